From an optimization exercise on the open Yosys and OpenROAD flow, aimed at small area, a short achievable clock period and few clock cycles per item; shortcuts taken in it are not production practice.
Only simulation tests tie the RTL to the original design; equivalence was not proved.
Runs are listed by start time; runs that overlapped did not see each other's results, and the first one shown may already differ from the original design.
Not every run is shown, and edits may drop behaviour that the tests do not exercise.

[flow/config.mk]
export PLATFORM = sky130hd
export DESIGN_NAME = intake_corr
export DESIGN_NICKNAME = intake_corr
export VERILOG_FILES = /design/flow/design.v
export SDC_FILE = /design/flow/constraint.sdc
export NUM_CORES = 4
export LEC_CHECK = 0
export CAP_MARGIN = 20
export CORE_MARGIN = 2
export CORE_UTILIZATION = 40
export SLEW_MARGIN = 20
[flow/constraint.sdc]
create_clock -name core_clock -period 22.0 [get_ports {clk}]
set_input_delay 4.4000 -clock core_clock [delete_from_list [all_inputs] [get_ports {clk}]]
set_output_delay 4.4000 -clock core_clock [all_outputs]
set_load 0.01 [all_outputs]
[flow/design.v]
module intake_corr (
    input  wire        clk,
    input  wire        rst,
    input  wire [15:0] cfg_gain_l,    
    input  wire [15:0] cfg_gain_s,    
    input  wire [15:0] cfg_ratio,     
    input  wire [15:0] cfg_satlo,
    input  wire [3:0]  cfg_bw,        
    input  wire [3:0]  cfg_os,        
    input  wire [3:0]  cfg_gs,        
    input  wire        in_valid,
    output wire        in_ready,
    input  wire [15:0] in_long,
    input  wire [15:0] in_short,
    input  wire [15:0] in_dark,
    input  wire [15:0] in_gain,
    output wire        out_valid,
    input  wire        out_ready,
    output wire [15:0] out_pix
);
    wire adv = out_ready || !out_valid;    
    assign in_ready = adv;
    wire [31:0] pl = in_long  * cfg_gain_l;
    wire [31:0] ps = in_short * cfg_gain_s;
    wire [32:0] rl = ({1'b0, pl} + 33'd2048) >> 12;    
    wire [32:0] rs = ({1'b0, ps} + 33'd2048) >> 12;
    wire [15:0] gl = (rl > 33'd65535) ? 16'hFFFF : rl[15:0];
    wire [15:0] gs = (rs > 33'd65535) ? 16'hFFFF : rs[15:0];
    reg         v1;
    reg  [15:0] l1, s1, d1, g1;
    wire [31:0] sp   = s1 * cfg_ratio;                  
    wire [23:0] lp   = {l1, 8'd0};                      
    wire [12:0] bwp  = 13'd1 << cfg_bw;                 
    wire [16:0] hi   = {1'b0, cfg_satlo} + {4'd0, bwp};
    wire [12:0] w    = l1[12:0] - cfg_satlo[12:0];      
    wire [44:0] mix  = lp * (bwp - w) + sp * w;
    wire [44:0] mixr = (cfg_bw == 4'd0) ? mix : ((mix + (45'd1 << (cfg_bw - 4'd1))) >> cfg_bw);
    reg  [44:0] m;
    always @* begin
        if (l1 < cfg_satlo)              m = {21'd0, lp};
        else if ({1'b0, l1} >= hi)       m = {13'd0, sp};
        else                             m = mixr;
    end
    wire [4:0]  msh  = 5'd8 + {1'b0, cfg_os};
    wire [44:0] mr   = (m + (45'd1 << (msh - 5'd1))) >> msh;
    wire [15:0] xm   = (s1 >= cfg_satlo) ? 16'hFFFF :
                       (mr > 45'd65535) ? 16'hFFFF : mr[15:0];
    reg         v2;
    reg  [15:0] x2, d2, g2;
    wire [15:0] sub  = (x2 > d2) ? (x2 - d2) : 16'd0;
    wire [31:0] fp   = sub * g2;
    wire [31:0] fr   = (cfg_gs == 4'd0) ? fp : ((fp + (32'd1 << (cfg_gs - 4'd1))) >> cfg_gs);
    wire [15:0] fo   = (fr > 32'd65535) ? 16'hFFFF : fr[15:0];
    reg         v3;
    reg  [15:0] o3;
    assign out_valid = v3;
    assign out_pix   = o3;
    always @(posedge clk) begin
        if (rst) begin
            v1 <= 1'b0;
            v2 <= 1'b0;
            v3 <= 1'b0;
        end else if (adv) begin
            v1 <= in_valid;
            v2 <= v1;
            v3 <= v2;
        end
    end
    always @(posedge clk) begin
        if (adv) begin
            l1 <= gl;
            s1 <= gs;
            d1 <= in_dark;
            g1 <= in_gain;
            x2 <= xm;
            d2 <= d1;
            g2 <= g1;
            o3 <= fo;
        end
    end
endmodule
[flow/run.sh]
#!/bin/bash
# synth_recipe.tcl (not shown) runs the flow's synth.tcl, then flattens the netlist and writes it again
# the make line also repeats each setting of config.mk as NAME=value (left out here)
make -C /OpenROAD-flow-scripts/flow DESIGN_CONFIG=/design/flow/config.mk WORK_HOME=/design/flow/orfs CLKGATE_MAP_FILE= SYNTH_SCRIPT=/design/flow/synth_recipe.tcl finish
==> results by group, run 1 <==
Worst setup path
  – Critical path class: input pin to register
  – Crit path max fanout: 16
  – Slowest stage delay, CP: 610 ps
  – Worst Path Required: 22,220 ps
  – Critical Path AT: 21,520 ps
  – Crit path capture type: register
  – Reg2Reg Launch Point: s1[10]
  – CP dominant cell by count: fa_1
  – Crit start category: input pin
  – Critical Path Start: cfg_ratio[7]
  – Critical Path Slowest Stage Cell: fa_1

Synthesis
  – #FFs+latches synth: 131
  – Yosys top cell by area: fa_1
  – Post-synth EDFFs: 128
  – Ys async rst share: 0%
  – Top cells by area, synth: fa_1 (38%), ha_1 (13%), inv_1 (8.4%), nand2_1 (5.8%), edfxtp_1 (5.2%)
  – Synthesized netlist cell count: 8,714
  – Syn Area/Cell: 8.53 µm²
  – Synth top area share: 37.7%
  – Synth cell types: 116
  – Main flop type after synthesis: edfxtp_1
  – Yosys warns: 1
  – Synthesized area: 0.0743 mm²
  – Register area share after synthesis: 5.25%
  – Commonest cells in the netlist: inv_1 (1,667), fa_1 (1,400), nand2_1 (1,148)
  – Cell with the most instances after synthesis: inv_1

Clock tree
  – Root buffer cell: clkbuf_16
  – CTS buffer count: 17
  – Clk slew on worst S/H paths: ~60 ps
  – H-Tree Level Count: 4
  – Hold_buf cts: 0
  – CTS tree: built
  – CTS Buffer Depth: 2
  – Worst skew pair latency: 510 ps
  – Number of clock sinks: ~130

Floorplan
  – Io pins: 162
  – Row cnt: roughly 160
  – Effective utilization at floorplan: 40.2%
  – Chip Height: 435 µm
  – Die area: 0.189 mm²
  – Die width: between 400 and 500 µm
  – Core region area: 0.185 mm²

Route
  – Post-route DRC: 0
  – WL/cell: about 19 µm
  – DR vias: slightly above 60,000
  – Post-DR vias/cell: about 5.2
  – DR pass1 iterations: 6
  – Initial DRC count: 3,962
  – Total wire length: 231,000 µm
  – Post-DRT Antenna Nets: 0

Timing
  – Final hold violations: 0
  – Peak Freq: 47.0 MHz
  – Tcrit/Tclk final: 96.8%
  – Max Slew Vio Count: 0
  – Clock Skew: between 15 and 20 ps
  – Least-Margin Pin Slew: 1270 ps
  – Min Tclk post-route: 21,300 ps
  – Setup-failing EPs final: 0
  – Setup TNS: 0 ps
  – Slew headroom: 14.5%

Status
  – Status: finished clean

Global route
  – Largest net degree at the start of global routing: 68
  – GRT Overall Usage: 24.6%
  – Global route overflow: 0
  – First-pass GRT wire length: 369,000 µm
  – Initial antenna violation count: 12
  – Number of global-route vias before repair: about 66,000

Layout
  – Final core utilization: 46.0%
  – Area Overhead vs Synth: 14.4%
  – Fraction of layout cells with a size suffix above 1: a little under an eighth
  – Fin nets: 11,675

Hold path
  – Worst hold path type: register to register
  – Hold Path Origin: g1[6]

Placed design
  – Hpwl dp: 192,000 µm
  – Port bufs: 161
  – GP Congestion: 0.964

Job
  – Max_cap viols: 0
[path summary, 6_finish.rpt]
check / endpoint / cells after the start / slack [ps]
hold / removal: g2[6] / 0 / 420
setup / recovery: x2[9] / 74 / 700
hold reg to reg: g2[6] / 0 / 420
setup reg to reg: x2[9] / 71 / 3730
[cells by family (layout without fill, tap and decap cells)]
group | count (synthesis) | count (layout) | synth area share (%)
compound gates | 1102 | 1102 | 9.93
simple gates | 2873 | 2873 | 18.6
mux | 139 | 139 | 2.04
flops | 131 | 131 | 5.25
other cells | 1 | 14 | 0.00505
xor+xnor | 269 | 269 | 3.20
fa+ha+maj | 2161 | 2161 | 50.5
buf+inv | 2038 | 2696 | 10.4
[critical path: cells and delay by family]
kind | cells | cell delay (ps)
compound gates | 30 | 5070
xor+xnor | 1 | 170
buf+inv | 14 | 2150
fa+ha+maj | 15 | 6680
simple gates | 14 | 3030
[state kept, by name (all words and copies together), names as in the netlist]
signal / cells
l1: 16
v1: 1
g1: 16
v2: 1
d1: 16
d2: 16
x2: 16
s1: 16
v3: 1
g2: 16
o3: 16
[stage by stage]
stage               cell area [µm²]  cells  worst slack [ps]  hold slack (ps)
global route                  85000  11865              -110              427
global placement              83800  11818              -405              403
detailed placement            83800  11818              -614              405
floorplan                     74300   8726               273              400
finish                        85000  11865               702              416
CTS                           84500  11851              38.3              419
[per-layer routing]
layer / up-vias / wire length, µm / global-route usage (%)
li1: 28693 / - / -
met1: 31287 / 99700 / 33.0
met2: 1733 / 109000 / 41.3
met3: 333 / 12700 / 2.82
met4: 4 / 9060 / 8.43
met5: - / 27 / 0
[final cells by class]
class / instances / area, µm²
tap: 2480 / 3100
fill: 18224 / 100000
timing repair buffer: 986 / 7910
clock buffer: 17 / 425
inverter: 1678 / 6300
sequential: 131 / 3900
antenna: 1 / 2.50
multi-input combinational: 6557 / 63200
clock inverter: 15 / 201
[cell usage in the layout (no fill, tap or decap), types with 33 or more instances in the layout]
cell type and count:
a211oi_1 61, or2_2 38, nor2_1 518, edfxtp_1 128, o21a_1 36, clkdlybuf4s50_1 149
a21oi_1 270, a21o_1 125, o21ai_0 204, or3_1 33, a31oi_1 37, xnor2_1 155
and2_1 593, nor3_1 114, buf_4 811, ha_1 759, nand2_1 1144, xor2_1 102
nand3_1 86, nand2b_1 90, and3_1 33, inv_1 1666, fa_1 1399, mux2i_1 104
nor2b_1 75, o211ai_1 44
[timing repair]
item,CTS,global route
endpoints found under the setup margin,16,16
resized for setup,6,114
setup buffers,1,13
pin swaps,2,44
Testbench counts, summed over its fixed seeds: cycles 64,096, items 64,000.
Power of run 1 is left out: the tool's default activity adds up to more than one toggle a clock period on the data nets, which glitch-free logic cannot reach.
==> run 2, diff against run 1 <==
==> flow/design.v (replaced) <==
module intake_corr (
    input  wire        clk,
    input  wire        rst,
    input  wire [15:0] cfg_gain_l,
    input  wire [15:0] cfg_gain_s,
    input  wire [15:0] cfg_ratio,
    input  wire [15:0] cfg_satlo,
    input  wire [3:0]  cfg_bw,
    input  wire [3:0]  cfg_os,
    input  wire [3:0]  cfg_gs,
    input  wire        in_valid,
    output wire        in_ready,
    input  wire [15:0] in_long,
    input  wire [15:0] in_short,
    input  wire [15:0] in_dark,
    input  wire [15:0] in_gain,
    output wire        out_valid,
    input  wire        out_ready,
    output wire [15:0] out_pix
);
    reg [15:0] c_gl, c_gs, c_r, c_satlo;
    reg [3:0]  c_bw, c_os, c_gsh;
    reg [16:0] c_hi;       
    reg [3:0]  c_wsh;      
    reg [15:0] c_rmrg;     
    reg [14:0] c_rflat;    
    always @(posedge clk) begin
        c_gl    <= cfg_gain_l;
        c_gs    <= cfg_gain_s;
        c_r     <= cfg_ratio;
        c_satlo <= cfg_satlo;
        c_bw    <= cfg_bw;
        c_os    <= cfg_os;
        c_gsh   <= cfg_gs;
        c_hi    <= {1'b0, c_satlo} + (17'd1 << c_bw);
        c_wsh   <= 4'd12 - c_bw;
        c_rmrg  <= 16'd1 << (4'd7 + c_os);
        c_rflat <= (c_gsh == 4'd0) ? 15'd0 : (15'd1 << (c_gsh - 4'd1));
    end
    reg        en;                  
    reg        v0, v1, v2, v3;
    reg        va, vb;              
    reg        bl3;                 
    reg  [1:0] bs;                  
    wire       push = en && v3;
    wire       pop  = va && out_ready;
    wire       nva  = (!va || pop) ? (vb || push) : 1'b1;
    wire       nvb  = (!va || pop) ? 1'b0 : (vb || push);
    wire       bwork = v2 && bl3 && (bs != 2'd3);
    wire [1:0] nbs  = en ? 2'd0 : (bwork ? bs + 2'd1 : bs);
    wire       nv2  = en ? v1 : v2;
    wire       nbl  = en ? bl2 : bl3;
    wire       nstall = nv2 && nbl && (nbs != 2'd3);
    always @(posedge clk) begin
        if (rst) begin
            {v0, v1, v2, v3} <= 4'd0;
            va <= 1'b0;
            vb <= 1'b0;
            en <= 1'b1;
            bs <= 2'd0;
        end else begin
            if (en) begin
                v0 <= in_valid; v1 <= v0; v2 <= v1; v3 <= v2;
            end
            va <= nva;
            vb <= nvb;
            bs <= nbs;
            en <= !(nva && nvb) && !nstall;
        end
    end
    assign in_ready  = en;
    assign out_valid = va;
    reg [15:0] l0, s0, d0, g0;
    always @(posedge clk) if (en) begin
        l0 <= in_long; s0 <= in_short; d0 <= in_dark; g0 <= in_gain;
    end
    wire [32:0] pl = l0 * c_gl + 33'd2048;
    wire [32:0] ps = s0 * c_gs + 33'd2048;
    wire [15:0] gl = (|pl[32:28]) ? 16'hFFFF : pl[27:12];
    wire [15:0] gs = (|ps[32:28]) ? 16'hFFFF : ps[27:12];
    reg  [15:0] l1, s1, d1, g1;
    always @(posedge clk) if (en) begin
        l1 <= gl; s1 <= gs; d1 <= d0; g1 <= g0;
    end
    reg  signed [33:0] acc;         
    reg  [15:0] l3, d3, g3;
    reg  [11:0] w3;
    reg         lo3, ss3;
    wire        bsel = v2 && bl3 && (bs == 2'd1 || bs == 2'd2);
    wire signed [17:0] ma = !bsel ? {2'b00, s1} :
                            (bs == 2'd1) ? {2'b00, acc[15:0]} : acc[33:16];
    wire signed [16:0] mb = !bsel ? {1'b0, c_r} : {5'd0, w3};
    wire signed [34:0] mp = ma * mb;
    wire        lt  = l1 < c_satlo;
    wire        ge  = {1'b0, l1} >= c_hi;
    wire        ss  = s1 >= c_satlo;
    wire [15:0] wl  = l1 - c_satlo;
    wire [11:0] wd  = wl[11:0] << c_wsh;
    wire        bl2 = !lt && !ge && !ss;
    wire [28:0] q1 = {1'b0, mp[27:0]} + 29'd2048;    
    always @(posedge clk) begin
        if (en) begin
            acc <= {2'b00, mp[31:0]};
            l3 <= l1; w3 <= wd; lo3 <= lt; ss3 <= ss; bl3 <= bl2; d3 <= d1; g3 <= g1;
        end else if (bwork) begin
            case (bs)
                2'd0: acc <= acc - {10'd0, l3, 8'd0};
                2'd1: acc[15:0] <= {3'd0, q1[28:16]};
                default: acc <= ({14'd0, l3, 4'd0} + mp[33:0] + {18'd0, acc[15:0]}) << 4;
            endcase
        end
    end
    wire [31:0] vm  = lo3 ? {8'd0, l3, 8'd0} : acc[31:0];
    wire [32:0] vr  = {1'b0, vm} + {17'd0, c_rmrg};
    wire [24:0] xs  = vr[32:8] >> c_os;
    wire [15:0] xm  = (ss3 || (|xs[24:16])) ? 16'hFFFF : xs[15:0];
    wire [15:0] sub = (xm > d3) ? (xm - d3) : 16'd0;
    reg  [15:0] u4, g4;
    always @(posedge clk) if (en) begin
        u4 <= sub; g4 <= g3;
    end
    wire [31:0] fp  = u4 * g4 + {17'd0, c_rflat};
    wire [31:0] fr  = fp >> c_gsh;
    wire [15:0] fo  = (|fr[31:16]) ? 16'hFFFF : fr[15:0];
    reg  [15:0] qa, qb;
    always @(posedge clk) begin
        if (!va || pop) qa <= vb ? qb : fo;
        if (en) qb <= fo;
    end
    assign out_pix = qa;
endmodule
==> results by group, run 2 <==
Timing
  – Min Tclk post-route: 11,120 ps (-10,180 ps)
  – Tcrit/Tclk final: 50.6% (-46 points)
  – RSZ-0062 raised after global routing: no
  – Hold WS: 410 ps (-6.06 ps)
  – Setup TNS: 0 ps (unchanged)
  – Max Slew Vio Count: 0 (unchanged)
  – Clock Skew: 19.8 ps (-0.120 ps)
  – Final hold violations: 0 (unchanged)
  – Least-Margin Pin Slew: 1100 ps (-168 ps)
  – Slew headroom: 24.7% (+10 points)
  – Peak Freq: 89.9 MHz (+91%)
  – Setup-failing EPs final: 0 (unchanged)

Clock tree
  – CTS resizes: 0 (-6)
  – Worst skew pair latency: 670 ps (+160 ps)
  – CTS buffer count: 57 (+40)
  – Number of clock sinks: 426 (+230%)
  – Clk slew on worst S/H paths: 70 ps (about the same)
  – Hold_buf cts: 0 (unchanged)
  – Root buffer cell: clkbuf_16
  – H-Tree Level Count: 2 (-2)
  – Postcts setup bufs: 0 (-1)
  – CTS Buffer Depth: 3 (+1)
  – CTS tree: built

Worst setup path
  – Critical path class: register to register
  – R2r endpoint: acc[33]
  – Critical Path AT: 11,630 ps (-9890 ps)
  – Crit path max fanout: 72 (+56)
  – Flop-to-flop setup slack: 10,880 ps (+7150 ps)
  – Crit path capture type: register
  – Reg2Reg Launch Point: bs[0]
  – Worst Path Required: 22,510 ps (+290 ps)
  – CP Buf/Inv Count: 8 (-6)
  – Crit path max-delay family: adder cells
  – Cell count along the critical path: 34 (-54%)
  – Slowest stage delay, CP: 920 ps (+310 ps)
  – Crit start category: register
  – Worst Reg2Reg Path Length in Cells: 34 (-52%)
  – Critical Path Slowest Stage Cell: o21ai_1

Synthesis
  – Post-synth EDFFs: 286 (+120%)
  – Cell with the most instances after synthesis: inv_1
  – Top cells by area, synth: fa_1 (30%), edfxtp_1 (14%), ha_1 (12%), inv_1 (7.7%), nand2_1 (4.7%)
  – Commonest cells in the netlist: inv_1 (1,231), fa_1 (889), nand2_1 (750)
  – Register area share after synthesis: 19.0% (+14 points)
  – Synth top area share: 29.7% (-8.0 points)
  – Synthesized area: 0.0599 mm² (-19%)
  – Synth cell types: 107 (-7.8%)
  – #FFs+latches synth: 426 (+230%)
  – Yosys warns: 1 (unchanged)
  – Syn Area/Cell: 9.43 µm² (+11%)
  – Ys async rst share: 0% (unchanged)
  – Main flop type after synthesis: edfxtp_1
  – Yosys top cell by area: fa_1
  – Synthesized netlist cell count: 6,349 (-27%)

Layout
  – Fraction of layout cells with a size suffix above 1: 3.89% (-7.7 points)
  – Area of the multi-input gates: 0.0429 mm² (-32%)
  – Biggest regs: acc x34, c_hi x17
  – Commonest non-fill, non-tap cell in the layout: inv_1
  – Sequential Area: 0.0114 mm² (+190%)
  – Biggest register: acc
  – Fin nets: 7,989 (-32%)
  – Max reg flops: 34
  – Most frequent cells in the layout: inv_1 (1,231), fa_1 (889), nand2_1 (750)
  – Area Overhead vs Synth: 9.04%
  – # fillers: 14,421 (-21%)

Placed design
  – Hpwl dp: 128,000 µm (-34%)
  – GP Congestion: 0.913 (-5.3%)
  – Port bufs: 161 (unchanged)

Hold path
  – Worst hold path type: register to register
  – Hold Path Origin: g3[9]
  – Worst Hold Depth: 0 (unchanged)
  – Hold worst-path end: g4[9]

Job
  – Max_cap viols: 0 (unchanged)

Floorplan
  – Io pins: 162 (unchanged)
  – Chip Height: 391 µm (-10%)
  – Row cnt: 141 (-11%)
  – Effective utilization at floorplan: 40.4% (+0.23 points)
  – Die area: 0.153 mm² (-19%)
  – Die width: 391 µm (-10%)
  – Core region area: 0.148 mm² (-20%)

Route
  – Initial DRC count: 2,813 (-29%)
  – DR vias: 43,901 (-29%)
  – Post-DR vias/cell: 5.25 (+0.35%)
  – Total wire length: 159,000 µm (-31%)
  – DR pass1 iterations: 7 (+1)
  – Post-route DRC: 0 (unchanged)
  – Post-DRT Antenna Nets: 0 (unchanged)
  – WL/cell: 19.1 µm (-2.0%)

Global route
  – Number of global-route vias before repair: 45,854 (-30%)
  – Initial antenna violation count: 6 (-6)
  – Global route overflow: 0 (unchanged)
  – GRT Overall Usage: 21.2% (-3.4 points)
  – Largest net degree at the start of global routing: 153 (+130%)
  – First-pass GRT wire length: 255,000 µm (-31%)

Status
  – Status: finished clean
run 2: metrics by stage:
stage | setup slack [ps] | utilization (%) | instance area (µm²) | instances
after detailed placement | 11030 | 42.7 | 63300 | 8256
after global placement | 11220 | 42.7 | 63300 | 8256
after global routing | 10080 | 44.0 | 65300 | 8364
after floorplan | 12020 | - | 59900 | 6353
after CTS | 10960 | 44.0 | 65200 | 8364
final | 10880 | 44.0 | 65300 | 8365
run 2: logic make-up after synthesis:
| family | synth area share [%] |
|---|---|
| AOI/OAI and AO/OA | 9.16 |
| xor gates and xnor gates | 2.81 |
| adders and majority gates | 41.7 |
| buffers and inverters | 9.29 |
| DFF | 19.0 |
| muxes | 2.83 |
| other | 0.0125 |
| and+or+nand+nor | 15.2 |
run 2: final cells by class:
cell class | count | share of cell area, %
Clock buffer | 68 | 2.34
Antenna cell | 1 | 0.00383
Tap cell | 1930 | 3.70
Timing Repair Buffer | 202 | 2.96
Clock inverter | 40 | 0.625
Sequential cell | 426 | 17.5
Multi-Input combinational cell | 4462 | 65.8
Inverter | 1236 | 7.11
run 2: worst max path at each step:
stage | startpoint | end | slack (ps)
after global placement | bs[0] | acc[29] | 11220
after global routing | bs[0] | acc[33] | 10080
after floorplan | en | in_ready | 12020
final | bs[0] | acc[33] | 10880
after CTS | bs[0] | acc[33] | 10960
after detailed placement | bs[0] | acc[33] | 11030
run 2: per-layer routing:
layer  up-vias  track usage, %  wire, µm
met5         -               0        12
met2      1109            34.9     74200
li1      20420               -         -
met3       218            3.09      9570
met4         2            7.09      5650
met1     22152            28.7     69900
run 2: worst register-to-register path: cells and delay by family (launching register included):
family	cells	cell delay, ps
flops	1	430
compound gates	7	2520
buf+inv	8	1000
xor+xnor	1	180
simple gates	8	2170
fa+ha+maj	10	4670
Testbench counts for the RTL of run 2, summed over its fixed seeds: cycles 66,338, items 64,000.
Power of run 2 is left out for the same reason.
--- run 3: outline of the changes from run 2 ---
flow/design.v: 131 -> 2466 lines; modules unchanged: 0
  intake_corr: edited, 131 -> 140 lines
  mul_gain: new, 681 lines, not shown
  mul_sr: new, 913 lines, shown in part
  mul_flat: new, 724 lines, not shown
  csa_fa: new, 4 lines
  csa_ha: new, 4 lines
==> module intake_corr as of run 3 <==
module intake_corr (
    input  wire        clk,
    input  wire        rst,
    input  wire [15:0] cfg_gain_l,
    input  wire [15:0] cfg_gain_s,
    input  wire [15:0] cfg_ratio,
    input  wire [15:0] cfg_satlo,
    input  wire [3:0]  cfg_bw,
    input  wire [3:0]  cfg_os,
    input  wire [3:0]  cfg_gs,
    input  wire        in_valid,
    output wire        in_ready,
    input  wire [15:0] in_long,
    input  wire [15:0] in_short,
    input  wire [15:0] in_dark,
    input  wire [15:0] in_gain,
    output wire        out_valid,
    input  wire        out_ready,
    output wire [15:0] out_pix
);
    reg [15:0] c_gl, c_gs, c_r, c_satlo;
    reg [3:0]  c_bw, c_os, c_gsh;
    reg [16:0] c_hi;       
    reg [3:0]  c_wsh;      
    reg [15:0] c_r7;       
    reg [27:0] c_r19;      
    reg [7:0]  c_rl;       
    reg [14:0] c_rflat;    
    always @(posedge clk) begin
        c_gl    <= cfg_gain_l;
        c_gs    <= cfg_gain_s;
        c_r     <= cfg_ratio;
        c_satlo <= cfg_satlo;
        c_bw    <= cfg_bw;
        c_os    <= cfg_os;
        c_gsh   <= cfg_gs;
        c_hi    <= {1'b0, c_satlo} + (17'd1 << c_bw);
        c_wsh   <= 4'd12 - c_bw;
        c_r7    <= 16'd1 << (4'd7 + c_os);
        c_r19   <= 28'd2048 | (28'd1 << (5'd19 + {1'b0, c_os}));
        c_rl    <= (c_os == 4'd0) ? 8'd0 : (8'd1 << (c_os - 4'd1));
        c_rflat <= (c_gsh == 4'd0) ? 15'd0 : (15'd1 << (c_gsh - 4'd1));
    end
    reg        en;                  
    reg        v0, v1, v2, v3;      
    reg        va, vb;              
    reg        bl2;                 
    reg  [1:0] bs;                  
    wire       bl1;
    wire       push = en && v3;
    wire       pop  = va && out_ready;
    wire       nva  = (!va || pop) ? (vb || push) : 1'b1;
    wire       nvb  = (!va || pop) ? 1'b0 : (vb || push);
    wire       bwork = v2 && bl2 && (bs != 2'd3);
    wire [1:0] nbs  = en ? 2'd0 : (bwork ? bs + 2'd1 : bs);
    wire       nv2  = en ? v1 : v2;
    wire       nbl  = en ? bl1 : bl2;
    wire       nstall = nv2 && nbl && (nbs != 2'd3);
    always @(posedge clk) begin
        if (rst) begin
            {v0, v1, v2, v3} <= 4'd0;
            va <= 1'b0;
            vb <= 1'b0;
            en <= 1'b1;
            bs <= 2'd0;
        end else begin
            if (en) begin
                v0 <= in_valid; v1 <= v0; v2 <= v1; v3 <= v2;
            end
            va <= nva;
            vb <= nvb;
            bs <= nbs;
            en <= !(nva && nvb) && !nstall;
        end
    end
    assign in_ready  = en;
    assign out_valid = va;
    reg [15:0] l0, s0, d0, g0;
    always @(posedge clk) if (en) begin
        l0 <= in_long; s0 <= in_short; d0 <= in_dark; g0 <= in_gain;
    end
    wire [31:0] pl, ps;
    mul_gain u_gl (.a(l0), .b(c_gl), .p(pl));     
    mul_gain u_gs (.a(s0), .b(c_gs), .p(ps));
    wire [15:0] gl = (|pl[31:28]) ? 16'hFFFF : pl[27:12];
    wire [15:0] gs = (|ps[31:28]) ? 16'hFFFF : ps[27:12];
    reg  [15:0] l1, s1, d1, g1;
    always @(posedge clk) if (en) begin
        l1 <= gl; s1 <= gs; d1 <= d0; g1 <= g0;
    end
    reg  [33:0] acc;                
    reg  [15:0] l2, d2, g2;
    reg  [11:0] w2;
    reg         lo2, ss2;
    wire        st1 = v2 && bl2 && (bs == 2'd1);
    wire        st2 = v2 && bl2 && (bs == 2'd2);
    wire [17:0] ma = st1 ? {2'b00, acc[15:0]} : st2 ? acc[33:16] : {2'b00, s1};
    wire [15:0] mb = (st1 || st2) ? {4'd0, w2} : c_r;
    wire [27:0] mc = st2 ? {8'd0, l2, 4'd0} : st1 ? c_r19 : {12'd0, c_r7};
    wire [15:0] md = st2 ? acc[15:0] : 16'd0;
    wire [33:0] mp;
    mul_sr u_sr (.a(ma), .b(mb), .c(mc), .d(md), .p(mp));
    wire        lt  = l1 < c_satlo;
    wire        ge  = {1'b0, l1} >= c_hi;
    wire        ss  = s1 >= c_satlo;
    wire [15:0] wl  = l1 - c_satlo;
    wire [11:0] wd  = wl[11:0] << c_wsh;
    assign      bl1 = !lt && !ge && !ss;
    always @(posedge clk) begin
        if (en) begin
            acc <= mp;
            l2 <= l1; w2 <= wd; lo2 <= lt; ss2 <= ss; bl2 <= bl1; d2 <= d1; g2 <= g1;
        end else if (bwork) begin
            case (bs)
                2'd0:    acc <= acc - {10'd0, l2, 8'd0} - {18'd0, c_r7};    
                2'd1:    acc[15:0] <= mp[31:16];               
                default: acc <= {mp[29:0], 4'd0};              
            endcase
        end
    end
    wire [16:0] lr  = {1'b0, l2} + {9'd0, c_rl};
    wire [24:0] vx  = lo2 ? {8'd0, lr} : (acc[32:8] >> 0);
    wire [24:0] xs  = lo2 ? {8'd0, lr >> c_os} : (acc[32:8] >> c_os);
    wire [15:0] xm  = (ss2 || (|xs[24:16])) ? 16'hFFFF : xs[15:0];
    wire [15:0] sub = (xm > d2) ? (xm - d2) : 16'd0;
    reg  [15:0] u3, g3;
    always @(posedge clk) if (en) begin
        u3 <= sub; g3 <= g2;
    end
    wire [31:0] fp;
    mul_flat u_fl (.a(u3), .b(g3), .c(c_rflat), .p(fp));
    wire [31:0] fr  = fp >> c_gsh;
    wire [15:0] fo  = (|fr[31:16]) ? 16'hFFFF : fr[15:0];
    reg  [15:0] qa, qb;
    always @(posedge clk) begin
        if (!va || pop) qa <= vb ? qb : fo;
        if (en) qb <= fo;
    end
    assign out_pix = qa;
endmodule
==> module mul_sr as of run 3, first 62 of 913 lines <==
module mul_sr (input wire [17:0] a, input wire [15:0] b, input wire [27:0] c, input wire [15:0] d, output wire [33:0] p);
    wire t1 = (a[0] & b[0]);
    wire t2 = c[0];
    wire t3 = d[0];
    wire t4 = (a[0] & b[1]);
    wire t5 = (a[1] & b[0]);
    wire t6 = c[1];
    wire t7 = d[1];
    wire t8 = (a[0] & b[2]);
    wire t9 = (a[1] & b[1]);
    wire t10 = (a[2] & b[0]);
    wire t11 = c[2];
    wire t12 = d[2];
    wire t13 = (a[0] & b[3]);
    wire t14 = (a[1] & b[2]);
    wire t15 = (a[2] & b[1]);
    wire t16 = (a[3] & b[0]);
    wire t17 = c[3];
    wire t18 = d[3];
    wire t19 = (a[0] & b[4]);
    wire t20 = (a[1] & b[3]);
    wire t21 = (a[2] & b[2]);
    wire t22 = (a[3] & b[1]);
    wire t23 = (a[4] & b[0]);
    wire t24 = c[4];
    wire t25 = d[4];
    wire t26 = (a[0] & b[5]);
    wire t27 = (a[1] & b[4]);
    wire t28 = (a[2] & b[3]);
    wire t29 = (a[3] & b[2]);
    wire t30 = (a[4] & b[1]);
    wire t31 = (a[5] & b[0]);
    wire t32 = c[5];
    wire t33 = d[5];
    wire t34 = (a[0] & b[6]);
    wire t35 = (a[1] & b[5]);
    wire t36 = (a[2] & b[4]);
    wire t37 = (a[3] & b[3]);
    wire t38 = (a[4] & b[2]);
    wire t39 = (a[5] & b[1]);
    wire t40 = (a[6] & b[0]);
    wire t41 = c[6];
    wire t42 = d[6];
    wire t43 = (a[0] & b[7]);
    wire t44 = (a[1] & b[6]);
    wire t45 = (a[2] & b[5]);
    wire t46 = (a[3] & b[4]);
    wire t47 = (a[4] & b[3]);
    wire t48 = (a[5] & b[2]);
    wire t49 = (a[6] & b[1]);
    wire t50 = (a[7] & b[0]);
    wire t51 = c[7];
    wire t52 = d[7];
    wire t53 = (a[0] & b[8]);
    wire t54 = (a[1] & b[7]);
    wire t55 = (a[2] & b[6]);
    wire t56 = (a[3] & b[5]);
    wire t57 = (a[4] & b[4]);
    wire t58 = (a[5] & b[3]);
    wire t59 = (a[6] & b[2]);
    wire t60 = (a[7] & b[1]);
    wire t61 = (a[8] & b[0]);
==> module csa_fa as of run 3 <==
module csa_fa (input wire a, input wire b, input wire c, output wire s, output wire co);
    assign s  = a ^ b ^ c;
    assign co = (a & b) | (a & c) | (b & c);
endmodule
==> module csa_ha as of run 3 <==
module csa_ha (input wire a, input wire b, output wire s, output wire co);
    assign s  = a ^ b;
    assign co = a & b;
endmodule
--- a/flow/config.mk
+++ b/flow/config.mk
@@ -10,2 +10,4 @@
 export CORE_UTILIZATION = 40
 export SLEW_MARGIN = 20
+export SYNTH_HIERARCHICAL = 1
+export SYNTH_MINIMUM_KEEP_SIZE = 0
==> results by group, run 3 <==
Status
  – Status: finished clean

Global route
  – Global route overflow: 0 (unchanged)
  – Grt met3 use: 3.30% (+0.21 points)
  – Global Route met1 Usage: 30.8% (+2.1 points)
  – Largest net degree at the start of global routing: 78 (-49%)
  – First-pass GRT wire length: 252,000 µm (-1.2%)
  – Busiest grt layer: met2
  – Initial antenna violation count: 2 (-4)
  – Met2 GRT Util: 38.1% (+3.2 points)
  – GRT Overall Usage: 22.8% (+1.6 points)
  – Number of global-route vias before repair: 42,558 (-7.2%)

Clock tree
  – Worst skew pair latency: 670 ps (about the same)
  – Hold_buf cts: 0 (unchanged)
  – Number of clock sinks: 461 (+8.2%)
  – Root buffer cell: clkbuf_16
  – CTS tree: built
  – CTS resizes: 0 (unchanged)
  – H-Tree Level Count: 2 (unchanged)
  – CTS Buffer Depth: 3 (unchanged)
  – CTS buffer count: 55 (-3.5%)
  – Postcts setup bufs: 0 (unchanged)
  – Clk slew on worst S/H paths: 70 ps (about the same)

Worst setup path
  – Critical Path AT: 8700 ps (-2930 ps)
  – Crit path max fanout: 23 (-68%)
  – CP dominant cell by count: fa_1
  – Crit-path cells: ha_1, buf_4, and3_1, nor2_1, buf_4, mux2_2, and2_1, fa_1, fa_1, fa_1, fa_1, fa_1, fa_1, ha_1, a21oi_1, o21ai_2, nor4_1, nand2b_1, o21ai_1, nand4_1, nor3b_1, a22oi_1, o21ai_0, mux2_2
  – Slowest stage delay, CP: 720 ps (-200 ps)
  – Critical Path Start: bs[0]
  – Worst Path Required: 22,390 ps (-120 ps)
  – Critical path class: register to register
  – Crit path max-delay family: adder cells
  – CP Buf/Inv Count: 2 (-6)
  – Crit path capture type: register
  – Critical Path Slowest Stage Cell: and3_1
  – Crit start category: register
  – Reg2Reg Launch Point: bs[0]

Timing
  – Final hold violations: 0 (unchanged)
  – Slew headroom: 28.0% (+3.3 points)
  – Min Tclk post-route: 8310 ps (-2810 ps)
  – Tcrit/Tclk final: 37.8% (-13 points)
  – Setup TNS: 0 ps (unchanged)
  – Peak Freq: 120 MHz (+34%)
  – Clock Skew: 36.6 ps (+16.8 ps)
  – PnR worst setup slack: 13,690 ps (+2810 ps)
  – Max Slew Vio Count: 0 (unchanged)
  – Setup-failing EPs final: 0 (unchanged)
  – Least-Margin Pin Slew: 1080 ps (-20.7 ps)
  – RSZ-0062 raised after global routing: no

Layout
  – Commonest non-fill, non-tap cell in the layout: and2_1
  – Most frequent cells in the layout: and2_1 (1,081), fa_1 (884), ha_1 (330)
  – Biggest register: acc
  – Area Overhead vs Synth: 9.35%
  – Biggest regs: acc x34, c_r19 x27, c_hi x17
  – Fin nets: 6,679 (-16%)
  – Max reg flops: 34 (unchanged)
  – Fraction of layout cells with a size suffix above 1: 5.44% (+1.6 points)
  – # fillers: 13,263 (-8.0%)

Placed design
  – Port bufs: 161 (unchanged)
  – Dpl ws: 13,740 ps (+2710 ps)
  – GP Congestion: 0.917 (+0.41%)
  – Hpwl dp: 123,000 µm (-3.5%)

Floorplan
  – Die area: 0.143 mm² (-6.4%)
  – Io pins: 162 (unchanged)
  – Die width: 378 µm (-3.2%)
  – Chip Height: 378 µm (-3.2%)
  – Effective utilization at floorplan: 40.2% (-0.16 points)
  – Row cnt: 137 (-2.8%)
  – Core region area: 0.139 mm² (-6.1%)

Hold path
  – Worst hold path type: register to register
  – Hold Path Origin: d0[6]

Synthesis
  – Syn Area/Cell: 10.5 µm² (+11%)
  – Synthesized area: 0.0560 mm² (-6.4%)
  – Synthesized netlist cell count: 5,335 (-16%)
  – Yosys warns: 7 (+6)

Route
  – DR vias: 39,909 (-9.1%)
  – Total wire length: 161,000 µm (+1.3%)
  – DR pass1 iterations: 6 (-1)
  – Post-route DRC: 0 (unchanged)
  – Post-DRT Antenna Nets: 0 (unchanged)
  – Initial DRC count: 2,999 (+6.6%)
  – WL/cell: 22.3 µm (+17%)
  – Post-DR vias/cell: 5.51 (+5.0%)

Job
  – Max_cap viols: 0 (unchanged)
==> run 3: cell count changes in the layout (fill, tap and decap cells not counted), moves of 41 or more <==
cell	previous run	this run
and2_1	422	1081
ha_1	571	330
inv_1	1231	170
nand2_1	750	296
o21a_1	58	17
o21ai_0	126	170
==> run 3: area by class of cell <==
cell class | instances | area (µm²) | share of cell area, %
inverters | 174 | 653 | 1.07
flip-flops and latches | 461 | 12100 | 19.8
well taps | 1876 | 2350 | 3.83
clock buffers | 68 | 1530 | 2.50
repair buffers | 199 | 1900 | 3.10
diodes | 1 | 2.50 | 0.00409
multi-input cells | 4430 | 42200 | 68.9
clock inverters | 36 | 464 | 0.758
==> run 3: layer usage <==
| layer | share of wire, % | up-vias |
|---|---|---|
| met5 | 0.0074 | - |
| met4 | 3.0 | 2 |
| met3 | 5.9 | 249 |
| li1 | - | 18118 |
| met1 | 43 | 20274 |
| met2 | 48 | 1266 |
==> run 3: stage by stage <==
stage | utilization [%] | hold slack [ps] | cells | cell area [µm²]
2_1_floorplan | - | 380 | 5341 | 56000
3_3_place_gp | 42.6 | 403 | 7140 | 59200
3_5_place_dp | 42.6 | 405 | 7140 | 59200
4_1_cts | 44.0 | 417 | 7244 | 61200
5_1_grt | 44.0 | 420 | 7244 | 61200
6_report | 44.0 | 417 | 7245 | 61200
==> run 3: worst paths after layout <==
check                           endpoint  slack (ps)  depth (start not counted)
worst min-delay path               d1[6]         420                          0
worst min register to register     d1[6]         420                          0
worst max-delay path             acc[13]       13690                         24
worst max register to register   acc[13]       13690                         24
Testbench counts for the RTL of run 3, summed over its fixed seeds: cycles 66,338, items 64,000.
Power of run 3 is left out for the same reason.
==> run 4, diff against run 3 <==
--- a/flow/design.v
+++ b/flow/design.v
@@ -21,10 +21,4 @@
     reg [15:0] c_gl, c_gs, c_r, c_satlo;
     reg [3:0]  c_bw, c_os, c_gsh;
-    reg [16:0] c_hi;       
-    reg [3:0]  c_wsh;      
-    reg [15:0] c_r7;       
-    reg [27:0] c_r19;      
-    reg [7:0]  c_rl;       
-    reg [14:0] c_rflat;    
     always @(posedge clk) begin
         c_gl    <= cfg_gain_l;
@@ -35,11 +29,13 @@
         c_os    <= cfg_os;
         c_gsh   <= cfg_gs;
-        c_hi    <= {1'b0, c_satlo} + (17'd1 << c_bw);
-        c_wsh   <= 4'd12 - c_bw;
-        c_r7    <= 16'd1 << (4'd7 + c_os);
-        c_r19   <= 28'd2048 | (28'd1 << (5'd19 + {1'b0, c_os}));
-        c_rl    <= (c_os == 4'd0) ? 8'd0 : (8'd1 << (c_os - 4'd1));
-        c_rflat <= (c_gsh == 4'd0) ? 15'd0 : (15'd1 << (c_gsh - 4'd1));
     end
+    wire [8:0]  osh     = 9'd1 << c_os;                         
+    wire [15:0] c_r7    = {osh, 7'd0};                          
+    wire [27:0] c_r19   = {osh, 19'd0} | 28'd2048;              
+    wire [7:0]  c_rl    = osh[8:1];                             
+    wire [15:0] gsh     = 16'd1 << c_gsh;
+    wire [14:0] c_rflat = gsh[15:1];                            
+    wire [15:0] himask  = 16'hFFFF << c_bw;                     
+    wire [3:0]  c_wsh   = 4'd12 - c_bw;
     reg        en;                  
     reg        v0, v1, v2, v3;      
@@ -52,9 +48,9 @@
     wire       nva  = (!va || pop) ? (vb || push) : 1'b1;
     wire       nvb  = (!va || pop) ? 1'b0 : (vb || push);
-    wire       bwork = v2 && bl2 && (bs != 2'd3);
+    wire       bwork = v2 && bl2 && (bs != 2'd2);
     wire [1:0] nbs  = en ? 2'd0 : (bwork ? bs + 2'd1 : bs);
     wire       nv2  = en ? v1 : v2;
     wire       nbl  = en ? bl1 : bl2;
-    wire       nstall = nv2 && nbl && (nbs != 2'd3);
+    wire       nstall = nv2 && nbl && (nbs != 2'd2);
     always @(posedge clk) begin
         if (rst) begin
@@ -93,18 +89,19 @@
     reg  [11:0] w2;
     reg         lo2, ss2;
-    wire        st1 = v2 && bl2 && (bs == 2'd1);
-    wire        st2 = v2 && bl2 && (bs == 2'd2);
+    wire [16:0] wl  = {1'b0, l1} - {1'b0, c_satlo};
+    wire        lt  = wl[16];                           
+    wire        ge  = !lt && (|(wl[15:0] & himask));    
+    wire        ss  = s1 >= c_satlo;
+    wire [11:0] wd  = wl[11:0] << c_wsh;                
+    assign      bl1 = !lt && !ge && !ss;
+    wire        st1 = v2 && bl2 && (bs == 2'd0);
+    wire        st2 = v2 && bl2 && (bs == 2'd1);
     wire [17:0] ma = st1 ? {2'b00, acc[15:0]} : st2 ? acc[33:16] : {2'b00, s1};
     wire [15:0] mb = (st1 || st2) ? {4'd0, w2} : c_r;
-    wire [27:0] mc = st2 ? {8'd0, l2, 4'd0} : st1 ? c_r19 : {12'd0, c_r7};
-    wire [15:0] md = st2 ? acc[15:0] : 16'd0;
+    wire [33:0] mc = st2 ? {14'd0, l2, 4'd0} : st1 ? {6'd0, c_r19} :
+                     bl1 ? {10'h3FF, ~l1, 8'd0} : {18'd0, c_r7};
+    wire [15:0] md = st2 ? acc[15:0] : (!st1 && bl1) ? 16'h0100 : 16'd0;
     wire [33:0] mp;
     mul_sr u_sr (.a(ma), .b(mb), .c(mc), .d(md), .p(mp));
-    wire        lt  = l1 < c_satlo;
-    wire        ge  = {1'b0, l1} >= c_hi;
-    wire        ss  = s1 >= c_satlo;
-    wire [15:0] wl  = l1 - c_satlo;
-    wire [11:0] wd  = wl[11:0] << c_wsh;
-    assign      bl1 = !lt && !ge && !ss;
     always @(posedge clk) begin
         if (en) begin
@@ -112,13 +109,9 @@
             l2 <= l1; w2 <= wd; lo2 <= lt; ss2 <= ss; bl2 <= bl1; d2 <= d1; g2 <= g1;
         end else if (bwork) begin
-            case (bs)
-                2'd0:    acc <= acc - {10'd0, l2, 8'd0} - {18'd0, c_r7};    
-                2'd1:    acc[15:0] <= mp[31:16];               
-                default: acc <= {mp[29:0], 4'd0};              
-            endcase
+            if (bs == 2'd0) acc[15:0] <= mp[31:16];         
+            else            acc <= {mp[29:0], 4'd0};        
         end
     end
     wire [16:0] lr  = {1'b0, l2} + {9'd0, c_rl};
-    wire [24:0] vx  = lo2 ? {8'd0, lr} : (acc[32:8] >> 0);
     wire [24:0] xs  = lo2 ? {8'd0, lr >> c_os} : (acc[32:8] >> c_os);
     wire [15:0] xm  = (ss2 || (|xs[24:16])) ? 16'hFFFF : xs[15:0];
@@ -820,5 +813,5 @@
     assign p = r0 + r1;
 endmodule
-module mul_sr (input wire [17:0] a, input wire [15:0] b, input wire [27:0] c, input wire [15:0] d, output wire [33:0] p);
+module mul_sr (input wire [17:0] a, input wire [15:0] b, input wire [33:0] c, input wire [15:0] d, output wire [33:0] p);
     wire t1 = (a[0] & b[0]);
     wire t2 = c[0];
@@ -1143,592 +1136,600 @@
     wire t321 = (a[16] & b[12]);
     wire t322 = ~(a[17] & b[11]);
-    wire t323 = (a[14] & b[15]);
-    wire t324 = (a[15] & b[14]);
-    wire t325 = (a[16] & b[13]);
-    wire t326 = ~(a[17] & b[12]);
-    wire t327 = (a[15] & b[15]);
-    wire t328 = (a[16] & b[14]);
-    wire t329 = ~(a[17] & b[13]);
-    wire t330 = (a[16] & b[15]);
-    wire t331 = ~(a[17] & b[14]);
-    wire t332 = ~(a[17] & b[15]);
-    wire t333, t334;
-    csa_ha ut333 (.a(t89), .b(t90), .s(t333), .co(t334));
-    wire t335, t336;
-    csa_fa ut335 (.a(t103), .b(t104), .c(t105), .s(t335), .co(t336));
-    wire t337, t338;
-    csa_ha ut337 (.a(t106), .b(t107), .s(t337), .co(t338));
+    wire t323 = c[28];
+    wire t324 = (a[14] & b[15]);
+    wire t325 = (a[15] & b[14]);
+    wire t326 = (a[16] & b[13]);
+    wire t327 = ~(a[17] & b[12]);
+    wire t328 = c[29];
+    wire t329 = (a[15] & b[15]);
+    wire t330 = (a[16] & b[14]);
+    wire t331 = ~(a[17] & b[13]);
+    wire t332 = c[30];
+    wire t333 = (a[16] & b[15]);
+    wire t334 = ~(a[17] & b[14]);
+    wire t335 = c[31];
+    wire t336 = ~(a[17] & b[15]);
+    wire t337 = c[32];
+    wire t338 = c[33];
     wire t339, t340;
-    csa_fa ut339 (.a(t118), .b(t119), .c(t120), .s(t339), .co(t340));
+    csa_ha ut339 (.a(t89), .b(t90), .s(t339), .co(t340));
     wire t341, t342;
-    csa_fa ut341 (.a(t121), .b(t122), .c(t123), .s(t341), .co(t342));
+    csa_fa ut341 (.a(t103), .b(t104), .c(t105), .s(t341), .co(t342));
     wire t343, t344;
-    csa_ha ut343 (.a(t124), .b(t125), .s(t343), .co(t344));
+    csa_ha ut343 (.a(t106), .b(t107), .s(t343), .co(t344));
     wire t345, t346;
-    csa_fa ut345 (.a(t134), .b(t135), .c(t136), .s(t345), .co(t346));
+    csa_fa ut345 (.a(t118), .b(t119), .c(t120), .s(t345), .co(t346));
     wire t347, t348;
-    csa_fa ut347 (.a(t137), .b(t138), .c(t139), .s(t347), .co(t348));
+    csa_fa ut347 (.a(t121), .b(t122), .c(t123), .s(t347), .co(t348));
     wire t349, t350;
-    csa_fa ut349 (.a(t140), .b(t141), .c(t142), .s(t349), .co(t350));
+    csa_ha ut349 (.a(t124), .b(t125), .s(t349), .co(t350));
     wire t351, t352;
-    csa_ha ut351 (.a(t143), .b(t144), .s(t351), .co(t352));
+    csa_fa ut351 (.a(t134), .b(t135), .c(t136), .s(t351), .co(t352));
     wire t353, t354;
-    csa_fa ut353 (.a(t151), .b(t152), .c(t153), .s(t353), .co(t354));
+    csa_fa ut353 (.a(t137), .b(t138), .c(t139), .s(t353), .co(t354));
     wire t355, t356;
-    csa_fa ut355 (.a(t154), .b(t155), .c(t156), .s(t355), .co(t356));
+    csa_fa ut355 (.a(t140), .b(t141), .c(t142), .s(t355), .co(t356));
     wire t357, t358;
-    csa_fa ut357 (.a(t157), .b(t158), .c(t159), .s(t357), .co(t358));
+    csa_ha ut357 (.a(t143), .b(t144), .s(t357), .co(t358));
     wire t359, t360;
-    csa_fa ut359 (.a(t160), .b(t161), .c(t162), .s(t359), .co(t360));
+    csa_fa ut359 (.a(t151), .b(t152), .c(t153), .s(t359), .co(t360));
     wire t361, t362;
-    csa_ha ut361 (.a(t163), .b(t164), .s(t361), .co(t362));
+    csa_fa ut361 (.a(t154), .b(t155), .c(t156), .s(t361), .co(t362));
     wire t363, t364;
-    csa_fa ut363 (.a(t169), .b(t170), .c(t171), .s(t363), .co(t364));
+    csa_fa ut363 (.a(t157), .b(t158), .c(t159), .s(t363), .co(t364));
     wire t365, t366;
-    csa_fa ut365 (.a(t172), .b(t173), .c(t174), .s(t365), .co(t366));
+    csa_fa ut365 (.a(t160), .b(t161), .c(t162), .s(t365), .co(t366));
     wire t367, t368;
-    csa_fa ut367 (.a(t175), .b(t176), .c(t177), .s(t367), .co(t368));
+    csa_ha ut367 (.a(t163), .b(t164), .s(t367), .co(t368));
     wire t369, t370;
-    csa_fa ut369 (.a(t178), .b(t179), .c(t180), .s(t369), .co(t370));
+    csa_fa ut369 (.a(t169), .b(t170), .c(t171), .s(t369), .co(t370));
     wire t371, t372;
-    csa_ha ut371 (.a(t181), .b(t182), .s(t371), .co(t372));
+    csa_fa ut371 (.a(t172), .b(t173), .c(t174), .s(t371), .co(t372));
     wire t373, t374;
-    csa_fa ut373 (.a(t186), .b(t187), .c(t188), .s(t373), .co(t374));
+    csa_fa ut373 (.a(t175), .b(t176), .c(t177), .s(t373), .co(t374));
     wire t375, t376;
-    csa_fa ut375 (.a(t189), .b(t190), .c(t191), .s(t375), .co(t376));
+    csa_fa ut375 (.a(t178), .b(t179), .c(t180), .s(t375), .co(t376));
     wire t377, t378;
-    csa_fa ut377 (.a(t192), .b(t193), .c(t194), .s(t377), .co(t378));
+    csa_ha ut377 (.a(t181), .b(t182), .s(t377), .co(t378));
     wire t379, t380;
-    csa_fa ut379 (.a(t195), .b(t196), .c(t197), .s(t379), .co(t380));
+    csa_fa ut379 (.a(t186), .b(t187), .c(t188), .s(t379), .co(t380));
     wire t381, t382;
-    csa_fa ut381 (.a(t198), .b(t199), .c(t200), .s(t381), .co(t382));
+    csa_fa ut381 (.a(t189), .b(t190), .c(t191), .s(t381), .co(t382));
     wire t383, t384;
-    csa_fa ut383 (.a(t203), .b(t204), .c(t205), .s(t383), .co(t384));
+    csa_fa ut383 (.a(t192), .b(t193), .c(t194), .s(t383), .co(t384));
     wire t385, t386;
-    csa_fa ut385 (.a(t206), .b(t207), .c(t208), .s(t385), .co(t386));
+    csa_fa ut385 (.a(t195), .b(t196), .c(t197), .s(t385), .co(t386));
     wire t387, t388;
-    csa_fa ut387 (.a(t209), .b(t210), .c(t211), .s(t387), .co(t388));
+    csa_fa ut387 (.a(t198), .b(t199), .c(t200), .s(t387), .co(t388));
     wire t389, t390;
-    csa_fa ut389 (.a(t212), .b(t213), .c(t214), .s(t389), .co(t390));
+    csa_fa ut389 (.a(t203), .b(t204), .c(t205), .s(t389), .co(t390));
     wire t391, t392;
-    csa_fa ut391 (.a(t219), .b(t220), .c(t221), .s(t391), .co(t392));
+    csa_fa ut391 (.a(t206), .b(t207), .c(t208), .s(t391), .co(t392));
     wire t393, t394;
-    csa_fa ut393 (.a(t222), .b(t223), .c(t224), .s(t393), .co(t394));
+    csa_fa ut393 (.a(t209), .b(t210), .c(t211), .s(t393), .co(t394));
     wire t395, t396;
-    csa_fa ut395 (.a(t225), .b(t226), .c(t227), .s(t395), .co(t396));
+    csa_fa ut395 (.a(t212), .b(t213), .c(t214), .s(t395), .co(t396));
     wire t397, t398;
-    csa_fa ut397 (.a(t234), .b(t235), .c(t236), .s(t397), .co(t398));
+    csa_fa ut397 (.a(t219), .b(t220), .c(t221), .s(t397), .co(t398));
     wire t399, t400;
-    csa_fa ut399 (.a(t237), .b(t238), .c(t239), .s(t399), .co(t400));
+    csa_fa ut399 (.a(t222), .b(t223), .c(t224), .s(t399), .co(t400));
     wire t401, t402;
-    csa_fa ut401 (.a(t248), .b(t249), .c(t250), .s(t401), .co(t402));
+    csa_fa ut401 (.a(t225), .b(t226), .c(t227), .s(t401), .co(t402));
     wire t403, t404;
-    csa_ha ut403 (.a(t43), .b(t44), .s(t403), .co(t404));
+    csa_fa ut403 (.a(t234), .b(t235), .c(t236), .s(t403), .co(t404));
     wire t405, t406;
-    csa_fa ut405 (.a(t53), .b(t54), .c(t55), .s(t405), .co(t406));
+    csa_fa ut405 (.a(t237), .b(t238), .c(t239), .s(t405), .co(t406));
     wire t407, t408;
-    csa_ha ut407 (.a(t56), .b(t57), .s(t407), .co(t408));
+    csa_fa ut407 (.a(t248), .b(t249), .c(t250), .s(t407), .co(t408));
     wire t409, t410;
-    csa_fa ut409 (.a(t64), .b(t65), .c(t66), .s(t409), .co(t410));
+    csa_ha ut409 (.a(t43), .b(t44), .s(t409), .co(t410));
     wire t411, t412;
-    csa_fa ut411 (.a(t67), .b(t68), .c(t69), .s(t411), .co(t412));
+    csa_fa ut411 (.a(t53), .b(t54), .c(t55), .s(t411), .co(t412));
     wire t413, t414;
-    csa_ha ut413 (.a(t70), .b(t71), .s(t413), .co(t414));
+    csa_ha ut413 (.a(t56), .b(t57), .s(t413), .co(t414));
     wire t415, t416;
-    csa_fa ut415 (.a(t76), .b(t77), .c(t78), .s(t415), .co(t416));
+    csa_fa ut415 (.a(t64), .b(t65), .c(t66), .s(t415), .co(t416));
     wire t417, t418;
-    csa_fa ut417 (.a(t79), .b(t80), .c(t81), .s(t417), .co(t418));
+    csa_fa ut417 (.a(t67), .b(t68), .c(t69), .s(t417), .co(t418));
     wire t419, t420;
-    csa_fa ut419 (.a(t82), .b(t83), .c(t84), .s(t419), .co(t420));
+    csa_ha ut419 (.a(t70), .b(t71), .s(t419), .co(t420));
     wire t421, t422;
-    csa_ha ut421 (.a(t85), .b(t86), .s(t421), .co(t422));
+    csa_fa ut421 (.a(t76), .b(t77), .c(t78), .s(t421), .co(t422));
     wire t423, t424;
-    csa_fa ut423 (.a(t91), .b(t92), .c(t93), .s(t423), .co(t424));
+    csa_fa ut423 (.a(t79), .b(t80), .c(t81), .s(t423), .co(t424));
     wire t425, t426;
-    csa_fa ut425 (.a(t94), .b(t95), .c(t96), .s(t425), .co(t426));
+    csa_fa ut425 (.a(t82), .b(t83), .c(t84), .s(t425), .co(t426));
     wire t427, t428;
-    csa_fa ut427 (.a(t97), .b(t98), .c(t99), .s(t427), .co(t428));
+    csa_ha ut427 (.a(t85), .b(t86), .s(t427), .co(t428));
     wire t429, t430;
-    csa_fa ut429 (.a(t100), .b(t101), .c(t102), .s(t429), .co(t430));
+    csa_fa ut429 (.a(t91), .b(t92), .c(t93), .s(t429), .co(t430));
     wire t431, t432;
-    csa_fa ut431 (.a(t108), .b(t109), .c(t110), .s(t431), .co(t432));
+    csa_fa ut431 (.a(t94), .b(t95), .c(t96), .s(t431), .co(t432));
     wire t433, t434;
-    csa_fa ut433 (.a(t111), .b(t112), .c(t113), .s(t433), .co(t434));
+    csa_fa ut433 (.a(t97), .b(t98), .c(t99), .s(t433), .co(t434));
     wire t435, t436;
-    csa_fa ut435 (.a(t114), .b(t115), .c(t116), .s(t435), .co(t436));
+    csa_fa ut435 (.a(t100), .b(t101), .c(t102), .s(t435), .co(t436));
     wire t437, t438;
-    csa_fa ut437 (.a(t117), .b(t334), .c(t335), .s(t437), .co(t438));
+    csa_fa ut437 (.a(t108), .b(t109), .c(t110), .s(t437), .co(t438));
     wire t439, t440;
-    csa_fa ut439 (.a(t126), .b(t127), .c(t128), .s(t439), .co(t440));
+    csa_fa ut439 (.a(t111), .b(t112), .c(t113), .s(t439), .co(t440));
     wire t441, t442;
-    csa_fa ut441 (.a(t129), .b(t130), .c(t131), .s(t441), .co(t442));
+    csa_fa ut441 (.a(t114), .b(t115), .c(t116), .s(t441), .co(t442));
     wire t443, t444;
-    csa_fa ut443 (.a(t132), .b(t133), .c(t336), .s(t443), .co(t444));
+    csa_fa ut443 (.a(t117), .b(t340), .c(t341), .s(t443), .co(t444));
     wire t445, t446;
-    csa_fa ut445 (.a(t338), .b(t339), .c(t341), .s(t445), .co(t446));
+    csa_fa ut445 (.a(t126), .b(t127), .c(t128), .s(t445), .co(t446));
     wire t447, t448;
-    csa_fa ut447 (.a(t145), .b(t146), .c(t147), .s(t447), .co(t448));
+    csa_fa ut447 (.a(t129), .b(t130), .c(t131), .s(t447), .co(t448));
     wire t449, t450;
-    csa_fa ut449 (.a(t148), .b(t149), .c(t150), .s(t449), .co(t450));
+    csa_fa ut449 (.a(t132), .b(t133), .c(t342), .s(t449), .co(t450));
     wire t451, t452;
-    csa_fa ut451 (.a(t340), .b(t342), .c(t344), .s(t451), .co(t452));
+    csa_fa ut451 (.a(t344), .b(t345), .c(t347), .s(t451), .co(t452));
     wire t453, t454;
-    csa_fa ut453 (.a(t345), .b(t347), .c(t349), .s(t453), .co(t454));
+    csa_fa ut453 (.a(t145), .b(t146), .c(t147), .s(t453), .co(t454));
     wire t455, t456;
-    csa_fa ut455 (.a(t165), .b(t166), .c(t167), .s(t455), .co(t456));
+    csa_fa ut455 (.a(t148), .b(t149), .c(t150), .s(t455), .co(t456));
     wire t457, t458;
-    csa_fa ut457 (.a(t168), .b(t346), .c(t348), .s(t457), .co(t458));
+    csa_fa ut457 (.a(t346), .b(t348), .c(t350), .s(t457), .co(t458));
     wire t459, t460;
-    csa_fa ut459 (.a(t350), .b(t352), .c(t353), .s(t459), .co(t460));
+    csa_fa ut459 (.a(t351), .b(t353), .c(t355), .s(t459), .co(t460));
     wire t461, t462;
-    csa_fa ut461 (.a(t355), .b(t357), .c(t359), .s(t461), .co(t462));
+    csa_fa ut461 (.a(t165), .b(t166), .c(t167), .s(t461), .co(t462));
     wire t463, t464;
-    csa_fa ut463 (.a(t183), .b(t184), .c(t185), .s(t463), .co(t464));
+    csa_fa ut463 (.a(t168), .b(t352), .c(t354), .s(t463), .co(t464));
     wire t465, t466;
-    csa_fa ut465 (.a(t354), .b(t356), .c(t358), .s(t465), .co(t466));
+    csa_fa ut465 (.a(t356), .b(t358), .c(t359), .s(t465), .co(t466));
     wire t467, t468;
-    csa_fa ut467 (.a(t360), .b(t362), .c(t363), .s(t467), .co(t468));
+    csa_fa ut467 (.a(t361), .b(t363), .c(t365), .s(t467), .co(t468));
     wire t469, t470;
-    csa_fa ut469 (.a(t365), .b(t367), .c(t369), .s(t469), .co(t470));
+    csa_fa ut469 (.a(t183), .b(t184), .c(t185), .s(t469), .co(t470));
     wire t471, t472;
-    csa_fa ut471 (.a(t201), .b(t202), .c(1'b1), .s(t471), .co(t472));
+    csa_fa ut471 (.a(t360), .b(t362), .c(t364), .s(t471), .co(t472));
     wire t473, t474;
-    csa_fa ut473 (.a(t364), .b(t366), .c(t368), .s(t473), .co(t474));
+    csa_fa ut473 (.a(t366), .b(t368), .c(t369), .s(t473), .co(t474));
     wire t475, t476;
-    csa_fa ut475 (.a(t370), .b(t372), .c(t373), .s(t475), .co(t476));
+    csa_fa ut475 (.a(t371), .b(t373), .c(t375), .s(t475), .co(t476));
     wire t477, t478;
-    csa_fa ut477 (.a(t375), .b(t377), .c(t379), .s(t477), .co(t478));
+    csa_fa ut477 (.a(t201), .b(t202), .c(1'b1), .s(t477), .co(t478));
     wire t479, t480;
-    csa_fa ut479 (.a(t215), .b(t216), .c(t217), .s(t479), .co(t480));
+    csa_fa ut479 (.a(t370), .b(t372), .c(t374), .s(t479), .co(t480));
     wire t481, t482;
-    csa_fa ut481 (.a(t218), .b(t374), .c(t376), .s(t481), .co(t482));
+    csa_fa ut481 (.a(t376), .b(t378), .c(t379), .s(t481), .co(t482));
     wire t483, t484;
-    csa_fa ut483 (.a(t378), .b(t380), .c(t382), .s(t483), .co(t484));
+    csa_fa ut483 (.a(t381), .b(t383), .c(t385), .s(t483), .co(t484));
     wire t485, t486;
-    csa_fa ut485 (.a(t383), .b(t385), .c(t387), .s(t485), .co(t486));
+    csa_fa ut485 (.a(t215), .b(t216), .c(t217), .s(t485), .co(t486));
     wire t487, t488;
-    csa_fa ut487 (.a(t228), .b(t229), .c(t230), .s(t487), .co(t488));
+    csa_fa ut487 (.a(t218), .b(t380), .c(t382), .s(t487), .co(t488));
     wire t489, t490;
-    csa_fa ut489 (.a(t231), .b(t232), .c(t233), .s(t489), .co(t490));
+    csa_fa ut489 (.a(t384), .b(t386), .c(t388), .s(t489), .co(t490));
     wire t491, t492;
-    csa_fa ut491 (.a(t384), .b(t386), .c(t388), .s(t491), .co(t492));
+    csa_fa ut491 (.a(t389), .b(t391), .c(t393), .s(t491), .co(t492));
     wire t493, t494;
-    csa_fa ut493 (.a(t390), .b(t391), .c(t393), .s(t493), .co(t494));
+    csa_fa ut493 (.a(t228), .b(t229), .c(t230), .s(t493), .co(t494));
     wire t495, t496;
-    csa_fa ut495 (.a(t240), .b(t241), .c(t242), .s(t495), .co(t496));
+    csa_fa ut495 (.a(t231), .b(t232), .c(t233), .s(t495), .co(t496));
     wire t497, t498;
-    csa_fa ut497 (.a(t243), .b(t244), .c(t245), .s(t497), .co(t498));
+    csa_fa ut497 (.a(t390), .b(t392), .c(t394), .s(t497), .co(t498));
     wire t499, t500;
-    csa_fa ut499 (.a(t246), .b(t247), .c(t392), .s(t499), .co(t500));
+    csa_fa ut499 (.a(t396), .b(t397), .c(t399), .s(t499), .co(t500));
     wire t501, t502;
-    csa_fa ut501 (.a(t394), .b(t396), .c(t397), .s(t501), .co(t502));
+    csa_fa ut501 (.a(t240), .b(t241), .c(t242), .s(t501), .co(t502));
     wire t503, t504;
-    csa_fa ut503 (.a(t251), .b(t252), .c(t253), .s(t503), .co(t504));
+    csa_fa ut503 (.a(t243), .b(t244), .c(t245), .s(t503), .co(t504));
     wire t505, t506;
-    csa_fa ut505 (.a(t254), .b(t255), .c(t256), .s(t505), .co(t506));
+    csa_fa ut505 (.a(t246), .b(t247), .c(t398), .s(t505), .co(t506));
     wire t507, t508;
-    csa_fa ut507 (.a(t257), .b(t258), .c(t259), .s(t507), .co(t508));
+    csa_fa ut507 (.a(t400), .b(t402), .c(t403), .s(t507), .co(t508));
     wire t509, t510;
-    csa_fa ut509 (.a(t260), .b(t398), .c(t400), .s(t509), .co(t510));
+    csa_fa ut509 (.a(t251), .b(t252), .c(t253), .s(t509), .co(t510));
     wire t511, t512;
-    csa_fa ut511 (.a(t261), .b(t262), .c(t263), .s(t511), .co(t512));
+    csa_fa ut511 (.a(t254), .b(t255), .c(t256), .s(t511), .co(t512));
     wire t513, t514;
-    csa_fa ut513 (.a(t264), .b(t265), .c(t266), .s(t513), .co(t514));
+    csa_fa ut513 (.a(t257), .b(t258), .c(t259), .s(t513), .co(t514));
     wire t515, t516;
-    csa_fa ut515 (.a(t267), .b(t268), .c(t269), .s(t515), .co(t516));
+    csa_fa ut515 (.a(t260), .b(t404), .c(t406), .s(t515), .co(t516));
     wire t517, t518;
-    csa_fa ut517 (.a(t270), .b(t271), .c(t272), .s(t517), .co(t518));
+    csa_fa ut517 (.a(t261), .b(t262), .c(t263), .s(t517), .co(t518));
     wire t519, t520;
-    csa_fa ut519 (.a(t273), .b(t274), .c(t275), .s(t519), .co(t520));
+    csa_fa ut519 (.a(t264), .b(t265), .c(t266), .s(t519), .co(t520));
     wire t521, t522;
-    csa_fa ut521 (.a(t276), .b(t277), .c(t278), .s(t521), .co(t522));
+    csa_fa ut521 (.a(t267), .b(t268), .c(t269), .s(t521), .co(t522));
     wire t523, t524;
-    csa_fa ut523 (.a(t279), .b(t280), .c(t281), .s(t523), .co(t524));
+    csa_fa ut523 (.a(t270), .b(t271), .c(t272), .s(t523), .co(t524));
     wire t525, t526;
-    csa_fa ut525 (.a(t284), .b(t285), .c(t286), .s(t525), .co(t526));
+    csa_fa ut525 (.a(t273), .b(t274), .c(t275), .s(t525), .co(t526));
     wire t527, t528;
-    csa_fa ut527 (.a(t287), .b(t288), .c(t289), .s(t527), .co(t528));
+    csa_fa ut527 (.a(t276), .b(t277), .c(t278), .s(t527), .co(t528));
     wire t529, t530;
-    csa_fa ut529 (.a(t294), .b(t295), .c(t296), .s(t529), .co(t530));
+    csa_fa ut529 (.a(t279), .b(t280), .c(t281), .s(t529), .co(t530));
     wire t531, t532;
-    csa_ha ut531 (.a(t19), .b(t20), .s(t531), .co(t532));
+    csa_fa ut531 (.a(t284), .b(t285), .c(t286), .s(t531), .co(t532));
     wire t533, t534;
-    csa_fa ut533 (.a(t26), .b(t27), .c(t28), .s(t533), .co(t534));
+    csa_fa ut533 (.a(t287), .b(t288), .c(t289), .s(t533), .co(t534));
     wire t535, t536;
-    csa_ha ut535 (.a(t29), .b(t30), .s(t535), .co(t536));
+    csa_fa ut535 (.a(t294), .b(t295), .c(t296), .s(t535), .co(t536));
     wire t537, t538;
-    csa_fa ut537 (.a(t34), .b(t35), .c(t36), .s(t537), .co(t538));
+    csa_ha ut537 (.a(t19), .b(t20), .s(t537), .co(t538));
     wire t539, t540;
-    csa_fa ut539 (.a(t37), .b(t38), .c(t39), .s(t539), .co(t540));
+    csa_fa ut539 (.a(t26), .b(t27), .c(t28), .s(t539), .co(t540));
     wire t541, t542;
-    csa_ha ut541 (.a(t40), .b(t41), .s(t541), .co(t542));
+    csa_ha ut541 (.a(t29), .b(t30), .s(t541), .co(t542));
     wire t543, t544;
-    csa_fa ut543 (.a(t45), .b(t46), .c(t47), .s(t543), .co(t544));
+    csa_fa ut543 (.a(t34), .b(t35), .c(t36), .s(t543), .co(t544));
     wire t545, t546;
-    csa_fa ut545 (.a(t48), .b(t49), .c(t50), .s(t545), .co(t546));
+    csa_fa ut545 (.a(t37), .b(t38), .c(t39), .s(t545), .co(t546));
     wire t547, t548;
-    csa_fa ut547 (.a(t51), .b(t52), .c(t403), .s(t547), .co(t548));
+    csa_ha ut547 (.a(t40), .b(t41), .s(t547), .co(t548));
     wire t549, t550;
-    csa_fa ut549 (.a(t58), .b(t59), .c(t60), .s(t549), .co(t550));
+    csa_fa ut549 (.a(t45), .b(t46), .c(t47), .s(t549), .co(t550));
     wire t551, t552;
-    csa_fa ut551 (.a(t61), .b(t62), .c(t63), .s(t551), .co(t552));
+    csa_fa ut551 (.a(t48), .b(t49), .c(t50), .s(t551), .co(t552));
     wire t553, t554;
-    csa_fa ut553 (.a(t404), .b(t405), .c(t407), .s(t553), .co(t554));
+    csa_fa ut553 (.a(t51), .b(t52), .c(t409), .s(t553), .co(t554));
     wire t555, t556;
-    csa_fa ut555 (.a(t72), .b(t73), .c(t74), .s(t555), .co(t556));
+    csa_fa ut555 (.a(t58), .b(t59), .c(t60), .s(t555), .co(t556));
     wire t557, t558;
-    csa_fa ut557 (.a(t75), .b(t406), .c(t408), .s(t557), .co(t558));
+    csa_fa ut557 (.a(t61), .b(t62), .c(t63), .s(t557), .co(t558));
     wire t559, t560;
-    csa_fa ut559 (.a(t409), .b(t411), .c(t413), .s(t559), .co(t560));
+    csa_fa ut559 (.a(t410), .b(t411), .c(t413), .s(t559), .co(t560));
     wire t561, t562;
-    csa_fa ut561 (.a(t87), .b(t88), .c(t410), .s(t561), .co(t562));
+    csa_fa ut561 (.a(t72), .b(t73), .c(t74), .s(t561), .co(t562));
     wire t563, t564;
-    csa_fa ut563 (.a(t412), .b(t414), .c(t415), .s(t563), .co(t564));
+    csa_fa ut563 (.a(t75), .b(t412), .c(t414), .s(t563), .co(t564));
     wire t565, t566;
-    csa_fa ut565 (.a(t417), .b(t419), .c(t421), .s(t565), .co(t566));
+    csa_fa ut565 (.a(t415), .b(t417), .c(t419), .s(t565), .co(t566));
     wire t567, t568;
-    csa_fa ut567 (.a(t333), .b(t416), .c(t418), .s(t567), .co(t568));
+    csa_fa ut567 (.a(t87), .b(t88), .c(t416), .s(t567), .co(t568));
     wire t569, t570;
-    csa_fa ut569 (.a(t420), .b(t422), .c(t423), .s(t569), .co(t570));
+    csa_fa ut569 (.a(t418), .b(t420), .c(t421), .s(t569), .co(t570));
     wire t571, t572;
-    csa_fa ut571 (.a(t425), .b(t427), .c(t429), .s(t571), .co(t572));
+    csa_fa ut571 (.a(t423), .b(t425), .c(t427), .s(t571), .co(t572));
     wire t573, t574;
-    csa_fa ut573 (.a(t337), .b(t424), .c(t426), .s(t573), .co(t574));
+    csa_fa ut573 (.a(t339), .b(t422), .c(t424), .s(t573), .co(t574));
     wire t575, t576;
-    csa_fa ut575 (.a(t428), .b(t430), .c(t431), .s(t575), .co(t576));
+    csa_fa ut575 (.a(t426), .b(t428), .c(t429), .s(t575), .co(t576));
     wire t577, t578;
-    csa_fa ut577 (.a(t433), .b(t435), .c(t437), .s(t577), .co(t578));
+    csa_fa ut577 (.a(t431), .b(t433), .c(t435), .s(t577), .co(t578));
     wire t579, t580;
-    csa_fa ut579 (.a(t343), .b(t432), .c(t434), .s(t579), .co(t580));
+    csa_fa ut579 (.a(t343), .b(t430), .c(t432), .s(t579), .co(t580));
     wire t581, t582;
-    csa_fa ut581 (.a(t436), .b(t438), .c(t439), .s(t581), .co(t582));
+    csa_fa ut581 (.a(t434), .b(t436), .c(t437), .s(t581), .co(t582));
     wire t583, t584;
-    csa_fa ut583 (.a(t441), .b(t443), .c(t445), .s(t583), .co(t584));
+    csa_fa ut583 (.a(t439), .b(t441), .c(t443), .s(t583), .co(t584));
     wire t585, t586;
-    csa_fa ut585 (.a(t351), .b(t440), .c(t442), .s(t585), .co(t586));
+    csa_fa ut585 (.a(t349), .b(t438), .c(t440), .s(t585), .co(t586));
     wire t587, t588;
-    csa_fa ut587 (.a(t444), .b(t446), .c(t447), .s(t587), .co(t588));
+    csa_fa ut587 (.a(t442), .b(t444), .c(t445), .s(t587), .co(t588));
     wire t589, t590;
-    csa_fa ut589 (.a(t449), .b(t451), .c(t453), .s(t589), .co(t590));
+    csa_fa ut589 (.a(t447), .b(t449), .c(t451), .s(t589), .co(t590));
     wire t591, t592;
-    csa_fa ut591 (.a(t361), .b(t448), .c(t450), .s(t591), .co(t592));
+    csa_fa ut591 (.a(t357), .b(t446), .c(t448), .s(t591), .co(t592));
     wire t593, t594;
-    csa_fa ut593 (.a(t452), .b(t454), .c(t455), .s(t593), .co(t594));
+    csa_fa ut593 (.a(t450), .b(t452), .c(t453), .s(t593), .co(t594));
     wire t595, t596;
-    csa_fa ut595 (.a(t457), .b(t459), .c(t461), .s(t595), .co(t596));
+    csa_fa ut595 (.a(t455), .b(t457), .c(t459), .s(t595), .co(t596));
     wire t597, t598;
-    csa_fa ut597 (.a(t371), .b(t456), .c(t458), .s(t597), .co(t598));
+    csa_fa ut597 (.a(t367), .b(t454), .c(t456), .s(t597), .co(t598));
     wire t599, t600;
-    csa_fa ut599 (.a(t460), .b(t462), .c(t463), .s(t599), .co(t600));
+    csa_fa ut599 (.a(t458), .b(t460), .c(t461), .s(t599), .co(t600));
     wire t601, t602;
-    csa_fa ut601 (.a(t465), .b(t467), .c(t469), .s(t601), .co(t602));
+    csa_fa ut601 (.a(t463), .b(t465), .c(t467), .s(t601), .co(t602));
     wire t603, t604;
-    csa_fa ut603 (.a(t381), .b(t464), .c(t466), .s(t603), .co(t604));
+    csa_fa ut603 (.a(t377), .b(t462), .c(t464), .s(t603), .co(t604));
     wire t605, t606;
-    csa_fa ut605 (.a(t468), .b(t470), .c(t471), .s(t605), .co(t606));
+    csa_fa ut605 (.a(t466), .b(t468), .c(t469), .s(t605), .co(t606));
     wire t607, t608;
-    csa_fa ut607 (.a(t473), .b(t475), .c(t477), .s(t607), .co(t608));
+    csa_fa ut607 (.a(t471), .b(t473), .c(t475), .s(t607), .co(t608));
     wire t609, t610;
-    csa_fa ut609 (.a(t389), .b(t472), .c(t474), .s(t609), .co(t610));
+    csa_fa ut609 (.a(t387), .b(t470), .c(t472), .s(t609), .co(t610));
     wire t611, t612;
-    csa_fa ut611 (.a(t476), .b(t478), .c(t479), .s(t611), .co(t612));
+    csa_fa ut611 (.a(t474), .b(t476), .c(t477), .s(t611), .co(t612));
     wire t613, t614;
-    csa_fa ut613 (.a(t481), .b(t483), .c(t485), .s(t613), .co(t614));
+    csa_fa ut613 (.a(t479), .b(t481), .c(t483), .s(t613), .co(t614));
     wire t615, t616;
-    csa_fa ut615 (.a(t395), .b(t480), .c(t482), .s(t615), .co(t616));
+    csa_fa ut615 (.a(t395), .b(t478), .c(t480), .s(t615), .co(t616));
     wire t617, t618;
-    csa_fa ut617 (.a(t484), .b(t486), .c(t487), .s(t617), .co(t618));
+    csa_fa ut617 (.a(t482), .b(t484), .c(t485), .s(t617), .co(t618));
     wire t619, t620;
-    csa_fa ut619 (.a(t489), .b(t491), .c(t493), .s(t619), .co(t620));
+    csa_fa ut619 (.a(t487), .b(t489), .c(t491), .s(t619), .co(t620));
     wire t621, t622;
-    csa_fa ut621 (.a(t399), .b(t488), .c(t490), .s(t621), .co(t622));
+    csa_fa ut621 (.a(t401), .b(t486), .c(t488), .s(t621), .co(t622));
     wire t623, t624;
-    csa_fa ut623 (.a(t492), .b(t494), .c(t495), .s(t623), .co(t624));
+    csa_fa ut623 (.a(t490), .b(t492), .c(t493), .s(t623), .co(t624));
     wire t625, t626;
-    csa_fa ut625 (.a(t497), .b(t499), .c(t501), .s(t625), .co(t626));
+    csa_fa ut625 (.a(t495), .b(t497), .c(t499), .s(t625), .co(t626));
     wire t627, t628;
-    csa_fa ut627 (.a(t401), .b(t496), .c(t498), .s(t627), .co(t628));
+    csa_fa ut627 (.a(t405), .b(t494), .c(t496), .s(t627), .co(t628));
     wire t629, t630;
-    csa_fa ut629 (.a(t500), .b(t502), .c(t503), .s(t629), .co(t630));
+    csa_fa ut629 (.a(t498), .b(t500), .c(t501), .s(t629), .co(t630));
     wire t631, t632;
-    csa_fa ut631 (.a(t505), .b(t507), .c(t509), .s(t631), .co(t632));
+    csa_fa ut631 (.a(t503), .b(t505), .c(t507), .s(t631), .co(t632));
     wire t633, t634;
-    csa_fa ut633 (.a(t402), .b(t504), .c(t506), .s(t633), .co(t634));
+    csa_fa ut633 (.a(t407), .b(t502), .c(t504), .s(t633), .co(t634));
     wire t635, t636;
-    csa_fa ut635 (.a(t508), .b(t510), .c(t511), .s(t635), .co(t636));
+    csa_fa ut635 (.a(t506), .b(t508), .c(t509), .s(t635), .co(t636));
     wire t637, t638;
-    csa_fa ut637 (.a(t513), .b(t515), .c(t517), .s(t637), .co(t638));
+    csa_fa ut637 (.a(t511), .b(t513), .c(t515), .s(t637), .co(t638));
     wire t639, t640;
-    csa_fa ut639 (.a(t282), .b(t283), .c(t512), .s(t639), .co(t640));
+    csa_fa ut639 (.a(t408), .b(t510), .c(t512), .s(t639), .co(t640));
     wire t641, t642;
-    csa_fa ut641 (.a(t514), .b(t516), .c(t518), .s(t641), .co(t642));
+    csa_fa ut641 (.a(t514), .b(t516), .c(t517), .s(t641), .co(t642));
     wire t643, t644;
     csa_fa ut643 (.a(t519), .b(t521), .c(t523), .s(t643), .co(t644));
     wire t645, t646;
-    csa_fa ut645 (.a(t290), .b(t291), .c(t292), .s(t645), .co(t646));
+    csa_fa ut645 (.a(t282), .b(t283), .c(t518), .s(t645), .co(t646));
     wire t647, t648;
-    csa_fa ut647 (.a(t293), .b(t520), .c(t522), .s(t647), .co(t648));
+    csa_fa ut647 (.a(t520), .b(t522), .c(t524), .s(t647), .co(t648));
     wire t649, t650;
-    csa_fa ut649 (.a(t524), .b(t525), .c(t527), .s(t649), .co(t650));
+    csa_fa ut649 (.a(t525), .b(t527), .c(t529), .s(t649), .co(t650));
     wire t651, t652;
-    csa_fa ut651 (.a(t297), .b(t298), .c(t299), .s(t651), .co(t652));
+    csa_fa ut651 (.a(t290), .b(t291), .c(t292), .s(t651), .co(t652));
     wire t653, t654;
-    csa_fa ut653 (.a(t300), .b(t301), .c(t302), .s(t653), .co(t654));
+    csa_fa ut653 (.a(t293), .b(t526), .c(t528), .s(t653), .co(t654));
     wire t655, t656;
-    csa_fa ut655 (.a(t526), .b(t528), .c(t529), .s(t655), .co(t656));
+    csa_fa ut655 (.a(t530), .b(t531), .c(t533), .s(t655), .co(t656));
     wire t657, t658;
-    csa_fa ut657 (.a(t303), .b(t304), .c(t305), .s(t657), .co(t658));
+    csa_fa ut657 (.a(t297), .b(t298), .c(t299), .s(t657), .co(t658));
     wire t659, t660;
-    csa_fa ut659 (.a(t306), .b(t307), .c(t308), .s(t659), .co(t660));
+    csa_fa ut659 (.a(t300), .b(t301), .c(t302), .s(t659), .co(t660));
     wire t661, t662;
-    csa_fa ut661 (.a(t309), .b(t310), .c(t530), .s(t661), .co(t662));
+    csa_fa ut661 (.a(t532), .b(t534), .c(t535), .s(t661), .co(t662));
     wire t663, t664;
-    csa_fa ut663 (.a(t311), .b(t312), .c(t313), .s(t663), .co(t664));
+    csa_fa ut663 (.a(t303), .b(t304), .c(t305), .s(t663), .co(t664));
     wire t665, t666;
-    csa_fa ut665 (.a(t314), .b(t315), .c(t316), .s(t665), .co(t666));
+    csa_fa ut665 (.a(t306), .b(t307), .c(t308), .s(t665), .co(t666));
     wire t667, t668;
-    csa_ha ut667 (.a(t318), .b(t319), .s(t667), .co(t668));
+    csa_fa ut667 (.a(t309), .b(t310), .c(t536), .s(t667), .co(t668));
     wire t669, t670;
-    csa_ha ut669 (.a(t8), .b(t9), .s(t669), .co(t670));
+    csa_fa ut669 (.a(t311), .b(t312), .c(t313), .s(t669), .co(t670));
     wire t671, t672;
-    csa_fa ut671 (.a(t13), .b(t14), .c(t15), .s(t671), .co(t672));
+    csa_fa ut671 (.a(t314), .b(t315), .c(t316), .s(t671), .co(t672));
     wire t673, t674;
-    csa_ha ut673 (.a(t16), .b(t17), .s(t673), .co(t674));
+    csa_fa ut673 (.a(t318), .b(t319), .c(t320), .s(t673), .co(t674));
     wire t675, t676;
-    csa_fa ut675 (.a(t21), .b(t22), .c(t23), .s(t675), .co(t676));
+    csa_ha ut675 (.a(t8), .b(t9), .s(t675), .co(t676));
     wire t677, t678;
-    csa_fa ut677 (.a(t24), .b(t25), .c(t531), .s(t677), .co(t678));
+    csa_fa ut677 (.a(t13), .b(t14), .c(t15), .s(t677), .co(t678));
     wire t679, t680;
-    csa_fa ut679 (.a(t31), .b(t32), .c(t33), .s(t679), .co(t680));
+    csa_ha ut679 (.a(t16), .b(t17), .s(t679), .co(t680));
     wire t681, t682;
-    csa_fa ut681 (.a(t532), .b(t533), .c(t535), .s(t681), .co(t682));
+    csa_fa ut681 (.a(t21), .b(t22), .c(t23), .s(t681), .co(t682));
     wire t683, t684;
-    csa_fa ut683 (.a(t42), .b(t534), .c(t536), .s(t683), .co(t684));
+    csa_fa ut683 (.a(t24), .b(t25), .c(t537), .s(t683), .co(t684));
     wire t685, t686;
-    csa_fa ut685 (.a(t537), .b(t539), .c(t541), .s(t685), .co(t686));
+    csa_fa ut685 (.a(t31), .b(t32), .c(t33), .s(t685), .co(t686));
     wire t687, t688;
-    csa_fa ut687 (.a(t538), .b(t540), .c(t542), .s(t687), .co(t688));
+    csa_fa ut687 (.a(t538), .b(t539), .c(t541), .s(t687), .co(t688));
     wire t689, t690;
-    csa_fa ut689 (.a(t543), .b(t545), .c(t547), .s(t689), .co(t690));
+    csa_fa ut689 (.a(t42), .b(t540), .c(t542), .s(t689), .co(t690));
     wire t691, t692;
-    csa_fa ut691 (.a(t544), .b(t546), .c(t548), .s(t691), .co(t692));
+    csa_fa ut691 (.a(t543), .b(t545), .c(t547), .s(t691), .co(t692));
     wire t693, t694;
-    csa_fa ut693 (.a(t549), .b(t551), .c(t553), .s(t693), .co(t694));
+    csa_fa ut693 (.a(t544), .b(t546), .c(t548), .s(t693), .co(t694));
     wire t695, t696;
-    csa_fa ut695 (.a(t550), .b(t552), .c(t554), .s(t695), .co(t696));
+    csa_fa ut695 (.a(t549), .b(t551), .c(t553), .s(t695), .co(t696));
     wire t697, t698;
-    csa_fa ut697 (.a(t555), .b(t557), .c(t559), .s(t697), .co(t698));
+    csa_fa ut697 (.a(t550), .b(t552), .c(t554), .s(t697), .co(t698));
     wire t699, t700;
-    csa_fa ut699 (.a(t556), .b(t558), .c(t560), .s(t699), .co(t700));
+    csa_fa ut699 (.a(t555), .b(t557), .c(t559), .s(t699), .co(t700));
     wire t701, t702;
-    csa_fa ut701 (.a(t561), .b(t563), .c(t565), .s(t701), .co(t702));
+    csa_fa ut701 (.a(t556), .b(t558), .c(t560), .s(t701), .co(t702));
     wire t703, t704;
-    csa_fa ut703 (.a(t562), .b(t564), .c(t566), .s(t703), .co(t704));
+    csa_fa ut703 (.a(t561), .b(t563), .c(t565), .s(t703), .co(t704));
     wire t705, t706;
-    csa_fa ut705 (.a(t567), .b(t569), .c(t571), .s(t705), .co(t706));
+    csa_fa ut705 (.a(t562), .b(t564), .c(t566), .s(t705), .co(t706));
     wire t707, t708;
-    csa_fa ut707 (.a(t568), .b(t570), .c(t572), .s(t707), .co(t708));
+    csa_fa ut707 (.a(t567), .b(t569), .c(t571), .s(t707), .co(t708));
     wire t709, t710;
-    csa_fa ut709 (.a(t573), .b(t575), .c(t577), .s(t709), .co(t710));
+    csa_fa ut709 (.a(t568), .b(t570), .c(t572), .s(t709), .co(t710));
     wire t711, t712;
-    csa_fa ut711 (.a(t574), .b(t576), .c(t578), .s(t711), .co(t712));
+    csa_fa ut711 (.a(t573), .b(t575), .c(t577), .s(t711), .co(t712));
     wire t713, t714;
-    csa_fa ut713 (.a(t579), .b(t581), .c(t583), .s(t713), .co(t714));
+    csa_fa ut713 (.a(t574), .b(t576), .c(t578), .s(t713), .co(t714));
     wire t715, t716;
-    csa_fa ut715 (.a(t580), .b(t582), .c(t584), .s(t715), .co(t716));
+    csa_fa ut715 (.a(t579), .b(t581), .c(t583), .s(t715), .co(t716));
     wire t717, t718;
-    csa_fa ut717 (.a(t585), .b(t587), .c(t589), .s(t717), .co(t718));
+    csa_fa ut717 (.a(t580), .b(t582), .c(t584), .s(t717), .co(t718));
     wire t719, t720;
-    csa_fa ut719 (.a(t586), .b(t588), .c(t590), .s(t719), .co(t720));
+    csa_fa ut719 (.a(t585), .b(t587), .c(t589), .s(t719), .co(t720));
     wire t721, t722;
-    csa_fa ut721 (.a(t591), .b(t593), .c(t595), .s(t721), .co(t722));
+    csa_fa ut721 (.a(t586), .b(t588), .c(t590), .s(t721), .co(t722));
     wire t723, t724;
-    csa_fa ut723 (.a(t592), .b(t594), .c(t596), .s(t723), .co(t724));
+    csa_fa ut723 (.a(t591), .b(t593), .c(t595), .s(t723), .co(t724));
     wire t725, t726;
-    csa_fa ut725 (.a(t597), .b(t599), .c(t601), .s(t725), .co(t726));
+    csa_fa ut725 (.a(t592), .b(t594), .c(t596), .s(t725), .co(t726));
     wire t727, t728;
-    csa_fa ut727 (.a(t598), .b(t600), .c(t602), .s(t727), .co(t728));
+    csa_fa ut727 (.a(t597), .b(t599), .c(t601), .s(t727), .co(t728));
     wire t729, t730;
-    csa_fa ut729 (.a(t603), .b(t605), .c(t607), .s(t729), .co(t730));
+    csa_fa ut729 (.a(t598), .b(t600), .c(t602), .s(t729), .co(t730));
     wire t731, t732;
-    csa_fa ut731 (.a(t604), .b(t606), .c(t608), .s(t731), .co(t732));
+    csa_fa ut731 (.a(t603), .b(t605), .c(t607), .s(t731), .co(t732));
     wire t733, t734;
-    csa_fa ut733 (.a(t609), .b(t611), .c(t613), .s(t733), .co(t734));
+    csa_fa ut733 (.a(t604), .b(t606), .c(t608), .s(t733), .co(t734));
     wire t735, t736;
-    csa_fa ut735 (.a(t610), .b(t612), .c(t614), .s(t735), .co(t736));
+    csa_fa ut735 (.a(t609), .b(t611), .c(t613), .s(t735), .co(t736));
     wire t737, t738;
-    csa_fa ut737 (.a(t615), .b(t617), .c(t619), .s(t737), .co(t738));
+    csa_fa ut737 (.a(t610), .b(t612), .c(t614), .s(t737), .co(t738));
     wire t739, t740;
-    csa_fa ut739 (.a(t616), .b(t618), .c(t620), .s(t739), .co(t740));
+    csa_fa ut739 (.a(t615), .b(t617), .c(t619), .s(t739), .co(t740));
     wire t741, t742;
-    csa_fa ut741 (.a(t621), .b(t623), .c(t625), .s(t741), .co(t742));
+    csa_fa ut741 (.a(t616), .b(t618), .c(t620), .s(t741), .co(t742));
     wire t743, t744;
-    csa_fa ut743 (.a(t622), .b(t624), .c(t626), .s(t743), .co(t744));
+    csa_fa ut743 (.a(t621), .b(t623), .c(t625), .s(t743), .co(t744));
     wire t745, t746;
-    csa_fa ut745 (.a(t627), .b(t629), .c(t631), .s(t745), .co(t746));
+    csa_fa ut745 (.a(t622), .b(t624), .c(t626), .s(t745), .co(t746));
     wire t747, t748;
-    csa_fa ut747 (.a(t628), .b(t630), .c(t632), .s(t747), .co(t748));
+    csa_fa ut747 (.a(t627), .b(t629), .c(t631), .s(t747), .co(t748));
     wire t749, t750;
-    csa_fa ut749 (.a(t633), .b(t635), .c(t637), .s(t749), .co(t750));
+    csa_fa ut749 (.a(t628), .b(t630), .c(t632), .s(t749), .co(t750));
     wire t751, t752;
-    csa_fa ut751 (.a(t634), .b(t636), .c(t638), .s(t751), .co(t752));
+    csa_fa ut751 (.a(t633), .b(t635), .c(t637), .s(t751), .co(t752));
     wire t753, t754;
-    csa_fa ut753 (.a(t639), .b(t641), .c(t643), .s(t753), .co(t754));
+    csa_fa ut753 (.a(t634), .b(t636), .c(t638), .s(t753), .co(t754));
     wire t755, t756;
-    csa_fa ut755 (.a(t640), .b(t642), .c(t644), .s(t755), .co(t756));
+    csa_fa ut755 (.a(t639), .b(t641), .c(t643), .s(t755), .co(t756));
     wire t757, t758;
-    csa_fa ut757 (.a(t645), .b(t647), .c(t649), .s(t757), .co(t758));
+    csa_fa ut757 (.a(t640), .b(t642), .c(t644), .s(t757), .co(t758));
     wire t759, t760;
-    csa_fa ut759 (.a(t646), .b(t648), .c(t650), .s(t759), .co(t760));
+    csa_fa ut759 (.a(t645), .b(t647), .c(t649), .s(t759), .co(t760));
     wire t761, t762;
-    csa_fa ut761 (.a(t651), .b(t653), .c(t655), .s(t761), .co(t762));
+    csa_fa ut761 (.a(t646), .b(t648), .c(t650), .s(t761), .co(t762));
     wire t763, t764;
-    csa_fa ut763 (.a(t652), .b(t654), .c(t656), .s(t763), .co(t764));
+    csa_fa ut763 (.a(t651), .b(t653), .c(t655), .s(t763), .co(t764));
     wire t765, t766;
-    csa_fa ut765 (.a(t657), .b(t659), .c(t661), .s(t765), .co(t766));
+    csa_fa ut765 (.a(t652), .b(t654), .c(t656), .s(t765), .co(t766));
     wire t767, t768;
-    csa_fa ut767 (.a(t317), .b(t658), .c(t660), .s(t767), .co(t768));
+    csa_fa ut767 (.a(t657), .b(t659), .c(t661), .s(t767), .co(t768));
     wire t769, t770;
-    csa_fa ut769 (.a(t662), .b(t663), .c(t665), .s(t769), .co(t770));
+    csa_fa ut769 (.a(t658), .b(t660), .c(t662), .s(t769), .co(t770));
     wire t771, t772;
-    csa_fa ut771 (.a(t320), .b(t321), .c(t322), .s(t771), .co(t772));
+    csa_fa ut771 (.a(t663), .b(t665), .c(t667), .s(t771), .co(t772));
     wire t773, t774;
-    csa_fa ut773 (.a(t664), .b(t666), .c(t667), .s(t773), .co(t774));
+    csa_fa ut773 (.a(t317), .b(t664), .c(t666), .s(t773), .co(t774));
     wire t775, t776;
-    csa_fa ut775 (.a(t323), .b(t324), .c(t325), .s(t775), .co(t776));
+    csa_fa ut775 (.a(t668), .b(t669), .c(t671), .s(t775), .co(t776));
     wire t777, t778;
-    csa_ha ut777 (.a(t326), .b(t668), .s(t777), .co(t778));
+    csa_fa ut777 (.a(t321), .b(t322), .c(t323), .s(t777), .co(t778));
     wire t779, t780;
-    csa_ha ut779 (.a(t327), .b(t328), .s(t779), .co(t780));
+    csa_fa ut779 (.a(t670), .b(t672), .c(t673), .s(t779), .co(t780));
     wire t781, t782;
-    csa_ha ut781 (.a(t4), .b(t5), .s(t781), .co(t782));
+    csa_fa ut781 (.a(t324), .b(t325), .c(t326), .s(t781), .co(t782));
     wire t783, t784;
-    csa_fa ut783 (.a(t10), .b(t11), .c(t12), .s(t783), .co(t784));
+    csa_fa ut783 (.a(t327), .b(t328), .c(t674), .s(t783), .co(t784));
     wire t785, t786;
-    csa_fa ut785 (.a(t18), .b(t670), .c(t671), .s(t785), .co(t786));
+    csa_fa ut785 (.a(t329), .b(t330), .c(t331), .s(t785), .co(t786));
     wire t787, t788;
-    csa_fa ut787 (.a(t672), .b(t674), .c(t675), .s(t787), .co(t788));
+    csa_ha ut787 (.a(t4), .b(t5), .s(t787), .co(t788));
     wire t789, t790;
-    csa_fa ut789 (.a(t676), .b(t678), .c(t679), .s(t789), .co(t790));
+    csa_fa ut789 (.a(t10), .b(t11), .c(t12), .s(t789), .co(t790));
     wire t791, t792;
-    csa_fa ut791 (.a(t680), .b(t682), .c(t683), .s(t791), .co(t792));
+    csa_fa ut791 (.a(t18), .b(t676), .c(t677), .s(t791), .co(t792));
     wire t793, t794;
-    csa_fa ut793 (.a(t684), .b(t686), .c(t687), .s(t793), .co(t794));
+    csa_fa ut793 (.a(t678), .b(t680), .c(t681), .s(t793), .co(t794));
     wire t795, t796;
-    csa_fa ut795 (.a(t688), .b(t690), .c(t691), .s(t795), .co(t796));
+    csa_fa ut795 (.a(t682), .b(t684), .c(t685), .s(t795), .co(t796));
     wire t797, t798;
-    csa_fa ut797 (.a(t692), .b(t694), .c(t695), .s(t797), .co(t798));
+    csa_fa ut797 (.a(t686), .b(t688), .c(t689), .s(t797), .co(t798));
     wire t799, t800;
-    csa_fa ut799 (.a(t696), .b(t698), .c(t699), .s(t799), .co(t800));
+    csa_fa ut799 (.a(t690), .b(t692), .c(t693), .s(t799), .co(t800));
     wire t801, t802;
-    csa_fa ut801 (.a(t700), .b(t702), .c(t703), .s(t801), .co(t802));
+    csa_fa ut801 (.a(t694), .b(t696), .c(t697), .s(t801), .co(t802));
     wire t803, t804;
-    csa_fa ut803 (.a(t704), .b(t706), .c(t707), .s(t803), .co(t804));
+    csa_fa ut803 (.a(t698), .b(t700), .c(t701), .s(t803), .co(t804));
     wire t805, t806;
-    csa_fa ut805 (.a(t708), .b(t710), .c(t711), .s(t805), .co(t806));
+    csa_fa ut805 (.a(t702), .b(t704), .c(t705), .s(t805), .co(t806));
     wire t807, t808;
-    csa_fa ut807 (.a(t712), .b(t714), .c(t715), .s(t807), .co(t808));
+    csa_fa ut807 (.a(t706), .b(t708), .c(t709), .s(t807), .co(t808));
     wire t809, t810;
-    csa_fa ut809 (.a(t716), .b(t718), .c(t719), .s(t809), .co(t810));
+    csa_fa ut809 (.a(t710), .b(t712), .c(t713), .s(t809), .co(t810));
     wire t811, t812;
-    csa_fa ut811 (.a(t720), .b(t722), .c(t723), .s(t811), .co(t812));
+    csa_fa ut811 (.a(t714), .b(t716), .c(t717), .s(t811), .co(t812));
     wire t813, t814;
-    csa_fa ut813 (.a(t724), .b(t726), .c(t727), .s(t813), .co(t814));
+    csa_fa ut813 (.a(t718), .b(t720), .c(t721), .s(t813), .co(t814));
     wire t815, t816;
-    csa_fa ut815 (.a(t728), .b(t730), .c(t731), .s(t815), .co(t816));
+    csa_fa ut815 (.a(t722), .b(t724), .c(t725), .s(t815), .co(t816));
     wire t817, t818;
-    csa_fa ut817 (.a(t732), .b(t734), .c(t735), .s(t817), .co(t818));
+    csa_fa ut817 (.a(t726), .b(t728), .c(t729), .s(t817), .co(t818));
     wire t819, t820;
-    csa_fa ut819 (.a(t736), .b(t738), .c(t739), .s(t819), .co(t820));
+    csa_fa ut819 (.a(t730), .b(t732), .c(t733), .s(t819), .co(t820));
     wire t821, t822;
-    csa_fa ut821 (.a(t740), .b(t742), .c(t743), .s(t821), .co(t822));
+    csa_fa ut821 (.a(t734), .b(t736), .c(t737), .s(t821), .co(t822));
     wire t823, t824;
-    csa_fa ut823 (.a(t744), .b(t746), .c(t747), .s(t823), .co(t824));
+    csa_fa ut823 (.a(t738), .b(t740), .c(t741), .s(t823), .co(t824));
     wire t825, t826;
-    csa_fa ut825 (.a(t748), .b(t750), .c(t751), .s(t825), .co(t826));
+    csa_fa ut825 (.a(t742), .b(t744), .c(t745), .s(t825), .co(t826));
     wire t827, t828;
-    csa_fa ut827 (.a(t752), .b(t754), .c(t755), .s(t827), .co(t828));
+    csa_fa ut827 (.a(t746), .b(t748), .c(t749), .s(t827), .co(t828));
     wire t829, t830;
-    csa_fa ut829 (.a(t756), .b(t758), .c(t759), .s(t829), .co(t830));
+    csa_fa ut829 (.a(t750), .b(t752), .c(t753), .s(t829), .co(t830));
     wire t831, t832;
-    csa_fa ut831 (.a(t760), .b(t762), .c(t763), .s(t831), .co(t832));
+    csa_fa ut831 (.a(t754), .b(t756), .c(t757), .s(t831), .co(t832));
     wire t833, t834;
-    csa_fa ut833 (.a(t764), .b(t766), .c(t767), .s(t833), .co(t834));
+    csa_fa ut833 (.a(t758), .b(t760), .c(t761), .s(t833), .co(t834));
     wire t835, t836;
-    csa_fa ut835 (.a(t768), .b(t770), .c(t771), .s(t835), .co(t836));
+    csa_fa ut835 (.a(t762), .b(t764), .c(t765), .s(t835), .co(t836));
     wire t837, t838;
-    csa_fa ut837 (.a(t772), .b(t774), .c(t775), .s(t837), .co(t838));
+    csa_fa ut837 (.a(t766), .b(t768), .c(t769), .s(t837), .co(t838));
     wire t839, t840;
-    csa_fa ut839 (.a(t329), .b(t776), .c(t778), .s(t839), .co(t840));
+    csa_fa ut839 (.a(t770), .b(t772), .c(t773), .s(t839), .co(t840));
     wire t841, t842;
-    csa_ha ut841 (.a(t330), .b(t331), .s(t841), .co(t842));
+    csa_fa ut841 (.a(t774), .b(t776), .c(t777), .s(t841), .co(t842));
     wire t843, t844;
-    csa_ha ut843 (.a(t1), .b(t2), .s(t843), .co(t844));
+    csa_fa ut843 (.a(t778), .b(t780), .c(t781), .s(t843), .co(t844));
     wire t845, t846;
-    csa_fa ut845 (.a(t6), .b(t7), .c(t781), .s(t845), .co(t846));
+    csa_fa ut845 (.a(t332), .b(t782), .c(t784), .s(t845), .co(t846));
     wire t847, t848;
-    csa_fa ut847 (.a(t669), .b(t782), .c(t783), .s(t847), .co(t848));
+    csa_fa ut847 (.a(t333), .b(t334), .c(t335), .s(t847), .co(t848));
     wire t849, t850;
-    csa_fa ut849 (.a(t673), .b(t784), .c(t785), .s(t849), .co(t850));
+    csa_ha ut849 (.a(t1), .b(t2), .s(t849), .co(t850));
     wire t851, t852;
-    csa_fa ut851 (.a(t677), .b(t786), .c(t787), .s(t851), .co(t852));
+    csa_fa ut851 (.a(t6), .b(t7), .c(t787), .s(t851), .co(t852));
     wire t853, t854;
-    csa_fa ut853 (.a(t681), .b(t788), .c(t789), .s(t853), .co(t854));
+    csa_fa ut853 (.a(t675), .b(t788), .c(t789), .s(t853), .co(t854));
     wire t855, t856;
-    csa_fa ut855 (.a(t685), .b(t790), .c(t791), .s(t855), .co(t856));
+    csa_fa ut855 (.a(t679), .b(t790), .c(t791), .s(t855), .co(t856));
     wire t857, t858;
-    csa_fa ut857 (.a(t689), .b(t792), .c(t793), .s(t857), .co(t858));
+    csa_fa ut857 (.a(t683), .b(t792), .c(t793), .s(t857), .co(t858));
     wire t859, t860;
-    csa_fa ut859 (.a(t693), .b(t794), .c(t795), .s(t859), .co(t860));
+    csa_fa ut859 (.a(t687), .b(t794), .c(t795), .s(t859), .co(t860));
     wire t861, t862;
-    csa_fa ut861 (.a(t697), .b(t796), .c(t797), .s(t861), .co(t862));
+    csa_fa ut861 (.a(t691), .b(t796), .c(t797), .s(t861), .co(t862));
     wire t863, t864;
-    csa_fa ut863 (.a(t701), .b(t798), .c(t799), .s(t863), .co(t864));
+    csa_fa ut863 (.a(t695), .b(t798), .c(t799), .s(t863), .co(t864));
     wire t865, t866;
-    csa_fa ut865 (.a(t705), .b(t800), .c(t801), .s(t865), .co(t866));
+    csa_fa ut865 (.a(t699), .b(t800), .c(t801), .s(t865), .co(t866));
     wire t867, t868;
-    csa_fa ut867 (.a(t709), .b(t802), .c(t803), .s(t867), .co(t868));
+    csa_fa ut867 (.a(t703), .b(t802), .c(t803), .s(t867), .co(t868));
     wire t869, t870;
-    csa_fa ut869 (.a(t713), .b(t804), .c(t805), .s(t869), .co(t870));
+    csa_fa ut869 (.a(t707), .b(t804), .c(t805), .s(t869), .co(t870));
     wire t871, t872;
-    csa_fa ut871 (.a(t717), .b(t806), .c(t807), .s(t871), .co(t872));
+    csa_fa ut871 (.a(t711), .b(t806), .c(t807), .s(t871), .co(t872));
     wire t873, t874;
-    csa_fa ut873 (.a(t721), .b(t808), .c(t809), .s(t873), .co(t874));
+    csa_fa ut873 (.a(t715), .b(t808), .c(t809), .s(t873), .co(t874));
     wire t875, t876;
-    csa_fa ut875 (.a(t725), .b(t810), .c(t811), .s(t875), .co(t876));
+    csa_fa ut875 (.a(t719), .b(t810), .c(t811), .s(t875), .co(t876));
     wire t877, t878;
-    csa_fa ut877 (.a(t729), .b(t812), .c(t813), .s(t877), .co(t878));
+    csa_fa ut877 (.a(t723), .b(t812), .c(t813), .s(t877), .co(t878));
     wire t879, t880;
-    csa_fa ut879 (.a(t733), .b(t814), .c(t815), .s(t879), .co(t880));
+    csa_fa ut879 (.a(t727), .b(t814), .c(t815), .s(t879), .co(t880));
     wire t881, t882;
-    csa_fa ut881 (.a(t737), .b(t816), .c(t817), .s(t881), .co(t882));
+    csa_fa ut881 (.a(t731), .b(t816), .c(t817), .s(t881), .co(t882));
     wire t883, t884;
-    csa_fa ut883 (.a(t741), .b(t818), .c(t819), .s(t883), .co(t884));
+    csa_fa ut883 (.a(t735), .b(t818), .c(t819), .s(t883), .co(t884));
     wire t885, t886;
-    csa_fa ut885 (.a(t745), .b(t820), .c(t821), .s(t885), .co(t886));
+    csa_fa ut885 (.a(t739), .b(t820), .c(t821), .s(t885), .co(t886));
     wire t887, t888;
-    csa_fa ut887 (.a(t749), .b(t822), .c(t823), .s(t887), .co(t888));
+    csa_fa ut887 (.a(t743), .b(t822), .c(t823), .s(t887), .co(t888));
     wire t889, t890;
-    csa_fa ut889 (.a(t753), .b(t824), .c(t825), .s(t889), .co(t890));
+    csa_fa ut889 (.a(t747), .b(t824), .c(t825), .s(t889), .co(t890));
     wire t891, t892;
-    csa_fa ut891 (.a(t757), .b(t826), .c(t827), .s(t891), .co(t892));
+    csa_fa ut891 (.a(t751), .b(t826), .c(t827), .s(t891), .co(t892));
     wire t893, t894;
-    csa_fa ut893 (.a(t761), .b(t828), .c(t829), .s(t893), .co(t894));
+    csa_fa ut893 (.a(t755), .b(t828), .c(t829), .s(t893), .co(t894));
     wire t895, t896;
-    csa_fa ut895 (.a(t765), .b(t830), .c(t831), .s(t895), .co(t896));
+    csa_fa ut895 (.a(t759), .b(t830), .c(t831), .s(t895), .co(t896));
     wire t897, t898;
-    csa_fa ut897 (.a(t769), .b(t832), .c(t833), .s(t897), .co(t898));
+    csa_fa ut897 (.a(t763), .b(t832), .c(t833), .s(t897), .co(t898));
     wire t899, t900;
-    csa_fa ut899 (.a(t773), .b(t834), .c(t835), .s(t899), .co(t900));
+    csa_fa ut899 (.a(t767), .b(t834), .c(t835), .s(t899), .co(t900));
     wire t901, t902;
-    csa_fa ut901 (.a(t777), .b(t836), .c(t837), .s(t901), .co(t902));
+    csa_fa ut901 (.a(t771), .b(t836), .c(t837), .s(t901), .co(t902));
     wire t903, t904;
-    csa_fa ut903 (.a(t779), .b(t838), .c(t839), .s(t903), .co(t904));
+    csa_fa ut903 (.a(t775), .b(t838), .c(t839), .s(t903), .co(t904));
     wire t905, t906;
-    csa_fa ut905 (.a(t780), .b(t840), .c(t841), .s(t905), .co(t906));
+    csa_fa ut905 (.a(t779), .b(t840), .c(t841), .s(t905), .co(t906));
     wire t907, t908;
-    csa_ha ut907 (.a(t332), .b(t842), .s(t907), .co(t908));
-    wire [33:0] r0 = {1'b1, t906, t904, t902, t900, t898, t896, t894, t892, t890, t888, t886, t884, t882, t880, t878, t876, t874, t872, t870, t868, t866, t864, t862, t860, t858, t856, t854, t852, t850, t848, t846, t844, t3};
-    wire [33:0] r1 = {t908, t907, t905, t903, t901, t899, t897, t895, t893, t891, t889, t887, t885, t883, t881, t879, t877, t875, t873, t871, t869, t867, t865, t863, t861, t859, t857, t855, t853, t851, t849, t847, t845, t843};
+    csa_fa ut907 (.a(t783), .b(t842), .c(t843), .s(t907), .co(t908));
+    wire t909, t910;
+    csa_fa ut909 (.a(t785), .b(t844), .c(t845), .s(t909), .co(t910));
+    wire t911, t912;
+    csa_fa ut911 (.a(t786), .b(t846), .c(t847), .s(t911), .co(t912));
+    wire t913, t914;
+    csa_fa ut913 (.a(t336), .b(t337), .c(t848), .s(t913), .co(t914));
+    wire t915, t916;
+    csa_ha ut915 (.a(t338), .b(1'b1), .s(t915), .co(t916));
+    wire [33:0] r0 = {t914, t912, t910, t908, t906, t904, t902, t900, t898, t896, t894, t892, t890, t888, t886, t884, t882, t880, t878, t876, t874, t872, t870, t868, t866, t864, t862, t860, t858, t856, t854, t852, t850, t3};
+    wire [33:0] r1 = {t915, t913, t911, t909, t907, t905, t903, t901, t899, t897, t895, t893, t891, t889, t887, t885, t883, t881, t879, t877, t875, t873, t871, t869, t867, t865, t863, t861, t859, t857, t855, t853, t851, t849};
     assign p = r0 + r1;
 endmodule
==> results by group, run 4 <==
Clock tree
  – CTS buffer count: 46 (-16%)
  – CTS resizes: 0 (unchanged)
  – CTS tree: built
  – Root buffer cell: clkbuf_16
  – Worst skew pair latency: 640 ps (-30 ps)
  – Postcts setup bufs: 0 (unchanged)
  – H-Tree Level Count: 2 (unchanged)
  – Hold_buf cts: 0 (unchanged)
  – CTS Buffer Depth: 3 (unchanged)
  – Number of clock sinks: 374 (-19%)
  – Clk slew on worst S/H paths: 60 ps (about the same)

Worst setup path
  – Worst Path Required: 22,480 ps (+90 ps)
  – Crit start category: register
  – Crit path max fanout: 16 (-30%)
  – Slowest stage delay, CP: 710 ps (about the same)
  – Crit path capture type: register
  – CP Buf/Inv Count: 2 (unchanged)
  – CP dominant cell by count: fa_1
  – Critical Path Slowest Stage Cell: o311ai_0
  – Critical Path AT: 9330 ps (+630 ps)
  – Critical path class: register to register
  – Crit path max-delay family: compound AO/OA/AOI/OAI gates

Layout
  – Fraction of layout cells with a size suffix above 1: 5.93% (+0.49 points)
  – Area Overhead vs Synth: 9.12%
  – Biggest register: acc
  – Layout Cells excl Fill: 6,440 (-11%)
  – Fin nets: 6,024 (-9.8%)
  – # diodes: 0 (-1)
  – Max reg flops: 34 (unchanged)
  – Most frequent cells in the layout: and2_1 (1,067), fa_1 (879), nand2_1 (310)
  – Commonest non-fill, non-tap cell in the layout: and2_1

Floorplan
  – Row cnt: 130 (-5.1%)
  – Io pins: 162 (unchanged)
  – Core region area: 0.126 mm² (-9.4%)
  – Die width: 361 µm (-4.5%)
  – Die area: 0.130 mm² (-8.9%)
  – Effective utilization at floorplan: 40.4% (+0.22 points)
  – Chip Height: 361 µm (-4.5%)

Synthesis
  – Syn Area/Cell: 10.7 µm² (+2.2%)
  – Synthesized area: 0.0510 mm² (-8.9%)
  – Yosys warns: 7 (unchanged)
  – Synthesized netlist cell count: 4,754 (-11%)

Placed design
  – Port bufs: 161 (unchanged)
  – Placed cells: 6,355 (-11%)
  – GP Congestion: 0.928 (+1.2%)
  – Hpwl dp: 111,000 µm (-10%)

Route
  – DR pass1 iterations: 6 (unchanged)
  – Post-route DRC: 0 (unchanged)
  – DR vias: 35,667 (-11%)
  – WL/cell: 22.2 µm (-0.17%)
  – Initial DRC count: 2,694 (-10%)
  – Total wire length: 143,000 µm (-11%)
  – Post-DR vias/cell: 5.54 (+0.54%)
  – Post-DRT Antenna Nets: 0 (unchanged)

Timing
  – Peak Freq: 113 MHz (-6.1%)
  – Final hold violations: 0 (unchanged)
  – Setup-failing EPs final: 0 (unchanged)
  – Min Tclk post-route: 8850 ps (+536 ps)
  – Slew headroom: 22.8% (-5.2 points)
  – Least-Margin Pin Slew: 1150 ps (+73.8 ps)
  – Setup TNS: 0 ps (unchanged)
  – RSZ-0062 raised after global routing: no
  – Max Slew Vio Count: 0 (unchanged)
  – Hold WS: 414 ps (-2.80 ps)
  – Clock Skew: 43.6 ps (+6.94 ps)
  – Tcrit/Tclk final: 40.2% (+2.4 points)

Global route
  – GRT Overall Usage: 22.2% (-0.64 points)
  – Largest net degree at the start of global routing: 70 (-10%)
  – Number of global-route vias before repair: 38,692 (-9.1%)
  – First-pass GRT wire length: 226,000 µm (-11%)
  – Global route overflow: 0 (unchanged)
  – Initial antenna violation count: 4 (+2)

Hold path
  – Worst hold path type: register to register

Job
  – Max_cap viols: 0 (unchanged)

Status
  – Status: finished clean
-- run 4: final cells by class --
class | count | area [µm²]
timing repair buffer | 200 | 1900
sequential | 374 | 10400
multi-input combinational | 4048 | 39400
clock inverter | 27 | 322
inverter | 83 | 312
tap | 1650 | 2060
clock buffer | 58 | 1270
fill | 11894 | 70400
-- run 4: path summary, 6_finish.rpt --
kind | from | to | slack [ps] | cells after the start
min | g0[2] | g1[2] | 410 | 0
max reg2reg | l1[0] | acc[13] | 13150 | 28
max | l1[0] | acc[13] | 13150 | 28
min reg2reg | g0[2] | g1[2] | 410 | 0
-- run 4: stage by stage --
step	setup WS [ps]	instance area [µm²]	utilization, %
finish	13150	55600	44.1
global placement	13360	54000	42.9
global route	12570	55600	44.1
detailed placement	13160	54000	42.9
CTS	13150	55600	44.1
floorplan	11980	51000	-
-- run 4: per-layer routing --
layer / vias to the layer above / share of wire, % / global-route usage, %
met5: - / 0 / 0
met3: 208 / 5.7 / 3.51
met1: 18338 / 43 / 29.9
li1: 16112 / - / -
met4: 0 / 2.8 / 6.42
met2: 1009 / 48 / 37.0
Testbench counts for the RTL of run 4, summed over its fixed seeds: cycles 65,612, items 64,000.
Power of run 4 is left out for the same reason.
--- run 5: outline of the changes from run 4 ---
flow/design.v: 2467 -> 2445 lines; modules unchanged: 4
  intake_corr: edited, 133 -> 145 lines
  mul_sr: edited, 921 -> 887 lines, shown in part
==> module intake_corr, changes in run 5 <==
@@ -19,10 +19,9 @@
     output wire [15:0] out_pix
 );
-    reg [15:0] c_gl, c_gs, c_r, c_satlo;
+    reg [15:0] c_gl, c_gs, c_satlo;
     reg [3:0]  c_bw, c_os, c_gsh;
     always @(posedge clk) begin
         c_gl    <= cfg_gain_l;
         c_gs    <= cfg_gain_s;
-        c_r     <= cfg_ratio;
         c_satlo <= cfg_satlo;
         c_bw    <= cfg_bw;
@@ -32,8 +31,10 @@
     wire [8:0]  osh     = 9'd1 << c_os;                         
     wire [15:0] c_r7    = {osh, 7'd0};                          
+    wire [15:0] c_r7m   = c_r7 - 16'd1;
     wire [27:0] c_r19   = {osh, 19'd0} | 28'd2048;              
     wire [7:0]  c_rl    = osh[8:1];                             
+    reg  [14:0] c_rflat;                                        
     wire [15:0] gsh     = 16'd1 << c_gsh;
-    wire [14:0] c_rflat = gsh[15:1];                            
+    always @(posedge clk) c_rflat <= gsh[15:1];                 
     wire [15:0] himask  = 16'hFFFF << c_bw;                     
     wire [3:0]  c_wsh   = 4'd12 - c_bw;
@@ -89,4 +90,6 @@
     reg  [11:0] w2;
     reg         lo2, ss2;
+    reg  [17:0] ma;                 
+    reg  [15:0] mb;
     wire [16:0] wl  = {1'b0, l1} - {1'b0, c_satlo};
     wire        lt  = wl[16];                           
@@ -94,12 +97,10 @@
     wire        ss  = s1 >= c_satlo;
     wire [11:0] wd  = wl[11:0] << c_wsh;                
-    assign      bl1 = !lt && !ge && !ss;
+    assign      bl1 = v1 && !lt && !ge && !ss;
     wire        st1 = v2 && bl2 && (bs == 2'd0);
     wire        st2 = v2 && bl2 && (bs == 2'd1);
-    wire [17:0] ma = st1 ? {2'b00, acc[15:0]} : st2 ? acc[33:16] : {2'b00, s1};
-    wire [15:0] mb = (st1 || st2) ? {4'd0, w2} : c_r;
     wire [33:0] mc = st2 ? {14'd0, l2, 4'd0} : st1 ? {6'd0, c_r19} :
-                     bl1 ? {10'h3FF, ~l1, 8'd0} : {18'd0, c_r7};
-    wire [15:0] md = st2 ? acc[15:0] : (!st1 && bl1) ? 16'h0100 : 16'd0;
+                     bl1 ? {10'h3FF, ~l1, 8'hFF} : {18'd0, c_r7m};
+    wire [15:0] md = st2 ? acc[15:0] : st1 ? 16'd0 : 16'd1;
     wire [33:0] mp;
     mul_sr u_sr (.a(ma), .b(mb), .c(mc), .d(md), .p(mp));
@@ -111,4 +112,15 @@
             if (bs == 2'd0) acc[15:0] <= mp[31:16];         
             else            acc <= {mp[29:0], 4'd0};        
+        end
+    end
+    always @(posedge clk) begin
+        if (en) begin
+            ma <= bl1 ? {2'b00, mp[15:0]} : {2'b00, gs};
+            mb <= bl1 ? {4'd0, wd} : cfg_ratio;
+        end else if (st1) begin
+            ma <= acc[33:16];
+        end else begin
+            ma <= {2'b00, s1};
+            mb <= cfg_ratio;
         end
     end
==> module mul_sr as of run 5, first 59 of 887 lines <==
module mul_sr (input wire [17:0] a, input wire [15:0] b, input wire [15:0] d, input wire [33:0] c, output wire [33:0] p);
    wire t1 = (a[0] & b[0]);
    wire t2 = d[0];
    wire t3 = (a[0] & b[1]);
    wire t4 = (a[1] & b[0]);
    wire t5 = d[1];
    wire t6 = (a[0] & b[2]);
    wire t7 = (a[1] & b[1]);
    wire t8 = (a[2] & b[0]);
    wire t9 = d[2];
    wire t10 = (a[0] & b[3]);
    wire t11 = (a[1] & b[2]);
    wire t12 = (a[2] & b[1]);
    wire t13 = (a[3] & b[0]);
    wire t14 = d[3];
    wire t15 = (a[0] & b[4]);
    wire t16 = (a[1] & b[3]);
    wire t17 = (a[2] & b[2]);
    wire t18 = (a[3] & b[1]);
    wire t19 = (a[4] & b[0]);
    wire t20 = d[4];
    wire t21 = (a[0] & b[5]);
    wire t22 = (a[1] & b[4]);
    wire t23 = (a[2] & b[3]);
    wire t24 = (a[3] & b[2]);
    wire t25 = (a[4] & b[1]);
    wire t26 = (a[5] & b[0]);
    wire t27 = d[5];
    wire t28 = (a[0] & b[6]);
    wire t29 = (a[1] & b[5]);
    wire t30 = (a[2] & b[4]);
    wire t31 = (a[3] & b[3]);
    wire t32 = (a[4] & b[2]);
    wire t33 = (a[5] & b[1]);
    wire t34 = (a[6] & b[0]);
    wire t35 = d[6];
    wire t36 = (a[0] & b[7]);
    wire t37 = (a[1] & b[6]);
    wire t38 = (a[2] & b[5]);
    wire t39 = (a[3] & b[4]);
    wire t40 = (a[4] & b[3]);
    wire t41 = (a[5] & b[2]);
    wire t42 = (a[6] & b[1]);
    wire t43 = (a[7] & b[0]);
    wire t44 = d[7];
    wire t45 = (a[0] & b[8]);
    wire t46 = (a[1] & b[7]);
    wire t47 = (a[2] & b[6]);
    wire t48 = (a[3] & b[5]);
    wire t49 = (a[4] & b[4]);
    wire t50 = (a[5] & b[3]);
    wire t51 = (a[6] & b[2]);
    wire t52 = (a[7] & b[1]);
    wire t53 = (a[8] & b[0]);
    wire t54 = d[8];
    wire t55 = (a[0] & b[9]);
    wire t56 = (a[1] & b[8]);
    wire t57 = (a[2] & b[7]);
    wire t58 = (a[3] & b[6]);
==> results by group, run 5 <==
Status
  – Status: finished clean

Worst setup path
  – Critical Path Slowest Stage Cell: o41ai_1
  – Worst Path Required: 22,430 ps (-50 ps)
  – Critical Path AT: 8170 ps (-1160 ps)
  – Crit start category: register
  – Reg2Reg Launch Point: l1[2]
  – Crit path max-delay family: compound AO/OA/AOI/OAI gates
  – CP Buf/Inv Count: 1 (-1)
  – Critical Path Start: l1[2]
  – Crit path capture type: register
  – Cell count along the critical path: 22 (-21%)
  – Crit-path cells: ha_1, o21ai_0, a21oi_1, o41ai_1, a311oi_1, a211o_1, nand4bb_1, a22o_1, nor4_4, buf_4, nand2_2, o31ai_1, fa_1, ha_1, nand2_1, nor2_1, nand3_1, nor4_1, nor4_1, xnor2_1, mux2i_1, o21ai_0
  – Critical path class: register to register
  – Crit path max fanout: 36 (+20)
  – Slowest stage delay, CP: 850 ps (+140 ps)
  – Worst Reg2Reg Path Length in Cells: 22 (-21%)

Layout
  – Area Overhead vs Synth: 9.04% (about the same)
  – Fin nets: 5,994 (-0.50%)
  – Fraction of layout cells with a size suffix above 1: 5.52% (-0.41 points)
  – Layout Cells excl Fill: 6,430 (-0.16%)
  – Most frequent cells in the layout: and2_1 (1,069), fa_1 (881), edfxtp_1 (292)
  – Biggest register: acc
  – Biggest regs: acc x34, ma x18
  – Commonest non-fill, non-tap cell in the layout: and2_1
  – Max reg flops: 34 (unchanged)

Timing
  – RSZ-0062 raised after global routing: no
  – Clock Skew: 61.9 ps (+18.3 ps)
  – Least-Margin Pin Slew: 1090 ps (-60.9 ps)
  – Setup-failing EPs final: 0 (unchanged)
  – Tcrit/Tclk final: 35.2% (-5.0 points)
  – Min Tclk post-route: 7740 ps (-1110 ps)
  – Final hold violations: 0 (unchanged)
  – Setup TNS: 0 ps (unchanged)
  – Max Slew Vio Count: 0 (unchanged)
  – Slew headroom: 27.1% (+4.3 points)
  – Peak Freq: 129 MHz (+14%)

Clock tree
  – CTS Buffer Depth: 3 (unchanged)
  – Worst skew pair latency: 670 ps (+30 ps)
  – H-Tree Level Count: 2 (unchanged)
  – CTS resizes: 0 (unchanged)
  – Root buffer cell: clkbuf_16
  – CTS buffer count: 50 (+8.7%)
  – Clk slew on worst S/H paths: 60 ps (about the same)
  – Postcts setup bufs: 0 (unchanged)
  – Hold_buf cts: 0 (unchanged)
  – Number of clock sinks: 395 (+5.6%)
  – CTS tree: built

Floorplan
  – Effective utilization at floorplan: 40.4% (-0.072 points)
  – Chip Height: 363 µm (+0.55%)
  – Die width: 363 µm (+0.55%)
  – Row cnt: 131 (+0.77%)
  – Core region area: 0.128 mm² (+1.3%)
  – Die area: 0.132 mm² (+1.1%)
  – Io pins: 162 (unchanged)

Global route
  – Initial antenna violation count: 5 (+1)
  – First-pass GRT wire length: 227,000 µm (+0.69%)
  – Number of global-route vias before repair: 38,359 (-0.86%)
  – Busiest grt layer: met2
  – GRT Overall Usage: 22.2% (-0.024 points)
  – Global Route met1 Usage: 29.8% (-0.17 points)
  – Met2 GRT Util: 37.2% (+0.24 points)
  – Largest net degree at the start of global routing: 140 (+100%)
  – Global route overflow: 0 (unchanged)
  – Grt met3 use: 3.27% (-0.23 points)

Hold path
  – Hold Path Origin: d0[0]
  – Worst hold path type: register to register
  – Worst Hold Depth: 0 (unchanged)

Placed design
  – Port bufs: 161 (unchanged)
  – Hpwl dp: 110,000 µm (-0.41%)
  – GP Congestion: 0.914 (-1.5%)
  – Placed cells: 6,333 (-0.35%)

Route
  – Initial DRC count: 2,250 (-16%)
  – Post-DR vias/cell: 5.56 (+0.38%)
  – DR vias: 35,747 (+0.22%)
  – Total wire length: 144,000 µm (+0.80%)
  – WL/cell: 22.5 µm (+0.96%)
  – Post-route DRC: 0 (unchanged)
  – DR pass1 iterations: 8 (+2)
  – Post-DRT Antenna Nets: 0 (unchanged)

Synthesis
  – Synthesized netlist cell count: 4,731 (-0.48%)
  – Synthesized area: 0.0516 mm² (+1.1%)
  – Yosys warns: 7 (unchanged)
  – Syn Area/Cell: 10.9 µm² (+1.6%)

Job
  – Max_cap viols: 0 (unchanged)
run 5: final timing paths:
check	end	slack, ps
worst max-delay path	acc[4]	14260
worst min-delay path	d1[0]	410
worst max register to register	acc[4]	14260
worst min register to register	d1[0]	410
run 5: through the flow:
stage                     cell area, µm²  hold slack, ps  utilization, %  setup WS [ps]
final                              56200             414            44.0          14260
after global routing               56200             417            44.0          13860
after CTS                          56200             415            44.0          14440
after detailed placement           54500             405            42.7          14460
after global placement             54500             403            42.7          14490
after floorplan                    51600             400               -          12230
run 5: final cells by class:
class	count	area [µm²]
fill	11926	71500
antenna	3	7.51
multi-input combinational	4003	39500
tap	1662	2080
clock inverter	33	312
clock buffer	61	1350
inverter	82	308
sequential	395	10800
timing repair buffer	191	1850
run 5: layer usage:
metal,vias to the layer above,part of all wire [%]
met1,18476,43
met5,-,0.023
met2,1000,49
met4,6,2.7
li1,16063,-
met3,202,5.4
Testbench counts for the RTL of run 5, summed over its fixed seeds: cycles 65,612, items 64,000.
Power of run 5 is left out for the same reason.
==> run 6, diff against run 5 <==
==> flow/flow/run.sh (new file) <==
#!/bin/bash
# The standard layout (standard.sh: the standard flow's synthesis and ORFS flow, unchanged
# settings), with ORFS's timing repair asked to keep 15 ns of setup slack at
# the design's 22 ns clock, so that it speeds up the slowest paths.
set -eo pipefail
bash standard.sh SETUP_SLACK_MARGIN=15 finish > standard.log 2>&1
==> flow/standard.sh (new file) <==
#!/bin/bash
# synth_recipe.tcl (not shown) runs the flow's synth.tcl, then flattens the netlist and writes it again
# the make line also repeats each setting of config.mk as NAME=value (left out here)
make -C /OpenROAD-flow-scripts/flow DESIGN_CONFIG=/design/flow/config.mk WORK_HOME=/design/flow/orfs CLKGATE_MAP_FILE= SYNTH_SCRIPT=/design/flow/synth_recipe.tcl "${@:-finish}"
removed: flow/run.sh
==> results by group, run 6 <==
Synthesis
  – Yosys warns: 7 (unchanged)
  – Synthesized area: 0.0516 mm² (unchanged)
  – Synthesized netlist cell count: 4,731 (unchanged)
  – Syn Area/Cell: 10.9 µm² (unchanged)

Placed design
  – GP Congestion: 0.928 (+1.5%)
  – Hpwl dp: 109,000 µm (-0.98%)
  – Placed cells: 6,333 (unchanged)
  – Port bufs: 161 (unchanged)

Clock tree
  – CTS buffer count: 50 (unchanged)
  – CTS tree: built
  – Hold_buf cts: 0 (unchanged)
  – Worst skew pair latency: 680 ps (about the same)
  – H-Tree Level Count: 2 (unchanged)
  – Root buffer cell: clkbuf_16
  – Number of clock sinks: 395 (unchanged)
  – CTS Buffer Depth: 3 (unchanged)
  – Clk slew on worst S/H paths: 60 ps (about the same)

Timing
  – Setup-failing EPs final: 0 (unchanged)
  – Hold WS: 415 ps (+1.28 ps)
  – Min Tclk post-route: 6940 ps (-795 ps)
  – Clock Skew: 62.4 ps (+0.526 ps)
  – Final hold violations: 0 (unchanged)
  – RSZ-0062 raised after global routing: yes
  – Max Slew Vio Count: 0 (unchanged)
  – Tcrit/Tclk final: 31.6% (-3.6 points)
  – Least-Margin Pin Slew: 1130 ps (+33.7 ps)
  – Slew headroom: 24.8% (-2.2 points)
  – Setup TNS: 0 ps (unchanged)
  – Peak Freq: 144 MHz (+11%)

Global route
  – First-pass GRT wire length: 229,000 µm (+0.60%)
  – Global route overflow: 0 (unchanged)
  – Initial antenna violation count: 6 (+1)
  – Number of global-route vias before repair: 38,917 (+1.5%)
  – Largest net degree at the start of global routing: 76 (-46%)
  – GRT Overall Usage: 22.3% (+0.10 points)

Route
  – WL/cell: 22.1 µm (-1.4%)
  – Initial DRC count: 2,199 (-2.3%)
  – Total wire length: 145,000 µm (+0.68%)
  – DR vias: 36,396 (+1.8%)
  – DR pass1 iterations: 5 (-3)
  – Post-DR vias/cell: 5.54 (-0.32%)
  – Post-route DRC: 0 (unchanged)
  – Post-DRT Antenna Nets: 0 (unchanged)

Layout
  – Fin nets: 6,135 (+2.4%)
  – Sequential Area: 0.0109 mm² (+0.12%)
  – Layout Cells excl Fill: 6,568 (+2.1%)
  – Biggest regs: acc x34, ma x18
  – Most frequent cells in the layout: and2_1 (1,051), fa_1 (862), edfxtp_1 (292)
  – Fraction of layout cells with a size suffix above 1: 11.1% (+5.6 points)
  – Area of the multi-input gates: 0.0403 mm² (+2.1%)
  – Commonest non-fill, non-tap cell in the layout: and2_1
  – Max reg flops: 34 (unchanged)
  – Biggest register: acc
  – Area Overhead vs Synth: 13.0%
  – # fillers: 11,835 (-0.76%)

Worst setup path
  – Critical path class: register to register
  – Worst Setup EP: qa[4]
  – Crit path capture type: register
  – Worst Path Required: 22,380 ps (-50 ps)
  – Flop-to-flop setup slack: 15,060 ps (+800 ps)
  – Crit start category: register
  – Crit-path cells: and2_4, fa_1, fa_2, fa_2, fa_1, fa_1, fa_1, ha_4, a21oi_4, o21ai_1, nor3_2, a21oi_4, xor2_2, mux2i_1, mux2i_1, mux2i_1, nand4b_1, nor2_1, a41oi_1, nor3_2, buf_4, nand2_1, mux2_2
  – Critical Path Slowest Stage Cell: fa_1
  – R2r endpoint: qa[4]
  – Crit path max fanout: 8 (-78%)
  – Critical Path Start: u3[2]
  – CP dominant cell by count: fa_1
  – Worst Reg2Reg Path Length in Cells: 23 (+4.5%)
  – Critical Path AT: 7320 ps (-850 ps)
  – Reg2Reg Launch Point: u3[2]
  – Slowest stage delay, CP: 600 ps (-250 ps)

Floorplan
  – Chip Height: 363 µm (unchanged)
  – Die width: 363 µm (unchanged)
  – Effective utilization at floorplan: 40.4% (unchanged)
  – Io pins: 162 (unchanged)
  – Die area: 0.132 mm² (unchanged)
  – Core region area: 0.128 mm² (unchanged)
  – Row cnt: 131 (unchanged)

Hold path
  – Worst Hold Depth: 0 (unchanged)
  – Worst hold path type: register to register

Job
  – Max_cap viols: 0 (unchanged)

Status
  – Status: finished clean
[run 6: cell count changes in the layout (fill, tap and decap cells not counted), sizes merged]
cell,change
inv,-7
clkinv,+6
diode,-1
bufbuf,+1
buf,+136
clkinvlp,+2
clkbuf,-1
bufinv,+2
[run 6: repair_timing]
action / 4_1_cts / 5_1_grt
endpoints found under the hold margin: 0 / 0
setup buffers: 51 / 85
endpoints found under the setup margin: 84 / 96
pin swaps: 6 / 69
gates cloned: 4 / 1
resized for setup: 44 / 180
[run 6: critical path, delay by kind of cell (launching register included)]
kind	cells	cell delay, ps
flip-flops	1	530
multiplexers	4	800
AND/OR/NAND/NOR	6	1090
XOR/XNOR	1	200
AO/OA/AOI/OAI	4	610
adder cells (fa/ha/maj)	7	3260
buffers and inverters	1	210
[run 6: worst min path at each step]
stage	start	to	slack [ps]
floorplan	d0[0]	d1[0]	400
global placement	g1[1]	g2[1]	400
detailed placement	d0[3]	d1[3]	400
CTS	g1[3]	g2[3]	420
global route	g1[3]	g2[3]	420
finish	g1[3]	g2[3]	410
[run 6: through the flow]
| step | util [%] | setup slack (ps) | area, µm² |
|---|---|---|---|
| 6_report | 45.6 | 15060 | 58300 |
| 3_5_place_dp | 42.7 | 14230 | 54500 |
| 2_1_floorplan | - | 15000 | 51600 |
| 5_1_grt | 45.6 | 14780 | 58300 |
| 3_3_place_gp | 42.7 | 14280 | 54500 |
| 4_1_cts | 44.5 | 15010 | 56800 |
[run 6: area by class of cell]
type	instances	share of cell area [%]
Antenna cell	2	0.00859
Clock buffer	58	2.22
Clock inverter	34	0.593
Inverter	82	0.556
Multi-Input combinational cell	4003	69.2
Sequential cell	395	18.6
Tap cell	1662	3.57
Timing Repair Buffer	330	5.24
Timing Repair inverter	2	0.0172
[run 6: metal layers]
layer  track usage, %  up-vias  wire length (µm)
met3             2.76      230              7420
met5                0        -                35
met1             30.4    18788             63100
met4             6.78        6              4190
li1                 -    16353                 -
met2             37.1     1019             70600
Power of run 6 is left out for the same reason.
==> run 7, diff against run 6 <==
--- a/flow/design.v
+++ b/flow/design.v
@@ -20,23 +20,28 @@
 );
     reg [15:0] c_gl, c_gs, c_satlo;
-    reg [3:0]  c_bw, c_os, c_gsh;
+    reg [3:0]  c_os, c_gsh, c_wsh;
+    reg [8:0]  c_osh;      
+    reg [8:0]  c_osm;      
+    reg [8:0]  c_osk;      
+    reg [14:0] c_rflat;    
+    reg [15:0] c_gsk;      
+    reg [15:0] himask;     
     always @(posedge clk) begin
         c_gl    <= cfg_gain_l;
         c_gs    <= cfg_gain_s;
         c_satlo <= cfg_satlo;
-        c_bw    <= cfg_bw;
         c_os    <= cfg_os;
         c_gsh   <= cfg_gs;
+        c_wsh   <= 4'd12 - cfg_bw;
+        c_osh   <= 9'd1 << cfg_os;
+        c_osm   <= ~(9'h1FF << cfg_os);
+        c_osk   <= 9'h1FF << cfg_os;
+        c_rflat <= {15'd0, 1'b0} | ((16'd1 << cfg_gs) >> 1);
+        c_gsk   <= 16'hFFFF << cfg_gs;
+        himask  <= 16'hFFFF << cfg_bw;
     end
-    wire [8:0]  osh     = 9'd1 << c_os;                         
-    wire [15:0] c_r7    = {osh, 7'd0};                          
-    wire [15:0] c_r7m   = c_r7 - 16'd1;
-    wire [27:0] c_r19   = {osh, 19'd0} | 28'd2048;              
-    wire [7:0]  c_rl    = osh[8:1];                             
-    reg  [14:0] c_rflat;                                        
-    wire [15:0] gsh     = 16'd1 << c_gsh;
-    always @(posedge clk) c_rflat <= gsh[15:1];                 
-    wire [15:0] himask  = 16'hFFFF << c_bw;                     
-    wire [3:0]  c_wsh   = 4'd12 - c_bw;
+    wire [15:0] c_r7m = {c_osm, 7'h7F};                    
+    wire [27:0] c_r19 = {c_osh, 19'd0} | 28'd2048;         
+    wire [7:0]  c_rl  = c_osh[8:1];                        
     reg        en;                  
     reg        v0, v1, v2, v3;      
@@ -127,5 +132,6 @@
     wire [16:0] lr  = {1'b0, l2} + {9'd0, c_rl};
     wire [24:0] xs  = lo2 ? {8'd0, lr >> c_os} : (acc[32:8] >> c_os);
-    wire [15:0] xm  = (ss2 || (|xs[24:16])) ? 16'hFFFF : xs[15:0];
+    wire        xo  = !lo2 && (|(acc[32:24] & c_osk));
+    wire [15:0] xm  = (ss2 || xo) ? 16'hFFFF : xs[15:0];
     wire [15:0] sub = (xm > d2) ? (xm - d2) : 16'd0;
     reg  [15:0] u3, g3;
@@ -136,11 +142,20 @@
     mul_flat u_fl (.a(u3), .b(g3), .c(c_rflat), .p(fp));
     wire [31:0] fr  = fp >> c_gsh;
-    wire [15:0] fo  = (|fr[31:16]) ? 16'hFFFF : fr[15:0];
-    reg  [15:0] qa, qb;
+    wire        fo_sat = |(fp[31:16] & c_gsk);
+    wire [15:0] fo  = fo_sat ? 16'hFFFF : fr[15:0];
+    reg  [15:0] q0, q1;
+    reg         wp, rp;
     always @(posedge clk) begin
-        if (!va || pop) qa <= vb ? qb : fo;
-        if (en) qb <= fo;
+        if (rst) begin
+            wp <= 1'b0;
+            rp <= 1'b0;
+        end else begin
+            if (push) wp <= !wp;
+            if (pop)  rp <= !rp;
+        end
+        if (push && !wp) q0 <= fo;
+        if (push &&  wp) q1 <= fo;
     end
-    assign out_pix = qa;
+    assign out_pix = rp ? q1 : q0;
 endmodule
 module mul_gain (input wire [15:0] a, input wire [15:0] b, output wire [31:0] p);
@@ -2444,2 +2459,6 @@
     assign co = a & b;
 endmodule
+module csa_nha (input wire a, input wire b, output wire s, output wire co);
+    assign s  = ~(a ^ b);
+    assign co = a | b;
+endmodule
==> results by group, run 7 <==
Clock tree
  – Clk slew on worst S/H paths: 60 ps (about the same)
  – Root buffer cell: clkbuf_16
  – CTS tree: built
  – Hold_buf cts: 0 (unchanged)
  – CTS buffer count: 56 (+12%)
  – CTS Buffer Depth: 3 (unchanged)
  – Number of clock sinks: 452 (+14%)
  – H-Tree Level Count: 2 (unchanged)
  – Worst skew pair latency: 710 ps (+30 ps)

Timing
  – Tcrit/Tclk final: 31.0% (-0.56 points)
  – Slew headroom: 31.4% (+6.6 points)
  – Final hold violations: 0 (unchanged)
  – Clock Skew: 82.5 ps (+20.1 ps)
  – Peak Freq: 147 MHz (+1.8%)
  – Max Slew Vio Count: 0 (unchanged)
  – RSZ-0062 raised after global routing: no
  – Min Tclk post-route: 6820 ps (-123 ps)
  – Least-Margin Pin Slew: 1030 ps (-98.0 ps)
  – Setup-failing EPs final: 0 (unchanged)
  – Setup TNS: 0 ps (unchanged)

Synthesis
  – Yosys warns: 7 (unchanged)
  – Synthesized netlist cell count: 4,853 (+2.6%)
  – Synthesized area: 0.0529 mm² (+2.6%)
  – Syn Area/Cell: 10.9 µm² (about the same)

Route
  – Total wire length: 153,000 µm (+5.2%)
  – Post-route DRC: 0 (unchanged)
  – Post-DR vias/cell: 5.56 (+0.26%)
  – Initial DRC count: 2,855 (+30%)
  – WL/cell: 22.7 µm (+2.5%)
  – DR vias: 37,448 (+2.9%)
  – DR pass1 iterations: 6 (+1)
  – Post-DRT Antenna Nets: 0 (unchanged)

Global route
  – Largest net degree at the start of global routing: 85 (+12%)
  – Number of global-route vias before repair: 39,649 (+1.9%)
  – First-pass GRT wire length: 238,000 µm (+4.3%)
  – GRT Overall Usage: 22.7% (+0.42 points)
  – Global route overflow: 0 (unchanged)
  – Initial antenna violation count: 10 (+4)

Layout
  – Fin nets: 6,206 (+1.2%)
  – Biggest regs: acc x34, ma x18
  – Area Overhead vs Synth: 11.4%
  – Area of the multi-input gates: 0.0399 mm² (-0.97%)
  – Fraction of layout cells with a size suffix above 1: 8.71% (-2.4 points)
  – Max reg flops: 34 (unchanged)
  – Biggest register: acc
  – Most frequent cells in the layout: and2_1 (1,067), fa_1 (881), edfxtp_1 (292)
  – Commonest non-fill, non-tap cell in the layout: and2_1
  – Post-route cell area: 0.0589 mm² (+1.2%)
  – Sequential Area: 0.0120 mm² (+11%)
  – # fillers: 12,240 (+3.4%)

Floorplan
  – Io pins: 162 (unchanged)
  – Effective utilization at floorplan: 40.3% (-0.10 points)
  – Chip Height: 368 µm (+1.3%)
  – Core region area: 0.131 mm² (+2.8%)
  – Row cnt: 133 (+1.5%)
  – Die area: 0.135 mm² (+2.5%)
  – Die width: 368 µm (+1.3%)

Worst setup path
  – CP Buf/Inv Count: 1 (unchanged)
  – Worst Path Required: 17,600 ps (-4780 ps)
  – Critical path class: register to output pin
  – Critical Path Start: rp
  – Cell count along the critical path: 2 (-91%)
  – Crit start category: register
  – Critical Path Slowest Stage Cell: dfxtp_1
  – Crit path capture type: output pin
  – Critical Path AT: 2420 ps (-4900 ps)
  – Reg2Reg Launch Point: g3[12]
  – Crit-path cells: mux2_2, clkdlybuf4s50_1
  – Worst Reg2Reg Path Length in Cells: 19 (-17%)
  – Slowest stage delay, CP: 840 ps (+240 ps)
  – R2r endpoint: q1[13]
  – Flop-to-flop setup slack: 15,190 ps (+130 ps)
  – Worst Setup EP: out_pix[14]
  – Crit path max-delay family: flip-flops
  – Crit path max fanout: 17 (+9)

Placed design
  – Port bufs: 161 (unchanged)
  – Hpwl dp: 116,000 µm (+6.2%)
  – Placement Cell Area: 0.0559 mm² (+2.6%)
  – GP Congestion: 0.940 (+1.3%)

Job
  – Max_cap viols: 0 (unchanged)

Hold path
  – Worst hold path type: register to register

Status
  – Status: finished clean
==> run 7: cell types whose count changed in the layout (fill, tap and decap cells not counted), moves of 18 or more <==
cell and change:
a31oi_1 +20, nand3_1 +31, dfxtp_1 +54, a21o_1 -18, buf_4 -44, nand2_1 +46
a21oi_1 -24, mux2i_1 -58, fa_1 +19, fa_2 -19
==> run 7: worst min path at each step <==
stage	startpoint	endpoint	slack, ps	cells past startpoint
after floorplan	d0[0]	d1[0]	400	0
after global placement	d0[9]	d1[9]	400	0
after detailed placement	d1[3]	d2[3]	400	0
after CTS	g2[4]	g3[4]	410	0
after global routing	d1[2]	d2[2]	420	0
final	g2[4]	g3[4]	410	0
==> run 7: timing repair <==
action / CTS / global route
pin swaps: 2 / 6
endpoints found under the hold margin: 0 / 0
setup endpoints to repair: 77 / 112
gates resized for setup: 18 / 62
setup buffers: 3 / 86
==> run 7: cell type report <==
class                           count  share of cell area, %
Clock inverter                     34                  0.616
Clock buffer                       71                   2.56
Timing Repair Buffer              280                   4.44
Inverter                           88                  0.561
Antenna cell                        2                0.00849
Multi-Input combinational cell   4058                   67.7
Sequential cell                   452                   20.4
Tap cell                         1755                   3.73
==> run 7: metal layers <==
layer / up-vias / wire length [µm] / track usage [%]
met5: - / 31 / 0
met4: 4 / 4940 / 7.26
met3: 274 / 8190 / 3.14
met2: 1150 / 74900 / 38.0
met1: 19252 / 64900 / 30.4
li1: 16768 / - / -
==> run 7: metrics by stage <==
| step | worst slack, ps | instances | hold WS (ps) | utilization [%] |
|---|---|---|---|---|
| 6_report | 15180 | 6740 | 412 | 44.9 |
| 5_1_grt | 14990 | 6739 | 421 | 44.9 |
| 4_1_cts | 14950 | 6651 | 412 | 44.1 |
| 3_5_place_dp | 14640 | 6543 | 405 | 42.6 |
| 2_1_floorplan | 15410 | 4854 | 400 | - |
| 3_3_place_gp | 14700 | 6543 | 402 | 42.6 |
Testbench counts for the RTL of run 7, summed over its fixed seeds: cycles 65,612, items 64,000.
Power of run 7 is left out for the same reason.
==> run 8, diff against run 7 <==
==> flow/flow/run.sh (replaced) <==
#!/bin/bash
# The standard layout (standard.sh: the standard flow's synthesis and ORFS flow, unchanged
# settings), with ORFS's timing repair asked to keep 16 ns of setup slack at
# the design's 22 ns clock, so that it speeds up the slowest paths.
set -eo pipefail
bash standard.sh SETUP_SLACK_MARGIN=16 finish > standard.log 2>&1
==> results by group, run 8 <==
Status
  – Status: finished clean

Worst setup path
  – Reg2Reg Launch Point: mb[13]
  – Cell count along the critical path: 19 (+17)
  – Crit path max fanout: 8 (-9)
  – Slowest stage delay, CP: 610 ps (-230 ps)
  – Critical Path Start: mb[13]
  – CP dominant cell by count: fa_2
  – Worst Reg2Reg Path Length in Cells: 19 (unchanged)
  – CP Buf/Inv Count: 0 (-1)
  – Critical Path AT: 6940 ps (+4520 ps)
  – Flop-to-flop setup slack: 15,500 ps (+310 ps)
  – Crit-path cells: and2_4, fa_1, fa_2, fa_1, fa_2, fa_2, fa_2, fa_1, ha_4, a21oi_2, nor2_1, a211oi_2, nor3b_1, or3_1, a41oi_4, a21boi_4, a21oi_2, o31ai_1, mux2_2
  – Crit path capture type: register
  – Critical path class: register to register
  – Critical Path Slowest Stage Cell: fa_2
  – Crit start category: register
  – Worst Path Required: 22,440 ps (+4840 ps)
  – Crit path max-delay family: adder cells

Timing
  – Final hold violations: 0 (unchanged)
  – Max Slew Vio Count: 0 (unchanged)
  – Min Tclk post-route: 6500 ps (-318 ps)
  – Least-Margin Pin Slew: 1040 ps (+11.4 ps)
  – Clock Skew: 47.5 ps (-35.0 ps)
  – Peak Freq: 154 MHz (+4.9%)
  – Tcrit/Tclk final: 29.6% (-1.4 points)
  – Slew headroom: 30.7% (-0.76 points)
  – Setup-failing EPs final: 0 (unchanged)
  – Setup TNS: 0 ps (unchanged)
  – RSZ-0062 raised after global routing: yes

Floorplan
  – Die area: 0.135 mm² (unchanged)
  – Die width: 368 µm (unchanged)
  – Effective utilization at floorplan: 40.3% (unchanged)
  – Core region area: 0.131 mm² (unchanged)
  – Row cnt: 133 (unchanged)
  – Chip Height: 368 µm (unchanged)
  – Io pins: 162 (unchanged)

Clock tree
  – Hold_buf cts: 0 (unchanged)
  – CTS Buffer Depth: 3 (unchanged)
  – Number of clock sinks: 452 (unchanged)
  – H-Tree Level Count: 2 (unchanged)
  – Worst skew pair latency: 680 ps (-30 ps)
  – Root buffer cell: clkbuf_16
  – CTS buffer count: 56 (unchanged)
  – CTS tree: built
  – Clk slew on worst S/H paths: 60 ps (about the same)

Global route
  – Global route overflow: 0 (unchanged)
  – Number of global-route vias before repair: 40,905 (+3.2%)
  – GRT Overall Usage: 23.3% (+0.59 points)
  – First-pass GRT wire length: 244,000 µm (+2.6%)
  – Largest net degree at the start of global routing: 193 (+130%)
  – Initial antenna violation count: 6 (-4)

Layout
  – # fillers: 11,786 (-3.7%)
  – Commonest non-fill, non-tap cell in the layout: and2_1
  – Biggest register: acc
  – Fraction of layout cells with a size suffix above 1: 20.9% (+12 points)
  – Biggest regs: acc x34, ma x18
  – Most frequent cells in the layout: and2_1 (1,035), fa_1 (783), edfxtp_1 (292)
  – Area Overhead vs Synth: 20.3%
  – Max reg flops: 34 (unchanged)
  – Fin nets: 6,420 (+3.4%)

Hold path
  – Worst Hold Depth: 0 (unchanged)
  – Worst hold path type: register to register
  – Hold Path Origin: g1[0]

Route
  – WL/cell: 22.7 µm (+0.13%)
  – Post-DRT Antenna Nets: 0 (unchanged)
  – Initial DRC count: 2,893 (+1.3%)
  – Total wire length: 158,000 µm (+3.4%)
  – DR pass1 iterations: 6 (unchanged)
  – Post-DR vias/cell: 5.54 (-0.23%)
  – Post-route DRC: 0 (unchanged)
  – DR vias: 38,570 (+3.0%)

Synthesis
  – Yosys warns: 7 (unchanged)
  – Synthesized area: 0.0529 mm² (unchanged)
  – Synthesized netlist cell count: 4,853 (unchanged)
  – Syn Area/Cell: 10.9 µm² (unchanged)

Placed design
  – Port bufs: 161 (unchanged)
  – GP Congestion: 0.926 (-1.5%)
  – Hpwl dp: 115,000 µm (-0.78%)

Job
  – Max_cap viols: 0 (unchanged)
==> run 8: timing repair <==
item,in CTS,in global routing
setup buffers,225,76
resized for setup,517,277
gates cloned,4,3
endpoints found under the setup margin,148,146
pin swaps,180,153
==> run 8: cell type report <==
type	instances	area (µm²)	area share, %
clock inverters	32	370	0.582
inverters	88	330	0.519
flip-flops and latches	452	12100	19.0
well taps	1755	2200	3.45
multi-input cells	4060	42500	66.7
repair buffers	492	4620	7.26
diodes	5	12.5	0.0197
clock buffers	74	1570	2.47
==> run 8: path summary, 6_finish.rpt <==
kind	to
worst min-delay path	g2[0]
worst min register to register	g2[0]
worst max-delay path	acc[32]
worst max register to register	acc[32]
==> run 8: worst register-to-register path, delay by kind of cell (launching register included) <==
family	cells	cell delay [ps]
simple gates	4	750
compound gates	6	1000
flops	1	550
fa+ha+maj	8	3690
mux	1	270
==> run 8: through the flow <==
stage               worst slack [ps]  instance area, µm²  hold WS, ps  utilization [%]  cells
finish                         15500               63600          416             48.5   6958
global route                   15340               63600          417             48.5   6956
CTS                            15580               61800          417             47.1   6874
detailed placement             14460               56100          405             42.7   6539
global placement               14430               56100          404             42.7   6539
floorplan                      15850               53200          400                -   4854
==> run 8: metal layers <==
layer / vias up / GRT usage, % / part of all wire, %
met3: 260 / 2.92 / 5.4
met2: 1181 / 39.4 / 49
li1: 17186 / - / -
met4: 0 / 7.48 / 3.2
met1: 19943 / 31.0 / 42
met5: - / 0 / 0
Power of run 8 is left out for the same reason.
==> run 9, diff against run 8 <==
--- a/flow/design.v
+++ b/flow/design.v
@@ -20,28 +20,24 @@
 );
     reg [15:0] c_gl, c_gs, c_satlo;
-    reg [3:0]  c_os, c_gsh, c_wsh;
-    reg [8:0]  c_osh;      
-    reg [8:0]  c_osm;      
-    reg [8:0]  c_osk;      
+    reg [3:0]  c_bw, c_os, c_gsh;
+    reg [7:0]  c_rl;       
     reg [14:0] c_rflat;    
-    reg [15:0] c_gsk;      
-    reg [15:0] himask;     
     always @(posedge clk) begin
         c_gl    <= cfg_gain_l;
         c_gs    <= cfg_gain_s;
         c_satlo <= cfg_satlo;
+        c_bw    <= cfg_bw;
         c_os    <= cfg_os;
         c_gsh   <= cfg_gs;
-        c_wsh   <= 4'd12 - cfg_bw;
-        c_osh   <= 9'd1 << cfg_os;
-        c_osm   <= ~(9'h1FF << cfg_os);
-        c_osk   <= 9'h1FF << cfg_os;
-        c_rflat <= {15'd0, 1'b0} | ((16'd1 << cfg_gs) >> 1);
-        c_gsk   <= 16'hFFFF << cfg_gs;
-        himask  <= 16'hFFFF << cfg_bw;
+        c_rl    <= (9'd1 << cfg_os) >> 1;
+        c_rflat <= (16'd1 << cfg_gs) >> 1;
     end
-    wire [15:0] c_r7m = {c_osm, 7'h7F};                    
-    wire [27:0] c_r19 = {c_osh, 19'd0} | 28'd2048;         
-    wire [7:0]  c_rl  = c_osh[8:1];                        
+    wire [8:0]  c_osh  = 9'd1 << c_os;                     
+    wire [8:0]  c_osk  = 9'h1FF << c_os;                   
+    wire [15:0] c_gsk  = 16'hFFFF << c_gsh;                
+    wire [15:0] himask = 16'hFFFF << c_bw;                 
+    wire [3:0]  c_wsh  = 4'd12 - c_bw;
+    wire [15:0] c_r7m  = {~c_osk, 7'h7F};                  
+    wire [27:0] c_r19  = {c_osh, 19'd0} | 28'd2048;        
     reg        en;                  
     reg        v0, v1, v2, v3;      
==> flow/flow/run.sh (replaced) <==
#!/bin/bash
# The standard layout (standard.sh: the standard flow's synthesis and ORFS flow, unchanged
# settings), with ORFS's timing repair asked to keep 15 ns of setup slack at
# the design's 22 ns clock, so that it speeds up the slowest paths.
set -eo pipefail
bash standard.sh SETUP_SLACK_MARGIN=15 finish > standard.log 2>&1
==> results by group, run 9 <==
Clock tree
  – Worst skew pair latency: 640 ps (-40 ps)
  – CTS Buffer Depth: 3 (unchanged)
  – Hold_buf cts: 0 (unchanged)
  – Number of clock sinks: 405 (-10%)
  – Clk slew on worst S/H paths: 80 ps (+20 ps)
  – CTS buffer count: 48 (-14%)
  – H-Tree Level Count: 2 (unchanged)
  – CTS tree: built
  – Root buffer cell: clkbuf_16

Route
  – Initial DRC count: 2,514 (-13%)
  – WL/cell: 22.0 µm (-3.0%)
  – Post-DRT Antenna Nets: 0 (unchanged)
  – Total wire length: 147,000 µm (-6.9%)
  – Post-route DRC: 0 (unchanged)
  – DR vias: 36,976 (-4.1%)
  – DR pass1 iterations: 5 (-1)
  – Post-DR vias/cell: 5.54 (about the same)

Worst setup path
  – Crit path max fanout: 17 (+9)
  – Critical path class: register to output pin
  – Crit start category: register
  – Worst Path Required: 17,600 ps (-4840 ps)
  – Crit path capture type: output pin
  – Critical Path AT: 2390 ps (-4550 ps)

Layout
  – Area Overhead vs Synth: 10.7%
  – Commonest non-fill, non-tap cell in the layout: and2_1
  – Biggest register: acc
  – Max reg flops: 34 (unchanged)
  – Biggest regs: acc x34, ma x18
  – Fraction of layout cells with a size suffix above 1: 7.61% (-13 points)
  – Fin nets: 6,158 (-4.1%)
  – Most frequent cells in the layout: and2_1 (1,064), fa_1 (881), nand2_1 (299)

Timing
  – Slew headroom: 27.1% (-3.6 points)
  – Tcrit/Tclk final: 30.9% (+1.3 points)
  – Least-Margin Pin Slew: 1090 ps (+53.3 ps)
  – Final hold violations: 0 (unchanged)
  – Peak Freq: 147 MHz (-4.3%)
  – Setup-failing EPs final: 0 (unchanged)
  – Max Slew Vio Count: 0 (unchanged)
  – Setup TNS: 0 ps (unchanged)
  – RSZ-0062 raised after global routing: yes
  – Clock Skew: 38.6 ps (-8.90 ps)
  – Min Tclk post-route: 6790 ps (+289 ps)

Placed design
  – GP Congestion: 0.941 (+1.6%)
  – Port bufs: 161 (unchanged)
  – Hpwl dp: 110,000 µm (-4.5%)

Global route
  – Number of global-route vias before repair: 39,281 (-4.0%)
  – First-pass GRT wire length: 231,000 µm (-5.6%)
  – Largest net degree at the start of global routing: 169 (-12%)
  – GRT Overall Usage: 22.4% (-0.89 points)
  – Initial antenna violation count: 9 (+3)
  – Global route overflow: 0 (unchanged)

Synthesis
  – Syn Area/Cell: 10.7 µm² (-1.5%)
  – Yosys warns: 7 (unchanged)
  – Synthesized area: 0.0518 mm² (-2.1%)
  – Synthesized netlist cell count: 4,822 (-0.64%)

Status
  – Status: finished clean

Floorplan
  – Die width: 364 µm (-1.0%)
  – Die area: 0.132 mm² (-2.1%)
  – Core region area: 0.129 mm² (-1.8%)
  – Chip Height: 364 µm (-1.0%)
  – Io pins: 162 (unchanged)
  – Effective utilization at floorplan: 40.1% (-0.13 points)
  – Row cnt: 132 (-0.75%)

Hold path
  – Worst hold path type: register to register

Job
  – Max_cap viols: 0 (unchanged)
==> run 9: cell count changes in the layout (fill, tap and decap cells not counted), sizes merged, moves of 14 or more <==
cell and delta:
mux2i +23, o21ai +26, nand3 -16, a31oi -14, dfxtp -47, buf -233
a21oi +32, mux2 -16, nand2 +28, clkdlybuf4s50 +18
==> run 9: layout make-up <==
cell class              instances  area, µm²
fillers                     12174      71700
multi-input cells            4080      39600
flip-flops and latches        405      11100
repair buffers                273       2550
well taps                    1742       2180
clock buffers                  62       1390
inverters                      80        300
clock inverters                26        226
diodes                          5       12.5
==> run 9: stage by stage <==
stage / worst slack, ps / hold WS (ps) / utilization, % / instance area (µm²) / std cells
6_report: 15210 / 417 / 44.4 / 57300 / 6673
5_1_grt: 14940 / 424 / 44.4 / 57300 / 6668
4_1_cts: 14990 / 418 / 43.8 / 56400 / 6589
3_5_place_dp: 14810 / 405 / 42.5 / 54800 / 6494
3_3_place_gp: 14820 / 404 / 42.5 / 54800 / 6494
2_1_floorplan: 15480 / 400 / - / 51800 / 4823
==> run 9: repair_timing <==
item                                    in CTS  in global routing
pin swaps                                    0                  3
setup buffers                                7                 77
endpoints found under the setup margin      19                 90
resized for setup                            3                 47
cloned                                       0                  2
==> run 9: layer usage <==
metal / wire (µm) / GRT usage, % / vias to the layer above
li1: - / - / 16583
met1: 62900 / 29.9 / 19017
met2: 71100 / 37.5 / 1133
met3: 8020 / 3.27 / 237
met4: 4920 / 7.15 / 6
met5: 32 / 0 / -
==> run 9: worst max-delay path: stages, from the launching register on <==
cell	delay, ps
dfxtp_1	830
mux2_2	430
clkdlybuf4s50_1	500
==> run 9: path summary, 6_finish.rpt <==
path / slack (ps) / start / depth (start not counted) / to
min reg2reg: 420 / g1[2] / 0 / g2[2]
max: 15210 / rp / 2 / out_pix[14]
max reg2reg: 15230 / l1[0] / 28 / acc[4]
min: 420 / g1[2] / 0 / g2[2]
Testbench counts for the RTL of run 9, summed over its fixed seeds: cycles 65,612, items 64,000.
Power of run 9 is left out for the same reason.
==> run 10, diff against run 9 <==
--- a/flow/config.mk
+++ b/flow/config.mk
@@ -8,5 +8,5 @@
 export CAP_MARGIN = 20
 export CORE_MARGIN = 2
-export CORE_UTILIZATION = 40
+export CORE_UTILIZATION = 55
 export SLEW_MARGIN = 20
 export SYNTH_HIERARCHICAL = 1
==> results by group, run 10 <==
Status
  – Status: finished clean

Placed design
  – Port bufs: 161 (unchanged)
  – Dpl ws: 14,990 ps (+176 ps)
  – Hpwl dp: 109,000 µm (-0.92%)
  – GP Congestion: 0.936 (-0.49%)

Clock tree
  – Clk slew on worst S/H paths: 60 ps (-20 ps)
  – CTS tree: built
  – Number of clock sinks: 405 (unchanged)
  – CTS Buffer Depth: 3 (unchanged)
  – H-Tree Level Count: 2 (unchanged)
  – Worst skew pair latency: 660 ps (+20 ps)
  – CTS buffer count: 50 (+4.2%)
  – Root buffer cell: clkbuf_16
  – Hold_buf cts: 0 (unchanged)

Layout
  – Fraction of layout cells with a size suffix above 1: 7.65% (+0.038 points)
  – # fillers: 7,949 (-35%)
  – Most frequent cells in the layout: and2_1 (1,064), fa_1 (881), nand2_1 (299)
  – Area Overhead vs Synth: 9.60%
  – Commonest non-fill, non-tap cell in the layout: and2_1
  – Fin nets: 6,169 (+0.18%)
  – Final core utilization: 60.8% (+16 points)
  – Max reg flops: 34 (unchanged)
  – Biggest regs: acc x34, ma x18
  – Biggest register: acc

Job
  – Max_cap viols: 0 (unchanged)

Worst setup path
  – Crit path capture type: register
  – Worst Path Required: 22,360 ps (+4760 ps)
  – Critical path class: register to register
  – Crit start category: register
  – Critical Path AT: 7130 ps (+4740 ps)
  – Crit path max fanout: 16 (-1)

Synthesis
  – Synthesized netlist cell count: 4,822 (unchanged)
  – Yosys warns: 7 (unchanged)
  – Synthesized area: 0.0518 mm² (unchanged)
  – Syn Area/Cell: 10.7 µm² (unchanged)

Timing
  – Max Slew Vio Count: 0 (unchanged)
  – Clock Skew: 30.4 ps (-8.16 ps)
  – PnR worst setup slack: 15,230 ps (+20.8 ps)
  – Tcrit/Tclk final: 30.8% (-0.095 points)
  – Setup-failing EPs final: 0 (unchanged)
  – Setup TNS: 0 ps (unchanged)
  – RSZ-0062 raised after global routing: no
  – Peak Freq: 148 MHz (+0.31%)
  – Least-Margin Pin Slew: 1010 ps (-84.3 ps)
  – Min Tclk post-route: 6770 ps (-20.8 ps)
  – Final hold violations: 0 (unchanged)
  – Slew headroom: 32.7% (+5.6 points)

Global route
  – First-pass GRT wire length: 227,000 µm (-1.7%)
  – Number of global-route vias before repair: 38,554 (-1.9%)
  – Largest net degree at the start of global routing: 72 (-57%)
  – Global route overflow: 0 (unchanged)
  – Initial antenna violation count: 7 (-2)
  – GRT Overall Usage: 30.1% (+7.7 points)

Route
  – Initial DRC count: 2,913 (+16%)
  – DR WL met3: 9100 µm (+14%)
  – DR pass1 iterations: 8 (+3)
  – Top Layer Used: met5
  – Post-route DRC: 0 (unchanged)
  – WL/cell: 23.3 µm (+5.6%)
  – Total wire length: 144,000 µm (-1.9%)
  – Metal2 WL: 67,900 µm (-4.5%)
  – Post-DR vias/cell: 5.99 (+8.2%)
  – Post-DRT Antenna Nets: 0 (unchanged)
  – Wire length on met1: 63,500 µm (+0.92%)
  – DR vias: 37,144 (+0.45%)

Hold path
  – Worst hold path type: register to register

Floorplan
  – Effective utilization at floorplan: 55.5% (+15 points)
  – Row cnt: 112 (-15%)
  – Chip Height: 311 µm (-15%)
  – Io pins: 162 (unchanged)
  – Core region area: 0.0933 mm² (-28%)
  – Die area: 0.0966 mm² (-27%)
  – Die width: 311 µm (-15%)
[run 10: cell types whose count changed in the layout (fill, tap and decap cells not counted), moves of 3 or more]
cell      previous run  this run
dfxtp_1             98        95
diode_2              5         1
buf_4              102       113
clkinv_1             6         9
clkinv_4             5         2
dfxtp_2             14        17
clkbuf_1             6        10
[run 10: final cells by class]
class,count,area (µm²),share of cell area [%]
clock inverters,28,272,0.478
flip-flops and latches,405,11100,19.5
inverters,80,300,0.529
multi-input cells,4080,39600,69.7
clock buffers,66,1380,2.44
well taps,1254,1570,2.76
repair buffers,282,2610,4.59
diodes,1,2.50,0.00441
[run 10: final timing paths]
kind         start      to  slack, ps  cells past startpoint
max          u3[2]  q1[15]      15230                     21
min          d1[4]   d2[4]        410                      0
max reg2reg  u3[2]  q1[15]      15230                     21
min reg2reg  d1[4]   d2[4]        410                      0
[run 10: repair_timing]
| action | in CTS | in global routing |
|---|---|---|
| setup buffers | 2 | 86 |
| gates cloned | 1 | 1 |
| endpoints found under the setup margin | 14 | 75 |
| pin swaps | 1 | 6 |
| resized for setup | 5 | 37 |
[run 10: routing by layer]
layer | GRT usage (%) | up-vias
met5 | 0 | -
met4 | 7.64 | 6
met3 | 4.15 | 207
met2 | 48.8 | 1288
met1 | 42.9 | 19050
li1 | - | 16593
[run 10: worst max-delay path: stages (launching register included)]
cell and delay [ps]:
edfxtp_1 520, buf_4 190, and2_1 140, fa_1 460
fa_1 580, fa_1 460, fa_1 410, fa_1 490
fa_1 510, ha_2 330, a211oi_2 260, o31ai_1 170
nand3_1 110, o21ai_0 90, a2111oi_1 420, a311oi_1 190
maj3_1 410, o22ai_1 130, nand4_1 110, a21oi_1 140
buf_4 220, o2111ai_1 140
[run 10: per-stage QoR]
step                      hold slack, ps  instances  instance area, µm²
after floorplan                      400       4823               51800
after global placement               401       6011               54200
after detailed placement             405       6011               54200
after CTS                            415       6108               55900
after global routing                 424       6196               56700
final                                413       6196               56700
Power of run 10 is left out for the same reason.
==> run 11, diff against run 10 <==
--- a/flow/design.v
+++ b/flow/design.v
@@ -834,5 +834,167 @@
     wire [31:0] r0 = {1'b0, t256, t674, t672, t670, t668, t666, t664, t662, t660, t658, t656, t654, t652, t650, t648, t646, t644, t642, t640, t638, t636, t634, t632, t630, t628, t626, t624, t622, t6, t2, t1};
     wire [31:0] r1 = {1'b0, t676, t675, t673, t671, t669, t667, t665, t663, t661, t659, t657, t655, t653, t651, t649, t647, t645, t643, t641, t639, t637, t635, t633, t631, t629, t627, t625, t623, t621, t3, 1'b0};
-    assign p = r0 + r1;
+    wire [31:0] g0 = r0 & r1;
+    wire [31:0] p0 = r0 ^ r1;
+    wire pg1 = g0[1] | (p0[1] & g0[0]);
+    wire pp1 = p0[1] & p0[0];
+    wire pg2 = g0[3] | (p0[3] & g0[2]);
+    wire pp2 = p0[3] & p0[2];
+    wire pg3 = g0[5] | (p0[5] & g0[4]);
+    wire pp3 = p0[5] & p0[4];
+    wire pg4 = g0[7] | (p0[7] & g0[6]);
+    wire pp4 = p0[7] & p0[6];
+    wire pg5 = g0[9] | (p0[9] & g0[8]);
+    wire pp5 = p0[9] & p0[8];
+    wire pg6 = g0[11] | (p0[11] & g0[10]);
+    wire pp6 = p0[11] & p0[10];
+    wire pg7 = g0[13] | (p0[13] & g0[12]);
+    wire pp7 = p0[13] & p0[12];
+    wire pg8 = g0[15] | (p0[15] & g0[14]);
+    wire pp8 = p0[15] & p0[14];
+    wire pg9 = g0[17] | (p0[17] & g0[16]);
+    wire pp9 = p0[17] & p0[16];
+    wire pg10 = g0[19] | (p0[19] & g0[18]);
+    wire pp10 = p0[19] & p0[18];
+    wire pg11 = g0[21] | (p0[21] & g0[20]);
+    wire pp11 = p0[21] & p0[20];
+    wire pg12 = g0[23] | (p0[23] & g0[22]);
+    wire pp12 = p0[23] & p0[22];
+    wire pg13 = g0[25] | (p0[25] & g0[24]);
+    wire pp13 = p0[25] & p0[24];
+    wire pg14 = g0[27] | (p0[27] & g0[26]);
+    wire pp14 = p0[27] & p0[26];
+    wire pg15 = g0[29] | (p0[29] & g0[28]);
+    wire pp15 = p0[29] & p0[28];
+    wire pg16 = g0[31] | (p0[31] & g0[30]);
+    wire pp16 = p0[31] & p0[30];
+    wire pg17 = g0[2] | (p0[2] & pg1);
+    wire pp17 = p0[2] & pp1;
+    wire pg18 = pg2 | (pp2 & pg1);
+    wire pp18 = pp2 & pp1;
+    wire pg19 = g0[6] | (p0[6] & pg3);
+    wire pp19 = p0[6] & pp3;
+    wire pg20 = pg4 | (pp4 & pg3);
+    wire pp20 = pp4 & pp3;
+    wire pg21 = g0[10] | (p0[10] & pg5);
+    wire pp21 = p0[10] & pp5;
+    wire pg22 = pg6 | (pp6 & pg5);
+    wire pp22 = pp6 & pp5;
+    wire pg23 = g0[14] | (p0[14] & pg7);
+    wire pp23 = p0[14] & pp7;
+    wire pg24 = pg8 | (pp8 & pg7);
+    wire pp24 = pp8 & pp7;
+    wire pg25 = g0[18] | (p0[18] & pg9);
+    wire pp25 = p0[18] & pp9;
+    wire pg26 = pg10 | (pp10 & pg9);
+    wire pp26 = pp10 & pp9;
+    wire pg27 = g0[22] | (p0[22] & pg11);
+    wire pp27 = p0[22] & pp11;
+    wire pg28 = pg12 | (pp12 & pg11);
+    wire pp28 = pp12 & pp11;
+    wire pg29 = g0[26] | (p0[26] & pg13);
+    wire pp29 = p0[26] & pp13;
+    wire pg30 = pg14 | (pp14 & pg13);
+    wire pp30 = pp14 & pp13;
+    wire pg31 = g0[30] | (p0[30] & pg15);
+    wire pp31 = p0[30] & pp15;
+    wire pg32 = pg16 | (pp16 & pg15);
+    wire pp32 = pp16 & pp15;
+    wire pg33 = g0[4] | (p0[4] & pg18);
+    wire pp33 = p0[4] & pp18;
+    wire pg34 = pg3 | (pp3 & pg18);
+    wire pp34 = pp3 & pp18;
+    wire pg35 = pg19 | (pp19 & pg18);
+    wire pp35 = pp19 & pp18;
+    wire pg36 = pg20 | (pp20 & pg18);
+    wire pp36 = pp20 & pp18;
+    wire pg37 = g0[12] | (p0[12] & pg22);
+    wire pp37 = p0[12] & pp22;
+    wire pg38 = pg7 | (pp7 & pg22);
+    wire pp38 = pp7 & pp22;
+    wire pg39 = pg23 | (pp23 & pg22);
+    wire pp39 = pp23 & pp22;
+    wire pg40 = pg24 | (pp24 & pg22);
+    wire pp40 = pp24 & pp22;
+    wire pg41 = g0[20] | (p0[20] & pg26);
+    wire pp41 = p0[20] & pp26;
+    wire pg42 = pg11 | (pp11 & pg26);
+    wire pp42 = pp11 & pp26;
+    wire pg43 = pg27 | (pp27 & pg26);
+    wire pp43 = pp27 & pp26;
+    wire pg44 = pg28 | (pp28 & pg26);
+    wire pp44 = pp28 & pp26;
+    wire pg45 = g0[28] | (p0[28] & pg30);
+    wire pp45 = p0[28] & pp30;
+    wire pg46 = pg15 | (pp15 & pg30);
+    wire pp46 = pp15 & pp30;
+    wire pg47 = pg31 | (pp31 & pg30);
+    wire pp47 = pp31 & pp30;
+    wire pg48 = pg32 | (pp32 & pg30);
+    wire pp48 = pp32 & pp30;
+    wire pg49 = g0[8] | (p0[8] & pg36);
+    wire pp49 = p0[8] & pp36;
+    wire pg50 = pg5 | (pp5 & pg36);
+    wire pp50 = pp5 & pp36;
+    wire pg51 = pg21 | (pp21 & pg36);
+    wire pp51 = pp21 & pp36;
+    wire pg52 = pg22 | (pp22 & pg36);
+    wire pp52 = pp22 & pp36;
+    wire pg53 = pg37 | (pp37 & pg36);
+    wire pp53 = pp37 & pp36;
+    wire pg54 = pg38 | (pp38 & pg36);
+    wire pp54 = pp38 & pp36;
+    wire pg55 = pg39 | (pp39 & pg36);
+    wire pp55 = pp39 & pp36;
+    wire pg56 = pg40 | (pp40 & pg36);
+    wire pp56 = pp40 & pp36;
+    wire pg57 = g0[24] | (p0[24] & pg44);
+    wire pp57 = p0[24] & pp44;
+    wire pg58 = pg13 | (pp13 & pg44);
+    wire pp58 = pp13 & pp44;
+    wire pg59 = pg29 | (pp29 & pg44);
+    wire pp59 = pp29 & pp44;
+    wire pg60 = pg30 | (pp30 & pg44);
+    wire pp60 = pp30 & pp44;
+    wire pg61 = pg45 | (pp45 & pg44);
+    wire pp61 = pp45 & pp44;
+    wire pg62 = pg46 | (pp46 & pg44);
+    wire pp62 = pp46 & pp44;
+    wire pg63 = pg47 | (pp47 & pg44);
+    wire pp63 = pp47 & pp44;
+    wire pg64 = pg48 | (pp48 & pg44);
+    wire pp64 = pp48 & pp44;
+    wire pg65 = g0[16] | (p0[16] & pg56);
+    wire pp65 = p0[16] & pp56;
+    wire pg66 = pg9 | (pp9 & pg56);
+    wire pp66 = pp9 & pp56;
+    wire pg67 = pg25 | (pp25 & pg56);
+    wire pp67 = pp25 & pp56;
+    wire pg68 = pg26 | (pp26 & pg56);
+    wire pp68 = pp26 & pp56;
+    wire pg69 = pg41 | (pp41 & pg56);
+    wire pp69 = pp41 & pp56;
+    wire pg70 = pg42 | (pp42 & pg56);
+    wire pp70 = pp42 & pp56;
+    wire pg71 = pg43 | (pp43 & pg56);
+    wire pp71 = pp43 & pp56;
+    wire pg72 = pg44 | (pp44 & pg56);
+    wire pp72 = pp44 & pp56;
+    wire pg73 = pg57 | (pp57 & pg56);
+    wire pp73 = pp57 & pp56;
+    wire pg74 = pg58 | (pp58 & pg56);
+    wire pp74 = pp58 & pp56;
+    wire pg75 = pg59 | (pp59 & pg56);
+    wire pp75 = pp59 & pp56;
+    wire pg76 = pg60 | (pp60 & pg56);
+    wire pp76 = pp60 & pp56;
+    wire pg77 = pg61 | (pp61 & pg56);
+    wire pp77 = pp61 & pp56;
+    wire pg78 = pg62 | (pp62 & pg56);
+    wire pp78 = pp62 & pp56;
+    wire pg79 = pg63 | (pp63 & pg56);
+    wire pp79 = pp63 & pp56;
+    wire pg80 = pg64 | (pp64 & pg56);
+    wire pp80 = pp64 & pp56;
+    assign p = {p0[31] ^ pg79, p0[30] ^ pg78, p0[29] ^ pg77, p0[28] ^ pg76, p0[27] ^ pg75, p0[26] ^ pg74, p0[25] ^ pg73, p0[24] ^ pg72, p0[23] ^ pg71, p0[22] ^ pg70, p0[21] ^ pg69, p0[20] ^ pg68, p0[19] ^ pg67, p0[18] ^ pg66, p0[17] ^ pg65, p0[16] ^ pg56, p0[15] ^ pg55, p0[14] ^ pg54, p0[13] ^ pg53, p0[12] ^ pg52, p0[11] ^ pg51, p0[10] ^ pg50, p0[9] ^ pg49, p0[8] ^ pg36, p0[7] ^ pg35, p0[6] ^ pg34, p0[5] ^ pg33, p0[4] ^ pg18, p0[3] ^ pg17, p0[2] ^ pg1, p0[1] ^ g0[0], p0[0]};
 endmodule
 module mul_sr (input wire [17:0] a, input wire [15:0] b, input wire [15:0] d, input wire [33:0] c, output wire [33:0] p);
@@ -1721,5 +1883,173 @@
     wire [33:0] r0 = {t881, t878, t876, t874, t872, t870, t868, t866, t864, t862, t860, t858, t856, t854, t852, t850, t848, t846, t844, t842, t840, t838, t836, t834, t832, t830, t828, t826, t824, t822, t820, t818, t816, t815};
     wire [33:0] r1 = {1'b0, t879, t877, t875, t873, t871, t869, t867, t865, t863, t861, t859, t857, t855, t853, t851, t849, t847, t845, t843, t841, t839, t837, t835, t833, t831, t829, t827, t825, t823, t821, t819, t817, 1'b0};
-    assign p = r0 + r1;
+    wire [33:0] g0 = r0 & r1;
+    wire [33:0] p0 = r0 ^ r1;
+    wire pg1 = g0[1] | (p0[1] & g0[0]);
+    wire pp1 = p0[1] & p0[0];
+    wire pg2 = g0[3] | (p0[3] & g0[2]);
+    wire pp2 = p0[3] & p0[2];
+    wire pg3 = g0[5] | (p0[5] & g0[4]);
+    wire pp3 = p0[5] & p0[4];
+    wire pg4 = g0[7] | (p0[7] & g0[6]);
+    wire pp4 = p0[7] & p0[6];
+    wire pg5 = g0[9] | (p0[9] & g0[8]);
+    wire pp5 = p0[9] & p0[8];
+    wire pg6 = g0[11] | (p0[11] & g0[10]);
+    wire pp6 = p0[11] & p0[10];
+    wire pg7 = g0[13] | (p0[13] & g0[12]);
+    wire pp7 = p0[13] & p0[12];
+    wire pg8 = g0[15] | (p0[15] & g0[14]);
+    wire pp8 = p0[15] & p0[14];
+    wire pg9 = g0[17] | (p0[17] & g0[16]);
+    wire pp9 = p0[17] & p0[16];
+    wire pg10 = g0[19] | (p0[19] & g0[18]);
+    wire pp10 = p0[19] & p0[18];
+    wire pg11 = g0[21] | (p0[21] & g0[20]);
+    wire pp11 = p0[21] & p0[20];
+    wire pg12 = g0[23] | (p0[23] & g0[22]);
+    wire pp12 = p0[23] & p0[22];
+    wire pg13 = g0[25] | (p0[25] & g0[24]);
+    wire pp13 = p0[25] & p0[24];
+    wire pg14 = g0[27] | (p0[27] & g0[26]);
+    wire pp14 = p0[27] & p0[26];
+    wire pg15 = g0[29] | (p0[29] & g0[28]);
+    wire pp15 = p0[29] & p0[28];
+    wire pg16 = g0[31] | (p0[31] & g0[30]);
+    wire pp16 = p0[31] & p0[30];
+    wire pg17 = g0[33] | (p0[33] & g0[32]);
+    wire pp17 = p0[33] & p0[32];
+    wire pg18 = g0[2] | (p0[2] & pg1);
+    wire pp18 = p0[2] & pp1;
+    wire pg19 = pg2 | (pp2 & pg1);
+    wire pp19 = pp2 & pp1;
+    wire pg20 = g0[6] | (p0[6] & pg3);
+    wire pp20 = p0[6] & pp3;
+    wire pg21 = pg4 | (pp4 & pg3);
+    wire pp21 = pp4 & pp3;
+    wire pg22 = g0[10] | (p0[10] & pg5);
+    wire pp22 = p0[10] & pp5;
+    wire pg23 = pg6 | (pp6 & pg5);
+    wire pp23 = pp6 & pp5;
+    wire pg24 = g0[14] | (p0[14] & pg7);
+    wire pp24 = p0[14] & pp7;
+    wire pg25 = pg8 | (pp8 & pg7);
+    wire pp25 = pp8 & pp7;
+    wire pg26 = g0[18] | (p0[18] & pg9);
+    wire pp26 = p0[18] & pp9;
+    wire pg27 = pg10 | (pp10 & pg9);
+    wire pp27 = pp10 & pp9;
+    wire pg28 = g0[22] | (p0[22] & pg11);
+    wire pp28 = p0[22] & pp11;
+    wire pg29 = pg12 | (pp12 & pg11);
+    wire pp29 = pp12 & pp11;
+    wire pg30 = g0[26] | (p0[26] & pg13);
+    wire pp30 = p0[26] & pp13;
+    wire pg31 = pg14 | (pp14 & pg13);
+    wire pp31 = pp14 & pp13;
+    wire pg32 = g0[30] | (p0[30] & pg15);
+    wire pp32 = p0[30] & pp15;
+    wire pg33 = pg16 | (pp16 & pg15);
+    wire pp33 = pp16 & pp15;
+    wire pg34 = g0[4] | (p0[4] & pg19);
+    wire pp34 = p0[4] & pp19;
+    wire pg35 = pg3 | (pp3 & pg19);
+    wire pp35 = pp3 & pp19;
+    wire pg36 = pg20 | (pp20 & pg19);
+    wire pp36 = pp20 & pp19;
+    wire pg37 = pg21 | (pp21 & pg19);
+    wire pp37 = pp21 & pp19;
+    wire pg38 = g0[12] | (p0[12] & pg23);
+    wire pp38 = p0[12] & pp23;
+    wire pg39 = pg7 | (pp7 & pg23);
+    wire pp39 = pp7 & pp23;
+    wire pg40 = pg24 | (pp24 & pg23);
+    wire pp40 = pp24 & pp23;
+    wire pg41 = pg25 | (pp25 & pg23);
+    wire pp41 = pp25 & pp23;
+    wire pg42 = g0[20] | (p0[20] & pg27);
+    wire pp42 = p0[20] & pp27;
+    wire pg43 = pg11 | (pp11 & pg27);
+    wire pp43 = pp11 & pp27;
+    wire pg44 = pg28 | (pp28 & pg27);
+    wire pp44 = pp28 & pp27;
+    wire pg45 = pg29 | (pp29 & pg27);
+    wire pp45 = pp29 & pp27;
+    wire pg46 = g0[28] | (p0[28] & pg31);
+    wire pp46 = p0[28] & pp31;
+    wire pg47 = pg15 | (pp15 & pg31);
+    wire pp47 = pp15 & pp31;
+    wire pg48 = pg32 | (pp32 & pg31);
+    wire pp48 = pp32 & pp31;
+    wire pg49 = pg33 | (pp33 & pg31);
+    wire pp49 = pp33 & pp31;
+    wire pg50 = g0[8] | (p0[8] & pg37);
+    wire pp50 = p0[8] & pp37;
+    wire pg51 = pg5 | (pp5 & pg37);
+    wire pp51 = pp5 & pp37;
+    wire pg52 = pg22 | (pp22 & pg37);
+    wire pp52 = pp22 & pp37;
+    wire pg53 = pg23 | (pp23 & pg37);
+    wire pp53 = pp23 & pp37;
+    wire pg54 = pg38 | (pp38 & pg37);
+    wire pp54 = pp38 & pp37;
+    wire pg55 = pg39 | (pp39 & pg37);
+    wire pp55 = pp39 & pp37;
+    wire pg56 = pg40 | (pp40 & pg37);
+    wire pp56 = pp40 & pp37;
+    wire pg57 = pg41 | (pp41 & pg37);
+    wire pp57 = pp41 & pp37;
+    wire pg58 = g0[24] | (p0[24] & pg45);
+    wire pp58 = p0[24] & pp45;
+    wire pg59 = pg13 | (pp13 & pg45);
+    wire pp59 = pp13 & pp45;
+    wire pg60 = pg30 | (pp30 & pg45);
+    wire pp60 = pp30 & pp45;
+    wire pg61 = pg31 | (pp31 & pg45);
+    wire pp61 = pp31 & pp45;
+    wire pg62 = pg46 | (pp46 & pg45);
+    wire pp62 = pp46 & pp45;
+    wire pg63 = pg47 | (pp47 & pg45);
+    wire pp63 = pp47 & pp45;
+    wire pg64 = pg48 | (pp48 & pg45);
+    wire pp64 = pp48 & pp45;
+    wire pg65 = pg49 | (pp49 & pg45);
+    wire pp65 = pp49 & pp45;
+    wire pg66 = g0[16] | (p0[16] & pg57);
+    wire pp66 = p0[16] & pp57;
+    wire pg67 = pg9 | (pp9 & pg57);
+    wire pp67 = pp9 & pp57;
+    wire pg68 = pg26 | (pp26 & pg57);
+    wire pp68 = pp26 & pp57;
+    wire pg69 = pg27 | (pp27 & pg57);
+    wire pp69 = pp27 & pp57;
+    wire pg70 = pg42 | (pp42 & pg57);
+    wire pp70 = pp42 & pp57;
+    wire pg71 = pg43 | (pp43 & pg57);
+    wire pp71 = pp43 & pp57;
+    wire pg72 = pg44 | (pp44 & pg57);
+    wire pp72 = pp44 & pp57;
+    wire pg73 = pg45 | (pp45 & pg57);
+    wire pp73 = pp45 & pp57;
+    wire pg74 = pg58 | (pp58 & pg57);
+    wire pp74 = pp58 & pp57;
+    wire pg75 = pg59 | (pp59 & pg57);
+    wire pp75 = pp59 & pp57;
+    wire pg76 = pg60 | (pp60 & pg57);
+    wire pp76 = pp60 & pp57;
+    wire pg77 = pg61 | (pp61 & pg57);
+    wire pp77 = pp61 & pp57;
+    wire pg78 = pg62 | (pp62 & pg57);
+    wire pp78 = pp62 & pp57;
+    wire pg79 = pg63 | (pp63 & pg57);
+    wire pp79 = pp63 & pp57;
+    wire pg80 = pg64 | (pp64 & pg57);
+    wire pp80 = pp64 & pp57;
+    wire pg81 = pg65 | (pp65 & pg57);
+    wire pp81 = pp65 & pp57;
+    wire pg82 = g0[32] | (p0[32] & pg81);
+    wire pp82 = p0[32] & pp81;
+    wire pg83 = pg17 | (pp17 & pg81);
+    wire pp83 = pp17 & pp81;
+    assign p = {p0[33] ^ pg82, p0[32] ^ pg81, p0[31] ^ pg80, p0[30] ^ pg79, p0[29] ^ pg78, p0[28] ^ pg77, p0[27] ^ pg76, p0[26] ^ pg75, p0[25] ^ pg74, p0[24] ^ pg73, p0[23] ^ pg72, p0[22] ^ pg71, p0[21] ^ pg70, p0[20] ^ pg69, p0[19] ^ pg68, p0[18] ^ pg67, p0[17] ^ pg66, p0[16] ^ pg57, p0[15] ^ pg56, p0[14] ^ pg55, p0[13] ^ pg54, p0[12] ^ pg53, p0[11] ^ pg52, p0[10] ^ pg51, p0[9] ^ pg50, p0[8] ^ pg37, p0[7] ^ pg36, p0[6] ^ pg35, p0[5] ^ pg34, p0[4] ^ pg19, p0[3] ^ pg18, p0[2] ^ pg1, p0[1] ^ g0[0], p0[0]};
 endmodule
 module mul_flat (input wire [15:0] a, input wire [15:0] b, input wire [14:0] c, output wire [31:0] p);
@@ -2445,5 +2775,167 @@
     wire [31:0] r0 = {1'b0, t271, t717, t715, t713, t711, t709, t707, t705, t703, t701, t699, t697, t695, t693, t691, t689, t687, t685, t683, t681, t679, t677, t675, t673, t671, t669, t667, t665, t663, t5, t1};
     wire [31:0] r1 = {1'b0, t719, t718, t716, t714, t712, t710, t708, t706, t704, t702, t700, t698, t696, t694, t692, t690, t688, t686, t684, t682, t680, t678, t676, t674, t672, t670, t668, t666, t664, t662, t2};
-    assign p = r0 + r1;
+    wire [31:0] g0 = r0 & r1;
+    wire [31:0] p0 = r0 ^ r1;
+    wire pg1 = g0[1] | (p0[1] & g0[0]);
+    wire pp1 = p0[1] & p0[0];
+    wire pg2 = g0[3] | (p0[3] & g0[2]);
+    wire pp2 = p0[3] & p0[2];
+    wire pg3 = g0[5] | (p0[5] & g0[4]);
+    wire pp3 = p0[5] & p0[4];
+    wire pg4 = g0[7] | (p0[7] & g0[6]);
+    wire pp4 = p0[7] & p0[6];
+    wire pg5 = g0[9] | (p0[9] & g0[8]);
+    wire pp5 = p0[9] & p0[8];
+    wire pg6 = g0[11] | (p0[11] & g0[10]);
+    wire pp6 = p0[11] & p0[10];
+    wire pg7 = g0[13] | (p0[13] & g0[12]);
+    wire pp7 = p0[13] & p0[12];
+    wire pg8 = g0[15] | (p0[15] & g0[14]);
+    wire pp8 = p0[15] & p0[14];
+    wire pg9 = g0[17] | (p0[17] & g0[16]);
+    wire pp9 = p0[17] & p0[16];
+    wire pg10 = g0[19] | (p0[19] & g0[18]);
+    wire pp10 = p0[19] & p0[18];
+    wire pg11 = g0[21] | (p0[21] & g0[20]);
+    wire pp11 = p0[21] & p0[20];
+    wire pg12 = g0[23] | (p0[23] & g0[22]);
+    wire pp12 = p0[23] & p0[22];
+    wire pg13 = g0[25] | (p0[25] & g0[24]);
+    wire pp13 = p0[25] & p0[24];
+    wire pg14 = g0[27] | (p0[27] & g0[26]);
+    wire pp14 = p0[27] & p0[26];
+    wire pg15 = g0[29] | (p0[29] & g0[28]);
+    wire pp15 = p0[29] & p0[28];
+    wire pg16 = g0[31] | (p0[31] & g0[30]);
+    wire pp16 = p0[31] & p0[30];
+    wire pg17 = g0[2] | (p0[2] & pg1);
+    wire pp17 = p0[2] & pp1;
+    wire pg18 = pg2 | (pp2 & pg1);
+    wire pp18 = pp2 & pp1;
+    wire pg19 = g0[6] | (p0[6] & pg3);
+    wire pp19 = p0[6] & pp3;
+    wire pg20 = pg4 | (pp4 & pg3);
+    wire pp20 = pp4 & pp3;
+    wire pg21 = g0[10] | (p0[10] & pg5);
+    wire pp21 = p0[10] & pp5;
+    wire pg22 = pg6 | (pp6 & pg5);
+    wire pp22 = pp6 & pp5;
+    wire pg23 = g0[14] | (p0[14] & pg7);
+    wire pp23 = p0[14] & pp7;
+    wire pg24 = pg8 | (pp8 & pg7);
+    wire pp24 = pp8 & pp7;
+    wire pg25 = g0[18] | (p0[18] & pg9);
+    wire pp25 = p0[18] & pp9;
+    wire pg26 = pg10 | (pp10 & pg9);
+    wire pp26 = pp10 & pp9;
+    wire pg27 = g0[22] | (p0[22] & pg11);
+    wire pp27 = p0[22] & pp11;
+    wire pg28 = pg12 | (pp12 & pg11);
+    wire pp28 = pp12 & pp11;
+    wire pg29 = g0[26] | (p0[26] & pg13);
+    wire pp29 = p0[26] & pp13;
+    wire pg30 = pg14 | (pp14 & pg13);
+    wire pp30 = pp14 & pp13;
+    wire pg31 = g0[30] | (p0[30] & pg15);
+    wire pp31 = p0[30] & pp15;
+    wire pg32 = pg16 | (pp16 & pg15);
+    wire pp32 = pp16 & pp15;
+    wire pg33 = g0[4] | (p0[4] & pg18);
+    wire pp33 = p0[4] & pp18;
+    wire pg34 = pg3 | (pp3 & pg18);
+    wire pp34 = pp3 & pp18;
+    wire pg35 = pg19 | (pp19 & pg18);
+    wire pp35 = pp19 & pp18;
+    wire pg36 = pg20 | (pp20 & pg18);
+    wire pp36 = pp20 & pp18;
+    wire pg37 = g0[12] | (p0[12] & pg22);
+    wire pp37 = p0[12] & pp22;
+    wire pg38 = pg7 | (pp7 & pg22);
+    wire pp38 = pp7 & pp22;
+    wire pg39 = pg23 | (pp23 & pg22);
+    wire pp39 = pp23 & pp22;
+    wire pg40 = pg24 | (pp24 & pg22);
+    wire pp40 = pp24 & pp22;
+    wire pg41 = g0[20] | (p0[20] & pg26);
+    wire pp41 = p0[20] & pp26;
+    wire pg42 = pg11 | (pp11 & pg26);
+    wire pp42 = pp11 & pp26;
+    wire pg43 = pg27 | (pp27 & pg26);
+    wire pp43 = pp27 & pp26;
+    wire pg44 = pg28 | (pp28 & pg26);
+    wire pp44 = pp28 & pp26;
+    wire pg45 = g0[28] | (p0[28] & pg30);
+    wire pp45 = p0[28] & pp30;
+    wire pg46 = pg15 | (pp15 & pg30);
+    wire pp46 = pp15 & pp30;
+    wire pg47 = pg31 | (pp31 & pg30);
+    wire pp47 = pp31 & pp30;
+    wire pg48 = pg32 | (pp32 & pg30);
+    wire pp48 = pp32 & pp30;
+    wire pg49 = g0[8] | (p0[8] & pg36);
+    wire pp49 = p0[8] & pp36;
+    wire pg50 = pg5 | (pp5 & pg36);
+    wire pp50 = pp5 & pp36;
+    wire pg51 = pg21 | (pp21 & pg36);
+    wire pp51 = pp21 & pp36;
+    wire pg52 = pg22 | (pp22 & pg36);
+    wire pp52 = pp22 & pp36;
+    wire pg53 = pg37 | (pp37 & pg36);
+    wire pp53 = pp37 & pp36;
+    wire pg54 = pg38 | (pp38 & pg36);
+    wire pp54 = pp38 & pp36;
+    wire pg55 = pg39 | (pp39 & pg36);
+    wire pp55 = pp39 & pp36;
+    wire pg56 = pg40 | (pp40 & pg36);
+    wire pp56 = pp40 & pp36;
+    wire pg57 = g0[24] | (p0[24] & pg44);
+    wire pp57 = p0[24] & pp44;
+    wire pg58 = pg13 | (pp13 & pg44);
+    wire pp58 = pp13 & pp44;
+    wire pg59 = pg29 | (pp29 & pg44);
+    wire pp59 = pp29 & pp44;
+    wire pg60 = pg30 | (pp30 & pg44);
+    wire pp60 = pp30 & pp44;
+    wire pg61 = pg45 | (pp45 & pg44);
+    wire pp61 = pp45 & pp44;
+    wire pg62 = pg46 | (pp46 & pg44);
+    wire pp62 = pp46 & pp44;
+    wire pg63 = pg47 | (pp47 & pg44);
+    wire pp63 = pp47 & pp44;
+    wire pg64 = pg48 | (pp48 & pg44);
+    wire pp64 = pp48 & pp44;
+    wire pg65 = g0[16] | (p0[16] & pg56);
+    wire pp65 = p0[16] & pp56;
+    wire pg66 = pg9 | (pp9 & pg56);
+    wire pp66 = pp9 & pp56;
+    wire pg67 = pg25 | (pp25 & pg56);
+    wire pp67 = pp25 & pp56;
+    wire pg68 = pg26 | (pp26 & pg56);
+    wire pp68 = pp26 & pp56;
+    wire pg69 = pg41 | (pp41 & pg56);
+    wire pp69 = pp41 & pp56;
+    wire pg70 = pg42 | (pp42 & pg56);
+    wire pp70 = pp42 & pp56;
+    wire pg71 = pg43 | (pp43 & pg56);
+    wire pp71 = pp43 & pp56;
+    wire pg72 = pg44 | (pp44 & pg56);
+    wire pp72 = pp44 & pp56;
+    wire pg73 = pg57 | (pp57 & pg56);
+    wire pp73 = pp57 & pp56;
+    wire pg74 = pg58 | (pp58 & pg56);
+    wire pp74 = pp58 & pp56;
+    wire pg75 = pg59 | (pp59 & pg56);
+    wire pp75 = pp59 & pp56;
+    wire pg76 = pg60 | (pp60 & pg56);
+    wire pp76 = pp60 & pp56;
+    wire pg77 = pg61 | (pp61 & pg56);
+    wire pp77 = pp61 & pp56;
+    wire pg78 = pg62 | (pp62 & pg56);
+    wire pp78 = pp62 & pp56;
+    wire pg79 = pg63 | (pp63 & pg56);
+    wire pp79 = pp63 & pp56;
+    wire pg80 = pg64 | (pp64 & pg56);
+    wire pp80 = pp64 & pp56;
+    assign p = {p0[31] ^ pg79, p0[30] ^ pg78, p0[29] ^ pg77, p0[28] ^ pg76, p0[27] ^ pg75, p0[26] ^ pg74, p0[25] ^ pg73, p0[24] ^ pg72, p0[23] ^ pg71, p0[22] ^ pg70, p0[21] ^ pg69, p0[20] ^ pg68, p0[19] ^ pg67, p0[18] ^ pg66, p0[17] ^ pg65, p0[16] ^ pg56, p0[15] ^ pg55, p0[14] ^ pg54, p0[13] ^ pg53, p0[12] ^ pg52, p0[11] ^ pg51, p0[10] ^ pg50, p0[9] ^ pg49, p0[8] ^ pg36, p0[7] ^ pg35, p0[6] ^ pg34, p0[5] ^ pg33, p0[4] ^ pg18, p0[3] ^ pg17, p0[2] ^ pg1, p0[1] ^ g0[0], p0[0]};
 endmodule
 module csa_fa (input wire a, input wire b, input wire c, output wire s, output wire co);
==> results by group, run 11 <==
Status
  – Status: finished clean

Timing
  – Setup-failing EPs final: 0 (unchanged)
  – Min Tclk post-route: 7030 ps (+263 ps)
  – Peak Freq: 142 MHz (-3.7%)
  – Tcrit/Tclk final: 32.0% (+1.2 points)
  – Clock Skew: 17.3 ps (-13.2 ps)
  – Least-Margin Pin Slew: 992 ps (-16.8 ps)
  – Final hold violations: 0 (unchanged)
  – RSZ-0062 raised after global routing: yes
  – Setup TNS: 0 ps (unchanged)
  – Max Slew Vio Count: 0 (unchanged)
  – Slew headroom: 33.9% (+1.1 points)

Worst setup path
  – Worst Path Required: 22,400 ps (+40 ps)
  – Critical Path Slowest Stage Cell: fa_1
  – Slowest stage delay, CP: 610 ps (+30 ps)
  – Crit-path cells: and2_4, fa_1, fa_2, fa_2, fa_2, fa_1, fa_1, fa_1, ha_4, a211o_1, o211ai_1, a21oi_2, nor3_2, o211ai_4, a2111o_1, a21oi_2, o21ba_4, fa_2, xnor2_1, mux2_2
  – Critical path class: register to register
  – Cell count along the critical path: 20 (-4.8%)
  – CP Buf/Inv Count: 0 (-2)
  – Critical Path AT: 7430 ps (+300 ps)
  – Crit path max-delay family: adder cells
  – Crit path capture type: register
  – Worst Reg2Reg Path Length in Cells: 20 (-4.8%)
  – Crit start category: register
  – Crit path max fanout: 5 (-11)

Layout
  – Fraction of layout cells with a size suffix above 1: 9.78% (+2.1 points)
  – Area Overhead vs Synth: 11.4%
  – Biggest regs: acc x34, ma x18
  – Biggest register: acc
  – Area of the multi-input gates: 0.0379 mm² (-4.1%)
  – Max reg flops: 34 (unchanged)
  – # fillers: 7,420 (-6.7%)
  – Most frequent cells in the layout: and2_1 (1,048), fa_1 (865), edfxtp_1 (292)
  – Commonest non-fill, non-tap cell in the layout: and2_1
  – Sequential Area: 0.0111 mm² (about the same)
  – Fin nets: 5,836 (-5.4%)

Clock tree
  – Worst skew pair latency: 660 ps (about the same)
  – CTS buffer count: 49 (-2.0%)
  – CTS tree: built
  – Root buffer cell: clkbuf_16
  – Hold_buf cts: 0 (unchanged)
  – CTS Buffer Depth: 3 (unchanged)
  – Number of clock sinks: 405 (unchanged)
  – Clk slew on worst S/H paths: 60 ps (about the same)
  – H-Tree Level Count: 2 (unchanged)

Placed design
  – Hpwl dp: 102,000 µm (-6.7%)
  – GP Congestion: 0.936 (about the same)
  – Port bufs: 161 (unchanged)

Synthesis
  – Syn Area/Cell: 11.2 µm² (+4.1%)
  – Yosys warns: 7 (unchanged)
  – Synthesized netlist cell count: 4,448 (-7.8%)
  – Synthesized area: 0.0497 mm² (-4.0%)

Global route
  – GRT Overall Usage: 30.6% (+0.55 points)
  – Number of global-route vias before repair: 36,525 (-5.3%)
  – Initial antenna violation count: 3 (-4)
  – Global route overflow: 0 (unchanged)
  – Largest net degree at the start of global routing: 78 (+8.3%)
  – First-pass GRT wire length: 218,000 µm (-3.8%)

Route
  – DR vias: 33,824 (-8.9%)
  – Post-DRT Antenna Nets: 0 (unchanged)
  – Total wire length: 138,000 µm (-4.3%)
  – Post-route DRC: 0 (unchanged)
  – Post-DR vias/cell: 5.85 (-2.3%)
  – Initial DRC count: 2,576 (-12%)
  – WL/cell: 23.9 µm (+2.7%)
  – DR pass1 iterations: 5 (-3)

Floorplan
  – Die area: 0.0928 mm² (-3.9%)
  – Row cnt: 110 (-1.8%)
  – Die width: 305 µm (-2.0%)
  – Chip Height: 305 µm (-2.0%)
  – Io pins: 162 (unchanged)
  – Effective utilization at floorplan: 55.4% (-0.078 points)
  – Core region area: 0.0897 mm² (-3.9%)

Job
  – Max_cap viols: 0 (unchanged)

Hold path
  – Worst hold path type: register to register
  – Worst Hold Depth: 0 (unchanged)
==> run 11: repair_timing <==
item / in CTS / in global routing
resized for setup: 45 / 130
endpoints found under the setup margin: 51 / 84
cloned: 2 / 1
pin swaps: 8 / 43
setup buffers: 58 / 23
==> run 11: path summary, 6_finish.rpt <==
| check | startpoint | end | slack (ps) |
|---|---|---|---|
| max | mb[15] | acc[33] | 14970 |
| min | g1[15] | g2[15] | 410 |
| max reg2reg | mb[15] | acc[33] | 14970 |
| min reg2reg | g1[15] | g2[15] | 410 |
==> run 11: metal layers <==
| layer | track usage [%] | routed length [µm] |
|---|---|---|
| met4 | 7.02 | 3030 |
| met5 | 0 | 23 |
| met1 | 43.6 | 60700 |
| met2 | 49.4 | 65000 |
| met3 | 5.14 | 9260 |
==> run 11: final cells by class <==
cell class	count	share of cell area, %
clock buffers	56	2.37
multi-input cells	3700	68.5
flip-flops and latches	405	20.0
inverters	121	0.820
well taps	1176	2.66
repair buffers	283	4.91
clock inverters	35	0.766
diodes	1	0.00452
==> run 11: per-stage QoR <==
step           area, µm²  setup slack [ps]  utilization (%)  hold WS [ps]  cells
3_5_place_dp       52200             14510             58.2           405   5601
2_1_floorplan      49700             15060                -           400   4449
3_3_place_gp       52200             14480             58.2           400   5600
4_1_cts            54700             14990             60.9           415   5752
6_report           55400             14970             61.7           413   5777
5_1_grt            55400             14770             61.7           419   5776
Testbench counts for the RTL of run 11, summed over its fixed seeds: cycles 65,612, items 64,000.
Power of run 11 is left out for the same reason.
==> run 12, diff against run 11 <==
--- a/flow/design.v
+++ b/flow/design.v
@@ -868,133 +868,87 @@
     wire pg16 = g0[31] | (p0[31] & g0[30]);
     wire pp16 = p0[31] & p0[30];
-    wire pg17 = g0[2] | (p0[2] & pg1);
-    wire pp17 = p0[2] & pp1;
-    wire pg18 = pg2 | (pp2 & pg1);
-    wire pp18 = pp2 & pp1;
-    wire pg19 = g0[6] | (p0[6] & pg3);
-    wire pp19 = p0[6] & pp3;
-    wire pg20 = pg4 | (pp4 & pg3);
-    wire pp20 = pp4 & pp3;
-    wire pg21 = g0[10] | (p0[10] & pg5);
-    wire pp21 = p0[10] & pp5;
-    wire pg22 = pg6 | (pp6 & pg5);
-    wire pp22 = pp6 & pp5;
-    wire pg23 = g0[14] | (p0[14] & pg7);
-    wire pp23 = p0[14] & pp7;
-    wire pg24 = pg8 | (pp8 & pg7);
-    wire pp24 = pp8 & pp7;
-    wire pg25 = g0[18] | (p0[18] & pg9);
-    wire pp25 = p0[18] & pp9;
-    wire pg26 = pg10 | (pp10 & pg9);
-    wire pp26 = pp10 & pp9;
-    wire pg27 = g0[22] | (p0[22] & pg11);
-    wire pp27 = p0[22] & pp11;
-    wire pg28 = pg12 | (pp12 & pg11);
-    wire pp28 = pp12 & pp11;
-    wire pg29 = g0[26] | (p0[26] & pg13);
-    wire pp29 = p0[26] & pp13;
-    wire pg30 = pg14 | (pp14 & pg13);
-    wire pp30 = pp14 & pp13;
-    wire pg31 = g0[30] | (p0[30] & pg15);
-    wire pp31 = p0[30] & pp15;
-    wire pg32 = pg16 | (pp16 & pg15);
-    wire pp32 = pp16 & pp15;
-    wire pg33 = g0[4] | (p0[4] & pg18);
-    wire pp33 = p0[4] & pp18;
-    wire pg34 = pg3 | (pp3 & pg18);
-    wire pp34 = pp3 & pp18;
-    wire pg35 = pg19 | (pp19 & pg18);
-    wire pp35 = pp19 & pp18;
-    wire pg36 = pg20 | (pp20 & pg18);
-    wire pp36 = pp20 & pp18;
-    wire pg37 = g0[12] | (p0[12] & pg22);
-    wire pp37 = p0[12] & pp22;
-    wire pg38 = pg7 | (pp7 & pg22);
-    wire pp38 = pp7 & pp22;
-    wire pg39 = pg23 | (pp23 & pg22);
-    wire pp39 = pp23 & pp22;
-    wire pg40 = pg24 | (pp24 & pg22);
-    wire pp40 = pp24 & pp22;
-    wire pg41 = g0[20] | (p0[20] & pg26);
-    wire pp41 = p0[20] & pp26;
-    wire pg42 = pg11 | (pp11 & pg26);
-    wire pp42 = pp11 & pp26;
-    wire pg43 = pg27 | (pp27 & pg26);
-    wire pp43 = pp27 & pp26;
-    wire pg44 = pg28 | (pp28 & pg26);
-    wire pp44 = pp28 & pp26;
-    wire pg45 = g0[28] | (p0[28] & pg30);
-    wire pp45 = p0[28] & pp30;
-    wire pg46 = pg15 | (pp15 & pg30);
-    wire pp46 = pp15 & pp30;
-    wire pg47 = pg31 | (pp31 & pg30);
-    wire pp47 = pp31 & pp30;
-    wire pg48 = pg32 | (pp32 & pg30);
-    wire pp48 = pp32 & pp30;
-    wire pg49 = g0[8] | (p0[8] & pg36);
-    wire pp49 = p0[8] & pp36;
-    wire pg50 = pg5 | (pp5 & pg36);
-    wire pp50 = pp5 & pp36;
-    wire pg51 = pg21 | (pp21 & pg36);
-    wire pp51 = pp21 & pp36;
-    wire pg52 = pg22 | (pp22 & pg36);
-    wire pp52 = pp22 & pp36;
-    wire pg53 = pg37 | (pp37 & pg36);
-    wire pp53 = pp37 & pp36;
-    wire pg54 = pg38 | (pp38 & pg36);
-    wire pp54 = pp38 & pp36;
-    wire pg55 = pg39 | (pp39 & pg36);
-    wire pp55 = pp39 & pp36;
-    wire pg56 = pg40 | (pp40 & pg36);
-    wire pp56 = pp40 & pp36;
-    wire pg57 = g0[24] | (p0[24] & pg44);
-    wire pp57 = p0[24] & pp44;
-    wire pg58 = pg13 | (pp13 & pg44);
-    wire pp58 = pp13 & pp44;
-    wire pg59 = pg29 | (pp29 & pg44);
-    wire pp59 = pp29 & pp44;
-    wire pg60 = pg30 | (pp30 & pg44);
-    wire pp60 = pp30 & pp44;
-    wire pg61 = pg45 | (pp45 & pg44);
-    wire pp61 = pp45 & pp44;
-    wire pg62 = pg46 | (pp46 & pg44);
-    wire pp62 = pp46 & pp44;
-    wire pg63 = pg47 | (pp47 & pg44);
-    wire pp63 = pp47 & pp44;
-    wire pg64 = pg48 | (pp48 & pg44);
-    wire pp64 = pp48 & pp44;
-    wire pg65 = g0[16] | (p0[16] & pg56);
-    wire pp65 = p0[16] & pp56;
-    wire pg66 = pg9 | (pp9 & pg56);
-    wire pp66 = pp9 & pp56;
-    wire pg67 = pg25 | (pp25 & pg56);
-    wire pp67 = pp25 & pp56;
-    wire pg68 = pg26 | (pp26 & pg56);
-    wire pp68 = pp26 & pp56;
-    wire pg69 = pg41 | (pp41 & pg56);
-    wire pp69 = pp41 & pp56;
-    wire pg70 = pg42 | (pp42 & pg56);
-    wire pp70 = pp42 & pp56;
-    wire pg71 = pg43 | (pp43 & pg56);
-    wire pp71 = pp43 & pp56;
-    wire pg72 = pg44 | (pp44 & pg56);
-    wire pp72 = pp44 & pp56;
-    wire pg73 = pg57 | (pp57 & pg56);
-    wire pp73 = pp57 & pp56;
-    wire pg74 = pg58 | (pp58 & pg56);
-    wire pp74 = pp58 & pp56;
-    wire pg75 = pg59 | (pp59 & pg56);
-    wire pp75 = pp59 & pp56;
-    wire pg76 = pg60 | (pp60 & pg56);
-    wire pp76 = pp60 & pp56;
-    wire pg77 = pg61 | (pp61 & pg56);
-    wire pp77 = pp61 & pp56;
-    wire pg78 = pg62 | (pp62 & pg56);
-    wire pp78 = pp62 & pp56;
-    wire pg79 = pg63 | (pp63 & pg56);
-    wire pp79 = pp63 & pp56;
-    wire pg80 = pg64 | (pp64 & pg56);
-    wire pp80 = pp64 & pp56;
-    assign p = {p0[31] ^ pg79, p0[30] ^ pg78, p0[29] ^ pg77, p0[28] ^ pg76, p0[27] ^ pg75, p0[26] ^ pg74, p0[25] ^ pg73, p0[24] ^ pg72, p0[23] ^ pg71, p0[22] ^ pg70, p0[21] ^ pg69, p0[20] ^ pg68, p0[19] ^ pg67, p0[18] ^ pg66, p0[17] ^ pg65, p0[16] ^ pg56, p0[15] ^ pg55, p0[14] ^ pg54, p0[13] ^ pg53, p0[12] ^ pg52, p0[11] ^ pg51, p0[10] ^ pg50, p0[9] ^ pg49, p0[8] ^ pg36, p0[7] ^ pg35, p0[6] ^ pg34, p0[5] ^ pg33, p0[4] ^ pg18, p0[3] ^ pg17, p0[2] ^ pg1, p0[1] ^ g0[0], p0[0]};
+    wire pg17 = pg2 | (pp2 & pg1);
+    wire pp17 = pp2 & pp1;
+    wire pg18 = pg4 | (pp4 & pg3);
+    wire pp18 = pp4 & pp3;
+    wire pg19 = pg6 | (pp6 & pg5);
+    wire pp19 = pp6 & pp5;
+    wire pg20 = pg8 | (pp8 & pg7);
+    wire pp20 = pp8 & pp7;
+    wire pg21 = pg10 | (pp10 & pg9);
+    wire pp21 = pp10 & pp9;
+    wire pg22 = pg12 | (pp12 & pg11);
+    wire pp22 = pp12 & pp11;
+    wire pg23 = pg14 | (pp14 & pg13);
+    wire pp23 = pp14 & pp13;
+    wire pg24 = pg16 | (pp16 & pg15);
+    wire pp24 = pp16 & pp15;
+    wire pg25 = pg18 | (pp18 & pg17);
+    wire pp25 = pp18 & pp17;
+    wire pg26 = pg20 | (pp20 & pg19);
+    wire pp26 = pp20 & pp19;
+    wire pg27 = pg22 | (pp22 & pg21);
+    wire pp27 = pp22 & pp21;
+    wire pg28 = pg24 | (pp24 & pg23);
+    wire pp28 = pp24 & pp23;
+    wire pg29 = pg26 | (pp26 & pg25);
+    wire pp29 = pp26 & pp25;
+    wire pg30 = pg28 | (pp28 & pg27);
+    wire pp30 = pp28 & pp27;
+    wire pg31 = pg30 | (pp30 & pg29);
+    wire pp31 = pp30 & pp29;
+    wire pg32 = pg27 | (pp27 & pg29);
+    wire pp32 = pp27 & pp29;
+    wire pg33 = pg19 | (pp19 & pg25);
+    wire pp33 = pp19 & pp25;
+    wire pg34 = pg21 | (pp21 & pg29);
+    wire pp34 = pp21 & pp29;
+    wire pg35 = pg23 | (pp23 & pg32);
+    wire pp35 = pp23 & pp32;
+    wire pg36 = pg3 | (pp3 & pg17);
+    wire pp36 = pp3 & pp17;
+    wire pg37 = pg5 | (pp5 & pg25);
+    wire pp37 = pp5 & pp25;
+    wire pg38 = pg7 | (pp7 & pg33);
+    wire pp38 = pp7 & pp33;
+    wire pg39 = pg9 | (pp9 & pg29);
+    wire pp39 = pp9 & pp29;
+    wire pg40 = pg11 | (pp11 & pg34);
+    wire pp40 = pp11 & pp34;
+    wire pg41 = pg13 | (pp13 & pg32);
+    wire pp41 = pp13 & pp32;
+    wire pg42 = pg15 | (pp15 & pg35);
+    wire pp42 = pp15 & pp35;
+    wire pg43 = g0[2] | (p0[2] & pg1);
+    wire pp43 = p0[2] & pp1;
+    wire pg44 = g0[4] | (p0[4] & pg17);
+    wire pp44 = p0[4] & pp17;
+    wire pg45 = g0[6] | (p0[6] & pg36);
+    wire pp45 = p0[6] & pp36;
+    wire pg46 = g0[8] | (p0[8] & pg25);
+    wire pp46 = p0[8] & pp25;
+    wire pg47 = g0[10] | (p0[10] & pg37);
+    wire pp47 = p0[10] & pp37;
+    wire pg48 = g0[12] | (p0[12] & pg33);
+    wire pp48 = p0[12] & pp33;
+    wire pg49 = g0[14] | (p0[14] & pg38);
+    wire pp49 = p0[14] & pp38;
+    wire pg50 = g0[16] | (p0[16] & pg29);
+    wire pp50 = p0[16] & pp29;
+    wire pg51 = g0[18] | (p0[18] & pg39);
+    wire pp51 = p0[18] & pp39;
+    wire pg52 = g0[20] | (p0[20] & pg34);
+    wire pp52 = p0[20] & pp34;
+    wire pg53 = g0[22] | (p0[22] & pg40);
+    wire pp53 = p0[22] & pp40;
+    wire pg54 = g0[24] | (p0[24] & pg32);
+    wire pp54 = p0[24] & pp32;
+    wire pg55 = g0[26] | (p0[26] & pg41);
+    wire pp55 = p0[26] & pp41;
+    wire pg56 = g0[28] | (p0[28] & pg35);
+    wire pp56 = p0[28] & pp35;
+    wire pg57 = g0[30] | (p0[30] & pg42);
+    wire pp57 = p0[30] & pp42;
+    assign p = {p0[31] ^ pg57, p0[30] ^ pg42, p0[29] ^ pg56, p0[28] ^ pg35, p0[27] ^ pg55, p0[26] ^ pg41, p0[25] ^ pg54, p0[24] ^ pg32, p0[23] ^ pg53, p0[22] ^ pg40, p0[21] ^ pg52, p0[20] ^ pg34, p0[19] ^ pg51, p0[18] ^ pg39, p0[17] ^ pg50, p0[16] ^ pg29, p0[15] ^ pg49, p0[14] ^ pg38, p0[13] ^ pg48, p0[12] ^ pg33, p0[11] ^ pg47, p0[10] ^ pg37, p0[9] ^ pg46, p0[8] ^ pg25, p0[7] ^ pg45, p0[6] ^ pg36, p0[5] ^ pg44, p0[4] ^ pg17, p0[3] ^ pg43, p0[2] ^ pg1, p0[1] ^ g0[0], p0[0]};
 endmodule
 module mul_sr (input wire [17:0] a, input wire [15:0] b, input wire [15:0] d, input wire [33:0] c, output wire [33:0] p);
@@ -1919,137 +1873,91 @@
     wire pg17 = g0[33] | (p0[33] & g0[32]);
     wire pp17 = p0[33] & p0[32];
-    wire pg18 = g0[2] | (p0[2] & pg1);
-    wire pp18 = p0[2] & pp1;
-    wire pg19 = pg2 | (pp2 & pg1);
-    wire pp19 = pp2 & pp1;
-    wire pg20 = g0[6] | (p0[6] & pg3);
-    wire pp20 = p0[6] & pp3;
-    wire pg21 = pg4 | (pp4 & pg3);
-    wire pp21 = pp4 & pp3;
-    wire pg22 = g0[10] | (p0[10] & pg5);
-    wire pp22 = p0[10] & pp5;
-    wire pg23 = pg6 | (pp6 & pg5);
-    wire pp23 = pp6 & pp5;
-    wire pg24 = g0[14] | (p0[14] & pg7);
-    wire pp24 = p0[14] & pp7;
-    wire pg25 = pg8 | (pp8 & pg7);
-    wire pp25 = pp8 & pp7;
-    wire pg26 = g0[18] | (p0[18] & pg9);
-    wire pp26 = p0[18] & pp9;
-    wire pg27 = pg10 | (pp10 & pg9);
-    wire pp27 = pp10 & pp9;
-    wire pg28 = g0[22] | (p0[22] & pg11);
-    wire pp28 = p0[22] & pp11;
-    wire pg29 = pg12 | (pp12 & pg11);
-    wire pp29 = pp12 & pp11;
-    wire pg30 = g0[26] | (p0[26] & pg13);
-    wire pp30 = p0[26] & pp13;
-    wire pg31 = pg14 | (pp14 & pg13);
-    wire pp31 = pp14 & pp13;
-    wire pg32 = g0[30] | (p0[30] & pg15);
-    wire pp32 = p0[30] & pp15;
-    wire pg33 = pg16 | (pp16 & pg15);
-    wire pp33 = pp16 & pp15;
-    wire pg34 = g0[4] | (p0[4] & pg19);
-    wire pp34 = p0[4] & pp19;
-    wire pg35 = pg3 | (pp3 & pg19);
-    wire pp35 = pp3 & pp19;
-    wire pg36 = pg20 | (pp20 & pg19);
-    wire pp36 = pp20 & pp19;
-    wire pg37 = pg21 | (pp21 & pg19);
-    wire pp37 = pp21 & pp19;
-    wire pg38 = g0[12] | (p0[12] & pg23);
-    wire pp38 = p0[12] & pp23;
-    wire pg39 = pg7 | (pp7 & pg23);
-    wire pp39 = pp7 & pp23;
-    wire pg40 = pg24 | (pp24 & pg23);
-    wire pp40 = pp24 & pp23;
-    wire pg41 = pg25 | (pp25 & pg23);
-    wire pp41 = pp25 & pp23;
-    wire pg42 = g0[20] | (p0[20] & pg27);
-    wire pp42 = p0[20] & pp27;
-    wire pg43 = pg11 | (pp11 & pg27);
-    wire pp43 = pp11 & pp27;
-    wire pg44 = pg28 | (pp28 & pg27);
-    wire pp44 = pp28 & pp27;
-    wire pg45 = pg29 | (pp29 & pg27);
-    wire pp45 = pp29 & pp27;
-    wire pg46 = g0[28] | (p0[28] & pg31);
-    wire pp46 = p0[28] & pp31;
-    wire pg47 = pg15 | (pp15 & pg31);
-    wire pp47 = pp15 & pp31;
-    wire pg48 = pg32 | (pp32 & pg31);
-    wire pp48 = pp32 & pp31;
-    wire pg49 = pg33 | (pp33 & pg31);
-    wire pp49 = pp33 & pp31;
-    wire pg50 = g0[8] | (p0[8] & pg37);
-    wire pp50 = p0[8] & pp37;
-    wire pg51 = pg5 | (pp5 & pg37);
-    wire pp51 = pp5 & pp37;
-    wire pg52 = pg22 | (pp22 & pg37);
-    wire pp52 = pp22 & pp37;
-    wire pg53 = pg23 | (pp23 & pg37);
-    wire pp53 = pp23 & pp37;
-    wire pg54 = pg38 | (pp38 & pg37);
-    wire pp54 = pp38 & pp37;
-    wire pg55 = pg39 | (pp39 & pg37);
-    wire pp55 = pp39 & pp37;
-    wire pg56 = pg40 | (pp40 & pg37);
-    wire pp56 = pp40 & pp37;
-    wire pg57 = pg41 | (pp41 & pg37);
-    wire pp57 = pp41 & pp37;
-    wire pg58 = g0[24] | (p0[24] & pg45);
-    wire pp58 = p0[24] & pp45;
-    wire pg59 = pg13 | (pp13 & pg45);
-    wire pp59 = pp13 & pp45;
-    wire pg60 = pg30 | (pp30 & pg45);
-    wire pp60 = pp30 & pp45;
-    wire pg61 = pg31 | (pp31 & pg45);
-    wire pp61 = pp31 & pp45;
-    wire pg62 = pg46 | (pp46 & pg45);
-    wire pp62 = pp46 & pp45;
-    wire pg63 = pg47 | (pp47 & pg45);
-    wire pp63 = pp47 & pp45;
-    wire pg64 = pg48 | (pp48 & pg45);
-    wire pp64 = pp48 & pp45;
-    wire pg65 = pg49 | (pp49 & pg45);
-    wire pp65 = pp49 & pp45;
-    wire pg66 = g0[16] | (p0[16] & pg57);
-    wire pp66 = p0[16] & pp57;
-    wire pg67 = pg9 | (pp9 & pg57);
-    wire pp67 = pp9 & pp57;
-    wire pg68 = pg26 | (pp26 & pg57);
-    wire pp68 = pp26 & pp57;
-    wire pg69 = pg27 | (pp27 & pg57);
-    wire pp69 = pp27 & pp57;
-    wire pg70 = pg42 | (pp42 & pg57);
-    wire pp70 = pp42 & pp57;
-    wire pg71 = pg43 | (pp43 & pg57);
-    wire pp71 = pp43 & pp57;
-    wire pg72 = pg44 | (pp44 & pg57);
-    wire pp72 = pp44 & pp57;
-    wire pg73 = pg45 | (pp45 & pg57);
-    wire pp73 = pp45 & pp57;
-    wire pg74 = pg58 | (pp58 & pg57);
-    wire pp74 = pp58 & pp57;
-    wire pg75 = pg59 | (pp59 & pg57);
-    wire pp75 = pp59 & pp57;
-    wire pg76 = pg60 | (pp60 & pg57);
-    wire pp76 = pp60 & pp57;
-    wire pg77 = pg61 | (pp61 & pg57);
-    wire pp77 = pp61 & pp57;
-    wire pg78 = pg62 | (pp62 & pg57);
-    wire pp78 = pp62 & pp57;
-    wire pg79 = pg63 | (pp63 & pg57);
-    wire pp79 = pp63 & pp57;
-    wire pg80 = pg64 | (pp64 & pg57);
-    wire pp80 = pp64 & pp57;
-    wire pg81 = pg65 | (pp65 & pg57);
-    wire pp81 = pp65 & pp57;
-    wire pg82 = g0[32] | (p0[32] & pg81);
-    wire pp82 = p0[32] & pp81;
-    wire pg83 = pg17 | (pp17 & pg81);
-    wire pp83 = pp17 & pp81;
-    assign p = {p0[33] ^ pg82, p0[32] ^ pg81, p0[31] ^ pg80, p0[30] ^ pg79, p0[29] ^ pg78, p0[28] ^ pg77, p0[27] ^ pg76, p0[26] ^ pg75, p0[25] ^ pg74, p0[24] ^ pg73, p0[23] ^ pg72, p0[22] ^ pg71, p0[21] ^ pg70, p0[20] ^ pg69, p0[19] ^ pg68, p0[18] ^ pg67, p0[17] ^ pg66, p0[16] ^ pg57, p0[15] ^ pg56, p0[14] ^ pg55, p0[13] ^ pg54, p0[12] ^ pg53, p0[11] ^ pg52, p0[10] ^ pg51, p0[9] ^ pg50, p0[8] ^ pg37, p0[7] ^ pg36, p0[6] ^ pg35, p0[5] ^ pg34, p0[4] ^ pg19, p0[3] ^ pg18, p0[2] ^ pg1, p0[1] ^ g0[0], p0[0]};
+    wire pg18 = pg2 | (pp2 & pg1);
+    wire pp18 = pp2 & pp1;
+    wire pg19 = pg4 | (pp4 & pg3);
+    wire pp19 = pp4 & pp3;
+    wire pg20 = pg6 | (pp6 & pg5);
+    wire pp20 = pp6 & pp5;
+    wire pg21 = pg8 | (pp8 & pg7);
+    wire pp21 = pp8 & pp7;
+    wire pg22 = pg10 | (pp10 & pg9);
+    wire pp22 = pp10 & pp9;
+    wire pg23 = pg12 | (pp12 & pg11);
+    wire pp23 = pp12 & pp11;
+    wire pg24 = pg14 | (pp14 & pg13);
+    wire pp24 = pp14 & pp13;
+    wire pg25 = pg16 | (pp16 & pg15);
+    wire pp25 = pp16 & pp15;
+    wire pg26 = pg19 | (pp19 & pg18);
+    wire pp26 = pp19 & pp18;
+    wire pg27 = pg21 | (pp21 & pg20);
+    wire pp27 = pp21 & pp20;
+    wire pg28 = pg23 | (pp23 & pg22);
+    wire pp28 = pp23 & pp22;
+    wire pg29 = pg25 | (pp25 & pg24);
+    wire pp29 = pp25 & pp24;
+    wire pg30 = pg27 | (pp27 & pg26);
+    wire pp30 = pp27 & pp26;
+    wire pg31 = pg29 | (pp29 & pg28);
+    wire pp31 = pp29 & pp28;
+    wire pg32 = pg31 | (pp31 & pg30);
+    wire pp32 = pp31 & pp30;
+    wire pg33 = pg28 | (pp28 & pg30);
+    wire pp33 = pp28 & pp30;
+    wire pg34 = pg20 | (pp20 & pg26);
+    wire pp34 = pp20 & pp26;
+    wire pg35 = pg22 | (pp22 & pg30);
+    wire pp35 = pp22 & pp30;
+    wire pg36 = pg24 | (pp24 & pg33);
+    wire pp36 = pp24 & pp33;
+    wire pg37 = pg3 | (pp3 & pg18);
+    wire pp37 = pp3 & pp18;
+    wire pg38 = pg5 | (pp5 & pg26);
+    wire pp38 = pp5 & pp26;
+    wire pg39 = pg7 | (pp7 & pg34);
+    wire pp39 = pp7 & pp34;
+    wire pg40 = pg9 | (pp9 & pg30);
+    wire pp40 = pp9 & pp30;
+    wire pg41 = pg11 | (pp11 & pg35);
+    wire pp41 = pp11 & pp35;
+    wire pg42 = pg13 | (pp13 & pg33);
+    wire pp42 = pp13 & pp33;
+    wire pg43 = pg15 | (pp15 & pg36);
+    wire pp43 = pp15 & pp36;
+    wire pg44 = pg17 | (pp17 & pg32);
+    wire pp44 = pp17 & pp32;
+    wire pg45 = g0[2] | (p0[2] & pg1);
+    wire pp45 = p0[2] & pp1;
+    wire pg46 = g0[4] | (p0[4] & pg18);
+    wire pp46 = p0[4] & pp18;
+    wire pg47 = g0[6] | (p0[6] & pg37);
+    wire pp47 = p0[6] & pp37;
+    wire pg48 = g0[8] | (p0[8] & pg26);
+    wire pp48 = p0[8] & pp26;
+    wire pg49 = g0[10] | (p0[10] & pg38);
+    wire pp49 = p0[10] & pp38;
+    wire pg50 = g0[12] | (p0[12] & pg34);
+    wire pp50 = p0[12] & pp34;
+    wire pg51 = g0[14] | (p0[14] & pg39);
+    wire pp51 = p0[14] & pp39;
+    wire pg52 = g0[16] | (p0[16] & pg30);
+    wire pp52 = p0[16] & pp30;
+    wire pg53 = g0[18] | (p0[18] & pg40);
+    wire pp53 = p0[18] & pp40;
+    wire pg54 = g0[20] | (p0[20] & pg35);
+    wire pp54 = p0[20] & pp35;
+    wire pg55 = g0[22] | (p0[22] & pg41);
+    wire pp55 = p0[22] & pp41;
+    wire pg56 = g0[24] | (p0[24] & pg33);
+    wire pp56 = p0[24] & pp33;
+    wire pg57 = g0[26] | (p0[26] & pg42);
+    wire pp57 = p0[26] & pp42;
+    wire pg58 = g0[28] | (p0[28] & pg36);
+    wire pp58 = p0[28] & pp36;
+    wire pg59 = g0[30] | (p0[30] & pg43);
+    wire pp59 = p0[30] & pp43;
+    wire pg60 = g0[32] | (p0[32] & pg32);
+    wire pp60 = p0[32] & pp32;
+    assign p = {p0[33] ^ pg60, p0[32] ^ pg32, p0[31] ^ pg59, p0[30] ^ pg43, p0[29] ^ pg58, p0[28] ^ pg36, p0[27] ^ pg57, p0[26] ^ pg42, p0[25] ^ pg56, p0[24] ^ pg33, p0[23] ^ pg55, p0[22] ^ pg41, p0[21] ^ pg54, p0[20] ^ pg35, p0[19] ^ pg53, p0[18] ^ pg40, p0[17] ^ pg52, p0[16] ^ pg30, p0[15] ^ pg51, p0[14] ^ pg39, p0[13] ^ pg50, p0[12] ^ pg34, p0[11] ^ pg49, p0[10] ^ pg38, p0[9] ^ pg48, p0[8] ^ pg26, p0[7] ^ pg47, p0[6] ^ pg37, p0[5] ^ pg46, p0[4] ^ pg18, p0[3] ^ pg45, p0[2] ^ pg1, p0[1] ^ g0[0], p0[0]};
 endmodule
 module mul_flat (input wire [15:0] a, input wire [15:0] b, input wire [14:0] c, output wire [31:0] p);
@@ -2809,133 +2717,87 @@
     wire pg16 = g0[31] | (p0[31] & g0[30]);
     wire pp16 = p0[31] & p0[30];
-    wire pg17 = g0[2] | (p0[2] & pg1);
-    wire pp17 = p0[2] & pp1;
-    wire pg18 = pg2 | (pp2 & pg1);
-    wire pp18 = pp2 & pp1;
-    wire pg19 = g0[6] | (p0[6] & pg3);
-    wire pp19 = p0[6] & pp3;
-    wire pg20 = pg4 | (pp4 & pg3);
-    wire pp20 = pp4 & pp3;
-    wire pg21 = g0[10] | (p0[10] & pg5);
-    wire pp21 = p0[10] & pp5;
-    wire pg22 = pg6 | (pp6 & pg5);
-    wire pp22 = pp6 & pp5;
-    wire pg23 = g0[14] | (p0[14] & pg7);
-    wire pp23 = p0[14] & pp7;
-    wire pg24 = pg8 | (pp8 & pg7);
-    wire pp24 = pp8 & pp7;
-    wire pg25 = g0[18] | (p0[18] & pg9);
-    wire pp25 = p0[18] & pp9;
-    wire pg26 = pg10 | (pp10 & pg9);
-    wire pp26 = pp10 & pp9;
-    wire pg27 = g0[22] | (p0[22] & pg11);
-    wire pp27 = p0[22] & pp11;
-    wire pg28 = pg12 | (pp12 & pg11);
-    wire pp28 = pp12 & pp11;
-    wire pg29 = g0[26] | (p0[26] & pg13);
-    wire pp29 = p0[26] & pp13;
-    wire pg30 = pg14 | (pp14 & pg13);
-    wire pp30 = pp14 & pp13;
-    wire pg31 = g0[30] | (p0[30] & pg15);
-    wire pp31 = p0[30] & pp15;
-    wire pg32 = pg16 | (pp16 & pg15);
-    wire pp32 = pp16 & pp15;
-    wire pg33 = g0[4] | (p0[4] & pg18);
-    wire pp33 = p0[4] & pp18;
-    wire pg34 = pg3 | (pp3 & pg18);
-    wire pp34 = pp3 & pp18;
-    wire pg35 = pg19 | (pp19 & pg18);
-    wire pp35 = pp19 & pp18;
-    wire pg36 = pg20 | (pp20 & pg18);
-    wire pp36 = pp20 & pp18;
-    wire pg37 = g0[12] | (p0[12] & pg22);
-    wire pp37 = p0[12] & pp22;
-    wire pg38 = pg7 | (pp7 & pg22);
-    wire pp38 = pp7 & pp22;
-    wire pg39 = pg23 | (pp23 & pg22);
-    wire pp39 = pp23 & pp22;
-    wire pg40 = pg24 | (pp24 & pg22);
-    wire pp40 = pp24 & pp22;
-    wire pg41 = g0[20] | (p0[20] & pg26);
-    wire pp41 = p0[20] & pp26;
-    wire pg42 = pg11 | (pp11 & pg26);
-    wire pp42 = pp11 & pp26;
-    wire pg43 = pg27 | (pp27 & pg26);
-    wire pp43 = pp27 & pp26;
-    wire pg44 = pg28 | (pp28 & pg26);
-    wire pp44 = pp28 & pp26;
-    wire pg45 = g0[28] | (p0[28] & pg30);
-    wire pp45 = p0[28] & pp30;
-    wire pg46 = pg15 | (pp15 & pg30);
-    wire pp46 = pp15 & pp30;
-    wire pg47 = pg31 | (pp31 & pg30);
-    wire pp47 = pp31 & pp30;
-    wire pg48 = pg32 | (pp32 & pg30);
-    wire pp48 = pp32 & pp30;
-    wire pg49 = g0[8] | (p0[8] & pg36);
-    wire pp49 = p0[8] & pp36;
-    wire pg50 = pg5 | (pp5 & pg36);
-    wire pp50 = pp5 & pp36;
-    wire pg51 = pg21 | (pp21 & pg36);
-    wire pp51 = pp21 & pp36;
-    wire pg52 = pg22 | (pp22 & pg36);
-    wire pp52 = pp22 & pp36;
-    wire pg53 = pg37 | (pp37 & pg36);
-    wire pp53 = pp37 & pp36;
-    wire pg54 = pg38 | (pp38 & pg36);
-    wire pp54 = pp38 & pp36;
-    wire pg55 = pg39 | (pp39 & pg36);
-    wire pp55 = pp39 & pp36;
-    wire pg56 = pg40 | (pp40 & pg36);
-    wire pp56 = pp40 & pp36;
-    wire pg57 = g0[24] | (p0[24] & pg44);
-    wire pp57 = p0[24] & pp44;
-    wire pg58 = pg13 | (pp13 & pg44);
-    wire pp58 = pp13 & pp44;
-    wire pg59 = pg29 | (pp29 & pg44);
-    wire pp59 = pp29 & pp44;
-    wire pg60 = pg30 | (pp30 & pg44);
-    wire pp60 = pp30 & pp44;
-    wire pg61 = pg45 | (pp45 & pg44);
-    wire pp61 = pp45 & pp44;
-    wire pg62 = pg46 | (pp46 & pg44);
-    wire pp62 = pp46 & pp44;
-    wire pg63 = pg47 | (pp47 & pg44);
-    wire pp63 = pp47 & pp44;
-    wire pg64 = pg48 | (pp48 & pg44);
-    wire pp64 = pp48 & pp44;
-    wire pg65 = g0[16] | (p0[16] & pg56);
-    wire pp65 = p0[16] & pp56;
-    wire pg66 = pg9 | (pp9 & pg56);
-    wire pp66 = pp9 & pp56;
-    wire pg67 = pg25 | (pp25 & pg56);
-    wire pp67 = pp25 & pp56;
-    wire pg68 = pg26 | (pp26 & pg56);
-    wire pp68 = pp26 & pp56;
-    wire pg69 = pg41 | (pp41 & pg56);
-    wire pp69 = pp41 & pp56;
-    wire pg70 = pg42 | (pp42 & pg56);
-    wire pp70 = pp42 & pp56;
-    wire pg71 = pg43 | (pp43 & pg56);
-    wire pp71 = pp43 & pp56;
-    wire pg72 = pg44 | (pp44 & pg56);
-    wire pp72 = pp44 & pp56;
-    wire pg73 = pg57 | (pp57 & pg56);
-    wire pp73 = pp57 & pp56;
-    wire pg74 = pg58 | (pp58 & pg56);
-    wire pp74 = pp58 & pp56;
-    wire pg75 = pg59 | (pp59 & pg56);
-    wire pp75 = pp59 & pp56;
-    wire pg76 = pg60 | (pp60 & pg56);
-    wire pp76 = pp60 & pp56;
-    wire pg77 = pg61 | (pp61 & pg56);
-    wire pp77 = pp61 & pp56;
-    wire pg78 = pg62 | (pp62 & pg56);
-    wire pp78 = pp62 & pp56;
-    wire pg79 = pg63 | (pp63 & pg56);
-    wire pp79 = pp63 & pp56;
-    wire pg80 = pg64 | (pp64 & pg56);
-    wire pp80 = pp64 & pp56;
-    assign p = {p0[31] ^ pg79, p0[30] ^ pg78, p0[29] ^ pg77, p0[28] ^ pg76, p0[27] ^ pg75, p0[26] ^ pg74, p0[25] ^ pg73, p0[24] ^ pg72, p0[23] ^ pg71, p0[22] ^ pg70, p0[21] ^ pg69, p0[20] ^ pg68, p0[19] ^ pg67, p0[18] ^ pg66, p0[17] ^ pg65, p0[16] ^ pg56, p0[15] ^ pg55, p0[14] ^ pg54, p0[13] ^ pg53, p0[12] ^ pg52, p0[11] ^ pg51, p0[10] ^ pg50, p0[9] ^ pg49, p0[8] ^ pg36, p0[7] ^ pg35, p0[6] ^ pg34, p0[5] ^ pg33, p0[4] ^ pg18, p0[3] ^ pg17, p0[2] ^ pg1, p0[1] ^ g0[0], p0[0]};
+    wire pg17 = pg2 | (pp2 & pg1);
+    wire pp17 = pp2 & pp1;
+    wire pg18 = pg4 | (pp4 & pg3);
+    wire pp18 = pp4 & pp3;
+    wire pg19 = pg6 | (pp6 & pg5);
+    wire pp19 = pp6 & pp5;
+    wire pg20 = pg8 | (pp8 & pg7);
+    wire pp20 = pp8 & pp7;
+    wire pg21 = pg10 | (pp10 & pg9);
+    wire pp21 = pp10 & pp9;
+    wire pg22 = pg12 | (pp12 & pg11);
+    wire pp22 = pp12 & pp11;
+    wire pg23 = pg14 | (pp14 & pg13);
+    wire pp23 = pp14 & pp13;
+    wire pg24 = pg16 | (pp16 & pg15);
+    wire pp24 = pp16 & pp15;
+    wire pg25 = pg18 | (pp18 & pg17);
+    wire pp25 = pp18 & pp17;
+    wire pg26 = pg20 | (pp20 & pg19);
+    wire pp26 = pp20 & pp19;
+    wire pg27 = pg22 | (pp22 & pg21);
+    wire pp27 = pp22 & pp21;
+    wire pg28 = pg24 | (pp24 & pg23);
+    wire pp28 = pp24 & pp23;
+    wire pg29 = pg26 | (pp26 & pg25);
+    wire pp29 = pp26 & pp25;
+    wire pg30 = pg28 | (pp28 & pg27);
+    wire pp30 = pp28 & pp27;
+    wire pg31 = pg30 | (pp30 & pg29);
+    wire pp31 = pp30 & pp29;
+    wire pg32 = pg27 | (pp27 & pg29);
+    wire pp32 = pp27 & pp29;
+    wire pg33 = pg19 | (pp19 & pg25);
+    wire pp33 = pp19 & pp25;
+    wire pg34 = pg21 | (pp21 & pg29);
+    wire pp34 = pp21 & pp29;
+    wire pg35 = pg23 | (pp23 & pg32);
+    wire pp35 = pp23 & pp32;
+    wire pg36 = pg3 | (pp3 & pg17);
+    wire pp36 = pp3 & pp17;
+    wire pg37 = pg5 | (pp5 & pg25);
+    wire pp37 = pp5 & pp25;
+    wire pg38 = pg7 | (pp7 & pg33);
+    wire pp38 = pp7 & pp33;
+    wire pg39 = pg9 | (pp9 & pg29);
+    wire pp39 = pp9 & pp29;
+    wire pg40 = pg11 | (pp11 & pg34);
+    wire pp40 = pp11 & pp34;
+    wire pg41 = pg13 | (pp13 & pg32);
+    wire pp41 = pp13 & pp32;
+    wire pg42 = pg15 | (pp15 & pg35);
+    wire pp42 = pp15 & pp35;
+    wire pg43 = g0[2] | (p0[2] & pg1);
+    wire pp43 = p0[2] & pp1;
+    wire pg44 = g0[4] | (p0[4] & pg17);
+    wire pp44 = p0[4] & pp17;
+    wire pg45 = g0[6] | (p0[6] & pg36);
+    wire pp45 = p0[6] & pp36;
+    wire pg46 = g0[8] | (p0[8] & pg25);
+    wire pp46 = p0[8] & pp25;
+    wire pg47 = g0[10] | (p0[10] & pg37);
+    wire pp47 = p0[10] & pp37;
+    wire pg48 = g0[12] | (p0[12] & pg33);
+    wire pp48 = p0[12] & pp33;
+    wire pg49 = g0[14] | (p0[14] & pg38);
+    wire pp49 = p0[14] & pp38;
+    wire pg50 = g0[16] | (p0[16] & pg29);
+    wire pp50 = p0[16] & pp29;
+    wire pg51 = g0[18] | (p0[18] & pg39);
+    wire pp51 = p0[18] & pp39;
+    wire pg52 = g0[20] | (p0[20] & pg34);
+    wire pp52 = p0[20] & pp34;
+    wire pg53 = g0[22] | (p0[22] & pg40);
+    wire pp53 = p0[22] & pp40;
+    wire pg54 = g0[24] | (p0[24] & pg32);
+    wire pp54 = p0[24] & pp32;
+    wire pg55 = g0[26] | (p0[26] & pg41);
+    wire pp55 = p0[26] & pp41;
+    wire pg56 = g0[28] | (p0[28] & pg35);
+    wire pp56 = p0[28] & pp35;
+    wire pg57 = g0[30] | (p0[30] & pg42);
+    wire pp57 = p0[30] & pp42;
+    assign p = {p0[31] ^ pg57, p0[30] ^ pg42, p0[29] ^ pg56, p0[28] ^ pg35, p0[27] ^ pg55, p0[26] ^ pg41, p0[25] ^ pg54, p0[24] ^ pg32, p0[23] ^ pg53, p0[22] ^ pg40, p0[21] ^ pg52, p0[20] ^ pg34, p0[19] ^ pg51, p0[18] ^ pg39, p0[17] ^ pg50, p0[16] ^ pg29, p0[15] ^ pg49, p0[14] ^ pg38, p0[13] ^ pg48, p0[12] ^ pg33, p0[11] ^ pg47, p0[10] ^ pg37, p0[9] ^ pg46, p0[8] ^ pg25, p0[7] ^ pg45, p0[6] ^ pg36, p0[5] ^ pg44, p0[4] ^ pg17, p0[3] ^ pg43, p0[2] ^ pg1, p0[1] ^ g0[0], p0[0]};
 endmodule
 module csa_fa (input wire a, input wire b, input wire c, output wire s, output wire co);
==> results by group, run 12 <==
Route
  – Post-DRT Antenna Nets: 0 (unchanged)
  – Post-DR vias/cell: 5.88 (+0.43%)
  – Total wire length: 138,000 µm (+0.22%)
  – Post-route DRC: 0 (unchanged)
  – Initial DRC count: 2,515 (-2.4%)
  – DR pass1 iterations: 6 (+1)
  – WL/cell: 24.3 µm (+1.7%)
  – DR vias: 33,476 (-1.0%)

Timing
  – Min Tclk post-route: 6980 ps (-53.6 ps)
  – RSZ-0062 raised after global routing: yes
  – Tcrit/Tclk final: 31.7% (-0.24 points)
  – Setup-failing EPs final: 0 (unchanged)
  – Clock Skew: 24.1 ps (+6.81 ps)
  – Setup TNS: 0 ps (unchanged)
  – Least-Margin Pin Slew: 1060 ps (+66.6 ps)
  – Peak Freq: 143 MHz (+0.77%)
  – Slew headroom: 29.4% (-4.5 points)
  – Final hold violations: 0 (unchanged)
  – Max Slew Vio Count: 0 (unchanged)

Floorplan
  – Die area: 0.0932 mm² (+0.40%)
  – Die width: 305 µm (+0.20%)
  – Io pins: 162 (unchanged)
  – Effective utilization at floorplan: 55.5% (+0.056 points)
  – Chip Height: 305 µm (+0.20%)
  – Row cnt: 110 (unchanged)
  – Core region area: 0.0900 mm² (+0.31%)

Worst setup path
  – Worst Path Required: 22,360 ps (-40 ps)
  – R2r endpoint: q0[5]
  – Crit-path cells: buf_6, and2_4, fa_1, fa_1, fa_2, fa_1, fa_1, fa_1, ha_4, and4_4, o2111ai_2, o22a_2, a21oi_4, a31oi_2, fa_1, inv_2, a21boi_4, o32ai_2, o2111ai_2, nor3_2, buf_4, buf_8, o21ai_0
  – Critical path class: register to register
  – Reg2Reg Launch Point: u3[4]
  – CP dominant cell by count: fa_1
  – Slowest stage delay, CP: 560 ps (-50 ps)
  – Crit path max-delay family: adder cells
  – Worst Setup EP: q0[5]
  – Flop-to-flop setup slack: 15,020 ps (+50 ps)
  – CP Buf/Inv Count: 4 (+4)
  – Crit path capture type: register
  – Critical Path AT: 7340 ps (-90 ps)
  – Crit path max fanout: 8 (+3)
  – Cell count along the critical path: 23 (+15%)
  – Critical Path Slowest Stage Cell: fa_1
  – Worst Reg2Reg Path Length in Cells: 23 (+15%)
  – Critical Path Start: u3[4]
  – Crit start category: register

Clock tree
  – Clk slew on worst S/H paths: 60 ps (about the same)
  – Root buffer cell: clkbuf_16
  – CTS tree: built
  – Worst skew pair latency: 640 ps (-20 ps)
  – CTS buffer count: 49 (unchanged)
  – Hold_buf cts: 0 (unchanged)
  – H-Tree Level Count: 2 (unchanged)
  – Number of clock sinks: 405 (unchanged)
  – CTS Buffer Depth: 3 (unchanged)

Placed design
  – Hpwl dp: 102,000 µm (+0.64%)
  – Port bufs: 161 (unchanged)
  – GP Congestion: 0.931 (-0.57%)

Layout
  – Max reg flops: 34 (unchanged)
  – Area of the multi-input gates: 0.0379 mm² (-0.16%)
  – Fraction of layout cells with a size suffix above 1: 10.1% (+0.36 points)
  – Biggest regs: acc x34, ma x18
  – # fillers: 7,481 (+0.82%)
  – Sequential Area: 0.0111 mm² (+0.10%)
  – Commonest non-fill, non-tap cell in the layout: and2_1
  – Area Overhead vs Synth: 11.0%
  – Most frequent cells in the layout: and2_1 (1,045), fa_1 (904), edfxtp_1 (292)
  – Fin nets: 5,791 (-0.77%)
  – Biggest register: acc
  – Final core utilization: 61.6% (-0.15 points)
  – # diodes: 0 (-1)

Hold path
  – Worst hold path type: register to register

Global route
  – Global route overflow: 0 (unchanged)
  – Largest net degree at the start of global routing: 75 (-3.8%)
  – Number of global-route vias before repair: 36,031 (-1.4%)
  – First-pass GRT wire length: 217,000 µm (-0.35%)
  – Initial antenna violation count: 3 (unchanged)
  – GRT Overall Usage: 30.6% (-0.045 points)

Job
  – Max_cap viols: 0 (unchanged)

Synthesis
  – Synthesized area: 0.0499 mm² (+0.41%)
  – Yosys warns: 7 (unchanged)
  – Syn Area/Cell: 11.5 µm² (+2.5%)
  – Synthesized netlist cell count: 4,357 (-2.0%)

Status
  – Status: finished clean
[run 12: changes by cell type in the layout (fill, tap and decap cells not counted), sizes merged, moves of 12 or more]
cell	change
o21ai	-36
fa	+40
xnor2	-28
a21oi	-23
and2	-14
nor2	-52
inv	+28
o31ai	+12
[run 12: worst min-delay path by stage]
stage | to | from | cells after the start
after floorplan | d1[0] | d0[0] | 0
final | g1[4] | g0[4] | 0
after global routing | g1[3] | g0[3] | 0
after CTS | g1[3] | g0[3] | 0
after global placement | d2[15] | d1[15] | 0
after detailed placement | d2[2] | d1[2] | 0
[run 12: layout make-up]
type	count	area share, %
sequential	405	20.0
tap	1176	2.66
clock inverter	30	0.783
clock buffer	60	2.34
timing repair buffer	292	4.87
multi-input combinational	3577	68.3
inverter	153	1.04
[run 12: through the flow]
step | hold slack, ps | worst slack [ps] | cell area, µm² | std cells
floorplan | 400 | 15010 | 49900 | 4358
detailed placement | 405 | 14550 | 52400 | 5504
finish | 411 | 15020 | 55400 | 5693
global placement | 401 | 14620 | 52400 | 5504
CTS | 413 | 15000 | 54700 | 5658
global route | 422 | 14770 | 55400 | 5693
[run 12: repair_timing]
item,4_1_cts,5_1_grt
setup buffers,62,34
gates cloned,2,1
resized for setup,29,105
pin swaps,3,39
setup endpoints to repair,63,91
endpoints found under the hold margin,0,0
[run 12: routing by layer]
metal | vias to the layer above | global-route usage, % | wire length [µm]
met5 | - | 0 | 27
met3 | 187 | 4.67 | 9030
met4 | 4 | 7.32 | 3470
met2 | 1128 | 49.6 | 65500
met1 | 17356 | 43.6 | 60400
li1 | 14801 | - | -
[run 12: worst register-to-register path: cells and delay by family, from the launching register on]
family / cells / cell delay, ps
flops: 1 / 470
simple gates: 3 / 560
fa+ha+maj: 8 / 3750
buf+inv: 4 / 500
compound gates: 8 / 1410
Testbench counts for the RTL of run 12, summed over its fixed seeds: cycles 65,612, items 64,000.
Power of run 12 is left out for the same reason.
==> run 13, diff against run 12 <==
==> flow/design.v: back to that of run 9 <==
==> flow/flow/run.sh (replaced) <==
#!/bin/bash
# The standard layout (standard.sh: the standard flow's synthesis and ORFS flow, unchanged
# settings), with ORFS's timing repair asked to keep 14 ns of setup slack at
# the design's 22 ns clock, so that it speeds up the slowest paths.
set -eo pipefail
bash standard.sh SETUP_SLACK_MARGIN=14 finish > standard.log 2>&1
==> results by group, run 13 <==
Clock tree
  – Postcts setup bufs: 0 (-100%)
  – CTS resizes: 0 (-100%)
  – CTS buffer count: 49 (unchanged)
  – H-Tree Level Count: 2 (unchanged)
  – Hold_buf cts: 0 (unchanged)
  – CTS tree: built
  – CTS Buffer Depth: 3 (unchanged)
  – Worst skew pair latency: 660 ps (+20 ps)
  – Clk slew on worst S/H paths: 70 ps (about the same)
  – Number of clock sinks: 405 (unchanged)
  – Root buffer cell: clkbuf_16

Floorplan
  – Io pins: 162 (unchanged)
  – Effective utilization at floorplan: 55.5% (about the same)
  – Core region area: 0.0933 mm² (+3.7%)
  – Chip Height: 311 µm (+1.8%)
  – Row cnt: 112 (+1.8%)
  – Die width: 311 µm (+1.8%)
  – Die area: 0.0966 mm² (+3.7%)

Layout
  – Biggest regs: acc x34, ma x18
  – Area of the multi-input gates: 0.0394 mm² (+4.1%)
  – Area Overhead vs Synth: 7.70%
  – Commonest non-fill, non-tap cell in the layout: and2_1
  – Max reg flops: 34 (unchanged)
  – Fraction of layout cells with a size suffix above 1: 5.26% (-4.9 points)
  – Sequential Area: 0.0110 mm² (-0.28%)
  – Biggest register: acc
  – # fillers: 7,945 (+6.2%)
  – Most frequent cells in the layout: and2_1 (1,064), fa_1 (881), nand2_1 (299)
  – Fin nets: 6,078 (+5.0%)

Route
  – Initial DRC count: 2,836 (+13%)
  – DR pass1 iterations: 8 (+2)
  – Post-DRT Antenna Nets: 0 (unchanged)
  – WL/cell: 23.5 µm (-3.4%)
  – DR vias: 36,487 (+9.0%)
  – Total wire length: 143,000 µm (+3.6%)
  – Post-DR vias/cell: 5.98 (+1.7%)
  – Post-route DRC: 0 (unchanged)

Timing
  – Setup TNS: 0 ps (unchanged)
  – RSZ-0062 raised after global routing: no
  – Clock Skew: 31.9 ps (+7.86 ps)
  – Least-Margin Pin Slew: 1040 ps (-20.5 ps)
  – Slew headroom: 30.7% (+1.3 points)
  – Tcrit/Tclk final: 32.9% (+1.2 points)
  – Setup-failing EPs final: 0 (unchanged)
  – Max Slew Vio Count: 0 (unchanged)
  – Final hold violations: 0 (unchanged)
  – Peak Freq: 138 MHz (-3.7%)
  – Min Tclk post-route: 7240 ps (+266 ps)

Worst setup path
  – Crit path max fanout: 38 (+30)
  – R2r endpoint: acc[11]
  – Reg2Reg Launch Point: l1[0]
  – Flop-to-flop setup slack: 14,760 ps (-270 ps)
  – Worst Reg2Reg Path Length in Cells: 25 (+8.7%)
  – Slowest stage delay, CP: 730 ps (+170 ps)
  – CP Buf/Inv Count: 2 (-2)
  – Worst Path Required: 22,470 ps (+110 ps)
  – Crit path capture type: register
  – Critical Path Slowest Stage Cell: or4_4
  – Critical path class: register to register
  – Crit start category: register
  – Crit path max-delay family: compound AO/OA/AOI/OAI gates
  – Critical Path AT: 7710 ps (+370 ps)

Hold path
  – Worst Hold Depth: 0 (unchanged)
  – Worst hold path type: register to register
  – Hold worst-path end: d1[3]
  – Hold Path Origin: d0[3]

Synthesis
  – Syn Area/Cell: 10.7 µm² (-6.3%)
  – Synthesized area: 0.0518 mm² (+3.7%)
  – Yosys warns: 7 (unchanged)
  – Synthesized netlist cell count: 4,822 (+11%)

Global route
  – Global route overflow: 0 (unchanged)
  – Largest net degree at the start of global routing: 79 (+5.3%)
  – Number of global-route vias before repair: 38,511 (+6.9%)
  – First-pass GRT wire length: 226,000 µm (+4.0%)
  – GRT Overall Usage: 30.2% (-0.41 points)
  – Initial antenna violation count: 5 (+2)

Placed design
  – GP Congestion: 0.941 (+1.1%)
  – Hpwl dp: 109,000 µm (+6.3%)
  – Port bufs: 161 (unchanged)

Status
  – Status: finished clean

Job
  – Max_cap viols: 0 (unchanged)
==> run 13: cell types whose count changed in the layout (fill, tap and decap cells not counted), moves of 35 or more <==
cell     previous run  this run
nor2_1            131       179
nand2_1           190       299
xnor2_1            34        71
o21ai_0            89       141
a21oi_1           111       203
buf_4             122        33
o21ai_1            10        45
inv_1             146        76
==> run 13: through the flow <==
stage	cell area, µm²	util, %	setup WS (ps)	cells	hold slack (ps)
3_5_place_dp	54200	58.1	14940	6011	405
3_3_place_gp	54200	58.1	14980	6011	401
4_1_cts	55800	59.7	14910	6100	409
2_1_floorplan	51800	-	14810	4823	400
6_report	55800	59.7	14760	6104	410
5_1_grt	55800	59.7	14300	6101	420
==> run 13: final cells by class <==
type / count / area share [%]
tap: 1254 / 2.81
clock inverter: 28 / 0.464
inverter: 80 / 0.539
timing repair buffer: 194 / 3.33
multi-input combinational: 4078 / 70.7
sequential: 405 / 19.8
clock buffer: 61 / 2.35
antenna: 4 / 0.0180
==> run 13: layer usage <==
layer	up-vias	global-route usage (%)	wire (µm)
li1	16399	-	-
met1	18498	42.4	61400
met2	1372	48.4	67100
met3	214	5.45	10900
met4	4	8.26	3820
met5	-	0	24
==> run 13: worst max path at each step <==
stage                from       end  slack, ps  cells past startpoint
finish              l1[0]   acc[11]      14760                     25
CTS                 l1[0]   acc[27]      14910                     24
global placement    l1[0]   acc[31]      14980                     24
global route        l1[0]   acc[13]      14300                     25
detailed placement  l1[0]   acc[27]      14940                     24
floorplan              en  in_ready      14810                      0
==> run 13: worst reg2reg max path: stages (launching register included) <==
cell and delay (ps):
edfxtp_1 480, inv_1 160, ha_1 190, inv_1 50, fa_1 390, a21o_1 210, a21oi_1 260, xor2_1 240
nor2_1 60, a2111oi_0 430, o22ai_1 150, or4_4 730, nand2b_1 360, o31ai_1 480, fa_1 510, ha_1 380
o21ai_0 260, a21oi_1 70, nor3b_1 190, a21oi_1 110, nand2b_1 160, a31oi_1 420, o21ai_0 200, xor2_1 280
mux2i_1 120, o21ai_0 190
Testbench counts for the RTL of run 13, summed over its fixed seeds: cycles 65,612, items 64,000.
Power of run 13 is left out for the same reason.
==> run 14, diff against run 13 <==
==> flow/flow/run.sh (replaced) <==
#!/bin/bash
# The standard layout (standard.sh: the standard flow's synthesis and ORFS flow, unchanged
# settings), with ORFS's timing repair asked to keep 15.5 ns of setup slack at
# the design's 22 ns clock, so that it speeds up the slowest paths.
set -eo pipefail
bash standard.sh SETUP_SLACK_MARGIN=15.5 finish > standard.log 2>&1
==> results by group, run 14 <==
Layout
  – Fin nets: 6,269 (+3.1%)
  – Post-route cell area: 0.0590 mm² (+5.7%)
  – Area Overhead vs Synth: 13.9%
  – Commonest non-fill, non-tap cell in the layout: and2_1
  – Biggest regs: acc x34, ma x18
  – Most frequent cells in the layout: and2_1 (1,038), fa_1 (826), edfxtp_1 (292)
  – Max reg flops: 34 (unchanged)
  – Sequential Area: 0.0111 mm² (+0.48%)
  – Area of the multi-input gates: 0.0409 mm² (+3.8%)
  – Final core utilization: 63.2% (+3.4 points)
  – Biggest register: acc
  – # fillers: 7,659 (-3.6%)
  – Fraction of layout cells with a size suffix above 1: 14.3% (+9.0 points)

Global route
  – Initial antenna violation count: 10 (+5)
  – Number of global-route vias before repair: 39,418 (+2.4%)
  – First-pass GRT wire length: 233,000 µm (+3.2%)
  – GRT Overall Usage: 31.1% (+0.98 points)
  – Global route overflow: 0 (unchanged)
  – Largest net degree at the start of global routing: 77 (-2.5%)

Floorplan
  – Die width: 311 µm (unchanged)
  – Chip Height: 311 µm (unchanged)
  – Effective utilization at floorplan: 55.5% (unchanged)
  – Io pins: 162 (unchanged)
  – Row cnt: 112 (unchanged)
  – Core region area: 0.0933 mm² (unchanged)
  – Die area: 0.0966 mm² (unchanged)

Route
  – Post-DRT Antenna Nets: 0 (unchanged)
  – Post-DR vias/cell: 6.03 (+0.85%)
  – Post-route DRC: 0 (unchanged)
  – DR pass1 iterations: 6 (-2)
  – DR vias: 37,977 (+4.1%)
  – Total wire length: 150,000 µm (+4.9%)
  – Initial DRC count: 2,913 (+2.7%)
  – WL/cell: 23.8 µm (+1.6%)

Worst setup path
  – Slowest stage delay, CP: 610 ps (-120 ps)
  – Crit path max fanout: 6 (-84%)
  – Worst Path Required: 22,400 ps (-70 ps)
  – CP dominant cell by count: fa_1
  – Crit start category: register
  – Critical path class: register to register
  – Crit path capture type: register
  – Critical Path Slowest Stage Cell: fa_1
  – Critical Path AT: 6880 ps (-830 ps)
  – Crit-path cells: buf_6, buf_6, and2_4, fa_1, fa_1, fa_2, fa_1, fa_1, fa_2, fa_1, ha_4, nand2_4, nor2_2, a211oi_4, nor3b_1, or3_1, a41oi_2, a21boi_2, a21oi_1, o31ai_1, mux2_4

Synthesis
  – Syn Area/Cell: 10.7 µm² (unchanged)
  – Yosys warns: 7 (unchanged)
  – Synthesized area: 0.0518 mm² (unchanged)
  – Synthesized netlist cell count: 4,822 (unchanged)

Timing
  – Least-Margin Pin Slew: 1010 ps (-26.8 ps)
  – RSZ-0062 raised after global routing: yes
  – Setup TNS: 0 ps (unchanged)
  – Tcrit/Tclk final: 29.4% (-3.5 points)
  – Final hold violations: 0 (unchanged)
  – Max Slew Vio Count: 0 (unchanged)
  – Slew headroom: 32.6% (+1.9 points)
  – Min Tclk post-route: 6470 ps (-772 ps)
  – Clock Skew: 36.3 ps (+4.36 ps)
  – Peak Freq: 154 MHz (+12%)
  – Setup-failing EPs final: 0 (unchanged)

Clock tree
  – CTS buffer count: 51 (+4.1%)
  – H-Tree Level Count: 2 (unchanged)
  – Number of clock sinks: 405 (unchanged)
  – Clk slew on worst S/H paths: 60 ps (about the same)
  – Worst skew pair latency: 680 ps (+20 ps)
  – CTS Buffer Depth: 3 (unchanged)
  – CTS tree: built
  – Root buffer cell: clkbuf_16

Hold path
  – Worst hold path type: register to register

Placed design
  – Port bufs: 161 (unchanged)
  – GP Congestion: 0.918 (-2.5%)
  – Hpwl dp: 109,000 µm (+0.16%)
  – Placement Cell Area: 0.0542 mm² (about the same)

Job
  – Max_cap viols: 0 (unchanged)

Status
  – Status: finished clean
[run 14: final timing paths]
path,from,endpoint,slack [ps],depth (start not counted)
max,mb[12],acc[32],15530,21
min,g0[0],g1[0],400,0
max reg2reg,mb[12],acc[32],15530,21
min reg2reg,g0[0],g1[0],400,0
[run 14: per-layer routing]
metal	GRT usage, %	wire [µm]
met2	49.7	70500
met5	0	40
met1	44.2	64800
met4	9.04	4230
met3	5.08	10700
[run 14: critical path, delay by kind of cell, from the launching register on]
family,cells,cell delay [ps]
AOI/OAI and AO/OA,5,840
and+or+nand+nor,5,710
adders and majority gates,8,3740
muxes,1,260
buffers and inverters,2,290
DFF,1,380
[run 14: repair_timing]
item / 4_1_cts / 5_1_grt
cloned: 4 / 3
hold buffers: 0 / 0
pin swaps: 29 / 121
setup endpoints to repair: 129 / 124
setup buffers: 121 / 60
resized for setup: 102 / 320
[run 14: cell type report]
class	count	share of cell area, %
clock inverter	28	0.424
antenna	4	0.0170
multi-input combinational	4081	69.4
clock buffer	68	2.38
inverter	80	0.509
sequential	405	18.8
timing repair buffer	380	5.81
tap	1254	2.66
[run 14: metrics by stage]
step	hold slack [ps]	cells	setup WS (ps)
2_1_floorplan	400	4823	15510
3_3_place_gp	401	6012	14990
3_5_place_dp	405	6012	14940
4_1_cts	394	6233	15470
5_1_grt	411	6296	15350
6_report	399	6300	15530
Power of run 14 is left out for the same reason.
==> run 15, diff against run 14 <==
--- a/flow/config.mk
+++ b/flow/config.mk
@@ -9,4 +9,5 @@
 export CORE_MARGIN = 2
 export CORE_UTILIZATION = 55
+export PLACE_DENSITY = 0.75
 export SLEW_MARGIN = 20
 export SYNTH_HIERARCHICAL = 1
==> results by group, run 15 <==
Timing
  – Tcrit/Tclk final: 29.5% (+0.056 points)
  – Setup-failing EPs final: 0 (unchanged)
  – Slew headroom: 30.4% (-2.2 points)
  – RSZ-0062 raised after global routing: yes
  – Final hold violations: 0 (unchanged)
  – Max Slew Vio Count: 0 (unchanged)
  – Setup TNS: 0 ps (unchanged)
  – Clock Skew: 26.0 ps (-10.3 ps)
  – Least-Margin Pin Slew: 1040 ps (+32.8 ps)
  – Min Tclk post-route: 6490 ps (+12.4 ps)
  – Peak Freq: 154 MHz (-0.19%)

Floorplan
  – Row cnt: 112 (unchanged)
  – Effective utilization at floorplan: 55.5% (unchanged)
  – Io pins: 162 (unchanged)
  – Die area: 0.0966 mm² (unchanged)
  – Core region area: 0.0933 mm² (unchanged)
  – Chip Height: 311 µm (unchanged)
  – Die width: 311 µm (unchanged)

Placed design
  – Placement Cell Area: 0.0542 mm² (about the same)
  – GP Congestion: 0.958 (+4.4%)
  – Hpwl dp: 104,000 µm (-4.4%)
  – Port bufs: 161 (unchanged)

Clock tree
  – Root buffer cell: clkbuf_16
  – Number of clock sinks: 405 (unchanged)
  – Worst skew pair latency: 650 ps (-30 ps)
  – H-Tree Level Count: 2 (unchanged)
  – CTS Buffer Depth: 3 (unchanged)
  – Clk slew on worst S/H paths: 60 ps (about the same)
  – Hold_buf cts: 0 (unchanged)
  – CTS buffer count: 46 (-9.8%)
  – CTS tree: built

Worst setup path
  – Critical Path AT: 6870 ps (about the same)
  – Crit path capture type: register
  – Crit path max fanout: 7 (+1)
  – Crit start category: register
  – Critical path class: register to register
  – Flop-to-flop setup slack: 15,510 ps (about the same)
  – Worst Path Required: 22,390 ps (about the same)

Hold path
  – Worst hold path type: register to register

Synthesis
  – Synthesized area: 0.0518 mm² (unchanged)
  – Syn Area/Cell: 10.7 µm² (unchanged)
  – Yosys warns: 7 (unchanged)
  – Synthesized netlist cell count: 4,822 (unchanged)

Global route
  – Largest net degree at the start of global routing: 72 (-6.5%)
  – Global route overflow: 0 (unchanged)
  – GRT Overall Usage: 29.6% (-1.5 points)
  – Number of global-route vias before repair: 40,516 (+2.8%)
  – Initial antenna violation count: 2 (-8)
  – First-pass GRT wire length: 226,000 µm (-3.1%)

Status
  – Status: finished clean

Layout
  – Max reg flops: 34 (unchanged)
  – Fin nets: 6,250 (-0.30%)
  – Most frequent cells in the layout: and2_1 (1,044), fa_1 (839), edfxtp_1 (292)
  – Post-route cell area: 0.0588 mm² (-0.35%)
  – Fraction of layout cells with a size suffix above 1: 13.8% (-0.55 points)
  – Biggest register: acc
  – # fillers: 7,430 (-3.0%)
  – Area Overhead vs Synth: 13.5%
  – Biggest regs: acc x34, ma x18
  – Commonest non-fill, non-tap cell in the layout: and2_1

Route
  – Post-DR vias/cell: 6.12 (+1.5%)
  – Post-DRT Antenna Nets: 0 (unchanged)
  – DR pass1 iterations: 6 (unchanged)
  – DR vias: 38,392 (+1.1%)
  – Total wire length: 144,000 µm (-4.1%)
  – Initial DRC count: 3,498 (+20%)
  – Post-route DRC: 0 (unchanged)
  – WL/cell: 23.0 µm (-3.7%)

Job
  – Max_cap viols: 0 (unchanged)
## run 15: cell types whose count changed in the layout (fill, tap and decap cells not counted), sizes merged
cell | before | now
clkbuf | 70 | 57
bufinv | 2 | 5
or4 | 10 | 9
clkinv | 22 | 21
inv | 82 | 81
a31o | 9 | 10
diode | 4 | 1
buf | 217 | 205
## run 15: through the flow
| step | hold slack (ps) | utilization, % | instances | worst slack [ps] |
|---|---|---|---|---|
| after CTS | 414 | 61.0 | 6209 | 15500 |
| final | 412 | 63.0 | 6273 | 15510 |
| after global placement | 401 | 58.0 | 6009 | 14980 |
| after floorplan | 400 | - | 4823 | 15510 |
| after global routing | 419 | 63.0 | 6272 | 15290 |
| after detailed placement | 405 | 58.0 | 6009 | 14930 |
## run 15: path summary, 6_finish.rpt
check / cells past startpoint / end / from
max: 27 / acc[32] / l1[0]
min: 0 / g2[13] / g1[13]
max reg2reg: 27 / acc[32] / l1[0]
min reg2reg: 0 / g2[13] / g1[13]
## run 15: layout make-up
class	instances	area (µm²)	share of cell area (%)
antenna	1	2.50	0.00426
clock buffer	57	1250	2.12
clock inverter	29	382	0.649
inverter	80	300	0.511
multi-input combinational	4081	40900	69.6
sequential	405	11100	18.9
tap	1254	1570	2.67
timing repair buffer	366	3250	5.52
## run 15: repair_timing
item	in CTS	in global routing
pin swaps	16	104
gates cloned	3	3
setup buffers	111	60
endpoints found under the setup margin	130	129
resized for setup	76	324
## run 15: critical path, stage by stage, from the launching register on
cell and delay [ps]:
edfxtp_1 410, inv_1 110, ha_4 150, inv_1 50, fa_2 350, a21o_4 250
a21oi_2 190, xor2_1 270, nor2_1 90, a2111oi_2 270, o22ai_1 160, or4_4 610
buf_4 170, buf_12 130, or3_1 340, a21oi_1 220, fa_1 490, ha_4 290
a21oi_2 160, nor2b_1 60, o21ai_1 180, o31ai_1 110, or3_4 350, a41oi_4 250
a21boi_4 110, a21oi_2 140, o31ai_1 70, mux2_2 260
## run 15: routing by layer
layer	track usage [%]	wire length (µm)
met1	39.7	57900
met2	48.7	69500
met3	4.90	10900
met4	11.0	5680
met5	0	13
Power of run 15 is left out for the same reason.
==> run 16, diff against run 15 <==
==> flow/design.v: back to that of run 12 <==
--- a/flow/config.mk
+++ b/flow/config.mk
@@ -9,5 +9,4 @@
 export CORE_MARGIN = 2
 export CORE_UTILIZATION = 55
-export PLACE_DENSITY = 0.75
 export SLEW_MARGIN = 20
 export SYNTH_HIERARCHICAL = 1
==> results by group, run 16 <==
Clock tree
  – CTS tree: built
  – Worst skew pair latency: 670 ps (+20 ps)
  – Clk slew on worst S/H paths: 60 ps (about the same)
  – H-Tree Level Count: 2 (unchanged)
  – Root buffer cell: clkbuf_16
  – CTS Buffer Depth: 3 (unchanged)
  – CTS buffer count: 49 (+6.5%)
  – Number of clock sinks: 405 (unchanged)

Worst setup path
  – Crit path max fanout: 16 (+9)
  – Worst Path Required: 22,370 ps (-20 ps)
  – Crit start category: register
  – Slowest stage delay, CP: 610 ps (about the same)
  – Crit path capture type: register
  – Critical path class: register to register
  – Critical Path AT: 7170 ps (+300 ps)
  – Critical Path Slowest Stage Cell: fa_2
  – Crit-path cells: buf_8, and2_1, fa_1, fa_2, fa_2, fa_2, fa_1, fa_2, fa_1, ha_4, nand2_4, o41ai_4, buf_4, a21boi_2, o21bai_1, fa_2, mux2i_1, o21ai_0
  – CP dominant cell by count: fa_2

Global route
  – Global route overflow: 0 (unchanged)
  – GRT Overall Usage: 31.3% (+1.7 points)
  – Number of global-route vias before repair: 37,005 (-8.7%)
  – First-pass GRT wire length: 222,000 µm (-1.6%)
  – Initial antenna violation count: 4 (+2)
  – Largest net degree at the start of global routing: 81 (+13%)

Route
  – Post-route DRC: 0 (unchanged)
  – Initial DRC count: 2,578 (-26%)
  – DR vias: 34,177 (-11%)
  – DR pass1 iterations: 6 (unchanged)
  – Post-DR vias/cell: 5.90 (-3.7%)
  – Total wire length: 142,000 µm (-1.6%)
  – WL/cell: 24.5 µm (+6.5%)
  – Post-DRT Antenna Nets: 0 (unchanged)

Timing
  – Least-Margin Pin Slew: 1120 ps (+77.5 ps)
  – Min Tclk post-route: 6790 ps (+309 ps)
  – Final hold violations: 0 (unchanged)
  – RSZ-0062 raised after global routing: yes
  – Peak Freq: 147 MHz (-4.5%)
  – Slew headroom: 25.2% (-5.2 points)
  – Max Slew Vio Count: 0 (unchanged)
  – Setup-failing EPs final: 0 (unchanged)
  – Clock Skew: 30.4 ps (+4.37 ps)
  – Tcrit/Tclk final: 30.9% (+1.4 points)
  – Setup TNS: 0 ps (unchanged)

Layout
  – Commonest non-fill, non-tap cell in the layout: and2_1
  – Biggest register: acc
  – Max reg flops: 34 (unchanged)
  – Biggest regs: acc x34, ma x18
  – Sequential Area: 0.0111 mm² (about the same)
  – Fraction of layout cells with a size suffix above 1: 16.2% (+2.4 points)
  – Area of the multi-input gates: 0.0388 mm² (-5.1%)
  – Area Overhead vs Synth: 14.8%
  – Most frequent cells in the layout: and2_1 (1,022), fa_1 (825), edfxtp_1 (292)
  – # fillers: 7,288 (-1.9%)
  – Fin nets: 5,891 (-5.7%)

Hold path
  – Worst hold path type: register to register

Status
  – Status: finished clean

Synthesis
  – Synthesized area: 0.0499 mm² (-3.6%)
  – Synthesized netlist cell count: 4,357 (-9.6%)
  – Syn Area/Cell: 11.5 µm² (+6.7%)
  – Yosys warns: 7 (unchanged)

Floorplan
  – Die area: 0.0932 mm² (-3.5%)
  – Effective utilization at floorplan: 55.5% (about the same)
  – Core region area: 0.0900 mm² (-3.6%)
  – Io pins: 162 (unchanged)
  – Die width: 305 µm (-1.8%)
  – Row cnt: 110 (-1.8%)
  – Chip Height: 305 µm (-1.8%)

Placed design
  – GP Congestion: 0.998 (+4.1%)
  – Port bufs: 161 (unchanged)
  – Hpwl dp: 103,000 µm (-1.5%)

Job
  – Max_cap viols: 0 (unchanged)
run 16: cell types whose count changed in the layout (fill, tap and decap cells not counted), sizes merged, moves of 15 or more:
cell	previous run	this run
o21ai	190	106
nand2	299	195
a211oi	52	31
inv	81	154
a21oi	216	123
xnor2	71	35
nor2	180	132
nand3	55	26
buf	205	228
o211ai	38	23
nand2b	67	52
fa	881	929
run 16: metrics by stage:
stage	hold WS [ps]	instance area [µm²]	util [%]	std cells	worst slack, ps
floorplan	400	50100	-	4358	15400
global placement	401	52600	58.4	5506	14740
detailed placement	405	52600	58.4	5506	14650
CTS	414	56400	62.6	5756	15210
global route	423	57300	63.7	5796	14980
finish	413	57300	63.7	5796	15210
run 16: final cells by class:
type	count	area share [%]
clock buffers	61	2.27
diodes	1	0.00437
clock inverters	31	0.415
repair buffers	392	6.61
flip-flops and latches	405	19.4
well taps	1176	2.57
multi-input cells	3577	67.8
inverters	153	1.00
run 16: worst paths after layout:
| check | start | to | slack (ps) | cells after the start |
|---|---|---|---|---|
| worst max-delay path | ma[5] | acc[10] | 15210 | 18 |
| worst max register to register | ma[5] | acc[10] | 15210 | 18 |
| worst min-delay path | d1[10] | d2[10] | 410 | 0 |
| worst min register to register | d1[10] | d2[10] | 410 | 0 |
run 16: what timing repair did:
item / CTS / global route
pin swaps: 96 / 94
gates cloned: 5 / 2
setup buffers: 153 / 37
hold endpoints to repair: 0 / 0
gates resized for setup: 241 / 137
hold buffers: 0 / 0
endpoints found under the setup margin: 130 / 131
run 16: per-layer routing:
layer | routed length [µm] | global-route usage (%) | up-vias | share of wire [%]
met3 | 10100 | 5.71 | 285 | 7.1
met2 | 66100 | 49.8 | 1175 | 47
met5 | 31 | 0 | - | 0.022
met1 | 60500 | 43.8 | 17711 | 43
met4 | 5010 | 10.2 | 4 | 3.5
li1 | - | - | 15002 | -
run 16: critical path: cells and delay by family (launching register included):
family,cells,cell delay (ps)
and+or+nand+nor,2,230
DFF,1,450
muxes,1,150
buffers and inverters,2,410
AOI/OAI and AO/OA,4,920
adders and majority gates,9,4320
Testbench counts for the RTL of run 16, summed over its fixed seeds: cycles 65,612, items 64,000.
Power of run 16 is left out for the same reason.
==> run 17, diff against run 16 <==
==> flow/design.v: back to that of run 9 <==
--- a/flow/config.mk
+++ b/flow/config.mk
@@ -6,8 +6,8 @@
 export NUM_CORES = 4
 export LEC_CHECK = 0
-export CAP_MARGIN = 20
+export CAP_MARGIN = 10
 export CORE_MARGIN = 2
 export CORE_UTILIZATION = 55
-export SLEW_MARGIN = 20
+export SLEW_MARGIN = 10
 export SYNTH_HIERARCHICAL = 1
 export SYNTH_MINIMUM_KEEP_SIZE = 0
==> results by group, run 17 <==
Timing
  – RSZ-0062 raised after global routing: yes
  – Tcrit/Tclk final: 29.4% (-1.5 points)
  – Peak Freq: 154 MHz (+5.0%)
  – Clock Skew: 36.3 ps (+5.94 ps)
  – Setup TNS: 0 ps (unchanged)
  – Slew headroom: 32.6% (+7.4 points)
  – Setup-failing EPs final: 0 (unchanged)
  – Least-Margin Pin Slew: 1010 ps (-110 ps)
  – Max Slew Vio Count: 0 (unchanged)
  – PnR worst setup slack: 15,530 ps (+321 ps)
  – Final hold violations: 0 (unchanged)
  – Min Tclk post-route: 6470 ps (-321 ps)

Layout
  – Final core utilization: 63.2% (-0.51 points)
  – Fraction of layout cells with a size suffix above 1: 14.3% (-1.9 points)
  – Most frequent cells in the layout: and2_1 (1,038), fa_1 (826), edfxtp_1 (292)
  – Biggest register: acc
  – Layout Cells excl Fill: 6,300 (+8.7%)
  – Commonest non-fill, non-tap cell in the layout: and2_1
  – Fin nets: 6,269 (+6.4%)
  – Biggest regs: acc x34, ma x18
  – Max reg flops: 34 (unchanged)
  – Area Overhead vs Synth: 13.9%

Synthesis
  – Synthesized netlist cell count: 4,822 (+11%)
  – Syn Area/Cell: 10.7 µm² (-6.3%)
  – Synthesized area: 0.0518 mm² (+3.7%)
  – Yosys warns: 7 (unchanged)

Global route
  – Global route overflow: 0 (unchanged)
  – GRT Overall Usage: 31.1% (-0.17 points)
  – Number of global-route vias before repair: 39,418 (+6.5%)
  – First-pass GRT wire length: 233,000 µm (+4.9%)
  – Initial antenna violation count: 10 (+6)
  – Largest net degree at the start of global routing: 77 (-4.9%)

Clock tree
  – Clk slew on worst S/H paths: 60 ps (about the same)
  – CTS buffer count: 51 (+4.1%)
  – CTS tree: built
  – Number of clock sinks: 405 (unchanged)
  – Root buffer cell: clkbuf_16
  – CTS Buffer Depth: 3 (unchanged)
  – H-Tree Level Count: 2 (unchanged)
  – Worst skew pair latency: 680 ps (about the same)

Route
  – Post-DRT Antenna Nets: 0 (unchanged)
  – DR vias: 37,977 (+11%)
  – Total wire length: 150,000 µm (+6.0%)
  – Post-DR vias/cell: 6.03 (+2.2%)
  – WL/cell: 23.8 µm (-2.5%)
  – DR pass1 iterations: 6 (unchanged)
  – Initial DRC count: 2,913 (+13%)
  – Post-route DRC: 0 (unchanged)

Hold path
  – Worst hold path type: register to register
  – Worst Hold Depth: 0 (unchanged)

Placed design
  – GP Congestion: 0.918 (-8.0%)
  – Placed cells: 6,012 (+9.2%)
  – Port bufs: 161 (unchanged)
  – Dpl ws: 14,940 ps (+291 ps)
  – Hpwl dp: 109,000 µm (+6.2%)

Floorplan
  – Core region area: 0.0933 mm² (+3.7%)
  – Die area: 0.0966 mm² (+3.7%)
  – Row cnt: 112 (+1.8%)
  – Io pins: 162 (unchanged)
  – Effective utilization at floorplan: 55.5% (about the same)
  – Die width: 311 µm (+1.8%)
  – Chip Height: 311 µm (+1.8%)

Worst setup path
  – Crit path max fanout: 6 (-10)
  – Critical path class: register to register
  – Crit start category: register
  – Worst Reg2Reg Path Length in Cells: 21 (+3)
  – Crit path capture type: register
  – Critical Path AT: 6880 ps (-290 ps)
  – Worst Path Required: 22,400 ps (+30 ps)

Status
  – Status: finished clean

Job
  – Max_cap viols: 0 (unchanged)
==> run 17: critical path: stages (launching register included) <==
cell	delay [ps]
edfxtp_1	380
buf_6	160
buf_6	130
and2_4	130
fa_1	470
fa_1	500
fa_2	380
fa_1	490
fa_1	560
fa_2	490
fa_1	610
ha_4	240
nand2_4	80
nor2_2	40
a211oi_4	240
nor3b_1	70
or3_1	390
a41oi_2	230
a21boi_2	130
a21oi_1	160
o31ai_1	80
mux2_4	260
==> run 17: final cells by class <==
| cell class | count | area, µm² |
|---|---|---|
| diodes | 4 | 10.0 |
| clock buffers | 68 | 1400 |
| clock inverters | 28 | 250 |
| fillers | 7659 | 34400 |
| inverters | 80 | 300 |
| multi-input cells | 4081 | 40900 |
| flip-flops and latches | 405 | 11100 |
| well taps | 1254 | 1570 |
| repair buffers | 380 | 3420 |
==> run 17: final timing paths <==
path / from / to / slack, ps
hold reg to reg: g0[0] / g1[0] / 400
hold / removal: g0[0] / g1[0] / 400
setup / recovery: mb[12] / acc[32] / 15530
setup reg to reg: mb[12] / acc[32] / 15530
==> run 17: repair_timing <==
| action | in CTS | in global routing |
|---|---|---|
| hold buffers | 0 | 0 |
| resized for setup | 102 | 320 |
| setup endpoints to repair | 129 | 124 |
| pin swaps | 29 | 121 |
| cloned | 4 | 3 |
| setup buffers | 121 | 60 |
==> run 17: routing by layer <==
metal	up-vias	GRT usage [%]	part of all wire, %
met2	1456	49.7	47
met4	8	9.04	2.8
met5	-	0	0.027
met3	263	5.08	7.1
met1	19437	44.2	43
li1	16813	-	-
==> run 17: stage by stage <==
step / cell area, µm² / hold slack [ps]
after floorplan: 51800 / 400
after global placement: 54200 / 401
after detailed placement: 54200 / 405
after CTS: 57200 / 394
after global routing: 59000 / 411
final: 59000 / 399
Testbench counts for the RTL of run 17, summed over its fixed seeds: cycles 65,612, items 64,000.
Power of run 17 is left out for the same reason.
==> run 18, diff against run 17 <==
--- a/flow/config.mk
+++ b/flow/config.mk
@@ -6,8 +6,8 @@
 export NUM_CORES = 4
 export LEC_CHECK = 0
-export CAP_MARGIN = 10
+export CAP_MARGIN = 5
 export CORE_MARGIN = 2
 export CORE_UTILIZATION = 55
-export SLEW_MARGIN = 10
+export SLEW_MARGIN = 5
 export SYNTH_HIERARCHICAL = 1
 export SYNTH_MINIMUM_KEEP_SIZE = 0
==> results by group, run 18 <==
Clock tree
  – H-Tree Level Count: 2 (unchanged)
  – CTS buffer count: 51 (unchanged)
  – Clk slew on worst S/H paths: 60 ps (about the same)
  – CTS tree: built
  – CTS Buffer Depth: 3 (unchanged)
  – Root buffer cell: clkbuf_16
  – Worst skew pair latency: 680 ps (about the same)
  – Number of clock sinks: 405 (unchanged)
  – Hold_buf cts: 0 (unchanged)

Hold path
  – Hold Path Origin: g0[0]
  – Worst hold path type: register to register
  – Hold worst-path end: g1[0]
  – Worst Hold Depth: 0 (unchanged)

Layout
  – Most frequent cells in the layout: and2_1 (1,038), fa_1 (826), edfxtp_1 (292)
  – Fin nets: 6,269 (unchanged)
  – Fraction of layout cells with a size suffix above 1: 14.3% (unchanged)
  – Biggest regs: acc x34, ma x18
  – Biggest register: acc
  – Max reg flops: 34 (unchanged)
  – Commonest non-fill, non-tap cell in the layout: and2_1
  – Area Overhead vs Synth: 13.9% (unchanged)

Global route
  – First-pass GRT wire length: 233,000 µm (unchanged)
  – Initial antenna violation count: 10 (unchanged)
  – Number of global-route vias before repair: 39,418 (unchanged)
  – GRT Overall Usage: 31.1% (unchanged)
  – Largest net degree at the start of global routing: 77 (unchanged)
  – Global route overflow: 0 (unchanged)

Route
  – Post-route DRC: 0 (unchanged)
  – DR vias: 37,977 (unchanged)
  – Initial DRC count: 2,913 (unchanged)
  – DR pass1 iterations: 6 (unchanged)
  – Total wire length: 150,000 µm (unchanged)
  – Post-DRT Antenna Nets: 0 (unchanged)
  – WL/cell: 23.8 µm (unchanged)
  – Post-DR vias/cell: 6.03 (unchanged)

Timing
  – Peak Freq: 154 MHz (unchanged)
  – Final hold violations: 0 (unchanged)
  – Slew headroom: 32.6% (unchanged)
  – Setup-failing EPs final: 0 (unchanged)
  – Clock Skew: 36.3 ps (unchanged)
  – Setup TNS: 0 ps (unchanged)
  – RSZ-0062 raised after global routing: yes
  – Min Tclk post-route: 6470 ps (unchanged)
  – Tcrit/Tclk final: 29.4% (unchanged)
  – Least-Margin Pin Slew: 1010 ps (unchanged)
  – Max Slew Vio Count: 0 (unchanged)

Worst setup path
  – Critical Path AT: 6880 ps (about the same)
  – R2r endpoint: acc[32]
  – Worst Reg2Reg Path Length in Cells: 21 (unchanged)
  – Critical path class: register to register
  – Worst Path Required: 22,400 ps (about the same)
  – Crit path max fanout: 6 (unchanged)
  – Crit path capture type: register
  – Reg2Reg Launch Point: mb[12]
  – Crit start category: register
  – Flop-to-flop setup slack: 15,530 ps (about the same)

Synthesis
  – Synthesized netlist cell count: 4,822 (unchanged)
  – Yosys warns: 7 (unchanged)
  – Synthesized area: 0.0518 mm² (unchanged)
  – Syn Area/Cell: 10.7 µm² (unchanged)

Job
  – Max_cap viols: 0 (unchanged)

Floorplan
  – Io pins: 162 (unchanged)
  – Effective utilization at floorplan: 55.5% (unchanged)
  – Chip Height: 311 µm (unchanged)
  – Row cnt: 112 (unchanged)
  – Die width: 311 µm (unchanged)
  – Die area: 0.0966 mm² (unchanged)
  – Core region area: 0.0933 mm² (unchanged)

Status
  – Status: finished clean

Placed design
  – GP Congestion: 0.918 (unchanged)
  – Hpwl dp: 109,000 µm (unchanged)
  – Port bufs: 161 (unchanged)
==> run 18: cell counts in the layout (fill, tap and decap cells not counted) <==
No cell type changed its count.
==> run 18: worst max path at each step <==
stage / slack, ps / endpoint / startpoint / cells after the start
finish: 15530 / acc[32] / mb[12] / 21
global route: 15350 / acc[32] / mb[12] / 21
CTS: 15470 / q1[10] / g3[12] / 21
detailed placement: 14940 / acc[27] / l1[0] / 24
global placement: 14990 / acc[11] / l1[0] / 24
floorplan: 15510 / ma[0] / s0[3] / 21
==> run 18: metrics by stage <==
stage	utilization (%)	std cells	hold slack, ps	worst slack [ps]	instance area [µm²]
after global routing	63.2	6296	411	15350	59000
final	63.2	6300	399	15530	59000
after global placement	58.1	6012	401	14990	54200
after CTS	61.2	6233	394	15470	57200
after floorplan	-	4823	400	15510	51800
after detailed placement	58.1	6012	405	14940	54200
==> run 18: metal layers <==
metal  GRT usage (%)  vias to the layer above  part of all wire [%]  wire length (µm)
li1                -                    16813                     -                 -
met1            44.2                    19437                    43             64800
met2            49.7                     1456                    47             70500
met3            5.08                      263                   7.1             10700
met4            9.04                        8                   2.8              4230
met5               0                        -                 0.027                40
==> run 18: timing repair <==
| item | CTS | global route |
|---|---|---|
| setup endpoints to repair | 129 | 124 |
| setup buffers | 121 | 60 |
| gates cloned | 4 | 3 |
| pin swaps | 29 | 121 |
| resized for setup | 102 | 320 |
==> run 18: final cells by class <==
type                       instances  area, µm²
fill                            7659      34400
timing repair buffer             380       3420
sequential                       405      11100
clock buffer                      68       1400
antenna                            4       10.0
multi-input combinational       4081      40900
inverter                          80        300
clock inverter                    28        250
tap                             1254       1570
==> run 18: worst max-delay path: stages, from the launching register on <==
cell and delay (ps):
edfxtp_1 380, buf_6 160, buf_6 130, and2_4 130, fa_1 470, fa_1 500
fa_2 380, fa_1 490, fa_1 560, fa_2 490, fa_1 610, ha_4 240
nand2_4 80, nor2_2 40, a211oi_4 240, nor3b_1 70, or3_1 390, a41oi_2 230
a21boi_2 130, a21oi_1 160, o31ai_1 80, mux2_4 260
Power of run 18 is left out for the same reason.
==> run 19, diff against run 18 <==
--- a/flow/design.v
+++ b/flow/design.v
@@ -89,5 +89,4 @@
     reg  [33:0] acc;                
     reg  [15:0] l2, d2, g2;
-    reg  [11:0] w2;
     reg         lo2, ss2;
     reg  [17:0] ma;                 
@@ -101,16 +100,13 @@
     wire        st1 = v2 && bl2 && (bs == 2'd0);
     wire        st2 = v2 && bl2 && (bs == 2'd1);
-    wire [33:0] mc = st2 ? {14'd0, l2, 4'd0} : st1 ? {6'd0, c_r19} :
+    wire [33:0] mc = st2 ? {10'd0, l2, 8'd0} : st1 ? {6'd0, c_r19} :
                      bl1 ? {10'h3FF, ~l1, 8'hFF} : {18'd0, c_r7m};
-    wire [15:0] md = st2 ? acc[15:0] : st1 ? 16'd0 : 16'd1;
+    wire [19:0] md = st2 ? {acc[31:16], 4'd0} : st1 ? 20'd0 : 20'd1;
     wire [33:0] mp;
     mul_sr u_sr (.a(ma), .b(mb), .c(mc), .d(md), .p(mp));
     always @(posedge clk) begin
+        if (en || bwork) acc <= mp;
         if (en) begin
-            acc <= mp;
-            l2 <= l1; w2 <= wd; lo2 <= lt; ss2 <= ss; bl2 <= bl1; d2 <= d1; g2 <= g1;
-        end else if (bwork) begin
-            if (bs == 2'd0) acc[15:0] <= mp[31:16];         
-            else            acc <= {mp[29:0], 4'd0};        
+            l2 <= l1; lo2 <= lt; ss2 <= ss; bl2 <= bl1; d2 <= d1; g2 <= g1;
         end
     end
@@ -121,4 +117,5 @@
         end else if (st1) begin
             ma <= acc[33:16];
+            mb <= {mb[11:0], 4'd0};
         end else begin
             ma <= {2'b00, s1};
@@ -836,5 +833,5 @@
     assign p = r0 + r1;
 endmodule
-module mul_sr (input wire [17:0] a, input wire [15:0] b, input wire [15:0] d, input wire [33:0] c, output wire [33:0] p);
+module mul_sr (input wire [17:0] a, input wire [15:0] b, input wire [19:0] d, input wire [33:0] c, output wire [33:0] p);
     wire t1 = (a[0] & b[0]);
     wire t2 = d[0];
@@ -1005,720 +1002,756 @@
     wire t167 = (a[15] & b[1]);
     wire t168 = (a[16] & b[0]);
-    wire t169 = (a[2] & b[15]);
-    wire t170 = (a[3] & b[14]);
-    wire t171 = (a[4] & b[13]);
-    wire t172 = (a[5] & b[12]);
-    wire t173 = (a[6] & b[11]);
-    wire t174 = (a[7] & b[10]);
-    wire t175 = (a[8] & b[9]);
-    wire t176 = (a[9] & b[8]);
-    wire t177 = (a[10] & b[7]);
-    wire t178 = (a[11] & b[6]);
-    wire t179 = (a[12] & b[5]);
-    wire t180 = (a[13] & b[4]);
-    wire t181 = (a[14] & b[3]);
-    wire t182 = (a[15] & b[2]);
-    wire t183 = (a[16] & b[1]);
-    wire t184 = ~(a[17] & b[0]);
-    wire t185 = (a[3] & b[15]);
-    wire t186 = (a[4] & b[14]);
-    wire t187 = (a[5] & b[13]);
-    wire t188 = (a[6] & b[12]);
-    wire t189 = (a[7] & b[11]);
-    wire t190 = (a[8] & b[10]);
-    wire t191 = (a[9] & b[9]);
-    wire t192 = (a[10] & b[8]);
-    wire t193 = (a[11] & b[7]);
-    wire t194 = (a[12] & b[6]);
-    wire t195 = (a[13] & b[5]);
-    wire t196 = (a[14] & b[4]);
-    wire t197 = (a[15] & b[3]);
-    wire t198 = (a[16] & b[2]);
-    wire t199 = ~(a[17] & b[1]);
-    wire t200 = (a[4] & b[15]);
-    wire t201 = (a[5] & b[14]);
-    wire t202 = (a[6] & b[13]);
-    wire t203 = (a[7] & b[12]);
-    wire t204 = (a[8] & b[11]);
-    wire t205 = (a[9] & b[10]);
-    wire t206 = (a[10] & b[9]);
-    wire t207 = (a[11] & b[8]);
-    wire t208 = (a[12] & b[7]);
-    wire t209 = (a[13] & b[6]);
-    wire t210 = (a[14] & b[5]);
-    wire t211 = (a[15] & b[4]);
-    wire t212 = (a[16] & b[3]);
-    wire t213 = ~(a[17] & b[2]);
-    wire t214 = (a[5] & b[15]);
-    wire t215 = (a[6] & b[14]);
-    wire t216 = (a[7] & b[13]);
-    wire t217 = (a[8] & b[12]);
-    wire t218 = (a[9] & b[11]);
-    wire t219 = (a[10] & b[10]);
-    wire t220 = (a[11] & b[9]);
-    wire t221 = (a[12] & b[8]);
-    wire t222 = (a[13] & b[7]);
-    wire t223 = (a[14] & b[6]);
-    wire t224 = (a[15] & b[5]);
-    wire t225 = (a[16] & b[4]);
-    wire t226 = ~(a[17] & b[3]);
-    wire t227 = (a[6] & b[15]);
-    wire t228 = (a[7] & b[14]);
-    wire t229 = (a[8] & b[13]);
-    wire t230 = (a[9] & b[12]);
-    wire t231 = (a[10] & b[11]);
-    wire t232 = (a[11] & b[10]);
-    wire t233 = (a[12] & b[9]);
-    wire t234 = (a[13] & b[8]);
-    wire t235 = (a[14] & b[7]);
-    wire t236 = (a[15] & b[6]);
-    wire t237 = (a[16] & b[5]);
-    wire t238 = ~(a[17] & b[4]);
-    wire t239 = (a[7] & b[15]);
-    wire t240 = (a[8] & b[14]);
-    wire t241 = (a[9] & b[13]);
-    wire t242 = (a[10] & b[12]);
-    wire t243 = (a[11] & b[11]);
-    wire t244 = (a[12] & b[10]);
-    wire t245 = (a[13] & b[9]);
-    wire t246 = (a[14] & b[8]);
-    wire t247 = (a[15] & b[7]);
-    wire t248 = (a[16] & b[6]);
-    wire t249 = ~(a[17] & b[5]);
-    wire t250 = (a[8] & b[15]);
-    wire t251 = (a[9] & b[14]);
-    wire t252 = (a[10] & b[13]);
-    wire t253 = (a[11] & b[12]);
-    wire t254 = (a[12] & b[11]);
-    wire t255 = (a[13] & b[10]);
-    wire t256 = (a[14] & b[9]);
-    wire t257 = (a[15] & b[8]);
-    wire t258 = (a[16] & b[7]);
-    wire t259 = ~(a[17] & b[6]);
-    wire t260 = (a[9] & b[15]);
-    wire t261 = (a[10] & b[14]);
-    wire t262 = (a[11] & b[13]);
-    wire t263 = (a[12] & b[12]);
-    wire t264 = (a[13] & b[11]);
-    wire t265 = (a[14] & b[10]);
-    wire t266 = (a[15] & b[9]);
-    wire t267 = (a[16] & b[8]);
-    wire t268 = ~(a[17] & b[7]);
-    wire t269 = (a[10] & b[15]);
-    wire t270 = (a[11] & b[14]);
-    wire t271 = (a[12] & b[13]);
-    wire t272 = (a[13] & b[12]);
-    wire t273 = (a[14] & b[11]);
-    wire t274 = (a[15] & b[10]);
-    wire t275 = (a[16] & b[9]);
-    wire t276 = ~(a[17] & b[8]);
-    wire t277 = (a[11] & b[15]);
-    wire t278 = (a[12] & b[14]);
-    wire t279 = (a[13] & b[13]);
-    wire t280 = (a[14] & b[12]);
-    wire t281 = (a[15] & b[11]);
-    wire t282 = (a[16] & b[10]);
-    wire t283 = ~(a[17] & b[9]);
-    wire t284 = (a[12] & b[15]);
-    wire t285 = (a[13] & b[14]);
-    wire t286 = (a[14] & b[13]);
-    wire t287 = (a[15] & b[12]);
-    wire t288 = (a[16] & b[11]);
-    wire t289 = ~(a[17] & b[10]);
-    wire t290 = (a[13] & b[15]);
-    wire t291 = (a[14] & b[14]);
-    wire t292 = (a[15] & b[13]);
-    wire t293 = (a[16] & b[12]);
-    wire t294 = ~(a[17] & b[11]);
-    wire t295 = (a[14] & b[15]);
-    wire t296 = (a[15] & b[14]);
-    wire t297 = (a[16] & b[13]);
-    wire t298 = ~(a[17] & b[12]);
-    wire t299 = (a[15] & b[15]);
-    wire t300 = (a[16] & b[14]);
-    wire t301 = ~(a[17] & b[13]);
-    wire t302 = (a[16] & b[15]);
-    wire t303 = ~(a[17] & b[14]);
-    wire t304 = ~(a[17] & b[15]);
-    wire t305, t306;
-    csa_ha ut305 (.a(t91), .b(t92), .s(t305), .co(t306));
-    wire t307, t308;
-    csa_fa ut307 (.a(t105), .b(t106), .c(t107), .s(t307), .co(t308));
+    wire t169 = d[16];
+    wire t170 = (a[2] & b[15]);
+    wire t171 = (a[3] & b[14]);
+    wire t172 = (a[4] & b[13]);
+    wire t173 = (a[5] & b[12]);
+    wire t174 = (a[6] & b[11]);
+    wire t175 = (a[7] & b[10]);
+    wire t176 = (a[8] & b[9]);
+    wire t177 = (a[9] & b[8]);
+    wire t178 = (a[10] & b[7]);
+    wire t179 = (a[11] & b[6]);
+    wire t180 = (a[12] & b[5]);
+    wire t181 = (a[13] & b[4]);
+    wire t182 = (a[14] & b[3]);
+    wire t183 = (a[15] & b[2]);
+    wire t184 = (a[16] & b[1]);
+    wire t185 = ~(a[17] & b[0]);
+    wire t186 = d[17];
+    wire t187 = (a[3] & b[15]);
+    wire t188 = (a[4] & b[14]);
+    wire t189 = (a[5] & b[13]);
+    wire t190 = (a[6] & b[12]);
+    wire t191 = (a[7] & b[11]);
+    wire t192 = (a[8] & b[10]);
+    wire t193 = (a[9] & b[9]);
+    wire t194 = (a[10] & b[8]);
+    wire t195 = (a[11] & b[7]);
+    wire t196 = (a[12] & b[6]);
+    wire t197 = (a[13] & b[5]);
+    wire t198 = (a[14] & b[4]);
+    wire t199 = (a[15] & b[3]);
+    wire t200 = (a[16] & b[2]);
+    wire t201 = ~(a[17] & b[1]);
+    wire t202 = d[18];
+    wire t203 = (a[4] & b[15]);
+    wire t204 = (a[5] & b[14]);
+    wire t205 = (a[6] & b[13]);
+    wire t206 = (a[7] & b[12]);
+    wire t207 = (a[8] & b[11]);
+    wire t208 = (a[9] & b[10]);
+    wire t209 = (a[10] & b[9]);
+    wire t210 = (a[11] & b[8]);
+    wire t211 = (a[12] & b[7]);
+    wire t212 = (a[13] & b[6]);
+    wire t213 = (a[14] & b[5]);
+    wire t214 = (a[15] & b[4]);
+    wire t215 = (a[16] & b[3]);
+    wire t216 = ~(a[17] & b[2]);
+    wire t217 = d[19];
+    wire t218 = (a[5] & b[15]);
+    wire t219 = (a[6] & b[14]);
+    wire t220 = (a[7] & b[13]);
+    wire t221 = (a[8] & b[12]);
+    wire t222 = (a[9] & b[11]);
+    wire t223 = (a[10] & b[10]);
+    wire t224 = (a[11] & b[9]);
+    wire t225 = (a[12] & b[8]);
+    wire t226 = (a[13] & b[7]);
+    wire t227 = (a[14] & b[6]);
+    wire t228 = (a[15] & b[5]);
+    wire t229 = (a[16] & b[4]);
+    wire t230 = ~(a[17] & b[3]);
+    wire t231 = (a[6] & b[15]);
+    wire t232 = (a[7] & b[14]);
+    wire t233 = (a[8] & b[13]);
+    wire t234 = (a[9] & b[12]);
+    wire t235 = (a[10] & b[11]);
+    wire t236 = (a[11] & b[10]);
+    wire t237 = (a[12] & b[9]);
+    wire t238 = (a[13] & b[8]);
+    wire t239 = (a[14] & b[7]);
+    wire t240 = (a[15] & b[6]);
+    wire t241 = (a[16] & b[5]);
+    wire t242 = ~(a[17] & b[4]);
+    wire t243 = (a[7] & b[15]);
+    wire t244 = (a[8] & b[14]);
+    wire t245 = (a[9] & b[13]);
+    wire t246 = (a[10] & b[12]);
+    wire t247 = (a[11] & b[11]);
+    wire t248 = (a[12] & b[10]);
+    wire t249 = (a[13] & b[9]);
+    wire t250 = (a[14] & b[8]);
+    wire t251 = (a[15] & b[7]);
+    wire t252 = (a[16] & b[6]);
+    wire t253 = ~(a[17] & b[5]);
+    wire t254 = (a[8] & b[15]);
+    wire t255 = (a[9] & b[14]);
+    wire t256 = (a[10] & b[13]);
+    wire t257 = (a[11] & b[12]);
+    wire t258 = (a[12] & b[11]);
+    wire t259 = (a[13] & b[10]);
+    wire t260 = (a[14] & b[9]);
+    wire t261 = (a[15] & b[8]);
+    wire t262 = (a[16] & b[7]);
+    wire t263 = ~(a[17] & b[6]);
+    wire t264 = (a[9] & b[15]);
+    wire t265 = (a[10] & b[14]);
+    wire t266 = (a[11] & b[13]);
+    wire t267 = (a[12] & b[12]);
+    wire t268 = (a[13] & b[11]);
+    wire t269 = (a[14] & b[10]);
+    wire t270 = (a[15] & b[9]);
+    wire t271 = (a[16] & b[8]);
+    wire t272 = ~(a[17] & b[7]);
+    wire t273 = (a[10] & b[15]);
+    wire t274 = (a[11] & b[14]);
+    wire t275 = (a[12] & b[13]);
+    wire t276 = (a[13] & b[12]);
+    wire t277 = (a[14] & b[11]);
+    wire t278 = (a[15] & b[10]);
+    wire t279 = (a[16] & b[9]);
+    wire t280 = ~(a[17] & b[8]);
+    wire t281 = (a[11] & b[15]);
+    wire t282 = (a[12] & b[14]);
+    wire t283 = (a[13] & b[13]);
+    wire t284 = (a[14] & b[12]);
+    wire t285 = (a[15] & b[11]);
+    wire t286 = (a[16] & b[10]);
+    wire t287 = ~(a[17] & b[9]);
+    wire t288 = (a[12] & b[15]);
+    wire t289 = (a[13] & b[14]);
+    wire t290 = (a[14] & b[13]);
+    wire t291 = (a[15] & b[12]);
+    wire t292 = (a[16] & b[11]);
+    wire t293 = ~(a[17] & b[10]);
+    wire t294 = (a[13] & b[15]);
+    wire t295 = (a[14] & b[14]);
+    wire t296 = (a[15] & b[13]);
+    wire t297 = (a[16] & b[12]);
+    wire t298 = ~(a[17] & b[11]);
+    wire t299 = (a[14] & b[15]);
+    wire t300 = (a[15] & b[14]);
+    wire t301 = (a[16] & b[13]);
+    wire t302 = ~(a[17] & b[12]);
+    wire t303 = (a[15] & b[15]);
+    wire t304 = (a[16] & b[14]);
+    wire t305 = ~(a[17] & b[13]);
+    wire t306 = (a[16] & b[15]);
+    wire t307 = ~(a[17] & b[14]);
+    wire t308 = ~(a[17] & b[15]);
     wire t309, t310;
-    csa_ha ut309 (.a(t108), .b(t109), .s(t309), .co(t310));
+    csa_ha ut309 (.a(t91), .b(t92), .s(t309), .co(t310));
     wire t311, t312;
-    csa_fa ut311 (.a(t120), .b(t121), .c(t122), .s(t311), .co(t312));
+    csa_fa ut311 (.a(t105), .b(t106), .c(t107), .s(t311), .co(t312));
     wire t313, t314;
-    csa_fa ut313 (.a(t123), .b(t124), .c(t125), .s(t313), .co(t314));
+    csa_ha ut313 (.a(t108), .b(t109), .s(t313), .co(t314));
     wire t315, t316;
-    csa_ha ut315 (.a(t126), .b(t127), .s(t315), .co(t316));
+    csa_fa ut315 (.a(t120), .b(t121), .c(t122), .s(t315), .co(t316));
     wire t317, t318;
-    csa_fa ut317 (.a(t136), .b(t137), .c(t138), .s(t317), .co(t318));
+    csa_fa ut317 (.a(t123), .b(t124), .c(t125), .s(t317), .co(t318));
     wire t319, t320;
-    csa_fa ut319 (.a(t139), .b(t140), .c(t141), .s(t319), .co(t320));
+    csa_ha ut319 (.a(t126), .b(t127), .s(t319), .co(t320));
     wire t321, t322;
-    csa_fa ut321 (.a(t142), .b(t143), .c(t144), .s(t321), .co(t322));
+    csa_fa ut321 (.a(t136), .b(t137), .c(t138), .s(t321), .co(t322));
     wire t323, t324;
-    csa_ha ut323 (.a(t145), .b(t146), .s(t323), .co(t324));
+    csa_fa ut323 (.a(t139), .b(t140), .c(t141), .s(t323), .co(t324));
     wire t325, t326;
-    csa_fa ut325 (.a(t153), .b(t154), .c(t155), .s(t325), .co(t326));
+    csa_fa ut325 (.a(t142), .b(t143), .c(t144), .s(t325), .co(t326));
     wire t327, t328;
-    csa_fa ut327 (.a(t156), .b(t157), .c(t158), .s(t327), .co(t328));
+    csa_ha ut327 (.a(t145), .b(t146), .s(t327), .co(t328));
     wire t329, t330;
-    csa_fa ut329 (.a(t159), .b(t160), .c(t161), .s(t329), .co(t330));
+    csa_fa ut329 (.a(t153), .b(t154), .c(t155), .s(t329), .co(t330));
     wire t331, t332;
-    csa_ha ut331 (.a(t162), .b(t163), .s(t331), .co(t332));
+    csa_fa ut331 (.a(t156), .b(t157), .c(t158), .s(t331), .co(t332));
     wire t333, t334;
-    csa_fa ut333 (.a(t169), .b(t170), .c(t171), .s(t333), .co(t334));
+    csa_fa ut333 (.a(t159), .b(t160), .c(t161), .s(t333), .co(t334));
     wire t335, t336;
-    csa_fa ut335 (.a(t172), .b(t173), .c(t174), .s(t335), .co(t336));
+    csa_fa ut335 (.a(t162), .b(t163), .c(t164), .s(t335), .co(t336));
     wire t337, t338;
-    csa_fa ut337 (.a(t175), .b(t176), .c(t177), .s(t337), .co(t338));
+    csa_fa ut337 (.a(t170), .b(t171), .c(t172), .s(t337), .co(t338));
     wire t339, t340;
-    csa_fa ut339 (.a(t178), .b(t179), .c(t180), .s(t339), .co(t340));
+    csa_fa ut339 (.a(t173), .b(t174), .c(t175), .s(t339), .co(t340));
     wire t341, t342;
-    csa_fa ut341 (.a(t185), .b(t186), .c(t187), .s(t341), .co(t342));
+    csa_fa ut341 (.a(t176), .b(t177), .c(t178), .s(t341), .co(t342));
     wire t343, t344;
-    csa_fa ut343 (.a(t188), .b(t189), .c(t190), .s(t343), .co(t344));
+    csa_fa ut343 (.a(t179), .b(t180), .c(t181), .s(t343), .co(t344));
     wire t345, t346;
-    csa_fa ut345 (.a(t191), .b(t192), .c(t193), .s(t345), .co(t346));
+    csa_ha ut345 (.a(t182), .b(t183), .s(t345), .co(t346));
     wire t347, t348;
-    csa_fa ut347 (.a(t200), .b(t201), .c(t202), .s(t347), .co(t348));
+    csa_fa ut347 (.a(t187), .b(t188), .c(t189), .s(t347), .co(t348));
     wire t349, t350;
-    csa_fa ut349 (.a(t203), .b(t204), .c(t205), .s(t349), .co(t350));
+    csa_fa ut349 (.a(t190), .b(t191), .c(t192), .s(t349), .co(t350));
     wire t351, t352;
-    csa_fa ut351 (.a(t214), .b(t215), .c(t216), .s(t351), .co(t352));
+    csa_fa ut351 (.a(t193), .b(t194), .c(t195), .s(t351), .co(t352));
     wire t353, t354;
-    csa_ha ut353 (.a(t45), .b(t46), .s(t353), .co(t354));
+    csa_fa ut353 (.a(t196), .b(t197), .c(t198), .s(t353), .co(t354));
     wire t355, t356;
-    csa_fa ut355 (.a(t55), .b(t56), .c(t57), .s(t355), .co(t356));
+    csa_fa ut355 (.a(t203), .b(t204), .c(t205), .s(t355), .co(t356));
     wire t357, t358;
-    csa_ha ut357 (.a(t58), .b(t59), .s(t357), .co(t358));
+    csa_fa ut357 (.a(t206), .b(t207), .c(t208), .s(t357), .co(t358));
     wire t359, t360;
-    csa_fa ut359 (.a(t66), .b(t67), .c(t68), .s(t359), .co(t360));
+    csa_fa ut359 (.a(t209), .b(t210), .c(t211), .s(t359), .co(t360));
     wire t361, t362;
-    csa_fa ut361 (.a(t69), .b(t70), .c(t71), .s(t361), .co(t362));
+    csa_fa ut361 (.a(t218), .b(t219), .c(t220), .s(t361), .co(t362));
     wire t363, t364;
-    csa_ha ut363 (.a(t72), .b(t73), .s(t363), .co(t364));
+    csa_ha ut363 (.a(t221), .b(t222), .s(t363), .co(t364));
     wire t365, t366;
-    csa_fa ut365 (.a(t78), .b(t79), .c(t80), .s(t365), .co(t366));
+    csa_ha ut365 (.a(t231), .b(t232), .s(t365), .co(t366));
     wire t367, t368;
-    csa_fa ut367 (.a(t81), .b(t82), .c(t83), .s(t367), .co(t368));
+    csa_ha ut367 (.a(t45), .b(t46), .s(t367), .co(t368));
     wire t369, t370;
-    csa_fa ut369 (.a(t84), .b(t85), .c(t86), .s(t369), .co(t370));
+    csa_fa ut369 (.a(t55), .b(t56), .c(t57), .s(t369), .co(t370));
     wire t371, t372;
-    csa_ha ut371 (.a(t87), .b(t88), .s(t371), .co(t372));
+    csa_ha ut371 (.a(t58), .b(t59), .s(t371), .co(t372));
     wire t373, t374;
-    csa_fa ut373 (.a(t93), .b(t94), .c(t95), .s(t373), .co(t374));
+    csa_fa ut373 (.a(t66), .b(t67), .c(t68), .s(t373), .co(t374));
     wire t375, t376;
-    csa_fa ut375 (.a(t96), .b(t97), .c(t98), .s(t375), .co(t376));
+    csa_fa ut375 (.a(t69), .b(t70), .c(t71), .s(t375), .co(t376));
     wire t377, t378;
-    csa_fa ut377 (.a(t99), .b(t100), .c(t101), .s(t377), .co(t378));
+    csa_ha ut377 (.a(t72), .b(t73), .s(t377), .co(t378));
     wire t379, t380;
-    csa_fa ut379 (.a(t102), .b(t103), .c(t104), .s(t379), .co(t380));
+    csa_fa ut379 (.a(t78), .b(t79), .c(t80), .s(t379), .co(t380));
     wire t381, t382;
-    csa_fa ut381 (.a(t110), .b(t111), .c(t112), .s(t381), .co(t382));
+    csa_fa ut381 (.a(t81), .b(t82), .c(t83), .s(t381), .co(t382));
     wire t383, t384;
-    csa_fa ut383 (.a(t113), .b(t114), .c(t115), .s(t383), .co(t384));
+    csa_fa ut383 (.a(t84), .b(t85), .c(t86), .s(t383), .co(t384));
     wire t385, t386;
-    csa_fa ut385 (.a(t116), .b(t117), .c(t118), .s(t385), .co(t386));
+    csa_ha ut385 (.a(t87), .b(t88), .s(t385), .co(t386));
     wire t387, t388;
-    csa_fa ut387 (.a(t119), .b(t306), .c(t307), .s(t387), .co(t388));
+    csa_fa ut387 (.a(t93), .b(t94), .c(t95), .s(t387), .co(t388));
     wire t389, t390;
-    csa_fa ut389 (.a(t128), .b(t129), .c(t130), .s(t389), .co(t390));
+    csa_fa ut389 (.a(t96), .b(t97), .c(t98), .s(t389), .co(t390));
     wire t391, t392;
-    csa_fa ut391 (.a(t131), .b(t132), .c(t133), .s(t391), .co(t392));
+    csa_fa ut391 (.a(t99), .b(t100), .c(t101), .s(t391), .co(t392));
     wire t393, t394;
-    csa_fa ut393 (.a(t134), .b(t135), .c(t308), .s(t393), .co(t394));
+    csa_fa ut393 (.a(t102), .b(t103), .c(t104), .s(t393), .co(t394));
     wire t395, t396;
-    csa_fa ut395 (.a(t310), .b(t311), .c(t313), .s(t395), .co(t396));
+    csa_fa ut395 (.a(t110), .b(t111), .c(t112), .s(t395), .co(t396));
     wire t397, t398;
-    csa_fa ut397 (.a(t147), .b(t148), .c(t149), .s(t397), .co(t398));
+    csa_fa ut397 (.a(t113), .b(t114), .c(t115), .s(t397), .co(t398));
     wire t399, t400;
-    csa_fa ut399 (.a(t150), .b(t151), .c(t152), .s(t399), .co(t400));
+    csa_fa ut399 (.a(t116), .b(t117), .c(t118), .s(t399), .co(t400));
     wire t401, t402;
-    csa_fa ut401 (.a(t312), .b(t314), .c(t316), .s(t401), .co(t402));
+    csa_fa ut401 (.a(t119), .b(t310), .c(t311), .s(t401), .co(t402));
     wire t403, t404;
-    csa_fa ut403 (.a(t317), .b(t319), .c(t321), .s(t403), .co(t404));
+    csa_fa ut403 (.a(t128), .b(t129), .c(t130), .s(t403), .co(t404));
     wire t405, t406;
-    csa_fa ut405 (.a(t164), .b(t165), .c(t166), .s(t405), .co(t406));
+    csa_fa ut405 (.a(t131), .b(t132), .c(t133), .s(t405), .co(t406));
     wire t407, t408;
-    csa_fa ut407 (.a(t167), .b(t168), .c(t318), .s(t407), .co(t408));
+    csa_fa ut407 (.a(t134), .b(t135), .c(t312), .s(t407), .co(t408));
     wire t409, t410;
-    csa_fa ut409 (.a(t320), .b(t322), .c(t324), .s(t409), .co(t410));
+    csa_fa ut409 (.a(t314), .b(t315), .c(t317), .s(t409), .co(t410));
     wire t411, t412;
-    csa_fa ut411 (.a(t325), .b(t327), .c(t329), .s(t411), .co(t412));
+    csa_fa ut411 (.a(t147), .b(t148), .c(t149), .s(t411), .co(t412));
     wire t413, t414;
-    csa_fa ut413 (.a(t181), .b(t182), .c(t183), .s(t413), .co(t414));
+    csa_fa ut413 (.a(t150), .b(t151), .c(t152), .s(t413), .co(t414));
     wire t415, t416;
-    csa_fa ut415 (.a(t184), .b(1'b1), .c(t326), .s(t415), .co(t416));
+    csa_fa ut415 (.a(t316), .b(t318), .c(t320), .s(t415), .co(t416));
     wire t417, t418;
-    csa_fa ut417 (.a(t328), .b(t330), .c(t332), .s(t417), .co(t418));
+    csa_fa ut417 (.a(t321), .b(t323), .c(t325), .s(t417), .co(t418));
     wire t419, t420;
-    csa_fa ut419 (.a(t333), .b(t335), .c(t337), .s(t419), .co(t420));
+    csa_fa ut419 (.a(t165), .b(t166), .c(t167), .s(t419), .co(t420));
     wire t421, t422;
-    csa_fa ut421 (.a(t194), .b(t195), .c(t196), .s(t421), .co(t422));
+    csa_fa ut421 (.a(t168), .b(t169), .c(t322), .s(t421), .co(t422));
     wire t423, t424;
-    csa_fa ut423 (.a(t197), .b(t198), .c(t199), .s(t423), .co(t424));
+    csa_fa ut423 (.a(t324), .b(t326), .c(t328), .s(t423), .co(t424));
     wire t425, t426;
-    csa_fa ut425 (.a(t334), .b(t336), .c(t338), .s(t425), .co(t426));
+    csa_fa ut425 (.a(t329), .b(t331), .c(t333), .s(t425), .co(t426));
     wire t427, t428;
-    csa_fa ut427 (.a(t340), .b(t341), .c(t343), .s(t427), .co(t428));
+    csa_fa ut427 (.a(t184), .b(t185), .c(t186), .s(t427), .co(t428));
     wire t429, t430;
-    csa_fa ut429 (.a(t206), .b(t207), .c(t208), .s(t429), .co(t430));
+    csa_fa ut429 (.a(1'b1), .b(t330), .c(t332), .s(t429), .co(t430));
     wire t431, t432;
-    csa_fa ut431 (.a(t209), .b(t210), .c(t211), .s(t431), .co(t432));
+    csa_fa ut431 (.a(t334), .b(t336), .c(t337), .s(t431), .co(t432));
     wire t433, t434;
-    csa_fa ut433 (.a(t212), .b(t213), .c(t342), .s(t433), .co(t434));
+    csa_fa ut433 (.a(t339), .b(t341), .c(t343), .s(t433), .co(t434));
     wire t435, t436;
-    csa_fa ut435 (.a(t344), .b(t346), .c(t347), .s(t435), .co(t436));
+    csa_fa ut435 (.a(t199), .b(t200), .c(t201), .s(t435), .co(t436));
     wire t437, t438;
-    csa_fa ut437 (.a(t217), .b(t218), .c(t219), .s(t437), .co(t438));
+    csa_fa ut437 (.a(t202), .b(t338), .c(t340), .s(t437), .co(t438));
     wire t439, t440;
-    csa_fa ut439 (.a(t220), .b(t221), .c(t222), .s(t439), .co(t440));
+    csa_fa ut439 (.a(t342), .b(t344), .c(t346), .s(t439), .co(t440));
     wire t441, t442;
-    csa_fa ut441 (.a(t223), .b(t224), .c(t225), .s(t441), .co(t442));
+    csa_fa ut441 (.a(t347), .b(t349), .c(t351), .s(t441), .co(t442));
     wire t443, t444;
-    csa_fa ut443 (.a(t226), .b(t348), .c(t350), .s(t443), .co(t444));
+    csa_fa ut443 (.a(t212), .b(t213), .c(t214), .s(t443), .co(t444));
     wire t445, t446;
-    csa_fa ut445 (.a(t227), .b(t228), .c(t229), .s(t445), .co(t446));
+    csa_fa ut445 (.a(t215), .b(t216), .c(t217), .s(t445), .co(t446));
     wire t447, t448;
-    csa_fa ut447 (.a(t230), .b(t231), .c(t232), .s(t447), .co(t448));
+    csa_fa ut447 (.a(t348), .b(t350), .c(t352), .s(t447), .co(t448));
     wire t449, t450;
-    csa_fa ut449 (.a(t233), .b(t234), .c(t235), .s(t449), .co(t450));
+    csa_fa ut449 (.a(t354), .b(t355), .c(t357), .s(t449), .co(t450));
     wire t451, t452;
-    csa_fa ut451 (.a(t236), .b(t237), .c(t238), .s(t451), .co(t452));
+    csa_fa ut451 (.a(t223), .b(t224), .c(t225), .s(t451), .co(t452));
     wire t453, t454;
-    csa_fa ut453 (.a(t239), .b(t240), .c(t241), .s(t453), .co(t454));
+    csa_fa ut453 (.a(t226), .b(t227), .c(t228), .s(t453), .co(t454));
     wire t455, t456;
-    csa_fa ut455 (.a(t242), .b(t243), .c(t244), .s(t455), .co(t456));
+    csa_fa ut455 (.a(t229), .b(t230), .c(t356), .s(t455), .co(t456));
     wire t457, t458;
-    csa_fa ut457 (.a(t245), .b(t246), .c(t247), .s(t457), .co(t458));
+    csa_fa ut457 (.a(t358), .b(t360), .c(t361), .s(t457), .co(t458));
     wire t459, t460;
-    csa_fa ut459 (.a(t250), .b(t251), .c(t252), .s(t459), .co(t460));
+    csa_fa ut459 (.a(t233), .b(t234), .c(t235), .s(t459), .co(t460));
     wire t461, t462;
-    csa_fa ut461 (.a(t253), .b(t254), .c(t255), .s(t461), .co(t462));
+    csa_fa ut461 (.a(t236), .b(t237), .c(t238), .s(t461), .co(t462));
     wire t463, t464;
-    csa_fa ut463 (.a(t260), .b(t261), .c(t262), .s(t463), .co(t464));
+    csa_fa ut463 (.a(t239), .b(t240), .c(t241), .s(t463), .co(t464));
     wire t465, t466;
-    csa_ha ut465 (.a(t21), .b(t22), .s(t465), .co(t466));
+    csa_fa ut465 (.a(t242), .b(t362), .c(t364), .s(t465), .co(t466));
     wire t467, t468;
-    csa_fa ut467 (.a(t28), .b(t29), .c(t30), .s(t467), .co(t468));
+    csa_fa ut467 (.a(t243), .b(t244), .c(t245), .s(t467), .co(t468));
     wire t469, t470;
-    csa_ha ut469 (.a(t31), .b(t32), .s(t469), .co(t470));
+    csa_fa ut469 (.a(t246), .b(t247), .c(t248), .s(t469), .co(t470));
     wire t471, t472;
-    csa_fa ut471 (.a(t36), .b(t37), .c(t38), .s(t471), .co(t472));
+    csa_fa ut471 (.a(t249), .b(t250), .c(t251), .s(t471), .co(t472));
     wire t473, t474;
-    csa_fa ut473 (.a(t39), .b(t40), .c(t41), .s(t473), .co(t474));
+    csa_ha ut473 (.a(t252), .b(t253), .s(t473), .co(t474));
     wire t475, t476;
-    csa_ha ut475 (.a(t42), .b(t43), .s(t475), .co(t476));
+    csa_fa ut475 (.a(t254), .b(t255), .c(t256), .s(t475), .co(t476));
     wire t477, t478;
-    csa_fa ut477 (.a(t47), .b(t48), .c(t49), .s(t477), .co(t478));
+    csa_fa ut477 (.a(t257), .b(t258), .c(t259), .s(t477), .co(t478));
     wire t479, t480;
-    csa_fa ut479 (.a(t50), .b(t51), .c(t52), .s(t479), .co(t480));
+    csa_ha ut479 (.a(t260), .b(t261), .s(t479), .co(t480));
     wire t481, t482;
-    csa_fa ut481 (.a(t53), .b(t54), .c(t353), .s(t481), .co(t482));
+    csa_fa ut481 (.a(t264), .b(t265), .c(t266), .s(t481), .co(t482));
     wire t483, t484;
-    csa_fa ut483 (.a(t60), .b(t61), .c(t62), .s(t483), .co(t484));
+    csa_ha ut483 (.a(t267), .b(t268), .s(t483), .co(t484));
     wire t485, t486;
-    csa_fa ut485 (.a(t63), .b(t64), .c(t65), .s(t485), .co(t486));
+    csa_ha ut485 (.a(t273), .b(t274), .s(t485), .co(t486));
     wire t487, t488;
-    csa_fa ut487 (.a(t354), .b(t355), .c(t357), .s(t487), .co(t488));
+    csa_ha ut487 (.a(t21), .b(t22), .s(t487), .co(t488));
     wire t489, t490;
-    csa_fa ut489 (.a(t74), .b(t75), .c(t76), .s(t489), .co(t490));
+    csa_fa ut489 (.a(t28), .b(t29), .c(t30), .s(t489), .co(t490));
     wire t491, t492;
-    csa_fa ut491 (.a(t77), .b(t356), .c(t358), .s(t491), .co(t492));
+    csa_ha ut491 (.a(t31), .b(t32), .s(t491), .co(t492));
     wire t493, t494;
-    csa_fa ut493 (.a(t359), .b(t361), .c(t363), .s(t493), .co(t494));
+    csa_fa ut493 (.a(t36), .b(t37), .c(t38), .s(t493), .co(t494));
     wire t495, t496;
-    csa_fa ut495 (.a(t89), .b(t90), .c(t360), .s(t495), .co(t496));
+    csa_fa ut495 (.a(t39), .b(t40), .c(t41), .s(t495), .co(t496));
     wire t497, t498;
-    csa_fa ut497 (.a(t362), .b(t364), .c(t365), .s(t497), .co(t498));
+    csa_ha ut497 (.a(t42), .b(t43), .s(t497), .co(t498));
     wire t499, t500;
-    csa_fa ut499 (.a(t367), .b(t369), .c(t371), .s(t499), .co(t500));
+    csa_fa ut499 (.a(t47), .b(t48), .c(t49), .s(t499), .co(t500));
     wire t501, t502;
-    csa_fa ut501 (.a(t305), .b(t366), .c(t368), .s(t501), .co(t502));
+    csa_fa ut501 (.a(t50), .b(t51), .c(t52), .s(t501), .co(t502));
     wire t503, t504;
-    csa_fa ut503 (.a(t370), .b(t372), .c(t373), .s(t503), .co(t504));
+    csa_fa ut503 (.a(t53), .b(t54), .c(t367), .s(t503), .co(t504));
     wire t505, t506;
-    csa_fa ut505 (.a(t375), .b(t377), .c(t379), .s(t505), .co(t506));
+    csa_fa ut505 (.a(t60), .b(t61), .c(t62), .s(t505), .co(t506));
     wire t507, t508;
-    csa_fa ut507 (.a(t309), .b(t374), .c(t376), .s(t507), .co(t508));
+    csa_fa ut507 (.a(t63), .b(t64), .c(t65), .s(t507), .co(t508));
     wire t509, t510;
-    csa_fa ut509 (.a(t378), .b(t380), .c(t381), .s(t509), .co(t510));
+    csa_fa ut509 (.a(t368), .b(t369), .c(t371), .s(t509), .co(t510));
     wire t511, t512;
-    csa_fa ut511 (.a(t383), .b(t385), .c(t387), .s(t511), .co(t512));
+    csa_fa ut511 (.a(t74), .b(t75), .c(t76), .s(t511), .co(t512));
     wire t513, t514;
-    csa_fa ut513 (.a(t315), .b(t382), .c(t384), .s(t513), .co(t514));
+    csa_fa ut513 (.a(t77), .b(t370), .c(t372), .s(t513), .co(t514));
     wire t515, t516;
-    csa_fa ut515 (.a(t386), .b(t388), .c(t389), .s(t515), .co(t516));
+    csa_fa ut515 (.a(t373), .b(t375), .c(t377), .s(t515), .co(t516));
     wire t517, t518;
-    csa_fa ut517 (.a(t391), .b(t393), .c(t395), .s(t517), .co(t518));
+    csa_fa ut517 (.a(t89), .b(t90), .c(t374), .s(t517), .co(t518));
     wire t519, t520;
-    csa_fa ut519 (.a(t323), .b(t390), .c(t392), .s(t519), .co(t520));
+    csa_fa ut519 (.a(t376), .b(t378), .c(t379), .s(t519), .co(t520));
     wire t521, t522;
-    csa_fa ut521 (.a(t394), .b(t396), .c(t397), .s(t521), .co(t522));
+    csa_fa ut521 (.a(t381), .b(t383), .c(t385), .s(t521), .co(t522));
     wire t523, t524;
-    csa_fa ut523 (.a(t399), .b(t401), .c(t403), .s(t523), .co(t524));
+    csa_fa ut523 (.a(t309), .b(t380), .c(t382), .s(t523), .co(t524));
     wire t525, t526;
-    csa_fa ut525 (.a(t331), .b(t398), .c(t400), .s(t525), .co(t526));
+    csa_fa ut525 (.a(t384), .b(t386), .c(t387), .s(t525), .co(t526));
     wire t527, t528;
-    csa_fa ut527 (.a(t402), .b(t404), .c(t405), .s(t527), .co(t528));
+    csa_fa ut527 (.a(t389), .b(t391), .c(t393), .s(t527), .co(t528));
     wire t529, t530;
-    csa_fa ut529 (.a(t407), .b(t409), .c(t411), .s(t529), .co(t530));
+    csa_fa ut529 (.a(t313), .b(t388), .c(t390), .s(t529), .co(t530));
     wire t531, t532;
-    csa_fa ut531 (.a(t339), .b(t406), .c(t408), .s(t531), .co(t532));
+    csa_fa ut531 (.a(t392), .b(t394), .c(t395), .s(t531), .co(t532));
     wire t533, t534;
-    csa_fa ut533 (.a(t410), .b(t412), .c(t413), .s(t533), .co(t534));
+    csa_fa ut533 (.a(t397), .b(t399), .c(t401), .s(t533), .co(t534));
     wire t535, t536;
-    csa_fa ut535 (.a(t415), .b(t417), .c(t419), .s(t535), .co(t536));
+    csa_fa ut535 (.a(t319), .b(t396), .c(t398), .s(t535), .co(t536));
     wire t537, t538;
-    csa_fa ut537 (.a(t345), .b(t414), .c(t416), .s(t537), .co(t538));
+    csa_fa ut537 (.a(t400), .b(t402), .c(t403), .s(t537), .co(t538));
     wire t539, t540;
-    csa_fa ut539 (.a(t418), .b(t420), .c(t421), .s(t539), .co(t540));
+    csa_fa ut539 (.a(t405), .b(t407), .c(t409), .s(t539), .co(t540));
     wire t541, t542;
-    csa_fa ut541 (.a(t423), .b(t425), .c(t427), .s(t541), .co(t542));
+    csa_fa ut541 (.a(t327), .b(t404), .c(t406), .s(t541), .co(t542));
     wire t543, t544;
-    csa_fa ut543 (.a(t349), .b(t422), .c(t424), .s(t543), .co(t544));
+    csa_fa ut543 (.a(t408), .b(t410), .c(t411), .s(t543), .co(t544));
     wire t545, t546;
-    csa_fa ut545 (.a(t426), .b(t428), .c(t429), .s(t545), .co(t546));
+    csa_fa ut545 (.a(t413), .b(t415), .c(t417), .s(t545), .co(t546));
     wire t547, t548;
-    csa_fa ut547 (.a(t431), .b(t433), .c(t435), .s(t547), .co(t548));
+    csa_fa ut547 (.a(t335), .b(t412), .c(t414), .s(t547), .co(t548));
     wire t549, t550;
-    csa_fa ut549 (.a(t351), .b(t430), .c(t432), .s(t549), .co(t550));
+    csa_fa ut549 (.a(t416), .b(t418), .c(t419), .s(t549), .co(t550));
     wire t551, t552;
-    csa_fa ut551 (.a(t434), .b(t436), .c(t437), .s(t551), .co(t552));
+    csa_fa ut551 (.a(t421), .b(t423), .c(t425), .s(t551), .co(t552));
     wire t553, t554;
-    csa_fa ut553 (.a(t439), .b(t441), .c(t443), .s(t553), .co(t554));
+    csa_fa ut553 (.a(t345), .b(t420), .c(t422), .s(t553), .co(t554));
     wire t555, t556;
-    csa_fa ut555 (.a(t352), .b(t438), .c(t440), .s(t555), .co(t556));
+    csa_fa ut555 (.a(t424), .b(t426), .c(t427), .s(t555), .co(t556));
     wire t557, t558;
-    csa_fa ut557 (.a(t442), .b(t444), .c(t445), .s(t557), .co(t558));
+    csa_fa ut557 (.a(t429), .b(t431), .c(t433), .s(t557), .co(t558));
     wire t559, t560;
-    csa_fa ut559 (.a(t447), .b(t449), .c(t451), .s(t559), .co(t560));
+    csa_fa ut559 (.a(t353), .b(t428), .c(t430), .s(t559), .co(t560));
     wire t561, t562;
-    csa_fa ut561 (.a(t248), .b(t249), .c(t446), .s(t561), .co(t562));
+    csa_fa ut561 (.a(t432), .b(t434), .c(t435), .s(t561), .co(t562));
     wire t563, t564;
-    csa_fa ut563 (.a(t448), .b(t450), .c(t452), .s(t563), .co(t564));
+    csa_fa ut563 (.a(t437), .b(t439), .c(t441), .s(t563), .co(t564));
     wire t565, t566;
-    csa_fa ut565 (.a(t453), .b(t455), .c(t457), .s(t565), .co(t566));
+    csa_fa ut565 (.a(t359), .b(t436), .c(t438), .s(t565), .co(t566));
     wire t567, t568;
-    csa_fa ut567 (.a(t256), .b(t257), .c(t258), .s(t567), .co(t568));
+    csa_fa ut567 (.a(t440), .b(t442), .c(t443), .s(t567), .co(t568));
     wire t569, t570;
-    csa_fa ut569 (.a(t259), .b(t454), .c(t456), .s(t569), .co(t570));
+    csa_fa ut569 (.a(t445), .b(t447), .c(t449), .s(t569), .co(t570));
     wire t571, t572;
-    csa_fa ut571 (.a(t458), .b(t459), .c(t461), .s(t571), .co(t572));
+    csa_fa ut571 (.a(t363), .b(t444), .c(t446), .s(t571), .co(t572));
     wire t573, t574;
-    csa_fa ut573 (.a(t263), .b(t264), .c(t265), .s(t573), .co(t574));
+    csa_fa ut573 (.a(t448), .b(t450), .c(t451), .s(t573), .co(t574));
     wire t575, t576;
-    csa_fa ut575 (.a(t266), .b(t267), .c(t268), .s(t575), .co(t576));
+    csa_fa ut575 (.a(t453), .b(t455), .c(t457), .s(t575), .co(t576));
     wire t577, t578;
-    csa_fa ut577 (.a(t460), .b(t462), .c(t463), .s(t577), .co(t578));
+    csa_fa ut577 (.a(t365), .b(t452), .c(t454), .s(t577), .co(t578));
     wire t579, t580;
-    csa_fa ut579 (.a(t269), .b(t270), .c(t271), .s(t579), .co(t580));
+    csa_fa ut579 (.a(t456), .b(t458), .c(t459), .s(t579), .co(t580));
     wire t581, t582;
-    csa_fa ut581 (.a(t272), .b(t273), .c(t274), .s(t581), .co(t582));
+    csa_fa ut581 (.a(t461), .b(t463), .c(t465), .s(t581), .co(t582));
     wire t583, t584;
-    csa_fa ut583 (.a(t275), .b(t276), .c(t464), .s(t583), .co(t584));
+    csa_fa ut583 (.a(t366), .b(t460), .c(t462), .s(t583), .co(t584));
     wire t585, t586;
-    csa_fa ut585 (.a(t277), .b(t278), .c(t279), .s(t585), .co(t586));
+    csa_fa ut585 (.a(t464), .b(t466), .c(t467), .s(t585), .co(t586));
     wire t587, t588;
-    csa_fa ut587 (.a(t280), .b(t281), .c(t282), .s(t587), .co(t588));
+    csa_fa ut587 (.a(t469), .b(t471), .c(t473), .s(t587), .co(t588));
     wire t589, t590;
-    csa_fa ut589 (.a(t284), .b(t285), .c(t286), .s(t589), .co(t590));
+    csa_fa ut589 (.a(t262), .b(t263), .c(t468), .s(t589), .co(t590));
     wire t591, t592;
-    csa_ha ut591 (.a(t10), .b(t11), .s(t591), .co(t592));
+    csa_fa ut591 (.a(t470), .b(t472), .c(t474), .s(t591), .co(t592));
     wire t593, t594;
-    csa_fa ut593 (.a(t15), .b(t16), .c(t17), .s(t593), .co(t594));
+    csa_fa ut593 (.a(t475), .b(t477), .c(t479), .s(t593), .co(t594));
     wire t595, t596;
-    csa_ha ut595 (.a(t18), .b(t19), .s(t595), .co(t596));
+    csa_fa ut595 (.a(t269), .b(t270), .c(t271), .s(t595), .co(t596));
     wire t597, t598;
-    csa_fa ut597 (.a(t23), .b(t24), .c(t25), .s(t597), .co(t598));
+    csa_fa ut597 (.a(t272), .b(t476), .c(t478), .s(t597), .co(t598));
     wire t599, t600;
-    csa_fa ut599 (.a(t26), .b(t27), .c(t465), .s(t599), .co(t600));
+    csa_fa ut599 (.a(t480), .b(t481), .c(t483), .s(t599), .co(t600));
     wire t601, t602;
-    csa_fa ut601 (.a(t33), .b(t34), .c(t35), .s(t601), .co(t602));
+    csa_fa ut601 (.a(t275), .b(t276), .c(t277), .s(t601), .co(t602));
     wire t603, t604;
-    csa_fa ut603 (.a(t466), .b(t467), .c(t469), .s(t603), .co(t604));
+    csa_fa ut603 (.a(t278), .b(t279), .c(t280), .s(t603), .co(t604));
     wire t605, t606;
-    csa_fa ut605 (.a(t44), .b(t468), .c(t470), .s(t605), .co(t606));
+    csa_fa ut605 (.a(t482), .b(t484), .c(t485), .s(t605), .co(t606));
     wire t607, t608;
-    csa_fa ut607 (.a(t471), .b(t473), .c(t475), .s(t607), .co(t608));
+    csa_fa ut607 (.a(t281), .b(t282), .c(t283), .s(t607), .co(t608));
     wire t609, t610;
-    csa_fa ut609 (.a(t472), .b(t474), .c(t476), .s(t609), .co(t610));
+    csa_fa ut609 (.a(t284), .b(t285), .c(t286), .s(t609), .co(t610));
     wire t611, t612;
-    csa_fa ut611 (.a(t477), .b(t479), .c(t481), .s(t611), .co(t612));
+    csa_ha ut611 (.a(t287), .b(t486), .s(t611), .co(t612));
     wire t613, t614;
-    csa_fa ut613 (.a(t478), .b(t480), .c(t482), .s(t613), .co(t614));
+    csa_fa ut613 (.a(t288), .b(t289), .c(t290), .s(t613), .co(t614));
     wire t615, t616;
-    csa_fa ut615 (.a(t483), .b(t485), .c(t487), .s(t615), .co(t616));
+    csa_ha ut615 (.a(t291), .b(t292), .s(t615), .co(t616));
     wire t617, t618;
-    csa_fa ut617 (.a(t484), .b(t486), .c(t488), .s(t617), .co(t618));
+    csa_ha ut617 (.a(t294), .b(t295), .s(t617), .co(t618));
     wire t619, t620;
-    csa_fa ut619 (.a(t489), .b(t491), .c(t493), .s(t619), .co(t620));
+    csa_ha ut619 (.a(t10), .b(t11), .s(t619), .co(t620));
     wire t621, t622;
-    csa_fa ut621 (.a(t490), .b(t492), .c(t494), .s(t621), .co(t622));
+    csa_fa ut621 (.a(t15), .b(t16), .c(t17), .s(t621), .co(t622));
     wire t623, t624;
-    csa_fa ut623 (.a(t495), .b(t497), .c(t499), .s(t623), .co(t624));
+    csa_ha ut623 (.a(t18), .b(t19), .s(t623), .co(t624));
     wire t625, t626;
-    csa_fa ut625 (.a(t496), .b(t498), .c(t500), .s(t625), .co(t626));
+    csa_fa ut625 (.a(t23), .b(t24), .c(t25), .s(t625), .co(t626));
     wire t627, t628;
-    csa_fa ut627 (.a(t501), .b(t503), .c(t505), .s(t627), .co(t628));
+    csa_fa ut627 (.a(t26), .b(t27), .c(t487), .s(t627), .co(t628));
     wire t629, t630;
-    csa_fa ut629 (.a(t502), .b(t504), .c(t506), .s(t629), .co(t630));
+    csa_fa ut629 (.a(t33), .b(t34), .c(t35), .s(t629), .co(t630));
     wire t631, t632;
-    csa_fa ut631 (.a(t507), .b(t509), .c(t511), .s(t631), .co(t632));
+    csa_fa ut631 (.a(t488), .b(t489), .c(t491), .s(t631), .co(t632));
     wire t633, t634;
-    csa_fa ut633 (.a(t508), .b(t510), .c(t512), .s(t633), .co(t634));
+    csa_fa ut633 (.a(t44), .b(t490), .c(t492), .s(t633), .co(t634));
     wire t635, t636;
-    csa_fa ut635 (.a(t513), .b(t515), .c(t517), .s(t635), .co(t636));
+    csa_fa ut635 (.a(t493), .b(t495), .c(t497), .s(t635), .co(t636));
     wire t637, t638;
-    csa_fa ut637 (.a(t514), .b(t516), .c(t518), .s(t637), .co(t638));
+    csa_fa ut637 (.a(t494), .b(t496), .c(t498), .s(t637), .co(t638));
     wire t639, t640;
-    csa_fa ut639 (.a(t519), .b(t521), .c(t523), .s(t639), .co(t640));
+    csa_fa ut639 (.a(t499), .b(t501), .c(t503), .s(t639), .co(t640));
     wire t641, t642;
-    csa_fa ut641 (.a(t520), .b(t522), .c(t524), .s(t641), .co(t642));
+    csa_fa ut641 (.a(t500), .b(t502), .c(t504), .s(t641), .co(t642));
     wire t643, t644;
-    csa_fa ut643 (.a(t525), .b(t527), .c(t529), .s(t643), .co(t644));
+    csa_fa ut643 (.a(t505), .b(t507), .c(t509), .s(t643), .co(t644));
     wire t645, t646;
-    csa_fa ut645 (.a(t526), .b(t528), .c(t530), .s(t645), .co(t646));
+    csa_fa ut645 (.a(t506), .b(t508), .c(t510), .s(t645), .co(t646));
     wire t647, t648;
-    csa_fa ut647 (.a(t531), .b(t533), .c(t535), .s(t647), .co(t648));
+    csa_fa ut647 (.a(t511), .b(t513), .c(t515), .s(t647), .co(t648));
     wire t649, t650;
-    csa_fa ut649 (.a(t532), .b(t534), .c(t536), .s(t649), .co(t650));
+    csa_fa ut649 (.a(t512), .b(t514), .c(t516), .s(t649), .co(t650));
     wire t651, t652;
-    csa_fa ut651 (.a(t537), .b(t539), .c(t541), .s(t651), .co(t652));
+    csa_fa ut651 (.a(t517), .b(t519), .c(t521), .s(t651), .co(t652));
     wire t653, t654;
-    csa_fa ut653 (.a(t538), .b(t540), .c(t542), .s(t653), .co(t654));
+    csa_fa ut653 (.a(t518), .b(t520), .c(t522), .s(t653), .co(t654));
     wire t655, t656;
-    csa_fa ut655 (.a(t543), .b(t545), .c(t547), .s(t655), .co(t656));
+    csa_fa ut655 (.a(t523), .b(t525), .c(t527), .s(t655), .co(t656));
     wire t657, t658;
-    csa_fa ut657 (.a(t544), .b(t546), .c(t548), .s(t657), .co(t658));
+    csa_fa ut657 (.a(t524), .b(t526), .c(t528), .s(t657), .co(t658));
     wire t659, t660;
-    csa_fa ut659 (.a(t549), .b(t551), .c(t553), .s(t659), .co(t660));
+    csa_fa ut659 (.a(t529), .b(t531), .c(t533), .s(t659), .co(t660));
     wire t661, t662;
-    csa_fa ut661 (.a(t550), .b(t552), .c(t554), .s(t661), .co(t662));
+    csa_fa ut661 (.a(t530), .b(t532), .c(t534), .s(t661), .co(t662));
     wire t663, t664;
-    csa_fa ut663 (.a(t555), .b(t557), .c(t559), .s(t663), .co(t664));
+    csa_fa ut663 (.a(t535), .b(t537), .c(t539), .s(t663), .co(t664));
     wire t665, t666;
-    csa_fa ut665 (.a(t556), .b(t558), .c(t560), .s(t665), .co(t666));
+    csa_fa ut665 (.a(t536), .b(t538), .c(t540), .s(t665), .co(t666));
     wire t667, t668;
-    csa_fa ut667 (.a(t561), .b(t563), .c(t565), .s(t667), .co(t668));
+    csa_fa ut667 (.a(t541), .b(t543), .c(t545), .s(t667), .co(t668));
     wire t669, t670;
-    csa_fa ut669 (.a(t562), .b(t564), .c(t566), .s(t669), .co(t670));
+    csa_fa ut669 (.a(t542), .b(t544), .c(t546), .s(t669), .co(t670));
     wire t671, t672;
-    csa_fa ut671 (.a(t567), .b(t569), .c(t571), .s(t671), .co(t672));
+    csa_fa ut671 (.a(t547), .b(t549), .c(t551), .s(t671), .co(t672));
     wire t673, t674;
-    csa_fa ut673 (.a(t568), .b(t570), .c(t572), .s(t673), .co(t674));
+    csa_fa ut673 (.a(t548), .b(t550), .c(t552), .s(t673), .co(t674));
     wire t675, t676;
-    csa_fa ut675 (.a(t573), .b(t575), .c(t577), .s(t675), .co(t676));
+    csa_fa ut675 (.a(t553), .b(t555), .c(t557), .s(t675), .co(t676));
     wire t677, t678;
-    csa_fa ut677 (.a(t574), .b(t576), .c(t578), .s(t677), .co(t678));
+    csa_fa ut677 (.a(t554), .b(t556), .c(t558), .s(t677), .co(t678));
     wire t679, t680;
-    csa_fa ut679 (.a(t579), .b(t581), .c(t583), .s(t679), .co(t680));
+    csa_fa ut679 (.a(t559), .b(t561), .c(t563), .s(t679), .co(t680));
     wire t681, t682;
-    csa_fa ut681 (.a(t283), .b(t580), .c(t582), .s(t681), .co(t682));
+    csa_fa ut681 (.a(t560), .b(t562), .c(t564), .s(t681), .co(t682));
     wire t683, t684;
-    csa_fa ut683 (.a(t584), .b(t585), .c(t587), .s(t683), .co(t684));
+    csa_fa ut683 (.a(t565), .b(t567), .c(t569), .s(t683), .co(t684));
     wire t685, t686;
-    csa_fa ut685 (.a(t287), .b(t288), .c(t289), .s(t685), .co(t686));
+    csa_fa ut685 (.a(t566), .b(t568), .c(t570), .s(t685), .co(t686));
     wire t687, t688;
-    csa_fa ut687 (.a(t586), .b(t588), .c(t589), .s(t687), .co(t688));
+    csa_fa ut687 (.a(t571), .b(t573), .c(t575), .s(t687), .co(t688));
     wire t689, t690;
-    csa_fa ut689 (.a(t290), .b(t291), .c(t292), .s(t689), .co(t690));
+    csa_fa ut689 (.a(t572), .b(t574), .c(t576), .s(t689), .co(t690));
     wire t691, t692;
-    csa_fa ut691 (.a(t293), .b(t294), .c(t590), .s(t691), .co(t692));
+    csa_fa ut691 (.a(t577), .b(t579), .c(t581), .s(t691), .co(t692));
     wire t693, t694;
-    csa_fa ut693 (.a(t295), .b(t296), .c(t297), .s(t693), .co(t694));
+    csa_fa ut693 (.a(t578), .b(t580), .c(t582), .s(t693), .co(t694));
     wire t695, t696;
-    csa_ha ut695 (.a(t6), .b(t7), .s(t695), .co(t696));
+    csa_fa ut695 (.a(t583), .b(t585), .c(t587), .s(t695), .co(t696));
     wire t697, t698;
-    csa_fa ut697 (.a(t12), .b(t13), .c(t14), .s(t697), .co(t698));
+    csa_fa ut697 (.a(t584), .b(t586), .c(t588), .s(t697), .co(t698));
     wire t699, t700;
-    csa_fa ut699 (.a(t20), .b(t592), .c(t593), .s(t699), .co(t700));
+    csa_fa ut699 (.a(t589), .b(t591), .c(t593), .s(t699), .co(t700));
     wire t701, t702;
-    csa_fa ut701 (.a(t594), .b(t596), .c(t597), .s(t701), .co(t702));
+    csa_fa ut701 (.a(t590), .b(t592), .c(t594), .s(t701), .co(t702));
     wire t703, t704;
-    csa_fa ut703 (.a(t598), .b(t600), .c(t601), .s(t703), .co(t704));
+    csa_fa ut703 (.a(t595), .b(t597), .c(t599), .s(t703), .co(t704));
     wire t705, t706;
-    csa_fa ut705 (.a(t602), .b(t604), .c(t605), .s(t705), .co(t706));
+    csa_fa ut705 (.a(t596), .b(t598), .c(t600), .s(t705), .co(t706));
     wire t707, t708;
-    csa_fa ut707 (.a(t606), .b(t608), .c(t609), .s(t707), .co(t708));
+    csa_fa ut707 (.a(t601), .b(t603), .c(t605), .s(t707), .co(t708));
     wire t709, t710;
-    csa_fa ut709 (.a(t610), .b(t612), .c(t613), .s(t709), .co(t710));
+    csa_fa ut709 (.a(t602), .b(t604), .c(t606), .s(t709), .co(t710));
     wire t711, t712;
-    csa_fa ut711 (.a(t614), .b(t616), .c(t617), .s(t711), .co(t712));
+    csa_fa ut711 (.a(t607), .b(t609), .c(t611), .s(t711), .co(t712));
     wire t713, t714;
-    csa_fa ut713 (.a(t618), .b(t620), .c(t621), .s(t713), .co(t714));
+    csa_fa ut713 (.a(t293), .b(t608), .c(t610), .s(t713), .co(t714));
     wire t715, t716;
-    csa_fa ut715 (.a(t622), .b(t624), .c(t625), .s(t715), .co(t716));
+    csa_fa ut715 (.a(t612), .b(t613), .c(t615), .s(t715), .co(t716));
     wire t717, t718;
-    csa_fa ut717 (.a(t626), .b(t628), .c(t629), .s(t717), .co(t718));
+    csa_fa ut717 (.a(t296), .b(t297), .c(t298), .s(t717), .co(t718));
     wire t719, t720;
-    csa_fa ut719 (.a(t630), .b(t632), .c(t633), .s(t719), .co(t720));
+    csa_fa ut719 (.a(t614), .b(t616), .c(t617), .s(t719), .co(t720));
     wire t721, t722;
-    csa_fa ut721 (.a(t634), .b(t636), .c(t637), .s(t721), .co(t722));
+    csa_fa ut721 (.a(t299), .b(t300), .c(t301), .s(t721), .co(t722));
     wire t723, t724;
-    csa_fa ut723 (.a(t638), .b(t640), .c(t641), .s(t723), .co(t724));
+    csa_ha ut723 (.a(t302), .b(t618), .s(t723), .co(t724));
     wire t725, t726;
-    csa_fa ut725 (.a(t642), .b(t644), .c(t645), .s(t725), .co(t726));
+    csa_ha ut725 (.a(t303), .b(t304), .s(t725), .co(t726));
     wire t727, t728;
-    csa_fa ut727 (.a(t646), .b(t648), .c(t649), .s(t727), .co(t728));
+    csa_ha ut727 (.a(t6), .b(t7), .s(t727), .co(t728));
     wire t729, t730;
-    csa_fa ut729 (.a(t650), .b(t652), .c(t653), .s(t729), .co(t730));
+    csa_fa ut729 (.a(t12), .b(t13), .c(t14), .s(t729), .co(t730));
     wire t731, t732;
-    csa_fa ut731 (.a(t654), .b(t656), .c(t657), .s(t731), .co(t732));
+    csa_fa ut731 (.a(t20), .b(t620), .c(t621), .s(t731), .co(t732));
     wire t733, t734;
-    csa_fa ut733 (.a(t658), .b(t660), .c(t661), .s(t733), .co(t734));
+    csa_fa ut733 (.a(t622), .b(t624), .c(t625), .s(t733), .co(t734));
     wire t735, t736;
-    csa_fa ut735 (.a(t662), .b(t664), .c(t665), .s(t735), .co(t736));
+    csa_fa ut735 (.a(t626), .b(t628), .c(t629), .s(t735), .co(t736));
     wire t737, t738;
-    csa_fa ut737 (.a(t666), .b(t668), .c(t669), .s(t737), .co(t738));
+    csa_fa ut737 (.a(t630), .b(t632), .c(t633), .s(t737), .co(t738));
     wire t739, t740;
-    csa_fa ut739 (.a(t670), .b(t672), .c(t673), .s(t739), .co(t740));
+    csa_fa ut739 (.a(t634), .b(t636), .c(t637), .s(t739), .co(t740));
     wire t741, t742;
-    csa_fa ut741 (.a(t674), .b(t676), .c(t677), .s(t741), .co(t742));
+    csa_fa ut741 (.a(t638), .b(t640), .c(t641), .s(t741), .co(t742));
     wire t743, t744;
-    csa_fa ut743 (.a(t678), .b(t680), .c(t681), .s(t743), .co(t744));
+    csa_fa ut743 (.a(t642), .b(t644), .c(t645), .s(t743), .co(t744));
     wire t745, t746;
-    csa_fa ut745 (.a(t682), .b(t684), .c(t685), .s(t745), .co(t746));
+    csa_fa ut745 (.a(t646), .b(t648), .c(t649), .s(t745), .co(t746));
     wire t747, t748;
-    csa_fa ut747 (.a(t686), .b(t688), .c(t689), .s(t747), .co(t748));
+    csa_fa ut747 (.a(t650), .b(t652), .c(t653), .s(t747), .co(t748));
     wire t749, t750;
-    csa_fa ut749 (.a(t298), .b(t690), .c(t692), .s(t749), .co(t750));
+    csa_fa ut749 (.a(t654), .b(t656), .c(t657), .s(t749), .co(t750));
     wire t751, t752;
-    csa_fa ut751 (.a(t299), .b(t300), .c(t301), .s(t751), .co(t752));
+    csa_fa ut751 (.a(t658), .b(t660), .c(t661), .s(t751), .co(t752));
     wire t753, t754;
-    csa_ha ut753 (.a(t3), .b(t4), .s(t753), .co(t754));
+    csa_fa ut753 (.a(t662), .b(t664), .c(t665), .s(t753), .co(t754));
     wire t755, t756;
-    csa_fa ut755 (.a(t8), .b(t9), .c(t695), .s(t755), .co(t756));
+    csa_fa ut755 (.a(t666), .b(t668), .c(t669), .s(t755), .co(t756));
     wire t757, t758;
-    csa_fa ut757 (.a(t591), .b(t696), .c(t697), .s(t757), .co(t758));
+    csa_fa ut757 (.a(t670), .b(t672), .c(t673), .s(t757), .co(t758));
     wire t759, t760;
-    csa_fa ut759 (.a(t595), .b(t698), .c(t699), .s(t759), .co(t760));
+    csa_fa ut759 (.a(t674), .b(t676), .c(t677), .s(t759), .co(t760));
     wire t761, t762;
-    csa_fa ut761 (.a(t599), .b(t700), .c(t701), .s(t761), .co(t762));
+    csa_fa ut761 (.a(t678), .b(t680), .c(t681), .s(t761), .co(t762));
     wire t763, t764;
-    csa_fa ut763 (.a(t603), .b(t702), .c(t703), .s(t763), .co(t764));
+    csa_fa ut763 (.a(t682), .b(t684), .c(t685), .s(t763), .co(t764));
     wire t765, t766;
-    csa_fa ut765 (.a(t607), .b(t704), .c(t705), .s(t765), .co(t766));
+    csa_fa ut765 (.a(t686), .b(t688), .c(t689), .s(t765), .co(t766));
     wire t767, t768;
-    csa_fa ut767 (.a(t611), .b(t706), .c(t707), .s(t767), .co(t768));
+    csa_fa ut767 (.a(t690), .b(t692), .c(t693), .s(t767), .co(t768));
     wire t769, t770;
-    csa_fa ut769 (.a(t615), .b(t708), .c(t709), .s(t769), .co(t770));
+    csa_fa ut769 (.a(t694), .b(t696), .c(t697), .s(t769), .co(t770));
     wire t771, t772;
-    csa_fa ut771 (.a(t619), .b(t710), .c(t711), .s(t771), .co(t772));
+    csa_fa ut771 (.a(t698), .b(t700), .c(t701), .s(t771), .co(t772));
     wire t773, t774;
-    csa_fa ut773 (.a(t623), .b(t712), .c(t713), .s(t773), .co(t774));
+    csa_fa ut773 (.a(t702), .b(t704), .c(t705), .s(t773), .co(t774));
     wire t775, t776;
-    csa_fa ut775 (.a(t627), .b(t714), .c(t715), .s(t775), .co(t776));
+    csa_fa ut775 (.a(t706), .b(t708), .c(t709), .s(t775), .co(t776));
     wire t777, t778;
-    csa_fa ut777 (.a(t631), .b(t716), .c(t717), .s(t777), .co(t778));
+    csa_fa ut777 (.a(t710), .b(t712), .c(t713), .s(t777), .co(t778));
     wire t779, t780;
-    csa_fa ut779 (.a(t635), .b(t718), .c(t719), .s(t779), .co(t780));
+    csa_fa ut779 (.a(t714), .b(t716), .c(t717), .s(t779), .co(t780));
     wire t781, t782;
-    csa_fa ut781 (.a(t639), .b(t720), .c(t721), .s(t781), .co(t782));
+    csa_fa ut781 (.a(t718), .b(t720), .c(t721), .s(t781), .co(t782));
     wire t783, t784;
-    csa_fa ut783 (.a(t643), .b(t722), .c(t723), .s(t783), .co(t784));
+    csa_fa ut783 (.a(t305), .b(t722), .c(t724), .s(t783), .co(t784));
     wire t785, t786;
-    csa_fa ut785 (.a(t647), .b(t724), .c(t725), .s(t785), .co(t786));
+    csa_ha ut785 (.a(t306), .b(t307), .s(t785), .co(t786));
     wire t787, t788;
-    csa_fa ut787 (.a(t651), .b(t726), .c(t727), .s(t787), .co(t788));
+    csa_ha ut787 (.a(t3), .b(t4), .s(t787), .co(t788));
     wire t789, t790;
-    csa_fa ut789 (.a(t655), .b(t728), .c(t729), .s(t789), .co(t790));
+    csa_fa ut789 (.a(t8), .b(t9), .c(t727), .s(t789), .co(t790));
     wire t791, t792;
-    csa_fa ut791 (.a(t659), .b(t730), .c(t731), .s(t791), .co(t792));
+    csa_fa ut791 (.a(t619), .b(t728), .c(t729), .s(t791), .co(t792));
     wire t793, t794;
-    csa_fa ut793 (.a(t663), .b(t732), .c(t733), .s(t793), .co(t794));
+    csa_fa ut793 (.a(t623), .b(t730), .c(t731), .s(t793), .co(t794));
     wire t795, t796;
-    csa_fa ut795 (.a(t667), .b(t734), .c(t735), .s(t795), .co(t796));
+    csa_fa ut795 (.a(t627), .b(t732), .c(t733), .s(t795), .co(t796));
     wire t797, t798;
-    csa_fa ut797 (.a(t671), .b(t736), .c(t737), .s(t797), .co(t798));
+    csa_fa ut797 (.a(t631), .b(t734), .c(t735), .s(t797), .co(t798));
     wire t799, t800;
-    csa_fa ut799 (.a(t675), .b(t738), .c(t739), .s(t799), .co(t800));
+    csa_fa ut799 (.a(t635), .b(t736), .c(t737), .s(t799), .co(t800));
     wire t801, t802;
-    csa_fa ut801 (.a(t679), .b(t740), .c(t741), .s(t801), .co(t802));
+    csa_fa ut801 (.a(t639), .b(t738), .c(t739), .s(t801), .co(t802));
     wire t803, t804;
-    csa_fa ut803 (.a(t683), .b(t742), .c(t743), .s(t803), .co(t804));
+    csa_fa ut803 (.a(t643), .b(t740), .c(t741), .s(t803), .co(t804));
     wire t805, t806;
-    csa_fa ut805 (.a(t687), .b(t744), .c(t745), .s(t805), .co(t806));
+    csa_fa ut805 (.a(t647), .b(t742), .c(t743), .s(t805), .co(t806));
     wire t807, t808;
-    csa_fa ut807 (.a(t691), .b(t746), .c(t747), .s(t807), .co(t808));
+    csa_fa ut807 (.a(t651), .b(t744), .c(t745), .s(t807), .co(t808));
     wire t809, t810;
-    csa_fa ut809 (.a(t693), .b(t748), .c(t749), .s(t809), .co(t810));
+    csa_fa ut809 (.a(t655), .b(t746), .c(t747), .s(t809), .co(t810));
     wire t811, t812;
-    csa_fa ut811 (.a(t694), .b(t750), .c(t751), .s(t811), .co(t812));
+    csa_fa ut811 (.a(t659), .b(t748), .c(t749), .s(t811), .co(t812));
     wire t813, t814;
-    csa_fa ut813 (.a(t302), .b(t303), .c(t752), .s(t813), .co(t814));
+    csa_fa ut813 (.a(t663), .b(t750), .c(t751), .s(t813), .co(t814));
     wire t815, t816;
-    csa_fa ut815 (.a(t1), .b(t2), .c(c[0]), .s(t815), .co(t816));
+    csa_fa ut815 (.a(t667), .b(t752), .c(t753), .s(t815), .co(t816));
     wire t817, t818;
-    csa_fa ut817 (.a(t5), .b(t753), .c(c[1]), .s(t817), .co(t818));
+    csa_fa ut817 (.a(t671), .b(t754), .c(t755), .s(t817), .co(t818));
     wire t819, t820;
-    csa_fa ut819 (.a(t754), .b(t755), .c(c[2]), .s(t819), .co(t820));
+    csa_fa ut819 (.a(t675), .b(t756), .c(t757), .s(t819), .co(t820));
     wire t821, t822;
-    csa_fa ut821 (.a(t756), .b(t757), .c(c[3]), .s(t821), .co(t822));
+    csa_fa ut821 (.a(t679), .b(t758), .c(t759), .s(t821), .co(t822));
     wire t823, t824;
-    csa_fa ut823 (.a(t758), .b(t759), .c(c[4]), .s(t823), .co(t824));
+    csa_fa ut823 (.a(t683), .b(t760), .c(t761), .s(t823), .co(t824));
     wire t825, t826;
-    csa_fa ut825 (.a(t760), .b(t761), .c(c[5]), .s(t825), .co(t826));
+    csa_fa ut825 (.a(t687), .b(t762), .c(t763), .s(t825), .co(t826));
     wire t827, t828;
-    csa_fa ut827 (.a(t762), .b(t763), .c(c[6]), .s(t827), .co(t828));
+    csa_fa ut827 (.a(t691), .b(t764), .c(t765), .s(t827), .co(t828));
     wire t829, t830;
-    csa_fa ut829 (.a(t764), .b(t765), .c(c[7]), .s(t829), .co(t830));
+    csa_fa ut829 (.a(t695), .b(t766), .c(t767), .s(t829), .co(t830));
     wire t831, t832;
-    csa_fa ut831 (.a(t766), .b(t767), .c(c[8]), .s(t831), .co(t832));
+    csa_fa ut831 (.a(t699), .b(t768), .c(t769), .s(t831), .co(t832));
     wire t833, t834;
-    csa_fa ut833 (.a(t768), .b(t769), .c(c[9]), .s(t833), .co(t834));
+    csa_fa ut833 (.a(t703), .b(t770), .c(t771), .s(t833), .co(t834));
     wire t835, t836;
-    csa_fa ut835 (.a(t770), .b(t771), .c(c[10]), .s(t835), .co(t836));
+    csa_fa ut835 (.a(t707), .b(t772), .c(t773), .s(t835), .co(t836));
     wire t837, t838;
-    csa_fa ut837 (.a(t772), .b(t773), .c(c[11]), .s(t837), .co(t838));
+    csa_fa ut837 (.a(t711), .b(t774), .c(t775), .s(t837), .co(t838));
     wire t839, t840;
-    csa_fa ut839 (.a(t774), .b(t775), .c(c[12]), .s(t839), .co(t840));
+    csa_fa ut839 (.a(t715), .b(t776), .c(t777), .s(t839), .co(t840));
     wire t841, t842;
-    csa_fa ut841 (.a(t776), .b(t777), .c(c[13]), .s(t841), .co(t842));
+    csa_fa ut841 (.a(t719), .b(t778), .c(t779), .s(t841), .co(t842));
     wire t843, t844;
-    csa_fa ut843 (.a(t778), .b(t779), .c(c[14]), .s(t843), .co(t844));
+    csa_fa ut843 (.a(t723), .b(t780), .c(t781), .s(t843), .co(t844));
     wire t845, t846;
-    csa_fa ut845 (.a(t780), .b(t781), .c(c[15]), .s(t845), .co(t846));
+    csa_fa ut845 (.a(t725), .b(t782), .c(t783), .s(t845), .co(t846));
     wire t847, t848;
-    csa_fa ut847 (.a(t782), .b(t783), .c(c[16]), .s(t847), .co(t848));
+    csa_fa ut847 (.a(t726), .b(t784), .c(t785), .s(t847), .co(t848));
     wire t849, t850;
-    csa_fa ut849 (.a(t784), .b(t785), .c(c[17]), .s(t849), .co(t850));
+    csa_ha ut849 (.a(t308), .b(t786), .s(t849), .co(t850));
     wire t851, t852;
-    csa_fa ut851 (.a(t786), .b(t787), .c(c[18]), .s(t851), .co(t852));
+    csa_fa ut851 (.a(t1), .b(t2), .c(c[0]), .s(t851), .co(t852));
     wire t853, t854;
-    csa_fa ut853 (.a(t788), .b(t789), .c(c[19]), .s(t853), .co(t854));
+    csa_fa ut853 (.a(t5), .b(t787), .c(c[1]), .s(t853), .co(t854));
     wire t855, t856;
-    csa_fa ut855 (.a(t790), .b(t791), .c(c[20]), .s(t855), .co(t856));
+    csa_fa ut855 (.a(t788), .b(t789), .c(c[2]), .s(t855), .co(t856));
     wire t857, t858;
-    csa_fa ut857 (.a(t792), .b(t793), .c(c[21]), .s(t857), .co(t858));
+    csa_fa ut857 (.a(t790), .b(t791), .c(c[3]), .s(t857), .co(t858));
     wire t859, t860;
-    csa_fa ut859 (.a(t794), .b(t795), .c(c[22]), .s(t859), .co(t860));
+    csa_fa ut859 (.a(t792), .b(t793), .c(c[4]), .s(t859), .co(t860));
     wire t861, t862;
-    csa_fa ut861 (.a(t796), .b(t797), .c(c[23]), .s(t861), .co(t862));
+    csa_fa ut861 (.a(t794), .b(t795), .c(c[5]), .s(t861), .co(t862));
     wire t863, t864;
-    csa_fa ut863 (.a(t798), .b(t799), .c(c[24]), .s(t863), .co(t864));
+    csa_fa ut863 (.a(t796), .b(t797), .c(c[6]), .s(t863), .co(t864));
     wire t865, t866;
-    csa_fa ut865 (.a(t800), .b(t801), .c(c[25]), .s(t865), .co(t866));
+    csa_fa ut865 (.a(t798), .b(t799), .c(c[7]), .s(t865), .co(t866));
     wire t867, t868;
-    csa_fa ut867 (.a(t802), .b(t803), .c(c[26]), .s(t867), .co(t868));
+    csa_fa ut867 (.a(t800), .b(t801), .c(c[8]), .s(t867), .co(t868));
     wire t869, t870;
-    csa_fa ut869 (.a(t804), .b(t805), .c(c[27]), .s(t869), .co(t870));
+    csa_fa ut869 (.a(t802), .b(t803), .c(c[9]), .s(t869), .co(t870));
     wire t871, t872;
-    csa_fa ut871 (.a(t806), .b(t807), .c(c[28]), .s(t871), .co(t872));
+    csa_fa ut871 (.a(t804), .b(t805), .c(c[10]), .s(t871), .co(t872));
     wire t873, t874;
-    csa_fa ut873 (.a(t808), .b(t809), .c(c[29]), .s(t873), .co(t874));
+    csa_fa ut873 (.a(t806), .b(t807), .c(c[11]), .s(t873), .co(t874));
     wire t875, t876;
-    csa_fa ut875 (.a(t810), .b(t811), .c(c[30]), .s(t875), .co(t876));
+    csa_fa ut875 (.a(t808), .b(t809), .c(c[12]), .s(t875), .co(t876));
     wire t877, t878;
-    csa_fa ut877 (.a(t812), .b(t813), .c(c[31]), .s(t877), .co(t878));
+    csa_fa ut877 (.a(t810), .b(t811), .c(c[13]), .s(t877), .co(t878));
     wire t879, t880;
-    csa_fa ut879 (.a(t304), .b(t814), .c(c[32]), .s(t879), .co(t880));
+    csa_fa ut879 (.a(t812), .b(t813), .c(c[14]), .s(t879), .co(t880));
     wire t881, t882;
-    csa_fa ut881 (.a(1'b1), .b(c[33]), .c(t880), .s(t881), .co(t882));
-    wire [33:0] r0 = {t881, t878, t876, t874, t872, t870, t868, t866, t864, t862, t860, t858, t856, t854, t852, t850, t848, t846, t844, t842, t840, t838, t836, t834, t832, t830, t828, t826, t824, t822, t820, t818, t816, t815};
-    wire [33:0] r1 = {1'b0, t879, t877, t875, t873, t871, t869, t867, t865, t863, t861, t859, t857, t855, t853, t851, t849, t847, t845, t843, t841, t839, t837, t835, t833, t831, t829, t827, t825, t823, t821, t819, t817, 1'b0};
+    csa_fa ut881 (.a(t814), .b(t815), .c(c[15]), .s(t881), .co(t882));
+    wire t883, t884;
+    csa_fa ut883 (.a(t816), .b(t817), .c(c[16]), .s(t883), .co(t884));
+    wire t885, t886;
+    csa_fa ut885 (.a(t818), .b(t819), .c(c[17]), .s(t885), .co(t886));
+    wire t887, t888;
+    csa_fa ut887 (.a(t820), .b(t821), .c(c[18]), .s(t887), .co(t888));
+    wire t889, t890;
+    csa_fa ut889 (.a(t822), .b(t823), .c(c[19]), .s(t889), .co(t890));
+    wire t891, t892;
+    csa_fa ut891 (.a(t824), .b(t825), .c(c[20]), .s(t891), .co(t892));
+    wire t893, t894;
+    csa_fa ut893 (.a(t826), .b(t827), .c(c[21]), .s(t893), .co(t894));
+    wire t895, t896;
+    csa_fa ut895 (.a(t828), .b(t829), .c(c[22]), .s(t895), .co(t896));
+    wire t897, t898;
+    csa_fa ut897 (.a(t830), .b(t831), .c(c[23]), .s(t897), .co(t898));
+    wire t899, t900;
+    csa_fa ut899 (.a(t832), .b(t833), .c(c[24]), .s(t899), .co(t900));
+    wire t901, t902;
+    csa_fa ut901 (.a(t834), .b(t835), .c(c[25]), .s(t901), .co(t902));
+    wire t903, t904;
+    csa_fa ut903 (.a(t836), .b(t837), .c(c[26]), .s(t903), .co(t904));
+    wire t905, t906;
+    csa_fa ut905 (.a(t838), .b(t839), .c(c[27]), .s(t905), .co(t906));
+    wire t907, t908;
+    csa_fa ut907 (.a(t840), .b(t841), .c(c[28]), .s(t907), .co(t908));
+    wire t909, t910;
+    csa_fa ut909 (.a(t842), .b(t843), .c(c[29]), .s(t909), .co(t910));
+    wire t911, t912;
+    csa_fa ut911 (.a(t844), .b(t845), .c(c[30]), .s(t911), .co(t912));
+    wire t913, t914;
+    csa_fa ut913 (.a(t846), .b(t847), .c(c[31]), .s(t913), .co(t914));
+    wire t915, t916;
+    csa_fa ut915 (.a(t848), .b(t849), .c(c[32]), .s(t915), .co(t916));
+    wire t917, t918;
+    csa_fa ut917 (.a(1'b1), .b(t850), .c(c[33]), .s(t917), .co(t918));
+    wire [33:0] r0 = {t916, t914, t912, t910, t908, t906, t904, t902, t900, t898, t896, t894, t892, t890, t888, t886, t884, t882, t880, t878, t876, t874, t872, t870, t868, t866, t864, t862, t860, t858, t856, t854, t852, t851};
+    wire [33:0] r1 = {t917, t915, t913, t911, t909, t907, t905, t903, t901, t899, t897, t895, t893, t891, t889, t887, t885, t883, t881, t879, t877, t875, t873, t871, t869, t867, t865, t863, t861, t859, t857, t855, t853, 1'b0};
     assign p = r0 + r1;
 endmodule
--- a/flow/config.mk
+++ b/flow/config.mk
@@ -6,8 +6,8 @@
 export NUM_CORES = 4
 export LEC_CHECK = 0
-export CAP_MARGIN = 5
+export CAP_MARGIN = 20
 export CORE_MARGIN = 2
 export CORE_UTILIZATION = 55
-export SLEW_MARGIN = 5
+export SLEW_MARGIN = 20
 export SYNTH_HIERARCHICAL = 1
 export SYNTH_MINIMUM_KEEP_SIZE = 0
==> results by group, run 19 <==
Layout
  – Area Overhead vs Synth: 12.3%
  – Fin nets: 6,131 (-2.2%)
  – Biggest register: acc
  – Biggest regs: acc x26, ma x18
  – Most frequent cells in the layout: and2_1 (1,060), fa_1 (860), edfxtp_1 (268)
  – Fraction of layout cells with a size suffix above 1: 11.8% (-2.5 points)
  – Commonest non-fill, non-tap cell in the layout: and2_1
  – Max reg flops: 26 (-24%)

Clock tree
  – Hold_buf cts: 0 (unchanged)
  – CTS Buffer Depth: 3 (unchanged)
  – Root buffer cell: clkbuf_16
  – CTS buffer count: 49 (-3.9%)
  – Worst skew pair latency: 660 ps (-20 ps)
  – Number of clock sinks: 397 (-2.0%)
  – H-Tree Level Count: 2 (unchanged)
  – CTS tree: built
  – Clk slew on worst S/H paths: 60 ps (about the same)

Worst setup path
  – Reg2Reg Launch Point: g3[13]
  – Worst Reg2Reg Path Length in Cells: 17 (-19%)
  – Worst Setup EP: q0[10]
  – Critical path class: register to register
  – Crit path capture type: register
  – R2r endpoint: q0[10]
  – Critical Path AT: 6940 ps (+60 ps)
  – Crit path max fanout: 6 (unchanged)
  – Critical Path Start: g3[13]
  – Crit start category: register
  – Worst Path Required: 22,390 ps (about the same)
  – Flop-to-flop setup slack: 15,450 ps (-80 ps)

Synthesis
  – Yosys warns: 7 (unchanged)
  – Syn Area/Cell: 10.9 µm² (+1.1%)
  – Synthesized netlist cell count: 4,722 (-2.1%)
  – Synthesized area: 0.0513 mm² (-0.96%)

Timing
  – Tcrit/Tclk final: 29.8% (+0.37 points)
  – Setup TNS: 0 ps (unchanged)
  – Clock Skew: 22.0 ps (-14.3 ps)
  – Final hold violations: 0 (unchanged)
  – Slew headroom: 14.5% (-18 points)
  – Setup-failing EPs final: 0 (unchanged)
  – Least-Margin Pin Slew: 1280 ps (+267 ps)
  – Max Slew Vio Count: 0 (unchanged)
  – RSZ-0062 raised after global routing: yes
  – Peak Freq: 153 MHz (-1.2%)
  – Min Tclk post-route: 6550 ps (+81.4 ps)

Floorplan
  – Core region area: 0.0921 mm² (-1.3%)
  – Effective utilization at floorplan: 55.7% (+0.21 points)
  – Chip Height: 309 µm (-0.48%)
  – Die area: 0.0957 mm² (-0.95%)
  – Row cnt: 111 (-0.89%)
  – Io pins: 162 (unchanged)
  – Die width: 309 µm (-0.48%)

Placed design
  – Port bufs: 161 (unchanged)
  – GP Congestion: 0.961 (+4.7%)
  – Hpwl dp: 111,000 µm (+2.3%)

Route
  – Post-route DRC: 0 (unchanged)
  – DR vias: 36,987 (-2.6%)
  – Post-DR vias/cell: 6.03 (about the same)
  – DR pass1 iterations: 6 (unchanged)
  – Initial DRC count: 3,006 (+3.2%)
  – Post-DRT Antenna Nets: 0 (unchanged)
  – WL/cell: 24.4 µm (+2.4%)
  – Total wire length: 150,000 µm (-0.37%)

Global route
  – Global route overflow: 0 (unchanged)
  – First-pass GRT wire length: 231,000 µm (-0.88%)
  – Largest net degree at the start of global routing: 74 (-3.9%)
  – Number of global-route vias before repair: 38,450 (-2.5%)
  – Initial antenna violation count: 11 (+1)
  – GRT Overall Usage: 31.9% (+0.76 points)

Status
  – Status: finished clean

Hold path
  – Worst hold path type: register to register

Job
  – Max_cap viols: 0 (unchanged)
-- run 19: worst max-delay path, cell delays in order, from the launching register on --
cell	delay, ps
edfxtp_1	530
buf_6	190
and2_4	150
fa_1	520
fa_2	470
fa_2	360
fa_2	540
fa_1	430
fa_1	580
ha_4	230
a211oi_4	280
or2_4	190
nor2b_1	40
o31ai_1	190
o211ai_1	240
mux4_2	540
mux4_2	500
or2_2	300
-- run 19: cell type report --
| type | instances | area [µm²] |
|---|---|---|
| Timing Repair Buffer | 320 | 2950 |
| Fill cell | 7659 | 34500 |
| Antenna cell | 3 | 7.51 |
| Inverter | 81 | 304 |
| Multi-Input combinational cell | 3996 | 40400 |
| Sequential cell | 397 | 10700 |
| Tap cell | 1243 | 1560 |
| Clock inverter | 34 | 419 |
| Clock buffer | 58 | 1300 |
-- run 19: per-stage QoR --
step                hold WS [ps]  util, %  std cells  area [µm²]  setup WS [ps]
global route                 420     62.5       6131       57600          15250
detailed placement           405     58.5       5918       53800          14710
CTS                          414     61.4       6087       56600          15480
finish                       414     62.5       6132       57600          15450
floorplan                    400        -       4725       51300          15560
global placement             400     58.5       5918       53800          14740
-- run 19: layer usage --
metal  wire length (µm)  vias to the layer above  GRT usage, %  share of wire (%)
li1                   -                    16455             -                  -
met1              65400                    19005          45.3                 44
met2              69100                     1269          50.4                 46
met3              10600                      250          5.90                7.1
met4               4540                        8          9.07                3.0
met5                 62                        -             0              0.041
-- run 19: worst min path at each step --
| stage | slack, ps | cells after the start | startpoint | endpoint |
|---|---|---|---|---|
| finish | 410 | 0 | d0[0] | d1[0] |
| global route | 420 | 0 | d0[0] | d1[0] |
| CTS | 410 | 0 | d0[0] | d1[0] |
| detailed placement | 400 | 0 | d0[0] | d1[0] |
| global placement | 400 | 0 | g1[0] | g2[0] |
| floorplan | 400 | 0 | d0[0] | d1[0] |
-- run 19: what timing repair did --
item | CTS | global route
endpoints found under the setup margin | 119 | 106
resized for setup | 104 | 155
pin swaps | 18 | 48
setup buffers | 77 | 38
gates cloned | 0 | 4
Testbench counts for the RTL of run 19, summed over its fixed seeds: cycles 65,612, items 64,000.
Power of run 19 is left out for the same reason.
==> run 20, diff against run 19 <==
==> flow/flow/run.sh (replaced) <==
#!/bin/bash
# The standard layout (standard.sh: the standard flow's synthesis and ORFS flow, unchanged
# settings), with ORFS's timing repair asked to keep 16 ns of setup slack at
# the design's 22 ns clock, so that it speeds up the slowest paths.
set -eo pipefail
bash standard.sh SETUP_SLACK_MARGIN=16 finish > standard.log 2>&1
==> results by group, run 20 <==
Global route
  – Initial antenna violation count: 10 (-1)
  – GRT Overall Usage: 32.1% (+0.17 points)
  – First-pass GRT wire length: 234,000 µm (+1.4%)
  – Number of global-route vias before repair: 39,530 (+2.8%)
  – Largest net degree at the start of global routing: 63 (-15%)
  – Global route overflow: 0 (unchanged)

Synthesis
  – Synthesized area: 0.0513 mm² (unchanged)
  – Synthesized netlist cell count: 4,722 (unchanged)
  – Syn Area/Cell: 10.9 µm² (unchanged)
  – Yosys warns: 7 (unchanged)

Clock tree
  – H-Tree Level Count: 2 (unchanged)
  – Root buffer cell: clkbuf_16
  – CTS Buffer Depth: 3 (unchanged)
  – Number of clock sinks: 397 (unchanged)
  – CTS tree: built
  – Worst skew pair latency: 670 ps (about the same)
  – Clk slew on worst S/H paths: 60 ps (about the same)
  – Hold_buf cts: 0 (unchanged)
  – CTS buffer count: 48 (-2.0%)

Placed design
  – GP Congestion: 0.970 (+0.92%)
  – Hpwl dp: 109,000 µm (-2.3%)
  – Port bufs: 161 (unchanged)

Timing
  – Tcrit/Tclk final: 29.3% (-0.49 points)
  – Least-Margin Pin Slew: 1080 ps (-194 ps)
  – Max Slew Vio Count: 0 (unchanged)
  – Setup-failing EPs final: 0 (unchanged)
  – Clock Skew: 78.9 ps (+56.9 ps)
  – Peak Freq: 155 MHz (+1.7%)
  – Final hold violations: 0 (unchanged)
  – Slew headroom: 27.1% (+13 points)
  – Setup TNS: 0 ps (unchanged)
  – Min Tclk post-route: 6450 ps (-107 ps)
  – RSZ-0062 raised after global routing: yes

Floorplan
  – Core region area: 0.0921 mm² (unchanged)
  – Effective utilization at floorplan: 55.7% (unchanged)
  – Io pins: 162 (unchanged)
  – Chip Height: 309 µm (unchanged)
  – Row cnt: 111 (unchanged)
  – Die area: 0.0957 mm² (unchanged)
  – Die width: 309 µm (unchanged)

Worst setup path
  – Crit-path cells: and2_1, fa_1, fa_2, fa_1, fa_1, fa_1, fa_2, ha_4, nand3_1, nor2_4, nand3_4, o211ai_4, a21boi_2, xnor2_2, mux2_4, o21ai_2, inv_2, mux4_2, or2_4
  – Critical Path AT: 6790 ps (-150 ps)
  – Critical path class: register to register
  – Crit path max fanout: 7 (+1)
  – Slowest stage delay, CP: 590 ps (about the same)
  – CP Buf/Inv Count: 1 (unchanged)
  – Critical Path Slowest Stage Cell: fa_1
  – Crit path capture type: register
  – CP dominant cell by count: fa_1
  – Worst Path Required: 22,340 ps (-50 ps)
  – Crit start category: register
  – Crit path max-delay family: adder cells

Layout
  – Fin nets: 6,239 (+1.8%)
  – # fillers: 7,260 (-5.2%)
  – Commonest non-fill, non-tap cell in the layout: and2_1
  – Sequential Area: 0.0107 mm² (+0.27%)
  – Biggest regs: acc x26, ma x18
  – Max reg flops: 26 (unchanged)
  – Area Overhead vs Synth: 17.2%
  – Area of the multi-input gates: 0.0418 mm² (+3.7%)
  – Fraction of layout cells with a size suffix above 1: 18.0% (+6.2 points)
  – Most frequent cells in the layout: and2_1 (1,038), fa_1 (815), edfxtp_1 (268)
  – Biggest register: acc

Route
  – Post-DR vias/cell: 6.02 (-0.26%)
  – Post-DRT Antenna Nets: 0 (unchanged)
  – DR pass1 iterations: 6 (unchanged)
  – Post-route DRC: 0 (unchanged)
  – Initial DRC count: 3,012 (+0.20%)
  – Total wire length: 150,000 µm (+0.10%)
  – WL/cell: 24.0 µm (-1.6%)
  – DR vias: 37,522 (+1.4%)

Hold path
  – Worst hold path type: register to register

Status
  – Status: finished clean

Job
  – Max_cap viols: 0 (unchanged)
-- run 20: path summary, 6_finish.rpt --
| path | endpoint | depth (start not counted) | from | slack (ps) |
|---|---|---|---|---|
| min | d2[4] | 0 | d1[4] | 420 |
| min reg2reg | d2[4] | 0 | d1[4] | 420 |
| max | q1[11] | 19 | u3[4] | 15550 |
| max reg2reg | q1[11] | 19 | u3[4] | 15550 |
-- run 20: metal layers --
layer	track usage [%]	up-vias	wire length, µm
met3	4.66	287	9750
li1	-	16653	-
met1	44.9	19209	64100
met4	9.03	16	4360
met2	52.3	1357	71500
met5	0	-	100
-- run 20: layout make-up --
class,instances,area share (%)
well taps,1243,2.59
repair buffers,429,6.71
clock inverters,27,0.654
multi-input cells,3996,69.6
inverters,81,0.508
diodes,2,0.00833
flip-flops and latches,397,17.8
clock buffers,62,2.12
-- run 20: per-stage QoR --
step	hold slack (ps)	setup WS, ps	std cells	instance area, µm²	utilization (%)
2_1_floorplan	400	15820	4725	51800	-
3_3_place_gp	402	14810	5923	54300	59.0
3_5_place_dp	405	14810	5923	54300	59.0
4_1_cts	416	15580	6184	58700	63.8
5_1_grt	422	15370	6235	60100	65.3
6_report	415	15550	6237	60100	65.3
-- run 20: repair_timing --
action,in CTS,in global routing
resized for setup,371,228
setup buffers,168,50
hold endpoints to repair,0,0
cloned,4,1
setup endpoints to repair,138,128
pin swaps,103,91
-- run 20: worst register-to-register path, cell delays in order, from the launching register on --
cell	delay, ps
edfxtp_1	560
and2_1	230
fa_1	510
fa_2	450
fa_1	390
fa_1	410
fa_1	590
fa_2	480
ha_4	330
nand3_1	130
nor2_4	160
nand3_4	110
o211ai_4	320
a21boi_2	120
xnor2_2	170
mux2_4	290
o21ai_2	130
inv_2	50
mux4_2	470
or2_4	240
Power of run 20 is left out for the same reason.
==> run 21, diff against run 20 <==
==> flow/flow/run.sh (replaced) <==
#!/bin/bash
# The standard layout (standard.sh: the standard flow's synthesis and ORFS flow, unchanged
# settings), with ORFS's timing repair asked to keep 15.25 ns of setup slack at
# the design's 22 ns clock, so that it speeds up the slowest paths.
set -eo pipefail
bash standard.sh SETUP_SLACK_MARGIN=15.25 finish > standard.log 2>&1
==> results by group, run 21 <==
Status
  – Status: finished clean

Layout
  – Biggest register: acc
  – Max reg flops: 26 (unchanged)
  – Biggest regs: acc x26, ma x18
  – Area Overhead vs Synth: 11.5%
  – Commonest non-fill, non-tap cell in the layout: and2_1
  – Fin nets: 6,120 (-1.9%)
  – Fraction of layout cells with a size suffix above 1: 10.5% (-7.5 points)
  – Most frequent cells in the layout: and2_1 (1,062), fa_1 (871), edfxtp_1 (268)
  – # fillers: 7,703 (+6.1%)

Route
  – Total wire length: 148,000 µm (-1.2%)
  – Post-route DRC: 0 (unchanged)
  – Initial DRC count: 3,299 (+9.5%)
  – Post-DRT Antenna Nets: 0 (unchanged)
  – DR vias: 36,848 (-1.8%)
  – DR pass1 iterations: 9 (+3)
  – WL/cell: 24.2 µm (+0.66%)
  – Post-DR vias/cell: 6.02 (about the same)

Worst setup path
  – Crit path max fanout: 7 (unchanged)
  – CP dominant cell by count: fa_1
  – Crit path capture type: register
  – Critical Path Slowest Stage Cell: mux4_2
  – Critical path class: register to register
  – Crit-path cells: and2_4, fa_1, fa_1, fa_1, fa_1, fa_1, fa_1, ha_4, nor2_1, or2_4, nor2b_1, o31ai_1, o211ai_1, mux4_2, mux4_2, or2_2
  – Critical Path AT: 6980 ps (+190 ps)
  – Crit start category: register
  – Slowest stage delay, CP: 580 ps (about the same)
  – Worst Path Required: 22,370 ps (+30 ps)

Floorplan
  – Core region area: 0.0921 mm² (unchanged)
  – Die area: 0.0957 mm² (unchanged)
  – Effective utilization at floorplan: 55.7% (unchanged)
  – Die width: 309 µm (unchanged)
  – Chip Height: 309 µm (unchanged)
  – Row cnt: 111 (unchanged)
  – Io pins: 162 (unchanged)

Timing
  – Min Tclk post-route: 6610 ps (+166 ps)
  – Max Slew Vio Count: 0 (unchanged)
  – Clock Skew: 35.1 ps (-43.8 ps)
  – Least-Margin Pin Slew: 1150 ps (+61.8 ps)
  – Slew headroom: 22.6% (-4.5 points)
  – RSZ-0062 raised after global routing: yes
  – Final hold violations: 0 (unchanged)
  – Tcrit/Tclk final: 30.1% (+0.76 points)
  – Setup TNS: 0 ps (unchanged)
  – Setup-failing EPs final: 0 (unchanged)
  – Peak Freq: 151 MHz (-2.5%)

Global route
  – Initial antenna violation count: 11 (+1)
  – Number of global-route vias before repair: 38,076 (-3.7%)
  – First-pass GRT wire length: 230,000 µm (-2.0%)
  – GRT Overall Usage: 31.6% (-0.47 points)
  – Grt met3 use: 5.38% (+0.72 points)
  – Busiest grt layer: met2
  – Met2 GRT Util: 50.1% (-2.2 points)
  – Global route overflow: 0 (unchanged)
  – Largest net degree at the start of global routing: 75 (+19%)
  – Global Route met1 Usage: 45.5% (+0.60 points)

Clock tree
  – Clk slew on worst S/H paths: 60 ps (about the same)
  – CTS Buffer Depth: 3 (unchanged)
  – CTS buffer count: 48 (unchanged)
  – Root buffer cell: clkbuf_16
  – Number of clock sinks: 397 (unchanged)
  – CTS tree: built
  – H-Tree Level Count: 2 (unchanged)
  – Worst skew pair latency: 660 ps (about the same)
  – Hold_buf cts: 0 (unchanged)

Placed design
  – Port bufs: 161 (unchanged)
  – GP Congestion: 0.977 (+0.76%)
  – Hpwl dp: 112,000 µm (+2.7%)

Synthesis
  – Syn Area/Cell: 10.9 µm² (unchanged)
  – Synthesized netlist cell count: 4,722 (unchanged)
  – Yosys warns: 7 (unchanged)
  – Synthesized area: 0.0513 mm² (unchanged)

Job
  – Max_cap viols: 0 (unchanged)

Hold path
  – Worst hold path type: register to register
-- run 21: cell type report --
cell class / count / area, µm² / area share [%]
antenna: 2 / 5.00 / 0.00875
multi-input combinational: 3996 / 40100 / 70.2
timing repair buffer: 310 / 2820 / 4.93
sequential: 397 / 10700 / 18.7
clock buffer: 64 / 1360 / 2.37
tap: 1243 / 1560 / 2.72
inverter: 81 / 308 / 0.538
clock inverter: 26 / 325 / 0.569
-- run 21: worst max-delay path: cells and delay by family (launching register included) --
kind | cells | cell delay (ps)
adder cells (fa/ha/maj) | 7 | 3210
flip-flops | 1 | 530
multiplexers | 2 | 1060
AO/OA/AOI/OAI | 2 | 530
AND/OR/NAND/NOR | 5 | 990
-- run 21: what timing repair did --
| item | 4_1_cts | 5_1_grt |
|---|---|---|
| setup endpoints to repair | 87 | 89 |
| setup buffers | 55 | 58 |
| gates cloned | 0 | 2 |
| pin swaps | 1 | 43 |
| gates resized for setup | 22 | 190 |
-- run 21: layer usage --
metal  part of all wire (%)  vias to the layer above
met2                     46                     1413
met3                    7.6                      232
met5                  0.032                        -
met4                    2.6                        6
met1                     43                    18788
li1                       -                    16409
-- run 21: path summary, 6_finish.rpt --
path | from | endpoint | slack (ps) | cells after the start
max | g3[12] | q1[4] | 15390 | 16
min | g2[13] | g3[13] | 410 | 0
max reg2reg | g3[12] | q1[4] | 15390 | 16
min reg2reg | g2[13] | g3[13] | 410 | 0
-- run 21: through the flow --
| stage | cell area [µm²] | setup slack (ps) | hold slack (ps) | utilization (%) | instances |
|---|---|---|---|---|---|
| 6_report | 57200 | 15390 | 413 | 62.1 | 6119 |
| 5_1_grt | 57200 | 15160 | 420 | 62.1 | 6118 |
| 4_1_cts | 56000 | 15250 | 416 | 60.8 | 6057 |
| 3_5_place_dp | 53800 | 14610 | 405 | 58.4 | 5912 |
| 3_3_place_gp | 53800 | 14790 | 400 | 58.4 | 5912 |
| 2_1_floorplan | 51300 | 15300 | 400 | - | 4725 |
Power of run 21 is left out for the same reason.
==> run 22, diff against run 21 <==
==> flow/flow/run.sh (replaced) <==
#!/bin/bash
# The standard layout (standard.sh: the standard flow's synthesis and ORFS flow, unchanged
# settings), with ORFS's timing repair asked to keep 15.75 ns of setup slack at
# the design's 22 ns clock, so that it speeds up the slowest paths.
set -eo pipefail
bash standard.sh SETUP_SLACK_MARGIN=15.75 finish > standard.log 2>&1
==> results by group, run 22 <==
Status
  – Status: finished clean

Route
  – Initial DRC count: 3,340 (+1.2%)
  – Post-DR vias/cell: 6.06 (+0.60%)
  – Post-route DRC: 0 (unchanged)
  – Total wire length: 153,000 µm (+3.6%)
  – Post-DRT Antenna Nets: 0 (unchanged)
  – DR pass1 iterations: 5 (-4)
  – WL/cell: 24.7 µm (+1.9%)
  – DR vias: 37,658 (+2.2%)

Timing
  – Clock Skew: 36.3 ps (+1.14 ps)
  – Final hold violations: 0 (unchanged)
  – RSZ-0062 raised after global routing: yes
  – Max Slew Vio Count: 0 (unchanged)
  – Setup TNS: 0 ps (unchanged)
  – Peak Freq: 154 MHz (+1.7%)
  – Slew headroom: 18.5% (-4.0 points)
  – Least-Margin Pin Slew: 1210 ps (+59.4 ps)
  – Setup-failing EPs final: 0 (unchanged)
  – Tcrit/Tclk final: 29.6% (-0.50 points)
  – Min Tclk post-route: 6500 ps (-110 ps)

Clock tree
  – CTS tree: built
  – Worst skew pair latency: 660 ps (about the same)
  – CTS Buffer Depth: 3 (unchanged)
  – Root buffer cell: clkbuf_16
  – CTS buffer count: 50 (+4.2%)
  – Clk slew on worst S/H paths: 60 ps (about the same)
  – Number of clock sinks: 397 (unchanged)
  – H-Tree Level Count: 2 (unchanged)

Worst setup path
  – Worst Reg2Reg Path Length in Cells: 23 (+7)
  – Worst Path Required: 22,390 ps (+20 ps)
  – Crit path max fanout: 16 (+9)
  – Critical path class: register to register
  – Crit path capture type: register
  – Critical Path AT: 6890 ps (-90 ps)
  – Crit start category: register

Global route
  – Number of global-route vias before repair: 39,180 (+2.9%)
  – Initial antenna violation count: 5 (-6)
  – Largest net degree at the start of global routing: 86 (+15%)
  – First-pass GRT wire length: 237,000 µm (+3.0%)
  – GRT Overall Usage: 32.7% (+1.1 points)
  – Global route overflow: 0 (unchanged)

Layout
  – Layout Cells excl Fill: 6,216 (+1.6%)
  – Area Overhead vs Synth: 15.9%
  – Most frequent cells in the layout: and2_1 (1,037), fa_1 (814), edfxtp_1 (268)
  – Post-route cell area: 0.0594 mm² (+3.9%)
  – Max reg flops: 26 (unchanged)
  – Commonest non-fill, non-tap cell in the layout: and2_1
  – Biggest register: acc
  – Biggest regs: acc x26, ma x18
  – Fraction of layout cells with a size suffix above 1: 16.8% (+6.2 points)
  – Fin nets: 6,214 (+1.5%)
  – Final core utilization: 64.5% (+2.4 points)

Placed design
  – Placement Cell Area: 0.0538 mm² (about the same)
  – GP Congestion: 0.951 (-2.7%)
  – Placed cells: 5,911 (-0.017%)
  – Hpwl dp: 112,000 µm (+0.30%)
  – Port bufs: 161 (unchanged)

Synthesis
  – Synthesized area: 0.0513 mm² (unchanged)
  – Syn Area/Cell: 10.9 µm² (unchanged)
  – Yosys warns: 7 (unchanged)
  – Synthesized netlist cell count: 4,722 (unchanged)

Job
  – Max_cap viols: 0 (unchanged)

Floorplan
  – Die area: 0.0957 mm² (unchanged)
  – Row cnt: 111 (unchanged)
  – Io pins: 162 (unchanged)
  – Die width: 309 µm (unchanged)
  – Effective utilization at floorplan: 55.7% (unchanged)
  – Chip Height: 309 µm (unchanged)
  – Core region area: 0.0921 mm² (unchanged)

Hold path
  – Worst hold path type: register to register
  – Worst Hold Depth: 0 (unchanged)
run 22: cell type report:
type	count	area [µm²]
multi-input combinational	3997	41400
fill	7410	32700
sequential	397	10700
timing repair buffer	401	3680
tap	1243	1560
clock buffer	63	1380
clock inverter	31	349
inverter	81	312
antenna	3	7.51
run 22: worst paths after layout:
| kind | startpoint | slack [ps] | to |
|---|---|---|---|
| worst max register to register | u3[2] | 15500 | q1[0] |
| worst max-delay path | u3[2] | 15500 | q1[0] |
| worst min-delay path | g0[0] | 400 | g1[0] |
| worst min register to register | g0[0] | 400 | g1[0] |
run 22: through the flow:
step	hold WS, ps	worst slack (ps)
final	405	15500
after global routing	413	15340
after CTS	411	15610
after detailed placement	405	14730
after global placement	401	14760
after floorplan	400	15750
run 22: critical path: stages, from the launching register on:
cell and delay [ps]:
edfxtp_1 470, buf_6 160, and2_4 130, fa_1 470, fa_2 600, fa_2 460, fa_2 350, fa_1 490
fa_1 540, ha_4 340, nand2_4 80, buf_4 150, a21o_1 140, nand2_1 110, a21oi_2 80, a21oi_2 180
mux2i_2 130, o2bb2ai_1 140, o21ai_1 110, a21oi_1 90, a2111oi_2 400, nand3_2 140, buf_8 170, or2_2 300
run 22: repair_timing:
| action | in CTS | in global routing |
|---|---|---|
| setup buffers | 145 | 56 |
| gates resized for setup | 343 | 205 |
| gates cloned | 4 | 2 |
| hold buffers | 0 | 0 |
| pin swaps | 119 | 81 |
| endpoints found under the hold margin | 0 | 0 |
| endpoints found under the setup margin | 121 | 118 |
run 22: layer usage:
metal  wire length (µm)  track usage [%]
met5                 40                0
met2              71800             52.0
met3              11400             5.76
met4               4700             9.35
met1              65400             46.1
Power of run 22 is left out for the same reason.

what the ideal ports hide:
The results above use ideal ports. As a check the final layouts listed here were re-extracted and re-timed, cells and wires unchanged.
Step 1 sets driving cells, clkbuf_16 on the clock port and buf_2 on the other inputs (assumed; they add their load-dependent delay and slew).
Step 2 moves the port delays by t, midway between the first and last clock arrival at a register: inputs arrive t later, outputs are due t later. That takes back most of the time a late clock gives input paths.
a / b / c = no drivers / after step 1 / after step 2; a / b = the first two.
run | t (ns) | setup WS [ns] | slew at the worst register clock pin (ns) | worst data-port slew with drivers (ns)
run 1 | 0.570 | 0.702 / 0.747 / 0.177 | 0.08 / 0.08 | 0.13
run 2 | 0.742 | 10.877 / 10.877 / 10.877 | 0.07 / 0.07 | 0.07
run 3 | 0.731 | 13.691 / 13.691 / 13.691 | 0.07 / 0.07 | 0.11
run 4 | 0.696 | 13.155 / 13.155 / 13.155 | 0.06 / 0.06 | 0.05
run 5 | 0.715 | 14.262 / 14.262 / 14.262 | 0.07 / 0.07 | 0.15
run 6 | 0.719 | 15.057 / 15.057 / 15.057 | 0.07 / 0.07 | 0.09
run 7 | 0.736 | 15.180 / 15.103 / 15.188 | 0.07 / 0.07 | 0.08
run 8 | 0.741 | 15.499 / 15.499 / 15.499 | 0.07 / 0.07 | 0.10
run 9 | 0.693 | 15.210 / 15.137 / 15.228 | 0.08 / 0.08 | 0.13
run 10 | 0.714 | 15.231 / 15.170 / 15.231 | 0.07 / 0.07 | 0.12
run 11 | 0.729 | 14.968 / 14.968 / 14.968 | 0.07 / 0.07 | 0.13
run 12 | 0.702 | 15.021 / 15.021 / 15.021 | 0.07 / 0.07 | 0.13
run 13 | 0.712 | 14.755 / 14.755 / 14.755 | 0.07 / 0.07 | 0.10
run 14 | 0.730 | 15.527 / 15.499 / 15.527 | 0.07 / 0.07 | 0.12
run 15 | 0.710 | 15.515 / 15.515 / 15.515 | 0.07 / 0.07 | 0.11
run 16 | 0.734 | 15.206 / 15.206 / 15.206 | 0.07 / 0.07 | 0.13
run 17 | 0.730 | 15.527 / 15.499 / 15.527 | 0.07 / 0.07 | 0.12
run 18 | 0.730 | 15.527 / 15.499 / 15.527 | 0.07 / 0.07 | 0.12
run 19 | 0.719 | 15.446 / 15.379 / 15.446 | 0.07 / 0.07 | 0.11
run 20 | 0.701 | 15.553 / 15.553 / 15.553 | 0.06 / 0.06 | 0.18
run 21 | 0.712 | 15.387 / 15.387 / 15.387 | 0.07 / 0.07 | 0.10
run 22 | 0.714 | 15.497 / 15.497 / 15.497 | 0.07 / 0.07 | 0.09
After both steps every run listed still meets setup and hold. For run 1, which loses most, drivers alone change the setup slack by +0.045 ns; drivers and shift together by -0.525 ns.
